This is an optimization exercise on Yosys and OpenROAD, whose aim is small area, a short achievable clock period and few clock cycles per item, not a production implementation. Function was checked by simulation only, so behaviour that the tests miss may differ from the original. Runs are listed by start time; runs that overlapped did not see each other's results, and the first one shown may already differ from the original design. The series may have gaps, and a smaller design here may also do less where the tests do not look. No activity file was given, so power comes from the tool's default toggle rates.

**design/flow/design.v**
```verilog
module bch_dec #(
    parameter integer P = 8           
) (
    input  wire        clk,
    input  wire        rst,
    input  wire        in_valid,
    output wire        in_ready,
    input  wire [63:0] in_data,
    output reg         out_valid,
    output reg         out_fail,       
    output reg  [1:0]  out_nerr,       
    output reg  [10:0] out_pos0,       
    output reg  [10:0] out_pos1,
    output reg  [10:0] out_pos2
);
    localparam integer N      = 1232;
    localparam integer WORDS  = 20;
    localparam integer NSTEPS = N / P;
    function [10:0] gf_mul(input [10:0] a, input [10:0] b);
        integer i;
        begin
            gf_mul = 11'd0;
            for (i = 10; i >= 0; i = i - 1) begin
                gf_mul = {gf_mul[9:0], 1'b0} ^ (gf_mul[10] ? 11'h005 : 11'h000);
                if (b[i]) gf_mul = gf_mul ^ a;
            end
        end
    endfunction
    function [10:0] gf_sq(input [10:0] a);
        gf_sq = gf_mul(a, a);
    endfunction
    function [10:0] alpha_pow(input integer e);
        integer i;
        begin
            alpha_pow = 11'd1;
            for (i = 0; i < e % 2047; i = i + 1)
                alpha_pow = {alpha_pow[9:0], 1'b0} ^ (alpha_pow[10] ? 11'h005 : 11'h000);
        end
    endfunction
    localparam [2:0] S_RX   = 3'd0,    
                     S_FIN  = 3'd1,    
                     S_KE   = 3'd2,    
                     S_INV  = 3'd3,    
                     S_LOC  = 3'd4,    
                     S_CH   = 3'd5,    
                     S_OUT  = 3'd6;
    reg [2:0]  st;
    reg [4:0]  widx;
    reg [10:0] s1, s3, s5;             
    reg [10:0] d, num, inv;
    reg [3:0]  inv_cnt;
    reg        single_ok;              
    reg [1:0]  deg;
    reg [10:0] t1, t2, t3;             
    reg [10:0] p0;                     
    reg [1:0]  nroots;
    reg        too_many;
    reg [10:0] pos [0:2];
    assign in_ready = (st == S_RX);
    wire take = in_valid && in_ready;
    wire [63:0] wdata = (widx == WORDS - 1) ? {in_data[63:48], 48'h0} : in_data;
    reg  [10:0] w1, w3, w5;
    wire [10:0] a1 [0:63];
    wire [10:0] a3 [0:63];
    wire [10:0] a5 [0:63];
    genvar gk;
    generate
        for (gk = 0; gk < 64; gk = gk + 1) begin : g_syn
            assign a1[gk] = alpha_pow(gk);
            assign a3[gk] = alpha_pow(3 * gk);
            assign a5[gk] = alpha_pow(5 * gk);
        end
    endgenerate
    integer k;
    always @(*) begin
        w1 = 11'd0; w3 = 11'd0; w5 = 11'd0;
        for (k = 0; k < 64; k = k + 1) begin
            if (wdata[k]) begin
                w1 = w1 ^ a1[k];
                w3 = w3 ^ a3[k];
                w5 = w5 ^ a5[k];
            end
        end
    end
    wire [10:0] s1_next = ((widx == 0) ? 11'd0 : gf_mul(s1, alpha_pow(64)))  ^ w1;
    wire [10:0] s3_next = ((widx == 0) ? 11'd0 : gf_mul(s3, alpha_pow(192))) ^ w3;
    wire [10:0] s5_next = ((widx == 0) ? 11'd0 : gf_mul(s5, alpha_pow(320))) ^ w5;
    wire [10:0] s1_2 = gf_sq(s1);
    wire [10:0] s1_3 = gf_mul(s1_2, s1);
    wire [10:0] s1_5 = gf_mul(gf_sq(s1_2), s1);
    wire [10:0] lam2 = gf_mul(num, inv);
    wire [10:0] lam3 = d ^ gf_mul(s1, lam2);
    reg [P-1:0] root;
    wire [10:0] c1 [0:P-1];
    wire [10:0] c2 [0:P-1];
    wire [10:0] c3 [0:P-1];
    generate
        for (gk = 0; gk < P; gk = gk + 1) begin : g_ch
            assign c1[gk] = alpha_pow(gk);
            assign c2[gk] = alpha_pow(2 * gk);
            assign c3[gk] = alpha_pow(3 * gk);
        end
    endgenerate
    integer j;
    always @(*) begin
        for (j = 0; j < P; j = j + 1)
            root[j] = ((gf_mul(t1, c1[j]) ^ gf_mul(t2, c2[j]) ^ gf_mul(t3, c3[j])) == 11'd1);
    end
    reg [1:0]  nr_next;
    reg        tm_next;
    reg [10:0] pos_next [0:2];
    always @(*) begin
        nr_next = nroots;
        tm_next = too_many;
        pos_next[0] = pos[0]; pos_next[1] = pos[1]; pos_next[2] = pos[2];
        for (j = 0; j < P; j = j + 1) begin
            if (root[j]) begin
                if (nr_next == 2'd3) begin
                    tm_next = 1'b1;
                end else begin
                    pos_next[nr_next] = p0 + j;
                    nr_next = nr_next + 2'd1;
                end
            end
        end
    end
    always @(posedge clk) begin
        if (rst) begin
            st        <= S_RX;
            widx      <= 5'd0;
            out_valid <= 1'b0;
        end else begin
            out_valid <= 1'b0;
            case (st)
                S_RX: begin
                    if (take) begin
                        s1 <= s1_next;
                        s3 <= s3_next;
                        s5 <= s5_next;
                        if (widx == WORDS - 1) begin
                            widx <= 5'd0;
                            st   <= S_FIN;
                        end else begin
                            widx <= widx + 5'd1;
                        end
                    end
                end
                S_FIN: begin
                    s1 <= gf_mul(s1, alpha_pow(2047 - 48));
                    s3 <= gf_mul(s3, alpha_pow(2 * 2047 - 3 * 48));
                    s5 <= gf_mul(s5, alpha_pow(2 * 2047 - 5 * 48));
                    st <= S_KE;
                end
                S_KE: begin
                    if (s1 == 11'd0 && s3 == 11'd0 && s5 == 11'd0) begin
                        out_valid <= 1'b1;
                        out_fail  <= 1'b0;
                        out_nerr  <= 2'd0;
                        out_pos0  <= 11'd0;
                        out_pos1  <= 11'd0;
                        out_pos2  <= 11'd0;
                        st        <= S_RX;
                    end else begin
                        d         <= s1_3 ^ s3;
                        num       <= gf_mul(s1_2, s3) ^ s5;
                        single_ok <= (s1_5 == s5);
                        inv       <= s1_3 ^ s3;
                        inv_cnt   <= 4'd9;
                        st        <= S_INV;
                    end
                end
                S_INV: begin
                    if (inv_cnt != 4'd0) begin
                        inv     <= gf_mul(gf_sq(inv), d);
                        inv_cnt <= inv_cnt - 4'd1;
                    end else begin
                        inv <= gf_sq(inv);
                        st  <= S_LOC;
                    end
                end
                S_LOC: begin
                    t1 <= gf_mul(s1,   alpha_pow(2047 - 1231));
                    t2 <= gf_mul(lam2, alpha_pow(2 * (2047 - 1231)));
                    t3 <= gf_mul(lam3, alpha_pow(3 * (2047 - 1231)));
                    deg <= (lam3 != 11'd0) ? 2'd3 : (lam2 != 11'd0) ? 2'd2 :
                           (s1 != 11'd0) ? 2'd1 : 2'd0;
                    p0       <= 11'd0;
                    nroots   <= 2'd0;
                    too_many <= 1'b0;
                    pos[0]   <= 11'd0;
                    pos[1]   <= 11'd0;
                    pos[2]   <= 11'd0;
                    st       <= S_CH;
                end
                S_CH: begin
                    nroots   <= nr_next;
                    too_many <= tm_next;
                    pos[0]   <= pos_next[0];
                    pos[1]   <= pos_next[1];
                    pos[2]   <= pos_next[2];
                    t1 <= gf_mul(t1, alpha_pow(P));
                    t2 <= gf_mul(t2, alpha_pow(2 * P));
                    t3 <= gf_mul(t3, alpha_pow(3 * P));
                    p0 <= p0 + P;
                    if (p0 == N - P)
                        st <= S_OUT;
                end
                S_OUT: begin
                    out_valid <= 1'b1;
                    if (!too_many && deg != 2'd0 && nroots == deg &&
                        (d != 11'd0 || single_ok)) begin
                        out_fail <= 1'b0;
                        out_nerr <= nroots;
                        out_pos0 <= pos[0];
                        out_pos1 <= pos[1];
                        out_pos2 <= pos[2];
                    end else begin
                        out_fail <= 1'b1;
                        out_nerr <= 2'd0;
                        out_pos0 <= 11'd0;
                        out_pos1 <= 11'd0;
                        out_pos2 <= 11'd0;
                    end
                    st <= S_RX;
                end
                default: st <= S_RX;
            endcase
        end
    end
endmodule
```
**design/flow/run.sh**
```bash
#!/bin/bash
# synth_recipe.tcl (not shown) runs the flow's synth.tcl, then flattens the netlist and writes it again
# the make line also repeats each setting of config.mk as NAME=value (left out here)
make -C /OpenROAD-flow-scripts/flow DESIGN_CONFIG=/design/flow/config.mk WORK_HOME=/design/flow/orfs CLKGATE_MAP_FILE= SYNTH_SCRIPT=/design/flow/synth_recipe.tcl finish
```
**design/flow/config.mk**
```make
export PLATFORM = sky130hd
export DESIGN_NAME = bch_dec
export DESIGN_NICKNAME = bch_dec
export VERILOG_FILES = /design/flow/design.v
export SDC_FILE = /design/flow/constraint.sdc
export NUM_CORES = 4
export LEC_CHECK = 0
export CAP_MARGIN = 20
export CORE_MARGIN = 2
export CORE_UTILIZATION = 40
export SLEW_MARGIN = 20
```
**design/flow/constraint.sdc**
```tcl
create_clock -name core_clock -period 10.0 [get_ports {clk}]
set_input_delay 2.0000 -clock core_clock [delete_from_list [all_inputs] [get_ports {clk}]]
set_output_delay 2.0000 -clock core_clock [all_outputs]
set_load 0.01 [all_outputs]
```
==> reports/qor.txt, run 1 <==
Sequential cell area: 5770 sq um
Later-pin clock latency in the skew report: 520 ps
Largest stage delay on the critical path: 720 ps
Antenna violations before repair: 1
Cell area after synthesis: 31300 sq um
Per-cell via count in the routed design: 5.27
Crit-path slowest cell: sky130_fd_sc_hd__clkinv_1
Class of the most critical setup path: reg2reg
Number of detailed-routing iterations run before antenna repair: 6
Total of hold buffers inserted after clock tree synthesis: 0
Post-route setup TNS: 0 ps
Overflow left after global routing: 0
Cell at the root of the clock tree: sky130_fd_sc_hd__clkbuf_16
# port buffers: 104
Final GP Congestion: 0.956
Rows: 102
Least-Margin Pin Slew: 1160 ps
Top Ports: 105
Post-CTS repair timing setup buffer count: 0
Vias in the first global route: 24100
Count of flip-flops with a built-in enable after synthesis: 186
Clock buffers created by TritonCTS: 17
Final-report max-slew violation count: 0
Largest net degree at the start of global routing: 84
Post-route DRC violation count: 0
Width of the die: 284 um
Starting Density: 0.404
Final critical-path share of the clock period: 0.619
Die Ht: 284 um
Vias after detailed routing: 25000
GRT Util Overall: 0.230
Number of gates resized after CTS: 0
Worst path most repeated cell: sky130_fd_sc_hd__xnor2_1
Capturing element type of the critical path: register
Multi-input combinational cell area: 24200 sq um
Area Overhead vs Synth: 7.45%
Upper clock frequency limit: 161 MHz
Arrival time reported for the critical path endpoint: 6470 ps
Filler Cell Count: 7764
Syn Nets: 3896
Startpoint type of the worst setup path: register
HPWL reported at the end of detailed placement: 67.2 mm
Clock edge transition at the registers on the reported setup and hold paths: 100 ps
Class of the tightest hold or removal check: reg2reg
TritonCTS clock tree: done
Wire length of the first global-routing pass: 145 mm
Drt first-iter violations: 2446
Number of clock sinks: 195
Gate count of the mapped netlist: 3803
Max Cap Viol: 0
Sequential area share after synthesis: 0.184
Post-detailed-routing wire length: 93.6 mm
Setup repair after global routing missed its margin: no
Syn. warnings: 3
Floorplan die area: 80500 sq um
Worst Clk Skew: 18.8 ps
Required time reported for the critical path endpoint: 10280 ps
Std-Cell Core Area: 77500 sq um
Most frequently used flop master after synthesis: sky130_fd_sc_hd__edfxtp_1
Ordered list of cells on the worst path: buf_4, inv_1, buf_4, ha_1, xor2_1, xnor2_1, clkinv_1, ha_1, xnor2_1, xor2_1, clkbuf_4, nand2_1, xor2_1, xnor2_1, xnor2_1, xnor2_1, mux2_2, a32oi_1, o32a_1, nor4_1
Share of post-route cells with drive strength above 1: 0.0460
Final hold violation count: 0
Final worst path period need: 6190 ps
Clock Path Buffers: 2
Number of distinct library cells after synthesis: 84
Final-report setup violation count: 0
Result of the run: finished clean
#FFs+latches synth: 195
Max Fanout on Critical Path: 38
CTS H-tree lvls: 4
Post-detailed-route wirelength per cell: 19.8 um
Share of flip-flops with an asynchronous set or reset: 0
Post-route antenna net violation count: 0
Worst relative slew slack: 0.219
Average cell area after synthesis: 8.23 sq um
Fin nets: 3777
Number of diodes: 0
-- cell usage after synthesis (all sizes together), types with 8 or more instances --
cell    number  area [sq um]
xor3        20           478
nor4        14          87.6
nand4        9          77.6
a211oi      13           110
clkbuf     217           815
xnor3       92          2080
a22oi       21           158
mux2i       51           510
xnor2     1251         11000
mux2        21           236
ha          26           325
buf         90           414
a21oi      122           611
o21ai      110           551
edfxtp     186          5590
inv         44           165
nand2      690          2600
nand2b      11          68.8
dfxtp        9           180
xor2       264          2360
and3         9          56.3
and2        44           275
a31oi       14          87.6
nor3        40           216
nor2       267          1000
nor2b        8          50.1
nand3       40           200
-- layer usage --
metal	wire length [um]	track usage	vias up
met5	16	0	-
met4	2680	0.0747	2
met3	6050	0.0276	163
met2	43500	0.377	939
met1	41400	0.314	11900
li1	-	-	12000
-- sequential cells by signal (all words and copies together), names as in the netlist, 3 cells and up --
| signal | flops |
|---|---|
| t3 | 11 |
| out_pos0 | 11 |
| widx | 5 |
| st | 3 |
| s1 | 11 |
| inv | 11 |
| t1 | 11 |
| s5 | 11 |
| out_pos2 | 11 |
| inv_cnt | 4 |
| d | 11 |
| pos | 33 |
| s3 | 11 |
| out_pos1 | 11 |
| num | 11 |
| t2 | 11 |
| p0 | 8 |
-- cells in the final DEF (no fill, tap or decap), drive strengths merged, types with 26 or more instances in the layout --
cell type	n
xnor2	1251
nand2	690
nor2	267
xor2	264
edfxtp	186
a21oi	122
o21ai	110
clkdlybuf4s50	104
xnor3	92
buf	64
inv	52
mux2i	51
and2	44
nand3	40
nor3	40
ha	26
-- worst max-delay path, delay by kind of cell, from the launching register on --
| kind | cells | cell delay (ps) |
|---|---|---|
| multiplexers | 1 | 370 |
| buffers and inverters | 5 | 1780 |
| adder cells (fa/ha/maj) | 2 | 810 |
| flip-flops | 1 | 330 |
| AND/OR/NAND/NOR | 2 | 130 |
| AO/OA/AOI/OAI | 2 | 320 |
| XOR/XNOR | 8 | 2180 |
-- final timing paths --
| path | cells past startpoint | end | from | slack, ps |
|---|---|---|---|---|
| min | 2 | widx[1]$_SDFFE_PP0P_ | widx[1]$_SDFFE_PP0P_ | 510 |
| min reg2reg | 2 | widx[1]$_SDFFE_PP0P_ | widx[1]$_SDFFE_PP0P_ | 510 |
| max reg2reg | 20 | single_ok$_DFFE_PP_ | s1[1]$_DFFE_PP_ | 3810 |
| max | 20 | single_ok$_DFFE_PP_ | s1[1]$_DFFE_PP_ | 3810 |
-- stage by stage --
stage	setup WS, ps	instance area, sq um	utilization	hold slack (ps)	cells
2_1_floorplan	3580	31300	-	462	3803
4_1_cts	3540	33600	0.434	505	4733
5_1_grt	3430	33600	0.434	569	4736
3_3_place_gp	3620	33000	0.426	491	4702
3_5_place_dp	3580	33000	0.426	494	4702
6_report	3810	33600	0.434	511	4736
-- cell families (layout without fill, tap and decap cells) --
group	count (synthesis)	in the layout	synth area share
xor+xnor	1627	1627	0.509
simple gates	1171	1171	0.158
buf+inv	358	251	0.0454
compound gates	353	353	0.0685
flops	195	195	0.184
mux	72	72	0.0239
fa+ha+maj	27	27	0.0107
-- cell type report --
type / count / area share
Clock inverter: 14 / 0.00521
Sequential cell: 195 / 0.171
Multi-Input combinational cell: 3250 / 0.720
Clock buffer: 17 / 0.0126
Tap cell: 1040 / 0.0387
Timing Repair Buffer: 169 / 0.0464
Inverter: 51 / 0.00569
Testbench counts, summed over its fixed seeds: cycles 62,028, rows 480.
Power of run 1 is left out: the tool's default activity adds up to more than one toggle a clock period on the data nets, which glitch-free logic cannot reach.
==> run 2, diff against run 1 <==
==> design/flow/design.v (replaced) <==
module bch_dec (
    input  wire        clk,
    input  wire        rst,
    input  wire        in_valid,
    output wire        in_ready,
    input  wire [63:0] in_data,
    output reg         out_valid,
    output reg         out_fail,       
    output reg  [1:0]  out_nerr,       
    output reg  [10:0] out_pos0,       
    output reg  [10:0] out_pos1,
    output reg  [10:0] out_pos2
);
    function [10:0] gf_mul(input [10:0] a, input [10:0] b);
        integer i;
        begin
            gf_mul = 11'd0;
            for (i = 10; i >= 0; i = i - 1) begin
                gf_mul = {gf_mul[9:0], 1'b0} ^ (gf_mul[10] ? 11'h005 : 11'h000);
                if (b[i]) gf_mul = gf_mul ^ a;
            end
        end
    endfunction
    function tr(input [10:0] x);    
        tr = x[0] ^ x[9];
    endfunction
    function [10:0] f_sq1(input [10:0] x);
        begin
            f_sq1[0] = x[0] ^ x[10];
            f_sq1[1] = x[6];
            f_sq1[2] = x[1] ^ x[10];
            f_sq1[3] = x[6] ^ x[7];
            f_sq1[4] = x[2];
            f_sq1[5] = x[7] ^ x[8];
            f_sq1[6] = x[3];
            f_sq1[7] = x[8] ^ x[9];
            f_sq1[8] = x[4];
            f_sq1[9] = x[9] ^ x[10];
            f_sq1[10] = x[5];
        end
    endfunction
    function [10:0] f_sq2(input [10:0] x);
        begin
            f_sq2[0] = x[0] ^ x[5] ^ x[10];
            f_sq2[1] = x[3];
            f_sq2[2] = x[5] ^ x[6];
            f_sq2[3] = x[3] ^ x[8] ^ x[9];
            f_sq2[4] = x[1] ^ x[10];
            f_sq2[5] = x[4] ^ x[8] ^ x[9];
            f_sq2[6] = x[6] ^ x[7];
            f_sq2[7] = x[4] ^ x[9] ^ x[10];
            f_sq2[8] = x[2];
            f_sq2[9] = x[5] ^ x[9] ^ x[10];
            f_sq2[10] = x[7] ^ x[8];
        end
    endfunction
    function [10:0] f_sq3(input [10:0] x);
        begin
            f_sq3[0] = x[0] ^ x[5] ^ x[7] ^ x[8] ^ x[10];
            f_sq3[1] = x[6] ^ x[7];
            f_sq3[2] = x[3] ^ x[7] ^ x[8];
            f_sq3[3] = x[4] ^ x[6] ^ x[7] ^ x[9] ^ x[10];
            f_sq3[4] = x[5] ^ x[6];
            f_sq3[5] = x[2] ^ x[4] ^ x[9] ^ x[10];
            f_sq3[6] = x[3] ^ x[8] ^ x[9];
            f_sq3[7] = x[2] ^ x[5] ^ x[9] ^ x[10];
            f_sq3[8] = x[1] ^ x[10];
            f_sq3[9] = x[5] ^ x[7] ^ x[8] ^ x[9] ^ x[10];
            f_sq3[10] = x[4] ^ x[8] ^ x[9];
        end
    endfunction
    function [10:0] f_sq5(input [10:0] x);
        begin
            f_sq5[0] = x[0] ^ x[2] ^ x[5] ^ x[7];
            f_sq5[1] = x[4] ^ x[6] ^ x[7] ^ x[9] ^ x[10];
            f_sq5[2] = x[2] ^ x[3] ^ x[4] ^ x[8] ^ x[10];
            f_sq5[3] = x[1] ^ x[4] ^ x[5] ^ x[6] ^ x[8] ^ x[10];
            f_sq5[4] = x[4] ^ x[6] ^ x[7] ^ x[8] ^ x[9];
            f_sq5[5] = x[1] ^ x[6] ^ x[7] ^ x[8] ^ x[9];
            f_sq5[6] = x[2] ^ x[3] ^ x[5] ^ x[8] ^ x[10];
            f_sq5[7] = x[4] ^ x[6] ^ x[7] ^ x[10];
            f_sq5[8] = x[3] ^ x[7] ^ x[8];
            f_sq5[9] = x[2] ^ x[5] ^ x[7] ^ x[9];
            f_sq5[10] = x[1] ^ x[2] ^ x[5] ^ x[9];
        end
    endfunction
    function [10:0] f_sq6(input [10:0] x);
        begin
            f_sq6[0] = x[0] ^ x[1] ^ x[7] ^ x[9];
            f_sq6[1] = x[2] ^ x[3] ^ x[5] ^ x[8] ^ x[10];
            f_sq6[2] = x[1] ^ x[2] ^ x[4] ^ x[5] ^ x[6] ^ x[7] ^ x[10];
            f_sq6[3] = x[2] ^ x[3] ^ x[4] ^ x[5] ^ x[6] ^ x[7] ^ x[8];
            f_sq6[4] = x[2] ^ x[3] ^ x[4] ^ x[8] ^ x[10];
            f_sq6[5] = x[3] ^ x[4] ^ x[6] ^ x[8] ^ x[10];
            f_sq6[6] = x[1] ^ x[4] ^ x[5] ^ x[6] ^ x[8] ^ x[10];
            f_sq6[7] = x[2] ^ x[3] ^ x[5] ^ x[8] ^ x[9];
            f_sq6[8] = x[4] ^ x[6] ^ x[7] ^ x[8] ^ x[9];
            f_sq6[9] = x[1] ^ x[7];
            f_sq6[10] = x[1] ^ x[6] ^ x[7] ^ x[8] ^ x[9];
        end
    endfunction
    function [10:0] f_sq9(input [10:0] x);
        begin
            f_sq9[0] = x[0] ^ x[2] ^ x[5] ^ x[6] ^ x[7] ^ x[10];
            f_sq9[1] = x[1] ^ x[2] ^ x[3] ^ x[4] ^ x[6] ^ x[9] ^ x[10];
            f_sq9[2] = x[8];
            f_sq9[3] = x[1];
            f_sq9[4] = x[1] ^ x[3] ^ x[5];
            f_sq9[5] = x[1] ^ x[3] ^ x[5] ^ x[7] ^ x[9];
            f_sq9[6] = x[1] ^ x[2] ^ x[3] ^ x[5] ^ x[7] ^ x[9];
            f_sq9[7] = x[1] ^ x[2] ^ x[3] ^ x[5] ^ x[6] ^ x[7] ^ x[9];
            f_sq9[8] = x[1] ^ x[2] ^ x[3] ^ x[5] ^ x[6] ^ x[7] ^ x[9] ^ x[10];
            f_sq9[9] = x[2] ^ x[5] ^ x[6] ^ x[7] ^ x[9] ^ x[10];
            f_sq9[10] = x[1] ^ x[2] ^ x[3] ^ x[6] ^ x[9] ^ x[10];
        end
    endfunction
    function [10:0] f_sqrt(input [10:0] x);
        begin
            f_sqrt[0] = x[0] ^ x[1] ^ x[3] ^ x[5] ^ x[7] ^ x[9];
            f_sqrt[1] = x[1] ^ x[2] ^ x[3] ^ x[5] ^ x[7] ^ x[9];
            f_sqrt[2] = x[4];
            f_sqrt[3] = x[6];
            f_sqrt[4] = x[8];
            f_sqrt[5] = x[10];
            f_sqrt[6] = x[1];
            f_sqrt[7] = x[1] ^ x[3];
            f_sqrt[8] = x[1] ^ x[3] ^ x[5];
            f_sqrt[9] = x[1] ^ x[3] ^ x[5] ^ x[7];
            f_sqrt[10] = x[1] ^ x[3] ^ x[5] ^ x[7] ^ x[9];
        end
    endfunction
    function [10:0] f_ht(input [10:0] x);
        begin
            f_ht[0] = x[5] ^ x[7] ^ x[9] ^ x[10];
            f_ht[1] = x[2] ^ x[3] ^ x[4] ^ x[5] ^ x[6] ^ x[8] ^ x[10];
            f_ht[2] = x[3] ^ x[4] ^ x[5] ^ x[6] ^ x[8] ^ x[9] ^ x[10];
            f_ht[3] = x[1] ^ x[2] ^ x[3] ^ x[4] ^ x[5] ^ x[8] ^ x[10];
            f_ht[4] = x[3] ^ x[5] ^ x[6] ^ x[8] ^ x[9] ^ x[10];
            f_ht[5] = x[9] ^ x[10];
            f_ht[6] = x[1] ^ x[2] ^ x[3] ^ x[4] ^ x[5] ^ x[6] ^ x[8] ^ x[10];
            f_ht[7] = x[3] ^ x[6];
            f_ht[8] = x[3] ^ x[5] ^ x[6] ^ x[9] ^ x[10];
            f_ht[9] = x[5] ^ x[7] ^ x[9] ^ x[10];
            f_ht[10] = x[9];
        end
    endfunction
    function [10:0] f_h1(input [10:0] x);
        begin
            f_h1[0] = x[0] ^ x[1] ^ x[2] ^ x[5] ^ x[9] ^ x[10];
            f_h1[1] = x[1] ^ x[2] ^ x[3] ^ x[6] ^ x[10];
            f_h1[2] = x[0] ^ x[1] ^ x[3] ^ x[4] ^ x[5] ^ x[7] ^ x[9] ^ x[10];
            f_h1[3] = x[1] ^ x[2] ^ x[4] ^ x[5] ^ x[6] ^ x[8] ^ x[10];
            f_h1[4] = x[2] ^ x[3] ^ x[5] ^ x[6] ^ x[7] ^ x[9];
            f_h1[5] = x[3] ^ x[4] ^ x[6] ^ x[7] ^ x[8] ^ x[10];
            f_h1[6] = x[0] ^ x[4] ^ x[5] ^ x[7] ^ x[8] ^ x[9];
            f_h1[7] = x[1] ^ x[5] ^ x[6] ^ x[8] ^ x[9] ^ x[10];
            f_h1[8] = x[2] ^ x[6] ^ x[7] ^ x[9] ^ x[10];
            f_h1[9] = x[0] ^ x[3] ^ x[7] ^ x[8] ^ x[10];
            f_h1[10] = x[0] ^ x[1] ^ x[4] ^ x[8] ^ x[9];
        end
    endfunction
    function [10:0] f_h3(input [10:0] x);
        begin
            f_h3[0] = x[4] ^ x[6] ^ x[7] ^ x[8] ^ x[10];
            f_h3[1] = x[0] ^ x[5] ^ x[7] ^ x[8] ^ x[9];
            f_h3[2] = x[1] ^ x[4] ^ x[7] ^ x[9];
            f_h3[3] = x[0] ^ x[2] ^ x[5] ^ x[8] ^ x[10];
            f_h3[4] = x[0] ^ x[1] ^ x[3] ^ x[6] ^ x[9];
            f_h3[5] = x[0] ^ x[1] ^ x[2] ^ x[4] ^ x[7] ^ x[10];
            f_h3[6] = x[1] ^ x[2] ^ x[3] ^ x[5] ^ x[8];
            f_h3[7] = x[0] ^ x[2] ^ x[3] ^ x[4] ^ x[6] ^ x[9];
            f_h3[8] = x[1] ^ x[3] ^ x[4] ^ x[5] ^ x[7] ^ x[10];
            f_h3[9] = x[2] ^ x[4] ^ x[5] ^ x[6] ^ x[8];
            f_h3[10] = x[3] ^ x[5] ^ x[6] ^ x[7] ^ x[9];
        end
    endfunction
    function [10:0] f_h5(input [10:0] x);
        begin
            f_h5[0] = x[4] ^ x[5] ^ x[8] ^ x[9] ^ x[10];
            f_h5[1] = x[0] ^ x[5] ^ x[6] ^ x[9] ^ x[10];
            f_h5[2] = x[0] ^ x[1] ^ x[4] ^ x[5] ^ x[6] ^ x[7] ^ x[8] ^ x[9];
            f_h5[3] = x[0] ^ x[1] ^ x[2] ^ x[5] ^ x[6] ^ x[7] ^ x[8] ^ x[9] ^ x[10];
            f_h5[4] = x[1] ^ x[2] ^ x[3] ^ x[6] ^ x[7] ^ x[8] ^ x[9] ^ x[10];
            f_h5[5] = x[2] ^ x[3] ^ x[4] ^ x[7] ^ x[8] ^ x[9] ^ x[10];
            f_h5[6] = x[0] ^ x[3] ^ x[4] ^ x[5] ^ x[8] ^ x[9] ^ x[10];
            f_h5[7] = x[0] ^ x[1] ^ x[4] ^ x[5] ^ x[6] ^ x[9] ^ x[10];
            f_h5[8] = x[1] ^ x[2] ^ x[5] ^ x[6] ^ x[7] ^ x[10];
            f_h5[9] = x[2] ^ x[3] ^ x[6] ^ x[7] ^ x[8];
            f_h5[10] = x[3] ^ x[4] ^ x[7] ^ x[8] ^ x[9];
        end
    endfunction
    function [10:0] f_w1(input [63:0] x);
        begin
            f_w1[0] = x[0] ^ x[11] ^ x[20] ^ x[22] ^ x[29] ^ x[33] ^ x[38] ^ x[40] ^ x[42] ^ x[44] ^ x[47] ^ x[55] ^ x[56] ^ x[58];
            f_w1[1] = x[1] ^ x[12] ^ x[21] ^ x[23] ^ x[30] ^ x[34] ^ x[39] ^ x[41] ^ x[43] ^ x[45] ^ x[48] ^ x[56] ^ x[57] ^ x[59];
            f_w1[2] = x[2] ^ x[11] ^ x[13] ^ x[20] ^ x[24] ^ x[29] ^ x[31] ^ x[33] ^ x[35] ^ x[38] ^ x[46] ^ x[47] ^ x[49] ^ x[55] ^ x[56] ^ x[57] ^ x[60];
            f_w1[3] = x[3] ^ x[12] ^ x[14] ^ x[21] ^ x[25] ^ x[30] ^ x[32] ^ x[34] ^ x[36] ^ x[39] ^ x[47] ^ x[48] ^ x[50] ^ x[56] ^ x[57] ^ x[58] ^ x[61];
            f_w1[4] = x[4] ^ x[13] ^ x[15] ^ x[22] ^ x[26] ^ x[31] ^ x[33] ^ x[35] ^ x[37] ^ x[40] ^ x[48] ^ x[49] ^ x[51] ^ x[57] ^ x[58] ^ x[59] ^ x[62];
            f_w1[5] = x[5] ^ x[14] ^ x[16] ^ x[23] ^ x[27] ^ x[32] ^ x[34] ^ x[36] ^ x[38] ^ x[41] ^ x[49] ^ x[50] ^ x[52] ^ x[58] ^ x[59] ^ x[60] ^ x[63];
            f_w1[6] = x[6] ^ x[15] ^ x[17] ^ x[24] ^ x[28] ^ x[33] ^ x[35] ^ x[37] ^ x[39] ^ x[42] ^ x[50] ^ x[51] ^ x[53] ^ x[59] ^ x[60] ^ x[61];
            f_w1[7] = x[7] ^ x[16] ^ x[18] ^ x[25] ^ x[29] ^ x[34] ^ x[36] ^ x[38] ^ x[40] ^ x[43] ^ x[51] ^ x[52] ^ x[54] ^ x[60] ^ x[61] ^ x[62];
            f_w1[8] = x[8] ^ x[17] ^ x[19] ^ x[26] ^ x[30] ^ x[35] ^ x[37] ^ x[39] ^ x[41] ^ x[44] ^ x[52] ^ x[53] ^ x[55] ^ x[61] ^ x[62] ^ x[63];
            f_w1[9] = x[9] ^ x[18] ^ x[20] ^ x[27] ^ x[31] ^ x[36] ^ x[38] ^ x[40] ^ x[42] ^ x[45] ^ x[53] ^ x[54] ^ x[56] ^ x[62] ^ x[63];
            f_w1[10] = x[10] ^ x[19] ^ x[21] ^ x[28] ^ x[32] ^ x[37] ^ x[39] ^ x[41] ^ x[43] ^ x[46] ^ x[54] ^ x[55] ^ x[57] ^ x[63];
        end
    endfunction
    function [10:0] f_w3(input [63:0] x);
        begin
            f_w3[0] = x[0] ^ x[11] ^ x[14] ^ x[22] ^ x[23] ^ x[26] ^ x[28] ^ x[33] ^ x[35] ^ x[36] ^ x[38] ^ x[39] ^ x[42] ^ x[44] ^ x[45] ^ x[46] ^ x[47] ^ x[48] ^ x[50] ^ x[51] ^ x[52] ^ x[54] ^ x[55] ^ x[56] ^ x[58] ^ x[59] ^ x[62];
            f_w3[1] = x[4] ^ x[7] ^ x[10] ^ x[13] ^ x[15] ^ x[16] ^ x[19] ^ x[22] ^ x[25] ^ x[26] ^ x[27] ^ x[28] ^ x[29] ^ x[31] ^ x[34] ^ x[39] ^ x[40] ^ x[46] ^ x[48] ^ x[50] ^ x[52] ^ x[53] ^ x[54] ^ x[57] ^ x[58] ^ x[59] ^ x[61] ^ x[63];
            f_w3[2] = x[8] ^ x[11] ^ x[19] ^ x[20] ^ x[23] ^ x[25] ^ x[30] ^ x[32] ^ x[33] ^ x[35] ^ x[36] ^ x[39] ^ x[41] ^ x[42] ^ x[43] ^ x[44] ^ x[45] ^ x[47] ^ x[48] ^ x[49] ^ x[51] ^ x[52] ^ x[53] ^ x[55] ^ x[56] ^ x[59] ^ x[63];
            f_w3[3] = x[1] ^ x[4] ^ x[7] ^ x[10] ^ x[12] ^ x[13] ^ x[16] ^ x[19] ^ x[22] ^ x[23] ^ x[24] ^ x[25] ^ x[26] ^ x[28] ^ x[31] ^ x[36] ^ x[37] ^ x[43] ^ x[45] ^ x[47] ^ x[49] ^ x[50] ^ x[51] ^ x[54] ^ x[55] ^ x[56] ^ x[58] ^ x[60] ^ x[61];
            f_w3[4] = x[5] ^ x[11] ^ x[16] ^ x[17] ^ x[19] ^ x[22] ^ x[23] ^ x[25] ^ x[27] ^ x[29] ^ x[35] ^ x[38] ^ x[40] ^ x[43] ^ x[46] ^ x[47] ^ x[50] ^ x[51] ^ x[55] ^ x[59] ^ x[60] ^ x[63];
            f_w3[5] = x[9] ^ x[12] ^ x[20] ^ x[21] ^ x[24] ^ x[26] ^ x[31] ^ x[33] ^ x[34] ^ x[36] ^ x[37] ^ x[40] ^ x[42] ^ x[43] ^ x[44] ^ x[45] ^ x[46] ^ x[48] ^ x[49] ^ x[50] ^ x[52] ^ x[53] ^ x[54] ^ x[56] ^ x[57] ^ x[60];
            f_w3[6] = x[2] ^ x[5] ^ x[8] ^ x[11] ^ x[13] ^ x[14] ^ x[17] ^ x[20] ^ x[23] ^ x[24] ^ x[25] ^ x[26] ^ x[27] ^ x[29] ^ x[32] ^ x[37] ^ x[38] ^ x[44] ^ x[46] ^ x[48] ^ x[50] ^ x[51] ^ x[52] ^ x[55] ^ x[56] ^ x[57] ^ x[59] ^ x[61] ^ x[62];
            f_w3[7] = x[6] ^ x[12] ^ x[17] ^ x[18] ^ x[20] ^ x[23] ^ x[24] ^ x[26] ^ x[28] ^ x[30] ^ x[36] ^ x[39] ^ x[41] ^ x[44] ^ x[47] ^ x[48] ^ x[51] ^ x[52] ^ x[56] ^ x[60] ^ x[61];
            f_w3[8] = x[10] ^ x[13] ^ x[21] ^ x[22] ^ x[25] ^ x[27] ^ x[32] ^ x[34] ^ x[35] ^ x[37] ^ x[38] ^ x[41] ^ x[43] ^ x[44] ^ x[45] ^ x[46] ^ x[47] ^ x[49] ^ x[50] ^ x[51] ^ x[53] ^ x[54] ^ x[55] ^ x[57] ^ x[58] ^ x[61];
            f_w3[9] = x[3] ^ x[6] ^ x[9] ^ x[12] ^ x[14] ^ x[15] ^ x[18] ^ x[21] ^ x[24] ^ x[25] ^ x[26] ^ x[27] ^ x[28] ^ x[30] ^ x[33] ^ x[38] ^ x[39] ^ x[45] ^ x[47] ^ x[49] ^ x[51] ^ x[52] ^ x[53] ^ x[56] ^ x[57] ^ x[58] ^ x[60] ^ x[62] ^ x[63];
            f_w3[10] = x[7] ^ x[13] ^ x[18] ^ x[19] ^ x[21] ^ x[24] ^ x[25] ^ x[27] ^ x[29] ^ x[31] ^ x[37] ^ x[40] ^ x[42] ^ x[45] ^ x[48] ^ x[49] ^ x[52] ^ x[53] ^ x[57] ^ x[61] ^ x[62];
        end
    endfunction
    function [10:0] f_w5(input [63:0] x);
        begin
            f_w5[0] = x[0] ^ x[4] ^ x[8] ^ x[11] ^ x[13] ^ x[16] ^ x[21] ^ x[27] ^ x[29] ^ x[30] ^ x[31] ^ x[32] ^ x[33] ^ x[34] ^ x[40] ^ x[41] ^ x[42] ^ x[46] ^ x[48] ^ x[50] ^ x[53] ^ x[55] ^ x[56] ^ x[57] ^ x[58] ^ x[59] ^ x[60] ^ x[61];
            f_w5[1] = x[6] ^ x[9] ^ x[13] ^ x[14] ^ x[15] ^ x[17] ^ x[19] ^ x[20] ^ x[23] ^ x[24] ^ x[29] ^ x[30] ^ x[35] ^ x[37] ^ x[40] ^ x[43] ^ x[45] ^ x[47] ^ x[51] ^ x[52] ^ x[53] ^ x[56] ^ x[57] ^ x[58] ^ x[59] ^ x[60] ^ x[61] ^ x[62];
            f_w5[2] = x[4] ^ x[7] ^ x[11] ^ x[12] ^ x[13] ^ x[15] ^ x[17] ^ x[18] ^ x[21] ^ x[22] ^ x[27] ^ x[28] ^ x[33] ^ x[35] ^ x[38] ^ x[41] ^ x[43] ^ x[45] ^ x[49] ^ x[50] ^ x[51] ^ x[54] ^ x[55] ^ x[56] ^ x[57] ^ x[58] ^ x[59] ^ x[60] ^ x[62] ^ x[63];
            f_w5[3] = x[5] ^ x[6] ^ x[10] ^ x[13] ^ x[14] ^ x[15] ^ x[16] ^ x[20] ^ x[26] ^ x[27] ^ x[28] ^ x[29] ^ x[30] ^ x[32] ^ x[33] ^ x[36] ^ x[38] ^ x[40] ^ x[41] ^ x[43] ^ x[44] ^ x[46] ^ x[47] ^ x[49] ^ x[51] ^ x[52] ^ x[59] ^ x[60] ^ x[61] ^ x[62];
            f_w5[4] = x[3] ^ x[7] ^ x[8] ^ x[14] ^ x[15] ^ x[17] ^ x[21] ^ x[22] ^ x[24] ^ x[25] ^ x[26] ^ x[30] ^ x[31] ^ x[33] ^ x[34] ^ x[35] ^ x[36] ^ x[39] ^ x[42] ^ x[43] ^ x[44] ^ x[47] ^ x[51] ^ x[54] ^ x[55] ^ x[56];
            f_w5[5] = x[1] ^ x[10] ^ x[12] ^ x[14] ^ x[16] ^ x[19] ^ x[22] ^ x[23] ^ x[24] ^ x[26] ^ x[27] ^ x[30] ^ x[31] ^ x[34] ^ x[36] ^ x[37] ^ x[38] ^ x[42] ^ x[43] ^ x[44] ^ x[45] ^ x[46] ^ x[47] ^ x[51] ^ x[53] ^ x[54] ^ x[59] ^ x[60] ^ x[61] ^ x[62];
            f_w5[6] = x[3] ^ x[7] ^ x[10] ^ x[12] ^ x[15] ^ x[20] ^ x[26] ^ x[28] ^ x[29] ^ x[30] ^ x[31] ^ x[32] ^ x[33] ^ x[39] ^ x[40] ^ x[41] ^ x[45] ^ x[47] ^ x[49] ^ x[52] ^ x[54] ^ x[55] ^ x[56] ^ x[57] ^ x[58] ^ x[59] ^ x[60];
            f_w5[7] = x[5] ^ x[8] ^ x[12] ^ x[13] ^ x[14] ^ x[16] ^ x[18] ^ x[19] ^ x[22] ^ x[23] ^ x[28] ^ x[29] ^ x[34] ^ x[36] ^ x[39] ^ x[42] ^ x[44] ^ x[46] ^ x[50] ^ x[51] ^ x[52] ^ x[55] ^ x[56] ^ x[57] ^ x[58] ^ x[59] ^ x[60] ^ x[61] ^ x[63];
            f_w5[8] = x[6] ^ x[7] ^ x[11] ^ x[14] ^ x[15] ^ x[16] ^ x[17] ^ x[21] ^ x[27] ^ x[28] ^ x[29] ^ x[30] ^ x[31] ^ x[33] ^ x[34] ^ x[37] ^ x[39] ^ x[41] ^ x[42] ^ x[44] ^ x[45] ^ x[47] ^ x[48] ^ x[50] ^ x[52] ^ x[53] ^ x[60] ^ x[61] ^ x[62] ^ x[63];
            f_w5[9] = x[4] ^ x[8] ^ x[9] ^ x[15] ^ x[16] ^ x[18] ^ x[22] ^ x[23] ^ x[25] ^ x[26] ^ x[27] ^ x[31] ^ x[32] ^ x[34] ^ x[35] ^ x[36] ^ x[37] ^ x[40] ^ x[43] ^ x[44] ^ x[45] ^ x[48] ^ x[52] ^ x[55] ^ x[56] ^ x[57];
            f_w5[10] = x[2] ^ x[11] ^ x[13] ^ x[15] ^ x[17] ^ x[20] ^ x[23] ^ x[24] ^ x[25] ^ x[27] ^ x[28] ^ x[31] ^ x[32] ^ x[35] ^ x[37] ^ x[38] ^ x[39] ^ x[43] ^ x[44] ^ x[45] ^ x[46] ^ x[47] ^ x[48] ^ x[52] ^ x[54] ^ x[55] ^ x[60] ^ x[61] ^ x[62] ^ x[63];
        end
    endfunction
    function [4:0] f_t23(input [10:0] x);
        case (x)
            11'd1: f_t23 = 5'd0;
            11'd167: f_t23 = 5'd16;
            11'd174: f_t23 = 5'd5;
            11'd281: f_t23 = 5'd12;
            11'd319: f_t23 = 5'd13;
            11'd322: f_t23 = 5'd14;
            11'd378: f_t23 = 5'd17;
            11'd418: f_t23 = 5'd21;
            11'd481: f_t23 = 5'd1;
            11'd552: f_t23 = 5'd4;
            11'd637: f_t23 = 5'd15;
            11'd1085: f_t23 = 5'd9;
            11'd1148: f_t23 = 5'd10;
            11'd1155: f_t23 = 5'd2;
            11'd1164: f_t23 = 5'd19;
            11'd1518: f_t23 = 5'd11;
            11'd1525: f_t23 = 5'd3;
            11'd1728: f_t23 = 5'd8;
            11'd1747: f_t23 = 5'd22;
            11'd1876: f_t23 = 5'd18;
            11'd1887: f_t23 = 5'd20;
            11'd1942: f_t23 = 5'd6;
            11'd2011: f_t23 = 5'd7;
            default: f_t23 = 5'd0;
        endcase
    endfunction
    function [11:0] f_t89(input [10:0] x);
        case (x)
            11'd1: f_t89 = {5'd0, 7'd0};
            11'd33: f_t89 = {5'd10, 7'd85};
            11'd34: f_t89 = {5'd13, 7'd30};
            11'd113: f_t89 = {5'd17, 7'd41};
            11'd119: f_t89 = {5'd8, 7'd22};
            11'd157: f_t89 = {5'd14, 7'd27};
            11'd163: f_t89 = {5'd13, 7'd76};
            11'd178: f_t89 = {5'd13, 7'd53};
            11'd192: f_t89 = {5'd18, 7'd15};
            11'd207: f_t89 = {5'd4, 7'd11};
            11'd221: f_t89 = {5'd15, 7'd1};
            11'd232: f_t89 = {5'd11, 7'd13};
            11'd250: f_t89 = {5'd12, 7'd10};
            11'd288: f_t89 = {5'd13, 7'd7};
            11'd332: f_t89 = {5'd6, 7'd5};
            11'd371: f_t89 = {5'd7, 7'd2};
            11'd377: f_t89 = {5'd5, 7'd54};
            11'd391: f_t89 = {5'd19, 7'd58};
            11'd399: f_t89 = {5'd8, 7'd45};
            11'd415: f_t89 = {5'd6, 7'd74};
            11'd425: f_t89 = {5'd11, 7'd36};
            11'd467: f_t89 = {5'd21, 7'd29};
            11'd477: f_t89 = {5'd11, 7'd59};
            11'd487: f_t89 = {5'd10, 7'd16};
            11'd505: f_t89 = {5'd9, 7'd42};
            11'd516: f_t89 = {5'd14, 7'd73};
            11'd533: f_t89 = {5'd5, 7'd31};
            11'd609: f_t89 = {5'd15, 7'd70};
            11'd614: f_t89 = {5'd20, 7'd55};
            11'd642: f_t89 = {5'd12, 7'd79};
            11'd656: f_t89 = {5'd4, 7'd57};
            11'd684: f_t89 = {5'd0, 7'd69};
            11'd736: f_t89 = {5'd21, 7'd75};
            11'd777: f_t89 = {5'd19, 7'd35};
            11'd823: f_t89 = {5'd0, 7'd23};
            11'd824: f_t89 = {5'd17, 7'd64};
            11'd882: f_t89 = {5'd2, 7'd86};
            11'd913: f_t89 = {5'd10, 7'd62};
            11'd936: f_t89 = {5'd7, 7'd25};
            11'd1008: f_t89 = {5'd9, 7'd88};
            11'd1013: f_t89 = {5'd15, 7'd24};
            11'd1025: f_t89 = {5'd19, 7'd81};
            11'd1028: f_t89 = {5'd3, 7'd60};
            11'd1069: f_t89 = {5'd2, 7'd63};
            11'd1071: f_t89 = {5'd20, 7'd78};
            11'd1122: f_t89 = {5'd22, 7'd26};
            11'd1137: f_t89 = {5'd5, 7'd77};
            11'd1175: f_t89 = {5'd20, 7'd32};
            11'd1184: f_t89 = {5'd3, 7'd14};
            11'd1193: f_t89 = {5'd12, 7'd33};
            11'd1225: f_t89 = {5'd22, 7'd72};
            11'd1236: f_t89 = {5'd12, 7'd56};
            11'd1247: f_t89 = {5'd1, 7'd43};
            11'd1291: f_t89 = {5'd11, 7'd82};
            11'd1308: f_t89 = {5'd19, 7'd12};
            11'd1311: f_t89 = {5'd16, 7'd44};
            11'd1324: f_t89 = {5'd2, 7'd17};
            11'd1332: f_t89 = {5'd22, 7'd3};
            11'd1382: f_t89 = {5'd1, 7'd20};
            11'd1455: f_t89 = {5'd14, 7'd4};
            11'd1462: f_t89 = {5'd8, 7'd68};
            11'd1475: f_t89 = {5'd18, 7'd84};
            11'd1511: f_t89 = {5'd20, 7'd9};
            11'd1512: f_t89 = {5'd4, 7'd80};
            11'd1515: f_t89 = {5'd9, 7'd19};
            11'd1547: f_t89 = {5'd21, 7'd52};
            11'd1581: f_t89 = {5'd6, 7'd28};
            11'd1608: f_t89 = {5'd14, 7'd50};
            11'd1616: f_t89 = {5'd16, 7'd67};
            11'd1620: f_t89 = {5'd3, 7'd37};
            11'd1644: f_t89 = {5'd1, 7'd66};
            11'd1675: f_t89 = {5'd6, 7'd51};
            11'd1682: f_t89 = {5'd17, 7'd18};
            11'd1694: f_t89 = {5'd16, 7'd21};
            11'd1698: f_t89 = {5'd18, 7'd61};
            11'd1723: f_t89 = {5'd2, 7'd40};
            11'd1730: f_t89 = {5'd18, 7'd38};
            11'd1735: f_t89 = {5'd7, 7'd71};
            11'd1752: f_t89 = {5'd5, 7'd8};
            11'd1781: f_t89 = {5'd4, 7'd34};
            11'd1784: f_t89 = {5'd22, 7'd49};
            11'd1794: f_t89 = {5'd17, 7'd87};
            11'd1806: f_t89 = {5'd9, 7'd65};
            11'd1811: f_t89 = {5'd7, 7'd48};
            11'd1838: f_t89 = {5'd3, 7'd83};
            11'd1845: f_t89 = {5'd0, 7'd46};
            11'd1888: f_t89 = {5'd10, 7'd39};
            11'd1945: f_t89 = {5'd15, 7'd47};
            11'd1973: f_t89 = {5'd21, 7'd6};
            default: f_t89 = 12'd0;
        endcase
    endfunction
    reg  [4:0]  widx;
    reg  [10:0] acc1, acc3, acc5;
    reg         a_full;                
    reg         b_busy;
    assign in_ready = (widx != 5'd19) || !b_busy;
    wire take = in_valid && in_ready;
    wire [63:0] wdata = in_data & {{16{1'b1}}, {48{widx != 5'd19}}};
    wire first = (widx == 5'd0);
    always @(posedge clk) begin
        if (rst) begin
            widx   <= 5'd0;
            a_full <= 1'b0;
        end else begin
            a_full <= take && (widx == 5'd19);
            if (take) begin
                acc1 <= (first ? 11'd0 : f_h1(acc1)) ^ f_w1(wdata);
                acc3 <= (first ? 11'd0 : f_h3(acc3)) ^ f_w3(wdata);
                acc5 <= (first ? 11'd0 : f_h5(acc5)) ^ f_w5(wdata);
                widx <= (widx == 5'd19) ? 5'd0 : widx + 5'd1;
            end
        end
    end
    reg [3:0]  b_cnt;
    reg [10:0] b_s1, b_s3, b_s5, b_r1, b_d, b_x, b_a, b_t;
    reg        b_allz, b_case2, b_dz, b_trk;
    reg [10:0] b_ma, b_mb;
    wire [10:0] b_m = gf_mul(b_ma, b_mb);
    wire       b_c2 = b_case2;         
    always @(*) begin
        case (b_cnt)
            4'd0:    begin b_ma = b_s1;  b_mb = f_sq1(b_s1); end    
            4'd1:    begin b_ma = b_r1;  b_mb = f_sq1(b_s1); end    
            4'd2:    begin b_ma = b_s3;  b_mb = b_d;         end    
            4'd3:    begin b_ma = b_s1;  b_mb = b_s5;        end    
            4'd4:    begin b_ma = b_d;   b_mb = b_s5;        end    
            4'd5:    begin b_ma = b_x;   b_mb = f_sq1(b_x);  end    
            4'd6:    begin b_ma = b_a;   b_mb = f_sq2(b_a);  end    
            4'd7:    begin b_ma = b_x;   b_mb = f_sq1(b_a);  end    
            4'd8:    begin b_ma = b_a;   b_mb = f_sq5(b_a);  end    
            4'd9:    begin b_ma = b_c2 ? b_d : f_sq2(b_a);  b_mb = f_sq1(b_a); end   
            4'd10:   begin b_ma = b_c2 ? b_s1 : f_sq3(b_d); b_mb = b_c2 ? f_ht(b_t) : b_t; end  
            4'd11:   begin b_ma = f_sq3(b_a);  b_mb = f_sq1(b_a); end    
            4'd12:   begin b_ma = f_sq3(b_s5); b_mb = b_t;   end    
            default: begin b_ma = f_sq1(b_s5); b_mb = f_sq1(b_a); end  
        endcase
    end
    reg        c_busy;
    reg [3:0]  c_cnt;
    reg [10:0] c_s1, c_c, c_ic, c_sp, c_za, c_zb, c_t;
    reg [1:0]  c_n;
    reg        c_fail, c_ok;
    reg [10:0] c_ma, c_mb;
    wire [10:0] c_m = gf_mul(c_ma, c_mb);
    wire       c_k3 = (c_n == 2'd3);
    wire [6:0] c_bits = 7'b0010011;    
    always @(*) begin
        case (c_cnt)
            4'd7:    begin c_ma = c_za; c_mb = f_sq1(c_za);          end
            4'd8:    begin c_ma = c_ic; c_mb = f_sq1(c_za) ^ 11'd1;  end
            4'd9:    begin c_ma = c_za; c_mb = f_ht(f_sq1(c_zb) ^ 11'd1); end
            4'd10:   begin c_ma = c_sp; c_mb = c_za;                 end
            4'd11:   begin c_ma = c_sp; c_mb = c_t;                  end
            default: begin c_ma = c_za; c_mb = c_zb;                 end
        endcase
    end
    reg        d_busy;
    reg [4:0]  d_cnt;
    reg [10:0] d_x0, d_x1, d_x2, d_e5, d_e69, d_e534;
    reg [1:0]  d_n;
    reg        d_fail;
    reg [4:0]  d_a15, d_b15, d_k;
    reg [6:0]  d_b, d_bb;
    reg [10:0] d_q0, d_q1, d_q2;
    reg [10:0] d_ma, d_mb;
    wire [10:0] d_m = gf_mul(d_ma, d_mb);
    reg  [1:0] d_ph;                    
    always @(*) begin
        case (d_ph)
            2'd0:    begin d_ma = d_x0; d_mb = f_sq2(d_x0);  end    
            2'd1:    begin d_ma = d_e5; d_mb = f_sq6(d_x0);  end    
            default: begin d_ma = d_e5; d_mb = f_sq9(d_e69); end    
        endcase
    end
    wire [5:0]  d_kd  = {1'b0, d_a15} - {1'b0, d_b15};
    wire [4:0]  d_kn  = d_kd[5] ? d_kd[4:0] + 5'd23 : d_kd[4:0];
    wire [10:0] d_i   = d_k * 11'd89 + {4'd0, d_bb};
    wire        d_ok  = (d_i >= 11'd48) && (d_i <= 11'd1279);
    wire [10:0] d_pos = 11'd1279 - d_i;
    wire [1:0]  d_r   = (d_cnt == 5'd5) ? 2'd0 : (d_cnt == 5'd8) ? 2'd1 : 2'd2;
    wire        d_use = (d_r < d_n);
    wire [10:0] d_key = (d_use && d_ok) ? d_pos : 11'h7ff;
    wire        d_sw01 = d_q1 < d_q0;
    wire        d_sw12 = d_q2 < d_q1;
    always @(posedge clk) begin
        if (rst) begin
            b_busy    <= 1'b0;
            c_busy    <= 1'b0;
            d_busy    <= 1'b0;
            out_valid <= 1'b0;
        end else begin
            out_valid <= 1'b0;
            if (a_full) begin
                b_busy <= 1'b1;
                b_cnt  <= 4'd0;
                b_s1   <= acc1;
                b_s3   <= acc3;
                b_s5   <= acc5;
            end else if (b_busy && b_cnt != 4'd14) begin
                b_cnt <= b_cnt + 4'd1;
                case (b_cnt)
                    4'd0:  begin b_r1 <= b_m; b_allz <= (b_s1 == 11'd0) && (b_s3 == 11'd0) && (b_s5 == 11'd0); end
                    4'd1:  begin b_s5 <= b_m ^ b_s5; b_d <= b_r1 ^ b_s3; end
                    4'd2:  b_t <= b_m;
                    4'd3:  begin b_case2 <= (b_m == b_t); b_dz <= (b_d == 11'd0); end
                    4'd4:  b_x <= b_case2 ? b_r1 : b_m;
                    4'd5, 4'd6, 4'd7, 4'd8: b_a <= b_m;
                    4'd9:  b_t <= b_m;
                    4'd10: begin b_r1 <= b_dz ? b_s1 : b_m; b_trk <= tr(b_t); end
                    4'd11: b_t <= b_m;
                    4'd12: b_x <= b_m;
                    4'd13: b_d <= b_m;
                    default: ;
                endcase
            end else if (b_busy && !c_busy) begin
                b_busy <= 1'b0;
            end
            if (b_busy && b_cnt == 4'd14 && !c_busy && !a_full) begin
                c_busy <= 1'b1;
                c_cnt  <= 4'd0;
                c_s1   <= b_s1;
                c_n    <= b_allz ? 2'd0 : b_dz ? 2'd1 : b_case2 ? 2'd2 : 2'd3;
                c_fail <= !b_allz && (b_dz ? !(b_s5 == 11'd0 && b_s1 != 11'd0) :
                                      b_case2 ? b_trk : (b_s5 == 11'd0 || !tr(b_x)));
                if (!b_allz && !b_dz && !b_case2) begin
                    c_c  <= f_sqrt(b_r1);
                    c_ic <= f_sqrt(b_x);
                end else begin
                    c_c  <= b_r1 ^ b_s1;
                    c_ic <= b_r1;
                end
                c_za <= f_sqrt(b_r1);
                c_zb <= b_r1;
                c_sp <= f_sqrt(b_d);
            end else if (c_busy && c_cnt != 4'd12) begin
                c_cnt <= c_cnt + 4'd1;
                if (c_cnt < 4'd7) begin
                    if (c_bits[c_cnt[2:0]]) begin
                        c_za <= c_m ^ c_c;
                        c_zb <= f_sq1(c_zb);
                    end else begin
                        c_za <= f_sq1(c_za);
                        c_zb <= c_m ^ c_c;
                    end
                end
                case (c_cnt)
                    4'd7:  c_ok <= ((c_m ^ c_za ^ c_c) == 11'd0);
                    4'd8:  c_zb <= c_m;
                    4'd9:  c_t  <= c_m;
                    4'd10: if (c_k3) c_c  <= c_m;
                    4'd11: if (c_k3) c_ic <= c_m;
                    default: ;
                endcase
            end else if (c_busy && !d_busy) begin
                c_busy <= 1'b0;
            end
            if (c_busy && c_cnt == 4'd12 && !d_busy) begin
                d_busy <= 1'b1;
                d_cnt  <= 5'd0;
                d_ph   <= 2'd0;
                d_x0   <= c_c ^ c_s1;
                d_x1   <= c_ic ^ c_s1;
                d_x2   <= c_c ^ c_ic ^ c_s1;
                d_n    <= c_n;
                d_fail <= c_fail || (c_k3 && !c_ok);
            end else if (d_busy) begin
                d_cnt <= d_cnt + 5'd1;
                d_ph  <= (d_ph == 2'd2) ? 2'd0 : d_ph + 2'd1;
                case (d_ph)
                    2'd0: d_e5  <= d_m;
                    2'd1: d_e69 <= d_m;
                    default: begin
                        d_e534 <= d_m;
                        d_x0 <= d_x1;
                        d_x1 <= d_x2;
                    end
                endcase
                {d_b15, d_b} <= f_t89(d_e69);
                d_a15        <= f_t23(d_e534);
                d_k  <= d_kn;
                d_bb <= d_b;
                if (d_cnt == 5'd5 || d_cnt == 5'd8 || d_cnt == 5'd11) begin
                    d_q2 <= d_key;
                    d_q1 <= d_q2;
                    d_q0 <= d_q1;
                    if (d_use && !d_ok) d_fail <= 1'b1;
                end
                if (d_cnt == 5'd12 || d_cnt == 5'd14) begin
                    if (d_sw01) begin d_q0 <= d_q1; d_q1 <= d_q0; end
                end
                if (d_cnt == 5'd13) begin
                    if (d_sw12) begin d_q1 <= d_q2; d_q2 <= d_q1; end
                end
                if (d_cnt == 5'd15) begin
                    d_busy    <= 1'b0;
                    out_valid <= 1'b1;
                    out_fail  <= d_fail;
                    out_nerr  <= d_fail ? 2'd0 : d_n;
                    out_pos0  <= (!d_fail && d_n != 2'd0) ? d_q0 : 11'd0;
                    out_pos1  <= (!d_fail && d_n[1])      ? d_q1 : 11'd0;
                    out_pos2  <= (!d_fail && d_n == 2'd3) ? d_q2 : 11'd0;
                end
            end
        end
    end
endmodule
==> run 2 against run 1 <==
  * Still clean on timing, DRC and antenna
  * Clock skew rose by 12 ps
  * First-iteration DRC count rose by 62%
  * Cell count rose by 12%
  * Global-route usage rose by 3.3 points
  * Non-clock buffer count rose by 2
  * Area after synthesis rose by 18%
  * Largest cell class unchanged
==> reports/qor.txt, run 2 <==
Result of the run: finished clean
Most common cell after layout, fill and taps aside: sky130_fd_sc_hd__xnor2_1
Simple-gate share of the synthesized area: 0.167 (+0.00862)
Class of the tightest hold or removal check: reg2reg
Largest stage delay on the critical path: 740 ps (+20 ps)
Clock buffers created by TritonCTS: 46 (+29)
Number of clock sinks: 398 (+100%)
Max Cap Viol: 0 (unchanged)
Count of flip-flops with a built-in enable after synthesis: 388 (+110%)
Parity-gate share of the synthesized area counting xor and xnor cells: 0.305 (-0.204)
Fraction of synthesized area in multiplexers: 0.0139 (-0.00996)
Commonest cells after routing, fill and taps aside: sky130_fd_sc_hd__xnor2_1, sky130_fd_sc_hd__nor2_1, sky130_fd_sc_hd__nand2_1
Share of post-route cells with drive strength above 1: 0.0557 (+0.00967)
Startpoint type of the worst setup path: register
TritonCTS clock tree: done
Later-pin clock latency in the skew report: 610 ps (+90 ps)
Syn Nets: 4282 (+9.9%)
Final-report max-slew violation count: 0 (unchanged)
Gate count of the mapped netlist: 4127 (+8.5%)
Rows: 111 (+8.8%)
Min setup slack post-route: 4280 ps (+477 ps)
Arrival time reported for the critical path endpoint: 6120 ps (-350 ps)
Worst Hold Margin: 418 ps (-93.7 ps)
Vias after detailed routing: 30800 (+23%)
GRT Util Overall: 0.263 (+0.0326)
Highest-utilization routing layer at the global route stage: met2
# port buffers: 104 (unchanged)
Wire length of the first global-routing pass: 190 mm (+31%)
Buf/Inv on CP: 0 (-5)
Number of detailed-routing iterations run before antenna repair: 8 (+2)
Finished Layout Cells: 5282 (+12%)
Post-detailed-route wirelength per cell: 24.1 um (+22%)
Per-cell via count in the routed design: 5.83 (+11%)
Vias in the first global route: 29400 (+22%)
Floorplan die area: 94700 sq um (+18%)
Cell area after synthesis: 36900 sq um (+18%)
Setup repair after global routing missed its margin: no
Post-route DRC violation count: 0 (unchanged)
Largest net degree at the start of global routing: 82 (-2.4%)
Sequential cell area: 11900 sq um (+110%)
Grt met3 use: 0.0324 (+0.00484)
Worst Clk Skew: 30.4 ps (+11.5 ps)
Worst slack, placed: 4390 ps (+815 ps)
Least-Margin Pin Slew: 1180 ps (+15.8 ps)
Area Overhead vs Synth: 9.21%
Max Fanout on Critical Path: 18 (-53%)
Share of flip-flops with an asynchronous set or reset: 0 (unchanged)
Ordered list of cells on the worst path: ha_1, nor4_1, nor2_1, o211ai_1, nor4b_2, nor2_1, nand2_1, xnor3_1, xnor3_1, xnor3_1, xor2_1, nor4_1, nand4_1, nor4_1
Antenna violations before repair: 2 (+1)
CTS H-tree lvls: 2 (-2)
Final GP Congestion: 1.02 (+6.5%)
Yosys top cell area share: 0.316 (-0.0321)
Crit-path slowest cell: sky130_fd_sc_hd__nor2_1
Upper clock frequency limit: 175 MHz (+8.3%)
Post-route setup TNS: 0 ps (unchanged)
Capturing element type of the critical path: register
Clock edge transition at the registers on the reported setup and hold paths: 60 ps (-40 ps)
Final critical-path share of the clock period: 0.572 (-0.0477)
Final-report setup violation count: 0 (unchanged)
Total of hold buffers inserted after clock tree synthesis: 0 (unchanged)
VDD IR max: 0.000201 V
Met2 capacity usage during global routing: 0.398 (+0.0203)
Number of distinct library cells after synthesis: 102 (+21%)
Syn. warnings: 1 (-2)
Post-CTS repair timing setup buffer count: 0 (unchanged)
Library cell with the largest summed area after synthesis: sky130_fd_sc_hd__edfxtp_1
#FFs+latches synth: 398 (+100%)
Compound-cell area share of the yosys netlist: 0.117 (+0.0488)
Cell types with the largest area share after synthesis: sky130_fd_sc_hd__edfxtp_1, sky130_fd_sc_hd__xnor2_1, sky130_fd_sc_hd__xor2_1
Starting Density: 0.403 (-0.000773)
Post-route antenna net violation count: 0 (unchanged)
Final hold violation count: 0 (unchanged)
Fraction of the mapped netlist area in adder cells: 0.0315 (+0.0207)
Worst relative slew slack: 0.214 (-0.00493)
Power density normalized to cell area: 144 nW/um^2
Met1 track demand over resource in global routing: 0.373 (+0.0590)
Width of the die: 308 um (+8.5%)
Leakage power: 14.4 nW
Die Ht: 308 um (+8.5%)
Fin nets: 4218 (+12%)
Required time reported for the critical path endpoint: 10400 ps (+120 ps)
Most numerous cell in the Yosys netlist: sky130_fd_sc_hd__xnor2_1
Clock Path Buffers: 3 (+1)
Synth cell count leaders: sky130_fd_sc_hd__xnor2_1, sky130_fd_sc_hd__nor2_1, sky130_fd_sc_hd__nand2_1
Count of placed standard cells including taps: 5200 (+11%)
Number of gates resized after CTS: 0 (unchanged)
Top Ports: 105 (unchanged)
Area of placed instances: 38800 sq um (+18%)
Drt first-iter violations: 3970 (+62%)
Average cell area after synthesis: 8.95 sq um (+8.7%)
Std-Cell Core Area: 91500 sq um (+18%)
Number of diodes: 0 (unchanged)
Combinational family with the most area after synthesis: XOR/XNOR gates
Cell at the root of the clock tree: sky130_fd_sc_hd__clkbuf_16
Most frequently used flop master after synthesis: sky130_fd_sc_hd__edfxtp_1
Final worst path period need: 5720 ps (-477 ps)
Filler Cell Count: 8960 (+15%)
Sequential area share after synthesis: 0.321 (+0.137)
Overflow left after global routing: 0 (unchanged)
HPWL reported at the end of detailed placement: 96.8 mm (+44%)
Finished Cell Area: 40300 sq um (+20%)
Class of the most critical setup path: reg2reg
Post-detailed-routing wire length: 127 mm (+36%)
Multi-input combinational cell area: 23500 sq um (-2.9%)
Family of cells with the greatest summed delay on the critical path: simple AND/OR/NAND/NOR gates
==> run 2: per-layer routing <==
metal | wire length [um] | vias to the layer above
li1 | - | 14000
met1 | 55200 | 14800
met2 | 55100 | 1627
met3 | 10500 | 354
met4 | 6640 | 0
met5 | 0 | -
==> run 2: per-stage QoR <==
stage | utilization | total power [mW]
2_1_floorplan | - | 3.79
3_3_place_gp | 0.424 | 4.16
3_5_place_dp | 0.424 | 4.17
4_1_cts | 0.440 | 5.84
5_1_grt | 0.441 | 6.10
6_report | 0.441 | 5.82
==> run 2: worst reg2reg max path: stages (launching register included) <==
cell and delay [ps]:
sky130_fd_sc_hd__edfxtp_1 440, sky130_fd_sc_hd__ha_1 680, sky130_fd_sc_hd__nor4_1 220, sky130_fd_sc_hd__nor2_1 740
sky130_fd_sc_hd__o211ai_1 260, sky130_fd_sc_hd__nor4b_2 530, sky130_fd_sc_hd__nor2_1 300, sky130_fd_sc_hd__nand2_1 120
sky130_fd_sc_hd__xnor3_1 390, sky130_fd_sc_hd__xnor3_1 390, sky130_fd_sc_hd__xnor3_1 670, sky130_fd_sc_hd__xor2_1 130
sky130_fd_sc_hd__nor4_1 220, sky130_fd_sc_hd__nand4_1 120, sky130_fd_sc_hd__nor4_1 310
==> run 2: area by class of cell <==
cell class / instances / share of cell area
multi-input cells: 3324 / 0.583
flip-flops and latches: 398 / 0.294
repair buffers: 171 / 0.0383
well taps: 1186 / 0.0368
clock buffers: 54 / 0.0298
inverters: 122 / 0.0114
clock inverters: 27 / 0.00630
==> run 2: cells by family (layout without fill, tap and decap cells) <==
| logic type | count (synthesis) | count (layout) |
|---|---|---|
| multiplexers | 48 | 48 |
| AND/OR/NAND/NOR | 1336 | 1336 |
| flip-flops | 398 | 398 |
| adder cells (fa/ha/maj) | 88 | 88 |
| XOR/XNOR | 1200 | 1200 |
| AO/OA/AOI/OAI | 652 | 652 |
| buffers and inverters | 405 | 374 |
==> run 2: final timing paths <==
path                          start           endpoint  slack (ps)  depth (start not counted)
max reg2reg  b_cnt[0]$_SDFFCE_PP0P_  b_case2$_DFFE_PP_        4280                         14
min                d_b[2]$_DFFE_PP_  d_bb[2]$_DFFE_PP_         420                          0
max          b_cnt[0]$_SDFFCE_PP0P_  b_case2$_DFFE_PP_        4280                         14
min reg2reg        d_b[2]$_DFFE_PP_  d_bb[2]$_DFFE_PP_         420                          0
==> run 2: report_power, final <==
part	total, mW	leakage, nW	switching (mW)	internal [mW]
registers	2.09	3.65	0.107	1.98
logic	2.06	10.0	1.03	1.04
clock network	1.66	0.710	0.741	0.922
total	5.82	14.4	1.87	3.94
Testbench counts for the RTL of run 2, summed over its fixed seeds: cycles 9,968, rows 480.
==> run 3, diff against run 2 <==
==> design/flow/design.v (replaced) <==
module bch_dec (
    input  wire        clk,
    input  wire        rst,
    input  wire        in_valid,
    output wire        in_ready,
    input  wire [63:0] in_data,
    output reg         out_valid,
    output wire        out_fail,       
    output wire [1:0]  out_nerr,       
    output wire [10:0] out_pos0,       
    output wire [10:0] out_pos1,
    output wire [10:0] out_pos2
);
    function [10:0] gf_mul(input [10:0] a, input [10:0] b);
        integer i;
        begin
            gf_mul = 11'd0;
            for (i = 10; i >= 0; i = i - 1) begin
                gf_mul = {gf_mul[9:0], 1'b0} ^ (gf_mul[10] ? 11'h005 : 11'h000);
                if (b[i]) gf_mul = gf_mul ^ a;
            end
        end
    endfunction
    function tr(input [10:0] x);    
        tr = x[0] ^ x[9];
    endfunction
    function [10:0] f_sq1(input [10:0] x);
        begin
            f_sq1[0] = x[0] ^ x[10];
            f_sq1[1] = x[6];
            f_sq1[2] = x[1] ^ x[10];
            f_sq1[3] = x[6] ^ x[7];
            f_sq1[4] = x[2];
            f_sq1[5] = x[7] ^ x[8];
            f_sq1[6] = x[3];
            f_sq1[7] = x[8] ^ x[9];
            f_sq1[8] = x[4];
            f_sq1[9] = x[9] ^ x[10];
            f_sq1[10] = x[5];
        end
    endfunction
    function [10:0] f_sq2(input [10:0] x);
        begin
            f_sq2[0] = x[0] ^ x[5] ^ x[10];
            f_sq2[1] = x[3];
            f_sq2[2] = x[5] ^ x[6];
            f_sq2[3] = x[3] ^ x[8] ^ x[9];
            f_sq2[4] = x[1] ^ x[10];
            f_sq2[5] = x[4] ^ x[8] ^ x[9];
            f_sq2[6] = x[6] ^ x[7];
            f_sq2[7] = x[4] ^ x[9] ^ x[10];
            f_sq2[8] = x[2];
            f_sq2[9] = x[5] ^ x[9] ^ x[10];
            f_sq2[10] = x[7] ^ x[8];
        end
    endfunction
    function [10:0] f_sq3(input [10:0] x);
        begin
            f_sq3[0] = x[0] ^ x[5] ^ x[7] ^ x[8] ^ x[10];
            f_sq3[1] = x[6] ^ x[7];
            f_sq3[2] = x[3] ^ x[7] ^ x[8];
            f_sq3[3] = x[4] ^ x[6] ^ x[7] ^ x[9] ^ x[10];
            f_sq3[4] = x[5] ^ x[6];
            f_sq3[5] = x[2] ^ x[4] ^ x[9] ^ x[10];
            f_sq3[6] = x[3] ^ x[8] ^ x[9];
            f_sq3[7] = x[2] ^ x[5] ^ x[9] ^ x[10];
            f_sq3[8] = x[1] ^ x[10];
            f_sq3[9] = x[5] ^ x[7] ^ x[8] ^ x[9] ^ x[10];
            f_sq3[10] = x[4] ^ x[8] ^ x[9];
        end
    endfunction
    function [10:0] f_sq5(input [10:0] x);
        begin
            f_sq5[0] = x[0] ^ x[2] ^ x[5] ^ x[7];
            f_sq5[1] = x[4] ^ x[6] ^ x[7] ^ x[9] ^ x[10];
            f_sq5[2] = x[2] ^ x[3] ^ x[4] ^ x[8] ^ x[10];
            f_sq5[3] = x[1] ^ x[4] ^ x[5] ^ x[6] ^ x[8] ^ x[10];
            f_sq5[4] = x[4] ^ x[6] ^ x[7] ^ x[8] ^ x[9];
            f_sq5[5] = x[1] ^ x[6] ^ x[7] ^ x[8] ^ x[9];
            f_sq5[6] = x[2] ^ x[3] ^ x[5] ^ x[8] ^ x[10];
            f_sq5[7] = x[4] ^ x[6] ^ x[7] ^ x[10];
            f_sq5[8] = x[3] ^ x[7] ^ x[8];
            f_sq5[9] = x[2] ^ x[5] ^ x[7] ^ x[9];
            f_sq5[10] = x[1] ^ x[2] ^ x[5] ^ x[9];
        end
    endfunction
    function [10:0] f_sq6(input [10:0] x);
        begin
            f_sq6[0] = x[0] ^ x[1] ^ x[7] ^ x[9];
            f_sq6[1] = x[2] ^ x[3] ^ x[5] ^ x[8] ^ x[10];
            f_sq6[2] = x[1] ^ x[2] ^ x[4] ^ x[5] ^ x[6] ^ x[7] ^ x[10];
            f_sq6[3] = x[2] ^ x[3] ^ x[4] ^ x[5] ^ x[6] ^ x[7] ^ x[8];
            f_sq6[4] = x[2] ^ x[3] ^ x[4] ^ x[8] ^ x[10];
            f_sq6[5] = x[3] ^ x[4] ^ x[6] ^ x[8] ^ x[10];
            f_sq6[6] = x[1] ^ x[4] ^ x[5] ^ x[6] ^ x[8] ^ x[10];
            f_sq6[7] = x[2] ^ x[3] ^ x[5] ^ x[8] ^ x[9];
            f_sq6[8] = x[4] ^ x[6] ^ x[7] ^ x[8] ^ x[9];
            f_sq6[9] = x[1] ^ x[7];
            f_sq6[10] = x[1] ^ x[6] ^ x[7] ^ x[8] ^ x[9];
        end
    endfunction
    function [10:0] f_sq9(input [10:0] x);
        begin
            f_sq9[0] = x[0] ^ x[2] ^ x[5] ^ x[6] ^ x[7] ^ x[10];
            f_sq9[1] = x[1] ^ x[2] ^ x[3] ^ x[4] ^ x[6] ^ x[9] ^ x[10];
            f_sq9[2] = x[8];
            f_sq9[3] = x[1];
            f_sq9[4] = x[1] ^ x[3] ^ x[5];
            f_sq9[5] = x[1] ^ x[3] ^ x[5] ^ x[7] ^ x[9];
            f_sq9[6] = x[1] ^ x[2] ^ x[3] ^ x[5] ^ x[7] ^ x[9];
            f_sq9[7] = x[1] ^ x[2] ^ x[3] ^ x[5] ^ x[6] ^ x[7] ^ x[9];
            f_sq9[8] = x[1] ^ x[2] ^ x[3] ^ x[5] ^ x[6] ^ x[7] ^ x[9] ^ x[10];
            f_sq9[9] = x[2] ^ x[5] ^ x[6] ^ x[7] ^ x[9] ^ x[10];
            f_sq9[10] = x[1] ^ x[2] ^ x[3] ^ x[6] ^ x[9] ^ x[10];
        end
    endfunction
    function [10:0] f_sqrt(input [10:0] x);
        begin
            f_sqrt[0] = x[0] ^ x[1] ^ x[3] ^ x[5] ^ x[7] ^ x[9];
            f_sqrt[1] = x[1] ^ x[2] ^ x[3] ^ x[5] ^ x[7] ^ x[9];
            f_sqrt[2] = x[4];
            f_sqrt[3] = x[6];
            f_sqrt[4] = x[8];
            f_sqrt[5] = x[10];
            f_sqrt[6] = x[1];
            f_sqrt[7] = x[1] ^ x[3];
            f_sqrt[8] = x[1] ^ x[3] ^ x[5];
            f_sqrt[9] = x[1] ^ x[3] ^ x[5] ^ x[7];
            f_sqrt[10] = x[1] ^ x[3] ^ x[5] ^ x[7] ^ x[9];
        end
    endfunction
    function [10:0] f_ht(input [10:0] x);
        begin
            f_ht[0] = x[5] ^ x[7] ^ x[9] ^ x[10];
            f_ht[1] = x[2] ^ x[3] ^ x[4] ^ x[5] ^ x[6] ^ x[8] ^ x[10];
            f_ht[2] = x[3] ^ x[4] ^ x[5] ^ x[6] ^ x[8] ^ x[9] ^ x[10];
            f_ht[3] = x[1] ^ x[2] ^ x[3] ^ x[4] ^ x[5] ^ x[8] ^ x[10];
            f_ht[4] = x[3] ^ x[5] ^ x[6] ^ x[8] ^ x[9] ^ x[10];
            f_ht[5] = x[9] ^ x[10];
            f_ht[6] = x[1] ^ x[2] ^ x[3] ^ x[4] ^ x[5] ^ x[6] ^ x[8] ^ x[10];
            f_ht[7] = x[3] ^ x[6];
            f_ht[8] = x[3] ^ x[5] ^ x[6] ^ x[9] ^ x[10];
            f_ht[9] = x[5] ^ x[7] ^ x[9] ^ x[10];
            f_ht[10] = x[9];
        end
    endfunction
    function [10:0] f_htsq(input [10:0] x);
        begin
            f_htsq[0] = x[5] ^ x[7] ^ x[10];
            f_htsq[1] = x[1] ^ x[2] ^ x[3] ^ x[4] ^ x[5] ^ x[6] ^ x[8] ^ x[10];
            f_htsq[2] = x[2] ^ x[3] ^ x[4] ^ x[5] ^ x[6] ^ x[8] ^ x[9] ^ x[10];
            f_htsq[3] = x[1] ^ x[2] ^ x[4] ^ x[5] ^ x[8] ^ x[10];
            f_htsq[4] = x[3] ^ x[4] ^ x[5] ^ x[6] ^ x[8] ^ x[9] ^ x[10];
            f_htsq[5] = x[5] ^ x[9] ^ x[10];
            f_htsq[6] = x[1] ^ x[2] ^ x[3] ^ x[4] ^ x[5] ^ x[8] ^ x[10];
            f_htsq[7] = x[3] ^ x[6] ^ x[7];
            f_htsq[8] = x[3] ^ x[5] ^ x[6] ^ x[8] ^ x[9] ^ x[10];
            f_htsq[9] = x[5] ^ x[7] ^ x[10];
            f_htsq[10] = x[9] ^ x[10];
        end
    endfunction
    function [4:0] f_t23(input [10:0] x);
        case (x)
            11'd1: f_t23 = 5'd0;
            11'd167: f_t23 = 5'd16;
            11'd174: f_t23 = 5'd5;
            11'd281: f_t23 = 5'd12;
            11'd319: f_t23 = 5'd13;
            11'd322: f_t23 = 5'd14;
            11'd378: f_t23 = 5'd17;
            11'd418: f_t23 = 5'd21;
            11'd481: f_t23 = 5'd1;
            11'd552: f_t23 = 5'd4;
            11'd637: f_t23 = 5'd15;
            11'd1085: f_t23 = 5'd9;
            11'd1148: f_t23 = 5'd10;
            11'd1155: f_t23 = 5'd2;
            11'd1164: f_t23 = 5'd19;
            11'd1518: f_t23 = 5'd11;
            11'd1525: f_t23 = 5'd3;
            11'd1728: f_t23 = 5'd8;
            11'd1747: f_t23 = 5'd22;
            11'd1876: f_t23 = 5'd18;
            11'd1887: f_t23 = 5'd20;
            11'd1942: f_t23 = 5'd6;
            11'd2011: f_t23 = 5'd7;
            default: f_t23 = 5'd0;
        endcase
    endfunction
    function [6:0] f_t89(input [10:1] x);
        case (x)
            10'd0: f_t89 = 7'd0;
            10'd16: f_t89 = 7'd85;
            10'd17: f_t89 = 7'd30;
            10'd56: f_t89 = 7'd41;
            10'd59: f_t89 = 7'd22;
            10'd78: f_t89 = 7'd27;
            10'd81: f_t89 = 7'd76;
            10'd89: f_t89 = 7'd53;
            10'd96: f_t89 = 7'd15;
            10'd103: f_t89 = 7'd11;
            10'd110: f_t89 = 7'd1;
            10'd116: f_t89 = 7'd13;
            10'd125: f_t89 = 7'd10;
            10'd144: f_t89 = 7'd7;
            10'd166: f_t89 = 7'd5;
            10'd185: f_t89 = 7'd2;
            10'd188: f_t89 = 7'd54;
            10'd195: f_t89 = 7'd58;
            10'd199: f_t89 = 7'd45;
            10'd207: f_t89 = 7'd74;
            10'd212: f_t89 = 7'd36;
            10'd233: f_t89 = 7'd29;
            10'd238: f_t89 = 7'd59;
            10'd243: f_t89 = 7'd16;
            10'd252: f_t89 = 7'd42;
            10'd258: f_t89 = 7'd73;
            10'd266: f_t89 = 7'd31;
            10'd304: f_t89 = 7'd70;
            10'd307: f_t89 = 7'd55;
            10'd321: f_t89 = 7'd79;
            10'd328: f_t89 = 7'd57;
            10'd342: f_t89 = 7'd69;
            10'd368: f_t89 = 7'd75;
            10'd388: f_t89 = 7'd35;
            10'd411: f_t89 = 7'd23;
            10'd412: f_t89 = 7'd64;
            10'd441: f_t89 = 7'd86;
            10'd456: f_t89 = 7'd62;
            10'd468: f_t89 = 7'd25;
            10'd504: f_t89 = 7'd88;
            10'd506: f_t89 = 7'd24;
            10'd512: f_t89 = 7'd81;
            10'd514: f_t89 = 7'd60;
            10'd534: f_t89 = 7'd63;
            10'd535: f_t89 = 7'd78;
            10'd561: f_t89 = 7'd26;
            10'd568: f_t89 = 7'd77;
            10'd587: f_t89 = 7'd32;
            10'd592: f_t89 = 7'd14;
            10'd596: f_t89 = 7'd33;
            10'd612: f_t89 = 7'd72;
            10'd618: f_t89 = 7'd56;
            10'd623: f_t89 = 7'd43;
            10'd645: f_t89 = 7'd82;
            10'd654: f_t89 = 7'd12;
            10'd655: f_t89 = 7'd44;
            10'd662: f_t89 = 7'd17;
            10'd666: f_t89 = 7'd3;
            10'd691: f_t89 = 7'd20;
            10'd727: f_t89 = 7'd4;
            10'd731: f_t89 = 7'd68;
            10'd737: f_t89 = 7'd84;
            10'd755: f_t89 = 7'd9;
            10'd756: f_t89 = 7'd80;
            10'd757: f_t89 = 7'd19;
            10'd773: f_t89 = 7'd52;
            10'd790: f_t89 = 7'd28;
            10'd804: f_t89 = 7'd50;
            10'd808: f_t89 = 7'd67;
            10'd810: f_t89 = 7'd37;
            10'd822: f_t89 = 7'd66;
            10'd837: f_t89 = 7'd51;
            10'd841: f_t89 = 7'd18;
            10'd847: f_t89 = 7'd21;
            10'd849: f_t89 = 7'd61;
            10'd861: f_t89 = 7'd40;
            10'd865: f_t89 = 7'd38;
            10'd867: f_t89 = 7'd71;
            10'd876: f_t89 = 7'd8;
            10'd890: f_t89 = 7'd34;
            10'd892: f_t89 = 7'd49;
            10'd897: f_t89 = 7'd87;
            10'd903: f_t89 = 7'd65;
            10'd905: f_t89 = 7'd48;
            10'd919: f_t89 = 7'd83;
            10'd922: f_t89 = 7'd46;
            10'd944: f_t89 = 7'd39;
            10'd972: f_t89 = 7'd47;
            10'd986: f_t89 = 7'd6;
            default: f_t89 = 7'd0;
        endcase
    endfunction
    function [4:0] f_b15(input [6:0] b);
        case (b)
            7'd0: f_b15 = 5'd0;
            7'd1: f_b15 = 5'd15;
            7'd2: f_b15 = 5'd7;
            7'd3: f_b15 = 5'd22;
            7'd4: f_b15 = 5'd14;
            7'd5: f_b15 = 5'd6;
            7'd6: f_b15 = 5'd21;
            7'd7: f_b15 = 5'd13;
            7'd8: f_b15 = 5'd5;
            7'd9: f_b15 = 5'd20;
            7'd10: f_b15 = 5'd12;
            7'd11: f_b15 = 5'd4;
            7'd12: f_b15 = 5'd19;
            7'd13: f_b15 = 5'd11;
            7'd14: f_b15 = 5'd3;
            7'd15: f_b15 = 5'd18;
            7'd16: f_b15 = 5'd10;
            7'd17: f_b15 = 5'd2;
            7'd18: f_b15 = 5'd17;
            7'd19: f_b15 = 5'd9;
            7'd20: f_b15 = 5'd1;
            7'd21: f_b15 = 5'd16;
            7'd22: f_b15 = 5'd8;
            7'd23: f_b15 = 5'd0;
            7'd24: f_b15 = 5'd15;
            7'd25: f_b15 = 5'd7;
            7'd26: f_b15 = 5'd22;
            7'd27: f_b15 = 5'd14;
            7'd28: f_b15 = 5'd6;
            7'd29: f_b15 = 5'd21;
            7'd30: f_b15 = 5'd13;
            7'd31: f_b15 = 5'd5;
            7'd32: f_b15 = 5'd20;
            7'd33: f_b15 = 5'd12;
            7'd34: f_b15 = 5'd4;
            7'd35: f_b15 = 5'd19;
            7'd36: f_b15 = 5'd11;
            7'd37: f_b15 = 5'd3;
            7'd38: f_b15 = 5'd18;
            7'd39: f_b15 = 5'd10;
            7'd40: f_b15 = 5'd2;
            7'd41: f_b15 = 5'd17;
            7'd42: f_b15 = 5'd9;
            7'd43: f_b15 = 5'd1;
            7'd44: f_b15 = 5'd16;
            7'd45: f_b15 = 5'd8;
            7'd46: f_b15 = 5'd0;
            7'd47: f_b15 = 5'd15;
            7'd48: f_b15 = 5'd7;
            7'd49: f_b15 = 5'd22;
            7'd50: f_b15 = 5'd14;
            7'd51: f_b15 = 5'd6;
            7'd52: f_b15 = 5'd21;
            7'd53: f_b15 = 5'd13;
            7'd54: f_b15 = 5'd5;
            7'd55: f_b15 = 5'd20;
            7'd56: f_b15 = 5'd12;
            7'd57: f_b15 = 5'd4;
            7'd58: f_b15 = 5'd19;
            7'd59: f_b15 = 5'd11;
            7'd60: f_b15 = 5'd3;
            7'd61: f_b15 = 5'd18;
            7'd62: f_b15 = 5'd10;
            7'd63: f_b15 = 5'd2;
            7'd64: f_b15 = 5'd17;
            7'd65: f_b15 = 5'd9;
            7'd66: f_b15 = 5'd1;
            7'd67: f_b15 = 5'd16;
            7'd68: f_b15 = 5'd8;
            7'd69: f_b15 = 5'd0;
            7'd70: f_b15 = 5'd15;
            7'd71: f_b15 = 5'd7;
            7'd72: f_b15 = 5'd22;
            7'd73: f_b15 = 5'd14;
            7'd74: f_b15 = 5'd6;
            7'd75: f_b15 = 5'd21;
            7'd76: f_b15 = 5'd13;
            7'd77: f_b15 = 5'd5;
            7'd78: f_b15 = 5'd20;
            7'd79: f_b15 = 5'd12;
            7'd80: f_b15 = 5'd4;
            7'd81: f_b15 = 5'd19;
            7'd82: f_b15 = 5'd11;
            7'd83: f_b15 = 5'd3;
            7'd84: f_b15 = 5'd18;
            7'd85: f_b15 = 5'd10;
            7'd86: f_b15 = 5'd2;
            7'd87: f_b15 = 5'd17;
            7'd88: f_b15 = 5'd9;
            default: f_b15 = 5'd0;
        endcase
    endfunction
    reg  [4:0]  widx;                  
    reg         in_rdy;
    reg  [63:0] in_r;                  
    reg         take_r, last_r;
    reg  [10:0] acc1, acc3, acc5;
    reg         b_busy;
    reg  [15:0] b_st;                  
    assign in_ready = in_rdy;
    wire take = in_valid && in_rdy;
    wire [96:0] syn_in = {acc5, acc3, acc1, in_r};
    wire [32:0] syn_out;
    wire syn_x97 = syn_in[55] ^ syn_in[56];
    wire syn_x98 = syn_in[52] ^ syn_in[60];
    wire syn_x99 = syn_in[47] ^ syn_in[51];
    wire syn_x100 = syn_in[28] ^ syn_in[39];
    wire syn_x101 = syn_in[27] ^ syn_in[38];
    wire syn_x102 = syn_in[13] ^ syn_in[61];
    wire syn_x103 = syn_in[43] ^ syn_in[45];
    wire syn_x104 = syn_in[57] ^ syn_in[58];
    wire syn_x105 = syn_in[26] ^ syn_in[44];
    wire syn_x106 = syn_in[23] ^ syn_in[59];
    wire syn_x107 = syn_in[29] ^ syn_in[40];
    wire syn_x108 = syn_in[15] ^ syn_in[33];
    wire syn_x109 = syn_in[46] ^ syn_in[50];
    wire syn_x110 = syn_in[37] ^ syn_in[53];
    wire syn_x111 = syn_in[31] ^ syn_in[54];
    wire syn_x112 = syn_in[16] ^ syn_in[34];
    wire syn_x113 = syn_in[30] ^ syn_in[41];
    wire syn_x114 = syn_in[36] ^ syn_in[42];
    wire syn_x115 = syn_in[25] ^ syn_in[48];
    wire syn_x116 = syn_in[17] ^ syn_in[35];
    wire syn_x117 = syn_in[95] ^ syn_in[96];
    wire syn_x118 = syn_in[22] ^ syn_x97;
    wire syn_x119 = syn_in[14] ^ syn_in[62];
    wire syn_x120 = syn_in[20] ^ syn_in[24];
    wire syn_x121 = syn_in[63] ^ syn_x101;
    wire syn_x122 = syn_x98 ^ syn_x100;
    wire syn_x123 = syn_in[93] ^ syn_in[94];
    wire syn_x124 = syn_x99 ^ syn_x106;
    wire syn_x125 = syn_in[65] ^ syn_in[74];
    wire syn_x126 = syn_in[91] ^ syn_x117;
    wire syn_x127 = syn_in[32] ^ syn_x115;
    wire syn_x128 = syn_x102 ^ syn_x104;
    wire syn_x129 = syn_in[49] ^ syn_x103;
    wire syn_x130 = syn_in[19] ^ syn_in[63];
    wire syn_x131 = syn_in[59] ^ syn_x108;
    wire syn_x132 = syn_in[12] ^ syn_in[56];
    wire syn_x133 = syn_in[87] ^ syn_in[92];
    wire syn_x134 = syn_in[21] ^ syn_in[34];
    wire syn_x135 = syn_in[69] ^ syn_in[73];
    wire syn_x136 = syn_in[11] ^ syn_in[33];
    wire syn_x137 = syn_in[76] ^ syn_x109;
    wire syn_x138 = syn_in[68] ^ syn_in[72];
    wire syn_x139 = syn_in[66] ^ syn_in[70];
    wire syn_x140 = syn_in[18] ^ syn_in[62];
    wire syn_x141 = syn_in[27] ^ syn_x112;
    wire syn_x142 = syn_in[52] ^ syn_x105;
    wire syn_x143 = syn_in[10] ^ syn_x111;
    wire syn_x144 = syn_in[12] ^ syn_in[90];
    wire syn_x145 = syn_in[25] ^ syn_x99;
    wire syn_x146 = syn_in[89] ^ syn_x123;
    wire syn_x147 = syn_in[79] ^ syn_in[82];
    wire syn_x148 = syn_x107 ^ syn_x126;
    wire syn_x149 = syn_in[6] ^ syn_x119;
    wire syn_x150 = syn_in[80] ^ syn_in[83];
    wire syn_x151 = syn_in[61] ^ syn_x110;
    wire syn_x152 = syn_in[67] ^ syn_in[71];
    wire syn_x153 = syn_in[48] ^ syn_x113;
    wire syn_x154 = syn_in[4] ^ syn_in[60];
    wire syn_x155 = syn_in[51] ^ syn_x131;
    wire syn_x156 = syn_in[35] ^ syn_x147;
    wire syn_x157 = syn_in[21] ^ syn_in[31];
    wire syn_x158 = syn_in[38] ^ syn_x136;
    wire syn_x159 = syn_in[45] ^ syn_in[81];
    wire syn_x160 = syn_in[86] ^ syn_x133;
    wire syn_x161 = syn_in[5] ^ syn_x106;
    wire syn_x162 = syn_in[75] ^ syn_in[84];
    wire syn_x163 = syn_in[88] ^ syn_x105;
    wire syn_x164 = syn_in[3] ^ syn_x104;
    wire syn_x165 = syn_in[10] ^ syn_in[32];
    wire syn_x166 = syn_in[8] ^ syn_x97;
    wire syn_x167 = syn_in[7] ^ syn_x140;
    wire syn_x168 = syn_x132 ^ syn_x134;
    wire syn_x169 = syn_x125 ^ syn_x135;
    wire syn_x170 = syn_in[77] ^ syn_x150;
    wire syn_x171 = syn_in[8] ^ syn_x118;
    wire syn_x172 = syn_in[11] ^ syn_x121;
    wire syn_x173 = syn_in[49] ^ syn_x152;
    wire syn_x174 = syn_in[23] ^ syn_in[36];
    wire syn_x175 = syn_in[31] ^ syn_in[35];
    wire syn_x176 = syn_in[18] ^ syn_x122;
    wire syn_x177 = syn_in[15] ^ syn_x103;
    wire syn_x178 = syn_in[57] ^ syn_x120;
    wire syn_x179 = syn_in[44] ^ syn_in[47];
    wire syn_x180 = syn_in[7] ^ syn_in[26];
    wire syn_x181 = syn_in[24] ^ syn_x145;
    wire syn_x182 = syn_in[85] ^ syn_x129;
    wire syn_x183 = syn_in[36] ^ syn_x98;
    wire syn_x184 = syn_in[39] ^ syn_x139;
    wire syn_x185 = syn_in[50] ^ syn_x138;
    wire syn_x186 = syn_x109 ^ syn_x128;
    wire syn_x187 = syn_x116 ^ syn_x172;
    wire syn_x188 = syn_in[78] ^ syn_x137;
    wire syn_x189 = syn_x143 ^ syn_x180;
    wire syn_x190 = syn_in[37] ^ syn_x127;
    wire syn_x191 = syn_x114 ^ syn_x124;
    wire syn_x192 = syn_in[20] ^ syn_x113;
    wire syn_x193 = syn_in[9] ^ syn_in[40];
    wire syn_x194 = syn_in[58] ^ syn_x118;
    wire syn_x195 = syn_in[41] ^ syn_in[54];
    wire syn_x196 = syn_x111 ^ syn_x114;
    wire syn_x197 = syn_in[42] ^ syn_x157;
    wire syn_x198 = syn_in[47] ^ syn_x164;
    wire syn_x199 = syn_x108 ^ syn_x181;
    wire syn_x200 = syn_in[79] ^ syn_x132;
    wire syn_x201 = syn_x158 ^ syn_x194;
    wire syn_x202 = syn_in[73] ^ syn_x130;
    wire syn_x203 = syn_in[19] ^ syn_in[60];
    wire syn_x204 = syn_in[82] ^ syn_x107;
    wire syn_x205 = syn_in[7] ^ syn_x133;
    wire syn_x206 = syn_in[53] ^ syn_x141;
    wire syn_x207 = syn_in[25] ^ syn_x107;
    wire syn_x208 = syn_in[2] ^ syn_x178;
    wire syn_x209 = syn_x110 ^ syn_x182;
    wire syn_x210 = syn_in[55] ^ syn_x187;
    wire syn_x211 = syn_x101 ^ syn_x165;
    wire syn_x212 = syn_in[43] ^ syn_x207;
    wire syn_x213 = syn_x120 ^ syn_x177;
    wire syn_x214 = syn_in[59] ^ syn_x186;
    wire syn_x215 = syn_in[28] ^ syn_x102;
    wire syn_x216 = syn_in[51] ^ syn_x161;
    wire syn_x217 = syn_in[52] ^ syn_in[84];
    wire syn_x218 = syn_in[49] ^ syn_x131;
    wire syn_x219 = syn_in[50] ^ syn_in[91];
    wire syn_x220 = syn_x117 ^ syn_x163;
    wire syn_x221 = syn_x153 ^ syn_x197;
    wire syn_x222 = syn_x173 ^ syn_x175;
    wire syn_x223 = syn_x146 ^ syn_x220;
    wire syn_x224 = syn_in[32] ^ syn_in[94];
    wire syn_x225 = syn_in[55] ^ syn_x195;
    wire syn_x226 = syn_in[9] ^ syn_in[30];
    wire syn_x227 = syn_x193 ^ syn_x196;
    wire syn_x228 = syn_in[44] ^ syn_x156;
    wire syn_x229 = syn_in[86] ^ syn_x148;
    wire syn_x230 = syn_in[22] ^ syn_x162;
    wire syn_x231 = syn_x206 ^ syn_x214;
    wire syn_x232 = syn_in[70] ^ syn_x112;
    wire syn_x233 = syn_in[11] ^ syn_in[29];
    wire syn_x234 = syn_in[71] ^ syn_x116;
    wire syn_x235 = syn_in[0] ^ syn_x201;
    wire syn_x236 = syn_x136 ^ syn_x166;
    wire syn_x237 = syn_x123 ^ syn_x160;
    wire syn_x238 = syn_x151 ^ syn_x234;
    wire syn_x239 = syn_in[42] ^ syn_in[64];
    wire syn_x240 = syn_x102 ^ syn_x190;
    wire syn_x241 = syn_in[13] ^ syn_x104;
    wire syn_x242 = syn_x168 ^ syn_x184;
    wire syn_x243 = syn_in[49] ^ syn_x159;
    wire syn_x244 = syn_x149 ^ syn_x226;
    wire syn_x245 = syn_in[43] ^ syn_in[46];
    wire syn_x246 = syn_in[77] ^ syn_x105;
    wire syn_x247 = syn_x115 ^ syn_x204;
    wire syn_x248 = syn_in[45] ^ syn_x122;
    wire syn_x249 = syn_in[16] ^ syn_x215;
    wire syn_x250 = syn_in[88] ^ syn_x141;
    wire syn_x251 = syn_in[53] ^ syn_x121;
    wire syn_x252 = syn_in[30] ^ syn_x223;
    wire syn_x253 = syn_in[1] ^ syn_x103;
    wire syn_x254 = syn_x176 ^ syn_x200;
    wire syn_x255 = syn_x125 ^ syn_x242;
    wire syn_x256 = syn_in[14] ^ syn_x171;
    wire syn_x257 = syn_in[14] ^ syn_x185;
    wire syn_x258 = syn_in[17] ^ syn_x233;
    wire syn_x259 = syn_x119 ^ syn_x191;
    wire syn_x260 = syn_x112 ^ syn_x144;
    wire syn_x261 = syn_in[19] ^ syn_x110;
    wire syn_x262 = syn_x183 ^ syn_x232;
    wire syn_x263 = syn_x192 ^ syn_x218;
    wire syn_x264 = syn_x155 ^ syn_x241;
    assign syn_out[0] = syn_in[20] ^ syn_in[66] ^ syn_x107 ^ syn_x169 ^ syn_x179 ^ syn_x235 ^ syn_x239;
    assign syn_out[1] = syn_in[57] ^ syn_in[67] ^ syn_x106 ^ syn_x153 ^ syn_x253 ^ syn_x255;
    assign syn_out[2] = syn_in[13] ^ syn_in[29] ^ syn_in[46] ^ syn_in[47] ^ syn_in[60] ^ syn_in[64] ^ syn_in[68] ^ syn_x97 ^ syn_x158 ^ syn_x169 ^ syn_x208 ^ syn_x222;
    assign syn_out[3] = syn_in[30] ^ syn_in[36] ^ syn_in[61] ^ syn_in[69] ^ syn_x127 ^ syn_x198 ^ syn_x255 ^ syn_x257;
    assign syn_out[4] = syn_in[4] ^ syn_in[22] ^ syn_in[26] ^ syn_in[37] ^ syn_in[40] ^ syn_in[48] ^ syn_in[62] ^ syn_x135 ^ syn_x139 ^ syn_x222 ^ syn_x264;
    assign syn_out[5] = syn_in[32] ^ syn_in[41] ^ syn_in[58] ^ syn_in[74] ^ syn_x121 ^ syn_x161 ^ syn_x173 ^ syn_x257 ^ syn_x262;
    assign syn_out[6] = syn_in[6] ^ syn_in[24] ^ syn_in[60] ^ syn_x100 ^ syn_x135 ^ syn_x155 ^ syn_x185 ^ syn_x238 ^ syn_x239;
    assign syn_out[7] = syn_in[38] ^ syn_in[51] ^ syn_in[54] ^ syn_in[61] ^ syn_in[72] ^ syn_x167 ^ syn_x169 ^ syn_x212 ^ syn_x262;
    assign syn_out[8] = syn_in[8] ^ syn_in[55] ^ syn_in[62] ^ syn_in[74] ^ syn_x113 ^ syn_x142 ^ syn_x184 ^ syn_x202 ^ syn_x238;
    assign syn_out[9] = syn_in[20] ^ syn_in[45] ^ syn_in[56] ^ syn_in[64] ^ syn_in[72] ^ syn_in[74] ^ syn_x140 ^ syn_x152 ^ syn_x227 ^ syn_x251;
    assign syn_out[10] = syn_in[21] ^ syn_in[37] ^ syn_in[57] ^ syn_in[64] ^ syn_in[65] ^ syn_x100 ^ syn_x138 ^ syn_x165 ^ syn_x202 ^ syn_x225 ^ syn_x245;
    assign syn_out[11] = syn_in[48] ^ syn_in[54] ^ syn_in[83] ^ syn_in[85] ^ syn_x100 ^ syn_x109 ^ syn_x142 ^ syn_x156 ^ syn_x159 ^ syn_x235 ^ syn_x259;
    assign syn_out[12] = syn_in[4] ^ syn_in[15] ^ syn_in[52] ^ syn_x100 ^ syn_x130 ^ syn_x150 ^ syn_x189 ^ syn_x230 ^ syn_x231 ^ syn_x247;
    assign syn_out[13] = syn_in[39] ^ syn_in[53] ^ syn_in[76] ^ syn_x127 ^ syn_x129 ^ syn_x130 ^ syn_x191 ^ syn_x192 ^ syn_x217 ^ syn_x228 ^ syn_x236;
    assign syn_out[14] = syn_in[1] ^ syn_in[12] ^ syn_in[19] ^ syn_in[37] ^ syn_in[50] ^ syn_in[75] ^ syn_x154 ^ syn_x170 ^ syn_x174 ^ syn_x181 ^ syn_x182 ^ syn_x189 ^ syn_x194 ^ syn_x249;
    assign syn_out[15] = syn_in[5] ^ syn_in[16] ^ syn_in[81] ^ syn_x124 ^ syn_x188 ^ syn_x203 ^ syn_x210 ^ syn_x212 ^ syn_x230;
    assign syn_out[16] = syn_in[33] ^ syn_in[48] ^ syn_in[75] ^ syn_x98 ^ syn_x137 ^ syn_x147 ^ syn_x168 ^ syn_x178 ^ syn_x209 ^ syn_x227 ^ syn_x246;
    assign syn_out[17] = syn_x101 ^ syn_x119 ^ syn_x142 ^ syn_x166 ^ syn_x170 ^ syn_x188 ^ syn_x208 ^ syn_x216 ^ syn_x240 ^ syn_x258;
    assign syn_out[18] = syn_in[6] ^ syn_in[17] ^ syn_in[61] ^ syn_in[78] ^ syn_in[81] ^ syn_x99 ^ syn_x120 ^ syn_x153 ^ syn_x162 ^ syn_x174 ^ syn_x246 ^ syn_x254;
    assign syn_out[19] = syn_in[22] ^ syn_in[80] ^ syn_x128 ^ syn_x134 ^ syn_x145 ^ syn_x188 ^ syn_x209 ^ syn_x211 ^ syn_x225 ^ syn_x228;
    assign syn_out[20] = syn_in[21] ^ syn_in[26] ^ syn_x164 ^ syn_x170 ^ syn_x199 ^ syn_x243 ^ syn_x244 ^ syn_x251 ^ syn_x254;
    assign syn_out[21] = syn_in[24] ^ syn_in[27] ^ syn_in[57] ^ syn_in[78] ^ syn_in[80] ^ syn_x102 ^ syn_x167 ^ syn_x197 ^ syn_x217 ^ syn_x243 ^ syn_x247 ^ syn_x261;
    assign syn_out[22] = syn_in[0] ^ syn_in[90] ^ syn_x148 ^ syn_x154 ^ syn_x221 ^ syn_x224 ^ syn_x231 ^ syn_x236;
    assign syn_out[23] = syn_in[56] ^ syn_in[92] ^ syn_x98 ^ syn_x116 ^ syn_x124 ^ syn_x128 ^ syn_x213 ^ syn_x229 ^ syn_x244 ^ syn_x261;
    assign syn_out[24] = syn_in[21] ^ syn_in[28] ^ syn_in[95] ^ syn_x118 ^ syn_x129 ^ syn_x144 ^ syn_x154 ^ syn_x167 ^ syn_x187 ^ syn_x195 ^ syn_x219 ^ syn_x237 ^ syn_x264;
    assign syn_out[25] = syn_in[5] ^ syn_x99 ^ syn_x148 ^ syn_x149 ^ syn_x163 ^ syn_x183 ^ syn_x211 ^ syn_x237 ^ syn_x245 ^ syn_x249 ^ syn_x263;
    assign syn_out[26] = syn_in[3] ^ syn_in[39] ^ syn_in[43] ^ syn_x116 ^ syn_x134 ^ syn_x196 ^ syn_x199 ^ syn_x205 ^ syn_x252 ^ syn_x256;
    assign syn_out[27] = syn_in[22] ^ syn_in[24] ^ syn_in[46] ^ syn_x101 ^ syn_x143 ^ syn_x151 ^ syn_x203 ^ syn_x252 ^ syn_x253 ^ syn_x259 ^ syn_x260;
    assign syn_out[28] = syn_in[89] ^ syn_x97 ^ syn_x144 ^ syn_x189 ^ syn_x198 ^ syn_x224 ^ syn_x229 ^ syn_x248 ^ syn_x263;
    assign syn_out[29] = syn_in[29] ^ syn_in[44] ^ syn_x114 ^ syn_x126 ^ syn_x130 ^ syn_x160 ^ syn_x176 ^ syn_x186 ^ syn_x216 ^ syn_x256 ^ syn_x260;
    assign syn_out[30] = syn_in[63] ^ syn_in[93] ^ syn_in[96] ^ syn_x108 ^ syn_x149 ^ syn_x151 ^ syn_x179 ^ syn_x205 ^ syn_x219 ^ syn_x221 ^ syn_x248 ^ syn_x250 ^ syn_x258;
    assign syn_out[31] = syn_in[4] ^ syn_in[18] ^ syn_in[57] ^ syn_in[92] ^ syn_x142 ^ syn_x146 ^ syn_x171 ^ syn_x174 ^ syn_x175 ^ syn_x177 ^ syn_x190 ^ syn_x193 ^ syn_x250;
    assign syn_out[32] = syn_in[2] ^ syn_in[23] ^ syn_in[46] ^ syn_in[62] ^ syn_in[90] ^ syn_in[95] ^ syn_x111 ^ syn_x122 ^ syn_x146 ^ syn_x179 ^ syn_x210 ^ syn_x213 ^ syn_x240;
    wire       b_load = take_r && last_r;
    wire       b_pass;                 
    wire [4:0] widx_n = take ? ((widx == 5'd19) ? 5'd0 : widx + 5'd1) : widx;
    wire       b_busy_n = b_load || (b_busy && !b_pass);
    always @(posedge clk) begin
        in_r <= in_data & {{16{1'b1}}, {48{widx != 5'd19}}};
        last_r <= (widx == 5'd19);
        if (rst) begin
            widx   <= 5'd0;
            take_r <= 1'b0;
            in_rdy <= 1'b1;
            acc1   <= 11'd0;
            acc3   <= 11'd0;
            acc5   <= 11'd0;
        end else begin
            widx   <= widx_n;
            take_r <= take;
            in_rdy <= (widx_n != 5'd19) || !b_busy_n;
            if (take_r) begin
                acc1 <= last_r ? 11'd0 : syn_out[10:0];
                acc3 <= last_r ? 11'd0 : syn_out[21:11];
                acc5 <= last_r ? 11'd0 : syn_out[32:22];
            end
        end
    end
    reg [10:0] b_s1, b_s3, b_s5, b_r1, b_d, b_x, b_a, b_t;
    reg        b_allz, b_case2, b_dz, b_trk;
    wire       c_busy;
    assign     b_pass = b_busy && b_st[15] && !c_busy;
    wire b_c2 = b_case2, b_c3 = !b_case2;
    wire [10:0] b_ma =
        ({11{b_st[0] | b_st[3] | (b_st[11] & b_c2)}} & b_s1) |
        ({11{b_st[1]}}                               & b_r1) |
        ({11{b_st[2]}}                               & b_s3) |
        ({11{b_st[4] | (b_st[10] & b_c2)}}           & b_d) |
        ({11{b_st[6] | b_st[8]}}                     & b_x) |
        ({11{b_st[7] | b_st[9]}}                     & b_a) |
        ({11{b_st[10] & b_c3}}                       & f_sq2(b_a)) |
        ({11{b_st[11] & b_c3}}                       & f_sq3(b_d)) |
        ({11{b_st[12]}}                              & f_sq3(b_a)) |
        ({11{b_st[13]}}                              & f_sq3(b_s5)) |
        ({11{b_st[14]}}                              & f_sq1(b_s5));
    wire [10:0] b_mb =
        ({11{b_st[0] | b_st[1]}}                     & f_sq1(b_s1)) |
        ({11{b_st[2]}}                               & b_d) |
        ({11{b_st[3] | b_st[4]}}                     & b_s5) |
        ({11{b_st[6]}}                               & f_sq1(b_x)) |
        ({11{b_st[7]}}                               & f_sq2(b_a)) |
        ({11{b_st[8] | b_st[10] | b_st[12] | b_st[14]}} & f_sq1(b_a)) |
        ({11{b_st[9]}}                               & f_sq5(b_a)) |
        ({11{b_st[11] & b_c2}}                       & f_ht(b_t)) |
        ({11{(b_st[11] & b_c3) | b_st[13]}}          & b_t);
    wire [10:0] b_m = gf_mul(b_ma, b_mb);
    always @(posedge clk) begin
        if (rst) begin
            b_busy <= 1'b0;
        end else if (b_load) begin
            b_busy <= 1'b1;
        end else if (b_pass) begin
            b_busy <= 1'b0;
        end
        if (rst) begin
            b_st <= 16'h8000;
        end else if (b_load) begin
            b_st <= 16'd1;
            b_s1 <= syn_out[10:0];
            b_s3 <= syn_out[21:11];
            b_s5 <= syn_out[32:22];
        end else if (!b_st[15]) begin
            b_st <= {b_st[14:0], 1'b0};
        end
        if (b_st[0])  begin b_r1 <= b_m; b_allz <= (b_s1 == 11'd0) && (b_s3 == 11'd0) && (b_s5 == 11'd0); end
        if (b_st[1])  begin b_s5 <= b_m ^ b_s5; b_d <= b_r1 ^ b_s3; end
        if (b_st[2] | b_st[10] | b_st[12]) b_t <= b_m;
        if (b_st[3] | b_st[13]) b_x <= b_m;
        if (b_st[3])  b_dz <= (b_d == 11'd0);
        if (b_st[4])  b_case2 <= (b_x == b_t);
        if (b_st[4] | b_st[6] | b_st[7] | b_st[8] | b_st[9]) b_a <= b_m;
        if (b_st[5])  b_x <= b_case2 ? b_r1 : b_a;
        if (b_st[11]) begin b_r1 <= b_dz ? b_s1 : b_m; b_trk <= tr(b_t); end
        if (b_st[14]) b_d <= b_m;
    end
    reg        c_bsy;
    reg [11:0] c_st;                   
    reg [10:0] c_s1, c_c, c_ic, c_sp, c_za, c_zb, c_t;
    reg [1:0]  c_n;
    reg        c_fail, c_ok;
    wire       d_busy;
    assign     c_busy = c_bsy;
    wire       c_pass = c_bsy && c_st[11] && !d_busy;
    wire       c_k3 = (c_n == 2'd3);
    wire       b_k3 = !b_allz && !b_dz && !b_case2;
    wire c_up = c_st[0] | c_st[1] | c_st[4];           
    wire c_dn = c_st[2] | c_st[3] | c_st[5] | c_st[6];  
    wire c_lad = c_up | c_dn;
    wire [10:0] c_ma =
        ({11{c_lad | c_st[8]}}    & c_za) |
        ({11{c_st[7]}}            & c_ic) |
        ({11{c_st[9] | c_st[10]}} & c_sp);
    wire [10:0] c_mb =
        ({11{c_lad}}              & c_zb) |
        ({11{c_st[7]}}            & (f_sq1(c_za) ^ 11'd1)) |
        ({11{c_st[8]}}            & f_htsq(c_zb)) |
        ({11{c_st[9]}}            & c_za) |
        ({11{c_st[10]}}           & c_t);
    wire [10:0] c_m = gf_mul(c_ma, c_mb);
    always @(posedge clk) begin
        if (rst) begin
            c_bsy <= 1'b0;
        end else if (b_pass) begin
            c_bsy <= 1'b1;
        end else if (c_pass) begin
            c_bsy <= 1'b0;
        end
        if (rst) begin
            c_st   <= 12'h800;
        end else if (b_pass) begin
            c_st   <= 12'd1;
            c_s1   <= b_s1;
            c_n    <= b_allz ? 2'd0 : b_dz ? 2'd1 : b_case2 ? 2'd2 : 2'd3;
            c_fail <= !b_allz && (b_dz ? !(b_s5 == 11'd0 && b_s1 != 11'd0) :
                                  b_case2 ? b_trk : (b_s5 == 11'd0 || !tr(b_x)));
            c_c  <= b_k3 ? f_sqrt(b_r1) : b_r1 ^ b_s1;
            c_ic <= b_k3 ? f_sqrt(b_x)  : b_r1;
            c_za <= f_sqrt(b_r1);
            c_zb <= b_r1;
            c_sp <= f_sqrt(b_d);
        end else if (!c_st[11]) begin
            c_st <= {c_st[10:0], 1'b0};
        end
        if (c_up) begin c_za <= c_m ^ c_c; c_zb <= f_sq1(c_zb); end
        if (c_dn) begin c_za <= f_sq1(c_za); c_zb <= c_m ^ c_c; end
        if (c_st[7]) begin c_zb <= c_m; c_ok <= (c_zb == f_sq2(c_za)); end
        if (c_st[8]) c_t <= c_m;
        if (c_st[9] & c_k3)  c_c  <= c_m;
        if (c_st[10] & c_k3) c_ic <= c_m;
    end
    reg        d_bsy;
    reg [13:0] d_st;                   
    reg [10:0] d_x0, d_x1, d_x2, d_e5, d_e69, d_e534;
    reg [1:0]  d_n;
    reg        d_fail;
    reg [4:0]  d_k;
    reg [6:0]  d_b;
    reg [10:0] d_q0, d_q1, d_q2;
    assign     d_busy = d_bsy;
    wire d_p0 = d_st[0] | d_st[3] | d_st[6];           
    wire d_p1 = d_st[1] | d_st[4] | d_st[7];           
    wire d_p2 = d_st[2] | d_st[5] | d_st[8];           
    wire [10:0] d_ma = ({11{d_p0}} & d_x0) | ({11{d_p1 | d_p2}} & d_e5);
    wire [10:0] d_mb = ({11{d_p0}} & f_sq2(d_x0)) | ({11{d_p1}} & f_sq6(d_x0)) |
                       ({11{d_p2}} & f_sq9(d_e69));
    wire [10:0] d_m = gf_mul(d_ma, d_mb);
    wire [6:0]  d_bn  = f_t89(d_e69[10:1]);
    wire [5:0]  d_kd  = {1'b0, f_t23(d_e534)} - {1'b0, f_b15(d_bn)};
    wire [4:0]  d_kn  = d_kd[5] ? d_kd[4:0] + 5'd23 : d_kd[4:0];
    wire [10:0] d_i   = d_k * 11'd89 + {4'd0, d_b};
    wire        d_ok  = (d_i >= 11'd48) && (d_i <= 11'd1279);
    wire [10:0] d_pos = 11'd1279 - d_i;
    wire        d_key_st = d_st[4] | d_st[7] | d_st[10];
    wire        d_use = d_st[4] ? (d_n != 2'd0) : d_st[7] ? d_n[1] : (d_n == 2'd3);
    wire [10:0] d_key = (d_use && d_ok) ? d_pos : 11'h7ff;
    wire        d_sw01 = d_q1 < d_q0;
    wire        d_sw12 = d_q2 < d_q1;
    always @(posedge clk) begin
        if (rst) begin
            d_bsy     <= 1'b0;
            out_valid <= 1'b0;
        end else begin
            if (c_pass) d_bsy <= 1'b1;
            else if (d_st[13]) d_bsy <= 1'b0;
            out_valid <= d_bsy && d_st[13];
        end
        if (rst) begin
            d_st   <= 14'd0;
        end else if (c_pass) begin
            d_st   <= 14'd1;
            d_x0   <= c_c ^ c_s1;
            d_x1   <= c_ic ^ c_s1;
            d_x2   <= c_c ^ c_ic ^ c_s1;
            d_n    <= c_n;
            d_fail <= c_fail || (c_k3 && !c_ok);
        end else begin
            d_st <= {d_st[12:0], 1'b0};
            if (d_key_st && d_use && !d_ok) d_fail <= 1'b1;
        end
        if (d_p0) d_e5  <= d_m;
        if (d_p1) d_e69 <= d_m;
        if (d_p2) begin d_e534 <= d_m; d_x0 <= d_x1; d_x1 <= d_x2; end
        d_k <= d_kn;
        d_b <= d_bn;
        if (d_key_st) begin d_q2 <= d_key; d_q1 <= d_q2; d_q0 <= d_q1; end
        if ((d_st[11] | d_st[13]) && d_sw01) begin d_q0 <= d_q1; d_q1 <= d_q0; end
        if (d_st[12] && d_sw12) begin d_q1 <= d_q2; d_q2 <= d_q1; end
    end
    assign out_fail = d_fail;
    assign out_nerr = d_fail ? 2'd0 : d_n;
    assign out_pos0 = (!d_fail && d_n != 2'd0) ? d_q0 : 11'd0;
    assign out_pos1 = (!d_fail && d_n[1])      ? d_q1 : 11'd0;
    assign out_pos2 = (!d_fail && d_n == 2'd3) ? d_q2 : 11'd0;
endmodule
==> run 3 against run 2 <==
  * Still clean on timing, DRC and antenna
  * Non-clock buffer count decreased by 2
  * Cell count down 4.1%
  * Power rose by 15%
  * Hold slack gained 12 ps
  * Critical endpoint is now d_k[3]$_DFF_P_
  * Largest cell class unchanged
==> reports/qor.txt, run 3 <==
Hold-critical path depth: 1 (+1)
Per-cell via count in the routed design: 5.64 (-3.3%)
Finished Layout Cells: 5068 (-4.1%)
Cell depth of the worst flop-to-flop path: 20 (+6)
Top Ports: 105 (unchanged)
Overflow left after global routing: 0 (unchanged)
Class of the most critical setup path: reg2reg
Yosys top cell area share: 0.234 (-0.0815)
Count of flip-flops with a built-in enable after synthesis: 275 (-29%)
GRT Util Overall: 0.251 (-0.0116)
HPWL reported at the end of detailed placement: 85.2 mm (-12%)
Startpoint type of the worst setup path: register
Count of placed standard cells including taps: 4975 (-4.3%)
Number of diodes: 0 (unchanged)
Average cell area after synthesis: 8.96 sq um (+0.16%)
#FFs+latches synth: 438 (+10%)
Upper clock frequency limit: 175 MHz (-0.10%)
Drt first-iter violations: 3028 (-24%)
Largest reg by FF count: in_r
Power density normalized to cell area: 173 nW/um^2 (+20%)
Cell types with the largest area share after synthesis: sky130_fd_sc_hd__edfxtp_1, sky130_fd_sc_hd__xnor2_1, sky130_fd_sc_hd__dfxtp_1
Cell area after synthesis: 35300 sq um (-4.4%)
Post-detailed-routing wire length: 116 mm (-9.0%)
Syn Nets: 4084 (-4.6%)
Width of the die: 301 um (-2.2%)
CTS H-tree lvls: 2 (unchanged)
Largest net degree at the start of global routing: 56 (-32%)
Largest registers: in_r x64, b_st x16, d_st x14
Worst Clk Skew: 31.2 ps (+0.820 ps)
Post-route antenna net violation count: 0 (unchanged)
Library cell with the largest summed area after synthesis: sky130_fd_sc_hd__edfxtp_1
Fin nets: 4019 (-4.7%)
Required time reported for the critical path endpoint: 10550 ps (+150 ps)
Result of the run: finished clean
Syn. warnings: 1 (unchanged)
Vias after detailed routing: 28600 (-7.2%)
Worst Hold Margin: 429 ps (+11.7 ps)
Post-detailed-route wirelength per cell: 22.9 um (-5.2%)
Synth cell count leaders: sky130_fd_sc_hd__xnor2_1, sky130_fd_sc_hd__nand2_1, sky130_fd_sc_hd__nor2_1
Max Cap Viol: 0 (unchanged)
Most numerous cell in the Yosys netlist: sky130_fd_sc_hd__xnor2_1
Later-pin clock latency in the skew report: 630 ps (+20 ps)
Share of post-route cells with drive strength above 1: 0.0598 (+0.00414)
Max FFs per register: 64
Class of the tightest hold or removal check: reg2reg
Final GP Congestion: 0.975 (-4.2%)
Antenna violations before repair: 1 (-1)
Max Fanout on Critical Path: 25 (+7)
Share of flip-flops with an asynchronous set or reset: 0 (unchanged)
Std-Cell Core Area: 87000 sq um (-4.9%)
Worst relative slew slack: 0.224 (+0.0103)
Die Ht: 301 um (-2.2%)
Number of clock sinks: 438 (+10%)
Starting Density: 0.405 (+0.00200)
Post-route setup TNS: 0 ps (unchanged)
Final-report setup violation count: 0 (unchanged)
Cell at the root of the clock tree: sky130_fd_sc_hd__clkbuf_16
Number of distinct library cells after synthesis: 88 (-14%)
Total of hold buffers inserted after clock tree synthesis: 0 (unchanged)
Clock edge transition at the registers on the reported setup and hold paths: 60 ps (about the same)
Final hold violation count: 0 (unchanged)
Most common cell after layout, fill and taps aside: sky130_fd_sc_hd__xnor2_1
Gate count of the mapped netlist: 3937 (-4.6%)
Leakage power: 13.7 nW (-5.0%)
Clock Path Buffers: 3 (unchanged)
Wire length of the first global-routing pass: 175 mm (-8.1%)
Finished Core Util: 0.447 (+0.00616)
Floorplan die area: 90600 sq um (-4.4%)
Arrival time reported for the critical path endpoint: 6270 ps (+150 ps)
Setup repair after global routing missed its margin: no
Sequential area share after synthesis: 0.327 (+0.00557)
Area Overhead vs Synth: 10.2%
VDD IR max: 0.000272 V (+36%)
Number of detailed-routing iterations run before antenna repair: 9 (+1)
Capturing element type of the critical path: register
Final worst path period need: 5720 ps (+5.85 ps)
Vias in the first global route: 27400 (-6.8%)
Final-report max-slew violation count: 0 (unchanged)
Rows: 108 (-2.7%)
Most frequently used flop master after synthesis: sky130_fd_sc_hd__edfxtp_1
Commonest cells after routing, fill and taps aside: sky130_fd_sc_hd__xnor2_1, sky130_fd_sc_hd__nand2_1, sky130_fd_sc_hd__nor2_1
# port buffers: 104 (unchanged)
TritonCTS clock tree: done
Final critical-path share of the clock period: 0.572 (+0.000585)
Least-Margin Pin Slew: 1160 ps (-20.5 ps)
Post-route DRC violation count: 0 (unchanged)
Number of gates resized after CTS: 0 (unchanged)
Post-CTS repair timing setup buffer count: 0 (unchanged)
Clock buffers created by TritonCTS: 50 (+8.7%)
run 3: cell types whose count changed after synthesis, moves of 47 or more:
cell and delta:
sky130_fd_sc_hd__edfxtp_1 -113, sky130_fd_sc_hd__nor2b_1 +60, sky130_fd_sc_hd__dfxtp_1 +153, sky130_fd_sc_hd__nand3_1 -47
sky130_fd_sc_hd__nor2_1 -134, sky130_fd_sc_hd__xnor2_1 -47
run 3: power breakdown:
group / total [mW] / internal [mW] / switching (mW)
Combinational: 2.56 / 1.21 / 1.35
Sequential: 2.24 / 2.12 / 0.111
Clock: 1.92 / 1.10 / 0.820
run 3: worst max-delay path, cell delays in order (launching register included):
cell	delay, ps
sky130_fd_sc_hd__edfxtp_1	900
sky130_fd_sc_hd__nor4bb_1	1010
sky130_fd_sc_hd__a221oi_1	320
sky130_fd_sc_hd__or3_1	400
sky130_fd_sc_hd__nand3b_1	140
sky130_fd_sc_hd__nor4_4	60
sky130_fd_sc_hd__buf_4	200
sky130_fd_sc_hd__and2_0	270
sky130_fd_sc_hd__or2_2	370
sky130_fd_sc_hd__o21ai_0	160
sky130_fd_sc_hd__mux2i_1	80
sky130_fd_sc_hd__nand2_1	70
sky130_fd_sc_hd__o21ai_0	160
sky130_fd_sc_hd__a22oi_1	240
sky130_fd_sc_hd__ha_1	260
sky130_fd_sc_hd__a21oi_1	110
sky130_fd_sc_hd__o21ai_0	130
sky130_fd_sc_hd__a21o_1	200
sky130_fd_sc_hd__a21o_1	240
sky130_fd_sc_hd__a31oi_1	190
sky130_fd_sc_hd__xor2_1	150
run 3: path summary, 6_finish.rpt:
check	from	endpoint	slack (ps)
min reg2reg	d_st[9]$_SDFF_PP0_	d_st[10]$_SDFF_PP0_	430
max	d_e69[7]$_DFFE_PP_	d_k[3]$_DFF_P_	4280
max reg2reg	d_e69[7]$_DFFE_PP_	d_k[3]$_DFF_P_	4280
min	d_st[9]$_SDFF_PP0_	d_st[10]$_SDFF_PP0_	430
run 3: kinds of logic after synthesis:
| family | after synthesis | share of synthesized area |
|---|---|---|
| AOI/OAI and AO/OA | 621 | 0.118 |
| xor gates and xnor gates | 1121 | 0.293 |
| adders and majority gates | 80 | 0.0301 |
| buffers and inverters | 402 | 0.0444 |
| DFF | 438 | 0.327 |
| muxes | 79 | 0.0235 |
| and+or+nand+nor | 1196 | 0.164 |
run 3: area by class of cell:
type	count	area, sq um
fillers	8493	48200
multi-input cells	3097	22200
flip-flops and latches	438	11500
repair buffers	169	1520
well taps	1155	1450
clock buffers	61	1380
inverters	116	435
clock inverters	32	337
run 3: per-stage QoR:
stage | cell area (sq um) | setup WS [ps] | power (mW)
detailed placement | 37200 | 4370 | 4.82
global placement | 37100 | 4230 | 4.80
CTS | 38900 | 4380 | 6.76
global route | 38900 | 3860 | 7.05
finish | 38900 | 4280 | 6.71
floorplan | 35300 | 5280 | 4.26
run 3: per-layer routing:
metal,share of wire,global-route usage,vias to the layer above
li1,-,-,13300
met2,0.46,0.405,1252
met3,0.078,0.0372,235
met4,0.034,0.0842,0
met5,0,0,-
met1,0.43,0.344,13800
Testbench counts for the RTL of run 3, summed over its fixed seeds: cycles 9,952, rows 480.
==> run 4, diff against run 3 <==
--- a/design/flow/config.mk
+++ b/design/flow/config.mk
@@ -6,4 +6,5 @@
 export NUM_CORES = 4
 export LEC_CHECK = 0
+export ABC_AREA = 1
 export CAP_MARGIN = 20
 export CORE_MARGIN = 2
==> run 4 against run 3 <==
  * Final area increased by 7.4%
  * Worst setup slack got worse by 63 ps
  * Non-clock buffer count decreased by 38
  * Sequential share of layout area decreased by 2.0 points
  * Largest power group unchanged
==> reports/qor.txt, run 4 <==
Clock buffers created by TritonCTS: 52 (+4.0%)
Critical path destination: d_k[4]$_DFF_P_
Compound-cell area share of the yosys netlist: 0.0716 (-0.0466)
Rows: 113 (+4.6%)
Most numerous cell in the Yosys netlist: sky130_fd_sc_hd__nand2_1
Finished Layout Cells: 6859 (+35%)
Setup slack on the worst flop-to-flop path: 4210 ps (-60 ps)
HPWL reported at the end of detailed placement: 106 mm (+24%)
Count of flip-flops with a built-in enable after synthesis: 275 (unchanged)
Sequential cell area: 11500 sq um (unchanged)
Per-cell via count in the routed design: 5.26 (-6.7%)
Wire length of the first global-routing pass: 206 mm (+18%)
Cell area after synthesis: 38100 sq um (+7.9%)
Capturing element type of the critical path: register
Required time reported for the critical path endpoint: 10540 ps (about the same)
Die Ht: 313 um (+3.8%)
Post-route setup TNS: 0 ps (unchanged)
Upper clock frequency limit: 173 MHz (-1.1%)
Number of clock sinks: 438 (unchanged)
Width of the die: 313 um (+3.8%)
Final worst path period need: 5790 ps (+63.0 ps)
Final-report max-slew violation count: 0 (unchanged)
Clock edge transition at the registers on the reported setup and hold paths: 60 ps (about the same)
VDD IR max: 0.000199 V (-27%)
Clock Path Buffers: 3 (unchanged)
Setup repair after global routing missed its margin: no
Least-Margin Pin Slew: 1060 ps (-103 ps)
Worst path most repeated cell: sky130_fd_sc_hd__nand2_1
Cell at the root of the clock tree: sky130_fd_sc_hd__clkbuf_16
Largest net degree at the start of global routing: 62 (+11%)
Critical Path Stages: 24 (+20%)
Starting Density: 0.402 (-0.00345)
Total of hold buffers inserted after clock tree synthesis: 0 (unchanged)
Number of diodes: 0 (unchanged)
Critical register-to-register path endpoint: d_k[4]$_DFF_P_
Family of cells with the greatest summed delay on the critical path: simple AND/OR/NAND/NOR gates
Total Power: 6.77 mW (+0.87%)
Final critical-path share of the clock period: 0.579 (+0.00630)
Count of placed standard cells including taps: 6761 (+36%)
Share of post-route cells with drive strength above 1: 0.0375 (-0.0223)
Class of the tightest hold or removal check: reg2reg
Crit-path slowest cell: sky130_fd_sc_hd__nand3_1
Result of the run: finished clean
Synth cell count leaders: sky130_fd_sc_hd__nand2_1, sky130_fd_sc_hd__inv_1, sky130_fd_sc_hd__nand3_1
#FFs+latches synth: 438 (unchanged)
Top Ports: 105 (unchanged)
Arrival time reported for the critical path endpoint: 6330 ps (+60 ps)
Gate count of the mapped netlist: 5567 (+41%)
Final hold violation count: 0 (unchanged)
Cell depth of the worst flop-to-flop path: 24 (+20%)
# port buffers: 104 (unchanged)
Final-report setup violation count: 0 (unchanged)
Largest stage delay on the critical path: 650 ps (-360 ps)
Largest registers: in_r x64, b_st x16, d_st x14
Yosys top cell area share: 0.217 (-0.0172)
Simple-gate share of the synthesized area: 0.314 (+0.149)
GRT Util Overall: 0.271 (+0.0203)
Post-detailed-routing wire length: 136 mm (+18%)
Startpoint type of the worst setup path: register
Most common cell after layout, fill and taps aside: sky130_fd_sc_hd__nand2_1
Largest reg by FF count: in_r
TritonCTS clock tree: done
Class of the most critical setup path: reg2reg
Overflow left after global routing: 0 (unchanged)
Std-Cell Core Area: 94700 sq um (+8.9%)
Post-route DRC violation count: 0 (unchanged)
Crit path launch: d_e69[1]$_DFFE_PP_
Sequential area share after synthesis: 0.303 (-0.0240)
Post-CTS repair timing setup buffer count: 0 (unchanged)
Later-pin clock latency in the skew report: 630 ps (about the same)
Fin nets: 5697 (+42%)
Power density normalized to cell area: 162 nW/um^2 (-6.0%)
Syn Nets: 5714 (+40%)
Ordered list of cells on the worst path: inv_1, ha_1, inv_1, nor2_1, buf_4, o21ai_0, nand2_1, nor4_1, nand3_1, inv_1, a21oi_1, a211oi_1, o21ai_0, ha_1, a21oi_1, nand2_1, nand2_1, nand2_1, a21oi_1, inv_1, nor2_1, nand2_1, o21ai_0, xor2_1
Area Overhead vs Synth: 9.60%
Syn. warnings: 1 (unchanged)
Area of placed instances: 40000 sq um (+7.6%)
Reg-to-Reg Start: d_e69[1]$_DFFE_PP_
Vias in the first global route: 34000 (+24%)
Library cell with the largest summed area after synthesis: sky130_fd_sc_hd__edfxtp_1
Post-detailed-route wirelength per cell: 19.9 um (-13%)
Commonest cells after routing, fill and taps aside: sky130_fd_sc_hd__nand2_1, sky130_fd_sc_hd__inv_1, sky130_fd_sc_hd__nand3_1
CTS H-tree lvls: 2 (unchanged)
Number of gates resized after CTS: 0 (unchanged)
Max Fanout on Critical Path: 20 (-20%)
Drt first-iter violations: 3438 (+14%)
Worst relative slew slack: 0.289 (+0.0653)
Share of flip-flops with an asynchronous set or reset: 0 (unchanged)
Filler Cell Count: 9871 (+16%)
Fraction of synthesized area in multiplexers: 0.000526 (-0.0230)
Buf/Inv on CP: 5 (+4)
Antenna violations before repair: 0 (-1)
Number of distinct library cells after synthesis: 72 (-18%)
Post-route antenna net violation count: 0 (unchanged)
Finished Cell Area: 41700 sq um (+7.4%)
Max Cap Viol: 0 (unchanged)
Cell types with the largest area share after synthesis: sky130_fd_sc_hd__edfxtp_1, sky130_fd_sc_hd__nand2_1, sky130_fd_sc_hd__xor2_1
Multi-input combinational cell area: 23100 sq um (+3.8%)
Max FFs per register: 64 (unchanged)
Number of detailed-routing iterations run before antenna repair: 6 (-3)
Most frequently used flop master after synthesis: sky130_fd_sc_hd__edfxtp_1
Worst Clk Skew: 28.8 ps (-2.38 ps)
Floorplan die area: 97700 sq um (+7.8%)
Final GP Congestion: 0.999 (+2.4%)
Combinational family with the most area after synthesis: simple AND/OR/NAND/NOR gates
Leakage power: 18.5 nW (+35%)
Fraction of the mapped netlist area in adder cells: 0.0279 (-0.00221)
Vias after detailed routing: 36100 (+26%)
Parity-gate share of the synthesized area counting xor and xnor cells: 0.192 (-0.101)
Average cell area after synthesis: 6.84 sq um (-24%)
## run 4: layer usage
metal,part of all wire,wire length [um],GRT usage
met5,0,0,0
met4,0.043,5790,0.104
met3,0.070,9500,0.0344
met2,0.47,63500,0.454
met1,0.42,57300,0.357
## run 4: worst min path at each step
stage | cells after the start | end | startpoint | slack, ps
4_1_cts | 2 | d_st[10]$_SDFF_PP0_ | d_st[9]$_SDFF_PP0_ | 410
3_5_place_dp | 2 | d_st[10]$_SDFF_PP0_ | d_st[9]$_SDFF_PP0_ | 400
3_3_place_gp | 2 | d_st[10]$_SDFF_PP0_ | d_st[9]$_SDFF_PP0_ | 400
5_1_grt | 2 | d_st[10]$_SDFF_PP0_ | d_st[9]$_SDFF_PP0_ | 430
6_report | 2 | d_st[10]$_SDFF_PP0_ | d_st[9]$_SDFF_PP0_ | 410
2_1_floorplan | 2 | d_st[10]$_SDFF_PP0_ | d_st[9]$_SDFF_PP0_ | 390
## run 4: metrics by stage
step	utilization	setup WS [ps]	hold WS (ps)
floorplan	-	5550	394
global placement	0.422	4120	401
detailed placement	0.422	4260	403
CTS	0.440	4280	411
global route	0.441	3730	426
finish	0.441	4210	406
## run 4: where the power goes
| part | leakage [nW] | total (mW) | internal (mW) | switching, mW |
|---|---|---|---|---|
| sequential | 3.82 | 2.26 | 2.13 | 0.122 |
| clock | 0.847 | 1.94 | 1.11 | 0.837 |
| combinational | 13.8 | 2.57 | 1.08 | 1.49 |
## run 4: final cells by class
class	instances	share of cell area
inverters	686	0.0617
clock inverters	28	0.00621
flip-flops and latches	438	0.276
well taps	1265	0.0379
multi-input cells	4241	0.553
repair buffers	131	0.0297
clock buffers	70	0.0356
## run 4: kinds of logic after synthesis
group	Yosys count
fa+ha+maj	80
flops	438
compound gates	479
mux	2
buf+inv	888
xor+xnor	820
simple gates	2860
## run 4: worst reg2reg max path, delay by kind of cell, from the launching register on
| family | cells | cell delay [ps] |
|---|---|---|
| AOI/OAI and AO/OA | 7 | 1580 |
| xor gates and xnor gates | 1 | 150 |
| adders and majority gates | 2 | 660 |
| buffers and inverters | 5 | 1150 |
| DFF | 1 | 420 |
| and+or+nand+nor | 9 | 1780 |
==> run 5, diff against run 4 <==
--- a/design/flow/design.v
+++ b/design/flow/design.v
@@ -161,218 +161,141 @@
     endfunction
     function [4:0] f_t23(input [10:0] x);
-        case (x)
-            11'd1: f_t23 = 5'd0;
-            11'd167: f_t23 = 5'd16;
-            11'd174: f_t23 = 5'd5;
-            11'd281: f_t23 = 5'd12;
-            11'd319: f_t23 = 5'd13;
-            11'd322: f_t23 = 5'd14;
-            11'd378: f_t23 = 5'd17;
-            11'd418: f_t23 = 5'd21;
-            11'd481: f_t23 = 5'd1;
-            11'd552: f_t23 = 5'd4;
-            11'd637: f_t23 = 5'd15;
-            11'd1085: f_t23 = 5'd9;
-            11'd1148: f_t23 = 5'd10;
-            11'd1155: f_t23 = 5'd2;
-            11'd1164: f_t23 = 5'd19;
-            11'd1518: f_t23 = 5'd11;
-            11'd1525: f_t23 = 5'd3;
-            11'd1728: f_t23 = 5'd8;
-            11'd1747: f_t23 = 5'd22;
-            11'd1876: f_t23 = 5'd18;
-            11'd1887: f_t23 = 5'd20;
-            11'd1942: f_t23 = 5'd6;
-            11'd2011: f_t23 = 5'd7;
-            default: f_t23 = 5'd0;
-        endcase
-    endfunction
-    function [6:0] f_t89(input [10:1] x);
-        case (x)
-            10'd0: f_t89 = 7'd0;
-            10'd16: f_t89 = 7'd85;
-            10'd17: f_t89 = 7'd30;
-            10'd56: f_t89 = 7'd41;
-            10'd59: f_t89 = 7'd22;
-            10'd78: f_t89 = 7'd27;
-            10'd81: f_t89 = 7'd76;
-            10'd89: f_t89 = 7'd53;
-            10'd96: f_t89 = 7'd15;
-            10'd103: f_t89 = 7'd11;
-            10'd110: f_t89 = 7'd1;
-            10'd116: f_t89 = 7'd13;
-            10'd125: f_t89 = 7'd10;
-            10'd144: f_t89 = 7'd7;
-            10'd166: f_t89 = 7'd5;
-            10'd185: f_t89 = 7'd2;
-            10'd188: f_t89 = 7'd54;
-            10'd195: f_t89 = 7'd58;
-            10'd199: f_t89 = 7'd45;
-            10'd207: f_t89 = 7'd74;
-            10'd212: f_t89 = 7'd36;
-            10'd233: f_t89 = 7'd29;
-            10'd238: f_t89 = 7'd59;
-            10'd243: f_t89 = 7'd16;
-            10'd252: f_t89 = 7'd42;
-            10'd258: f_t89 = 7'd73;
-            10'd266: f_t89 = 7'd31;
-            10'd304: f_t89 = 7'd70;
-            10'd307: f_t89 = 7'd55;
-            10'd321: f_t89 = 7'd79;
-            10'd328: f_t89 = 7'd57;
-            10'd342: f_t89 = 7'd69;
-            10'd368: f_t89 = 7'd75;
-            10'd388: f_t89 = 7'd35;
-            10'd411: f_t89 = 7'd23;
-            10'd412: f_t89 = 7'd64;
-            10'd441: f_t89 = 7'd86;
-            10'd456: f_t89 = 7'd62;
-            10'd468: f_t89 = 7'd25;
-            10'd504: f_t89 = 7'd88;
-            10'd506: f_t89 = 7'd24;
-            10'd512: f_t89 = 7'd81;
-            10'd514: f_t89 = 7'd60;
-            10'd534: f_t89 = 7'd63;
-            10'd535: f_t89 = 7'd78;
-            10'd561: f_t89 = 7'd26;
-            10'd568: f_t89 = 7'd77;
-            10'd587: f_t89 = 7'd32;
-            10'd592: f_t89 = 7'd14;
-            10'd596: f_t89 = 7'd33;
-            10'd612: f_t89 = 7'd72;
-            10'd618: f_t89 = 7'd56;
-            10'd623: f_t89 = 7'd43;
-            10'd645: f_t89 = 7'd82;
-            10'd654: f_t89 = 7'd12;
-            10'd655: f_t89 = 7'd44;
-            10'd662: f_t89 = 7'd17;
-            10'd666: f_t89 = 7'd3;
-            10'd691: f_t89 = 7'd20;
-            10'd727: f_t89 = 7'd4;
-            10'd731: f_t89 = 7'd68;
-            10'd737: f_t89 = 7'd84;
-            10'd755: f_t89 = 7'd9;
-            10'd756: f_t89 = 7'd80;
-            10'd757: f_t89 = 7'd19;
-            10'd773: f_t89 = 7'd52;
-            10'd790: f_t89 = 7'd28;
-            10'd804: f_t89 = 7'd50;
-            10'd808: f_t89 = 7'd67;
-            10'd810: f_t89 = 7'd37;
-            10'd822: f_t89 = 7'd66;
-            10'd837: f_t89 = 7'd51;
-            10'd841: f_t89 = 7'd18;
-            10'd847: f_t89 = 7'd21;
-            10'd849: f_t89 = 7'd61;
-            10'd861: f_t89 = 7'd40;
-            10'd865: f_t89 = 7'd38;
-            10'd867: f_t89 = 7'd71;
-            10'd876: f_t89 = 7'd8;
-            10'd890: f_t89 = 7'd34;
-            10'd892: f_t89 = 7'd49;
-            10'd897: f_t89 = 7'd87;
-            10'd903: f_t89 = 7'd65;
-            10'd905: f_t89 = 7'd48;
-            10'd919: f_t89 = 7'd83;
-            10'd922: f_t89 = 7'd46;
-            10'd944: f_t89 = 7'd39;
-            10'd972: f_t89 = 7'd47;
-            10'd986: f_t89 = 7'd6;
-            default: f_t89 = 7'd0;
-        endcase
+        reg [22:0] m;
+        begin
+            m[0] = (x == 11'd1);
+            m[1] = (x == 11'd167);
+            m[2] = (x == 11'd174);
+            m[3] = (x == 11'd281);
+            m[4] = (x == 11'd319);
+            m[5] = (x == 11'd322);
+            m[6] = (x == 11'd378);
+            m[7] = (x == 11'd418);
+            m[8] = (x == 11'd481);
+            m[9] = (x == 11'd552);
+            m[10] = (x == 11'd637);
+            m[11] = (x == 11'd1085);
+            m[12] = (x == 11'd1148);
+            m[13] = (x == 11'd1155);
+            m[14] = (x == 11'd1164);
+            m[15] = (x == 11'd1518);
+            m[16] = (x == 11'd1525);
+            m[17] = (x == 11'd1728);
+            m[18] = (x == 11'd1747);
+            m[19] = (x == 11'd1876);
+            m[20] = (x == 11'd1887);
+            m[21] = (x == 11'd1942);
+            m[22] = (x == 11'd2011);
+            f_t23[0] = m[2] | m[4] | m[6] | m[7] | m[8] | m[10] | m[11] | m[14] | m[15] | m[16] | m[22];
+            f_t23[1] = m[5] | m[10] | m[12] | m[13] | m[14] | m[15] | m[16] | m[18] | m[19] | m[21] | m[22];
+            f_t23[2] = m[2] | m[3] | m[4] | m[5] | m[7] | m[9] | m[10] | m[18] | m[20] | m[21] | m[22];
+            f_t23[3] = m[3] | m[4] | m[5] | m[10] | m[11] | m[12] | m[15] | m[17];
+            f_t23[4] = m[1] | m[6] | m[7] | m[14] | m[18] | m[19] | m[20];
+        end
     endfunction
-    function [4:0] f_b15(input [6:0] b);
-        case (b)
-            7'd0: f_b15 = 5'd0;
-            7'd1: f_b15 = 5'd15;
-            7'd2: f_b15 = 5'd7;
-            7'd3: f_b15 = 5'd22;
-            7'd4: f_b15 = 5'd14;
-            7'd5: f_b15 = 5'd6;
-            7'd6: f_b15 = 5'd21;
-            7'd7: f_b15 = 5'd13;
-            7'd8: f_b15 = 5'd5;
-            7'd9: f_b15 = 5'd20;
-            7'd10: f_b15 = 5'd12;
-            7'd11: f_b15 = 5'd4;
-            7'd12: f_b15 = 5'd19;
-            7'd13: f_b15 = 5'd11;
-            7'd14: f_b15 = 5'd3;
-            7'd15: f_b15 = 5'd18;
-            7'd16: f_b15 = 5'd10;
-            7'd17: f_b15 = 5'd2;
-            7'd18: f_b15 = 5'd17;
-            7'd19: f_b15 = 5'd9;
-            7'd20: f_b15 = 5'd1;
-            7'd21: f_b15 = 5'd16;
-            7'd22: f_b15 = 5'd8;
-            7'd23: f_b15 = 5'd0;
-            7'd24: f_b15 = 5'd15;
-            7'd25: f_b15 = 5'd7;
-            7'd26: f_b15 = 5'd22;
-            7'd27: f_b15 = 5'd14;
-            7'd28: f_b15 = 5'd6;
-            7'd29: f_b15 = 5'd21;
-            7'd30: f_b15 = 5'd13;
-            7'd31: f_b15 = 5'd5;
-            7'd32: f_b15 = 5'd20;
-            7'd33: f_b15 = 5'd12;
-            7'd34: f_b15 = 5'd4;
-            7'd35: f_b15 = 5'd19;
-            7'd36: f_b15 = 5'd11;
-            7'd37: f_b15 = 5'd3;
-            7'd38: f_b15 = 5'd18;
-            7'd39: f_b15 = 5'd10;
-            7'd40: f_b15 = 5'd2;
-            7'd41: f_b15 = 5'd17;
-            7'd42: f_b15 = 5'd9;
-            7'd43: f_b15 = 5'd1;
-            7'd44: f_b15 = 5'd16;
-            7'd45: f_b15 = 5'd8;
-            7'd46: f_b15 = 5'd0;
-            7'd47: f_b15 = 5'd15;
-            7'd48: f_b15 = 5'd7;
-            7'd49: f_b15 = 5'd22;
-            7'd50: f_b15 = 5'd14;
-            7'd51: f_b15 = 5'd6;
-            7'd52: f_b15 = 5'd21;
-            7'd53: f_b15 = 5'd13;
-            7'd54: f_b15 = 5'd5;
-            7'd55: f_b15 = 5'd20;
-            7'd56: f_b15 = 5'd12;
-            7'd57: f_b15 = 5'd4;
-            7'd58: f_b15 = 5'd19;
-            7'd59: f_b15 = 5'd11;
-            7'd60: f_b15 = 5'd3;
-            7'd61: f_b15 = 5'd18;
-            7'd62: f_b15 = 5'd10;
-            7'd63: f_b15 = 5'd2;
-            7'd64: f_b15 = 5'd17;
-            7'd65: f_b15 = 5'd9;
-            7'd66: f_b15 = 5'd1;
-            7'd67: f_b15 = 5'd16;
-            7'd68: f_b15 = 5'd8;
-            7'd69: f_b15 = 5'd0;
-            7'd70: f_b15 = 5'd15;
-            7'd71: f_b15 = 5'd7;
-            7'd72: f_b15 = 5'd22;
-            7'd73: f_b15 = 5'd14;
-            7'd74: f_b15 = 5'd6;
-            7'd75: f_b15 = 5'd21;
-            7'd76: f_b15 = 5'd13;
-            7'd77: f_b15 = 5'd5;
-            7'd78: f_b15 = 5'd20;
-            7'd79: f_b15 = 5'd12;
-            7'd80: f_b15 = 5'd4;
-            7'd81: f_b15 = 5'd19;
-            7'd82: f_b15 = 5'd11;
-            7'd83: f_b15 = 5'd3;
-            7'd84: f_b15 = 5'd18;
-            7'd85: f_b15 = 5'd10;
-            7'd86: f_b15 = 5'd2;
-            7'd87: f_b15 = 5'd17;
-            7'd88: f_b15 = 5'd9;
-            default: f_b15 = 5'd0;
-        endcase
+    function [11:0] f_t89(input [10:1] x);
+        reg [88:0] m;
+        begin
+            m[0] = (x == 10'd0);
+            m[1] = (x == 10'd16);
+            m[2] = (x == 10'd17);
+            m[3] = (x == 10'd56);
+            m[4] = (x == 10'd59);
+            m[5] = (x == 10'd78);
+            m[6] = (x == 10'd81);
+            m[7] = (x == 10'd89);
+            m[8] = (x == 10'd96);
+            m[9] = (x == 10'd103);
+            m[10] = (x == 10'd110);
+            m[11] = (x == 10'd116);
+            m[12] = (x == 10'd125);
+            m[13] = (x == 10'd144);
+            m[14] = (x == 10'd166);
+            m[15] = (x == 10'd185);
+            m[16] = (x == 10'd188);
+            m[17] = (x == 10'd195);
+            m[18] = (x == 10'd199);
+            m[19] = (x == 10'd207);
+            m[20] = (x == 10'd212);
+            m[21] = (x == 10'd233);
+            m[22] = (x == 10'd238);
+            m[23] = (x == 10'd243);
+            m[24] = (x == 10'd252);
+            m[25] = (x == 10'd258);
+            m[26] = (x == 10'd266);
+            m[27] = (x == 10'd304);
+            m[28] = (x == 10'd307);
+            m[29] = (x == 10'd321);
+            m[30] = (x == 10'd328);
+            m[31] = (x == 10'd342);
+            m[32] = (x == 10'd368);
+            m[33] = (x == 10'd388);
+            m[34] = (x == 10'd411);
+            m[35] = (x == 10'd412);
+            m[36] = (x == 10'd441);
+            m[37] = (x == 10'd456);
+            m[38] = (x == 10'd468);
+            m[39] = (x == 10'd504);
+            m[40] = (x == 10'd506);
+            m[41] = (x == 10'd512);
+            m[42] = (x == 10'd514);
+            m[43] = (x == 10'd534);
+            m[44] = (x == 10'd535);
+            m[45] = (x == 10'd561);
+            m[46] = (x == 10'd568);
+            m[47] = (x == 10'd587);
+            m[48] = (x == 10'd592);
+            m[49] = (x == 10'd596);
+            m[50] = (x == 10'd612);
+            m[51] = (x == 10'd618);
+            m[52] = (x == 10'd623);
+            m[53] = (x == 10'd645);
+            m[54] = (x == 10'd654);
+            m[55] = (x == 10'd655);
+            m[56] = (x == 10'd662);
+            m[57] = (x == 10'd666);
+            m[58] = (x == 10'd691);
+            m[59] = (x == 10'd727);
+            m[60] = (x == 10'd731);
+            m[61] = (x == 10'd737);
+            m[62] = (x == 10'd755);
+            m[63] = (x == 10'd756);
+            m[64] = (x == 10'd757);
+            m[65] = (x == 10'd773);
+            m[66] = (x == 10'd790);
+            m[67] = (x == 10'd804);
+            m[68] = (x == 10'd808);
+            m[69] = (x == 10'd810);
+            m[70] = (x == 10'd822);
+            m[71] = (x == 10'd837);
+            m[72] = (x == 10'd841);
+            m[73] = (x == 10'd847);
+            m[74] = (x == 10'd849);
+            m[75] = (x == 10'd861);
+            m[76] = (x == 10'd865);
+            m[77] = (x == 10'd867);
+            m[78] = (x == 10'd876);
+            m[79] = (x == 10'd890);
+            m[80] = (x == 10'd892);
+            m[81] = (x == 10'd897);
+            m[82] = (x == 10'd903);
+            m[83] = (x == 10'd905);
+            m[84] = (x == 10'd919);
+            m[85] = (x == 10'd922);
+            m[86] = (x == 10'd944);
+            m[87] = (x == 10'd972);
+            m[88] = (x == 10'd986);
+            f_t89[0] = m[1] | m[3] | m[5] | m[7] | m[8] | m[9] | m[10] | m[11] | m[13] | m[14] | m[18] | m[21] | m[22] | m[25] | m[26] | m[28] | m[29] | m[30] | m[31] | m[32] | m[33] | m[34] | m[38] | m[41] | m[43] | m[46] | m[49] | m[52] | m[56] | m[57] | m[62] | m[64] | m[68] | m[69] | m[71] | m[73] | m[74] | m[77] | m[80] | m[81] | m[82] | m[84] | m[86] | m[87];
+            f_t89[1] = m[2] | m[4] | m[5] | m[8] | m[9] | m[12] | m[13] | m[15] | m[16] | m[17] | m[19] | m[22] | m[24] | m[26] | m[27] | m[28] | m[29] | m[32] | m[33] | m[34] | m[36] | m[37] | m[43] | m[44] | m[45] | m[48] | m[52] | m[53] | m[57] | m[64] | m[67] | m[68] | m[70] | m[71] | m[72] | m[76] | m[77] | m[79] | m[81] | m[84] | m[85] | m[86] | m[87] | m[88];
+            f_t89[2] = m[1] | m[2] | m[4] | m[6] | m[7] | m[8] | m[11] | m[13] | m[14] | m[16] | m[18] | m[20] | m[21] | m[26] | m[27] | m[28] | m[29] | m[31] | m[34] | m[36] | m[37] | m[42] | m[43] | m[44] | m[46] | m[48] | m[54] | m[55] | m[58] | m[59] | m[60] | m[61] | m[65] | m[66] | m[69] | m[73] | m[74] | m[76] | m[77] | m[81] | m[85] | m[86] | m[87] | m[88];
+            f_t89[3] = m[2] | m[3] | m[5] | m[6] | m[8] | m[9] | m[11] | m[12] | m[17] | m[18] | m[19] | m[21] | m[22] | m[24] | m[25] | m[26] | m[29] | m[30] | m[32] | m[37] | m[38] | m[39] | m[40] | m[42] | m[43] | m[44] | m[45] | m[46] | m[48] | m[50] | m[51] | m[52] | m[54] | m[55] | m[62] | m[66] | m[74] | m[75] | m[78] | m[85] | m[87];
+            f_t89[4] = m[1] | m[2] | m[4] | m[5] | m[7] | m[16] | m[17] | m[21] | m[22] | m[23] | m[26] | m[28] | m[30] | m[34] | m[36] | m[37] | m[38] | m[39] | m[40] | m[41] | m[42] | m[43] | m[45] | m[51] | m[53] | m[56] | m[58] | m[61] | m[63] | m[64] | m[65] | m[66] | m[67] | m[71] | m[72] | m[73] | m[74] | m[80] | m[81] | m[83] | m[84];
+            f_t89[5] = m[3] | m[7] | m[16] | m[17] | m[18] | m[20] | m[22] | m[24] | m[28] | m[30] | m[33] | m[37] | m[42] | m[43] | m[47] | m[49] | m[51] | m[52] | m[55] | m[65] | m[67] | m[69] | m[71] | m[74] | m[75] | m[76] | m[79] | m[80] | m[83] | m[85] | m[86] | m[87];
+            f_t89[6] = m[1] | m[6] | m[19] | m[25] | m[27] | m[29] | m[31] | m[32] | m[35] | m[36] | m[39] | m[41] | m[44] | m[46] | m[50] | m[53] | m[60] | m[61] | m[63] | m[68] | m[70] | m[77] | m[81] | m[82] | m[84];
+            f_t89[7] = m[2] | m[3] | m[6] | m[7] | m[10] | m[11] | m[13] | m[15] | m[16] | m[17] | m[20] | m[21] | m[22] | m[24] | m[26] | m[27] | m[32] | m[33] | m[35] | m[38] | m[39] | m[40] | m[41] | m[42] | m[46] | m[48] | m[52] | m[53] | m[54] | m[58] | m[64] | m[65] | m[69] | m[70] | m[72] | m[77] | m[78] | m[81] | m[82] | m[83] | m[84] | m[87] | m[88];
+            f_t89[8] = m[1] | m[5] | m[8] | m[10] | m[11] | m[14] | m[15] | m[17] | m[19] | m[20] | m[22] | m[23] | m[25] | m[27] | m[33] | m[36] | m[37] | m[38] | m[40] | m[41] | m[42] | m[43] | m[45] | m[48] | m[50] | m[53] | m[54] | m[56] | m[57] | m[59] | m[61] | m[66] | m[67] | m[69] | m[71] | m[74] | m[75] | m[76] | m[77] | m[80] | m[83] | m[84] | m[86] | m[87];
+            f_t89[9] = m[2] | m[5] | m[6] | m[7] | m[9] | m[10] | m[12] | m[13] | m[14] | m[15] | m[16] | m[19] | m[21] | m[25] | m[26] | m[27] | m[28] | m[29] | m[30] | m[32] | m[38] | m[40] | m[44] | m[45] | m[46] | m[47] | m[49] | m[50] | m[51] | m[57] | m[59] | m[62] | m[63] | m[65] | m[66] | m[67] | m[71] | m[77] | m[78] | m[79] | m[80] | m[83] | m[87] | m[88];
+            f_t89[10] = m[1] | m[2] | m[4] | m[5] | m[6] | m[7] | m[10] | m[11] | m[12] | m[13] | m[18] | m[20] | m[22] | m[23] | m[24] | m[25] | m[27] | m[29] | m[37] | m[39] | m[40] | m[49] | m[51] | m[53] | m[59] | m[60] | m[64] | m[67] | m[82] | m[86] | m[87];
+            f_t89[11] = m[3] | m[8] | m[17] | m[21] | m[28] | m[32] | m[33] | m[35] | m[41] | m[44] | m[45] | m[47] | m[50] | m[54] | m[55] | m[57] | m[61] | m[62] | m[65] | m[68] | m[72] | m[73] | m[74] | m[76] | m[80] | m[81] | m[88];
+        end
     endfunction
     reg  [4:0]  widx;                  
@@ -613,31 +536,43 @@
         end
     end
-    reg [10:0] b_s1, b_s3, b_s5, b_r1, b_d, b_x, b_a, b_t;
+    reg [10:0] b_s1, b_s3, b_s5, b_r1, b_d, b_x, b_a;
+    wire [10:0] b_t = b_s3;            
     reg        b_allz, b_case2, b_dz, b_trk;
     wire       c_busy;
     assign     b_pass = b_busy && b_st[15] && !c_busy;
+    wire [15:0] b_nx = b_load ? 16'd1 : b_st[15] ? b_st : {b_st[14:0], 1'b0};
     wire b_c2 = b_case2, b_c3 = !b_case2;
+    reg [10:0] b_sa;                   
+    reg [8:0]  b_sb;                   
+    always @(posedge clk) begin
+        b_sa <= {b_nx[14], b_nx[13], b_nx[12], b_nx[11] & b_c3, b_nx[10] & b_c3,
+                 b_nx[7] | b_nx[9], b_nx[6] | b_nx[8], b_nx[4] | (b_nx[10] & b_c2),
+                 b_nx[2], b_nx[1], b_nx[0] | b_nx[3] | (b_nx[11] & b_c2)};
+        b_sb <= {(b_nx[11] & b_c3) | b_nx[13], b_nx[11] & b_c2, b_nx[9],
+                 b_nx[8] | b_nx[10] | b_nx[12] | b_nx[14], b_nx[7], b_nx[6],
+                 b_nx[3] | b_nx[4], b_nx[2], b_nx[0] | b_nx[1]};
+    end
     wire [10:0] b_ma =
-        ({11{b_st[0] | b_st[3] | (b_st[11] & b_c2)}} & b_s1) |
-        ({11{b_st[1]}}                               & b_r1) |
-        ({11{b_st[2]}}                               & b_s3) |
-        ({11{b_st[4] | (b_st[10] & b_c2)}}           & b_d) |
-        ({11{b_st[6] | b_st[8]}}                     & b_x) |
-        ({11{b_st[7] | b_st[9]}}                     & b_a) |
-        ({11{b_st[10] & b_c3}}                       & f_sq2(b_a)) |
-        ({11{b_st[11] & b_c3}}                       & f_sq3(b_d)) |
-        ({11{b_st[12]}}                              & f_sq3(b_a)) |
-        ({11{b_st[13]}}                              & f_sq3(b_s5)) |
-        ({11{b_st[14]}}                              & f_sq1(b_s5));
+        ({11{b_sa[0]}}  & b_s1) |
+        ({11{b_sa[1]}}  & b_r1) |
+        ({11{b_sa[2]}}  & b_s3) |
+        ({11{b_sa[3]}}  & b_d) |
+        ({11{b_sa[4]}}  & b_x) |
+        ({11{b_sa[5]}}  & b_a) |
+        ({11{b_sa[6]}}  & f_sq2(b_a)) |
+        ({11{b_sa[7]}}  & f_sq3(b_d)) |
+        ({11{b_sa[8]}}  & f_sq3(b_a)) |
+        ({11{b_sa[9]}}  & f_sq3(b_s5)) |
+        ({11{b_sa[10]}} & f_sq1(b_s5));
     wire [10:0] b_mb =
-        ({11{b_st[0] | b_st[1]}}                     & f_sq1(b_s1)) |
-        ({11{b_st[2]}}                               & b_d) |
-        ({11{b_st[3] | b_st[4]}}                     & b_s5) |
-        ({11{b_st[6]}}                               & f_sq1(b_x)) |
-        ({11{b_st[7]}}                               & f_sq2(b_a)) |
-        ({11{b_st[8] | b_st[10] | b_st[12] | b_st[14]}} & f_sq1(b_a)) |
-        ({11{b_st[9]}}                               & f_sq5(b_a)) |
-        ({11{b_st[11] & b_c2}}                       & f_ht(b_t)) |
-        ({11{(b_st[11] & b_c3) | b_st[13]}}          & b_t);
+        ({11{b_sb[0]}}  & f_sq1(b_s1)) |
+        ({11{b_sb[1]}}  & b_d) |
+        ({11{b_sb[2]}}  & b_s5) |
+        ({11{b_sb[3]}}  & f_sq1(b_x)) |
+        ({11{b_sb[4]}}  & f_sq2(b_a)) |
+        ({11{b_sb[5]}}  & f_sq1(b_a)) |
+        ({11{b_sb[6]}}  & f_sq5(b_a)) |
+        ({11{b_sb[7]}}  & f_ht(b_t)) |
+        ({11{b_sb[8]}}  & b_t);
     wire [10:0] b_m = gf_mul(b_ma, b_mb);
     always @(posedge clk) begin
@@ -661,5 +596,5 @@
         if (b_st[0])  begin b_r1 <= b_m; b_allz <= (b_s1 == 11'd0) && (b_s3 == 11'd0) && (b_s5 == 11'd0); end
         if (b_st[1])  begin b_s5 <= b_m ^ b_s5; b_d <= b_r1 ^ b_s3; end
-        if (b_st[2] | b_st[10] | b_st[12]) b_t <= b_m;
+        if (b_st[2] | b_st[10] | b_st[12]) b_s3 <= b_m;
         if (b_st[3] | b_st[13]) b_x <= b_m;
         if (b_st[3])  b_dz <= (b_d == 11'd0);
@@ -672,5 +607,6 @@
     reg        c_bsy;
     reg [11:0] c_st;                   
-    reg [10:0] c_s1, c_c, c_ic, c_sp, c_za, c_zb, c_t;
+    reg [10:0] c_s1, c_c, c_ic, c_sp, c_za, c_zb;
+    wire [10:0] c_t = c_zb;            
     reg [1:0]  c_n;
     reg        c_fail, c_ok;
@@ -680,17 +616,26 @@
     wire       c_k3 = (c_n == 2'd3);
     wire       b_k3 = !b_allz && !b_dz && !b_case2;
-    wire c_up = c_st[0] | c_st[1] | c_st[4];           
-    wire c_dn = c_st[2] | c_st[3] | c_st[5] | c_st[6];  
-    wire c_lad = c_up | c_dn;
+    wire [11:0] c_nx = b_pass ? 12'd1 : c_st[11] ? c_st : {c_st[10:0], 1'b0};
+    reg c_up, c_dn;                    
+    reg [2:0] c_sa;
+    reg [4:0] c_sb;
+    always @(posedge clk) begin
+        c_up <= c_nx[0] | c_nx[1] | c_nx[4];
+        c_dn <= c_nx[2] | c_nx[3] | c_nx[5] | c_nx[6];
+        c_sa <= {c_nx[9] | c_nx[10], c_nx[7],
+                 c_nx[0] | c_nx[1] | c_nx[2] | c_nx[3] | c_nx[4] | c_nx[5] | c_nx[6] | c_nx[8]};
+        c_sb <= {c_nx[10], c_nx[9], c_nx[8], c_nx[7],
+                 c_nx[0] | c_nx[1] | c_nx[2] | c_nx[3] | c_nx[4] | c_nx[5] | c_nx[6]};
+    end
     wire [10:0] c_ma =
-        ({11{c_lad | c_st[8]}}    & c_za) |
-        ({11{c_st[7]}}            & c_ic) |
-        ({11{c_st[9] | c_st[10]}} & c_sp);
+        ({11{c_sa[0]}} & c_za) |
+        ({11{c_sa[1]}} & c_ic) |
+        ({11{c_sa[2]}} & c_sp);
     wire [10:0] c_mb =
-        ({11{c_lad}}              & c_zb) |
-        ({11{c_st[7]}}            & (f_sq1(c_za) ^ 11'd1)) |
-        ({11{c_st[8]}}            & f_htsq(c_zb)) |
-        ({11{c_st[9]}}            & c_za) |
-        ({11{c_st[10]}}           & c_t);
+        ({11{c_sb[0]}} & c_zb) |
+        ({11{c_sb[1]}} & (f_sq1(c_za) ^ 11'd1)) |
+        ({11{c_sb[2]}} & f_htsq(c_zb)) |
+        ({11{c_sb[3]}} & c_za) |
+        ({11{c_sb[4]}} & c_t);
     wire [10:0] c_m = gf_mul(c_ma, c_mb);
     always @(posedge clk) begin
@@ -721,33 +666,38 @@
         if (c_dn) begin c_za <= f_sq1(c_za); c_zb <= c_m ^ c_c; end
         if (c_st[7]) begin c_zb <= c_m; c_ok <= (c_zb == f_sq2(c_za)); end
-        if (c_st[8]) c_t <= c_m;
+        if (c_st[8]) c_zb <= c_m;
         if (c_st[9] & c_k3)  c_c  <= c_m;
         if (c_st[10] & c_k3) c_ic <= c_m;
     end
     reg        d_bsy;
-    reg [13:0] d_st;                   
-    reg [10:0] d_x0, d_x1, d_x2, d_e5, d_e69, d_e534;
+    reg [16:0] d_st;                   
+    reg [10:0] d_x0, d_x1, d_x2, d_e5, d_e69;
+    wire [10:0] d_e534 = d_e5;         
     reg [1:0]  d_n;
     reg        d_fail;
-    reg [4:0]  d_k;
+    reg [4:0]  d_a, d_b15, d_k;
     reg [6:0]  d_b;
+    reg [11:0] d_kk;
     reg [10:0] d_q0, d_q1, d_q2;
     assign     d_busy = d_bsy;
-    wire d_p0 = d_st[0] | d_st[3] | d_st[6];           
-    wire d_p1 = d_st[1] | d_st[4] | d_st[7];           
-    wire d_p2 = d_st[2] | d_st[5] | d_st[8];           
+    wire [16:0] d_nx = c_pass ? 17'd1 : {d_st[15:0], 1'b0};
+    reg d_p0, d_p1, d_p2;              
+    always @(posedge clk) begin
+        d_p0 <= d_nx[0] | d_nx[3] | d_nx[6];
+        d_p1 <= d_nx[1] | d_nx[4] | d_nx[7];
+        d_p2 <= d_nx[2] | d_nx[5] | d_nx[8];
+    end
     wire [10:0] d_ma = ({11{d_p0}} & d_x0) | ({11{d_p1 | d_p2}} & d_e5);
     wire [10:0] d_mb = ({11{d_p0}} & f_sq2(d_x0)) | ({11{d_p1}} & f_sq6(d_x0)) |
                        ({11{d_p2}} & f_sq9(d_e69));
     wire [10:0] d_m = gf_mul(d_ma, d_mb);
-    wire [6:0]  d_bn  = f_t89(d_e69[10:1]);
-    wire [5:0]  d_kd  = {1'b0, f_t23(d_e534)} - {1'b0, f_b15(d_bn)};
+    wire d_tab = d_st[3] | d_st[6] | d_st[9];
+    wire d_key_st = d_st[6] | d_st[9] | d_st[12];
+    wire [5:0]  d_kd  = {1'b0, d_a} - {1'b0, d_b15};
     wire [4:0]  d_kn  = d_kd[5] ? d_kd[4:0] + 5'd23 : d_kd[4:0];
-    wire [10:0] d_i   = d_k * 11'd89 + {4'd0, d_b};
-    wire        d_ok  = (d_i >= 11'd48) && (d_i <= 11'd1279);
-    wire [10:0] d_pos = 11'd1279 - d_i;
-    wire        d_key_st = d_st[4] | d_st[7] | d_st[10];
-    wire        d_use = d_st[4] ? (d_n != 2'd0) : d_st[7] ? d_n[1] : (d_n == 2'd3);
-    wire [10:0] d_key = (d_use && d_ok) ? d_pos : 11'h7ff;
+    wire [11:0] d_pos = d_kk - {5'd0, d_b};
+    wire        d_ok  = !d_pos[11] && (d_pos[10:0] <= 11'd1231);
+    wire        d_use = d_st[6] ? (d_n != 2'd0) : d_st[9] ? d_n[1] : (d_n == 2'd3);
+    wire [10:0] d_key = (d_use && d_ok) ? d_pos[10:0] : 11'h7ff;
     wire        d_sw01 = d_q1 < d_q0;
     wire        d_sw12 = d_q2 < d_q1;
@@ -758,11 +708,11 @@
         end else begin
             if (c_pass) d_bsy <= 1'b1;
-            else if (d_st[13]) d_bsy <= 1'b0;
-            out_valid <= d_bsy && d_st[13];
+            else if (d_st[16]) d_bsy <= 1'b0;
+            out_valid <= d_bsy && d_st[16];
         end
         if (rst) begin
-            d_st   <= 14'd0;
+            d_st   <= 17'd0;
         end else if (c_pass) begin
-            d_st   <= 14'd1;
+            d_st   <= 17'd1;
             d_x0   <= c_c ^ c_s1;
             d_x1   <= c_ic ^ c_s1;
@@ -771,20 +721,28 @@
             d_fail <= c_fail || (c_k3 && !c_ok);
         end else begin
-            d_st <= {d_st[12:0], 1'b0};
+            d_st <= {d_st[15:0], 1'b0};
             if (d_key_st && d_use && !d_ok) d_fail <= 1'b1;
         end
         if (d_p0) d_e5  <= d_m;
         if (d_p1) d_e69 <= d_m;
-        if (d_p2) begin d_e534 <= d_m; d_x0 <= d_x1; d_x1 <= d_x2; end
-        d_k <= d_kn;
-        d_b <= d_bn;
+        if (d_p2) begin d_e5 <= d_m; d_x0 <= d_x1; d_x1 <= d_x2; end
+        if (d_tab) {d_b15, d_b} <= f_t89(d_e69[10:1]);
+        d_a  <= f_t23(d_e534);
+        d_k  <= d_kn;
+        d_kk <= 12'd1279 - {7'd0, d_k} * 12'd89;
         if (d_key_st) begin d_q2 <= d_key; d_q1 <= d_q2; d_q0 <= d_q1; end
-        if ((d_st[11] | d_st[13]) && d_sw01) begin d_q0 <= d_q1; d_q1 <= d_q0; end
-        if (d_st[12] && d_sw12) begin d_q1 <= d_q2; d_q2 <= d_q1; end
+        if ((d_st[13] | d_st[15]) && d_sw01) begin d_q0 <= d_q1; d_q1 <= d_q0; end
+        if (d_st[14] && d_sw12) begin d_q1 <= d_q2; d_q2 <= d_q1; end
+        if (d_st[16]) begin
+            if (d_fail || d_n == 2'd0) d_q0 <= 11'd0;
+            if (d_fail || !d_n[1])     d_q1 <= 11'd0;
+            if (d_fail || d_n != 2'd3) d_q2 <= 11'd0;
+            if (d_fail)                d_n  <= 2'd0;
+        end
     end
     assign out_fail = d_fail;
-    assign out_nerr = d_fail ? 2'd0 : d_n;
-    assign out_pos0 = (!d_fail && d_n != 2'd0) ? d_q0 : 11'd0;
-    assign out_pos1 = (!d_fail && d_n[1])      ? d_q1 : 11'd0;
-    assign out_pos2 = (!d_fail && d_n == 2'd3) ? d_q2 : 11'd0;
+    assign out_nerr = d_n;
+    assign out_pos0 = d_q0;
+    assign out_pos1 = d_q1;
+    assign out_pos2 = d_q2;
 endmodule
--- a/design/flow/config.mk
+++ b/design/flow/config.mk
@@ -6,7 +6,6 @@
 export NUM_CORES = 4
 export LEC_CHECK = 0
-export ABC_AREA = 1
 export CAP_MARGIN = 20
 export CORE_MARGIN = 2
 export CORE_UTILIZATION = 40
-export SLEW_MARGIN = 20
+export SLEW_MARGIN = 70
==> run 5 against run 4 <==
  * Combinational power increased by 14%
  * Die area down 6.7%
  * Clock skew is 2.6 ps lower
  * Synthesized cell count decreased by 28%
  * First-iteration DRC count is 0.58% higher
  * Largest power group unchanged
  * Highest routed layer unchanged
==> reports/qor.txt, run 5 <==
Clock Path Buffers: 3 (unchanged)
Total Power: 7.17 mW (+5.9%)
Cell types with the largest area share after synthesis: sky130_fd_sc_hd__edfxtp_1, sky130_fd_sc_hd__xnor2_1, sky130_fd_sc_hd__dfxtp_1
Worst Clk Skew: 26.2 ps (-2.64 ps)
#FFs+latches synth: 461 (+5.3%)
Largest registers: in_r x64, d_st x17, b_st x16
Ordered list of cells on the worst path: buf_2, nor2b_1, a222oi_1, buf_1, buf_1, clkdlybuf4s50_1, clkdlybuf4s50_1, clkdlybuf4s25_1, clkdlybuf4s50_1, a21oi_1, xor2_1, xnor2_1, xnor2_1, xnor3_1, xnor2_1, a21oi_1, o21ai_1
Least-Margin Pin Slew: 492 ps (-564 ps)
CTS H-tree lvls: 2 (unchanged)
Std-Cell Core Area: 88100 sq um (-7.0%)
Later-pin clock latency in the skew report: 620 ps (about the same)
Count of flip-flops with a built-in enable after synthesis: 219 (-20%)
Starting Density: 0.403 (+0.000874)
Setup repair after global routing missed its margin: no
Result of the run: finished clean
Width of the die: 302 um (-3.4%)
Library cell with the largest summed area after synthesis: sky130_fd_sc_hd__edfxtp_1
Share of flip-flops with an asynchronous set or reset: 0 (unchanged)
Commonest cells after routing, fill and taps aside: sky130_fd_sc_hd__xnor2_1, sky130_fd_sc_hd__nor2_1, sky130_fd_sc_hd__nand2_1
Post-detailed-route wirelength per cell: 23.7 um (+19%)
Post-detailed-routing wire length: 124 mm (-8.7%)
Area Overhead vs Synth: 15.9%
Final-report max-slew violation count: 0 (unchanged)
Arrival time reported for the critical path endpoint: 5960 ps (-370 ps)
Most frequently used flop master after synthesis: sky130_fd_sc_hd__dfxtp_1
TritonCTS clock tree: done
Number of detailed-routing iterations run before antenna repair: 8 (+2)
Largest reg by FF count: in_r
Most common cell after layout, fill and taps aside: sky130_fd_sc_hd__xnor2_1
Drt first-iter violations: 3458 (+0.58%)
Worst relative slew slack: 0.669 (+0.380)
# port buffers: 104 (unchanged)
Largest net degree at the start of global routing: 54 (-13%)
Overflow left after global routing: 0 (unchanged)
HPWL reported at the end of detailed placement: 96.2 mm (-8.8%)
Wire length of the first global-routing pass: 186 mm (-9.5%)
Fin nets: 4178 (-27%)
Cell area after synthesis: 35500 sq um (-6.8%)
Die Ht: 302 um (-3.4%)
Top Ports: 105 (unchanged)
Vias after detailed routing: 30000 (-17%)
Area of placed instances: 39100 sq um (-2.1%)
Clock buffers created by TritonCTS: 51 (-1.9%)
Yosys top cell area share: 0.185 (-0.0316)
Number of diodes: 0 (unchanged)
Crit-path slowest cell: sky130_fd_sc_hd__xnor3_1
Clock edge transition at the registers on the reported setup and hold paths: 70 ps (about the same)
Startpoint type of the worst setup path: register
Rows: 109 (-3.5%)
Floorplan die area: 91100 sq um (-6.7%)
VDD IR max: 0.000253 V (+27%)
Max FFs per register: 64 (unchanged)
Max Fanout on Critical Path: 6 (-70%)
Capturing element type of the critical path: register
Count of placed standard cells including taps: 5133 (-24%)
Synth cell count leaders: sky130_fd_sc_hd__xnor2_1, sky130_fd_sc_hd__nor2_1, sky130_fd_sc_hd__nand2_1
Post-CTS repair timing setup buffer count: 0 (unchanged)
Buf/Inv on CP: 7 (+2)
Most numerous cell in the Yosys netlist: sky130_fd_sc_hd__xnor2_1
Number of distinct library cells after synthesis: 86 (+19%)
Post-route antenna net violation count: 0 (unchanged)
Number of gates resized after CTS: 0 (unchanged)
Total of hold buffers inserted after clock tree synthesis: 0 (unchanged)
Leakage power: 15.0 nW (-19%)
Final GP Congestion: 0.996 (-0.31%)
Final worst path period need: 5600 ps (-188 ps)
Cell at the root of the clock tree: sky130_fd_sc_hd__clkbuf_16
Average cell area after synthesis: 8.88 sq um (+30%)
Per-cell via count in the routed design: 5.72 (+8.7%)
Sequential area share after synthesis: 0.322 (+0.0192)
GRT Util Overall: 0.268 (-0.00349)
Family of cells with the greatest summed delay on the critical path: buffers and inverters
Final-report setup violation count: 0 (unchanged)
Final hold violation count: 0 (unchanged)
Gate count of the mapped netlist: 3994 (-28%)
Finished Cell Area: 41100 sq um (-1.4%)
Required time reported for the critical path endpoint: 10360 ps (-180 ps)
Class of the most critical setup path: reg2reg
Antenna violations before repair: 0 (unchanged)
Post-route DRC violation count: 0 (unchanged)
Finished Layout Cells: 5243 (-24%)
Max Cap Viol: 0 (unchanged)
Post-route setup TNS: 0 ps (unchanged)
Upper clock frequency limit: 179 MHz (+3.4%)
Power density normalized to cell area: 174 nW/um^2 (+7.4%)
Share of post-route cells with drive strength above 1: 0.138 (+0.100)
Class of the tightest hold or removal check: reg2reg
Syn Nets: 4136 (-28%)
Largest stage delay on the critical path: 600 ps (-50 ps)
Vias in the first global route: 28800 (-15%)
Number of clock sinks: 461 (+5.3%)
Final critical-path share of the clock period: 0.560 (-0.0188)
Syn. warnings: 1 (unchanged)
run 5: changes by cell type after synthesis, sizes merged, moves of 76 or more:
cell,previous run,this run
dfxtp,163,242
inv,682,127
nand3,445,92
o21ai,212,132
nor2b,1,77
xor2,429,294
nand2,1818,297
xnor2,390,760
clkbuf,98,221
run 5: power by group:
group	switching (mW)	internal [mW]
registers	0.129	2.19
clock network	0.822	1.10
logic	1.58	1.35
total	2.53	4.64
run 5: cell families after synthesis:
logic type	synth area share
simple gates	0.156
xor+xnor	0.303
compound gates	0.124
flops	0.322
buf+inv	0.0468
fa+ha+maj	0.0281
mux	0.0197
run 5: per-layer routing:
layer	vias up	wire (um)	track usage
met5	-	0	0
met4	0	5540	0.0984
met3	331	9300	0.0353
met2	1469	57400	0.441
met1	14500	52000	0.359
li1	13700	-	-
run 5: final timing paths:
check                             end           startpoint  slack (ps)  cells after the start
setup / recovery    c_za[4]$_DFFE_PP_   c_zb[10]$_DFFE_PP_        4400                     17
setup reg to reg    c_za[4]$_DFFE_PP_   c_zb[10]$_DFFE_PP_        4400                     17
hold / removal    d_st[11]$_SDFF_PP0_  d_st[10]$_SDFF_PP0_         430                      1
hold reg to reg   d_st[11]$_SDFF_PP0_  d_st[10]$_SDFF_PP0_         430                      1
run 5: stage by stage:
| stage | setup WS, ps | utilization | hold slack (ps) |
|---|---|---|---|
| floorplan | 5580 | - | 405 |
| global placement | 5280 | 0.424 | 408 |
| detailed placement | 4530 | 0.444 | 417 |
| CTS | 4470 | 0.464 | 433 |
| global route | 4160 | 0.467 | 453 |
| finish | 4400 | 0.467 | 429 |
run 5: cell type report:
cell class / instances / area, sq um
Clock buffer: 73 / 1540
Sequential cell: 461 / 11500
Multi-Input combinational cell: 3114 / 23800
Clock inverter: 22 / 168
Tap cell: 1165 / 1460
Fill cell: 8509 / 47000
Timing Repair Buffer: 278 / 2210
Inverter: 130 / 488
Testbench counts for the RTL of run 5, summed over its fixed seeds: cycles 9,976, rows 480.
==> run 6, diff against run 5 <==
--- a/design/flow/config.mk
+++ b/design/flow/config.mk
@@ -9,3 +9,3 @@
 export CORE_MARGIN = 2
 export CORE_UTILIZATION = 40
-export SLEW_MARGIN = 70
+export SLEW_MARGIN = 20
==> run 6 against run 5 <==
  * Count of clock-buffer cells in the layout decreased by 2
  * Die area unchanged
  * Critical path depth decreased by 5
  * Flip-flop and latch count unchanged
  * Hold slack got worse by 2.0 ps
  * Worst setup slack improved by 840 ps
  * Synthesized cell count unchanged
  * Core utilization decreased by 2.3 points
  * Non-clock buffer count decreased by 107
  * Global-route usage decreased by 0.43 points
  * Maximum frequency increased by 18%
==> reports/qor.txt, run 6 <==
Result of the run: finished clean
Worst relative slew slack: 0.278 (-0.392)
Cell at the root of the clock tree: sky130_fd_sc_hd__clkbuf_16
Most frequently used flop master after synthesis: sky130_fd_sc_hd__dfxtp_1
Clock edge transition at the registers on the reported setup and hold paths: 60 ps (about the same)
Ordered list of cells on the worst path: xnor2_1, xnor3_1, xor2_1, o21ai_1, nand2_1, xnor2_1, xnor2_1, xnor3_1, xnor2_1, buf_4, xnor2_1, mux2i_1
Share of post-route cells with drive strength above 1: 0.0592 (-0.0784)
Largest registers: in_r x64, d_st x17, b_st x16
Total Power: 7.04 mW (-1.7%)
Grt met3 use: 0.0397 (+0.00438)
Starting Density: 0.403 (unchanged)
Number of clock sinks: 461 (unchanged)
Simple-gate share of the synthesized area: 0.156 (unchanged)
Std-Cell Core Area: 88100 sq um (unchanged)
Largest stage delay on the critical path: 780 ps (+180 ps)
Arrival time reported for the critical path endpoint: 5070 ps (-890 ps)
Final-report setup violation count: 0 (unchanged)
TritonCTS clock tree: done
Fraction of synthesized area in multiplexers: 0.0197 (unchanged)
Floorplan die area: 91100 sq um (unchanged)
HPWL reported at the end of detailed placement: 93.7 mm (-2.7%)
Parity-gate share of the synthesized area counting xor and xnor cells: 0.303 (unchanged)
Cell area after synthesis: 35500 sq um (unchanged)
Max Cap Viol: 0 (unchanged)
Final GP Congestion: 0.996 (unchanged)
Share of flip-flops with an asynchronous set or reset: 0 (unchanged)
Class of the most critical setup path: reg2reg
Critical hold path startpoint: d_st[10]$_SDFF_PP0_
Finished Layout Cells: 5136 (-2.0%)
Wire length of the first global-routing pass: 182 mm (-2.0%)
Largest net degree at the start of global routing: 54 (unchanged)
Highest-utilization routing layer at the global route stage: met2
Class of the tightest hold or removal check: reg2reg
Count of flip-flops with a built-in enable after synthesis: 219 (unchanged)
Worst Clk Skew: 29.4 ps (+3.25 ps)
Setup repair after global routing missed its margin: no
Post-detailed-routing wire length: 123 mm (-1.2%)
Final hold violation count: 0 (unchanged)
Count of placed standard cells including taps: 5041 (-1.8%)
Required time reported for the critical path endpoint: 10310 ps (-50 ps)
Filler Cell Count: 8702 (+2.3%)
# port buffers: 104 (unchanged)
Post-detailed-route wirelength per cell: 23.9 um (+0.83%)
CTS H-tree lvls: 2 (unchanged)
Top Ports: 105 (unchanged)
Die Ht: 302 um (unchanged)
Post-route DRC violation count: 0 (unchanged)
Crit path launch: b_s3[10]$_DFFE_PP_
Clock buffers created by TritonCTS: 51 (unchanged)
Clock Path Buffers: 3 (unchanged)
Least-Margin Pin Slew: 1080 ps (+591 ps)
Max Fanout on Critical Path: 11 (+5)
Yosys top cell area share: 0.185 (unchanged)
Worst path most repeated cell: sky130_fd_sc_hd__xnor2_1
Post-CTS repair timing setup buffer count: 0 (unchanged)
Rows: 109 (unchanged)
Sequential cell area: 11400 sq um (-0.49%)
Gate count of the mapped netlist: 3994 (unchanged)
Drt first-iter violations: 3535 (+2.2%)
Syn Nets: 4136 (unchanged)
Commonest cells after routing, fill and taps aside: sky130_fd_sc_hd__xnor2_1, sky130_fd_sc_hd__nor2_1, sky130_fd_sc_hd__nand2_1
Most common cell after layout, fill and taps aside: sky130_fd_sc_hd__xnor2_1
Average cell area after synthesis: 8.88 sq um (unchanged)
Number of diodes: 0 (unchanged)
Vias after detailed routing: 29300 (-2.4%)
Leakage power: 14.1 nW (-6.4%)
Power density normalized to cell area: 180 nW/um^2 (+3.4%)
GRT Util Overall: 0.264 (-0.00429)
Reg-to-Reg Start: b_s3[10]$_DFFE_PP_
Multi-input combinational cell area: 22500 sq um (-5.7%)
Later-pin clock latency in the skew report: 620 ps (about the same)
Combinational family with the most area after synthesis: XOR/XNOR gates
Final critical-path share of the clock period: 0.476 (-0.0837)
Width of the die: 302 um (unchanged)
Post-route setup TNS: 0 ps (unchanged)
Per-cell via count in the routed design: 5.70 (-0.34%)
Fraction of the mapped netlist area in adder cells: 0.0281 (unchanged)
Most numerous cell in the Yosys netlist: sky130_fd_sc_hd__xnor2_1
Met1 track demand over resource in global routing: 0.350 (-0.00913)
Startpoint type of the worst setup path: register
Synth cell count leaders: sky130_fd_sc_hd__xnor2_1, sky130_fd_sc_hd__nor2_1, sky130_fd_sc_hd__nand2_1
Antenna violations before repair: 0 (unchanged)
Number of detailed-routing iterations run before antenna repair: 7 (-1)
Fin nets: 4071 (-2.6%)
Sequential area share after synthesis: 0.322 (unchanged)
Met2 capacity usage during global routing: 0.432 (-0.00945)
Syn. warnings: 1 (unchanged)
#FFs+latches synth: 461 (unchanged)
Number of distinct library cells after synthesis: 86 (unchanged)
Library cell with the largest summed area after synthesis: sky130_fd_sc_hd__edfxtp_1
Final worst path period need: 4760 ps (-837 ps)
Final-report max-slew violation count: 0 (unchanged)
Upper clock frequency limit: 210 MHz (+18%)
Area Overhead vs Synth: 10.2%
VDD IR max: 0.000224 V (-12%)
Max FFs per register: 64 (unchanged)
Cell types with the largest area share after synthesis: sky130_fd_sc_hd__edfxtp_1, sky130_fd_sc_hd__xnor2_1, sky130_fd_sc_hd__dfxtp_1
Number of gates resized after CTS: 0 (unchanged)
Largest reg by FF count: in_r
Capturing element type of the critical path: register
Post-route antenna net violation count: 0 (unchanged)
Total of hold buffers inserted after clock tree synthesis: 0 (unchanged)
Vias in the first global route: 28300 (-1.6%)
Compound-cell area share of the yosys netlist: 0.124 (unchanged)
Worst Hold Margin: 427 ps (-2.00 ps)
Crit-path slowest cell: sky130_fd_sc_hd__xnor2_1
Overflow left after global routing: 0 (unchanged)
[run 6: cell count changes in the layout (fill, tap and decap cells not counted), sizes merged, moves of 2 or more]
cell	delta
buf	-89
clkdlybuf4s25	-2
bufinv	+3
clkdlybuf4s50	-5
clkbuf	-11
[run 6: power by group]
| group | internal (mW) | switching (mW) | total, mW |
|---|---|---|---|
| clock network | 1.14 | 0.818 | 1.96 |
| registers | 2.19 | 0.119 | 2.31 |
| logic | 1.25 | 1.53 | 2.78 |
| total | 4.58 | 2.46 | 7.04 |
[run 6: path summary, 6_finish.rpt]
check                                           end  slack, ps  cells past startpoint
worst max register to register    b_s5[9]$_DFFE_PP_       5240                     12
worst max-delay path              b_s5[9]$_DFFE_PP_       5240                     12
worst min register to register  d_st[11]$_SDFF_PP0_        430                      1
worst min-delay path            d_st[11]$_SDFF_PP0_        430                      1
[run 6: metrics by stage]
step / worst slack, ps / cell area (sq um) / util
floorplan: 5580 / 35500 / -
global placement: 5280 / 37300 / 0.424
detailed placement: 5220 / 37400 / 0.424
CTS: 5320 / 39100 / 0.444
global route: 5000 / 39100 / 0.444
finish: 5240 / 39100 / 0.444
[run 6: logic make-up after synthesis]
family,Yosys count
AO/OA/AOI/OAI,651
XOR/XNOR,1116
adder cells (fa/ha/maj),75
buffers and inverters,419
flip-flops,461
multiplexers,66
AND/OR/NAND/NOR,1206
[run 6: layout make-up]
class / instances / area share
clock buffer: 71 / 0.0378
clock inverter: 24 / 0.00653
inverter: 130 / 0.0125
multi-input combinational: 3114 / 0.574
sequential: 461 / 0.292
tap: 1165 / 0.0373
timing repair buffer: 171 / 0.0394
[run 6: critical path: cells and delay by family (launching register included)]
| family | cells | cell delay (ps) |
|---|---|---|
| compound gates | 1 | 730 |
| xor+xnor | 8 | 2560 |
| buf+inv | 1 | 280 |
| flops | 1 | 620 |
| mux | 1 | 100 |
| simple gates | 1 | 160 |
[run 6: layer usage]
metal / vias to the layer above / wire (um)
met2: 1422 / 56600
li1: 13500 / -
met3: 317 / 9130
met4: 0 / 5510
met5: - / 0
met1: 14100 / 51500
==> run 7, diff against run 6 <==
--- a/design/flow/design.v
+++ b/design/flow/design.v
@@ -305,5 +305,5 @@
     reg  [10:0] acc1, acc3, acc5;
     reg         b_busy;
-    reg  [15:0] b_st;                  
+    reg  [16:0] b_st;                  
     assign in_ready = in_rdy;
     wire take = in_valid && in_rdy;
@@ -540,39 +540,37 @@
     reg        b_allz, b_case2, b_dz, b_trk;
     wire       c_busy;
-    assign     b_pass = b_busy && b_st[15] && !c_busy;
-    wire [15:0] b_nx = b_load ? 16'd1 : b_st[15] ? b_st : {b_st[14:0], 1'b0};
+    assign     b_pass = b_busy && b_st[16] && !c_busy;
+    wire [16:0] b_nx = b_load ? 17'd1 : b_st[16] ? b_st : {b_st[15:0], 1'b0};
     wire b_c2 = b_case2, b_c3 = !b_case2;
-    reg [10:0] b_sa;                   
-    reg [8:0]  b_sb;                   
+    reg [7:0] b_sa;                    
+    reg [8:0] b_sb;                    
     always @(posedge clk) begin
-        b_sa <= {b_nx[14], b_nx[13], b_nx[12], b_nx[11] & b_c3, b_nx[10] & b_c3,
-                 b_nx[7] | b_nx[9], b_nx[6] | b_nx[8], b_nx[4] | (b_nx[10] & b_c2),
-                 b_nx[2], b_nx[1], b_nx[0] | b_nx[3] | (b_nx[11] & b_c2)};
-        b_sb <= {(b_nx[11] & b_c3) | b_nx[13], b_nx[11] & b_c2, b_nx[9],
-                 b_nx[8] | b_nx[10] | b_nx[12] | b_nx[14], b_nx[7], b_nx[6],
-                 b_nx[3] | b_nx[4], b_nx[2], b_nx[0] | b_nx[1]};
+        b_sa <= {b_nx[12] | (b_nx[13] & b_c3) | b_nx[14],
+                 b_nx[7] | b_nx[10] | (b_nx[11] & b_c3) | b_nx[15],
+                 b_nx[8], b_nx[6], b_nx[4] | (b_nx[11] & b_c2),
+                 b_nx[2], b_nx[1], b_nx[0] | b_nx[3] | (b_nx[13] & b_c2)};
+        b_sb <= {b_nx[14], b_nx[12], b_nx[10], b_nx[8] | b_nx[11] | (b_nx[13] & b_c3),
+                 b_nx[7], b_nx[6] | (b_nx[13] & b_c2), b_nx[3] | b_nx[4] | b_nx[15],
+                 b_nx[2], b_nx[0] | b_nx[1]};
     end
     wire [10:0] b_ma =
-        ({11{b_sa[0]}}  & b_s1) |
-        ({11{b_sa[1]}}  & b_r1) |
-        ({11{b_sa[2]}}  & b_s3) |
-        ({11{b_sa[3]}}  & b_d) |
-        ({11{b_sa[4]}}  & b_x) |
-        ({11{b_sa[5]}}  & b_a) |
-        ({11{b_sa[6]}}  & f_sq2(b_a)) |
-        ({11{b_sa[7]}}  & f_sq3(b_d)) |
-        ({11{b_sa[8]}}  & f_sq3(b_a)) |
-        ({11{b_sa[9]}}  & f_sq3(b_s5)) |
-        ({11{b_sa[10]}} & f_sq1(b_s5));
+        ({11{b_sa[0]}} & b_s1) |
+        ({11{b_sa[1]}} & b_r1) |
+        ({11{b_sa[2]}} & b_s3) |
+        ({11{b_sa[3]}} & b_d) |
+        ({11{b_sa[4]}} & f_sq1(b_x)) |
+        ({11{b_sa[5]}} & b_x) |
+        ({11{b_sa[6]}} & b_a) |
+        ({11{b_sa[7]}} & b_t);
     wire [10:0] b_mb =
-        ({11{b_sb[0]}}  & f_sq1(b_s1)) |
-        ({11{b_sb[1]}}  & b_d) |
-        ({11{b_sb[2]}}  & b_s5) |
-        ({11{b_sb[3]}}  & f_sq1(b_x)) |
-        ({11{b_sb[4]}}  & f_sq2(b_a)) |
-        ({11{b_sb[5]}}  & f_sq1(b_a)) |
-        ({11{b_sb[6]}}  & f_sq5(b_a)) |
-        ({11{b_sb[7]}}  & f_ht(b_t)) |
-        ({11{b_sb[8]}}  & b_t);
+        ({11{b_sb[0]}} & f_sq1(b_s1)) |
+        ({11{b_sb[1]}} & b_d) |
+        ({11{b_sb[2]}} & b_s5) |
+        ({11{b_sb[3]}} & b_x) |
+        ({11{b_sb[4]}} & f_sq2(b_a)) |
+        ({11{b_sb[5]}} & f_sq1(b_a)) |
+        ({11{b_sb[6]}} & b_t) |
+        ({11{b_sb[7]}} & f_sq2(b_d)) |
+        ({11{b_sb[8]}} & f_sq2(b_s5));
     wire [10:0] b_m = gf_mul(b_ma, b_mb);
     always @(posedge clk) begin
@@ -585,46 +583,49 @@
         end
         if (rst) begin
-            b_st <= 16'h8000;
+            b_st <= 17'h10000;
         end else if (b_load) begin
-            b_st <= 16'd1;
+            b_st <= 17'd1;
             b_s1 <= syn_out[10:0];
             b_s3 <= syn_out[21:11];
             b_s5 <= syn_out[32:22];
-        end else if (!b_st[15]) begin
-            b_st <= {b_st[14:0], 1'b0};
+        end else if (!b_st[16]) begin
+            b_st <= {b_st[15:0], 1'b0};
         end
         if (b_st[0])  begin b_r1 <= b_m; b_allz <= (b_s1 == 11'd0) && (b_s3 == 11'd0) && (b_s5 == 11'd0); end
         if (b_st[1])  begin b_s5 <= b_m ^ b_s5; b_d <= b_r1 ^ b_s3; end
-        if (b_st[2] | b_st[10] | b_st[12]) b_s3 <= b_m;
-        if (b_st[3] | b_st[13]) b_x <= b_m;
+        if (b_st[2] | b_st[11] | (b_st[13] & b_c3)) b_s3 <= b_m;
+        if (b_st[9])  b_s3 <= f_sq5(b_a);
+        if (b_st[3] | b_st[14]) b_x <= b_m;
         if (b_st[3])  b_dz <= (b_d == 11'd0);
         if (b_st[4])  b_case2 <= (b_x == b_t);
-        if (b_st[4] | b_st[6] | b_st[7] | b_st[8] | b_st[9]) b_a <= b_m;
+        if (b_st[4] | b_st[6] | b_st[7] | b_st[8] | b_st[10]) b_a <= b_m;
         if (b_st[5])  b_x <= b_case2 ? b_r1 : b_a;
-        if (b_st[11]) begin b_r1 <= b_dz ? b_s1 : b_m; b_trk <= tr(b_t); end
-        if (b_st[14]) b_d <= b_m;
+        if (b_st[12] & b_c3) b_r1 <= b_m;
+        if (b_st[12] & b_c2) b_x  <= f_ht(b_t);
+        if (b_st[12]) b_trk <= tr(b_t);
+        if (b_st[13]) b_r1 <= b_dz ? b_s1 : b_c2 ? b_m : b_r1;
+        if (b_st[15]) b_d <= b_m;
     end
     reg        c_bsy;
-    reg [11:0] c_st;                   
+    reg [12:0] c_st;                   
     reg [10:0] c_s1, c_c, c_ic, c_sp, c_za, c_zb;
-    wire [10:0] c_t = c_zb;            
     reg [1:0]  c_n;
     reg        c_fail, c_ok;
     wire       d_busy;
     assign     c_busy = c_bsy;
-    wire       c_pass = c_bsy && c_st[11] && !d_busy;
+    wire       c_pass = c_bsy && c_st[12] && !d_busy;
     wire       c_k3 = (c_n == 2'd3);
     wire       b_k3 = !b_allz && !b_dz && !b_case2;
-    wire [11:0] c_nx = b_pass ? 12'd1 : c_st[11] ? c_st : {c_st[10:0], 1'b0};
+    wire [12:0] c_nx = b_pass ? 13'd1 : c_st[12] ? c_st : {c_st[11:0], 1'b0};
     reg c_up, c_dn;                    
     reg [2:0] c_sa;
-    reg [4:0] c_sb;
+    reg [3:0] c_sb;
     always @(posedge clk) begin
         c_up <= c_nx[0] | c_nx[1] | c_nx[4];
         c_dn <= c_nx[2] | c_nx[3] | c_nx[5] | c_nx[6];
-        c_sa <= {c_nx[9] | c_nx[10], c_nx[7],
-                 c_nx[0] | c_nx[1] | c_nx[2] | c_nx[3] | c_nx[4] | c_nx[5] | c_nx[6] | c_nx[8]};
-        c_sb <= {c_nx[10], c_nx[9], c_nx[8], c_nx[7],
-                 c_nx[0] | c_nx[1] | c_nx[2] | c_nx[3] | c_nx[4] | c_nx[5] | c_nx[6]};
+        c_sa <= {c_nx[10] | c_nx[11], c_nx[7],
+                 c_nx[0] | c_nx[1] | c_nx[2] | c_nx[3] | c_nx[4] | c_nx[5] | c_nx[6] | c_nx[9]};
+        c_sb <= {c_nx[10], c_nx[9], c_nx[7],
+                 c_nx[0] | c_nx[1] | c_nx[2] | c_nx[3] | c_nx[4] | c_nx[5] | c_nx[6] | c_nx[11]};
     end
     wire [10:0] c_ma =
@@ -635,7 +636,6 @@
         ({11{c_sb[0]}} & c_zb) |
         ({11{c_sb[1]}} & (f_sq1(c_za) ^ 11'd1)) |
-        ({11{c_sb[2]}} & f_htsq(c_zb)) |
-        ({11{c_sb[3]}} & c_za) |
-        ({11{c_sb[4]}} & c_t);
+        ({11{c_sb[2]}} & c_c) |
+        ({11{c_sb[3]}} & c_za);
     wire [10:0] c_m = gf_mul(c_ma, c_mb);
     always @(posedge clk) begin
@@ -648,25 +648,26 @@
         end
         if (rst) begin
-            c_st   <= 12'h800;
+            c_st   <= 13'h1000;
         end else if (b_pass) begin
-            c_st   <= 12'd1;
+            c_st   <= 13'd1;
             c_s1   <= b_s1;
             c_n    <= b_allz ? 2'd0 : b_dz ? 2'd1 : b_case2 ? 2'd2 : 2'd3;
             c_fail <= !b_allz && (b_dz ? !(b_s5 == 11'd0 && b_s1 != 11'd0) :
                                   b_case2 ? b_trk : (b_s5 == 11'd0 || !tr(b_x)));
-            c_c  <= b_k3 ? f_sqrt(b_r1) : b_r1 ^ b_s1;
-            c_ic <= b_k3 ? f_sqrt(b_x)  : b_r1;
-            c_za <= f_sqrt(b_r1);
-            c_zb <= b_r1;
-            c_sp <= f_sqrt(b_d);
-        end else if (!c_st[11]) begin
-            c_st <= {c_st[10:0], 1'b0};
+            c_c  <= b_k3 ? b_r1 : b_r1 ^ b_s1;
+            c_ic <= b_k3 ? b_x  : b_r1;
+            c_za <= b_r1;
+            c_zb <= f_sq1(b_r1);
+            c_sp <= b_d;
+        end else if (!c_st[12]) begin
+            c_st <= {c_st[11:0], 1'b0};
         end
         if (c_up) begin c_za <= c_m ^ c_c; c_zb <= f_sq1(c_zb); end
         if (c_dn) begin c_za <= f_sq1(c_za); c_zb <= c_m ^ c_c; end
         if (c_st[7]) begin c_zb <= c_m; c_ok <= (c_zb == f_sq2(c_za)); end
-        if (c_st[8]) c_zb <= c_m;
-        if (c_st[9] & c_k3)  c_c  <= c_m;
-        if (c_st[10] & c_k3) c_ic <= c_m;
+        if (c_st[8] & c_k3)  c_c  <= f_htsq(c_zb);
+        if (c_st[9])  c_zb <= c_m;
+        if (c_st[10] & c_k3) c_c  <= c_m;
+        if (c_st[11] & c_k3) c_ic <= c_m;
     end
     reg        d_bsy;
==> run 7 against run 6 <==
  * Still clean on timing, DRC and antenna
  * Synthesized cell count is 0.35% lower
  * Power is 5.4% higher
  * Final area is 1.6% lower
  * Hold slack worse by 4.4 ps
  * Critical path type unchanged
==> reports/qor.txt, run 7 <==
Final hold violation count: 0 (unchanged)
Result of the run: finished clean
Starting Density: 0.404 (+0.00120)
Max Fanout on Critical Path: 10 (-1)
Arrival time reported for the critical path endpoint: 4930 ps (-140 ps)
Antenna violations before repair: 0 (unchanged)
# port buffers: 104 (unchanged)
Cell types with the largest area share after synthesis: sky130_fd_sc_hd__xnor2_1, sky130_fd_sc_hd__edfxtp_1, sky130_fd_sc_hd__dfxtp_1
Clock edge transition at the registers on the reported setup and hold paths: 60 ps (about the same)
Syn. warnings: 1 (unchanged)
Max FFs per register: 64 (unchanged)
Total of hold buffers inserted after clock tree synthesis: 0 (unchanged)
Share of post-route cells with drive strength above 1: 0.0590 (-0.000177)
Switching share of power: 0.371 (+0.0212)
Setup repair after global routing missed its margin: no
Switching power summed over all nets: 2.75 mW (+12%)
Number of diodes: 0 (unchanged)
Pint: 4.67 mW (+2.0%)
Drt first-iter violations: 3283 (-7.1%)
Number of gates resized after CTS: 0 (unchanged)
Most frequently used flop master after synthesis: sky130_fd_sc_hd__dfxtp_1
CTS H-tree lvls: 2 (unchanged)
Count of flip-flops with a built-in enable after synthesis: 219 (unchanged)
Most common cell after layout, fill and taps aside: sky130_fd_sc_hd__xnor2_1
Share of flip-flops with an asynchronous set or reset: 0 (unchanged)
Sequential area share after synthesis: 0.325 (+0.00289)
Top Ports: 105 (unchanged)
Post-route antenna net violation count: 0 (unchanged)
Post-detailed-routing wire length: 123 mm (about the same)
Final-report setup violation count: 0 (unchanged)
Rows: 108 (-0.92%)
Class of the most critical setup path: reg2reg
Synth cell count leaders: sky130_fd_sc_hd__xnor2_1, sky130_fd_sc_hd__nor2_1, sky130_fd_sc_hd__nand2_1
Syn Nets: 4119 (-0.41%)
Final GP Congestion: 1.02 (+2.0%)
Vias after detailed routing: 29400 (+0.22%)
Gate count of the mapped netlist: 3980 (-0.35%)
Number of detailed-routing iterations run before antenna repair: 14 (+7)
Combinational power share: 0.429 (+0.035)
Largest reg by FF count: in_r
Most numerous cell in the Yosys netlist: sky130_fd_sc_hd__xnor2_1
Leakage power: 13.6 nW (-3.4%)
Class of the tightest hold or removal check: reg2reg
Largest registers: in_r x64, b_st x17, d_st x17
Later-pin clock latency in the skew report: 640 ps (+20 ps)
Post-route DRC violation count: 0 (unchanged)
Post-route setup TNS: 0 ps (unchanged)
Flop pwr share: 0.311 (-0.016)
Startpoint type of the worst setup path: register
Post-detailed-route wirelength per cell: 24.1 um (+0.66%)
Post-CTS repair timing setup buffer count: 0 (unchanged)
Clock buffers created by TritonCTS: 52 (+2.0%)
Finished Cell Area: 38500 sq um (-1.6%)
Worst slack, placed: 5250 ps (+23.4 ps)
Die Ht: 300 um (-0.61%)
Number of distinct library cells after synthesis: 90 (+4.7%)
Vias in the first global route: 28100 (-0.65%)
Fin nets: 4045 (-0.64%)
Overflow left after global routing: 0 (unchanged)
Per-cell via count in the routed design: 5.75 (+0.85%)
Clock Path Buffers: 3 (unchanged)
Library cell with the largest summed area after synthesis: sky130_fd_sc_hd__xnor2_1
Largest net degree at the start of global routing: 53 (-1.9%)
Commonest cells after routing, fill and taps aside: sky130_fd_sc_hd__xnor2_1, sky130_fd_sc_hd__nor2_1, sky130_fd_sc_hd__nand2_1
Capturing element type of the critical path: register
Cell area after synthesis: 35000 sq um (-1.2%)
HPWL reported at the end of detailed placement: 91.6 mm (-2.1%)
Width of the die: 300 um (-0.61%)
Final worst path period need: 4470 ps (-295 ps)
Average cell area after synthesis: 8.81 sq um (-0.89%)
Worst relative slew slack: 0.151 (-0.127)
Upper clock frequency limit: 224 MHz (+6.6%)
GRT Util Overall: 0.266 (+0.00278)
Floorplan die area: 90000 sq um (-1.2%)
Final critical-path share of the clock period: 0.447 (-0.0295)
Clock network power share: 0.260 (-0.018)
Number of clock sinks: 459 (-0.43%)
Required time reported for the critical path endpoint: 10460 ps (+150 ps)
Worst Clk Skew: 37.5 ps (+8.09 ps)
VDD IR max: 0.000226 V (+1.0%)
Yosys top cell area share: 0.192 (+0.00661)
Min setup slack post-route: 5530 ps (+295 ps)
Final-report max-slew violation count: 0 (unchanged)
Finished Core Util: 0.444 (about the same)
Least-Margin Pin Slew: 1260 ps (+181 ps)
TritonCTS clock tree: done
Max Cap Viol: 0 (unchanged)
#FFs+latches synth: 459 (-0.43%)
Area of placed instances: 36800 sq um (-1.6%)
Wire length of the first global-routing pass: 183 mm (+0.11%)
Cell at the root of the clock tree: sky130_fd_sc_hd__clkbuf_16
Area Overhead vs Synth: 9.81%
Std-Cell Core Area: 86800 sq um (-1.5%)
Worst Hold Margin: 423 ps (-4.40 ps)
Power density normalized to cell area: 193 nW/um^2 (+7.1%)
## run 7: changes by cell type in the layout (fill, tap and decap cells not counted), moves of 17 or more
| cell | change |
|---|---|
| sky130_fd_sc_hd__xnor2_1 | +17 |
| sky130_fd_sc_hd__a31oi_1 | +20 |
| sky130_fd_sc_hd__xor2_1 | -27 |
| sky130_fd_sc_hd__nand3_1 | -18 |
| sky130_fd_sc_hd__nand2_1 | +21 |
| sky130_fd_sc_hd__o21ai_0 | +26 |
| sky130_fd_sc_hd__a221oi_1 | -20 |
| sky130_fd_sc_hd__nor2_1 | +36 |
## run 7: final cells by class
type / instances / area (sq um)
Clock buffer: 74 / 1530
Multi-Input combinational cell: 3126 / 22100
Tap cell: 1155 / 1450
Inverter: 111 / 417
Clock inverter: 23 / 186
Fill cell: 8511 / 48300
Sequential cell: 459 / 11400
Timing Repair Buffer: 156 / 1430
## run 7: final timing paths
path | from | endpoint | slack (ps) | depth (start not counted)
max | b_x[8]$_DFFE_PP_ | b_x[7]$_DFFE_PP_ | 5530 | 10
min | d_st[10]$_SDFF_PP0_ | d_st[11]$_SDFF_PP0_ | 420 | 1
max reg2reg | b_x[8]$_DFFE_PP_ | b_x[7]$_DFFE_PP_ | 5530 | 10
min reg2reg | d_st[10]$_SDFF_PP0_ | d_st[11]$_SDFF_PP0_ | 420 | 1
## run 7: worst max-delay path, cell delays in order (launching register included)
cell	delay (ps)
sky130_fd_sc_hd__edfxtp_1	580
sky130_fd_sc_hd__a222oi_1	530
sky130_fd_sc_hd__nand3_1	220
sky130_fd_sc_hd__nor2_1	700
sky130_fd_sc_hd__nor2_1	120
sky130_fd_sc_hd__xnor2_1	220
sky130_fd_sc_hd__xnor3_1	380
sky130_fd_sc_hd__xnor2_1	150
sky130_fd_sc_hd__xnor2_1	970
sky130_fd_sc_hd__o21ai_0	220
sky130_fd_sc_hd__o21ai_0	200
## run 7: cells by family after synthesis
group,synth area share
flip-flops,0.325
adder cells (fa/ha/maj),0.0274
AO/OA/AOI/OAI,0.128
buffers and inverters,0.0456
XOR/XNOR,0.294
AND/OR/NAND/NOR,0.156
multiplexers,0.0244
## run 7: layer usage
layer  global-route usage  part of all wire  vias to the layer above
met3               0.0356             0.085                      317
met1                0.346              0.40                    14100
met2                0.447              0.47                     1580
met4                0.109             0.046                        0
li1                     -                 -                    13400
met5                    0                 0                        -
## run 7: power by group through the flow
stage               Sequential [mW]  Combinational, mW  Clock [mW]
finish                         2.31               3.19        1.93
global route                   2.31               3.37        2.02
CTS                            2.31               3.18        1.95
detailed placement             2.35               3.16           0
global placement               2.35               3.13           0
floorplan                      2.29               2.29           0
## run 7: stage by stage
step                      power [mW]  std cells
after floorplan                 4.58       3980
after global placement          5.48       5006
after detailed placement        5.51       5006
after CTS                       7.44       5103
after global routing            7.71       5104
final                           7.43       5104
Testbench counts for the RTL of run 7, summed over its fixed seeds: cycles 9,992, rows 480.
==> run 8, diff against run 7 <==
--- a/design/flow/config.mk
+++ b/design/flow/config.mk
@@ -8,4 +8,4 @@
 export CAP_MARGIN = 20
 export CORE_MARGIN = 2
-export CORE_UTILIZATION = 40
+export CORE_UTILIZATION = 60
 export SLEW_MARGIN = 20
==> run 8 against run 7 <==
  * Still clean on timing, DRC and antenna
  * Non-clock buffer count is 5 lower
  * Register-to-register slack improved by 120 ps
  * Flip-flop and latch count stayed put
  * Sequential power barely moved
  * Sequential share of layout area rose by 0.50 points
  * Worst setup slack gained 120 ps
  * Critical path type unchanged
==> reports/qor.txt, run 8 <==
Least-Margin Pin Slew: 1100 ps (-162 ps)
Vias after detailed routing: 30800 (+4.9%)
Final worst path period need: 4350 ps (-117 ps)
Combinational family with the most area after synthesis: XOR/XNOR gates
Std-Cell Core Area: 57700 sq um (-33%)
Setup repair after global routing missed its margin: no
Antenna violations before repair: 4 (+4)
Clock buffers created by TritonCTS: 48 (-7.7%)
Hold-critical path depth: 1 (unchanged)
Number of distinct library cells after synthesis: 90 (unchanged)
Width of the die: 246 um (-18%)
Post-route antenna net violation count: 0 (unchanged)
Most numerous cell in the Yosys netlist: sky130_fd_sc_hd__xnor2_1
Worst slack, placed: 5550 ps (+306 ps)
Floorplan die area: 60400 sq um (-33%)
Number of detailed-routing iterations run before antenna repair: 9 (-5)
# port buffers: 104 (unchanged)
HPWL reported at the end of detailed placement: 92.6 mm (+1.0%)
Per-cell via count in the routed design: 6.55 (+14%)
Pint: 4.57 mW (-2.1%)
Post-CTS repair timing setup buffer count: 0 (unchanged)
Top Ports: 105 (unchanged)
VDD IR max: 0.000212 V (-6.2%)
Reg-to-Reg Start: b_s1[9]$_DFFE_PP_
Family of cells with the greatest summed delay on the critical path: XOR/XNOR gates
Library cell with the largest summed area after synthesis: sky130_fd_sc_hd__xnor2_1
Worst Clk Skew: 12.9 ps (-24.6 ps)
Min setup slack post-route: 5650 ps (+117 ps)
Max FFs per register: 64 (unchanged)
Highest routed layer: met5
Largest net degree at the start of global routing: 67 (+26%)
Cell depth of the worst flop-to-flop path: 13 (+3)
Post-route setup TNS: 0 ps (unchanged)
Cell at the root of the clock tree: sky130_fd_sc_hd__clkbuf_16
Synth cell count leaders: sky130_fd_sc_hd__xnor2_1, sky130_fd_sc_hd__nor2_1, sky130_fd_sc_hd__nand2_1
Yosys top cell area share: 0.192 (unchanged)
Final-report max-slew violation count: 0 (unchanged)
Die Ht: 246 um (-18%)
Clock network power share: 0.256 (-0.004)
Most frequently used flop master after synthesis: sky130_fd_sc_hd__dfxtp_1
Buf/Inv on CP: 2 (+2)
#FFs+latches synth: 459 (unchanged)
Class of the most critical setup path: reg2reg
Ordered list of cells on the worst path: inv_1, ha_1, a222oi_1, nand2_1, nor3_2, nor2_1, xnor2_1, xnor2_1, xnor3_1, xor2_1, inv_1, o21ai_0, o21ai_0
CTS H-tree lvls: 2 (unchanged)
Met1 Wirelength: 47.0 mm (-4.7%)
Result of the run: finished clean
Compound-cell area share of the yosys netlist: 0.128 (unchanged)
Cell types with the largest area share after synthesis: sky130_fd_sc_hd__xnor2_1, sky130_fd_sc_hd__edfxtp_1, sky130_fd_sc_hd__dfxtp_1
GRT Util Overall: 0.398 (+0.132)
Post-detailed-routing wire length: 122 mm (-0.54%)
Endpoint of the worst hold-timing path: d_st[9]$_SDFF_PP0_
Switching share of power: 0.358 (-0.0124)
Total Power: 7.13 mW (-4.0%)
Final hold violation count: 0 (unchanged)
Share of flip-flops with an asynchronous set or reset: 0 (unchanged)
Flop pwr share: 0.323 (+0.012)
TritonCTS clock tree: done
Switching power summed over all nets: 2.55 mW (-7.2%)
Total of hold buffers inserted after clock tree synthesis: 0 (unchanged)
Final critical-path share of the clock period: 0.435 (-0.0117)
Startpoint type of the worst setup path: register
Starting Density: 0.607 (+0.203)
Clock edge transition at the registers on the reported setup and hold paths: 70 ps (about the same)
Max Fanout on Critical Path: 11 (+1)
Overflow left after global routing: 0 (unchanged)
Combinational power share: 0.421 (-0.008)
Worst relative slew slack: 0.264 (+0.113)
Post-detailed-route wirelength per cell: 26.0 um (+7.9%)
Commonest cells after routing, fill and taps aside: sky130_fd_sc_hd__xnor2_1, sky130_fd_sc_hd__nor2_1, sky130_fd_sc_hd__nand2_1
Final GP Congestion: 1.07 (+5.8%)
Fraction of synthesized area in multiplexers: 0.0244 (unchanged)
Setup slack on the worst flop-to-flop path: 5650 ps (+120 ps)
Most common cell after layout, fill and taps aside: sky130_fd_sc_hd__xnor2_1
Met3 Wirelength: 16.2 mm (+56%)
Fraction of the mapped netlist area in adder cells: 0.0274 (unchanged)
Largest reg by FF count: in_r
Leakage power: 13.5 nW (-0.73%)
Fin nets: 4036 (-0.22%)
Arrival time reported for the critical path endpoint: 4670 ps (-260 ps)
Power density normalized to cell area: 188 nW/um^2 (-2.4%)
Vias in the first global route: 29700 (+5.7%)
Critical register-to-register path endpoint: b_x[0]$_DFFE_PP_
Area Overhead vs Synth: 7.98%
Number of clock sinks: 459 (unchanged)
Rows: 88 (-19%)
Crit-path slowest cell: sky130_fd_sc_hd__nor3_2
Class of the tightest hold or removal check: reg2reg
Max Cap Viol: 0 (unchanged)
Syn. warnings: 1 (unchanged)
Gate count of the mapped netlist: 3980 (unchanged)
Wire length of the first global-routing pass: 183 mm (+0.26%)
Average cell area after synthesis: 8.81 sq um (unchanged)
Critical hold path startpoint: d_st[8]$_SDFF_PP0_
Sequential area share after synthesis: 0.325 (unchanged)
Parity-gate share of the synthesized area counting xor and xnor cells: 0.294 (unchanged)
Syn Nets: 4119 (unchanged)
Number of gates resized after CTS: 0 (unchanged)
Met2 Wirelength: 53.5 mm (-7.0%)
Clock Path Buffers: 3 (unchanged)
Cell area after synthesis: 35000 sq um (unchanged)
Post-route DRC violation count: 0 (unchanged)
Required time reported for the critical path endpoint: 10330 ps (-130 ps)
Largest stage delay on the critical path: 750 ps (-220 ps)
Share of post-route cells with drive strength above 1: 0.0572 (-0.00185)
Drt first-iter violations: 4473 (+36%)
Capturing element type of the critical path: register
Simple-gate share of the synthesized area: 0.156 (unchanged)
Count of flip-flops with a built-in enable after synthesis: 219 (unchanged)
Upper clock frequency limit: 230 MHz (+2.7%)
Final-report setup violation count: 0 (unchanged)
Largest registers: in_r x64, b_st x17, d_st x17
Later-pin clock latency in the skew report: 610 ps (-30 ps)
run 8: cell counts after synthesis:
No cell type changed its count.
run 8: per-stage QoR:
stage	util	area, sq um	hold slack [ps]	cells
final	0.656	37800	422	4703
after global routing	0.656	37800	428	4702
after CTS	0.656	37800	435	4701
after detailed placement	0.628	36200	412	4611
after global placement	0.628	36200	413	4611
after floorplan	-	35000	405	3980
run 8: routing by layer:
| layer | vias to the layer above | global-route usage |
|---|---|---|
| met5 | - | 0 |
| met4 | 8 | 0.157 |
| met3 | 434 | 0.108 |
| met2 | 2277 | 0.614 |
| met1 | 14700 | 0.529 |
| li1 | 13400 | - |
run 8: worst max path at each step:
stage,start,slack [ps],depth (start not counted),endpoint
floorplan,rst,5830,3,c_zb[0]$_DFFE_PP_
global placement,rst,5500,4,c_zb[5]$_DFFE_PP_
detailed placement,rst,5550,4,d_x0[0]$_DFFE_PP_
CTS,c_zb[5]$_DFFE_PP_,5820,10,c_za[4]$_DFFE_PP_
global route,c_zb[5]$_DFFE_PP_,5570,10,c_zb[2]$_DFFE_PP_
finish,b_s1[9]$_DFFE_PP_,5650,13,b_x[0]$_DFFE_PP_
run 8: area by class of cell:
cell class                 instances  area [sq um]
inverter                         111           417
tap                              765           957
clock buffer                      62          1350
clock inverter                    28           246
fill                            4576         19900
timing repair buffer             151          1390
antenna                            1          2.50
sequential                       459         11400
multi-input combinational       3126         22100
run 8: power by group through the flow:
stage / Clock [mW] / Combinational (mW) / Sequential (mW)
3_5_place_dp: 0 / 2.92 / 2.34
6_report: 1.82 / 3.00 / 2.31
3_3_place_gp: 0 / 2.85 / 2.34
4_1_cts: 1.82 / 2.93 / 2.30
2_1_floorplan: 0 / 2.29 / 2.29
5_1_grt: 1.90 / 3.18 / 2.31
run 8: worst register-to-register path: cells and delay by family (launching register included):
| kind | cells | cell delay, ps |
|---|---|---|
| adder cells (fa/ha/maj) | 1 | 310 |
| flip-flops | 1 | 580 |
| buffers and inverters | 2 | 350 |
| AO/OA/AOI/OAI | 3 | 630 |
| XOR/XNOR | 4 | 1150 |
| AND/OR/NAND/NOR | 3 | 1040 |
run 8: kinds of logic (layout without fill, tap and decap cells):
family                   count (synthesis)  after routing
AO/OA/AOI/OAI                          669            669
other                                    0              1
AND/OR/NAND/NOR                       1214           1214
XOR/XNOR                              1090           1090
adder cells (fa/ha/maj)                 72             72
multiplexers                            81             81
flip-flops                             459            459
buffers and inverters                  395            352
==> run 9, diff against run 8 <==
--- a/design/flow/design.v
+++ b/design/flow/design.v
@@ -301,6 +301,4 @@
     reg  [4:0]  widx;                  
     reg         in_rdy;
-    reg  [63:0] in_r;                  
-    reg         take_r, last_r;
     reg  [10:0] acc1, acc3, acc5;
     reg         b_busy;
@@ -308,5 +306,7 @@
     assign in_ready = in_rdy;
     wire take = in_valid && in_rdy;
-    wire [96:0] syn_in = {acc5, acc3, acc1, in_r};
+    wire        last = (widx == 5'd19);
+    wire [63:0] wdata = in_data & {{16{1'b1}}, {48{!last}}};
+    wire [96:0] syn_in = {acc5, acc3, acc1, wdata};
     wire [32:0] syn_out;
     wire syn_x97 = syn_in[55] ^ syn_in[56];
@@ -511,14 +511,11 @@
     assign syn_out[31] = syn_in[4] ^ syn_in[18] ^ syn_in[57] ^ syn_in[92] ^ syn_x142 ^ syn_x146 ^ syn_x171 ^ syn_x174 ^ syn_x175 ^ syn_x177 ^ syn_x190 ^ syn_x193 ^ syn_x250;
     assign syn_out[32] = syn_in[2] ^ syn_in[23] ^ syn_in[46] ^ syn_in[62] ^ syn_in[90] ^ syn_in[95] ^ syn_x111 ^ syn_x122 ^ syn_x146 ^ syn_x179 ^ syn_x210 ^ syn_x213 ^ syn_x240;
-    wire       b_load = take_r && last_r;
+    wire       b_load = take && last;
     wire       b_pass;                 
     wire [4:0] widx_n = take ? ((widx == 5'd19) ? 5'd0 : widx + 5'd1) : widx;
     wire       b_busy_n = b_load || (b_busy && !b_pass);
     always @(posedge clk) begin
-        in_r <= in_data & {{16{1'b1}}, {48{widx != 5'd19}}};
-        last_r <= (widx == 5'd19);
         if (rst) begin
             widx   <= 5'd0;
-            take_r <= 1'b0;
             in_rdy <= 1'b1;
             acc1   <= 11'd0;
@@ -527,10 +524,9 @@
         end else begin
             widx   <= widx_n;
-            take_r <= take;
             in_rdy <= (widx_n != 5'd19) || !b_busy_n;
-            if (take_r) begin
-                acc1 <= last_r ? 11'd0 : syn_out[10:0];
-                acc3 <= last_r ? 11'd0 : syn_out[21:11];
-                acc5 <= last_r ? 11'd0 : syn_out[32:22];
+            if (take) begin
+                acc1 <= last ? 11'd0 : syn_out[10:0];
+                acc3 <= last ? 11'd0 : syn_out[21:11];
+                acc5 <= last ? 11'd0 : syn_out[32:22];
             end
         end
@@ -586,9 +582,11 @@
         end else if (b_load) begin
             b_st <= 17'd1;
+        end else if (!b_st[16]) begin
+            b_st <= {b_st[15:0], 1'b0};
+        end
+        if (b_load) begin
             b_s1 <= syn_out[10:0];
             b_s3 <= syn_out[21:11];
             b_s5 <= syn_out[32:22];
-        end else if (!b_st[16]) begin
-            b_st <= {b_st[15:0], 1'b0};
         end
         if (b_st[0])  begin b_r1 <= b_m; b_allz <= (b_s1 == 11'd0) && (b_s3 == 11'd0) && (b_s5 == 11'd0); end
@@ -651,4 +649,8 @@
         end else if (b_pass) begin
             c_st   <= 13'd1;
+        end else if (!c_st[12]) begin
+            c_st <= {c_st[11:0], 1'b0};
+        end
+        if (b_pass) begin
             c_s1   <= b_s1;
             c_n    <= b_allz ? 2'd0 : b_dz ? 2'd1 : b_case2 ? 2'd2 : 2'd3;
@@ -660,6 +662,4 @@
             c_zb <= f_sq1(b_r1);
             c_sp <= b_d;
-        end else if (!c_st[12]) begin
-            c_st <= {c_st[11:0], 1'b0};
         end
         if (c_up) begin c_za <= c_m ^ c_c; c_zb <= f_sq1(c_zb); end
@@ -716,4 +716,8 @@
         end else if (c_pass) begin
             d_st   <= 17'd1;
+        end else begin
+            d_st <= {d_st[15:0], 1'b0};
+        end
+        if (c_pass) begin
             d_x0   <= c_c ^ c_s1;
             d_x1   <= c_ic ^ c_s1;
@@ -721,7 +725,6 @@
             d_n    <= c_n;
             d_fail <= c_fail || (c_k3 && !c_ok);
-        end else begin
-            d_st <= {d_st[15:0], 1'b0};
-            if (d_key_st && d_use && !d_ok) d_fail <= 1'b1;
+        end else if (d_key_st && d_use && !d_ok) begin
+            d_fail <= 1'b1;
         end
         if (d_p0) d_e5  <= d_m;
==> run 9 against run 8 <==
  * Sequential power is 17% lower
  * Sequential share of layout area shrank 2.6 points
  * Combinational power decreased by 18%
  * Final area shrank 3.2%
  * Area after synthesis fell by 2.8%
  * Maximum frequency shrank 6.5%
  * Synthesized cell count up 0.30%
  * Die area is 2.7% lower
  * Critical path type is now in2reg
  * Critical endpoint is now b_s3[4]$_DFFE_PP_
==> reports/qor.txt, run 9 <==
Result of the run: finished clean
Share of flip-flops with an asynchronous set or reset: 0 (unchanged)
Startpoint type of the worst setup path: input port
Switching share of power: 0.350 (-0.00847)
Syn. warnings: 1 (unchanged)
Upper clock frequency limit: 215 MHz (-6.5%)
CTS H-tree lvls: 2 (unchanged)
VDD IR max: 0.000213 V (+0.22%)
Post-detailed-routing wire length: 119 mm (-2.7%)
TritonCTS clock tree: done
Share of post-route cells with drive strength above 1: 0.0520 (-0.00518)
Post-route DRC violation count: 0 (unchanged)
Cell at the root of the clock tree: sky130_fd_sc_hd__clkbuf_16
Setup repair after global routing missed its margin: no
Min setup slack post-route: 5350 ps (-303 ps)
Gate count of the mapped netlist: 3992 (+0.30%)
Rows: 87 (-1.1%)
Total of hold buffers inserted after clock tree synthesis: 0 (unchanged)
Later-pin clock latency in the skew report: 590 ps (-20 ps)
Largest registers: b_st x17, d_st x17, c_st x13
Yosys top cell area share: 0.196 (+0.00422)
Post-detailed-route wirelength per cell: 25.4 um (-2.3%)
Least-Margin Pin Slew: 1140 ps (+36.2 ps)
Number of clock sinks: 393 (-14%)
Synth cell count leaders: sky130_fd_sc_hd__xnor2_1, sky130_fd_sc_hd__nor2_1, sky130_fd_sc_hd__nand2_1
Most common cell after layout, fill and taps aside: sky130_fd_sc_hd__xnor2_1
Max Fanout on Critical Path: 5 (-6)
Clock buffers created by TritonCTS: 43 (-10%)
Pint: 3.92 mW (-14%)
Starting Density: 0.605 (-0.00206)
Arrival time reported for the critical path endpoint: 4980 ps (+310 ps)
HPWL reported at the end of detailed placement: 89.1 mm (-3.7%)
Antenna violations before repair: 1 (-3)
Final-report max-slew violation count: 0 (unchanged)
Width of the die: 242 um (-1.4%)
Clock network power share: 0.275 (+0.019)
Std-Cell Core Area: 56300 sq um (-2.5%)
Clock edge transition at the registers on the reported setup and hold paths: 60 ps (about the same)
Floorplan die area: 58700 sq um (-2.7%)
Most frequently used flop master after synthesis: sky130_fd_sc_hd__edfxtp_1
Fin nets: 4030 (-0.15%)
Cell types with the largest area share after synthesis: sky130_fd_sc_hd__xnor2_1, sky130_fd_sc_hd__edfxtp_1, sky130_fd_sc_hd__dfxtp_1
Final worst path period need: 4650 ps (+303 ps)
Switching power summed over all nets: 2.11 mW (-17%)
Count of flip-flops with a built-in enable after synthesis: 219 (unchanged)
Cell area after synthesis: 34100 sq um (-2.8%)
Final-report setup violation count: 0 (unchanged)
Total Power: 6.03 mW (-15%)
Largest net degree at the start of global routing: 58 (-13%)
Drt first-iter violations: 4366 (-2.4%)
Number of distinct library cells after synthesis: 89 (-1.1%)
Clock Path Buffers: 3 (unchanged)
Top Ports: 105 (unchanged)
Final critical-path share of the clock period: 0.465 (+0.0303)
Per-cell via count in the routed design: 6.48 (-1.0%)
Combinational power share: 0.407 (-0.014)
#FFs+latches synth: 393 (-14%)
Worst relative slew slack: 0.240 (-0.0243)
Post-route antenna net violation count: 0 (unchanged)
Class of the most critical setup path: in2reg
Max Cap Viol: 0 (unchanged)
Post-CTS repair timing setup buffer count: 0 (unchanged)
Leakage power: 13.1 nW (-3.0%)
Vias after detailed routing: 30300 (-1.5%)
Number of detailed-routing iterations run before antenna repair: 9 (unchanged)
Commonest cells after routing, fill and taps aside: sky130_fd_sc_hd__xnor2_1, sky130_fd_sc_hd__nor2_1, sky130_fd_sc_hd__nand2_1
Vias in the first global route: 29300 (-1.4%)
Class of the tightest hold or removal check: reg2reg
Average cell area after synthesis: 8.53 sq um (-3.1%)
Area Overhead vs Synth: 7.56%
Required time reported for the critical path endpoint: 10330 ps (about the same)
Final hold violation count: 0 (unchanged)
Capturing element type of the critical path: register
Number of gates resized after CTS: 0 (unchanged)
Syn Nets: 4132 (+0.32%)
Power density normalized to cell area: 165 nW/um^2 (-13%)
Overflow left after global routing: 0 (unchanged)
Post-route setup TNS: 0 ps (unchanged)
Wire length of the first global-routing pass: 180 mm (-1.5%)
Library cell with the largest summed area after synthesis: sky130_fd_sc_hd__xnor2_1
GRT Util Overall: 0.395 (-0.00286)
Flop pwr share: 0.318 (-0.005)
# port buffers: 104 (unchanged)
Worst Hold Margin: 417 ps (-5.01 ps)
Worst slack, placed: 4820 ps (-729 ps)
Die Ht: 242 um (-1.4%)
Worst Clk Skew: 16.6 ps (+3.62 ps)
Final GP Congestion: 1.06 (-0.95%)
Sequential area share after synthesis: 0.295 (-0.0295)
Most numerous cell in the Yosys netlist: sky130_fd_sc_hd__xnor2_1
-- run 9: metrics by stage --
step / instance area (sq um) / std cells / util
after floorplan: 34100 / 3992 / -
after global placement: 35200 / 4600 / 0.625
after detailed placement: 35200 / 4600 / 0.625
after CTS: 36600 / 4680 / 0.651
after global routing: 36600 / 4681 / 0.651
final: 36600 / 4682 / 0.651
-- run 9: final timing paths --
check | from | endpoint | slack [ps] | cells past startpoint
max | in_data[35] | b_s3[4]$_DFFE_PP_ | 5350 | 10
min | d_st[11]$_SDFF_PP0_ | d_st[12]$_SDFF_PP0_ | 420 | 1
max reg2reg | b_d[10]$_DFFE_PP_ | b_s3[5]$_DFFE_PP_ | 5400 | 10
min reg2reg | d_st[11]$_SDFF_PP0_ | d_st[12]$_SDFF_PP0_ | 420 | 1
-- run 9: power by group through the flow --
stage	logic (mW)	registers, mW	clock network (mW)
after floorplan	1.92	1.93	0
after global placement	2.38	1.95	0
after detailed placement	2.40	1.95	0
after CTS	2.42	1.92	1.66
after global routing	2.66	1.92	1.72
final	2.46	1.92	1.66
-- run 9: final cells by class --
cell class              instances  area, sq um
diodes                          1         2.50
inverters                     114          428
repair buffers                152         1400
flip-flops and latches        393        10100
multi-input cells            3186        22400
well taps                     756          946
clock buffers                  53         1180
clock inverters                27          270
fillers                      4635        19600
-- run 9: kinds of logic after synthesis --
group,after synthesis,share of synthesized area
AO/OA/AOI/OAI,648,0.129
XOR/XNOR,1118,0.309
adder cells (fa/ha/maj),73,0.0286
buffers and inverters,413,0.0499
flip-flops,393,0.295
multiplexers,72,0.0220
AND/OR/NAND/NOR,1275,0.167
-- run 9: worst max-delay path, stage by stage --
cell                              delay (ps)
sky130_fd_sc_hd__clkdlybuf4s50_1         580
sky130_fd_sc_hd__xnor2_1                 680
sky130_fd_sc_hd__xnor2_1                 160
sky130_fd_sc_hd__xnor2_1                 220
sky130_fd_sc_hd__nor2_1                   80
sky130_fd_sc_hd__xnor2_1                 570
sky130_fd_sc_hd__xnor2_1                 190
sky130_fd_sc_hd__xnor2_1                 250
sky130_fd_sc_hd__mux2_2                  210
sky130_fd_sc_hd__o21ai_2                  50
-- run 9: per-layer routing --
metal | up-vias | track usage | routed length (um)
li1 | 13400 | - | -
met1 | 14400 | 0.550 | 47000
met2 | 2148 | 0.597 | 51300
met3 | 389 | 0.0934 | 15400
met4 | 2 | 0.146 | 5170
met5 | - | 0 | 13
Testbench counts for the RTL of run 9, summed over its fixed seeds: cycles 9,984, rows 480.
==> run 10, diff against run 9 <==
--- a/design/flow/design.v
+++ b/design/flow/design.v
@@ -301,12 +301,13 @@
     reg  [4:0]  widx;                  
     reg         in_rdy;
+    reg  [63:0] in_r;                  
+    reg         take_r, last_r;
     reg  [10:0] acc1, acc3, acc5;
     reg         b_busy;
-    reg  [16:0] b_st;                  
+    reg  [4:0]  b_cnt;                 
+    wire [16:0] b_st = 17'd1 << b_cnt;
     assign in_ready = in_rdy;
     wire take = in_valid && in_rdy;
-    wire        last = (widx == 5'd19);
-    wire [63:0] wdata = in_data & {{16{1'b1}}, {48{!last}}};
-    wire [96:0] syn_in = {acc5, acc3, acc1, wdata};
+    wire [96:0] syn_in = {acc5, acc3, acc1, in_r};
     wire [32:0] syn_out;
     wire syn_x97 = syn_in[55] ^ syn_in[56];
@@ -511,10 +512,13 @@
     assign syn_out[31] = syn_in[4] ^ syn_in[18] ^ syn_in[57] ^ syn_in[92] ^ syn_x142 ^ syn_x146 ^ syn_x171 ^ syn_x174 ^ syn_x175 ^ syn_x177 ^ syn_x190 ^ syn_x193 ^ syn_x250;
     assign syn_out[32] = syn_in[2] ^ syn_in[23] ^ syn_in[46] ^ syn_in[62] ^ syn_in[90] ^ syn_in[95] ^ syn_x111 ^ syn_x122 ^ syn_x146 ^ syn_x179 ^ syn_x210 ^ syn_x213 ^ syn_x240;
-    wire       b_load = take && last;
+    wire       b_load = take_r && last_r;
     wire       b_pass;                 
     wire [4:0] widx_n = take ? ((widx == 5'd19) ? 5'd0 : widx + 5'd1) : widx;
     wire       b_busy_n = b_load || (b_busy && !b_pass);
     always @(posedge clk) begin
+        in_r   <= in_data & {{16{1'b1}}, {48{widx != 5'd19}}};
+        last_r <= (widx == 5'd19);
         if (rst) begin
+            take_r <= 1'b0;
             widx   <= 5'd0;
             in_rdy <= 1'b1;
@@ -524,9 +528,10 @@
         end else begin
             widx   <= widx_n;
+            take_r <= take;
             in_rdy <= (widx_n != 5'd19) || !b_busy_n;
-            if (take) begin
-                acc1 <= last ? 11'd0 : syn_out[10:0];
-                acc3 <= last ? 11'd0 : syn_out[21:11];
-                acc5 <= last ? 11'd0 : syn_out[32:22];
+            if (take_r) begin
+                acc1 <= last_r ? 11'd0 : syn_out[10:0];
+                acc3 <= last_r ? 11'd0 : syn_out[21:11];
+                acc5 <= last_r ? 11'd0 : syn_out[32:22];
             end
         end
@@ -537,5 +542,6 @@
     wire       c_busy;
     assign     b_pass = b_busy && b_st[16] && !c_busy;
-    wire [16:0] b_nx = b_load ? 17'd1 : b_st[16] ? b_st : {b_st[15:0], 1'b0};
+    wire [4:0]  b_cn = b_load ? 5'd0 : b_st[16] ? b_cnt : b_cnt + 5'd1;
+    wire [16:0] b_nx = 17'd1 << b_cn;
     wire b_c2 = b_case2, b_c3 = !b_case2;
     reg [7:0] b_sa;                    
@@ -579,9 +585,7 @@
         end
         if (rst) begin
-            b_st <= 17'h10000;
-        end else if (b_load) begin
-            b_st <= 17'd1;
-        end else if (!b_st[16]) begin
-            b_st <= {b_st[15:0], 1'b0};
+            b_cnt <= 5'd16;
+        end else begin
+            b_cnt <= b_cn;
         end
         if (b_load) begin
@@ -606,5 +610,6 @@
     end
     reg        c_bsy;
-    reg [12:0] c_st;                   
+    reg [3:0]  c_cnt;                  
+    wire [12:0] c_st = 13'd1 << c_cnt;
     reg [10:0] c_s1, c_c, c_ic, c_sp, c_za, c_zb;
     reg [1:0]  c_n;
@@ -615,5 +620,6 @@
     wire       c_k3 = (c_n == 2'd3);
     wire       b_k3 = !b_allz && !b_dz && !b_case2;
-    wire [12:0] c_nx = b_pass ? 13'd1 : c_st[12] ? c_st : {c_st[11:0], 1'b0};
+    wire [3:0]  c_cn = b_pass ? 4'd0 : c_st[12] ? c_cnt : c_cnt + 4'd1;
+    wire [12:0] c_nx = 13'd1 << c_cn;
     reg c_up, c_dn;                    
     reg [2:0] c_sa;
@@ -646,9 +652,7 @@
         end
         if (rst) begin
-            c_st   <= 13'h1000;
-        end else if (b_pass) begin
-            c_st   <= 13'd1;
-        end else if (!c_st[12]) begin
-            c_st <= {c_st[11:0], 1'b0};
+            c_cnt <= 4'd12;
+        end else begin
+            c_cnt <= c_cn;
         end
         if (b_pass) begin
@@ -672,5 +676,6 @@
     end
     reg        d_bsy;
-    reg [16:0] d_st;                   
+    reg [4:0]  d_cnt;                  
+    wire [16:0] d_st = 17'd1 << d_cnt;
     reg [10:0] d_x0, d_x1, d_x2, d_e5, d_e69;
     wire [10:0] d_e534 = d_e5;         
@@ -682,5 +687,6 @@
     reg [10:0] d_q0, d_q1, d_q2;
     assign     d_busy = d_bsy;
-    wire [16:0] d_nx = c_pass ? 17'd1 : {d_st[15:0], 1'b0};
+    wire [4:0]  d_cn = c_pass ? 5'd0 : (d_cnt == 5'd17) ? d_cnt : d_cnt + 5'd1;
+    wire [16:0] d_nx = 17'd1 << d_cn;
     reg d_p0, d_p1, d_p2;              
     always @(posedge clk) begin
@@ -713,9 +719,7 @@
         end
         if (rst) begin
-            d_st   <= 17'd0;
-        end else if (c_pass) begin
-            d_st   <= 17'd1;
+            d_cnt  <= 5'd17;
         end else begin
-            d_st <= {d_st[15:0], 1'b0};
+            d_cnt  <= d_cn;
         end
         if (c_pass) begin
==> run 10 against run 9 <==
  * Core utilization up 0.44 points
  * Synthesized cell count shrank 0.33%
  * Area after synthesis increased by 0.85%
  * Critical path depth grew 3
  * Flip-flop and latch count up 33
==> reports/qor.txt, run 10 <==
Capturing element type of the critical path: register
Synth cell count leaders: sky130_fd_sc_hd__xnor2_1, sky130_fd_sc_hd__nor2_1, sky130_fd_sc_hd__nand2_1
Post-detailed-route wirelength per cell: 25.6 um (+0.71%)
Power density normalized to cell area: 188 nW/um^2 (+14%)
Final-report max-slew violation count: 0 (unchanged)
Final-report setup violation count: 0 (unchanged)
Std-Cell Core Area: 56500 sq um (+0.39%)
Commonest cells after routing, fill and taps aside: sky130_fd_sc_hd__xnor2_1, sky130_fd_sc_hd__nor2_1, sky130_fd_sc_hd__nand2_1
Max Cap Viol: 0 (unchanged)
Count of placed standard cells including taps: 4607 (+0.15%)
Post-route DRC violation count: 0 (unchanged)
Clock buffers created by TritonCTS: 47 (+9.3%)
Cell area after synthesis: 34400 sq um (+0.85%)
Later-pin clock latency in the skew report: 610 ps (+20 ps)
HPWL reported at the end of detailed placement: 89.9 mm (+0.83%)
Wire length of the first global-routing pass: 182 mm (+0.77%)
#FFs+latches synth: 426 (+8.4%)
Result of the run: finished clean
Final hold violation count: 0 (unchanged)
Filler Cell Count: 4590 (-0.97%)
Most numerous cell in the Yosys netlist: sky130_fd_sc_hd__xnor2_1
Setup repair after global routing missed its margin: no
TritonCTS clock tree: done
Class of the most critical setup path: reg2reg
Area Overhead vs Synth: 7.79%
Upper clock frequency limit: 211 MHz (-1.9%)
VDD IR max: 0.000214 V (+0.86%)
Cell types with the largest area share after synthesis: sky130_fd_sc_hd__xnor2_1, sky130_fd_sc_hd__edfxtp_1, sky130_fd_sc_hd__dfxtp_1
Vias in the first global route: 29700 (+1.2%)
Parity-gate share of the synthesized area counting xor and xnor cells: 0.299 (-0.0104)
Starting Density: 0.608 (+0.00278)
Number of detailed-routing iterations run before antenna repair: 12 (+3)
Number of clock sinks: 426 (+8.4%)
Yosys top cell area share: 0.200 (+0.00370)
Gate count of the mapped netlist: 3979 (-0.33%)
Overflow left after global routing: 0 (unchanged)
Rows: 87 (unchanged)
Share of post-route cells with drive strength above 1: 0.0475 (-0.00448)
Total of hold buffers inserted after clock tree synthesis: 0 (unchanged)
Final worst path period need: 4740 ps (+88.5 ps)
Cell at the root of the clock tree: sky130_fd_sc_hd__clkbuf_16
Max FFs per register: 64
Sequential area share after synthesis: 0.312 (+0.0167)
Least-Margin Pin Slew: 1170 ps (+27.6 ps)
Share of flip-flops with an asynchronous set or reset: 0 (unchanged)
Width of the die: 243 um (+0.41%)
Syn. warnings: 1 (unchanged)
Number of gates resized after CTS: 0 (unchanged)
Sequential cell area: 10700 sq um (+6.6%)
Library cell with the largest summed area after synthesis: sky130_fd_sc_hd__xnor2_1
Die Ht: 243 um (+0.41%)
Worst relative slew slack: 0.220 (-0.0202)
Fraction of the mapped netlist area in adder cells: 0.0351 (+0.00653)
Leakage power: 13.1 nW (-0.26%)
Number of diodes: 0 (-1)
Class of the tightest hold or removal check: reg2reg
Max Fanout on Critical Path: 11 (+6)
Multi-input combinational cell area: 22000 sq um (-1.4%)
Top Ports: 105 (unchanged)
Compound-cell area share of the yosys netlist: 0.119 (-0.00978)
Clock Path Buffers: 3 (unchanged)
Arrival time reported for the critical path endpoint: 5090 ps (+110 ps)
Floorplan die area: 59200 sq um (+0.83%)
Post-CTS repair timing setup buffer count: 0 (unchanged)
GRT Util Overall: 0.397 (+0.00155)
Total Power: 6.97 mW (+16%)
Required time reported for the critical path endpoint: 10340 ps (about the same)
Final GP Congestion: 1.10 (+3.3%)
Largest net degree at the start of global routing: 58 (unchanged)
Number of distinct library cells after synthesis: 83 (-6.7%)
Finished Layout Cells: 4693 (+0.23%)
Worst Hold Margin: 507 ps (+89.4 ps)
# port buffers: 104 (unchanged)
Clock edge transition at the registers on the reported setup and hold paths: 60 ps (about the same)
Largest registers: in_r x64, d_kk x12
Most frequently used flop master after synthesis: sky130_fd_sc_hd__edfxtp_1
Worst Clk Skew: 37.1 ps (+20.5 ps)
Per-cell via count in the routed design: 6.51 (+0.50%)
Post-detailed-routing wire length: 120 mm (+0.95%)
Post-route antenna net violation count: 0 (unchanged)
Vias after detailed routing: 30600 (+0.73%)
Post-route setup TNS: 0 ps (unchanged)
Most common cell after layout, fill and taps aside: sky130_fd_sc_hd__xnor2_1
CTS H-tree lvls: 2 (unchanged)
Combinational family with the most area after synthesis: XOR/XNOR gates
Antenna violations before repair: 2 (+1)
Setup slack on the worst flop-to-flop path: 5260 ps (-140 ps)
Startpoint type of the worst setup path: register
Drt first-iter violations: 4750 (+8.8%)
Average cell area after synthesis: 8.64 sq um (+1.2%)
Count of flip-flops with a built-in enable after synthesis: 219 (unchanged)
Largest reg by FF count: in_r
Final critical-path share of the clock period: 0.474 (+0.00885)
Fin nets: 4059 (+0.72%)
Simple-gate share of the synthesized area: 0.171 (+0.00439)
Fraction of synthesized area in multiplexers: 0.0171 (-0.00492)
Syn Nets: 4137 (+0.12%)
-- run 10: cell count changes in the layout (fill, tap and decap cells not counted), moves of 19 or more --
cell / delta
sky130_fd_sc_hd__a211oi_1: -19
sky130_fd_sc_hd__a21oi_1: -29
sky130_fd_sc_hd__and2_1: -22
sky130_fd_sc_hd__dfxtp_1: +34
sky130_fd_sc_hd__nand2_1: -23
sky130_fd_sc_hd__nor2b_1: +50
sky130_fd_sc_hd__o21ai_0: +39
sky130_fd_sc_hd__xnor2_1: +22
sky130_fd_sc_hd__xor2_1: -26
-- run 10: logic make-up after synthesis --
group / count (synthesis)
flip-flops: 426
AO/OA/AOI/OAI: 618
XOR/XNOR: 1104
AND/OR/NAND/NOR: 1297
buffers and inverters: 386
multiplexers: 57
adder cells (fa/ha/maj): 91
-- run 10: power breakdown --
part | switching (mW) | internal [mW] | total (mW) | leakage (nW)
combinational | 1.72 | 1.29 | 3.01 | 8.63
sequential | 0.144 | 2.05 | 2.19 | 3.68
clock | 0.765 | 1.01 | 1.77 | 0.754
-- run 10: critical path: stages, from the launching register on --
cell	delay [ps]
sky130_fd_sc_hd__edfxtp_1	480
sky130_fd_sc_hd__inv_1	100
sky130_fd_sc_hd__ha_1	350
sky130_fd_sc_hd__a222oi_1	510
sky130_fd_sc_hd__o211ai_1	240
sky130_fd_sc_hd__a211oi_2	750
sky130_fd_sc_hd__nor2_1	190
sky130_fd_sc_hd__xnor2_1	270
sky130_fd_sc_hd__xnor3_2	330
sky130_fd_sc_hd__xor2_1	220
sky130_fd_sc_hd__xor2_1	690
sky130_fd_sc_hd__xor2_1	160
sky130_fd_sc_hd__nand2_1	130
sky130_fd_sc_hd__o21ai_2	60
-- run 10: per-layer routing --
metal  up-vias  part of all wire  track usage
met2      2324              0.44        0.610
met1     14400              0.38        0.519
met4         5             0.057        0.184
met3       574              0.13        0.108
met5         -            0.0011      0.00163
li1      13300                 -            -
-- run 10: area by class of cell --
| class | instances | area share |
|---|---|---|
| clock buffers | 64 | 0.0357 |
| well taps | 756 | 0.0255 |
| clock inverters | 21 | 0.00584 |
| flip-flops and latches | 426 | 0.289 |
| multi-input cells | 3167 | 0.595 |
| inverters | 114 | 0.0116 |
| repair buffers | 145 | 0.0368 |
-- run 10: final timing paths --
kind / start / to / cells after the start
min reg2reg: widx[1]$_SDFF_PP0_ / widx[1]$_SDFF_PP0_ / 2
max reg2reg: b_s1[8]$_DFFE_PP_ / b_s5[5]$_DFFE_PP_ / 13
min: widx[1]$_SDFF_PP0_ / widx[1]$_SDFF_PP0_ / 2
max: b_s1[8]$_DFFE_PP_ / b_s5[5]$_DFFE_PP_ / 13
-- run 10: through the flow --
step	cell area, sq um	util	worst slack [ps]
2_1_floorplan	34400	-	6880
3_3_place_gp	35400	0.627	5730
3_5_place_dp	35500	0.628	5520
4_1_cts	37000	0.655	5570
5_1_grt	37000	0.656	5220
6_report	37000	0.656	5260
Testbench counts for the RTL of run 10, summed over its fixed seeds: cycles 9,992, rows 480.
==> run 11, diff against run 10 <==
--- a/design/flow/design.v
+++ b/design/flow/design.v
@@ -541,5 +541,6 @@
     reg        b_allz, b_case2, b_dz, b_trk;
     wire       c_busy;
-    assign     b_pass = b_busy && b_st[16] && !c_busy;
+    wire [4:0] d_cnt;
+    assign     b_pass = b_busy && b_st[16] && !c_busy && (d_cnt >= 5'd6);
     wire [4:0]  b_cn = b_load ? 5'd0 : b_st[16] ? b_cnt : b_cnt + 5'd1;
     wire [16:0] b_nx = 17'd1 << b_cn;
@@ -661,6 +662,6 @@
             c_fail <= !b_allz && (b_dz ? !(b_s5 == 11'd0 && b_s1 != 11'd0) :
                                   b_case2 ? b_trk : (b_s5 == 11'd0 || !tr(b_x)));
-            c_c  <= b_k3 ? b_r1 : b_r1 ^ b_s1;
-            c_ic <= b_k3 ? b_x  : b_r1;
+            c_c  <= b_r1;
+            c_ic <= b_k3 ? b_x : b_r1 ^ b_s1;
             c_za <= b_r1;
             c_zb <= f_sq1(b_r1);
@@ -672,11 +673,12 @@
         if (c_st[8] & c_k3)  c_c  <= f_htsq(c_zb);
         if (c_st[9])  c_zb <= c_m;
-        if (c_st[10] & c_k3) c_c  <= c_m;
-        if (c_st[11] & c_k3) c_ic <= c_m;
+        if (c_st[10] & c_k3) c_c  <= c_m ^ c_s1;
+        if (c_st[11] & c_k3) begin c_ic <= c_m ^ c_s1; c_s1 <= c_m ^ c_c; end
     end
     reg        d_bsy;
-    reg [4:0]  d_cnt;                  
+    reg [4:0]  d_cn_r;                 
+    assign     d_cnt = d_cn_r;
     wire [16:0] d_st = 17'd1 << d_cnt;
-    reg [10:0] d_x0, d_x1, d_x2, d_e5, d_e69;
+    reg [10:0] d_x64, d_e5, d_e69;
     wire [10:0] d_e534 = d_e5;         
     reg [1:0]  d_n;
@@ -689,12 +691,16 @@
     wire [4:0]  d_cn = c_pass ? 5'd0 : (d_cnt == 5'd17) ? d_cnt : d_cnt + 5'd1;
     wire [16:0] d_nx = 17'd1 << d_cn;
-    reg d_p0, d_p1, d_p2;              
+    reg d_g0, d_g1, d_g2, d_p1, d_p2;  
+    wire d_p0 = d_g0 | d_g1 | d_g2;
     always @(posedge clk) begin
-        d_p0 <= d_nx[0] | d_nx[3] | d_nx[6];
+        d_g0 <= d_nx[0];
+        d_g1 <= d_nx[3];
+        d_g2 <= d_nx[6];
         d_p1 <= d_nx[1] | d_nx[4] | d_nx[7];
         d_p2 <= d_nx[2] | d_nx[5] | d_nx[8];
     end
-    wire [10:0] d_ma = ({11{d_p0}} & d_x0) | ({11{d_p1 | d_p2}} & d_e5);
-    wire [10:0] d_mb = ({11{d_p0}} & f_sq2(d_x0)) | ({11{d_p1}} & f_sq6(d_x0)) |
+    wire [10:0] d_x  = ({11{d_g0}} & c_c) | ({11{d_g1}} & c_ic) | ({11{d_g2}} & c_s1);
+    wire [10:0] d_ma = ({11{d_p0}} & d_x) | ({11{d_p1 | d_p2}} & d_e5);
+    wire [10:0] d_mb = ({11{d_p0}} & f_sq2(d_x)) | ({11{d_p1}} & d_x64) |
                        ({11{d_p2}} & f_sq9(d_e69));
     wire [10:0] d_m = gf_mul(d_ma, d_mb);
@@ -719,12 +725,9 @@
         end
         if (rst) begin
-            d_cnt  <= 5'd17;
+            d_cn_r <= 5'd17;
         end else begin
-            d_cnt  <= d_cn;
+            d_cn_r <= d_cn;
         end
         if (c_pass) begin
-            d_x0   <= c_c ^ c_s1;
-            d_x1   <= c_ic ^ c_s1;
-            d_x2   <= c_c ^ c_ic ^ c_s1;
             d_n    <= c_n;
             d_fail <= c_fail || (c_k3 && !c_ok);
@@ -732,7 +735,7 @@
             d_fail <= 1'b1;
         end
-        if (d_p0) d_e5  <= d_m;
+        if (d_p0) begin d_e5 <= d_m; d_x64 <= f_sq6(d_x); end
         if (d_p1) d_e69 <= d_m;
-        if (d_p2) begin d_e5 <= d_m; d_x0 <= d_x1; d_x1 <= d_x2; end
+        if (d_p2) d_e5 <= d_m;
         if (d_tab) {d_b15, d_b} <= f_t89(d_e69[10:1]);
         d_a  <= f_t23(d_e534);
==> run 11 against run 10 <==
  * Still clean
  * Maximum frequency increased by 3.2%
  * Global-route usage decreased by 0.072 points
  * First-iteration DRC count decreased by 2.4%
  * Core utilization decreased by 0.15 points
  * Cell count decreased by 1.7%
  * Via count decreased by 2.4%
  * Worst setup slack improved by 150 ps
  * Sequential power decreased by 2%
  * Final area decreased by 2.5%
  * Flip-flop and latch count decreased by 20
  * Die area decreased by 2.3%
  * Power increased by 5.9%
  * Critical path type unchanged
  * Highest routed layer is now met4
==> reports/qor.txt, run 11 <==
Startpoint type of the worst setup path: register
Wire length of the first global-routing pass: 175 mm (-3.9%)
Later-pin clock latency in the skew report: 620 ps (about the same)
Worst Clk Skew: 33.5 ps (-3.63 ps)
Clock edge transition at the registers on the reported setup and hold paths: 60 ps (about the same)
Floorplan die area: 57800 sq um (-2.3%)
Power density normalized to cell area: 204 nW/um^2 (+8.6%)
Sequential area share after synthesis: 0.301 (-0.0109)
Reg-to-Reg Start: b_a[10]$_DFFE_PP_
Met2 Wirelength: 53.1 mm (+1.7%)
Drt first-iter violations: 4636 (-2.4%)
Met3 Wirelength: 13.0 mm (-15%)
Final GP Congestion: 1.05 (-4.2%)
Max Fanout on Critical Path: 11 (unchanged)
Post-route DRC violation count: 0 (unchanged)
Largest registers: in_r x64, d_kk x12
# port buffers: 104 (unchanged)
Final-report setup violation count: 0 (unchanged)
Worst relative slew slack: 0.204 (-0.0156)
Least-Margin Pin Slew: 1180 ps (+16.7 ps)
Post-route antenna net violation count: 0 (unchanged)
Average cell area after synthesis: 8.58 sq um (-0.62%)
Area of placed instances: 34600 sq um (-2.5%)
Per-cell via count in the routed design: 6.47 (-0.68%)
Post-detailed-routing wire length: 116 mm (-3.5%)
Final worst path period need: 4590 ps (-147 ps)
Critical hold path startpoint: d_k[0]$_DFF_P_
Library cell with the largest summed area after synthesis: sky130_fd_sc_hd__xnor2_1
#FFs+latches synth: 406 (-4.7%)
Finished Layout Cells: 4613 (-1.7%)
Finished Core Util: 0.654 (-0.00153)
Number of clock sinks: 406 (-4.7%)
Cell area after synthesis: 33500 sq um (-2.4%)
Syn Nets: 4067 (-1.7%)
Upper clock frequency limit: 218 MHz (+3.2%)
Min setup slack post-route: 5410 ps (+147 ps)
Worst Hold Margin: 466 ps (-40.3 ps)
Result of the run: finished clean
Total of hold buffers inserted after clock tree synthesis: 0 (unchanged)
Max Cap Viol: 0 (unchanged)
Post-route setup TNS: 0 ps (unchanged)
VDD IR max: 0.000394 V (+84%)
Largest net degree at the start of global routing: 58 (unchanged)
Setup slack on the worst flop-to-flop path: 5410 ps (+150 ps)
Class of the most critical setup path: reg2reg
TritonCTS clock tree: done
Yosys top cell area share: 0.210 (+0.00981)
Fin nets: 3986 (-1.8%)
Gate count of the mapped netlist: 3909 (-1.8%)
Leakage power: 12.5 nW (-4.3%)
Post-detailed-route wirelength per cell: 25.1 um (-1.8%)
Std-Cell Core Area: 55200 sq um (-2.3%)
Area Overhead vs Synth: 7.62%
Class of the tightest hold or removal check: reg2reg
Clock buffers created by TritonCTS: 45 (-4.3%)
Largest reg by FF count: in_r
Synth cell count leaders: sky130_fd_sc_hd__xnor2_1, sky130_fd_sc_hd__nor2_1, sky130_fd_sc_hd__nand2_1
Vias after detailed routing: 29800 (-2.4%)
Capturing element type of the critical path: register
Finished Cell Area: 36100 sq um (-2.5%)
Syn. warnings: 1 (unchanged)
Clock Path Buffers: 3 (unchanged)
Most frequently used flop master after synthesis: sky130_fd_sc_hd__dfxtp_1
Width of the die: 240 um (-1.2%)
Final-report max-slew violation count: 0 (unchanged)
Die Ht: 240 um (-1.2%)
Top Ports: 105 (unchanged)
Final hold violation count: 0 (unchanged)
Overflow left after global routing: 0 (unchanged)
Required time reported for the critical path endpoint: 10340 ps (about the same)
Worst slack, placed: 5540 ps (+16.0 ps)
Count of flip-flops with a built-in enable after synthesis: 197 (-10%)
Crit path launch: b_a[10]$_DFFE_PP_
Final critical-path share of the clock period: 0.459 (-0.0147)
CTS H-tree lvls: 2 (unchanged)
Max FFs per register: 64 (unchanged)
Starting Density: 0.608 (about the same)
Most common cell after layout, fill and taps aside: sky130_fd_sc_hd__xnor2_1
Number of gates resized after CTS: 0 (unchanged)
Total Power: 7.38 mW (+5.9%)
Antenna violations before repair: 0 (-2)
Setup repair after global routing missed its margin: no
Share of flip-flops with an asynchronous set or reset: 0 (unchanged)
Rows: 86 (-1.1%)
Crit-path slowest cell: sky130_fd_sc_hd__xnor2_1
Met1 Wirelength: 42.1 mm (-7.4%)
Largest stage delay on the critical path: 900 ps (+150 ps)
Vias in the first global route: 28900 (-2.5%)
Commonest cells after routing, fill and taps aside: sky130_fd_sc_hd__xnor2_1, sky130_fd_sc_hd__nor2_1, sky130_fd_sc_hd__nand2_1
Count of placed standard cells including taps: 4529 (-1.7%)
HPWL reported at the end of detailed placement: 86.4 mm (-3.9%)
Most numerous cell in the Yosys netlist: sky130_fd_sc_hd__xnor2_1
Filler Cell Count: 4548 (-0.92%)
Cell at the root of the clock tree: sky130_fd_sc_hd__clkbuf_16
Number of distinct library cells after synthesis: 89 (+7.2%)
Number of detailed-routing iterations run before antenna repair: 10 (-2)
Arrival time reported for the critical path endpoint: 4930 ps (-160 ps)
Post-CTS repair timing setup buffer count: 0 (unchanged)
Cell types with the largest area share after synthesis: sky130_fd_sc_hd__xnor2_1, sky130_fd_sc_hd__edfxtp_1, sky130_fd_sc_hd__dfxtp_1
Share of post-route cells with drive strength above 1: 0.0497 (+0.00219)
GRT Util Overall: 0.396 (-0.000717)
Ordered list of cells on the worst path: xor3_1, a22o_1, a211oi_2, nor2_1, xnor2_1, xnor3_1, xnor3_1, xnor2_1, xor2_1, nand2_1, o21ai_1
Highest routed layer: met4
==> run 11: final cells by class <==
cell class	count	area (sq um)	area share
well taps	748	936	0.0259
inverters	110	413	0.0114
clock inverters	15	190	0.00527
repair buffers	150	1380	0.0383
flip-flops and latches	406	10100	0.280
diodes	1	2.50	0.0000693
multi-input cells	3115	21800	0.603
clock buffers	68	1310	0.0361
==> run 11: path summary, 6_finish.rpt <==
kind | end | cells after the start
worst max register to register | b_s5[5]$_DFFE_PP_ | 11
worst min-delay path | d_kk[1]$_DFF_P_ | 1
worst max-delay path | b_s5[5]$_DFFE_PP_ | 11
worst min register to register | d_kk[1]$_DFF_P_ | 1
==> run 11: report_power, final <==
group	switching [mW]	internal, mW
Clock	0.725	0.987
Sequential	0.161	1.98
Combinational	2.07	1.46
==> run 11: cells by family (layout without fill, tap and decap cells) <==
group,Yosys count,count (layout),share of synthesized area
xor+xnor,1096,1096,0.299
buf+inv,388,343,0.0507
other cells,0,1,0
flops,406,406,0.301
mux,62,62,0.0192
fa+ha+maj,91,91,0.0357
compound gates,620,620,0.124
simple gates,1246,1246,0.170
==> run 11: layer usage <==
metal | global-route usage | up-vias
met2 | 0.644 | 2258
met4 | 0.224 | 0
li1 | - | 13100
met3 | 0.0762 | 505
met5 | 0 | -
met1 | 0.492 | 14000
==> run 11: worst max-delay path: cells and delay by family, from the launching register on <==
| kind | cells | cell delay (ps) |
|---|---|---|
| AO/OA/AOI/OAI | 3 | 1040 |
| XOR/XNOR | 6 | 2410 |
| flip-flops | 1 | 620 |
| AND/OR/NAND/NOR | 2 | 250 |
Testbench counts for the RTL of run 11, summed over its fixed seeds: cycles 9,992, rows 480.
==> run 12, diff against run 11 <==
--- a/design/flow/config.mk
+++ b/design/flow/config.mk
@@ -9,3 +9,4 @@
 export CORE_MARGIN = 2
 export CORE_UTILIZATION = 60
+export PLACE_DENSITY = 0.75
 export SLEW_MARGIN = 20
==> run 12 against run 11 <==
  * Still clean
  * Routed wire length down 4.7%
  * Clock power about the same
  * Synthesized cell count unchanged
  * Non-clock buffer count up 5
  * Power down 1.7%
  * Largest cell class unchanged
==> reports/qor.txt, run 12 <==
Share of flip-flops with an asynchronous set or reset: 0 (unchanged)
Max Cap Viol: 0 (unchanged)
Required time reported for the critical path endpoint: 10340 ps (about the same)
Number of gates resized after CTS: 0 (unchanged)
Number of clock sinks: 406 (unchanged)
Leakage power: 12.5 nW (+0.38%)
Vias in the first global route: 27500 (-5.1%)
Setup slack on the worst flop-to-flop path: 5380 ps (-30 ps)
Library cell with the largest summed area after synthesis: sky130_fd_sc_hd__xnor2_1
Number of diodes: 0 (-1)
Upper clock frequency limit: 216 MHz (-0.65%)
Largest reg by FF count: in_r
Total of hold buffers inserted after clock tree synthesis: 0 (unchanged)
Post-route antenna net violation count: 0 (unchanged)
Share of post-route cells with drive strength above 1: 0.0522 (+0.00252)
Floorplan die area: 57800 sq um (unchanged)
Max FFs per register: 64 (unchanged)
Largest registers: in_r x64, d_kk x12
Hold-critical path depth: 2 (+1)
Worst Hold Margin: 494 ps (+27.2 ps)
Later-pin clock latency in the skew report: 620 ps (about the same)
# port buffers: 104 (unchanged)
Setup repair after global routing missed its margin: no
Cell at the root of the clock tree: sky130_fd_sc_hd__clkbuf_16
Cell types with the largest area share after synthesis: sky130_fd_sc_hd__xnor2_1, sky130_fd_sc_hd__edfxtp_1, sky130_fd_sc_hd__dfxtp_1
Per-cell via count in the routed design: 6.26 (-3.3%)
Worst Clk Skew: 55.5 ps (+22.0 ps)
Sequential area share after synthesis: 0.301 (unchanged)
Final-report setup violation count: 0 (unchanged)
Cell depth of the worst flop-to-flop path: 11 (unchanged)
Synth cell count leaders: sky130_fd_sc_hd__xnor2_1, sky130_fd_sc_hd__nor2_1, sky130_fd_sc_hd__nand2_1
Critical register-to-register path endpoint: b_s5[5]$_DFFE_PP_
Vias after detailed routing: 28900 (-3.2%)
Rows: 86 (unchanged)
Syn. warnings: 1 (unchanged)
#FFs+latches synth: 406 (unchanged)
Count of placed standard cells including taps: 4533 (+0.088%)
Post-detailed-route wirelength per cell: 23.9 um (-4.8%)
Overflow left after global routing: 0 (unchanged)
Max Fanout on Critical Path: 11 (unchanged)
Clock buffers created by TritonCTS: 45 (unchanged)
Final hold violation count: 0 (unchanged)
Count of flip-flops with a built-in enable after synthesis: 197 (unchanged)
Finished Layout Cells: 4617 (+0.087%)
Total Power: 7.26 mW (-1.7%)
Top Ports: 105 (unchanged)
Post-CTS repair timing setup buffer count: 0 (unchanged)
Antenna violations before repair: 0 (unchanged)
Area Overhead vs Synth: 7.86%
VDD IR max: 0.000385 V (-2.2%)
Most frequently used flop master after synthesis: sky130_fd_sc_hd__dfxtp_1
Class of the most critical setup path: reg2reg
HPWL reported at the end of detailed placement: 81.7 mm (-5.4%)
Most common cell after layout, fill and taps aside: sky130_fd_sc_hd__xnor2_1
Starting Density: 0.608 (unchanged)
Capturing element type of the critical path: register
Post-route setup TNS: 0 ps (unchanged)
Startpoint type of the worst setup path: register
Width of the die: 240 um (unchanged)
Endpoint of the worst hold-timing path: widx[1]$_SDFF_PP0_
Class of the tightest hold or removal check: reg2reg
Final-report max-slew violation count: 0 (unchanged)
Reg-to-Reg Start: b_a[9]$_DFFE_PP_
Final GP Congestion: 1.05 (+0.18%)
Most numerous cell in the Yosys netlist: sky130_fd_sc_hd__xnor2_1
Number of distinct library cells after synthesis: 89 (unchanged)
Gate count of the mapped netlist: 3909 (unchanged)
Syn Nets: 4067 (unchanged)
GRT Util Overall: 0.377 (-0.0185)
Clock Path Buffers: 3 (unchanged)
CTS H-tree lvls: 2 (unchanged)
Post-route DRC violation count: 0 (unchanged)
Largest net degree at the start of global routing: 58 (unchanged)
Arrival time reported for the critical path endpoint: 4970 ps (+40 ps)
Average cell area after synthesis: 8.58 sq um (unchanged)
Post-detailed-routing wire length: 110 mm (-4.7%)
Critical hold path startpoint: widx[1]$_SDFF_PP0_
Std-Cell Core Area: 55200 sq um (unchanged)
Result of the run: finished clean
Worst relative slew slack: 0.250 (+0.0456)
Drt first-iter violations: 3933 (-15%)
Fin nets: 3991 (+0.13%)
TritonCTS clock tree: done
Final critical-path share of the clock period: 0.462 (+0.00300)
Die Ht: 240 um (unchanged)
Least-Margin Pin Slew: 1120 ps (-65.5 ps)
Finished Core Util: 0.655 (+0.00143)
Final worst path period need: 4620 ps (+30.0 ps)
Yosys top cell area share: 0.210 (unchanged)
Cell area after synthesis: 33500 sq um (unchanged)
Wire length of the first global-routing pass: 167 mm (-4.6%)
Power density normalized to cell area: 201 nW/um^2 (-1.9%)
Clock edge transition at the registers on the reported setup and hold paths: 60 ps (about the same)
Commonest cells after routing, fill and taps aside: sky130_fd_sc_hd__xnor2_1, sky130_fd_sc_hd__nor2_1, sky130_fd_sc_hd__nand2_1
Number of detailed-routing iterations run before antenna repair: 11 (+1)
run 12: cell types whose count changed in the layout (fill, tap and decap cells not counted), moves of 2 or more:
cell,change
sky130_fd_sc_hd__o21ai_1,-2
sky130_fd_sc_hd__a21boi_1,+2
sky130_fd_sc_hd__clkbuf_1,-4
sky130_fd_sc_hd__buf_4,+6
sky130_fd_sc_hd__clkinv_4,+4
sky130_fd_sc_hd__o21ai_0,+2
run 12: per-stage QoR:
stage / area (sq um) / setup slack [ps]
2_1_floorplan: 33500 / 6800
4_1_cts: 36100 / 5470
3_5_place_dp: 34600 / 5490
5_1_grt: 36200 / 5190
6_report: 36200 / 5380
3_3_place_gp: 34600 / 5600
run 12: cells by family after synthesis:
family	synth area share
flops	0.301
simple gates	0.170
xor+xnor	0.299
fa+ha+maj	0.0357
compound gates	0.124
buf+inv	0.0507
mux	0.0192
run 12: layout make-up:
cell class | count | area [sq um]
clock inverter | 20 | 264
sequential | 406 | 10100
timing repair buffer | 155 | 1430
tap | 748 | 936
inverter | 110 | 413
multi-input combinational | 3115 | 21800
clock buffer | 63 | 1260
fill | 4679 | 19000
run 12: metal layers:
| layer | up-vias | part of all wire | GRT usage |
|---|---|---|---|
| met5 | - | 0 | 0 |
| met4 | 0 | 0.064 | 0.210 |
| met3 | 466 | 0.10 | 0.0677 |
| met2 | 1751 | 0.45 | 0.606 |
| met1 | 13600 | 0.38 | 0.480 |
| li1 | 13100 | - | - |
run 12: power breakdown:
group	total [mW]	internal [mW]	switching, mW
logic	3.38	1.45	1.93
registers	2.14	1.98	0.161
clock network	1.73	0.998	0.736
total	7.26	4.43	2.83
run 12: worst max path at each step:
stage	startpoint	to	slack [ps]	depth (start not counted)
final	b_a[9]$_DFFE_PP_	b_s5[5]$_DFFE_PP_	5380	11
after global routing	b_a[9]$_DFFE_PP_	b_s5[5]$_DFFE_PP_	5190	11
after CTS	b_a[9]$_DFFE_PP_	b_s5[5]$_DFFE_PP_	5470	11
after detailed placement	b_a[9]$_DFFE_PP_	b_s5[5]$_DFFE_PP_	5490	11
after global placement	b_a[9]$_DFFE_PP_	b_s5[5]$_DFFE_PP_	5600	11
after floorplan	b_s1[9]$_DFFE_PP_	b_s5[5]$_DFFE_PP_	6800	15
run 12: worst max-delay path, cell delays in order, from the launching register on:
cell and delay (ps):
sky130_fd_sc_hd__edfxtp_1 690, sky130_fd_sc_hd__xor3_1 430, sky130_fd_sc_hd__a22o_1 210, sky130_fd_sc_hd__a211oi_2 750, sky130_fd_sc_hd__nor2_1 170, sky130_fd_sc_hd__xnor2_1 200, sky130_fd_sc_hd__xnor3_1 270, sky130_fd_sc_hd__xnor3_1 390
sky130_fd_sc_hd__xnor2_1 890, sky130_fd_sc_hd__xor2_1 150, sky130_fd_sc_hd__nand2_1 110, sky130_fd_sc_hd__o21ai_1 70
==> run 13, diff against run 12 <==
--- a/design/flow/design.v
+++ b/design/flow/design.v
@@ -679,16 +679,15 @@
     reg [4:0]  d_cn_r;                 
     assign     d_cnt = d_cn_r;
-    wire [16:0] d_st = 17'd1 << d_cnt;
+    wire [14:0] d_st = 15'd1 << d_cnt;
     reg [10:0] d_x64, d_e5, d_e69;
     wire [10:0] d_e534 = d_e5;         
     reg [1:0]  d_n;
     reg        d_fail;
-    reg [4:0]  d_a, d_b15, d_k;
+    reg [4:0]  d_k;
     reg [6:0]  d_b;
-    reg [11:0] d_kk;
     reg [10:0] d_q0, d_q1, d_q2;
     assign     d_busy = d_bsy;
-    wire [4:0]  d_cn = c_pass ? 5'd0 : (d_cnt == 5'd17) ? d_cnt : d_cnt + 5'd1;
-    wire [16:0] d_nx = 17'd1 << d_cn;
+    wire [4:0]  d_cn = c_pass ? 5'd0 : (d_cnt == 5'd15) ? d_cnt : d_cnt + 5'd1;
+    wire [14:0] d_nx = 15'd1 << d_cn;
     reg d_g0, d_g1, d_g2, d_p1, d_p2;  
     wire d_p0 = d_g0 | d_g1 | d_g2;
@@ -706,10 +705,12 @@
     wire [10:0] d_m = gf_mul(d_ma, d_mb);
     wire d_tab = d_st[3] | d_st[6] | d_st[9];
-    wire d_key_st = d_st[6] | d_st[9] | d_st[12];
-    wire [5:0]  d_kd  = {1'b0, d_a} - {1'b0, d_b15};
+    wire d_key_st = d_st[4] | d_st[7] | d_st[10];
+    wire [11:0] d_t89 = f_t89(d_e69[10:1]);    
+    wire [5:0]  d_kd  = {1'b0, f_t23(d_e534)} - {1'b0, d_t89[11:7]};
     wire [4:0]  d_kn  = d_kd[5] ? d_kd[4:0] + 5'd23 : d_kd[4:0];
+    wire [11:0] d_kk  = 12'd1279 - {7'd0, d_k} * 12'd89;
     wire [11:0] d_pos = d_kk - {5'd0, d_b};
     wire        d_ok  = !d_pos[11] && (d_pos[10:0] <= 11'd1231);
-    wire        d_use = d_st[6] ? (d_n != 2'd0) : d_st[9] ? d_n[1] : (d_n == 2'd3);
+    wire        d_use = d_st[4] ? (d_n != 2'd0) : d_st[7] ? d_n[1] : (d_n == 2'd3);
     wire [10:0] d_key = (d_use && d_ok) ? d_pos[10:0] : 11'h7ff;
     wire        d_sw01 = d_q1 < d_q0;
@@ -721,9 +722,9 @@
         end else begin
             if (c_pass) d_bsy <= 1'b1;
-            else if (d_st[16]) d_bsy <= 1'b0;
-            out_valid <= d_bsy && d_st[16];
+            else if (d_st[14]) d_bsy <= 1'b0;
+            out_valid <= d_bsy && d_st[14];
         end
         if (rst) begin
-            d_cn_r <= 5'd17;
+            d_cn_r <= 5'd15;
         end else begin
             d_cn_r <= d_cn;
@@ -738,12 +739,9 @@
         if (d_p1) d_e69 <= d_m;
         if (d_p2) d_e5 <= d_m;
-        if (d_tab) {d_b15, d_b} <= f_t89(d_e69[10:1]);
-        d_a  <= f_t23(d_e534);
-        d_k  <= d_kn;
-        d_kk <= 12'd1279 - {7'd0, d_k} * 12'd89;
+        if (d_tab) begin d_b <= d_t89[6:0]; d_k <= d_kn; end
         if (d_key_st) begin d_q2 <= d_key; d_q1 <= d_q2; d_q0 <= d_q1; end
-        if ((d_st[13] | d_st[15]) && d_sw01) begin d_q0 <= d_q1; d_q1 <= d_q0; end
-        if (d_st[14] && d_sw12) begin d_q1 <= d_q2; d_q2 <= d_q1; end
-        if (d_st[16]) begin
+        if ((d_st[11] | d_st[13]) && d_sw01) begin d_q0 <= d_q1; d_q1 <= d_q0; end
+        if (d_st[12] && d_sw12) begin d_q1 <= d_q2; d_q2 <= d_q1; end
+        if (d_st[14]) begin
             if (d_fail || d_n == 2'd0) d_q0 <= 11'd0;
             if (d_fail || !d_n[1])     d_q1 <= 11'd0;
--- a/design/flow/config.mk
+++ b/design/flow/config.mk
@@ -9,4 +9,3 @@
 export CORE_MARGIN = 2
 export CORE_UTILIZATION = 60
-export PLACE_DENSITY = 0.75
 export SLEW_MARGIN = 20
==> run 13 against run 12 <==
  * Via count is 1.1% higher
  * Cell count is 3.2% lower
  * Synthesized cell count is 2.4% lower
  * Critical endpoint is now d_q2[2]$_DFF_P_
  * Largest power group unchanged
==> reports/qor.txt, run 13 <==
Result of the run: finished clean
Share of flip-flops with an asynchronous set or reset: 0 (unchanged)
Post-route setup TNS: 0 ps (unchanged)
Share of post-route cells with drive strength above 1: 0.0491 (-0.00315)
Largest reg by FF count: in_r
Per-cell via count in the routed design: 6.54 (+4.5%)
Yosys top cell area share: 0.219 (+0.00945)
Post-route antenna net violation count: 0 (unchanged)
Area of placed instances: 33900 sq um (-2.1%)
Max Cap Viol: 0 (unchanged)
Finished Cell Area: 35400 sq um (-2.2%)
Worst Clk Skew: 27.3 ps (-28.2 ps)
Largest stage delay on the critical path: 530 ps (-360 ps)
Std-Cell Core Area: 53800 sq um (-2.5%)
Number of clock sinks: 384 (-5.4%)
Starting Density: 0.608 (about the same)
Average cell area after synthesis: 8.57 sq um (-0.18%)
Final worst path period need: 4720 ps (+95.8 ps)
Gate count of the mapped netlist: 3817 (-2.4%)
Final hold violation count: 0 (unchanged)
Clock buffers created by TritonCTS: 41 (-8.9%)
Antenna violations before repair: 1 (+1)
Most frequently used flop master after synthesis: sky130_fd_sc_hd__edfxtp_1
Crit-path slowest cell: sky130_fd_sc_hd__fa_1
Library cell with the largest summed area after synthesis: sky130_fd_sc_hd__xnor2_1
Worst path most repeated cell: sky130_fd_sc_hd__ha_1
Final GP Congestion: 1.02 (-3.0%)
Final-report max-slew violation count: 0 (unchanged)
Commonest cells after routing, fill and taps aside: sky130_fd_sc_hd__xnor2_1, sky130_fd_sc_hd__nor2_1, sky130_fd_sc_hd__xor2_1
Capturing element type of the critical path: register
Post-detailed-routing wire length: 113 mm (+2.6%)
Number of detailed-routing iterations run before antenna repair: 9 (-2)
VDD IR max: 0.000392 V (+2.0%)
Wire length of the first global-routing pass: 171 mm (+2.8%)
Cell area after synthesis: 32700 sq um (-2.5%)
Vias in the first global route: 28600 (+4.1%)
Top Ports: 105 (unchanged)
Arrival time reported for the critical path endpoint: 5190 ps (+220 ps)
Syn Nets: 3983 (-2.1%)
Filler Cell Count: 4284 (-8.4%)
Clock edge transition at the registers on the reported setup and hold paths: 60 ps (about the same)
Sequential area share after synthesis: 0.295 (-0.00567)
TritonCTS clock tree: done
Syn. warnings: 1 (unchanged)
Max Fanout on Critical Path: 10 (-1)
Final critical-path share of the clock period: 0.472 (+0.00958)
Clock Path Buffers: 3 (unchanged)
Setup repair after global routing missed its margin: no
Least-Margin Pin Slew: 1220 ps (+99.9 ps)
Most numerous cell in the Yosys netlist: sky130_fd_sc_hd__xnor2_1
Ordered list of cells on the worst path: ha_1, inv_1, fa_1, inv_1, ha_1, inv_1, ha_1, ha_1, a21oi_1, o21bai_1, a21oi_1, o21bai_1, a21oi_1, xnor2_1, a311oi_1, o211ai_1, o221a_2, o21a_1
Cell types with the largest area share after synthesis: sky130_fd_sc_hd__xnor2_1, sky130_fd_sc_hd__edfxtp_1, sky130_fd_sc_hd__dfxtp_1
Cell at the root of the clock tree: sky130_fd_sc_hd__clkbuf_16
Cell depth of the worst flop-to-flop path: 18 (+7)
Total of hold buffers inserted after clock tree synthesis: 0 (unchanged)
Fin nets: 3904 (-2.2%)
# port buffers: 104 (unchanged)
Number of gates resized after CTS: 0 (unchanged)
Post-route DRC violation count: 0 (unchanged)
Rows: 85 (-1.2%)
Power density normalized to cell area: 351 nW/um^2 (+75%)
Width of the die: 237 um (-1.2%)
Number of distinct library cells after synthesis: 83 (-6.7%)
Sequential cell area: 9660 sq um (-4.4%)
Overflow left after global routing: 0 (unchanged)
Leakage power: 12.6 nW (about the same)
Later-pin clock latency in the skew report: 580 ps (-40 ps)
Worst relative slew slack: 0.183 (-0.0670)
Drt first-iter violations: 4252 (+8.1%)
Hold-critical path depth: 2 (unchanged)
Required time reported for the critical path endpoint: 10470 ps (+130 ps)
Floorplan die area: 56400 sq um (-2.5%)
Class of the tightest hold or removal check: reg2reg
CTS H-tree lvls: 2 (unchanged)
Largest net degree at the start of global routing: 58 (unchanged)
Vias after detailed routing: 29200 (+1.1%)
Count of flip-flops with a built-in enable after synthesis: 197 (unchanged)
GRT Util Overall: 0.393 (+0.0154)
Most common cell after layout, fill and taps aside: sky130_fd_sc_hd__xnor2_1
Final-report setup violation count: 0 (unchanged)
Synth cell count leaders: sky130_fd_sc_hd__xnor2_1, sky130_fd_sc_hd__nor2_1, sky130_fd_sc_hd__xor2_1
Upper clock frequency limit: 212 MHz (-2.0%)
#FFs+latches synth: 384 (-5.4%)
HPWL reported at the end of detailed placement: 85.1 mm (+4.1%)
Multi-input combinational cell area: 21500 sq um (-1.2%)
Die Ht: 237 um (-1.2%)
Post-detailed-route wirelength per cell: 25.3 um (+6.0%)
Post-CTS repair timing setup buffer count: 0 (unchanged)
Max FFs per register: 64 (unchanged)
Class of the most critical setup path: reg2reg
Area Overhead vs Synth: 8.18%
Startpoint type of the worst setup path: register
-- run 13: changes by cell type in the layout (fill, tap and decap cells not counted), sizes merged, moves of 11 or more --
cell	before	now
nand2	278	216
nor2	523	556
o21ai	162	134
dfxtp	209	187
o221ai	1	20
nor3	83	65
a21oi	119	105
a31oi	36	25
o2bb2ai	0	11
-- run 13: logic make-up (layout without fill, tap and decap cells) --
logic type	count (synthesis)	count (layout)	share of synthesized area
xor gates and xnor gates	1101	1101	0.308
buffers and inverters	388	342	0.0473
and+or+nand+nor	1179	1179	0.164
AOI/OAI and AO/OA	611	611	0.129
adders and majority gates	99	99	0.0395
other	0	1	0
DFF	384	384	0.295
muxes	55	55	0.0172
-- run 13: final timing paths --
| path | startpoint | endpoint | slack (ps) |
|---|---|---|---|
| setup / recovery | d_k[1]$_DFFE_PP_ | d_q2[2]$_DFF_P_ | 5280 |
| hold / removal | c_bsy$_SDFFE_PP0P_ | c_bsy$_SDFFE_PP0P_ | 480 |
| setup reg to reg | d_k[1]$_DFFE_PP_ | d_q2[2]$_DFF_P_ | 5280 |
| hold reg to reg | c_bsy$_SDFFE_PP0P_ | c_bsy$_SDFFE_PP0P_ | 480 |
-- run 13: critical path, delay by kind of cell, from the launching register on --
family	cells	cell delay, ps
AO/OA/AOI/OAI	9	2200
adder cells (fa/ha/maj)	5	1680
flip-flops	1	480
buffers and inverters	3	140
XOR/XNOR	1	130
-- run 13: cell type report --
cell class / instances / share of cell area
antenna: 1 / 0.0000707
inverter: 105 / 0.0111
multi-input combinational: 3045 / 0.608
tap: 696 / 0.0246
sequential: 384 / 0.273
timing repair buffer: 161 / 0.0413
clock buffer: 57 / 0.0354
clock inverter: 19 / 0.00587
-- run 13: stage by stage --
stage	setup slack (ps)	power [mW]	util	cells	hold slack (ps)
floorplan	5840	8.46	-	3817	421
global placement	5560	10.3	0.630	4390	467
detailed placement	5330	10.5	0.630	4390	478
CTS	5320	12.3	0.657	4466	487
global route	5020	13.1	0.657	4468	515
finish	5280	12.4	0.657	4468	482
-- run 13: layer usage --
layer  GRT usage  up-vias  share of wire
met3      0.0766      537           0.11
li1            -    12800              -
met5           0        -              0
met2       0.634     2175           0.45
met1       0.494    13700           0.37
met4       0.221        0          0.068
-- run 13: power breakdown --
part | leakage [nW] | switching [mW] | total [mW] | internal, mW
clock network | 0.722 | 0.666 | 1.65 | 0.983
logic | 8.50 | 4.71 | 8.04 | 3.33
registers | 3.33 | 0.440 | 2.74 | 2.30
total | 12.6 | 5.81 | 12.4 | 6.61
Testbench counts for the RTL of run 13, summed over its fixed seeds: cycles 9,976, rows 480.
==> run 14, diff against run 13 <==
--- a/design/flow/config.mk
+++ b/design/flow/config.mk
@@ -8,4 +8,4 @@
 export CAP_MARGIN = 20
 export CORE_MARGIN = 2
-export CORE_UTILIZATION = 60
+export CORE_UTILIZATION = 55
 export SLEW_MARGIN = 20
==> run 14 against run 13 <==
  * Combinational power grew 2%
  * Hold slack lost 1.1 ps
  * Cell count grew 1.9%
  * Clock skew grew 15 ps
  * Still clean on timing, DRC and antenna
  * Sequential power is essentially flat
==> reports/qor.txt, run 14 <==
Largest stage delay on the critical path: 530 ps (about the same)
Largest net degree at the start of global routing: 58 (unchanged)
CTS H-tree lvls: 2 (unchanged)
Number of gates resized after CTS: 0 (unchanged)
Worst Clk Skew: 42.6 ps (+15.3 ps)
Clock network power share: 0.133 (about the same)
Power density normalized to cell area: 354 nW/um^2 (+0.77%)
VDD IR max: 0.000525 V (+34%)
Family of cells with the greatest summed delay on the critical path: compound AO/OA/AOI/OAI gates
Class of the most critical setup path: reg2reg
Final hold violation count: 0 (unchanged)
Area of placed instances: 34000 sq um (+0.40%)
GRT Util Overall: 0.361 (-0.0323)
Least-Margin Pin Slew: 1170 ps (-44.5 ps)
Vias after detailed routing: 28700 (-1.8%)
Per-cell via count in the routed design: 6.29 (-3.7%)
Final worst path period need: 4670 ps (-50.5 ps)
Startpoint type of the worst setup path: register
Clock buffers created by TritonCTS: 43 (+4.9%)
Area Overhead vs Synth: 8.64%
Most frequently used flop master after synthesis: sky130_fd_sc_hd__edfxtp_1
Syn Nets: 3983 (unchanged)
Finished Core Util: 0.603 (-0.0543)
Cell at the root of the clock tree: sky130_fd_sc_hd__clkbuf_16
Clock edge transition at the registers on the reported setup and hold paths: 60 ps (about the same)
Sequential area share after synthesis: 0.295 (unchanged)
Post-route setup TNS: 0 ps (unchanged)
Max Fanout on Critical Path: 10 (unchanged)
Std-Cell Core Area: 58900 sq um (+9.5%)
Number of distinct library cells after synthesis: 83 (unchanged)
Total Power: 12.6 mW (+1.2%)
Switching share of power: 0.473 (+0.00493)
Width of the die: 248 um (+4.4%)
Wire length of the first global-routing pass: 170 mm (-0.66%)
Post-CTS repair timing setup buffer count: 0 (unchanged)
Number of detailed-routing iterations run before antenna repair: 9 (unchanged)
Post-detailed-routing wire length: 112 mm (-0.81%)
Post-route DRC violation count: 0 (unchanged)
Capturing element type of the critical path: register
Drt first-iter violations: 3967 (-6.7%)
Required time reported for the critical path endpoint: 10470 ps (about the same)
#FFs+latches synth: 384 (unchanged)
Pint: 6.63 mW (+0.26%)
Starting Density: 0.555 (-0.0525)
Floorplan die area: 61400 sq um (+8.9%)
Worst path most repeated cell: sky130_fd_sc_hd__ha_1
Synth cell count leaders: sky130_fd_sc_hd__xnor2_1, sky130_fd_sc_hd__nor2_1, sky130_fd_sc_hd__xor2_1
Clock Path Buffers: 3 (unchanged)
Average cell area after synthesis: 8.57 sq um (unchanged)
Fin nets: 3912 (+0.20%)
Flop pwr share: 0.216 (-0.004)
Cell area after synthesis: 32700 sq um (unchanged)
Syn. warnings: 1 (unchanged)
Worst relative slew slack: 0.216 (+0.0338)
HPWL reported at the end of detailed placement: 84.8 mm (-0.36%)
Result of the run: finished clean
Max FFs per register: 64 (unchanged)
Post-detailed-route wirelength per cell: 24.6 um (-2.7%)
Final-report max-slew violation count: 0 (unchanged)
# port buffers: 104 (unchanged)
Library cell with the largest summed area after synthesis: sky130_fd_sc_hd__xnor2_1
Count of placed standard cells including taps: 4474 (+1.9%)
Combinational power share: 0.650 (+0.003)
Setup repair after global routing missed its margin: no
TritonCTS clock tree: done
Switching power summed over all nets: 5.95 mW (+2.3%)
Post-route antenna net violation count: 0 (unchanged)
Buf/Inv on CP: 3 (unchanged)
Count of flip-flops with a built-in enable after synthesis: 197 (unchanged)
Die Ht: 248 um (+4.4%)
Finished Cell Area: 35500 sq um (+0.42%)
Final critical-path share of the clock period: 0.467 (-0.00505)
Max Cap Viol: 0 (unchanged)
Filler Cell Count: 5110 (+19%)
Top Ports: 105 (unchanged)
Largest reg by FF count: in_r
Total of hold buffers inserted after clock tree synthesis: 0 (unchanged)
Finished Layout Cells: 4555 (+1.9%)
Share of post-route cells with drive strength above 1: 0.0508 (+0.00172)
Arrival time reported for the critical path endpoint: 5140 ps (-50 ps)
Leakage power: 12.6 nW (about the same)
Cell types with the largest area share after synthesis: sky130_fd_sc_hd__xnor2_1, sky130_fd_sc_hd__edfxtp_1, sky130_fd_sc_hd__dfxtp_1
Class of the tightest hold or removal check: reg2reg
Number of clock sinks: 384 (unchanged)
Later-pin clock latency in the skew report: 610 ps (+30 ps)
Ordered list of cells on the worst path: ha_1, inv_1, fa_1, inv_1, ha_1, inv_1, ha_1, ha_1, a21oi_1, o21bai_1, a21oi_1, o21bai_1, a21oi_1, xnor2_1, a311oi_1, o211ai_1, o221a_2, o21a_1
Most common cell after layout, fill and taps aside: sky130_fd_sc_hd__xnor2_1
Yosys top cell area share: 0.219 (unchanged)
Share of flip-flops with an asynchronous set or reset: 0 (unchanged)
Final-report setup violation count: 0 (unchanged)
Upper clock frequency limit: 214 MHz (+1.1%)
Gate count of the mapped netlist: 3817 (unchanged)
Crit-path slowest cell: sky130_fd_sc_hd__fa_1
Antenna violations before repair: 1 (unchanged)
Rows: 89 (+4.7%)
Vias in the first global route: 27900 (-2.5%)
Commonest cells after routing, fill and taps aside: sky130_fd_sc_hd__xnor2_1, sky130_fd_sc_hd__nor2_1, sky130_fd_sc_hd__xor2_1
Most numerous cell in the Yosys netlist: sky130_fd_sc_hd__xnor2_1
Final GP Congestion: 1.04 (+1.3%)
Overflow left after global routing: 0 (unchanged)
==> run 14: cell counts after synthesis <==
Identical to the previous run, type by type.
==> run 14: final timing paths <==
check                          start  cells past startpoint  slack [ps]                 end
setup / recovery    d_k[1]$_DFFE_PP_                     18        5330     d_q2[2]$_DFF_P_
hold / removal    c_bsy$_SDFFE_PP0P_                      2         480  c_bsy$_SDFFE_PP0P_
setup reg to reg    d_k[1]$_DFFE_PP_                     18        5330     d_q2[2]$_DFF_P_
hold reg to reg   c_bsy$_SDFFE_PP0P_                      2         480  c_bsy$_SDFFE_PP0P_
==> run 14: per-layer routing <==
metal	global-route usage	wire length, um	vias to the layer above
met5	0	0	-
met4	0.155	5510	0
met3	0.0517	10300	382
met2	0.600	52600	1725
met1	0.467	43800	13700
li1	-	-	12800
==> run 14: power groups by stage <==
| stage | combinational (mW) | sequential (mW) | clock, mW |
|---|---|---|---|
| after global placement | 7.87 | 2.72 | 0 |
| after CTS | 8.07 | 2.70 | 1.69 |
| final | 8.17 | 2.72 | 1.68 |
| after global routing | 8.79 | 2.75 | 1.75 |
| after floorplan | 5.94 | 2.51 | 0 |
| after detailed placement | 7.98 | 2.73 | 0 |
==> run 14: logic make-up (layout without fill, tap and decap cells) <==
kind of cell,Yosys count,in the layout,share of synthesized area
AND/OR/NAND/NOR,1179,1179,0.164
XOR/XNOR,1101,1101,0.308
other,0,1,0
buffers and inverters,388,352,0.0473
AO/OA/AOI/OAI,611,611,0.129
adder cells (fa/ha/maj),99,99,0.0395
flip-flops,384,384,0.295
multiplexers,55,55,0.0172
==> run 14: final cells by class <==
class                           count  area (sq um)  area share
Antenna cell                        1          2.50   0.0000704
Clock buffer                       53          1170      0.0330
Clock inverter                     27           322     0.00905
Inverter                          105           394      0.0111
Multi-Input combinational cell   3045         21500       0.605
Sequential cell                   384          9660       0.272
Tap cell                          773           967      0.0272
Timing Repair Buffer              167          1500      0.0423
==> run 14: stage by stage <==
step	setup slack, ps	hold WS (ps)
finish	5330	481
global route	4940	523
CTS	5390	477
detailed placement	5420	470
global placement	5490	463
floorplan	5840	421
==> run 14: worst reg2reg max path, cell delays in order (launching register included) <==
cell and delay (ps):
sky130_fd_sc_hd__edfxtp_1 460, sky130_fd_sc_hd__ha_1 320, sky130_fd_sc_hd__inv_1 50, sky130_fd_sc_hd__fa_1 530
sky130_fd_sc_hd__inv_1 40, sky130_fd_sc_hd__ha_1 270, sky130_fd_sc_hd__inv_1 40, sky130_fd_sc_hd__ha_1 270
sky130_fd_sc_hd__ha_1 300, sky130_fd_sc_hd__a21oi_1 300, sky130_fd_sc_hd__o21bai_1 110, sky130_fd_sc_hd__a21oi_1 240
sky130_fd_sc_hd__o21bai_1 100, sky130_fd_sc_hd__a21oi_1 220, sky130_fd_sc_hd__xnor2_1 120, sky130_fd_sc_hd__a311oi_1 300
sky130_fd_sc_hd__o211ai_1 350, sky130_fd_sc_hd__o221a_2 370, sky130_fd_sc_hd__o21a_1 160
==> run 15, diff against run 14 <==
--- a/design/flow/config.mk
+++ b/design/flow/config.mk
@@ -8,4 +8,5 @@
 export CAP_MARGIN = 20
 export CORE_MARGIN = 2
-export CORE_UTILIZATION = 55
+export CORE_UTILIZATION = 60
+export CTS_BUF_LIST = sky130_fd_sc_hd__clkbuf_4 sky130_fd_sc_hd__clkbuf_8
 export SLEW_MARGIN = 20
==> run 15 against run 14 <==
  * Core utilization rose by 5.4 points
  * Via count up 2.6%
  * Hold slack improved by 2.4 ps
  * Critical path depth did not move
  * Clock power is 6% lower
  * Cell count is 0.97% lower
  * First-iteration DRC count rose by 6.5%
  * Global-route usage up 3.5 points
  * Count of clock-buffer cells in the layout grew 45
  * Worst setup slack worse by 37 ps
  * Register-to-register slack got worse by 40 ps
  * Critical endpoint unchanged
  * Largest cell class unchanged
  * Highest routed layer unchanged
==> reports/qor.txt, run 15 <==
Result of the run: finished clean
Top Ports: 105 (unchanged)
Later-pin clock latency in the skew report: 710 ps (+100 ps)
Critical register-to-register path endpoint: d_q2[2]$_DFF_P_
Worst path most repeated cell: sky130_fd_sc_hd__ha_1
Critical hold path startpoint: c_bsy$_SDFFE_PP0P_
Capturing element type of the critical path: register
Die Ht: 237 um (-4.2%)
Cell area after synthesis: 32700 sq um (unchanged)
Largest net degree at the start of global routing: 58 (unchanged)
Class of the most critical setup path: reg2reg
TritonCTS clock tree: done
Post-route setup TNS: 0 ps (unchanged)
Setup repair after global routing missed its margin: no
Average cell area after synthesis: 8.57 sq um (unchanged)
Yosys top cell area share: 0.219 (unchanged)
Max FFs per register: 64 (unchanged)
Switching power summed over all nets: 5.87 mW (-1.2%)
CTS H-tree lvls: 3 (+1)
Number of clock sinks: 384 (unchanged)
Setup slack on the worst flop-to-flop path: 5290 ps (-40 ps)
Largest stage delay on the critical path: 530 ps (about the same)
GRT Util Overall: 0.396 (+0.0354)
Final-report setup violation count: 0 (unchanged)
Ordered list of cells on the worst path: ha_1, inv_1, fa_1, inv_1, ha_1, inv_1, ha_1, ha_1, a21oi_1, o21bai_1, a21oi_1, o21bai_1, a21oi_1, xnor2_1, a311oi_1, o211ai_1, o221a_2, o21a_1
Upper clock frequency limit: 213 MHz (-0.79%)
Switching share of power: 0.475 (+0.00212)
Flop pwr share: 0.222 (+0.006)
Share of post-route cells with drive strength above 1: 0.0611 (+0.0103)
Met1 track demand over resource in global routing: 0.494 (+0.0275)
Commonest cells after routing, fill and taps aside: sky130_fd_sc_hd__xnor2_1, sky130_fd_sc_hd__nor2_1, sky130_fd_sc_hd__xor2_1
Drt first-iter violations: 4225 (+6.5%)
Floorplan die area: 56400 sq um (-8.2%)
#FFs+latches synth: 384 (unchanged)
Max Cap Viol: 0 (unchanged)
Worst Hold Margin: 483 ps (+2.37 ps)
Synth cell count leaders: sky130_fd_sc_hd__xnor2_1, sky130_fd_sc_hd__nor2_1, sky130_fd_sc_hd__xor2_1
Pint: 6.49 mW (-2.0%)
Post-detailed-routing wire length: 114 mm (+1.6%)
Clock edge transition at the registers on the reported setup and hold paths: 70 ps (about the same)
Vias in the first global route: 28900 (+3.6%)
Final worst path period need: 4710 ps (+37.2 ps)
Vias after detailed routing: 29400 (+2.6%)
VDD IR max: 0.000387 V (-26%)
Fin nets: 3929 (+0.43%)
Startpoint type of the worst setup path: register
Number of gates resized after CTS: 0 (unchanged)
Sequential area share after synthesis: 0.295 (unchanged)
Worst Clk Skew: 63.2 ps (+20.6 ps)
Final hold violation count: 0 (unchanged)
Max Fanout on Critical Path: 10 (unchanged)
Largest reg by FF count: in_r
Required time reported for the critical path endpoint: 10600 ps (+130 ps)
Highest-utilization routing layer at the global route stage: met2
Share of flip-flops with an asynchronous set or reset: 0 (unchanged)
Number of detailed-routing iterations run before antenna repair: 11 (+2)
Post-route DRC violation count: 0 (unchanged)
Most numerous cell in the Yosys netlist: sky130_fd_sc_hd__xnor2_1
Starting Density: 0.608 (+0.0525)
# port buffers: 104 (unchanged)
Post-detailed-route wirelength per cell: 25.3 um (+2.6%)
Area Overhead vs Synth: 8.09%
Leakage power: 12.6 nW (+0.20%)
Clock Path Buffers: 3 (unchanged)
Worst slack, placed: 5330 ps (-87.4 ps)
Width of the die: 237 um (-4.2%)
Post-CTS repair timing setup buffer count: 0 (unchanged)
Worst relative slew slack: 0.168 (-0.0487)
Syn. warnings: 1 (unchanged)
Most frequently used flop master after synthesis: sky130_fd_sc_hd__edfxtp_1
Grt met3 use: 0.0822 (+0.0305)
Endpoint of the worst hold-timing path: c_bsy$_SDFFE_PP0P_
Class of the tightest hold or removal check: reg2reg
Hold-critical path depth: 2 (unchanged)
Arrival time reported for the critical path endpoint: 5310 ps (+170 ps)
Most common cell after layout, fill and taps aside: sky130_fd_sc_hd__xnor2_1
Cell types with the largest area share after synthesis: sky130_fd_sc_hd__xnor2_1, sky130_fd_sc_hd__edfxtp_1, sky130_fd_sc_hd__dfxtp_1
Gate count of the mapped netlist: 3817 (unchanged)
Combinational power share: 0.650 (about the same)
Post-route antenna net violation count: 0 (unchanged)
Count of flip-flops with a built-in enable after synthesis: 197 (unchanged)
Power density normalized to cell area: 350 nW/um^2 (-1.2%)
Met2 capacity usage during global routing: 0.637 (+0.0370)
Reg-to-Reg Start: d_k[1]$_DFFE_PP_
Library cell with the largest summed area after synthesis: sky130_fd_sc_hd__xnor2_1
Count of placed standard cells including taps: 4390 (-1.9%)
Rows: 85 (-4.5%)
Overflow left after global routing: 0 (unchanged)
Finished Layout Cells: 4511 (-0.97%)
Syn Nets: 3983 (unchanged)
Least-Margin Pin Slew: 1250 ps (+72.9 ps)
Wire length of the first global-routing pass: 173 mm (+1.3%)
Total of hold buffers inserted after clock tree synthesis: 0 (unchanged)
Final GP Congestion: 1.02 (-1.3%)
Cell at the root of the clock tree: sky130_fd_sc_hd__clkbuf_8
Number of distinct library cells after synthesis: 83 (unchanged)
Clock buffers created by TritonCTS: 66 (+53%)
Final critical-path share of the clock period: 0.471 (+0.00372)
HPWL reported at the end of detailed placement: 85.1 mm (+0.36%)
Clock network power share: 0.128 (-0.005)
Final-report max-slew violation count: 0 (unchanged)
Per-cell via count in the routed design: 6.52 (+3.6%)
Antenna violations before repair: 2 (+1)
Min setup slack post-route: 5290 ps (-37.2 ps)
Cell depth of the worst flop-to-flop path: 18 (unchanged)
Finished Core Util: 0.657 (+0.0538)
Crit-path slowest cell: sky130_fd_sc_hd__fa_1
Std-Cell Core Area: 53800 sq um (-8.6%)
run 15: cell counts after synthesis:
No cell type changed its count.
run 15: per-stage QoR:
stage,instance area [sq um],power [mW]
4_1_cts,35300,12.2
3_3_place_gp,33900,10.3
2_1_floorplan,32700,8.46
6_report,35300,12.4
5_1_grt,35300,13.0
3_5_place_dp,33900,10.5
run 15: cells by family (layout without fill, tap and decap cells):
logic type / count (synthesis) / count (layout) / share of synthesized area
compound gates: 611 / 611 / 0.129
xor+xnor: 1101 / 1101 / 0.308
fa+ha+maj: 99 / 99 / 0.0395
buf+inv: 388 / 384 / 0.0473
flops: 384 / 384 / 0.295
mux: 55 / 55 / 0.0172
other cells: 0 / 2 / 0
simple gates: 1179 / 1179 / 0.164
run 15: critical path: cells and delay by family, from the launching register on:
kind	cells	cell delay [ps]
xor gates and xnor gates	1	130
buffers and inverters	3	140
AOI/OAI and AO/OA	9	2180
DFF	1	480
adders and majority gates	5	1680
run 15: routing by layer:
layer	vias to the layer above	wire length [um]
met2	2156	51800
met3	542	13100
li1	12900	-
met4	0	7510
met5	-	0
met1	13800	41500
run 15: power groups by stage:
stage	sequential [mW]	clock, mW	combinational [mW]
floorplan	2.51	0	5.94
detailed placement	2.74	0	7.80
finish	2.74	1.58	8.04
global route	2.76	1.65	8.58
global placement	2.73	0	7.61
CTS	2.71	1.58	7.88
run 15: worst max-delay path by stage:
stage / startpoint / to / cells past startpoint
after floorplan: d_k[1]$_DFFE_PP_ / d_q2[0]$_DFF_P_ / 18
after global placement: d_k[1]$_DFFE_PP_ / d_q2[1]$_DFF_P_ / 18
after detailed placement: d_k[1]$_DFFE_PP_ / d_q2[2]$_DFF_P_ / 18
after CTS: d_k[1]$_DFFE_PP_ / d_q2[2]$_DFF_P_ / 18
after global routing: d_k[1]$_DFFE_PP_ / d_q2[2]$_DFF_P_ / 18
final: d_k[1]$_DFFE_PP_ / d_q2[2]$_DFF_P_ / 18
run 15: layout make-up:
class | instances | area, sq um
multi-input combinational | 3045 | 21500
fill | 4285 | 18500
sequential | 384 | 9660
timing repair buffer | 161 | 1460
clock buffer | 98 | 1200
tap | 696 | 871
inverter | 105 | 394
clock inverter | 20 | 225
antenna | 2 | 5.00
==> run 16, diff against run 15 <==
--- a/design/flow/config.mk
+++ b/design/flow/config.mk
@@ -9,4 +9,4 @@
 export CORE_MARGIN = 2
 export CORE_UTILIZATION = 60
-export CTS_BUF_LIST = sky130_fd_sc_hd__clkbuf_4 sky130_fd_sc_hd__clkbuf_8
+export CTS_BUF_LIST = sky130_fd_sc_hd__clkbuf_8
 export SLEW_MARGIN = 20
==> run 16 against run 15 <==
  * Still clean
  * Clock power shrank 6%
  * Core utilization shrank 0.16 points
  * Final area shrank 0.24%
  * Routed wire length shrank 0.31%
  * Via count is essentially flat
  * Hold slack lost 2.7 ps
  * Largest cell class unchanged
  * Flip-flop and latch count is the same
==> reports/qor.txt, run 16 <==
Average cell area after synthesis: 8.57 sq um (unchanged)
VDD IR max: 0.000387 V (+0.12%)
Floorplan die area: 56400 sq um (unchanged)
Fin nets: 3929 (unchanged)
Count of flip-flops with a built-in enable after synthesis: 197 (unchanged)
Vias in the first global route: 28900 (+0.087%)
Worst Clk Skew: 64.0 ps (+0.843 ps)
Post-CTS repair timing setup buffer count: 0 (unchanged)
Result of the run: finished clean
Width of the die: 237 um (unchanged)
Max Cap Viol: 0 (unchanged)
Switching power summed over all nets: 5.84 mW (-0.51%)
Final hold violation count: 0 (unchanged)
TritonCTS clock tree: done
Die Ht: 237 um (unchanged)
Least-Margin Pin Slew: 1200 ps (-41.2 ps)
Later-pin clock latency in the skew report: 700 ps (about the same)
Most frequently used flop master after synthesis: sky130_fd_sc_hd__edfxtp_1
Final-report setup violation count: 0 (unchanged)
Final worst path period need: 4690 ps (-13.3 ps)
Switching share of power: 0.477 (+0.00205)
Syn Nets: 3983 (unchanged)
Starting Density: 0.608 (unchanged)
Arrival time reported for the critical path endpoint: 5290 ps (-20 ps)
Clock Path Buffers: 3 (unchanged)
Post-detailed-route wirelength per cell: 25.2 um (-0.31%)
Top Ports: 105 (unchanged)
Post-route DRC violation count: 0 (unchanged)
Number of clock sinks: 384 (unchanged)
Pint: 6.41 mW (-1.3%)
Final GP Congestion: 1.02 (unchanged)
Cell types with the largest area share after synthesis: sky130_fd_sc_hd__xnor2_1, sky130_fd_sc_hd__edfxtp_1, sky130_fd_sc_hd__dfxtp_1
Post-route setup TNS: 0 ps (unchanged)
Post-detailed-routing wire length: 114 mm (-0.31%)
Final-report max-slew violation count: 0 (unchanged)
Most numerous cell in the Yosys netlist: sky130_fd_sc_hd__xnor2_1
CTS H-tree lvls: 3 (unchanged)
Number of detailed-routing iterations run before antenna repair: 10 (-1)
Drt first-iter violations: 4364 (+3.3%)
Rows: 85 (unchanged)
Number of gates resized after CTS: 0 (unchanged)
Required time reported for the critical path endpoint: 10600 ps (about the same)
Finished Layout Cells: 4511 (unchanged)
Combinational power share: 0.655 (+0.005)
Vias after detailed routing: 29400 (-0.024%)
Gate count of the mapped netlist: 3817 (unchanged)
Sequential area share after synthesis: 0.295 (unchanged)
Overflow left after global routing: 0 (unchanged)
Area of placed instances: 33900 sq um (unchanged)
Syn. warnings: 1 (unchanged)
Total of hold buffers inserted after clock tree synthesis: 0 (unchanged)
Final critical-path share of the clock period: 0.469 (-0.00133)
Largest net degree at the start of global routing: 58 (unchanged)
GRT Util Overall: 0.395 (-0.000458)
Cell area after synthesis: 32700 sq um (unchanged)
Startpoint type of the worst setup path: register
Yosys top cell area share: 0.219 (unchanged)
Share of post-route cells with drive strength above 1: 0.0551 (-0.00603)
Wire length of the first global-routing pass: 172 mm (-0.18%)
Largest reg by FF count: in_r
Finished Cell Area: 35300 sq um (-0.24%)
Max Fanout on Critical Path: 10 (unchanged)
Commonest cells after routing, fill and taps aside: sky130_fd_sc_hd__xnor2_1, sky130_fd_sc_hd__nor2_1, sky130_fd_sc_hd__xor2_1
Upper clock frequency limit: 213 MHz (+0.28%)
Synth cell count leaders: sky130_fd_sc_hd__xnor2_1, sky130_fd_sc_hd__nor2_1, sky130_fd_sc_hd__xor2_1
Clock buffers created by TritonCTS: 66 (unchanged)
Flop pwr share: 0.223 (about the same)
Clock network power share: 0.122 (-0.006)
Setup repair after global routing missed its margin: no
Clock edge transition at the registers on the reported setup and hold paths: 70 ps (about the same)
HPWL reported at the end of detailed placement: 85.1 mm (unchanged)
Most common cell after layout, fill and taps aside: sky130_fd_sc_hd__xnor2_1
Count of placed standard cells including taps: 4390 (unchanged)
Library cell with the largest summed area after synthesis: sky130_fd_sc_hd__xnor2_1
Cell at the root of the clock tree: sky130_fd_sc_hd__clkbuf_8
Number of distinct library cells after synthesis: 83 (unchanged)
Capturing element type of the critical path: register
Class of the most critical setup path: reg2reg
Class of the tightest hold or removal check: reg2reg
Area Overhead vs Synth: 7.83%
Leakage power: 12.6 nW (+0.13%)
Post-route antenna net violation count: 0 (unchanged)
#FFs+latches synth: 384 (unchanged)
Std-Cell Core Area: 53800 sq um (unchanged)
Per-cell via count in the routed design: 6.52 (about the same)
# port buffers: 104 (unchanged)
Power density normalized to cell area: 347 nW/um^2 (-0.69%)
Antenna violations before repair: 2 (unchanged)
Worst relative slew slack: 0.191 (+0.0235)
Filler Cell Count: 4294 (+0.21%)
Max FFs per register: 64 (unchanged)
Share of flip-flops with an asynchronous set or reset: 0 (unchanged)
## run 16: cell count changes in the layout (fill, tap and decap cells not counted)
cell                       delta
sky130_fd_sc_hd__inv_1       +23
sky130_fd_sc_hd__clkbuf_4    -23
## run 16: path summary, 6_finish.rpt
path                 startpoint                 end  slack (ps)  depth (start not counted)
max            d_k[1]$_DFFE_PP_     d_q2[2]$_DFF_P_        5310                         18
min          c_bsy$_SDFFE_PP0P_  c_bsy$_SDFFE_PP0P_         480                          2
max reg2reg    d_k[1]$_DFFE_PP_     d_q2[2]$_DFF_P_        5310                         18
min reg2reg  c_bsy$_SDFFE_PP0P_  c_bsy$_SDFFE_PP0P_         480                          2
## run 16: kinds of logic after synthesis
group           synth area share
compound gates             0.129
fa+ha+maj                 0.0395
xor+xnor                   0.308
flops                      0.295
simple gates               0.164
buf+inv                   0.0473
mux                       0.0172
## run 16: final cells by class
cell class                 count  area (sq um)  share of cell area
sequential                   384          9660               0.274
tap                          696           871              0.0247
multi-input combinational   3045         21500               0.610
clock inverter                43           312             0.00884
clock buffer                  75          1030              0.0293
timing repair buffer         161          1460              0.0414
inverter                     105           394              0.0112
antenna                        2          5.00            0.000142
## run 16: stage by stage
| stage | total power, mW | utilization | setup WS (ps) | hold WS (ps) |
|---|---|---|---|---|
| finish | 12.3 | 0.655 | 5310 | 480 |
| global route | 12.9 | 0.655 | 5020 | 515 |
| CTS | 12.1 | 0.655 | 5320 | 487 |
| detailed placement | 10.5 | 0.630 | 5330 | 478 |
| global placement | 10.3 | 0.630 | 5560 | 467 |
| floorplan | 8.46 | - | 5840 | 421 |
## run 16: critical path: stages, from the launching register on
cell                       delay, ps
sky130_fd_sc_hd__edfxtp_1        480
sky130_fd_sc_hd__ha_1            320
sky130_fd_sc_hd__inv_1            50
sky130_fd_sc_hd__fa_1            510
sky130_fd_sc_hd__inv_1            50
sky130_fd_sc_hd__fa_1            480
sky130_fd_sc_hd__inv_1            50
sky130_fd_sc_hd__ha_1            270
sky130_fd_sc_hd__ha_1            360
sky130_fd_sc_hd__inv_1            60
sky130_fd_sc_hd__o21bai_1        130
sky130_fd_sc_hd__a21oi_1         100
sky130_fd_sc_hd__o21bai_1        180
sky130_fd_sc_hd__a21oi_1         120
sky130_fd_sc_hd__o21ai_0         240
sky130_fd_sc_hd__xor2_1          280
sky130_fd_sc_hd__o211ai_1        370
sky130_fd_sc_hd__o221a_2         360
sky130_fd_sc_hd__o21a_1          170
## run 16: per-layer routing
layer	global-route usage	part of all wire	up-vias
li1	-	-	12900
met4	0.231	0.067	0
met2	0.637	0.45	2161
met3	0.0836	0.11	552
met5	0	0	-
met1	0.491	0.37	13800
## run 16: power by group through the flow
stage	Sequential (mW)	Clock, mW	Combinational (mW)
3_3_place_gp	2.73	0	7.61
6_report	2.74	1.49	8.02
2_1_floorplan	2.51	0	5.94
5_1_grt	2.76	1.56	8.58
3_5_place_dp	2.74	0	7.80
4_1_cts	2.71	1.49	7.88
==> run 17, diff against run 16 <==
--- a/design/flow/design.v
+++ b/design/flow/design.v
@@ -679,15 +679,16 @@
     reg [4:0]  d_cn_r;                 
     assign     d_cnt = d_cn_r;
-    wire [14:0] d_st = 15'd1 << d_cnt;
+    wire [15:0] d_st = 16'd1 << d_cnt;
     reg [10:0] d_x64, d_e5, d_e69;
     wire [10:0] d_e534 = d_e5;         
     reg [1:0]  d_n;
     reg        d_fail;
-    reg [4:0]  d_k;
+    reg [4:0]  d_a, d_b15;
     reg [6:0]  d_b;
+    reg [11:0] d_kk;
     reg [10:0] d_q0, d_q1, d_q2;
     assign     d_busy = d_bsy;
-    wire [4:0]  d_cn = c_pass ? 5'd0 : (d_cnt == 5'd15) ? d_cnt : d_cnt + 5'd1;
-    wire [14:0] d_nx = 15'd1 << d_cn;
+    wire [4:0]  d_cn = c_pass ? 5'd0 : (d_cnt == 5'd16) ? d_cnt : d_cnt + 5'd1;
+    wire [15:0] d_nx = 16'd1 << d_cn;
     reg d_g0, d_g1, d_g2, d_p1, d_p2;  
     wire d_p0 = d_g0 | d_g1 | d_g2;
@@ -705,12 +706,10 @@
     wire [10:0] d_m = gf_mul(d_ma, d_mb);
     wire d_tab = d_st[3] | d_st[6] | d_st[9];
-    wire d_key_st = d_st[4] | d_st[7] | d_st[10];
-    wire [11:0] d_t89 = f_t89(d_e69[10:1]);    
-    wire [5:0]  d_kd  = {1'b0, f_t23(d_e534)} - {1'b0, d_t89[11:7]};
+    wire d_key_st = d_st[5] | d_st[8] | d_st[11];
+    wire [5:0]  d_kd  = {1'b0, d_a} - {1'b0, d_b15};
     wire [4:0]  d_kn  = d_kd[5] ? d_kd[4:0] + 5'd23 : d_kd[4:0];
-    wire [11:0] d_kk  = 12'd1279 - {7'd0, d_k} * 12'd89;
     wire [11:0] d_pos = d_kk - {5'd0, d_b};
     wire        d_ok  = !d_pos[11] && (d_pos[10:0] <= 11'd1231);
-    wire        d_use = d_st[4] ? (d_n != 2'd0) : d_st[7] ? d_n[1] : (d_n == 2'd3);
+    wire        d_use = d_st[5] ? (d_n != 2'd0) : d_st[8] ? d_n[1] : (d_n == 2'd3);
     wire [10:0] d_key = (d_use && d_ok) ? d_pos[10:0] : 11'h7ff;
     wire        d_sw01 = d_q1 < d_q0;
@@ -722,9 +721,9 @@
         end else begin
             if (c_pass) d_bsy <= 1'b1;
-            else if (d_st[14]) d_bsy <= 1'b0;
-            out_valid <= d_bsy && d_st[14];
+            else if (d_st[15]) d_bsy <= 1'b0;
+            out_valid <= d_bsy && d_st[15];
         end
         if (rst) begin
-            d_cn_r <= 5'd15;
+            d_cn_r <= 5'd16;
         end else begin
             d_cn_r <= d_cn;
@@ -739,9 +738,11 @@
         if (d_p1) d_e69 <= d_m;
         if (d_p2) d_e5 <= d_m;
-        if (d_tab) begin d_b <= d_t89[6:0]; d_k <= d_kn; end
+        if (d_tab) {d_b15, d_b} <= f_t89(d_e69[10:1]);
+        d_a  <= f_t23(d_e534);
+        d_kk <= 12'd1279 - {7'd0, d_kn} * 12'd89;
         if (d_key_st) begin d_q2 <= d_key; d_q1 <= d_q2; d_q0 <= d_q1; end
-        if ((d_st[11] | d_st[13]) && d_sw01) begin d_q0 <= d_q1; d_q1 <= d_q0; end
-        if (d_st[12] && d_sw12) begin d_q1 <= d_q2; d_q2 <= d_q1; end
-        if (d_st[14]) begin
+        if ((d_st[12] | d_st[14]) && d_sw01) begin d_q0 <= d_q1; d_q1 <= d_q0; end
+        if (d_st[13] && d_sw12) begin d_q1 <= d_q2; d_q2 <= d_q1; end
+        if (d_st[15]) begin
             if (d_fail || d_n == 2'd0) d_q0 <= 11'd0;
             if (d_fail || !d_n[1])     d_q1 <= 11'd0;
--- a/design/flow/config.mk
+++ b/design/flow/config.mk
@@ -8,5 +8,4 @@
 export CAP_MARGIN = 20
 export CORE_MARGIN = 2
-export CORE_UTILIZATION = 60
-export CTS_BUF_LIST = sky130_fd_sc_hd__clkbuf_8
+export CORE_UTILIZATION = 55
 export SLEW_MARGIN = 20
==> run 17 against run 16 <==
  * Critical path type unchanged
  * Largest power group unchanged
  * Non-clock buffer count rose by 3
  * Area after synthesis rose by 2.2%
  * Core utilization decreased by 5.4 points
  * Critical endpoint is now b_s5[1]$_DFFE_PP_
==> reports/qor.txt, run 17 <==
Library cell with the largest summed area after synthesis: sky130_fd_sc_hd__xnor2_1
GRT Util Overall: 0.377 (-0.0185)
HPWL reported at the end of detailed placement: 91.7 mm (+7.8%)
CTS H-tree lvls: 2 (-1)
Post-CTS repair timing setup buffer count: 0 (unchanged)
Cell area after synthesis: 33400 sq um (+2.2%)
Crit-path slowest cell: sky130_fd_sc_hd__xnor2_1
Largest stage delay on the critical path: 1000 ps (+490 ps)
Multi-input combinational cell area: 21800 sq um (+1.3%)
Count of flip-flops with a built-in enable after synthesis: 197 (unchanged)
Antenna violations before repair: 0 (-2)
Average cell area after synthesis: 8.55 sq um (-0.21%)
Syn. warnings: 1 (unchanged)
Post-route DRC violation count: 0 (unchanged)
Area of placed instances: 34700 sq um (+2.3%)
Simple-gate share of the synthesized area: 0.177 (+0.0131)
Largest net degree at the start of global routing: 58 (unchanged)
Least-Margin Pin Slew: 1260 ps (+51.4 ps)
Floorplan die area: 62700 sq um (+11%)
Clock buffers created by TritonCTS: 45 (-32%)
Largest registers: in_r x64, d_kk x12
Yosys top cell area share: 0.212 (-0.00753)
Drt first-iter violations: 3706 (-15%)
Clock edge transition at the registers on the reported setup and hold paths: 70 ps (about the same)
Std-Cell Core Area: 60200 sq um (+12%)
Parity-gate share of the synthesized area counting xor and xnor cells: 0.302 (-0.00532)
Final hold violation count: 0 (unchanged)
Later-pin clock latency in the skew report: 630 ps (-70 ps)
Final-report setup violation count: 0 (unchanged)
Final GP Congestion: 1.04 (+1.4%)
Leakage power: 12.8 nW (+1.4%)
Largest reg by FF count: in_r
Final critical-path share of the clock period: 0.463 (-0.00651)
Fraction of synthesized area in multiplexers: 0.0113 (-0.00591)
Cell types with the largest area share after synthesis: sky130_fd_sc_hd__xnor2_1, sky130_fd_sc_hd__edfxtp_1, sky130_fd_sc_hd__dfxtp_1
Most numerous cell in the Yosys netlist: sky130_fd_sc_hd__xnor2_1
Combinational family with the most area after synthesis: XOR/XNOR gates
Die Ht: 250 um (+5.5%)
Class of the most critical setup path: reg2reg
Ordered list of cells on the worst path: inv_1, ha_1, a222oi_1, o211ai_1, a211oi_2, nor2_1, xnor2_2, xnor2_2, xnor2_2, xnor2_1, xnor2_1, o21ai_0
Arrival time reported for the critical path endpoint: 4970 ps (-320 ps)
Synth cell count leaders: sky130_fd_sc_hd__xnor2_1, sky130_fd_sc_hd__nor2_1, sky130_fd_sc_hd__xor2_1
Fraction of the mapped netlist area in adder cells: 0.0361 (-0.00338)
Post-route antenna net violation count: 0 (unchanged)
Post-detailed-routing wire length: 121 mm (+6.6%)
Required time reported for the critical path endpoint: 10340 ps (-260 ps)
Startpoint type of the worst setup path: register
Class of the tightest hold or removal check: reg2reg
Total of hold buffers inserted after clock tree synthesis: 0 (unchanged)
Family of cells with the greatest summed delay on the critical path: XOR/XNOR gates
Max Cap Viol: 0 (unchanged)
Worst Clk Skew: 40.0 ps (-24.0 ps)
Upper clock frequency limit: 216 MHz (+1.4%)
Starting Density: 0.554 (-0.0531)
Vias after detailed routing: 29600 (+0.72%)
Per-cell via count in the routed design: 6.37 (-2.3%)
Post-detailed-route wirelength per cell: 26.0 um (+3.4%)
Result of the run: finished clean
Share of flip-flops with an asynchronous set or reset: 0 (unchanged)
Final worst path period need: 4630 ps (-65.1 ps)
Buf/Inv on CP: 1 (-3)
Total Power: 7.23 mW (-41%)
Number of gates resized after CTS: 0 (unchanged)
Post-route setup TNS: 0 ps (unchanged)
Sequential area share after synthesis: 0.299 (+0.00393)
Number of diodes: 0 (-2)
Fin nets: 3989 (+1.5%)
Max Fanout on Critical Path: 11 (+1)
Max FFs per register: 64 (unchanged)
Share of post-route cells with drive strength above 1: 0.0533 (-0.00180)
#FFs+latches synth: 401 (+4.4%)
Number of distinct library cells after synthesis: 83 (unchanged)
Width of the die: 250 um (+5.5%)
Area Overhead vs Synth: 8.33%
Most common cell after layout, fill and taps aside: sky130_fd_sc_hd__xnor2_1
Worst relative slew slack: 0.157 (-0.0345)
Cell at the root of the clock tree: sky130_fd_sc_hd__clkbuf_16
Sequential cell area: 10000 sq um (+3.5%)
Syn Nets: 4066 (+2.1%)
Top Ports: 105 (unchanged)
Setup repair after global routing missed its margin: no
Number of clock sinks: 401 (+4.4%)
Finished Cell Area: 36200 sq um (+2.6%)
Number of detailed-routing iterations run before antenna repair: 12 (+2)
Vias in the first global route: 28900 (+0.076%)
Gate count of the mapped netlist: 3908 (+2.4%)
Commonest cells after routing, fill and taps aside: sky130_fd_sc_hd__xnor2_1, sky130_fd_sc_hd__nor2_1, sky130_fd_sc_hd__xor2_1
Final-report max-slew violation count: 0 (unchanged)
VDD IR max: 0.000285 V (-26%)
Rows: 90 (+5.9%)
Wire length of the first global-routing pass: 181 mm (+5.2%)
Clock Path Buffers: 3 (unchanged)
Overflow left after global routing: 0 (unchanged)
Power density normalized to cell area: 200 nW/um^2 (-43%)
Filler Cell Count: 5239 (+22%)
Capturing element type of the critical path: register
Worst path most repeated cell: sky130_fd_sc_hd__xnor2_2
TritonCTS clock tree: done
# port buffers: 104 (unchanged)
Compound-cell area share of the yosys netlist: 0.126 (-0.00349)
Most frequently used flop master after synthesis: sky130_fd_sc_hd__dfxtp_1
==> run 17: changes by cell type after synthesis, sizes merged, moves of 14 or more <==
cell / previous run / this run
mux2i: 45 / 31
nor3: 65 / 93
a21oi: 105 / 134
nor3b: 6 / 23
dfxtp: 187 / 204
o221ai: 20 / 0
==> run 17: worst paths after layout <==
check / slack, ps / cells past startpoint / start / to
setup / recovery: 5370 / 12 / b_s1[6]$_DFFE_PP_ / b_s5[1]$_DFFE_PP_
hold / removal: 500 / 2 / c_bsy$_SDFFE_PP0P_ / c_bsy$_SDFFE_PP0P_
setup reg to reg: 5370 / 12 / b_s1[6]$_DFFE_PP_ / b_s5[1]$_DFFE_PP_
hold reg to reg: 500 / 2 / c_bsy$_SDFFE_PP0P_ / c_bsy$_SDFFE_PP0P_
==> run 17: final cells by class <==
| cell class | count | area share |
|---|---|---|
| Clock inverter | 29 | 0.00785 |
| Clock buffer | 54 | 0.0332 |
| Tap cell | 782 | 0.0270 |
| Multi-Input combinational cell | 3107 | 0.603 |
| Inverter | 112 | 0.0116 |
| Sequential cell | 401 | 0.276 |
| Timing Repair Buffer | 164 | 0.0413 |
==> run 17: power by group <==
part,switching [mW],internal (mW)
Clock,0.764,0.951
Sequential,0.186,1.97
Combinational,1.87,1.49
Total,2.82,4.41
==> run 17: cell families after synthesis <==
| group | count (synthesis) |
|---|---|
| AND/OR/NAND/NOR | 1262 |
| multiplexers | 37 |
| buffers and inverters | 400 |
| adder cells (fa/ha/maj) | 91 |
| AO/OA/AOI/OAI | 621 |
| flip-flops | 401 |
| XOR/XNOR | 1096 |
==> run 17: per-stage QoR <==
step	utilization	instances	worst slack [ps]	hold slack, ps
finish	0.601	4649	5370	498
CTS	0.600	4648	5340	500
global placement	0.576	4565	5500	476
floorplan	-	3908	5870	421
detailed placement	0.576	4565	5350	486
global route	0.601	4649	4920	511
==> run 17: layer usage <==
layer  global-route usage  up-vias  share of wire
met5                    0        -              0
met1                0.464    14200           0.38
met2                0.624     1831           0.46
met4                0.225        0          0.069
li1                     -    13100              -
met3               0.0599      444          0.089
==> run 17: worst register-to-register path, stage by stage, from the launching register on <==
cell	delay, ps
sky130_fd_sc_hd__edfxtp_1	500
sky130_fd_sc_hd__inv_1	100
sky130_fd_sc_hd__ha_1	370
sky130_fd_sc_hd__a222oi_1	450
sky130_fd_sc_hd__o211ai_1	200
sky130_fd_sc_hd__a211oi_2	720
sky130_fd_sc_hd__nor2_1	170
sky130_fd_sc_hd__xnor2_2	200
sky130_fd_sc_hd__xnor2_2	160
sky130_fd_sc_hd__xnor2_2	180
sky130_fd_sc_hd__xnor2_1	1000
sky130_fd_sc_hd__xnor2_1	210
sky130_fd_sc_hd__o21ai_0	110
Testbench counts for the RTL of run 17, summed over its fixed seeds: cycles 9,984, rows 480.
==> run 18, diff against run 17 <==
--- a/design/flow/design.v
+++ b/design/flow/design.v
@@ -537,6 +537,5 @@
         end
     end
-    reg [10:0] b_s1, b_s3, b_s5, b_r1, b_d, b_x, b_a;
-    wire [10:0] b_t = b_s3;            
+    reg [10:0] b_s1, b_s3, b_s5, b_r1, b_d, b_x, b_a, b_p;
     reg        b_allz, b_case2, b_dz, b_trk;
     wire       c_busy;
@@ -546,33 +545,41 @@
     wire [16:0] b_nx = 17'd1 << b_cn;
     wire b_c2 = b_case2, b_c3 = !b_case2;
-    reg [7:0] b_sa;                    
+    reg [6:0] b_sa;                    
     reg [8:0] b_sb;                    
     always @(posedge clk) begin
-        b_sa <= {b_nx[12] | (b_nx[13] & b_c3) | b_nx[14],
-                 b_nx[7] | b_nx[10] | (b_nx[11] & b_c3) | b_nx[15],
-                 b_nx[8], b_nx[6], b_nx[4] | (b_nx[11] & b_c2),
-                 b_nx[2], b_nx[1], b_nx[0] | b_nx[3] | (b_nx[13] & b_c2)};
-        b_sb <= {b_nx[14], b_nx[12], b_nx[10], b_nx[8] | b_nx[11] | (b_nx[13] & b_c3),
-                 b_nx[7], b_nx[6] | (b_nx[13] & b_c2), b_nx[3] | b_nx[4] | b_nx[15],
-                 b_nx[2], b_nx[0] | b_nx[1]};
+        b_sa <= {b_nx[10] | b_nx[15],                                      
+                 b_nx[8],                                                  
+                 b_nx[6],                                                  
+                 b_nx[2] | b_nx[4] | (b_nx[11] & b_c2),                    
+                 b_nx[13] & b_c3,                                          
+                 b_nx[1] | b_nx[7] | (b_nx[11] & b_c3) | b_nx[12] | b_nx[14],  
+                 b_nx[0] | b_nx[3] | (b_nx[13] & b_c2)};                   
+        b_sb <= {b_nx[14],                                                 
+                 b_nx[13] & b_c3,                                          
+                 b_nx[12],                                                 
+                 b_nx[2] | b_nx[10],                                       
+                 b_nx[8] | b_nx[11],                                       
+                 b_nx[7],                                                  
+                 b_nx[6] | (b_nx[13] & b_c2),                              
+                 b_nx[3] | b_nx[4] | b_nx[15],                             
+                 b_nx[0] | b_nx[1]};                                       
     end
     wire [10:0] b_ma =
         ({11{b_sa[0]}} & b_s1) |
-        ({11{b_sa[1]}} & b_r1) |
+        ({11{b_sa[1]}} & b_p) |
         ({11{b_sa[2]}} & b_s3) |
         ({11{b_sa[3]}} & b_d) |
         ({11{b_sa[4]}} & f_sq1(b_x)) |
         ({11{b_sa[5]}} & b_x) |
-        ({11{b_sa[6]}} & b_a) |
-        ({11{b_sa[7]}} & b_t);
+        ({11{b_sa[6]}} & b_a);
     wire [10:0] b_mb =
         ({11{b_sb[0]}} & f_sq1(b_s1)) |
-        ({11{b_sb[1]}} & b_d) |
-        ({11{b_sb[2]}} & b_s5) |
-        ({11{b_sb[3]}} & b_x) |
-        ({11{b_sb[4]}} & f_sq2(b_a)) |
-        ({11{b_sb[5]}} & f_sq1(b_a)) |
-        ({11{b_sb[6]}} & b_t) |
-        ({11{b_sb[7]}} & f_sq2(b_d)) |
+        ({11{b_sb[1]}} & b_s5) |
+        ({11{b_sb[2]}} & b_x) |
+        ({11{b_sb[3]}} & f_sq2(b_p)) |
+        ({11{b_sb[4]}} & f_sq1(b_p)) |
+        ({11{b_sb[5]}} & b_s3) |
+        ({11{b_sb[6]}} & f_sq2(b_d)) |
+        ({11{b_sb[7]}} & f_sq1(b_a)) |
         ({11{b_sb[8]}} & f_sq2(b_s5));
     wire [10:0] b_m = gf_mul(b_ma, b_mb);
@@ -595,18 +602,17 @@
             b_s5 <= syn_out[32:22];
         end
-        if (b_st[0])  begin b_r1 <= b_m; b_allz <= (b_s1 == 11'd0) && (b_s3 == 11'd0) && (b_s5 == 11'd0); end
-        if (b_st[1])  begin b_s5 <= b_m ^ b_s5; b_d <= b_r1 ^ b_s3; end
-        if (b_st[2] | b_st[11] | (b_st[13] & b_c3)) b_s3 <= b_m;
-        if (b_st[9])  b_s3 <= f_sq5(b_a);
-        if (b_st[3] | b_st[14]) b_x <= b_m;
-        if (b_st[3])  b_dz <= (b_d == 11'd0);
-        if (b_st[4])  b_case2 <= (b_x == b_t);
-        if (b_st[4] | b_st[6] | b_st[7] | b_st[8] | b_st[10]) b_a <= b_m;
-        if (b_st[5])  b_x <= b_case2 ? b_r1 : b_a;
-        if (b_st[12] & b_c3) b_r1 <= b_m;
-        if (b_st[12] & b_c2) b_x  <= f_ht(b_t);
-        if (b_st[12]) b_trk <= tr(b_t);
-        if (b_st[13]) b_r1 <= b_dz ? b_s1 : b_c2 ? b_m : b_r1;
-        if (b_st[15]) b_d <= b_m;
+        if (!b_st[16]) b_p <= b_m;
+        if (b_st[0])  b_allz <= (b_s1 == 11'd0) && (b_s3 == 11'd0) && (b_s5 == 11'd0);
+        if (b_st[1])  begin b_r1 <= b_p; b_d <= b_p ^ b_s3; end
+        if (b_st[2])  b_s5 <= b_p ^ b_s5;
+        if (b_st[3])  begin b_s3 <= b_p; b_dz <= (b_d == 11'd0); end
+        if (b_st[4])  b_case2 <= (b_p == b_s3);
+        if (b_st[5])  b_x <= b_case2 ? b_r1 : b_p;
+        if (b_st[9])  begin b_s3 <= f_sq5(b_p); b_a <= b_p; end
+        if (b_st[11]) b_a <= b_p;
+        if (b_st[12]) begin b_s3 <= b_p; b_trk <= tr(b_p); if (b_c2) b_x <= f_ht(b_p); end
+        if (b_st[13] & b_c3) b_r1 <= b_p;
+        if (b_st[14]) b_r1 <= b_dz ? b_s1 : b_c2 ? b_p : b_r1;
+        if (b_st[15]) b_x <= b_p;
     end
     reg        c_bsy;
@@ -666,5 +672,5 @@
             c_za <= b_r1;
             c_zb <= f_sq1(b_r1);
-            c_sp <= b_d;
+            c_sp <= b_p;
         end
         if (c_up) begin c_za <= c_m ^ c_c; c_zb <= f_sq1(c_zb); end
@@ -679,16 +685,16 @@
     reg [4:0]  d_cn_r;                 
     assign     d_cnt = d_cn_r;
-    wire [15:0] d_st = 16'd1 << d_cnt;
+    wire [16:0] d_st = 17'd1 << d_cnt;
     reg [10:0] d_x64, d_e5, d_e69;
     wire [10:0] d_e534 = d_e5;         
     reg [1:0]  d_n;
     reg        d_fail;
-    reg [4:0]  d_a, d_b15;
+    reg [4:0]  d_a, d_b15, d_k;
     reg [6:0]  d_b;
     reg [11:0] d_kk;
     reg [10:0] d_q0, d_q1, d_q2;
     assign     d_busy = d_bsy;
-    wire [4:0]  d_cn = c_pass ? 5'd0 : (d_cnt == 5'd16) ? d_cnt : d_cnt + 5'd1;
-    wire [15:0] d_nx = 16'd1 << d_cn;
+    wire [4:0]  d_cn = c_pass ? 5'd0 : (d_cnt == 5'd17) ? d_cnt : d_cnt + 5'd1;
+    wire [16:0] d_nx = 17'd1 << d_cn;
     reg d_g0, d_g1, d_g2, d_p1, d_p2;  
     wire d_p0 = d_g0 | d_g1 | d_g2;
@@ -706,10 +712,10 @@
     wire [10:0] d_m = gf_mul(d_ma, d_mb);
     wire d_tab = d_st[3] | d_st[6] | d_st[9];
-    wire d_key_st = d_st[5] | d_st[8] | d_st[11];
+    wire d_key_st = d_st[6] | d_st[9] | d_st[12];
     wire [5:0]  d_kd  = {1'b0, d_a} - {1'b0, d_b15};
     wire [4:0]  d_kn  = d_kd[5] ? d_kd[4:0] + 5'd23 : d_kd[4:0];
     wire [11:0] d_pos = d_kk - {5'd0, d_b};
     wire        d_ok  = !d_pos[11] && (d_pos[10:0] <= 11'd1231);
-    wire        d_use = d_st[5] ? (d_n != 2'd0) : d_st[8] ? d_n[1] : (d_n == 2'd3);
+    wire        d_use = d_st[6] ? (d_n != 2'd0) : d_st[9] ? d_n[1] : (d_n == 2'd3);
     wire [10:0] d_key = (d_use && d_ok) ? d_pos[10:0] : 11'h7ff;
     wire        d_sw01 = d_q1 < d_q0;
@@ -721,9 +727,9 @@
         end else begin
             if (c_pass) d_bsy <= 1'b1;
-            else if (d_st[15]) d_bsy <= 1'b0;
-            out_valid <= d_bsy && d_st[15];
+            else if (d_st[16]) d_bsy <= 1'b0;
+            out_valid <= d_bsy && d_st[16];
         end
         if (rst) begin
-            d_cn_r <= 5'd16;
+            d_cn_r <= 5'd17;
         end else begin
             d_cn_r <= d_cn;
@@ -740,9 +746,10 @@
         if (d_tab) {d_b15, d_b} <= f_t89(d_e69[10:1]);
         d_a  <= f_t23(d_e534);
-        d_kk <= 12'd1279 - {7'd0, d_kn} * 12'd89;
+        d_k  <= d_kn;
+        d_kk <= 12'd1279 - {7'd0, d_k} * 12'd89;
         if (d_key_st) begin d_q2 <= d_key; d_q1 <= d_q2; d_q0 <= d_q1; end
-        if ((d_st[12] | d_st[14]) && d_sw01) begin d_q0 <= d_q1; d_q1 <= d_q0; end
-        if (d_st[13] && d_sw12) begin d_q1 <= d_q2; d_q2 <= d_q1; end
-        if (d_st[15]) begin
+        if ((d_st[13] | d_st[15]) && d_sw01) begin d_q0 <= d_q1; d_q1 <= d_q0; end
+        if (d_st[14] && d_sw12) begin d_q1 <= d_q2; d_q2 <= d_q1; end
+        if (d_st[16]) begin
             if (d_fail || d_n == 2'd0) d_q0 <= 11'd0;
             if (d_fail || !d_n[1])     d_q1 <= 11'd0;
--- a/design/flow/config.mk
+++ b/design/flow/config.mk
@@ -8,4 +8,4 @@
 export CAP_MARGIN = 20
 export CORE_MARGIN = 2
-export CORE_UTILIZATION = 55
+export CORE_UTILIZATION = 60
 export SLEW_MARGIN = 20
==> run 18 against run 17 <==
  * Maximum frequency rose by 14%
  * Still clean
  * Synthesized cell count fell by 0.46%
  * Combinational power barely moved
  * Worst setup slack improved by 560 ps
  * Clock power rose by 5%
  * Die area fell by 8.9%
  * Largest cell class unchanged
  * Core utilization rose by 5.7 points
  * Global-route usage rose by 1.2 points
  * Flip-flop and latch count rose by 15
==> reports/qor.txt, run 18 <==
Result of the run: finished clean
Total Power: 7.36 mW (+1.8%)
Antenna violations before repair: 1 (+1)
Class of the tightest hold or removal check: reg2reg
Per-cell via count in the routed design: 6.54 (+2.6%)
Setup repair after global routing missed its margin: no
Clock Path Buffers: 3 (unchanged)
Highest-utilization routing layer at the global route stage: met2
Die Ht: 239 um (-4.6%)
Final-report setup violation count: 0 (unchanged)
Fin nets: 3993 (+0.10%)
Final worst path period need: 4070 ps (-561 ps)
Area Overhead vs Synth: 8.92%
Finished Cell Area: 36100 sq um (-0.26%)
Most numerous cell in the Yosys netlist: sky130_fd_sc_hd__xnor2_1
Met1 track demand over resource in global routing: 0.492 (+0.0279)
Vias in the first global route: 28700 (-0.61%)
Startpoint type of the worst setup path: register
Top Ports: 105 (unchanged)
Largest reg by FF count: in_r
Library cell with the largest summed area after synthesis: sky130_fd_sc_hd__xnor2_1
Number of gates resized after CTS: 0 (unchanged)
Std-Cell Core Area: 54900 sq um (-8.9%)
Final hold violation count: 0 (unchanged)
Least-Margin Pin Slew: 1140 ps (-115 ps)
Post-detailed-routing wire length: 113 mm (-6.3%)
Power density normalized to cell area: 204 nW/um^2 (+2.0%)
Syn. warnings: 1 (unchanged)
Rows: 86 (-4.4%)
Most common cell after layout, fill and taps aside: sky130_fd_sc_hd__xnor2_1
Number of distinct library cells after synthesis: 75 (-9.6%)
Number of detailed-routing iterations run before antenna repair: 10 (-2)
Post-route DRC violation count: 0 (unchanged)
Number of clock sinks: 416 (+3.7%)
Class of the most critical setup path: reg2reg
Upper clock frequency limit: 246 MHz (+14%)
Finished Core Util: 0.658 (+0.0570)
Area of placed instances: 34400 sq um (-0.66%)
Post-detailed-route wirelength per cell: 24.8 um (-4.8%)
HPWL reported at the end of detailed placement: 83.6 mm (-8.9%)
# port buffers: 104 (unchanged)
Starting Density: 0.604 (+0.0494)
Largest net degree at the start of global routing: 58 (unchanged)
Total of hold buffers inserted after clock tree synthesis: 0 (unchanged)
Count of flip-flops with a built-in enable after synthesis: 197 (unchanged)
Most frequently used flop master after synthesis: sky130_fd_sc_hd__dfxtp_1
Cell at the root of the clock tree: sky130_fd_sc_hd__clkbuf_16
Required time reported for the critical path endpoint: 10340 ps (about the same)
Arrival time reported for the critical path endpoint: 4410 ps (-560 ps)
Overflow left after global routing: 0 (unchanged)
Grt met3 use: 0.0740 (+0.0142)
Share of post-route cells with drive strength above 1: 0.0470 (-0.00627)
Setup slack on the worst flop-to-flop path: 5930 ps (+560 ps)
Worst relative slew slack: 0.232 (+0.0757)
Width of the die: 239 um (-4.6%)
Leakage power: 12.6 nW (-1.8%)
Worst Hold Margin: 480 ps (-17.6 ps)
Capturing element type of the critical path: register
GRT Util Overall: 0.389 (+0.0116)
Worst Clk Skew: 27.3 ps (-12.7 ps)
Final GP Congestion: 1.08 (+3.6%)
Max Fanout on Critical Path: 12 (+1)
Commonest cells after routing, fill and taps aside: sky130_fd_sc_hd__xnor2_1, sky130_fd_sc_hd__nor2_1, sky130_fd_sc_hd__nand2_1
Later-pin clock latency in the skew report: 600 ps (-30 ps)
Post-CTS repair timing setup buffer count: 0 (unchanged)
TritonCTS clock tree: done
Cell types with the largest area share after synthesis: sky130_fd_sc_hd__xnor2_1, sky130_fd_sc_hd__edfxtp_1, sky130_fd_sc_hd__dfxtp_1
Largest registers: in_r x64, d_kk x12
Final-report max-slew violation count: 0 (unchanged)
Wire length of the first global-routing pass: 171 mm (-5.5%)
Synth cell count leaders: sky130_fd_sc_hd__xnor2_1, sky130_fd_sc_hd__nor2_1, sky130_fd_sc_hd__nand2_1
Gate count of the mapped netlist: 3890 (-0.46%)
VDD IR max: 0.000282 V (-1.1%)
Drt first-iter violations: 5112 (+38%)
Yosys top cell area share: 0.204 (-0.00728)
Sequential area share after synthesis: 0.311 (+0.0115)
Final critical-path share of the clock period: 0.407 (-0.0561)
Clock edge transition at the registers on the reported setup and hold paths: 60 ps (about the same)
Syn Nets: 4047 (-0.47%)
Post-route antenna net violation count: 0 (unchanged)
Share of flip-flops with an asynchronous set or reset: 0 (unchanged)
Met2 capacity usage during global routing: 0.635 (+0.0112)
Max FFs per register: 64 (unchanged)
Post-route setup TNS: 0 ps (unchanged)
Vias after detailed routing: 29900 (+1.0%)
Clock buffers created by TritonCTS: 46 (+2.2%)
#FFs+latches synth: 416 (+3.7%)
Average cell area after synthesis: 8.52 sq um (-0.34%)
Max Cap Viol: 0 (unchanged)
CTS H-tree lvls: 2 (unchanged)
Floorplan die area: 57100 sq um (-8.9%)
Cell area after synthesis: 33100 sq um (-0.80%)
==> run 18: cells by family (layout without fill, tap and decap cells) <==
group	after synthesis	in the layout	synth area share
flip-flops	416	416	0.311
multiplexers	54	54	0.0172
other	0	1	0
AND/OR/NAND/NOR	1240	1240	0.173
adder cells (fa/ha/maj)	90	90	0.0360
AO/OA/AOI/OAI	634	634	0.128
XOR/XNOR	1085	1085	0.293
buffers and inverters	371	353	0.0428
==> run 18: layout make-up <==
cell class,instances,area [sq um]
clock inverter,21,253
clock buffer,63,1330
inverter,105,394
sequential,416,10300
antenna,1,2.50
tap,704,881
multi-input combinational,3103,21400
fill,4471,18800
timing repair buffer,164,1490
==> run 18: power by group <==
part | internal [mW] | switching (mW) | leakage (nW)
combinational | 1.49 | 1.86 | 8.19
clock | 1.06 | 0.728 | 0.768
sequential | 2.04 | 0.182 | 3.60
==> run 18: per-layer routing <==
| layer | wire [um] | vias up | share of wire |
|---|---|---|---|
| met5 | 13 | - | 0.00011 |
| met4 | 6370 | 2 | 0.056 |
| met3 | 12700 | 461 | 0.11 |
| met2 | 52400 | 2194 | 0.46 |
| met1 | 42100 | 14100 | 0.37 |
| li1 | - | 13200 | - |
==> run 18: worst paths after layout <==
kind                                          from            endpoint  depth (start not counted)
worst max-delay path               d_g0$_SDFF_PP0_  d_e69[6]$_DFFE_PP_                          9
worst min-delay path            c_bsy$_SDFFE_PP0P_  c_bsy$_SDFFE_PP0P_                          2
worst max register to register     d_g0$_SDFF_PP0_  d_e69[6]$_DFFE_PP_                          9
worst min register to register  c_bsy$_SDFFE_PP0P_  c_bsy$_SDFFE_PP0P_                          2
==> run 18: stage by stage <==
step / setup slack, ps / instances
after floorplan: 6810 / 3890
after global placement: 5990 / 4482
after detailed placement: 6020 / 4486
after CTS: 6000 / 4570
after global routing: 5880 / 4576
final: 5930 / 4577
==> run 18: worst max-delay path: stages, from the launching register on <==
cell                       delay (ps)
sky130_fd_sc_hd__dfxtp_1          530
sky130_fd_sc_hd__a222oi_1        1030
sky130_fd_sc_hd__xor2_1           400
sky130_fd_sc_hd__xnor2_1          180
sky130_fd_sc_hd__a221o_1          550
sky130_fd_sc_hd__nand2_1          150
sky130_fd_sc_hd__xnor2_1          280
sky130_fd_sc_hd__xnor2_2          180
sky130_fd_sc_hd__xnor2_1          140
sky130_fd_sc_hd__xnor2_1          370
Testbench counts for the RTL of run 18, summed over its fixed seeds: cycles 9,992, rows 480.
==> run 19, diff against run 18 <==
--- a/design/flow/config.mk
+++ b/design/flow/config.mk
@@ -9,3 +9,4 @@
 export CORE_MARGIN = 2
 export CORE_UTILIZATION = 60
+export CTS_BUF_LIST = sky130_fd_sc_hd__clkbuf_8
 export SLEW_MARGIN = 20
==> run 19 against run 18 <==
  * Core utilization is 0.34 points lower
  * Clock power fell by 12%
  * Via count is 0.57% higher
  * Combinational power hardly changed
  * Critical endpoint unchanged
==> reports/qor.txt, run 19 <==
Setup repair after global routing missed its margin: no
Sequential area share after synthesis: 0.311 (unchanged)
Ordered list of cells on the worst path: a222oi_1, xor2_1, xnor2_1, a221o_1, nand2_1, xnor2_1, xnor2_2, xnor2_1, xnor2_1
Width of the die: 239 um (unchanged)
Fraction of synthesized area in multiplexers: 0.0172 (unchanged)
Post-route setup TNS: 0 ps (unchanged)
HPWL reported at the end of detailed placement: 83.6 mm (unchanged)
Drt first-iter violations: 4752 (-7.0%)
Library cell with the largest summed area after synthesis: sky130_fd_sc_hd__xnor2_1
Compound-cell area share of the yosys netlist: 0.128 (unchanged)
Clock buffers created by TritonCTS: 71 (+54%)
Syn. warnings: 1 (unchanged)
Number of detailed-routing iterations run before antenna repair: 12 (+2)
Max FFs per register: 64 (unchanged)
Final-report setup violation count: 0 (unchanged)
Final-report max-slew violation count: 0 (unchanged)
Worst relative slew slack: 0.214 (-0.0187)
Least-Margin Pin Slew: 1170 ps (+27.8 ps)
Gate count of the mapped netlist: 3890 (unchanged)
#FFs+latches synth: 416 (unchanged)
Antenna violations before repair: 4 (+3)
Final critical-path share of the clock period: 0.400 (-0.00657)
Rows: 86 (unchanged)
Filler Cell Count: 4516 (+1.0%)
Multi-input combinational cell area: 21400 sq um (about the same)
GRT Util Overall: 0.388 (-0.000451)
Combinational family with the most area after synthesis: XOR/XNOR gates
Arrival time reported for the critical path endpoint: 4410 ps (about the same)
Total of hold buffers inserted after clock tree synthesis: 0 (unchanged)
Power density normalized to cell area: 198 nW/um^2 (-2.7%)
Share of post-route cells with drive strength above 1: 0.0518 (+0.00483)
Worst path most repeated cell: sky130_fd_sc_hd__xnor2_1
TritonCTS clock tree: done
Average cell area after synthesis: 8.52 sq um (unchanged)
Startpoint type of the worst setup path: register
Class of the most critical setup path: reg2reg
Final GP Congestion: 1.08 (unchanged)
Most frequently used flop master after synthesis: sky130_fd_sc_hd__dfxtp_1
Capturing element type of the critical path: register
Setup slack on the worst flop-to-flop path: 6000 ps (+70 ps)
# port buffers: 104 (unchanged)
Cell types with the largest area share after synthesis: sky130_fd_sc_hd__xnor2_1, sky130_fd_sc_hd__edfxtp_1, sky130_fd_sc_hd__dfxtp_1
Post-route antenna net violation count: 0 (unchanged)
Max Fanout on Critical Path: 12 (unchanged)
Required time reported for the critical path endpoint: 10410 ps (+70 ps)
Fin nets: 4018 (+0.63%)
Parity-gate share of the synthesized area counting xor and xnor cells: 0.293 (unchanged)
Overflow left after global routing: 0 (unchanged)
Class of the tightest hold or removal check: reg2reg
Clock edge transition at the registers on the reported setup and hold paths: 60 ps (about the same)
Wire length of the first global-routing pass: 171 mm (-0.12%)
Number of distinct library cells after synthesis: 75 (unchanged)
Upper clock frequency limit: 250 MHz (+1.6%)
Number of clock sinks: 416 (unchanged)
Crit path launch: d_g0$_SDFF_PP0_
Number of gates resized after CTS: 0 (unchanged)
Top Ports: 105 (unchanged)
Largest stage delay on the critical path: 990 ps (-40 ps)
Simple-gate share of the synthesized area: 0.173 (unchanged)
Largest reg by FF count: in_r
Clock Path Buffers: 3 (unchanged)
Crit-path slowest cell: sky130_fd_sc_hd__a222oi_1
Max Cap Viol: 0 (unchanged)
Post-route DRC violation count: 0 (unchanged)
Fraction of the mapped netlist area in adder cells: 0.0360 (unchanged)
Vias in the first global route: 28900 (+0.48%)
Synth cell count leaders: sky130_fd_sc_hd__xnor2_1, sky130_fd_sc_hd__nor2_1, sky130_fd_sc_hd__nand2_1
VDD IR max: 0.000307 V (+8.8%)
Std-Cell Core Area: 54900 sq um (unchanged)
Area Overhead vs Synth: 8.35%
Post-detailed-route wirelength per cell: 24.5 um (-1.2%)
Cell area after synthesis: 33100 sq um (unchanged)
Syn Nets: 4047 (unchanged)
Share of flip-flops with an asynchronous set or reset: 0 (unchanged)
Starting Density: 0.604 (unchanged)
Area of placed instances: 34400 sq um (unchanged)
Most numerous cell in the Yosys netlist: sky130_fd_sc_hd__xnor2_1
Result of the run: finished clean
Final hold violation count: 0 (unchanged)
Largest net degree at the start of global routing: 58 (unchanged)
Cell at the root of the clock tree: sky130_fd_sc_hd__clkbuf_8
Leakage power: 12.6 nW (+0.47%)
Post-CTS repair timing setup buffer count: 0 (unchanged)
CTS H-tree lvls: 3 (+1)
Reg-to-Reg Start: d_g0$_SDFF_PP0_
Die Ht: 239 um (unchanged)
Per-cell via count in the routed design: 6.51 (-0.39%)
Critical register-to-register path endpoint: d_e69[6]$_DFFE_PP_
Critical path destination: d_e69[6]$_DFFE_PP_
Largest registers: in_r x64, d_kk x12
Worst Clk Skew: 36.3 ps (+9.01 ps)
Vias after detailed routing: 30100 (+0.57%)
Cell depth of the worst flop-to-flop path: 9 (unchanged)
Yosys top cell area share: 0.204 (unchanged)
Floorplan die area: 57100 sq um (unchanged)
Count of flip-flops with a built-in enable after synthesis: 197 (unchanged)
Final worst path period need: 4000 ps (-65.7 ps)
Commonest cells after routing, fill and taps aside: sky130_fd_sc_hd__xnor2_1, sky130_fd_sc_hd__nor2_1, sky130_fd_sc_hd__nand2_1
Most common cell after layout, fill and taps aside: sky130_fd_sc_hd__xnor2_1
Critical hold path startpoint: c_bsy$_SDFFE_PP0P_
Later-pin clock latency in the skew report: 680 ps (+80 ps)
Sequential cell area: 10300 sq um (unchanged)
Post-detailed-routing wire length: 113 mm (-0.30%)
Finished Cell Area: 35900 sq um (-0.52%)
-- run 19: cell types whose count changed in the layout (fill, tap and decap cells not counted), moves of 2 or more --
cell / before / now
sky130_fd_sc_hd__clkbuf_1: 9 / 1
sky130_fd_sc_hd__clkbuf_16: 48 / 0
sky130_fd_sc_hd__clkbuf_8: 7 / 78
sky130_fd_sc_hd__clkinv_4: 2 / 0
sky130_fd_sc_hd__clkinvlp_4: 2 / 0
sky130_fd_sc_hd__inv_1: 103 / 133
sky130_fd_sc_hd__inv_6: 1 / 4
-- run 19: critical path, delay by kind of cell, from the launching register on --
family           cells  cell delay [ps]
AO/OA/AOI/OAI        2             1530
flip-flops           1              520
AND/OR/NAND/NOR      1              150
XOR/XNOR             6             1560
-- run 19: final cells by class --
class,instances,area share
Antenna cell,1,0.0000697
Inverter,105,0.0110
Multi-Input combinational cell,3103,0.597
Clock inverter,50,0.00906
Timing Repair Buffer,164,0.0414
Clock buffer,78,0.0299
Sequential cell,416,0.287
Tap cell,704,0.0245
-- run 19: worst min path at each step --
stage	to	slack (ps)	depth (start not counted)
floorplan	b_a[4]$_DFFE_PP_	440	0
global placement	c_bsy$_SDFFE_PP0P_	460	2
detailed placement	c_bsy$_SDFFE_PP0P_	470	2
CTS	c_bsy$_SDFFE_PP0P_	480	2
global route	acc5[1]$_SDFFE_PP0P_	510	2
finish	c_bsy$_SDFFE_PP0P_	480	2
-- run 19: power by group --
group / total, mW / internal (mW) / switching (mW)
registers: 2.22 / 2.04 / 0.181
logic: 3.33 / 1.49 / 1.84
clock network: 1.57 / 0.825 / 0.743
total: 7.12 / 4.35 / 2.77
-- run 19: routing by layer --
metal	vias up	track usage	part of all wire
met5	-	0	0.00032
met4	6	0.197	0.062
met3	545	0.0855	0.11
met2	2233	0.629	0.45
met1	14100	0.487	0.37
li1	13200	-	-
-- run 19: cell families after synthesis --
| kind of cell | count (synthesis) |
|---|---|
| adder cells (fa/ha/maj) | 90 |
| multiplexers | 54 |
| AND/OR/NAND/NOR | 1240 |
| AO/OA/AOI/OAI | 634 |
| XOR/XNOR | 1085 |
| flip-flops | 416 |
| buffers and inverters | 371 |
-- run 19: per-stage QoR --
stage / setup slack, ps / hold WS [ps] / power [mW] / cells / util
2_1_floorplan: 6810 / 443 / 4.73 / 3890 / -
3_3_place_gp: 5990 / 461 / 5.42 / 4482 / 0.627
3_5_place_dp: 6020 / 472 / 5.51 / 4486 / 0.628
4_1_cts: 6030 / 483 / 7.07 / 4614 / 0.653
5_1_grt: 5930 / 509 / 7.45 / 4621 / 0.654
6_report: 6000 / 478 / 7.12 / 4621 / 0.654
==> run 20, diff against run 19 <==
--- a/design/flow/design.v
+++ b/design/flow/design.v
@@ -619,5 +619,5 @@
     reg [3:0]  c_cnt;                  
     wire [12:0] c_st = 13'd1 << c_cnt;
-    reg [10:0] c_s1, c_c, c_ic, c_sp, c_za, c_zb;
+    reg [10:0] c_s1, c_c, c_ic, c_sp, c_za, c_zb, c_p;
     reg [1:0]  c_n;
     reg        c_fail, c_ok;
@@ -629,24 +629,26 @@
     wire [3:0]  c_cn = b_pass ? 4'd0 : c_st[12] ? c_cnt : c_cnt + 4'd1;
     wire [12:0] c_nx = 13'd1 << c_cn;
-    reg c_up, c_dn;                    
-    reg [2:0] c_sa;
-    reg [3:0] c_sb;
+    reg c_rs, c_rp;
+    reg [3:0] c_sa;
+    reg [2:0] c_sb;
     always @(posedge clk) begin
-        c_up <= c_nx[0] | c_nx[1] | c_nx[4];
-        c_dn <= c_nx[2] | c_nx[3] | c_nx[5] | c_nx[6];
-        c_sa <= {c_nx[10] | c_nx[11], c_nx[7],
-                 c_nx[0] | c_nx[1] | c_nx[2] | c_nx[3] | c_nx[4] | c_nx[5] | c_nx[6] | c_nx[9]};
-        c_sb <= {c_nx[10], c_nx[9], c_nx[7],
-                 c_nx[0] | c_nx[1] | c_nx[2] | c_nx[3] | c_nx[4] | c_nx[5] | c_nx[6] | c_nx[11]};
+        c_rs <= c_nx[0] | c_nx[1] | c_nx[3] | c_nx[6];
+        c_rp <= c_nx[2] | c_nx[4] | c_nx[5];
+        c_sa <= {c_nx[9], c_nx[8] | c_nx[10], c_nx[7],
+                 c_nx[0] | c_nx[1] | c_nx[2] | c_nx[3] | c_nx[4] | c_nx[5] | c_nx[6]};
+        c_sb <= {c_nx[10], c_nx[7],
+                 c_nx[0] | c_nx[1] | c_nx[2] | c_nx[3] | c_nx[4] | c_nx[5] | c_nx[6] |
+                 c_nx[8] | c_nx[9]};
     end
+    wire [10:0] c_pc = c_p ^ c_c;
     wire [10:0] c_ma =
-        ({11{c_sa[0]}} & c_za) |
+        ({11{c_sa[0]}} & c_pc) |
         ({11{c_sa[1]}} & c_ic) |
-        ({11{c_sa[2]}} & c_sp);
+        ({11{c_sa[2]}} & c_sp) |
+        ({11{c_sa[3]}} & c_c);
     wire [10:0] c_mb =
-        ({11{c_sb[0]}} & c_zb) |
+        ({11{c_sb[0]}} & c_za) |
         ({11{c_sb[1]}} & (f_sq1(c_za) ^ 11'd1)) |
-        ({11{c_sb[2]}} & c_c) |
-        ({11{c_sb[3]}} & c_za);
+        ({11{c_sb[2]}} & c_p);
     wire [10:0] c_m = gf_mul(c_ma, c_mb);
     always @(posedge clk) begin
@@ -663,4 +665,5 @@
             c_cnt <= c_cn;
         end
+        c_p <= b_pass ? 11'd0 : c_m;
         if (b_pass) begin
             c_s1   <= b_s1;
@@ -670,15 +673,14 @@
             c_c  <= b_r1;
             c_ic <= b_k3 ? b_x : b_r1 ^ b_s1;
-            c_za <= b_r1;
-            c_zb <= f_sq1(b_r1);
+            c_za <= f_sq1(b_r1);
             c_sp <= b_p;
         end
-        if (c_up) begin c_za <= c_m ^ c_c; c_zb <= f_sq1(c_zb); end
-        if (c_dn) begin c_za <= f_sq1(c_za); c_zb <= c_m ^ c_c; end
-        if (c_st[7]) begin c_zb <= c_m; c_ok <= (c_zb == f_sq2(c_za)); end
-        if (c_st[8] & c_k3)  c_c  <= f_htsq(c_zb);
-        if (c_st[9])  c_zb <= c_m;
-        if (c_st[10] & c_k3) c_c  <= c_m ^ c_s1;
-        if (c_st[11] & c_k3) begin c_ic <= c_m ^ c_s1; c_s1 <= c_m ^ c_c; end
+        if (c_rs) c_za <= f_sq1(c_za);
+        if (c_rp) c_za <= f_sq1(c_pc);
+        if (c_st[7]) c_ok <= (c_pc == f_sq2(c_za));
+        if (c_st[8] & c_k3) c_c <= f_htsq(c_p);
+        if (c_st[9])  c_zb <= c_p;
+        if (c_st[10] & c_k3) c_c <= c_zb ^ c_s1;
+        if (c_st[11] & c_k3) begin c_ic <= c_p ^ c_s1; c_s1 <= c_zb ^ c_p ^ c_s1; end
     end
     reg        d_bsy;
@@ -686,5 +688,5 @@
     assign     d_cnt = d_cn_r;
     wire [16:0] d_st = 17'd1 << d_cnt;
-    reg [10:0] d_x64, d_e5, d_e69;
+    reg [10:0] d_xr, d_x64, d_e5, d_e69;
     wire [10:0] d_e534 = d_e5;         
     reg [1:0]  d_n;
@@ -697,14 +699,11 @@
     wire [4:0]  d_cn = c_pass ? 5'd0 : (d_cnt == 5'd17) ? d_cnt : d_cnt + 5'd1;
     wire [16:0] d_nx = 17'd1 << d_cn;
-    reg d_g0, d_g1, d_g2, d_p1, d_p2;  
-    wire d_p0 = d_g0 | d_g1 | d_g2;
+    reg d_p0, d_p1, d_p2;              
     always @(posedge clk) begin
-        d_g0 <= d_nx[0];
-        d_g1 <= d_nx[3];
-        d_g2 <= d_nx[6];
+        d_p0 <= d_nx[0] | d_nx[3] | d_nx[6];
         d_p1 <= d_nx[1] | d_nx[4] | d_nx[7];
         d_p2 <= d_nx[2] | d_nx[5] | d_nx[8];
     end
-    wire [10:0] d_x  = ({11{d_g0}} & c_c) | ({11{d_g1}} & c_ic) | ({11{d_g2}} & c_s1);
+    wire [10:0] d_x  = d_xr;
     wire [10:0] d_ma = ({11{d_p0}} & d_x) | ({11{d_p1 | d_p2}} & d_e5);
     wire [10:0] d_mb = ({11{d_p0}} & f_sq2(d_x)) | ({11{d_p1}} & d_x64) |
@@ -742,4 +741,7 @@
         end
         if (d_p0) begin d_e5 <= d_m; d_x64 <= f_sq6(d_x); end
+        if (c_pass)        d_xr <= c_c;
+        else if (d_st[2])  d_xr <= c_ic;
+        else if (d_st[5])  d_xr <= c_s1;
         if (d_p1) d_e69 <= d_m;
         if (d_p2) d_e5 <= d_m;
--- a/design/flow/config.mk
+++ b/design/flow/config.mk
@@ -9,4 +9,3 @@
 export CORE_MARGIN = 2
 export CORE_UTILIZATION = 60
-export CTS_BUF_LIST = sky130_fd_sc_hd__clkbuf_8
 export SLEW_MARGIN = 20
==> run 20 against run 19 <==
  * First-iteration DRC count decreased by 4.7%
  * Clock power rose by 17%
  * Sequential power grew 7%
  * Synthesized cell count increased by 2.0%
  * Sequential share of layout area is 0.76 points higher
  * Count of clock-buffer cells in the layout fell by 26
  * Via count rose by 1.2%
  * Flip-flop and latch count is 20 higher
  * Critical endpoint is now d_e69[4]$_DFFE_PP_
  * Highest routed layer is now met4
==> reports/qor.txt, run 20 <==
Final-report setup violation count: 0 (unchanged)
Average cell area after synthesis: 8.51 sq um (-0.14%)
Post-route setup TNS: 0 ps (unchanged)
Vias in the first global route: 29500 (+2.1%)
#FFs+latches synth: 436 (+4.8%)
Number of detailed-routing iterations run before antenna repair: 10 (-2)
Post-route antenna net violation count: 0 (unchanged)
Most common cell after layout, fill and taps aside: sky130_fd_sc_hd__xnor2_1
Later-pin clock latency in the skew report: 600 ps (-80 ps)
Parity-gate share of the synthesized area counting xor and xnor cells: 0.294 (+0.00165)
Max Fanout on Critical Path: 26 (+14)
Max FFs per register: 64 (unchanged)
Cell area after synthesis: 33700 sq um (+1.8%)
Fin nets: 4065 (+1.2%)
Largest net degree at the start of global routing: 53 (-8.6%)
Arrival time reported for the critical path endpoint: 4590 ps (+180 ps)
Upper clock frequency limit: 235 MHz (-6.1%)
# port buffers: 104 (unchanged)
CTS H-tree lvls: 2 (-1)
Buf/Inv on CP: 1 (+1)
Commonest cells after routing, fill and taps aside: sky130_fd_sc_hd__xnor2_1, sky130_fd_sc_hd__nor2_1, sky130_fd_sc_hd__nand2_1
Clock Path Buffers: 3 (unchanged)
Combinational family with the most area after synthesis: XOR/XNOR gates
Class of the tightest hold or removal check: reg2reg
Library cell with the largest summed area after synthesis: sky130_fd_sc_hd__xnor2_1
Simple-gate share of the synthesized area: 0.176 (+0.00341)
Startpoint type of the worst setup path: register
Finished Layout Cells: 4694 (+1.6%)
Crit-path slowest cell: sky130_fd_sc_hd__edfxtp_1
Result of the run: finished clean
Rows: 86 (unchanged)
Filler Cell Count: 4432 (-1.9%)
Sequential area share after synthesis: 0.320 (+0.00960)
Class of the most critical setup path: reg2reg
Max Cap Viol: 0 (unchanged)
Count of placed standard cells including taps: 4606 (+2.7%)
Fraction of the mapped netlist area in adder cells: 0.0352 (-0.000864)
Family of cells with the greatest summed delay on the critical path: XOR/XNOR gates
Syn. warnings: 1 (unchanged)
Share of post-route cells with drive strength above 1: 0.0456 (-0.00621)
Yosys top cell area share: 0.216 (+0.0114)
Post-CTS repair timing setup buffer count: 0 (unchanged)
Gate count of the mapped netlist: 3966 (+2.0%)
Worst path most repeated cell: sky130_fd_sc_hd__xnor2_1
Most numerous cell in the Yosys netlist: sky130_fd_sc_hd__xnor2_1
TritonCTS clock tree: done
Least-Margin Pin Slew: 1160 ps (-9.46 ps)
VDD IR max: 0.000295 V (-3.9%)
Synth cell count leaders: sky130_fd_sc_hd__xnor2_1, sky130_fd_sc_hd__nor2_1, sky130_fd_sc_hd__nand2_1
Post-detailed-routing wire length: 122 mm (+7.5%)
Antenna violations before repair: 0 (-4)
Ordered list of cells on the worst path: inv_1, xnor2_1, xnor2_1, o221ai_1, nand2_1, xor2_1, xnor2_1, xnor2_2, xnor2_1, xnor2_1
Starting Density: 0.610 (+0.00616)
Required time reported for the critical path endpoint: 10330 ps (-80 ps)
HPWL reported at the end of detailed placement: 90.5 mm (+8.3%)
Sequential cell area: 10800 sq um (+5.0%)
Per-cell via count in the routed design: 6.49 (-0.40%)
Std-Cell Core Area: 55300 sq um (+0.78%)
Width of the die: 241 um (+0.89%)
Capturing element type of the critical path: register
Number of clock sinks: 436 (+4.8%)
Largest stage delay on the critical path: 920 ps (-70 ps)
Power density normalized to cell area: 215 nW/um^2 (+8.5%)
Die Ht: 241 um (+0.89%)
Top Ports: 105 (unchanged)
Most frequently used flop master after synthesis: sky130_fd_sc_hd__dfxtp_1
Leakage power: 12.6 nW (-0.11%)
Setup repair after global routing missed its margin: no
Fraction of synthesized area in multiplexers: 0.0141 (-0.00305)
Largest reg by FF count: in_r
Cell at the root of the clock tree: sky130_fd_sc_hd__clkbuf_16
Wire length of the first global-routing pass: 181 mm (+5.9%)
GRT Util Overall: 0.413 (+0.0244)
Worst Clk Skew: 22.9 ps (-13.4 ps)
Largest registers: in_r x64, d_kk x12
Clock buffers created by TritonCTS: 47 (-34%)
Final critical-path share of the clock period: 0.426 (+0.0261)
Area Overhead vs Synth: 8.80%
Post-route DRC violation count: 0 (unchanged)
Final worst path period need: 4260 ps (+261 ps)
Total of hold buffers inserted after clock tree synthesis: 0 (unchanged)
Compound-cell area share of the yosys netlist: 0.118 (-0.00981)
Share of flip-flops with an asynchronous set or reset: 0 (unchanged)
Final-report max-slew violation count: 0 (unchanged)
Cell types with the largest area share after synthesis: sky130_fd_sc_hd__xnor2_1, sky130_fd_sc_hd__edfxtp_1, sky130_fd_sc_hd__dfxtp_1
Post-detailed-route wirelength per cell: 25.9 um (+5.8%)
Clock edge transition at the registers on the reported setup and hold paths: 70 ps (about the same)
Number of distinct library cells after synthesis: 76 (+1.3%)
Final GP Congestion: 1.09 (+1.5%)
Worst relative slew slack: 0.222 (+0.00794)
Multi-input combinational cell area: 21600 sq um (+0.61%)
Syn Nets: 4123 (+1.9%)
Final hold violation count: 0 (unchanged)
Vias after detailed routing: 30400 (+1.2%)
Overflow left after global routing: 0 (unchanged)
Floorplan die area: 58100 sq um (+1.8%)
Number of gates resized after CTS: 0 (unchanged)
Count of flip-flops with a built-in enable after synthesis: 208 (+5.6%)
Drt first-iter violations: 4530 (-4.7%)
## run 20: cell types whose count changed after synthesis, moves of 13 or more
cell | before | now
sky130_fd_sc_hd__nand2_1 | 319 | 390
sky130_fd_sc_hd__xor2_1 | 295 | 278
sky130_fd_sc_hd__clkbuf_1 | 250 | 218
sky130_fd_sc_hd__a221oi_1 | 22 | 9
sky130_fd_sc_hd__a22oi_1 | 96 | 59
sky130_fd_sc_hd__nor2b_1 | 78 | 107
sky130_fd_sc_hd__buf_2 | 2 | 30
sky130_fd_sc_hd__and2_1 | 28 | 15
sky130_fd_sc_hd__o21ai_0 | 112 | 143
sky130_fd_sc_hd__and3_1 | 20 | 37
sky130_fd_sc_hd__nor2_1 | 470 | 431
sky130_fd_sc_hd__xnor2_1 | 773 | 831
## run 20: through the flow
step	utilization	hold slack [ps]	power, mW	instance area [sq um]	worst slack, ps
2_1_floorplan	-	403	5.13	33700	6900
3_3_place_gp	0.634	471	5.89	35100	5800
3_5_place_dp	0.635	486	6.00	35100	5860
4_1_cts	0.663	494	7.82	36700	5830
5_1_grt	0.664	520	8.22	36700	5480
6_report	0.664	495	7.90	36700	5740
## run 20: layout make-up
class / instances / area share
antenna: 1 / 0.0000682
clock buffer: 52 / 0.0326
clock inverter: 34 / 0.0109
inverter: 100 / 0.0102
multi-input combinational: 3168 / 0.588
sequential: 436 / 0.294
tap: 748 / 0.0255
timing repair buffer: 155 / 0.0386
## run 20: report_power, final
group	leakage, nW	total (mW)	internal (mW)	switching (mW)
sequential	3.80	2.37	2.15	0.224
combinational	8.05	3.68	1.64	2.04
clock	0.755	1.84	1.05	0.791
## run 20: logic make-up after synthesis
family / after synthesis
flip-flops: 436
AND/OR/NAND/NOR: 1291
buffers and inverters: 362
adder cells (fa/ha/maj): 90
multiplexers: 45
XOR/XNOR: 1120
AO/OA/AOI/OAI: 622
## run 20: worst reg2reg max path, stage by stage (launching register included)
cell and delay (ps):
sky130_fd_sc_hd__edfxtp_1 920, sky130_fd_sc_hd__inv_1 530, sky130_fd_sc_hd__xnor2_1 510, sky130_fd_sc_hd__xnor2_1 110, sky130_fd_sc_hd__o221ai_1 790, sky130_fd_sc_hd__nand2_1 150, sky130_fd_sc_hd__xor2_1 220, sky130_fd_sc_hd__xnor2_1 280
sky130_fd_sc_hd__xnor2_2 150, sky130_fd_sc_hd__xnor2_1 240, sky130_fd_sc_hd__xnor2_1 110
## run 20: worst paths after layout
check | from | endpoint | slack (ps) | cells after the start
max | d_e69[9]$_DFFE_PP_ | d_e69[4]$_DFFE_PP_ | 5740 | 10
min | widx[1]$_SDFF_PP0_ | widx[1]$_SDFF_PP0_ | 490 | 2
max reg2reg | d_e69[9]$_DFFE_PP_ | d_e69[4]$_DFFE_PP_ | 5740 | 10
min reg2reg | widx[1]$_SDFF_PP0_ | widx[1]$_SDFF_PP0_ | 490 | 2
## run 20: metal layers
metal  vias to the layer above  GRT usage  wire (um)
met4                         0      0.235       8380
met5                         -          0          0
li1                      13300          -          -
met1                     14500      0.517      44600
met3                       521      0.107      15100
met2                      2202      0.646      53600
Testbench counts for the RTL of run 20, summed over its fixed seeds: cycles 9,992, rows 480.
==> run 21, diff against run 20 <==
--- a/design/flow/config.mk
+++ b/design/flow/config.mk
@@ -9,3 +9,4 @@
 export CORE_MARGIN = 2
 export CORE_UTILIZATION = 60
+export CTS_BUF_LIST = sky130_fd_sc_hd__clkbuf_8
 export SLEW_MARGIN = 20
==> run 21 against run 20 <==
  * Non-clock buffer count unchanged
  * Combinational power barely moved
  * Count of clock-buffer cells in the layout up 35
  * Hold slack worse by 2.9 ps
  * Largest power group unchanged
  * Highest routed layer is now met5
==> reports/qor.txt, run 21 <==
Setup repair after global routing missed its margin: no
Gate count of the mapped netlist: 3966 (unchanged)
Post-route setup TNS: 0 ps (unchanged)
Area Overhead vs Synth: 9.09%
Worst Hold Margin: 492 ps (-2.92 ps)
Width of the die: 241 um (unchanged)
VDD IR max: 0.000251 V (-15%)
Yosys top cell area share: 0.216 (unchanged)
Finished Core Util: 0.665 (+0.00177)
Std-Cell Core Area: 55300 sq um (unchanged)
Total of hold buffers inserted after clock tree synthesis: 0 (unchanged)
Finished Layout Cells: 4747 (+1.1%)
Drt first-iter violations: 4378 (-3.4%)
HPWL reported at the end of detailed placement: 90.5 mm (unchanged)
Arrival time reported for the critical path endpoint: 4700 ps (+110 ps)
Startpoint type of the worst setup path: register
Total Power: 7.92 mW (+0.34%)
TritonCTS clock tree: done
Count of placed standard cells including taps: 4606 (unchanged)
Class of the tightest hold or removal check: reg2reg
Capturing element type of the critical path: register
Final hold violation count: 0 (unchanged)
Library cell with the largest summed area after synthesis: sky130_fd_sc_hd__xnor2_1
Antenna violations before repair: 2 (+2)
Flop pwr share: 0.300 (about the same)
Worst relative slew slack: 0.252 (+0.0301)
Least-Margin Pin Slew: 1120 ps (-36.9 ps)
Starting Density: 0.610 (unchanged)
Most common cell after layout, fill and taps aside: sky130_fd_sc_hd__xnor2_1
Combinational power share: 0.466 (about the same)
Largest reg by FF count: in_r
Power density normalized to cell area: 215 nW/um^2 (about the same)
Number of gates resized after CTS: 0 (unchanged)
Switching share of power: 0.388 (+0.00153)
Final-report setup violation count: 0 (unchanged)
Upper clock frequency limit: 231 MHz (-1.4%)
Top Ports: 105 (unchanged)
Max Fanout on Critical Path: 26 (unchanged)
Largest net degree at the start of global routing: 53 (unchanged)
Most frequently used flop master after synthesis: sky130_fd_sc_hd__dfxtp_1
Max Cap Viol: 0 (unchanged)
Share of post-route cells with drive strength above 1: 0.0538 (+0.00816)
GRT Util Overall: 0.416 (+0.00392)
Post-detailed-route wirelength per cell: 25.8 um (-0.58%)
Per-cell via count in the routed design: 6.44 (-0.68%)
Post-route DRC violation count: 0 (unchanged)
Vias after detailed routing: 30600 (+0.44%)
Fin nets: 4092 (+0.66%)
Post-route antenna net violation count: 0 (unchanged)
Cell area after synthesis: 33700 sq um (unchanged)
Required time reported for the critical path endpoint: 10380 ps (+50 ps)
Cell at the root of the clock tree: sky130_fd_sc_hd__clkbuf_8
CTS H-tree lvls: 3 (+1)
Reg-to-Reg Start: d_e69[9]$_DFFE_PP_
Final worst path period need: 4320 ps (+58.6 ps)
Cell types with the largest area share after synthesis: sky130_fd_sc_hd__xnor2_1, sky130_fd_sc_hd__edfxtp_1, sky130_fd_sc_hd__dfxtp_1
Result of the run: finished clean
Clock buffers created by TritonCTS: 74 (+57%)
Most numerous cell in the Yosys netlist: sky130_fd_sc_hd__xnor2_1
Wire length of the first global-routing pass: 183 mm (+0.79%)
#FFs+latches synth: 436 (unchanged)
Count of flip-flops with a built-in enable after synthesis: 208 (unchanged)
Later-pin clock latency in the skew report: 680 ps (+80 ps)
Number of clock sinks: 436 (unchanged)
Final GP Congestion: 1.09 (unchanged)
Critical register-to-register path endpoint: d_e5[2]$_DFFE_PP_
Pint: 4.85 mW (about the same)
Class of the most critical setup path: reg2reg
Clock Path Buffers: 3 (unchanged)
Hold-critical path depth: 2 (unchanged)
Floorplan die area: 58100 sq um (unchanged)
Final critical-path share of the clock period: 0.432 (+0.00586)
Syn. warnings: 1 (unchanged)
Overflow left after global routing: 0 (unchanged)
Cell depth of the worst flop-to-flop path: 10 (unchanged)
Setup slack on the worst flop-to-flop path: 5680 ps (-60 ps)
Post-detailed-routing wire length: 122 mm (+0.55%)
Number of detailed-routing iterations run before antenna repair: 10 (unchanged)
Clock edge transition at the registers on the reported setup and hold paths: 70 ps (about the same)
Commonest cells after routing, fill and taps aside: sky130_fd_sc_hd__xnor2_1, sky130_fd_sc_hd__nor2_1, sky130_fd_sc_hd__nand2_1
Vias in the first global route: 29700 (+0.70%)
# port buffers: 104 (unchanged)
Final-report max-slew violation count: 0 (unchanged)
Endpoint of the worst hold-timing path: c_bsy$_SDFFE_PP0P_
Average cell area after synthesis: 8.51 sq um (unchanged)
Largest registers: in_r x64, d_kk x12
Switching power summed over all nets: 3.08 mW (+0.73%)
Share of flip-flops with an asynchronous set or reset: 0 (unchanged)
Synth cell count leaders: sky130_fd_sc_hd__xnor2_1, sky130_fd_sc_hd__nor2_1, sky130_fd_sc_hd__nand2_1
Syn Nets: 4123 (unchanged)
Rows: 86 (unchanged)
Leakage power: 12.8 nW (+1.5%)
Post-CTS repair timing setup buffer count: 0 (unchanged)
Worst Clk Skew: 38.0 ps (+15.2 ps)
Sequential area share after synthesis: 0.320 (unchanged)
Number of distinct library cells after synthesis: 76 (unchanged)
Critical hold path startpoint: c_bsy$_SDFFE_PP0P_
Die Ht: 241 um (unchanged)
Max FFs per register: 64 (unchanged)
Clock network power share: 0.235 (about the same)
==> run 21: cell counts after synthesis <==
No cell type changed its count.
==> run 21: kinds of logic after synthesis <==
logic type      synth area share
flops                      0.320
xor+xnor                   0.294
fa+ha+maj                 0.0352
compound gates             0.118
mux                       0.0141
simple gates               0.176
buf+inv                   0.0418
==> run 21: worst max-delay path, stage by stage, from the launching register on <==
cell and delay, ps:
sky130_fd_sc_hd__edfxtp_1 950, sky130_fd_sc_hd__inv_1 570, sky130_fd_sc_hd__xnor2_1 500, sky130_fd_sc_hd__xnor2_1 110, sky130_fd_sc_hd__o221ai_1 780, sky130_fd_sc_hd__nand2_1 140, sky130_fd_sc_hd__xnor2_1 240, sky130_fd_sc_hd__xnor2_1 130
sky130_fd_sc_hd__xnor2_1 320, sky130_fd_sc_hd__xnor2_1 180, sky130_fd_sc_hd__xnor2_1 120
==> run 21: routing by layer <==
layer / track usage / wire length, um / part of all wire
met1: 0.515 / 44000 / 0.36
met2: 0.645 / 53800 / 0.44
met3: 0.122 / 16000 / 0.13
met4: 0.247 / 8500 / 0.070
met5: 0 / 13 / 0.00011
==> run 21: power by group through the flow <==
stage / logic (mW) / clock network (mW) / registers (mW)
4_1_cts: 3.62 / 1.86 / 2.36
2_1_floorplan: 2.85 / 0 / 2.28
6_report: 3.69 / 1.86 / 2.38
3_3_place_gp: 3.50 / 0 / 2.39
5_1_grt: 3.95 / 1.93 / 2.38
3_5_place_dp: 3.60 / 0 / 2.40
==> run 21: per-stage QoR <==
| stage | instance area [sq um] | setup WS [ps] |
|---|---|---|
| after floorplan | 33700 | 6900 |
| after global placement | 35100 | 5800 |
| after detailed placement | 35100 | 5860 |
| after CTS | 36800 | 5820 |
| after global routing | 36800 | 5430 |
| final | 36800 | 5680 |
==> run 21: worst max path at each step <==
stage | from | endpoint | slack, ps | depth (start not counted)
2_1_floorplan | d_k[1]$_DFF_P_ | d_kk[11]$_DFF_P_ | 6900 | 15
3_3_place_gp | d_e69[9]$_DFFE_PP_ | d_e5[2]$_DFFE_PP_ | 5800 | 10
3_5_place_dp | d_e69[9]$_DFFE_PP_ | d_e69[4]$_DFFE_PP_ | 5860 | 10
4_1_cts | d_e69[9]$_DFFE_PP_ | d_e5[4]$_DFFE_PP_ | 5820 | 10
5_1_grt | d_e69[9]$_DFFE_PP_ | d_e69[4]$_DFFE_PP_ | 5430 | 10
6_report | d_e69[9]$_DFFE_PP_ | d_e5[2]$_DFFE_PP_ | 5680 | 10
==> run 21: area by class of cell <==
class / instances / area (sq um)
multi-input combinational: 3168 / 21600
tap: 748 / 936
clock inverter: 51 / 489
timing repair buffer: 155 / 1420
clock buffer: 87 / 1200
fill: 4435 / 18500
inverter: 100 / 375
sequential: 436 / 10800
antenna: 2 / 5.00
==> run 22, diff against run 21 <==
--- a/design/flow/design.v
+++ b/design/flow/design.v
@@ -619,5 +619,5 @@
     reg [3:0]  c_cnt;                  
     wire [12:0] c_st = 13'd1 << c_cnt;
-    reg [10:0] c_s1, c_c, c_ic, c_sp, c_za, c_zb, c_p;
+    reg [10:0] c_s1, c_c, c_ic, c_sp, c_za, c_zb;
     reg [1:0]  c_n;
     reg        c_fail, c_ok;
@@ -629,26 +629,24 @@
     wire [3:0]  c_cn = b_pass ? 4'd0 : c_st[12] ? c_cnt : c_cnt + 4'd1;
     wire [12:0] c_nx = 13'd1 << c_cn;
-    reg c_rs, c_rp;
-    reg [3:0] c_sa;
-    reg [2:0] c_sb;
+    reg c_up, c_dn;                    
+    reg [2:0] c_sa;
+    reg [3:0] c_sb;
     always @(posedge clk) begin
-        c_rs <= c_nx[0] | c_nx[1] | c_nx[3] | c_nx[6];
-        c_rp <= c_nx[2] | c_nx[4] | c_nx[5];
-        c_sa <= {c_nx[9], c_nx[8] | c_nx[10], c_nx[7],
-                 c_nx[0] | c_nx[1] | c_nx[2] | c_nx[3] | c_nx[4] | c_nx[5] | c_nx[6]};
-        c_sb <= {c_nx[10], c_nx[7],
-                 c_nx[0] | c_nx[1] | c_nx[2] | c_nx[3] | c_nx[4] | c_nx[5] | c_nx[6] |
-                 c_nx[8] | c_nx[9]};
+        c_up <= c_nx[0] | c_nx[1] | c_nx[4];
+        c_dn <= c_nx[2] | c_nx[3] | c_nx[5] | c_nx[6];
+        c_sa <= {c_nx[10] | c_nx[11], c_nx[7],
+                 c_nx[0] | c_nx[1] | c_nx[2] | c_nx[3] | c_nx[4] | c_nx[5] | c_nx[6] | c_nx[9]};
+        c_sb <= {c_nx[10], c_nx[9], c_nx[7],
+                 c_nx[0] | c_nx[1] | c_nx[2] | c_nx[3] | c_nx[4] | c_nx[5] | c_nx[6] | c_nx[11]};
     end
-    wire [10:0] c_pc = c_p ^ c_c;
     wire [10:0] c_ma =
-        ({11{c_sa[0]}} & c_pc) |
+        ({11{c_sa[0]}} & c_za) |
         ({11{c_sa[1]}} & c_ic) |
-        ({11{c_sa[2]}} & c_sp) |
-        ({11{c_sa[3]}} & c_c);
+        ({11{c_sa[2]}} & c_sp);
     wire [10:0] c_mb =
-        ({11{c_sb[0]}} & c_za) |
+        ({11{c_sb[0]}} & c_zb) |
         ({11{c_sb[1]}} & (f_sq1(c_za) ^ 11'd1)) |
-        ({11{c_sb[2]}} & c_p);
+        ({11{c_sb[2]}} & c_c) |
+        ({11{c_sb[3]}} & c_za);
     wire [10:0] c_m = gf_mul(c_ma, c_mb);
     always @(posedge clk) begin
@@ -665,5 +663,4 @@
             c_cnt <= c_cn;
         end
-        c_p <= b_pass ? 11'd0 : c_m;
         if (b_pass) begin
             c_s1   <= b_s1;
@@ -673,14 +670,15 @@
             c_c  <= b_r1;
             c_ic <= b_k3 ? b_x : b_r1 ^ b_s1;
-            c_za <= f_sq1(b_r1);
+            c_za <= b_r1;
+            c_zb <= f_sq1(b_r1);
             c_sp <= b_p;
         end
-        if (c_rs) c_za <= f_sq1(c_za);
-        if (c_rp) c_za <= f_sq1(c_pc);
-        if (c_st[7]) c_ok <= (c_pc == f_sq2(c_za));
-        if (c_st[8] & c_k3) c_c <= f_htsq(c_p);
-        if (c_st[9])  c_zb <= c_p;
-        if (c_st[10] & c_k3) c_c <= c_zb ^ c_s1;
-        if (c_st[11] & c_k3) begin c_ic <= c_p ^ c_s1; c_s1 <= c_zb ^ c_p ^ c_s1; end
+        if (c_up) begin c_za <= c_m ^ c_c; c_zb <= f_sq1(c_zb); end
+        if (c_dn) begin c_za <= f_sq1(c_za); c_zb <= c_m ^ c_c; end
+        if (c_st[7]) begin c_zb <= c_m; c_ok <= (c_zb == f_sq2(c_za)); end
+        if (c_st[8] & c_k3)  c_c  <= f_htsq(c_zb);
+        if (c_st[9])  c_zb <= c_m;
+        if (c_st[10] & c_k3) c_c  <= c_m ^ c_s1;
+        if (c_st[11] & c_k3) begin c_ic <= c_m ^ c_s1; c_s1 <= c_m ^ c_c; end
     end
     reg        d_bsy;
@@ -688,5 +686,5 @@
     assign     d_cnt = d_cn_r;
     wire [16:0] d_st = 17'd1 << d_cnt;
-    reg [10:0] d_xr, d_x64, d_e5, d_e69;
+    reg [10:0] d_xr, d_x64, d_e5, d_e69, d_t69;
     wire [10:0] d_e534 = d_e5;         
     reg [1:0]  d_n;
@@ -745,6 +743,6 @@
         else if (d_st[5])  d_xr <= c_s1;
         if (d_p1) d_e69 <= d_m;
-        if (d_p2) d_e5 <= d_m;
-        if (d_tab) {d_b15, d_b} <= f_t89(d_e69[10:1]);
+        if (d_p2) begin d_e5 <= d_m; d_t69 <= d_e69; end
+        if (d_tab) {d_b15, d_b} <= f_t89(d_t69[10:1]);    
         d_a  <= f_t23(d_e534);
         d_k  <= d_kn;
==> run 22 against run 21 <==
  * Count of clock-buffer cells in the layout down 1
  * Maximum frequency up 6.8%
  * Sequential share of layout area grew 0.29 points
  * Largest power group unchanged
  * Register-to-register slack improved by 270 ps
  * Cell count decreased by 1.2%
  * Via count decreased by 1.1%
  * Global-route usage down 2.1 points
  * Routed wire length fell by 4.2%
  * Area after synthesis up 0.29%
  * Final area decreased by 0.25%
==> reports/qor.txt, run 22 <==
Later-pin clock latency in the skew report: 680 ps (about the same)
Largest reg by FF count: in_r
Worst relative slew slack: 0.196 (-0.0557)
Cell types with the largest area share after synthesis: sky130_fd_sc_hd__xnor2_1, sky130_fd_sc_hd__edfxtp_1, sky130_fd_sc_hd__dfxtp_1
Fin nets: 4027 (-1.6%)
Synth cell count leaders: sky130_fd_sc_hd__xnor2_1, sky130_fd_sc_hd__nor2_1, sky130_fd_sc_hd__nand2_1
Setup slack on the worst flop-to-flop path: 5950 ps (+270 ps)
Post-route DRC violation count: 0 (unchanged)
Vias after detailed routing: 30200 (-1.1%)
Starting Density: 0.604 (-0.00646)
Share of flip-flops with an asynchronous set or reset: 0 (unchanged)
Clock Path Buffers: 3 (unchanged)
Class of the most critical setup path: reg2reg
Post-detailed-routing wire length: 117 mm (-4.2%)
Post-route antenna net violation count: 0 (unchanged)
Top Ports: 105 (unchanged)
HPWL reported at the end of detailed placement: 87.4 mm (-3.5%)
Capturing element type of the critical path: register
Average cell area after synthesis: 8.68 sq um (+2.0%)
Width of the die: 241 um (+0.14%)
Ordered list of cells on the worst path: inv_1, ha_1, nor4bb_2, nand4b_1, inv_1, or3_1, or2_2
Total of hold buffers inserted after clock tree synthesis: 0 (unchanged)
Die Ht: 241 um (+0.14%)
Reg-to-Reg Start: b_cnt[0]$_SDFF_PP0_
Result of the run: finished clean
Largest net degree at the start of global routing: 52 (-1.9%)
Final worst path period need: 4050 ps (-275 ps)
Area Overhead vs Synth: 8.51%
VDD IR max: 0.000349 V (+39%)
Most common cell after layout, fill and taps aside: sky130_fd_sc_hd__xnor2_1
Final-report max-slew violation count: 0 (unchanged)
Number of clock sinks: 435 (-0.23%)
Worst Hold Margin: 462 ps (-29.5 ps)
Count of flip-flops with a built-in enable after synthesis: 218 (+4.8%)
Leakage power: 12.6 nW (-1.8%)
Antenna violations before repair: 5 (+3)
Max Cap Viol: 0 (unchanged)
Cell at the root of the clock tree: sky130_fd_sc_hd__clkbuf_8
Syn. warnings: 1 (unchanged)
Most frequently used flop master after synthesis: sky130_fd_sc_hd__edfxtp_1
Share of post-route cells with drive strength above 1: 0.0567 (+0.00291)
Post-detailed-route wirelength per cell: 25.0 um (-3.0%)
Clock edge transition at the registers on the reported setup and hold paths: 60 ps (about the same)
Required time reported for the critical path endpoint: 10320 ps (-60 ps)
Largest registers: in_r x64, d_kk x12
Critical hold path startpoint: d_k[0]$_DFF_P_
Startpoint type of the worst setup path: register
Arrival time reported for the critical path endpoint: 4370 ps (-330 ps)
Finished Core Util: 0.655 (-0.0106)
# port buffers: 104 (unchanged)
Worst Clk Skew: 41.1 ps (+3.06 ps)
Library cell with the largest summed area after synthesis: sky130_fd_sc_hd__xnor2_1
Floorplan die area: 58300 sq um (+0.28%)
Buf/Inv on CP: 2 (+1)
Upper clock frequency limit: 247 MHz (+6.8%)
Number of detailed-routing iterations run before antenna repair: 10 (unchanged)
Crit path launch: b_cnt[0]$_SDFF_PP0_
Clock buffers created by TritonCTS: 76 (+2.7%)
Wire length of the first global-routing pass: 175 mm (-4.0%)
Rows: 87 (+1.2%)
Family of cells with the greatest summed delay on the critical path: simple AND/OR/NAND/NOR gates
Post-CTS repair timing setup buffer count: 0 (unchanged)
Max Fanout on Critical Path: 20 (-23%)
Most numerous cell in the Yosys netlist: sky130_fd_sc_hd__xnor2_1
Cell area after synthesis: 33800 sq um (+0.29%)
Final hold violation count: 0 (unchanged)
CTS H-tree lvls: 3 (unchanged)
GRT Util Overall: 0.396 (-0.0207)
Vias in the first global route: 29300 (-1.4%)
Per-cell via count in the routed design: 6.45 (about the same)
Least-Margin Pin Slew: 1190 ps (+70.9 ps)
Number of distinct library cells after synthesis: 80 (+5.3%)
Gate count of the mapped netlist: 3898 (-1.7%)
Final-report setup violation count: 0 (unchanged)
Number of gates resized after CTS: 0 (unchanged)
Sequential area share after synthesis: 0.322 (+0.00145)
Final GP Congestion: 1.05 (-3.6%)
Max FFs per register: 64 (unchanged)
#FFs+latches synth: 435 (-0.23%)
Overflow left after global routing: 0 (unchanged)
Setup repair after global routing missed its margin: no
Class of the tightest hold or removal check: reg2reg
Final critical-path share of the clock period: 0.405 (-0.0275)
Power density normalized to cell area: 195 nW/um^2 (-9.3%)
Largest stage delay on the critical path: 830 ps (-120 ps)
Syn Nets: 4051 (-1.7%)
Yosys top cell area share: 0.210 (-0.00553)
Post-route setup TNS: 0 ps (unchanged)
Commonest cells after routing, fill and taps aside: sky130_fd_sc_hd__xnor2_1, sky130_fd_sc_hd__nor2_1, sky130_fd_sc_hd__nand2_1
Crit-path slowest cell: sky130_fd_sc_hd__nor4bb_2
Drt first-iter violations: 4279 (-2.3%)
TritonCTS clock tree: done
Std-Cell Core Area: 56100 sq um (+1.4%)
Worst path most repeated cell: sky130_fd_sc_hd__inv_1
run 22: cell types whose count changed after synthesis, sizes merged, moves of 13 or more:
| cell | before | now |
|---|---|---|
| xor2 | 279 | 253 |
| o21ai | 148 | 118 |
| inv | 99 | 122 |
| xnor2 | 836 | 823 |
| nand3 | 83 | 70 |
| nand2 | 390 | 352 |
| and3 | 37 | 22 |
| o211ai | 11 | 24 |
| mux2i | 24 | 42 |
| a21oi | 174 | 156 |
| a22oi | 59 | 111 |
| a221oi | 9 | 26 |
| nor2b | 107 | 78 |
run 22: layer usage:
metal  up-vias  global-route usage  part of all wire
met5         -                   0           0.00019
met4         4               0.169             0.047
met3       449              0.0985              0.13
met2      2187               0.602              0.43
met1     14300               0.535              0.39
li1      13300                   -                 -
run 22: per-stage QoR:
step	total power [mW]	worst slack [ps]	instances	cell area [sq um]
after floorplan	4.73	7000	3898	33800
after global placement	5.35	6120	4551	35200
after detailed placement	5.44	6120	4551	35200
after CTS	7.13	6090	4688	36700
after global routing	7.49	5790	4690	36700
final	7.17	5950	4691	36700
run 22: logic make-up after synthesis:
| logic type | Yosys count | share of synthesized area |
|---|---|---|
| buf+inv | 376 | 0.0438 |
| fa+ha+maj | 86 | 0.0336 |
| xor+xnor | 1086 | 0.288 |
| simple gates | 1200 | 0.162 |
| flops | 435 | 0.322 |
| compound gates | 647 | 0.129 |
| mux | 68 | 0.0211 |
run 22: worst reg2reg max path: cells and delay by family (launching register included):
kind	cells	cell delay, ps
and+or+nand+nor	4	2370
adders and majority gates	1	200
DFF	1	360
buffers and inverters	2	760
run 22: final timing paths:
| kind | to | cells after the start |
|---|---|---|
| setup reg to reg | c_zb[2]$_DFFE_PP_ | 7 |
| setup / recovery | c_zb[2]$_DFFE_PP_ | 7 |
| hold / removal | d_kk[1]$_DFF_P_ | 1 |
| hold reg to reg | d_kk[1]$_DFF_P_ | 1 |
run 22: area by class of cell:
class	count	area (sq um)
Tap cell	756	946
Inverter	122	458
Fill cell	4618	19300
Timing Repair Buffer	152	1390
Clock buffer	86	1180
Multi-Input combinational cell	3087	21500
Clock inverter	51	335
Antenna cell	2	5.00
Sequential cell	435	10900
run 22: power by group:
part | internal (mW) | switching, mW
combinational | 1.45 | 1.75
sequential | 2.12 | 0.165
clock | 0.895 | 0.789
total | 4.46 | 2.71
Testbench counts for the RTL of run 22, summed over its fixed seeds: cycles 9,992, rows 480.

## separate check: timing with driven ports
No port has a modelled driver above. Below, the same layouts with a new extraction and two added sets of constraints.
Step 1 sets driving cells, clkbuf_16 on the clock port and buf_2 on the other inputs (assumed; they add their load-dependent delay and slew).
Step 2 moves the port delays by t, midway between the first and last clock arrival at a register: inputs arrive t later, outputs are due t later. That takes back most of the time a late clock gives input paths.
Slacks: no drivers / after step 1 / after step 2; pairs: no drivers / after step 1.
| run | t (ns) | setup slack, ns | worst setup path at the end | worst register clock-pin slew, ns | worst data-port slew with drivers (ns) |
|---|---|---|---|---|---|
| run 1 | 0.575 | 3.806 / 3.806 / 3.806 | register to register | 0.10 / 0.10 | 0.08 |
| run 2 | 0.663 | 4.283 / 4.283 / 4.283 | register to register | 0.07 / 0.07 | 0.05 |
| run 3 | 0.682 | 4.277 / 4.277 / 4.277 | register to register | 0.07 / 0.07 | 0.05 |
| run 4 | 0.683 | 4.214 / 4.214 / 4.214 | register to register | 0.07 / 0.07 | 0.05 |
| run 5 | 0.674 | 4.402 / 4.402 / 4.402 | register to register | 0.07 / 0.07 | 0.06 |
| run 6 | 0.668 | 5.239 / 5.239 / 5.199 | input to register | 0.07 / 0.07 | 0.06 |
| run 7 | 0.679 | 5.534 / 5.534 / 5.185 | input to register | 0.07 / 0.07 | 0.04 |
| run 8 | 0.662 | 5.651 / 5.651 / 5.651 | register to register | 0.07 / 0.07 | 0.07 |
| run 9 | 0.647 | 5.348 / 5.388 / 4.740 | input to register | 0.07 / 0.07 | 0.06 |
| run 10 | 0.663 | 5.259 / 5.259 / 5.259 | register to register | 0.08 / 0.08 | 0.05 |
| run 11 | 0.669 | 5.407 / 5.407 / 5.407 | register to register | 0.07 / 0.07 | 0.06 |
| run 12 | 0.655 | 5.377 / 5.377 / 5.377 | register to register | 0.08 / 0.08 | 0.08 |
| run 13 | 0.627 | 5.281 / 5.281 / 5.281 | register to register | 0.07 / 0.07 | 0.06 |
| run 14 | 0.647 | 5.331 / 5.331 / 5.331 | register to register | 0.07 / 0.07 | 0.07 |
| run 15 | 0.735 | 5.294 / 5.294 / 5.294 | register to register | 0.07 / 0.07 | 0.08 |
| run 16 | 0.732 | 5.307 / 5.307 / 5.307 | register to register | 0.07 / 0.07 | 0.08 |
| run 17 | 0.664 | 5.373 / 5.373 / 5.373 | register to register | 0.07 / 0.07 | 0.04 |
| run 18 | 0.645 | 5.933 / 5.933 / 5.933 | register to register | 0.07 / 0.07 | 0.05 |
| run 19 | 0.724 | 5.999 / 5.999 / 5.999 | register to register | 0.07 / 0.07 | 0.05 |
| run 20 | 0.646 | 5.738 / 5.738 / 5.738 | register to register | 0.07 / 0.07 | 0.05 |
| run 21 | 0.722 | 5.680 / 5.680 / 5.680 | register to register | 0.07 / 0.07 | 0.05 |
| run 22 | 0.716 | 5.954 / 5.954 / 5.954 | register to register | 0.07 / 0.07 | 0.07 |
After both steps every run listed still meets setup and hold. The setup slack of run 9, which loses most, moves by +0.040 ns with the drivers and by -0.608 ns with both steps.
